Background: an optimization exercise with open tools, aiming at small area, a short achievable clock period and few clock cycles. Do not read the settings as production practice.
Where RTL was checked, it was by simulation tests only, not by an equivalence proof against the original.
The runs stand in the order in which they began. Some may have run side by side, so a run need not build on the results above it, and the first need not be the original design.
Some runs may be left out. An edit can pass the tests and still lose a function that they never use.
Only the layout flow was run in runs 1 to 4, 16 and 22; the RTL was not checked for function there.
No activity file was given, so power comes from the tool's default toggle rates.

[flow/config.mk]
export PLATFORM = sky130hd
export DESIGN_NAME = crc_unit
export DESIGN_NICKNAME = crc_unit
export VERILOG_FILES = /design/flow/design.v
export SDC_FILE = /design/flow/constraint.sdc
export NUM_CORES = 4
export LEC_CHECK = 0
export CAP_MARGIN = 20
export CORE_MARGIN = 2
export CORE_UTILIZATION = 40
export SLEW_MARGIN = 20
[flow/constraint.sdc]
create_clock -name core_clock -period 10.0 [get_ports {clk}]
set_input_delay 2.0000 -clock core_clock [delete_from_list [all_inputs] [get_ports {clk}]]
set_output_delay 2.0000 -clock core_clock [all_outputs]
set_load 0.01 [all_outputs]
[flow/design.v]
module crc_engine (
    input  wire [1:0]  poly,
    input  wire [31:0] c,
    input  wire [31:0] d,
    output reg  [31:0] crc1,
    output reg  [31:0] crc4
);
    wire [7:0] p0_1, p0_4;
    wire [15:0] p1_1, p1_4;
    wire [31:0] p2_1, p2_4;
    wire [31:0] p3_1, p3_4;
    wire x_9_1 = c[9] ^ d[1];
    wire x_14_14 = c[14] ^ d[14];
    wire x_5_5 = c[5] ^ d[5];
    wire x_3_3 = c[3] ^ d[3];
    wire x_22_22 = c[22] ^ d[22];
    wire x_13_5 = c[13] ^ d[5];
    wire x_19_19 = c[19] ^ d[19];
    wire x_13_13 = c[13] ^ d[13];
    wire x_6_6 = c[6] ^ d[6];
    wire x_12_4 = c[12] ^ d[4];
    wire x_15_7 = c[15] ^ d[7];
    wire x_4_12 = c[4] ^ d[12];
    wire x_30_30 = c[30] ^ d[30];
    wire x_28_28 = c[28] ^ d[28];
    wire x_1_9 = c[1] ^ d[9];
    wire x_24_24 = c[24] ^ d[24];
    wire x_11_11 = c[11] ^ d[11];
    wire x_4_4 = c[4] ^ d[4];
    wire x_1_1 = c[1] ^ d[1];
    wire x_26_26 = c[26] ^ d[26];
    wire x_10_2 = c[10] ^ d[2];
    wire x_16_16 = c[16] ^ d[16];
    wire x_25_25 = c[25] ^ d[25];
    wire x_0_0 = c[0] ^ d[0];
    wire x_7_15 = c[7] ^ d[15];
    wire x_5_13 = c[5] ^ d[13];
    wire x_3_11 = c[3] ^ d[11];
    wire x_27_27 = c[27] ^ d[27];
    wire x_8_0 = c[8] ^ d[0];
    wire x_21_21 = c[21] ^ d[21];
    wire x_9_9 = c[9] ^ d[9];
    wire x_29_29 = c[29] ^ d[29];
    wire x_2_2 = c[2] ^ d[2];
    wire x_8_8 = c[8] ^ d[8];
    wire x_18_18 = c[18] ^ d[18];
    wire x_12_12 = c[12] ^ d[12];
    wire x_14_6 = c[14] ^ d[6];
    wire x_10_10 = c[10] ^ d[10];
    wire x_11_3 = c[11] ^ d[3];
    wire x_31_31 = c[31] ^ d[31];
    wire x_20_20 = c[20] ^ d[20];
    wire x_0_8 = c[0] ^ d[8];
    wire x_6_14 = c[6] ^ d[14];
    wire x_7_7 = c[7] ^ d[7];
    wire x_17_17 = c[17] ^ d[17];
    wire x_23_23 = c[23] ^ d[23];
    wire x_2_10 = c[2] ^ d[10];
    wire x_15_15 = c[15] ^ d[15];
    wire t0 = x_0_0 ^ x_4_4;
    wire t1 = x_1_1 ^ x_6_6;
    wire t2 = x_2_2 ^ x_5_5;
    wire t3 = x_3_3 ^ x_7_7;
    wire t4 = x_20_20 ^ x_23_23;
    wire t5 = x_10_10 ^ x_26_26;
    wire t6 = x_25_25 ^ x_30_30;
    wire t7 = x_15_15 ^ x_22_22;
    wire t8 = x_11_11 ^ x_27_27;
    wire t9 = x_21_21 ^ x_24_24;
    wire t10 = x_28_28 ^ x_29_29;
    wire t11 = x_17_17 ^ x_8_8;
    wire t12 = x_19_19 ^ x_31_31;
    wire t13 = t1 ^ x_2_2;
    wire t14 = x_14_14 ^ x_9_9;
    wire t15 = x_0_0 ^ x_3_3;
    wire t16 = x_12_12 ^ x_13_13;
    wire t17 = t0 ^ t2;
    wire t18 = t3 ^ x_6_6;
    wire t19 = t6 ^ x_18_18;
    wire t20 = t4 ^ x_16_16;
    wire t21 = t1 ^ t2;
    wire t22 = x_0_0 ^ x_5_5;
    wire t23 = x_4_4 ^ x_7_7;
    wire t24 = d[16] ^ d[28];
    wire t25 = x_10_2 ^ x_14_6;
    wire t26 = x_12_4 ^ x_8_0;
    wire t27 = x_13_5 ^ x_9_1;
    wire t28 = x_16_16 ^ x_23_23;
    wire t29 = x_1_1 ^ x_3_3;
    wire t30 = t3 ^ x_4_4;
    wire t31 = t5 ^ x_12_12;
    wire t32 = d[18] ^ d[21];
    wire t33 = d[19] ^ d[22];
    wire t34 = t0 ^ t12;
    wire t35 = t1 ^ x_5_5;
    wire t36 = t10 ^ t9;
    wire t37 = d[17] ^ d[20];
    wire t38 = d[23] ^ t33;
    wire t39 = x_11_3 ^ x_15_7;
    wire t40 = x_13_13 ^ x_14_14;
    wire t41 = x_13_13 ^ x_26_26;
    wire t42 = x_18_18 ^ x_21_21;
    wire t43 = x_1_1 ^ x_7_7;
    wire t44 = t11 ^ t8;
    wire t45 = d[24] ^ t24;
    wire t46 = x_0_8 ^ x_7_15;
    wire t47 = x_15_15 ^ x_31_31;
    wire t48 = x_23_23 ^ x_27_27;
    wire t49 = x_24_24 ^ x_28_28;
    wire t50 = x_3_11 ^ x_6_14;
    wire t51 = t0 ^ t29;
    wire t52 = t16 ^ x_25_25;
    wire t53 = t3 ^ t9;
    wire t54 = t7 ^ x_17_17;
    wire t55 = t7 ^ x_19_19;
    wire t56 = t0 ^ t13;
    wire t57 = t17 ^ x_7_7;
    wire t58 = t19 ^ x_9_9;
    wire t59 = d[25] ^ d[29];
    wire t60 = d[26] ^ d[30];
    wire t61 = d[27] ^ d[31];
    wire t62 = d[21] ^ t37;
    wire t63 = d[22] ^ t32;
    wire t64 = x_19_19 ^ x_22_22;
    wire t65 = x_1_9 ^ x_2_10;
    wire t66 = x_29_29 ^ x_7_7;
    wire t67 = x_2_2 ^ x_6_6;
    wire t68 = x_30_30 ^ x_6_6;
    wire t69 = x_3_3 ^ x_4_4;
    wire t70 = x_8_8 ^ x_9_9;
    wire t71 = t1 ^ x_7_7;
    wire t72 = t12 ^ t7;
    wire t73 = t16 ^ x_26_26;
    wire t74 = t2 ^ x_1_1;
    wire t75 = t25 ^ x_15_7;
    wire t76 = t26 ^ x_13_5;
    wire t77 = t27 ^ x_14_6;
    wire t78 = t3 ^ x_2_2;
    wire t79 = t4 ^ x_29_29;
    wire t80 = t40 ^ t5;
    wire t81 = t14 ^ t20;
    wire t82 = t18 ^ x_28_28;
    wire t83 = t18 ^ x_4_4;
    wire t84 = t35 ^ x_3_3;
    wire t85 = d[29] ^ d[8];
    wire t86 = d[17] ^ x_8_0;
    wire t87 = d[18] ^ x_9_1;
    wire t88 = d[19] ^ x_10_2;
    wire t89 = x_10_10 ^ x_11_11;
    wire t90 = x_11_3 ^ x_4_12;
    wire t91 = x_12_12 ^ x_14_14;
    wire t92 = x_16_16 ^ x_29_29;
    wire t93 = x_18_18 ^ x_30_30;
    wire t94 = x_1_1 ^ x_5_5;
    wire t95 = d[23] ^ t46;
    wire t96 = t1 ^ t41;
    wire t97 = t2 ^ x_6_6;
    wire t98 = t22 ^ x_1_1;
    wire t99 = t23 ^ t49;
    wire t100 = t28 ^ x_2_2;
    wire t101 = t38 ^ t50;
    wire t102 = t4 ^ t42;
    wire t103 = t5 ^ t8;
    wire t104 = t63 ^ x_5_13;
    wire t105 = t8 ^ x_31_31;
    wire t106 = t10 ^ t44;
    wire t107 = t13 ^ t9;
    wire t108 = t13 ^ x_0_0;
    wire t109 = t2 ^ t31;
    wire t110 = t34 ^ t80;
    wire t111 = t54 ^ x_31_31;
    wire t112 = t3 ^ t56;
    wire t113 = d[10] ^ d[31];
    wire t114 = d[12] ^ d[25];
    wire t115 = d[14] ^ d[26];
    wire t116 = d[15] ^ d[27];
    wire t117 = d[23] ^ d[28];
    wire t118 = d[30] ^ d[9];
    wire t119 = c[8] ^ x_2_2;
    wire t120 = d[20] ^ t61;
    wire t121 = d[29] ^ x_0_8;
    wire t122 = d[30] ^ x_7_15;
    wire t123 = d[31] ^ x_2_10;
    wire t124 = t117 ^ t85;
    wire t125 = x_10_10 ^ x_13_13;
    wire t126 = x_10_10 ^ x_25_25;
    wire t127 = x_11_11 ^ x_22_22;
    wire t128 = x_11_11 ^ x_23_23;
    wire t129 = x_15_15 ^ x_17_17;
    wire t130 = x_15_15 ^ x_25_25;
    wire t131 = x_15_7 ^ x_6_14;
    wire t132 = x_18_18 ^ x_3_3;
    wire t133 = x_1_9 ^ x_4_12;
    wire t134 = x_20_20 ^ x_24_24;
    wire t135 = x_24_24 ^ x_25_25;
    wire t136 = x_27_27 ^ x_8_8;
    wire t137 = x_5_5 ^ x_6_6;
    wire t138 = d[11] ^ t45;
    wire t139 = d[16] ^ t46;
    wire t140 = t0 ^ t137;
    wire t141 = t0 ^ x_7_7;
    wire t142 = t10 ^ t12;
    wire t143 = t10 ^ t14;
    wire t144 = t10 ^ t15;
    wire t145 = t11 ^ t127;
    wire t146 = t11 ^ t48;
    wire t147 = t11 ^ t6;
    wire t148 = t11 ^ x_20_20;
    wire t149 = t12 ^ t14;
    wire t150 = t122 ^ t65;
    wire t151 = t133 ^ t62;
    wire t152 = t14 ^ t42;
    wire t153 = t14 ^ t6;
    wire t154 = t15 ^ x_6_6;
    wire t155 = t16 ^ t28;
    wire t156 = t2 ^ t38;
    wire t157 = t25 ^ x_5_13;
    wire t158 = t26 ^ x_15_7;
    wire t159 = t29 ^ x_4_4;
    wire t160 = t4 ^ x_30_30;
    wire t161 = t40 ^ x_29_29;
    wire t162 = t41 ^ x_22_22;
    wire t163 = t45 ^ t50;
    wire t164 = t48 ^ x_8_8;
    wire t165 = t5 ^ x_27_27;
    wire t166 = t59 ^ t90;
    wire t167 = t6 ^ x_9_9;
    wire t168 = t65 ^ t86;
    wire t169 = t7 ^ x_11_11;
    wire t170 = t92 ^ x_12_12;
    wire t171 = t93 ^ x_20_20;
    wire t172 = t1 ^ t17;
    wire t173 = t101 ^ x_12_4;
    wire t174 = t102 ^ t52;
    wire t175 = t104 ^ x_6_14;
    wire t176 = t143 ^ t34;
    wire t177 = t15 ^ t21;
    wire t178 = t155 ^ t68;
    wire t179 = t163 ^ t88;
    wire t180 = t17 ^ t19;
    wire t181 = t18 ^ t36;
    wire t182 = t19 ^ t43;
    wire t183 = t20 ^ t64;
    wire t184 = t21 ^ t3;
    wire t185 = t22 ^ t71;
    wire t186 = t24 ^ t95;
    wire t187 = t30 ^ t94;
    wire t188 = t30 ^ x_9_9;
    wire t189 = t31 ^ x_28_28;
    wire t190 = t31 ^ x_5_5;
    wire t191 = t55 ^ x_10_10;
    wire t192 = t75 ^ t87;
    wire t193 = t78 ^ x_0_0;
    wire t194 = t79 ^ x_17_17;
    wire t195 = t97 ^ x_4_4;
    wire t196 = t111 ^ x_18_18;
    wire t197 = t164 ^ t84;
    wire t198 = t21 ^ t81;
    wire t199 = t34 ^ t82;
    wire t200 = t36 ^ t58;
    assign p0_1[0] = t140;
    assign p0_1[1] = (x_7_7 ^ t35);
    assign p0_1[2] = t57;
    assign p0_1[3] = t51;
    assign p0_1[4] = t108;
    assign p0_1[5] = (x_1_1 ^ t78);
    assign p0_1[6] = (x_2_2 ^ t69);
    assign p0_1[7] = (x_5_5 ^ t69);
    assign p0_4[0] = ((t32 ^ (d[24] ^ t118)) ^ (t43 ^ (t0 ^ t124)));
    assign p0_4[1] = (t74 ^ ((t118 ^ t33) ^ (t59 ^ (d[8] ^ t113))));
    assign p0_4[2] = (((((d[20] ^ d[26]) ^ t113) ^ (t32 ^ t85)) ^ t138) ^ t112);
    assign p0_4[3] = ((t138 ^ t156) ^ (t15 ^ (t114 ^ ((d[17] ^ d[18]) ^ (d[27] ^ d[8])))));
    assign p0_4[4] = (t18 ^ (((t114 ^ t60) ^ t62) ^ (x_0_0 ^ (d[24] ^ (d[13] ^ d[19])))));
    assign p0_4[5] = ((x_1_1 ^ ((d[13] ^ d[25]) ^ t115)) ^ (t63 ^ (t120 ^ t23)));
    assign p0_4[6] = (((d[21] ^ t115) ^ (t116 ^ t24)) ^ t156);
    assign p0_4[7] = (t154 ^ (t124 ^ (t37 ^ (d[22] ^ t116))));
    assign p1_1[0] = t26;
    assign p1_1[1] = t27;
    assign p1_1[2] = t25;
    assign p1_1[3] = t39;
    assign p1_1[4] = x_12_4;
    assign p1_1[5] = t76;
    assign p1_1[6] = t77;
    assign p1_1[7] = t75;
    assign p1_1[8] = (c[0] ^ t39);
    assign p1_1[9] = (c[1] ^ x_12_4);
    assign p1_1[10] = (c[2] ^ x_13_5);
    assign p1_1[11] = (c[3] ^ x_14_6);
    assign p1_1[12] = (c[4] ^ t158);
    assign p1_1[13] = (c[5] ^ t27);
    assign p1_1[14] = (c[6] ^ t25);
    assign p1_1[15] = (c[7] ^ t39);
    assign p1_4[0] = (((d[20] ^ x_12_4) ^ t90) ^ t179);
    assign p1_4[1] = (t166 ^ (t62 ^ ((x_12_4 ^ x_13_5) ^ (x_5_13 ^ x_7_15))));
    assign p1_4[2] = (((t60 ^ x_14_6) ^ t76) ^ t175);
    assign p1_4[3] = (t77 ^ (t38 ^ ((t61 ^ x_7_15) ^ t131)));
    assign p1_4[4] = (((d[20] ^ x_8_0) ^ t75) ^ t186);
    assign p1_4[5] = (t179 ^ (t158 ^ ((x_9_1 ^ t121) ^ t151)));
    assign p1_4[6] = ((((t37 ^ x_10_2) ^ t27) ^ t104) ^ (t150 ^ t166));
    assign p1_4[7] = (((t123 ^ t26) ^ (x_11_3 ^ (t32 ^ t60))) ^ (t101 ^ t157));
    assign p1_4[8] = (t173 ^ (t139 ^ ((t27 ^ t39) ^ (x_4_12 ^ t120))));
    assign p1_4[9] = (t186 ^ (t76 ^ (t151 ^ t157)));
    assign p1_4[10] = (t175 ^ (t77 ^ ((t121 ^ t39) ^ t168)));
    assign p1_4[11] = (t192 ^ (t150 ^ t173));
    assign p1_4[12] = ((t45 ^ (t123 ^ t131)) ^ (t76 ^ t95));
    assign p1_4[13] = ((t139 ^ t77) ^ (t86 ^ (x_3_11 ^ (t59 ^ x_1_9))));
    assign p1_4[14] = (((t60 ^ x_4_12) ^ t168) ^ t192);
    assign p1_4[15] = ((t39 ^ t87) ^ (t88 ^ ((t61 ^ x_2_10) ^ (x_3_11 ^ x_5_13))));
    assign p2_1[0] = t119;
    assign p2_1[1] = (c[9] ^ t15);
    assign p2_1[2] = ((c[10] ^ x_1_1) ^ t0);
    assign p2_1[3] = (c[11] ^ t74);
    assign p2_1[4] = (t67 ^ (c[12] ^ t15));
    assign p2_1[5] = ((c[13] ^ x_1_1) ^ t30);
    assign p2_1[6] = (x_5_5 ^ (c[14] ^ x_4_4));
    assign p2_1[7] = ((c[15] ^ x_6_6) ^ t22);
    assign p2_1[8] = (c[16] ^ t71);
    assign p2_1[9] = (c[17] ^ x_7_7);
    assign p2_1[10] = (c[18] ^ x_2_2);
    assign p2_1[11] = (c[19] ^ x_3_3);
    assign p2_1[12] = (c[20] ^ t0);
    assign p2_1[13] = (c[21] ^ t98);
    assign p2_1[14] = (c[22] ^ t13);
    assign p2_1[15] = (c[23] ^ t78);
    assign p2_1[16] = (t0 ^ (x_3_3 ^ (c[24] ^ x_2_2)));
    assign p2_1[17] = ((c[25] ^ x_5_5) ^ t51);
    assign p2_1[18] = (c[26] ^ t172);
    assign p2_1[19] = (c[27] ^ t184);
    assign p2_1[20] = (c[28] ^ t83);
    assign p2_1[21] = (t23 ^ (c[29] ^ t2));
    assign p2_1[22] = ((c[30] ^ x_3_3) ^ t97);
    assign p2_1[23] = (c[31] ^ t83);
    assign p2_1[24] = t57;
    assign p2_1[25] = t177;
    assign p2_1[26] = t112;
    assign p2_1[27] = t187;
    assign p2_1[28] = t140;
    assign p2_1[29] = t185;
    assign p2_1[30] = (x_0_0 ^ t71);
    assign p2_1[31] = t43;
    assign p2_4[0] = (((x_8_8 ^ (x_22_22 ^ x_26_26)) ^ t20) ^ t112);
    assign p2_4[1] = (t188 ^ (t74 ^ (t9 ^ t146)));
    assign p2_4[2] = (((t132 ^ t49) ^ t17) ^ (t70 ^ ((x_22_22 ^ x_6_6) ^ t126)));
    assign p2_4[3] = (t188 ^ (t35 ^ ((t128 ^ t5) ^ (x_29_29 ^ (x_19_19 ^ x_25_25)))));
    assign p2_4[4] = (t109 ^ ((x_8_8 ^ t134) ^ (t8 ^ (t23 ^ t68))));
    assign p2_4[5] = (t82 ^ ((t105 ^ t52) ^ (t70 ^ (x_21_21 ^ t22))));
    assign p2_4[6] = ((((x_10_10 ^ x_2_2) ^ t16) ^ t144) ^ t81);
    assign p2_4[7] = (((t89 ^ t9) ^ (x_30_30 ^ t129)) ^ (t159 ^ t161));
    assign p2_4[8] = ((((x_16_16 ^ x_31_31) ^ t91) ^ t169) ^ t180);
    assign p2_4[9] = (t57 ^ (t72 ^ (t16 ^ t148)));
    assign p2_4[10] = ((t152 ^ t162) ^ t57);
    assign p2_4[11] = ((x_14_14 ^ t191) ^ t197);
    assign p2_4[12] = ((t20 ^ t99) ^ (t67 ^ (x_9_9 ^ (x_11_11 ^ x_15_15))));
    assign p2_4[13] = ((t170 ^ t53) ^ (t22 ^ (t11 ^ t126)));
    assign p2_4[14] = (t58 ^ (t96 ^ (t0 ^ t145)));
    assign p2_4[15] = (t109 ^ (t149 ^ (t48 ^ (x_18_18 ^ t43))));
    assign p2_4[16] = ((((x_13_13 ^ x_1_1) ^ t28) ^ t103) ^ (t55 ^ t99));
    assign p2_4[17] = (t106 ^ (t20 ^ (t91 ^ (t135 ^ t2))));
    assign p2_4[18] = ((t73 ^ (t129 ^ t154)) ^ t200);
    assign p2_4[19] = (t182 ^ (((x_22_22 ^ x_27_27) ^ t92) ^ t110));
    assign p2_4[20] = ((t54 ^ (t8 ^ ((x_14_14 ^ x_16_16) ^ (x_30_30 ^ x_5_5)))) ^ t199);
    assign p2_4[21] = ((((x_12_12 ^ x_26_26) ^ t2) ^ t144) ^ t196);
    assign p2_4[22] = (((x_2_2 ^ t136) ^ t171) ^ (t66 ^ (t41 ^ t64)));
    assign p2_4[23] = ((t149 ^ t160) ^ (t15 ^ ((x_21_21 ^ x_28_28) ^ t136)));
    assign p2_4[24] = (t181 ^ (t100 ^ (t70 ^ (t47 ^ t5))));
    assign p2_4[25] = (t194 ^ ((t13 ^ t167) ^ (x_24_24 ^ t103)));
    assign p2_4[26] = (t189 ^ ((t19 ^ t53) ^ (x_2_2 ^ t105)));
    assign p2_4[27] = (t108 ^ (((x_7_7 ^ t8) ^ t142) ^ (t20 ^ t52)));
    assign p2_4[28] = (t178 ^ (t36 ^ (t0 ^ (x_22_22 ^ (x_14_14 ^ x_17_17)))));
    assign p2_4[29] = (t182 ^ ((((x_23_23 ^ x_24_24) ^ t22) ^ t161) ^ t111));
    assign p2_4[30] = (((x_14_14 ^ t134) ^ t19) ^ (t30 ^ t72));
    assign p2_4[31] = (((x_25_25 ^ (x_0_0 ^ x_21_21)) ^ t72) ^ t184);
    assign p3_1[0] = (t119 ^ t51);
    assign p3_1[1] = ((c[9] ^ t29) ^ t17);
    assign p3_1[2] = ((c[10] ^ t69) ^ t21);
    assign p3_1[3] = ((c[11] ^ t2) ^ t83);
    assign p3_1[4] = ((c[12] ^ x_7_7) ^ t21);
    assign p3_1[5] = (t23 ^ (c[13] ^ t1));
    assign p3_1[6] = (c[14] ^ t187);
    assign p3_1[7] = (c[15] ^ t84);
    assign p3_1[8] = ((c[16] ^ t67) ^ t141);
    assign p3_1[9] = (c[17] ^ t57);
    assign p3_1[10] = (c[18] ^ t195);
    assign p3_1[11] = ((c[19] ^ x_5_5) ^ t18);
    assign p3_1[12] = ((c[20] ^ t3) ^ t13);
    assign p3_1[13] = (c[21] ^ t43);
    assign p3_1[14] = (c[22] ^ t159);
    assign p3_1[15] = (c[23] ^ t17);
    assign p3_1[16] = ((c[24] ^ t15) ^ t35);
    assign p3_1[17] = ((c[25] ^ x_7_7) ^ t56);
    assign p3_1[18] = ((c[26] ^ x_5_5) ^ t23);
    assign p3_1[19] = ((c[27] ^ x_3_3) ^ t172);
    assign p3_1[20] = (t30 ^ (c[28] ^ t21));
    assign p3_1[21] = (c[29] ^ t185);
    assign p3_1[22] = ((c[30] ^ t0) ^ t18);
    assign p3_1[23] = (t3 ^ (c[31] ^ t2));
    assign p3_1[24] = t13;
    assign p3_1[25] = t193;
    assign p3_1[26] = x_2_2;
    assign p3_1[27] = x_3_3;
    assign p3_1[28] = t0;
    assign p3_1[29] = t98;
    assign p3_1[30] = t108;
    assign p3_1[31] = (x_1_1 ^ t193);
    assign p3_4[0] = ((t99 ^ (t8 ^ (x_26_26 ^ t130))) ^ t198);
    assign p3_4[1] = (t181 ^ ((t130 ^ ((x_16_16 ^ x_27_27) ^ t11)) ^ t109));
    assign p3_4[2] = (((x_16_16 ^ t162) ^ t106) ^ (t58 ^ t83));
    assign p3_4[3] = (t190 ^ (((x_7_7 ^ t93) ^ t146) ^ t176));
    assign p3_4[4] = (t110 ^ (t19 ^ ((x_8_8 ^ t66) ^ t100)));
    assign p3_4[5] = ((t100 ^ t147) ^ t199);
    assign p3_4[6] = (t106 ^ ((t28 ^ t47) ^ (t67 ^ ((x_14_14 ^ x_25_25) ^ t132))));
    assign p3_4[7] = ((t177 ^ t194) ^ (t19 ^ (t91 ^ (x_19_19 ^ t8))));
    assign p3_4[8] = (t107 ^ ((((x_15_15 ^ x_28_28) ^ t12) ^ t171) ^ (t30 ^ t73)));
    assign p3_4[9] = ((t70 ^ (t128 ^ t15)) ^ (t96 ^ (t36 ^ t72)));
    assign p3_4[10] = (((t10 ^ t68) ^ t169) ^ t190);
    assign p3_4[11] = (((x_0_0 ^ t66) ^ t105) ^ t178);
    assign p3_4[12] = (((t47 ^ t167) ^ t195) ^ (t73 ^ (t20 ^ t44)));
    assign p3_4[13] = (t174 ^ (t51 ^ (t89 ^ ((x_17_17 ^ x_2_2) ^ t47))));
    assign p3_4[14] = (t82 ^ (((x_27_27 ^ x_9_9) ^ t55) ^ t174));
    assign p3_4[15] = (t183 ^ ((t36 ^ t80) ^ (x_8_8 ^ t141)));
    assign p3_4[16] = ((t44 ^ t79) ^ (t98 ^ ((t7 ^ t9) ^ t153)));
    assign p3_4[17] = (((t7 ^ (x_31_31 ^ t28)) ^ t107) ^ (t189 ^ t58));
    assign p3_4[18] = (t84 ^ (((x_20_20 ^ t125) ^ t54) ^ t176));
    assign p3_4[19] = (t165 ^ t200);
    assign p3_4[20] = (t142 ^ ((x_22_22 ^ t6) ^ t103));
    assign p3_4[21] = ((t47 ^ (x_24_24 ^ t23)) ^ (t21 ^ (t153 ^ t170)));
    assign p3_4[22] = ((t160 ^ t44) ^ (t51 ^ ((t14 ^ t49) ^ (x_31_31 ^ t125))));
    assign p3_4[23] = (((t42 ^ t66) ^ (x_6_6 ^ (x_27_27 ^ x_31_31))) ^ (t20 ^ t31));
    assign p3_4[24] = (((x_21_21 ^ t147) ^ t81) ^ (t96 ^ (t17 ^ t55)));
    assign p3_4[25] = (t198 ^ ((t165 ^ t53) ^ t196));
    assign p3_4[26] = (((t15 ^ t5) ^ (t64 ^ t94)) ^ (t148 ^ t152));
    assign p3_4[27] = (t56 ^ (((x_9_9 ^ t8) ^ t102) ^ t191));
    assign p3_4[28] = (t183 ^ ((t53 ^ t74) ^ (t89 ^ (x_28_28 ^ (x_0_0 ^ x_12_12)))));
    assign p3_4[29] = (t107 ^ ((t52 ^ t79) ^ (t69 ^ t145)));
    assign p3_4[30] = (t180 ^ (t73 ^ (((x_22_22 ^ x_23_23) ^ t14) ^ t53)));
    assign p3_4[31] = (((t135 ^ t7) ^ t110) ^ t197);
    always @(*) begin
        case (poly)
            2'd0: begin crc1 = {24'd0, p0_1}; crc4 = {24'd0, p0_4}; end
            2'd1: begin crc1 = {16'd0, p1_1}; crc4 = {16'd0, p1_4}; end
            2'd2: begin crc1 = p2_1; crc4 = p2_4; end
            default: begin crc1 = p3_1; crc4 = p3_4; end
        endcase
    end
endmodule
module crc_unit (
    input  wire        clk,
    input  wire        rst,
    input  wire        fs,
    input  wire        req,
    input  wire        we,
    input  wire [7:0]  addr,
    input  wire [31:0] wdata,
    output wire        ready,
    output wire [31:0] rdata
);
    wire       wr     = req && we;
    wire [5:0] widx   = addr[7:2];
    wire [2:0] blk    = addr[7:5];    
    wire [2:0] reg_id = addr[4:2];
    wire [1:0] ch     = addr[6:5] - 2'd1;
    reg [3:0] ctl;        
    reg [3:0] mismatch;   
    reg [3:0] mm_sat;     
    reg       cfg_rej;    
    reg [5:0]  cfg     [0:3];
    reg [15:0] cfg2    [0:3];   
    reg [31:0] val     [0:3];
    reg [31:0] res_raw [0:3];   
    reg [1:0]  res_poly[0:3];   
    reg [31:0] mm_cnt  [0:3];
    reg [3:0]  active, open;
    reg [2:0]  cnt     [0:3];   
    wire [1:0]  poly_s = cfg[ch][1:0];
    wire [31:0] val_s  = val[ch];
    wire [31:0] crc1, crc4;
    crc_engine u_eng (.poly(poly_s), .c(val_s), .d(wdata), .crc1(crc1), .crc4(crc4));
    reg [31:0] init_s;
    always @(*) begin
        case (poly_s)
            2'd0:    init_s = 32'h000000FF;
            2'd1:    init_s = 32'h0000FFFF;
            default: init_s = 32'hFFFFFFFF;
        endcase
    end
    wire [31:0] val_new = !reg_id[2] ? wdata : reg_id[1] ? init_s : reg_id[0] ? crc1 : crc4;
    wire [3:0] reject, mm_event, sat_event, end_pend;
    genvar c;
    generate
        for (c = 0; c < 4; c = c + 1) begin : chn
            wire [1:0] poly  = cfg[c][1:0];
            wire [2:0] snoop = cfg[c][4:2];
            wire       dir   = cfg[c][5];
            wire sel       = wr && (blk == c + 1);
            wire wr_cfg    = sel && reg_id == 3'd0;
            wire wr_cfg2   = sel && reg_id == 3'd1;
            wire wr_val    = sel && reg_id == 3'd2;
            wire wr_feed32 = sel && reg_id == 3'd4;
            wire wr_feed8  = sel && reg_id == 3'd5;
            wire wr_cmd    = sel && reg_id == 3'd6;
            reg [31:0] mask, residue;
            reg [2:0]  width;
            always @(*) begin
                case (poly)
                    2'd0:    begin mask = 32'h000000FF; residue = 32'h000000C4; width = 3'd1; end
                    2'd1:    begin mask = 32'h0000FFFF; residue = 32'h00000000; width = 3'd2; end
                    2'd2:    begin mask = 32'hFFFFFFFF; residue = 32'hDEBB20E3; width = 3'd4; end
                    default: begin mask = 32'hFFFFFFFF; residue = 32'hB798B438; width = 3'd4; end
                endcase
            end
            assign end_pend[c] = active[c] && !ctl[c] && open[c];
            wire act_a  = fs ? ctl[c] : active[c];
            wire fs_end = fs && end_pend[c];
            wire open_a = open[c] && !fs_end;
            wire sw      = act_a && (snoop == 3'd0);
            wire cmd_end = sw && wr_cmd && wdata[1] && open_a;
            wire cmd_go  = sw && wr_cmd && wdata[0];
            wire feed8   = sw && open_a && wr_feed8;
            wire feed32  = sw && open_a && wr_feed32;
            wire val_ok  = !act_a || sw;
            wire cfg_bad = act_a || (wdata[4:2] > 3'd4) || (wdata[4:2] == 3'd4 && wdata[5]);
            assign reject[c] = (wr_cfg && cfg_bad) || (wr_cfg2 && act_a) || (wr_val && !val_ok);
            wire stream_end = fs_end || cmd_end;
            wire bad_check  = (cnt[c] < width) || ((val[c] & mask) != residue);
            wire mm_max     = &mm_cnt[c];
            assign mm_event[c]  = stream_end && dir && bad_check;
            assign sat_event[c] = mm_event[c] && (&mm_cnt[c][31:1]);
            always @(posedge clk) begin
                if (rst) begin
                    cfg[c]      <= 6'd0;
                    cfg2[c]     <= 16'd0;
                    val[c]      <= 32'd0;
                    res_raw[c]  <= 32'd0;
                    res_poly[c] <= 2'd1;   
                    mm_cnt[c]   <= 32'd0;
                    active[c]   <= 1'b0;
                    open[c]     <= 1'b0;
                    cnt[c]      <= 3'd0;
                end else begin
                    active[c] <= act_a;
                    open[c]   <= cmd_go || (open_a && !cmd_end);
                    if (wr_cfg && !cfg_bad)
                        cfg[c] <= wdata[5:0];
                    if (wr_cfg2 && !act_a)
                        cfg2[c] <= {wdata[18:16], wdata[14:8], wdata[5:0]};
                    if (stream_end && !dir) begin
                        res_raw[c]  <= val[c];
                        res_poly[c] <= poly;
                    end
                    if (mm_event[c] && !mm_max)
                        mm_cnt[c] <= mm_cnt[c] + 32'd1;
                    if ((wr_val && val_ok) || feed8 || feed32 || cmd_go)
                        val[c] <= val_new;
                    if (feed8)
                        cnt[c] <= (cnt[c] >= 3'd3) ? 3'd4 : cnt[c] + 3'd1;
                    if (feed32)
                        cnt[c] <= 3'd4;
                    if (cmd_go)
                        cnt[c] <= 3'd0;
                end
            end
        end
    endgenerate
    wire stat_wr = wr && widx == 6'd1;
    always @(posedge clk) begin
        if (rst) begin
            ctl      <= 4'd0;
            mismatch <= 4'd0;
            mm_sat   <= 4'd0;
            cfg_rej  <= 1'b0;
        end else begin
            if (wr && widx == 6'd0)
                ctl <= wdata[3:0];
            if (stat_wr) begin
                mismatch <= (mismatch & ~wdata[3:0]) | mm_event;
                mm_sat   <= (mm_sat & ~wdata[7:4]) | sat_event;
                cfg_rej  <= (cfg_rej & ~wdata[8]) | (|reject);
            end else begin
                mismatch <= mismatch | mm_event;
                mm_sat   <= mm_sat | sat_event;
                cfg_rej  <= cfg_rej | (|reject);
            end
        end
    end
    wire [1:0]  rp = res_poly[ch];
    wire [31:0] res_s = (res_raw[ch] & (rp == 2'd0 ? 32'h000000FF : rp == 2'd1 ? 32'h0000FFFF : 32'hFFFFFFFF))
                      ^ (rp == 2'd0 ? 32'h000000FF : rp == 2'd1 ? 32'h00000000 : 32'hFFFFFFFF);
    wire [15:0] c2 = cfg2[ch];
    reg  [31:0] rval;
    always @(*) begin
        rval = 32'd0;
        if (widx == 6'd0)
            rval = {28'd0, ctl};
        else if (widx == 6'd1)
            rval = {23'd0, cfg_rej, mm_sat, mismatch};
        else if (blk >= 3'd1 && blk <= 3'd4) begin
            case (reg_id)
                3'd0: rval = {26'd0, cfg[ch]};
                3'd1: rval = {13'd0, c2[15:13], 1'b0, c2[12:6], 2'b00, c2[5:0]};
                3'd2: rval = val_s;
                3'd3: rval = res_s;
                3'd7: rval = mm_cnt[ch];
                default: rval = 32'd0;
            endcase
        end
    end
    reg        rv;    
    reg [31:0] rdq;
    always @(posedge clk) begin
        rdq <= rval;
        if (rst)
            rv <= 1'b0;
        else
            rv <= req && !we && !rv && !(fs && (|end_pend));
    end
    assign ready = we || rv;
    assign rdata = rdq;
endmodule
[flow/run.sh]
#!/bin/bash
# synth_recipe.tcl (not shown) runs the flow's synth.tcl, then flattens the netlist and writes it again
# the make line also repeats each setting of config.mk as NAME=value (left out here)
make -C /OpenROAD-flow-scripts/flow DESIGN_CONFIG=/design/flow/config.mk WORK_HOME=/design/flow/orfs CLKGATE_MAP_FILE= SYNTH_SCRIPT=/design/flow/synth_recipe.tcl finish
==> impl_summary.log, run 1 <==
[metrics] part of the cycle the worst path needs: 67.1%
[metrics] achievable clock frequency: 149 MHz
[metrics] clock buffers created by TritonCTS: 60
[metrics] most frequent cells in the layout: dfxtp_1, xnor2_1, nand2_1
[metrics] Worst setup SP type: primary input
[metrics] number of antenna violations at the first check in global routing: 4
[metrics] xor and xnor area share after synthesis: around a quarter
[metrics] Longest Clk Path Bufs: 3
[metrics] end of the worst register-to-register path: val[0][10]$_SDFFE_PP0P_
[metrics] GRT Overall Usage: between 20% and 30%
[metrics] reported net switching power: 0.00186 W
[metrics] CP max stage cell: mux4_2
[metrics] Critical Path End Type: flip-flop
[metrics] global-route wire length before repair: 200000 um
[metrics] maximum cell stage delay along the critical path: 0.77 ns
[metrics] share of synthesized cell area in and, or, nand and nor gates: 15.9%
[metrics] total wire length after detailed routing: roughly 140000 um
[metrics] DRT iter0 DRCs: 3584
[metrics] setup slack on the worst flop-to-flop path: ~5.4 ns
[metrics] post-synthesis adder-cell area fraction: less than 1%
[metrics] number of detailed-route iterations in the first pass: 6
[metrics] worst-case hold path end point: res_raw[1][26]$_SDFFE_PP0P_
[metrics] DRC: 0
[metrics] width of the die: 304 um
[metrics] height of the chip: 304 um
[metrics] most frequent standard cell in the layout excluding fill and tap cells: dfxtp_1
[metrics] number of levels in the clock H-tree: 2
[metrics] required time of the critical path: 10.46 ns
[metrics] clock sink count: 546
[metrics] number of input and output port buffers inserted: 75
[metrics] IO Count: 78
[metrics] Reg clk slew, reported paths: approximately 0.06 ns
[metrics] kind of path behind the tightest hold check: flip-flop to flip-flop
[metrics] post-DP HPWL: approximately 100000 um
[metrics] final critical delay including setup and external delays: 6.71 ns
[metrics] internal power of the cells: 0.00419 W
[metrics] largest net degree at the start of global routing: 213
[metrics] slew at the pin closest to its max-slew limit: approximately 1.2 ns
[metrics] max-slew headroom at the worst pin: 21.7%
[metrics] proportion of synthesized area in mux cells: 11.8%
[metrics] die footprint: 92700 sq um
[metrics] average vias per placed instance: 6.03
[metrics] RD Place Congestion: 0.997
[metrics] critical path data arrival time: between 7 and 8 ns
[metrics] overall power of the completed layout: 0.00604 W
[metrics] worst setup slack after layout: 3.29 ns
[metrics] maximum net fanout on the critical path: 57
[metrics] hold path depth: 2
[metrics] main combinational cell family by area after synthesis: XOR/XNOR gates
[metrics] R2R depth: 10
[metrics] clock latency on the worst-skew pair: 0.63 ns
[metrics] CTS root buf: clkbuf_16
[metrics] aggregate negative setup slack: 0 ns
[metrics] Starting Density: around two fifths
[metrics] Site Rows: 110
[metrics] total of endpoints with negative setup slack in the final report: 0
[metrics] gr ovfl total: 0
[metrics] max cap viols: 0
[metrics] number of antenna-violating nets in the routed design: 0
[metrics] number of warnings reported in the yosys synthesis log: 9
[metrics] worst IR drop on VDD: 0.141 mV
[metrics] Worst Hold Launch: res_raw[1][26]$_SDFFE_PP0P_
[metrics] Mapped Cells: 3876
[metrics] post-synthesis instance area: approximately 36000 sq um
[metrics] number of buffers inserted by hold repair at cts: 0
[metrics] average size of a mapped cell: 9.32 sq um
[metrics] setup clock skew after layout: about 0.018 ns
[metrics] antenna diode instance count: 0
[metrics] Net count, final: about 4000
[metrics] fill cell total of the finished layout: about 8700
[metrics] Hold Violations, Final: 0
[metrics] worst r2r src: val[3][0]$_SDFFE_PP0P_
[metrics] leakage power summed over all cells: 14.0 nW
[metrics] chain of cells forming the critical path: buf_8 > buf_12 > mux4_2 > xnor2_4 > buf_4 > xnor3_1 > xnor2_1 > xnor3_1 > nand2_1 > o2111a_1 > a31oi_1 > o32ai_1
[metrics] most used cell, CP: xnor3_1
[metrics] setup repair after global routing missed its margin: false
[metrics] area delta synth->final: 10.6%
[metrics] postcts setup bufs: 0
[metrics] total vias in the final route: a little over 30000
[metrics] setup slack after placement: 2.83 ns
[metrics] fraction of registers with async set or reset after synthesis: 0%
[metrics] combinational share of power: between 20 and 30%
[metrics] quantity of gates resized following cts: 0
[metrics] via count of the first global-routing pass: 28531
[metrics] share of the synthesized area in compound gates (AO/OA/AOI/OAI): 11.9%
[metrics] unique cell type count in the Yosys netlist: 90
[metrics] TritonCTS clock tree: done
[metrics] count of final max-slew check failures: 0
[metrics] power density relative to cell area: 151 nW/um^2
[metrics] power share of the clock group: approximately 37%
[metrics] number of synthesized flops with an enable pin: 0
[metrics] primary flip-flop cell chosen by synthesis mapping: dfxtp_1
[metrics] average wire length per cell after detail routing: about 27 um
[metrics] number of flip-flops and latches in the synthesized netlist: 546
[metrics] CORE AREA: about 90000 sq um
[metrics] critical path class: primary input to flip-flop
[metrics] proportion of total power due to net switching: 30.7%
[metrics] portion of the post-synthesis area used by sequential elements: 30.3%
[metrics] register share of total power: 36.1%
[metrics] nets in the synthesized netlist: 3941
[metrics] fraction of final layout cells with drive strength greater than 1: a little under an eighth
[metrics] status: no timing/DRC/antenna violations
## worst max-delay path: cells and delay by family
family,cells,cell delay [ns]
AO/OA/AOI/OAI,3,1.03
AND/OR/NAND/NOR,1,0.06
multiplexers,1,0.77
buffers and inverters,3,1.24
XOR/XNOR,4,1.90
## logic make-up after synthesis
group / count (synthesis)
AND/OR/NAND/NOR: 1277
XOR/XNOR: 781
AO/OA/AOI/OAI: 678
flip-flops: 546
buffers and inverters: 304
multiplexers: 270
adder cells (fa/ha/maj): 20
## stage by stage
stage / instance area [sq um] / std cells / util (%) / hold WS [ns]
after floorplan: 36100 / 3876 / - / 0.425
after global placement: 38000 / 4949 / 42.3 / 0.438
after detailed placement: 38000 / 4949 / 42.3 / 0.443
after CTS: 39900 / 5060 / 44.5 / 0.451
after global routing: 39900 / 5060 / 44.5 / 0.464
final: 39900 / 5060 / 44.5 / 0.453
## area by class of cell
class / instances / area [sq um] / area share (%)
multi-input cells: 3026 / 24000 / 60.1
clock inverters: 24 / 214 / 0.536
repair buffers: 161 / 1430 / 3.58
flip-flops and latches: 546 / 10900 / 27.4
inverters: 40 / 150 / 0.376
well taps: 1176 / 1470 / 3.68
clock buffers: 87 / 1720 / 4.32
## state kept, by name, indices dropped and copies added, names as in the netlist, 4 cells and up
name	cells
mm_cnt	128
res_raw	128
val	128
cfg2	64
rdq	32
cfg	24
cnt	12
res_poly	8
active	4
ctl	4
mismatch	4
mm_sat	4
open	4
## synthesized netlist by cell type (26+ instances only)
library cell | instances | area (sq um)
dfxtp_1 | 546 | 10900
buf_1 | 29 | 109
nor2_1 | 404 | 1520
and3_1 | 30 | 188
clkbuf_1 | 205 | 769
xor2_1 | 115 | 1010
xnor2_1 | 469 | 4110
nor3_1 | 56 | 280
a21oi_1 | 258 | 1290
nand2_1 | 450 | 1690
mux2i_1 | 131 | 1310
nand4_1 | 32 | 200
xnor3_1 | 111 | 2500
o21ai_0 | 128 | 641
a211oi_1 | 40 | 300
mux4_2 | 121 | 2730
inv_1 | 40 | 150
xnor2_4 | 26 | 716
or3_1 | 34 | 213
a221oi_1 | 26 | 228
o31ai_1 | 34 | 255
nand3_1 | 135 | 676
xnor2_2 | 44 | 716
## power by group through the flow
| stage | Clock (W) | Sequential [W] | Combinational [W] |
|---|---|---|---|
| global placement | 0 | 0.00223 | 0.00161 |
| floorplan | 0 | 0.00223 | 0.00118 |
| finish | 0.00222 | 0.00218 | 0.00164 |
| CTS | 0.00224 | 0.00218 | 0.00161 |
| global route | 0.00232 | 0.00218 | 0.00169 |
| detailed placement | 0 | 0.00223 | 0.00160 |
## metal layers
metal  share of wire (%)  routed length, um  vias up  track usage (%)
met4                 4.7               6510        6             12.1
met3                 9.8              13500      319             4.99
li1                    -                  -    13596                -
met2                  45              61200     1606             44.7
met5               0.030                 41        -                0
met1                  41              55900    15009             39.8
## worst max-delay path by stage
stage	from	to	slack, ns	cells past startpoint
floorplan	addr[5]	val[1][13]$_SDFFE_PP0P_	4.88	13
global placement	addr[5]	val[0][10]$_SDFFE_PP0P_	2.85	12
detailed placement	addr[5]	val[3][10]$_SDFFE_PP0P_	2.83	12
CTS	addr[5]	val[0][10]$_SDFFE_PP0P_	3.48	12
global route	addr[5]	val[0][10]$_SDFFE_PP0P_	3.25	12
finish	addr[5]	val[0][10]$_SDFFE_PP0P_	3.29	12
==> run 2: changes to the inputs <==
--- a/flow/design.v
+++ b/flow/design.v
@@ -456,7 +456,10 @@
 );
-    wire       wr     = req && we;
-    wire [5:0] widx   = addr[7:2];
-    wire [2:0] blk    = addr[7:5];    
-    wire [2:0] reg_id = addr[4:2];
-    wire [1:0] ch     = addr[6:5] - 2'd1;
+    reg        wr;        
+    reg        fsq;       
+    reg [7:2]  aq;        
+    reg [31:0] wd;        
+    wire [5:0] widx   = aq[7:2];
+    wire [2:0] blk    = aq[7:5];    
+    wire [2:0] reg_id = aq[4:2];
+    wire [1:0] ch     = aq[6:5] - 2'd1;
     reg [3:0] ctl;        
@@ -467,8 +470,10 @@
     reg [15:0] cfg2    [0:3];   
-    reg [31:0] val     [0:3];
+    reg [31:0] val     [0:3];   
     reg [31:0] res_raw [0:3];   
     reg [1:0]  res_poly[0:3];   
+    reg [2:0]  cnt     [0:3];   
     reg [31:0] mm_cnt  [0:3];
     reg [3:0]  active, open;
-    reg [2:0]  cnt     [0:3];   
+    reg [3:0]  val_ok;          
+    reg [3:0]  res_ok;          
     wire [1:0]  poly_s = cfg[ch][1:0];
@@ -476,3 +481,3 @@
     wire [31:0] crc1, crc4;
-    crc_engine u_eng (.poly(poly_s), .c(val_s), .d(wdata), .crc1(crc1), .crc4(crc4));
+    crc_engine u_eng (.poly(poly_s), .c(val_s), .d(wd), .crc1(crc1), .crc4(crc4));
     reg [31:0] init_s;
@@ -485,3 +490,3 @@
     end
-    wire [31:0] val_new = !reg_id[2] ? wdata : reg_id[1] ? init_s : reg_id[0] ? crc1 : crc4;
+    wire [31:0] val_new = !reg_id[2] ? wd : reg_id[1] ? init_s : reg_id[0] ? crc1 : crc4;
     wire [3:0] reject, mm_event, sat_event, end_pend;
@@ -511,13 +516,14 @@
             assign end_pend[c] = active[c] && !ctl[c] && open[c];
-            wire act_a  = fs ? ctl[c] : active[c];
-            wire fs_end = fs && end_pend[c];
+            wire act_a  = fsq ? ctl[c] : active[c];
+            wire fs_end = fsq && end_pend[c];
             wire open_a = open[c] && !fs_end;
             wire sw      = act_a && (snoop == 3'd0);
-            wire cmd_end = sw && wr_cmd && wdata[1] && open_a;
-            wire cmd_go  = sw && wr_cmd && wdata[0];
+            wire cmd_end = sw && wr_cmd && wd[1] && open_a;
+            wire cmd_go  = sw && wr_cmd && wd[0];
             wire feed8   = sw && open_a && wr_feed8;
             wire feed32  = sw && open_a && wr_feed32;
-            wire val_ok  = !act_a || sw;
-            wire cfg_bad = act_a || (wdata[4:2] > 3'd4) || (wdata[4:2] == 3'd4 && wdata[5]);
-            assign reject[c] = (wr_cfg && cfg_bad) || (wr_cfg2 && act_a) || (wr_val && !val_ok);
+            wire val_wok = !act_a || sw;
+            wire val_we  = (wr_val && val_wok) || feed8 || feed32 || cmd_go;
+            wire cfg_bad = act_a || (wd[4:2] > 3'd4) || (wd[4:2] == 3'd4 && wd[5]);
+            assign reject[c] = (wr_cfg && cfg_bad) || (wr_cfg2 && act_a) || (wr_val && !val_wok);
             wire stream_end = fs_end || cmd_end;
@@ -525,2 +531,3 @@
             wire mm_max     = &mm_cnt[c];
+            wire res_we     = stream_end && !dir;
             assign mm_event[c]  = stream_end && dir && bad_check;
@@ -529,11 +536,9 @@
                 if (rst) begin
-                    cfg[c]      <= 6'd0;
-                    cfg2[c]     <= 16'd0;
-                    val[c]      <= 32'd0;
-                    res_raw[c]  <= 32'd0;
-                    res_poly[c] <= 2'd1;   
-                    mm_cnt[c]   <= 32'd0;
-                    active[c]   <= 1'b0;
-                    open[c]     <= 1'b0;
-                    cnt[c]      <= 3'd0;
+                    cfg[c]    <= 6'd0;
+                    cfg2[c]   <= 16'd0;
+                    mm_cnt[c] <= 32'd0;
+                    active[c] <= 1'b0;
+                    open[c]   <= 1'b0;
+                    val_ok[c] <= 1'b0;
+                    res_ok[c] <= 1'b0;
                 end else begin
@@ -542,20 +547,26 @@
                     if (wr_cfg && !cfg_bad)
-                        cfg[c] <= wdata[5:0];
+                        cfg[c] <= wd[5:0];
                     if (wr_cfg2 && !act_a)
-                        cfg2[c] <= {wdata[18:16], wdata[14:8], wdata[5:0]};
-                    if (stream_end && !dir) begin
-                        res_raw[c]  <= val[c];
-                        res_poly[c] <= poly;
-                    end
+                        cfg2[c] <= {wd[18:16], wd[14:8], wd[5:0]};
                     if (mm_event[c] && !mm_max)
                         mm_cnt[c] <= mm_cnt[c] + 32'd1;
-                    if ((wr_val && val_ok) || feed8 || feed32 || cmd_go)
-                        val[c] <= val_new;
-                    if (feed8)
-                        cnt[c] <= (cnt[c] >= 3'd3) ? 3'd4 : cnt[c] + 3'd1;
-                    if (feed32)
-                        cnt[c] <= 3'd4;
-                    if (cmd_go)
-                        cnt[c] <= 3'd0;
+                    if (val_we)
+                        val_ok[c] <= 1'b1;
+                    if (res_we)
+                        res_ok[c] <= 1'b1;
+                end
+            end
+            always @(posedge clk) begin
+                if (res_we) begin
+                    res_raw[c]  <= val[c];
+                    res_poly[c] <= poly;
                 end
+                if (val_we)
+                    val[c] <= val_new;
+                if (feed8)
+                    cnt[c] <= (cnt[c] >= 3'd3) ? 3'd4 : cnt[c] + 3'd1;
+                if (feed32)
+                    cnt[c] <= 3'd4;
+                if (cmd_go)
+                    cnt[c] <= 3'd0;
             end
@@ -572,7 +583,7 @@
             if (wr && widx == 6'd0)
-                ctl <= wdata[3:0];
+                ctl <= wd[3:0];
             if (stat_wr) begin
-                mismatch <= (mismatch & ~wdata[3:0]) | mm_event;
-                mm_sat   <= (mm_sat & ~wdata[7:4]) | sat_event;
-                cfg_rej  <= (cfg_rej & ~wdata[8]) | (|reject);
+                mismatch <= (mismatch & ~wd[3:0]) | mm_event;
+                mm_sat   <= (mm_sat & ~wd[7:4]) | sat_event;
+                cfg_rej  <= (cfg_rej & ~wd[8]) | (|reject);
             end else begin
@@ -599,4 +610,4 @@
                 3'd1: rval = {13'd0, c2[15:13], 1'b0, c2[12:6], 2'b00, c2[5:0]};
-                3'd2: rval = val_s;
-                3'd3: rval = res_s;
+                3'd2: rval = val_ok[ch] ? val_s : 32'd0;
+                3'd3: rval = res_ok[ch] ? res_s : 32'd0;
                 3'd7: rval = mm_cnt[ch];
@@ -606,13 +617,19 @@
     end
-    reg        rv;    
-    reg [31:0] rdq;
+    reg  rv;    
+    wire rd_ok = rv && !(fsq && (|end_pend));
     always @(posedge clk) begin
-        rdq <= rval;
-        if (rst)
-            rv <= 1'b0;
-        else
-            rv <= req && !we && !rv && !(fs && (|end_pend));
+        aq <= addr[7:2];
+        wd <= wdata;
+        if (rst) begin
+            wr  <= 1'b0;
+            fsq <= 1'b0;
+            rv  <= 1'b0;
+        end else begin
+            wr  <= req && we;
+            fsq <= fs;
+            rv  <= req && !we && !rd_ok;
+        end
     end
-    assign ready = we || rv;
-    assign rdata = rdq;
+    assign ready = we || rd_ok;
+    assign rdata = rval;
 endmodule
==> run 2 against run 1 <==
Against the previous run:
- worst hold slack lost 0.0099 ns
- highest routed layer is now met4
- still clean on timing, DRC and antenna
- clock skew rose by 0.043 ns
- wire length shrank 7.0%
- largest power group is now combinational cells
- critical endpoint is now rdata[7]
==> impl_summary.log, run 2 <==
[metrics] worst r2r src: aq[6]$_DFF_P_
[metrics] CORE AREA: 85400 sq um (-4.8%)
[metrics] post-synthesis cell type with the largest combined area: edfxtp_1
[metrics] most frequent standard cell in the layout excluding fill and tap cells: xnor2_1
[metrics] total vias in the final route: 27889 (-8.7%)
[metrics] DRC: 0 (unchanged)
[metrics] Worst setup SP type: flip-flop
[metrics] setup clock skew after layout: 0.0602 ns (+0.0425 ns)
[metrics] TritonCTS clock tree: done
[metrics] number of input and output port buffers inserted: 75 (unchanged)
[metrics] worst IR drop on VDD: 0.164 mV (+16%)
[metrics] Reg clk slew, reported paths: 0.06 ns (about the same)
[metrics] largest net degree at the start of global routing: 122 (-43%)
[metrics] DRT iter0 DRCs: 4602 (+28%)
[metrics] critical path data arrival time: 5.30 ns (-1.87 ns)
[metrics] maximum cell stage delay along the critical path: 0.66 ns (-0.11 ns)
[metrics] CP max stage cell: dfxtp_1
[metrics] required time of the critical path: 8.00 ns (-2.46 ns)
[metrics] fraction of final layout cells with drive strength greater than 1: 9.22% (-2.4 points)
[metrics] Mapped Cells: 3358 (-13%)
[metrics] kind of path behind the tightest hold check: flip-flop to flip-flop
[metrics] setup repair after global routing missed its margin: false
[metrics] xor and xnor area share after synthesis: 26.1% (+0.13 points)
[metrics] number of buffers inserted by hold repair at cts: 0 (unchanged)
[metrics] post-synthesis instance area: 34600 sq um (-4.2%)
[metrics] top cells by area, synth: edfxtp_1, dfxtp_1, xnor2_1
[metrics] leading registers by flop count: mm_cnt: 128 flops, res_raw: 128 flops, val: 128 flops
[metrics] area share of the largest cell type after synthesis: 22.9% (-7.4 points)
[metrics] global-route wire length before repair: 184000 um (-8.2%)
[metrics] start point of the critical path: aq[5]$_DFF_P_
[metrics] gr ovfl total: 0 (unchanged)
[metrics] chain of cells forming the critical path: inv_1 > ha_4 > buf_12 > a222oi_1 > nand2_1 > o21ai_1 > nand2_1 > xnor2_1 > a222oi_1 > o21ai_0 > clkdlybuf4s50_1
[metrics] Fin Hold WS: 0.443 ns (-0.00986 ns)
[metrics] IO Count: 78 (unchanged)
[metrics] status: no timing/DRC/antenna violations
[metrics] number of detailed-route iterations in the first pass: 13 (+7)
[metrics] clock latency on the worst-skew pair: 0.66 ns (+0.03 ns)
[metrics] max cap viols: 0 (unchanged)
[metrics] nets in the synthesized netlist: 3429 (-13%)
[metrics] multi-input logic area: 19800 sq um (-17%)
[metrics] via count of the first global-routing pass: 25895 (-9.2%)
[metrics] post-DP HPWL: 89400 um (-9.4%)
[metrics] part of the cycle the worst path needs: 73.0% (+5.9 points)
[metrics] Hold Violations, Final: 0 (unchanged)
[metrics] die footprint: 88900 sq um (-4.1%)
[metrics] most used standard cells in the synthesized netlist: xnor2_1, nand2_1, dfxtp_1
[metrics] number of antenna violations at the first check in global routing: 2 (-2)
[metrics] proportion of synthesized area in mux cells: 1.69% (-10 points)
[metrics] count of final max-slew check failures: 0 (unchanged)
[metrics] leakage power summed over all cells: 13.3 nW (-5.2%)
[metrics] quantity of gates resized following cts: 0 (unchanged)
[metrics] final critical delay including setup and external delays: 7.30 ns (+0.589 ns)
[metrics] number of warnings reported in the yosys synthesis log: 9 (unchanged)
[metrics] primary flip-flop cell chosen by synthesis mapping: dfxtp_1
[metrics] power density relative to cell area: 208 nW/um^2 (+37%)
[metrics] Site Rows: 107 (-2.7%)
[metrics] number of synthesized flops with an enable pin: 264 (+264)
[metrics] non-filler instance count after layout: 4562 (-9.8%)
[metrics] Crit path depth: 11 (-1)
[metrics] fill cell total of the finished layout: 8083 (-7.6%)
[metrics] Non-Filler Cell Area, Final: 38700 sq um (-3.1%)
[metrics] GRT Overall Usage: 27.8% (-1.1 points)
[metrics] most frequent cells in the layout: xnor2_1, nand2_1, dfxtp_1
[metrics] portion of the post-synthesis area used by sequential elements: 40.1% (+9.9 points)
[metrics] top cell family by delay on the critical path: compound AO/OA/AOI/OAI gates
[metrics] cell total after placement: 4448 (-10%)
[metrics] average size of a mapped cell: 10.3 sq um (+11%)
[metrics] achievable clock frequency: 137 MHz (-8.1%)
[metrics] postcts setup bufs: 0 (unchanged)
[metrics] instance area after placement: 36700 sq um (-3.4%)
[metrics] Starting Density: 40.5% (+0.27 points)
[metrics] Longest Clk Path Bufs: 3 (unchanged)
[metrics] number of antenna-violating nets in the routed design: 0 (unchanged)
[metrics] number of levels in the clock H-tree: 2 (unchanged)
[metrics] number of flip-flops and latches in the synthesized netlist: 562 (+2.9%)
[metrics] critical path class: flip-flop to output port
[metrics] antenna diode instance count: 0 (unchanged)
[metrics] average vias per placed instance: 6.11 (+1.3%)
[metrics] CP bufs+invs: 3 (unchanged)
[metrics] end point of the critical path: rdata[7]
[metrics] CTS root buf: clkbuf_16
[metrics] Final Core Density: 45.3% (+0.80 points)
[metrics] flip-flop and latch area: 13900 sq um (+27%)
[metrics] total of endpoints with negative setup slack in the final report: 0 (unchanged)
[metrics] share of synthesized cell area in and, or, nand and nor gates: 13.8% (-2.1 points)
[metrics] unique cell type count in the Yosys netlist: 91 (+1.1%)
[metrics] most frequent cell after synthesis: xnor2_1
[metrics] Critical Path End Type: output port
[metrics] height of the chip: 298 um (-2.1%)
[metrics] end of the worst register-to-register path: val[3][14]$_DFFE_PP_
[metrics] slew at the pin closest to its max-slew limit: 1.21 ns (+0.0343 ns)
[metrics] RD Place Congestion: 0.987 (-1.0%)
[metrics] main combinational cell family by area after synthesis: XOR/XNOR gates
[metrics] maximum net fanout on the critical path: 65 (+14%)
[metrics] R2R depth: 12 (+2)
[metrics] fraction of registers with async set or reset after synthesis: 0% (unchanged)
[metrics] setup slack on the worst flop-to-flop path: 3.18 ns (-2.19 ns)
[metrics] total wire length after detailed routing: 128000 um (-7.0%)
[metrics] post-synthesis adder-cell area fraction: 0.940% (+0.25 points)
[metrics] Net count, final: 3438 (-12%)
[metrics] aggregate negative setup slack: 0 ns (unchanged)
[metrics] area delta synth->final: 11.8%
[metrics] clock sink count: 562 (+2.9%)
[metrics] width of the die: 298 um (-2.1%)
[metrics] average wire length per cell after detail routing: 27.9 um (+3.1%)
[metrics] clock buffers created by TritonCTS: 60 (unchanged)
[metrics] share of the synthesized area in compound gates (AO/OA/AOI/OAI): 14.3% (+2.4 points)
[metrics] max-slew headroom at the worst pin: 18.8% (-2.9 points)
-- run 2: cell count changes in the layout (fill, tap and decap cells not counted), sizes merged, moves of 90 or more --
cell    before  now
edfxtp       0  264
a222oi       9  136
mux4       121    2
dfxtp      546  298
xnor2      539  448
mux2i      132   41
nand2      450  360
nor2       404  277
-- run 2: worst register-to-register path, delay by kind of cell (launching register included) --
kind                       cells  cell delay, ns
AOI/OAI and AO/OA              4            1.30
xor gates and xnor gates       4            2.71
adders and majority gates      1            0.37
buffers and inverters          3            1.62
DFF                            1            0.51
-- run 2: metal layers --
metal  track usage (%)  part of all wire, %
met4              13.6                  5.5
met1              39.0                   41
met2              40.8                   42
met5                 0                    0
met3              5.58                   11
-- run 2: cells by family (layout without fill, tap and decap cells) --
logic type | count (synthesis) | count (layout)
muxes | 52 | 52
and+or+nand+nor | 1026 | 1026
buffers and inverters | 246 | 306
AOI/OAI and AO/OA | 701 | 701
DFF | 562 | 562
xor gates and xnor gates | 745 | 745
adders and majority gates | 26 | 26
-- run 2: power by group --
group	leakage, nW	switching (W)	internal (W)
sequential	4.79	0.0000250	0.00242
combinational	7.53	0.00170	0.00163
clock	0.980	0.000965	0.00131
-- run 2: layout make-up --
type | count | area share, %
sequential | 562 | 35.9
multi-input combinational | 2550 | 51.3
clock buffer | 80 | 4.23
tap | 1144 | 3.70
inverter | 37 | 0.365
clock inverter | 33 | 0.951
timing repair buffer | 156 | 3.58
-- run 2: per-stage QoR --
step | worst slack [ns] | total power [W]
finish | 2.70 | 0.00804
CTS | 2.70 | 0.00797
floorplan | 5.06 | 0.00496
detailed placement | 3.43 | 0.00570
global route | 2.46 | 0.00827
global placement | 3.37 | 0.00570
-- run 2: worst min-delay path by stage --
stage,depth (start not counted),slack (ns),to,from
after floorplan,0,0.41,res_poly[2][1]$_DFFE_PP_,cfg[2][1]$_SDFFE_PP0P_
after global placement,2,0.44,cfg2[2][1]$_SDFFE_PP0P_,cfg2[2][1]$_SDFFE_PP0P_
after detailed placement,0,0.44,res_raw[0][6]$_DFFE_PP_,val[0][6]$_DFFE_PP_
after CTS,0,0.44,res_raw[2][11]$_DFFE_PP_,val[2][11]$_DFFE_PP_
after global routing,0,0.46,res_raw[2][11]$_DFFE_PP_,val[2][11]$_DFFE_PP_
final,0,0.44,res_raw[2][11]$_DFFE_PP_,val[2][11]$_DFFE_PP_
==> run 3: changes to the inputs <==
--- a/flow/design.v
+++ b/flow/design.v
@@ -463,3 +463,2 @@
     wire [2:0] reg_id = aq[4:2];
-    wire [1:0] ch     = aq[6:5] - 2'd1;
     reg [3:0] ctl;        
@@ -478,4 +477,16 @@
     reg [3:0]  res_ok;          
-    wire [1:0]  poly_s = cfg[ch][1:0];
-    wire [31:0] val_s  = val[ch];
+    reg [3:0] s_ch;                   
+    reg [3:0] s_cfg, s_cfg2, s_res, s_mm;   
+    reg       s_ctl, s_stat, s_val;   
+    reg [1:0]  poly_s;
+    reg [31:0] val_s;
+    integer k;
+    always @(*) begin
+        poly_s = 2'd0;
+        val_s  = 32'd0;
+        for (k = 0; k < 4; k = k + 1) begin
+            poly_s = poly_s | ({2{s_ch[k]}} & cfg[k][1:0]);
+            val_s  = val_s  | ({32{s_ch[k]}} & val[k]);
+        end
+    end
     wire [31:0] crc1, crc4;
@@ -595,24 +606,28 @@
     end
-    wire [1:0]  rp = res_poly[ch];
-    wire [31:0] res_s = (res_raw[ch] & (rp == 2'd0 ? 32'h000000FF : rp == 2'd1 ? 32'h0000FFFF : 32'hFFFFFFFF))
-                      ^ (rp == 2'd0 ? 32'h000000FF : rp == 2'd1 ? 32'h00000000 : 32'hFFFFFFFF);
-    wire [15:0] c2 = cfg2[ch];
-    reg  [31:0] rval;
+    reg [31:0] res_t, mm_t;
+    reg [15:0] c2_t;
+    reg [5:0]  cfg_t;
+    reg [1:0]  rp;
+    reg        rok, vok;
     always @(*) begin
-        rval = 32'd0;
-        if (widx == 6'd0)
-            rval = {28'd0, ctl};
-        else if (widx == 6'd1)
-            rval = {23'd0, cfg_rej, mm_sat, mismatch};
-        else if (blk >= 3'd1 && blk <= 3'd4) begin
-            case (reg_id)
-                3'd0: rval = {26'd0, cfg[ch]};
-                3'd1: rval = {13'd0, c2[15:13], 1'b0, c2[12:6], 2'b00, c2[5:0]};
-                3'd2: rval = val_ok[ch] ? val_s : 32'd0;
-                3'd3: rval = res_ok[ch] ? res_s : 32'd0;
-                3'd7: rval = mm_cnt[ch];
-                default: rval = 32'd0;
-            endcase
+        res_t = 32'd0; mm_t = 32'd0; c2_t = 16'd0; cfg_t = 6'd0; rp = 2'd0; rok = 1'b0; vok = 1'b0;
+        for (k = 0; k < 4; k = k + 1) begin
+            res_t = res_t | ({32{s_res[k]}} & res_raw[k]);
+            rp    = rp    | ({2{s_res[k]}} & res_poly[k]);
+            rok   = rok   | (s_res[k] & res_ok[k]);
+            mm_t  = mm_t  | ({32{s_mm[k]}} & mm_cnt[k]);
+            c2_t  = c2_t  | ({16{s_cfg2[k]}} & cfg2[k]);
+            cfg_t = cfg_t | ({6{s_cfg[k]}} & cfg[k]);
+            vok   = vok   | (s_ch[k] & val_ok[k]);
         end
     end
+    wire [31:0] res_v = (res_t & (rp == 2'd0 ? 32'h000000FF : rp == 2'd1 ? 32'h0000FFFF : 32'hFFFFFFFF))
+                      ^ (rp == 2'd0 ? 32'h000000FF : rp == 2'd1 ? 32'h00000000 : 32'hFFFFFFFF);
+    wire [31:0] rval = ({32{s_val && vok}} & val_s)
+                     | ({32{rok}} & res_v)
+                     | mm_t
+                     | {13'd0, c2_t[15:13], 1'b0, c2_t[12:6], 2'b00, c2_t[5:0]}
+                     | {26'd0, cfg_t}
+                     | ({32{s_ctl}} & {28'd0, ctl})
+                     | ({32{s_stat}} & {23'd0, cfg_rej, mm_sat, mismatch});
     reg  rv;    
@@ -622,2 +637,12 @@
         wd <= wdata;
+        s_ctl  <= addr[7:2] == 6'd0;
+        s_stat <= addr[7:2] == 6'd1;
+        s_val  <= addr[4:2] == 3'd2;
+        for (k = 0; k < 4; k = k + 1) begin
+            s_ch[k]   <= addr[7:5] == k + 1;
+            s_cfg[k]  <= addr[7:5] == k + 1 && addr[4:2] == 3'd0;
+            s_cfg2[k] <= addr[7:5] == k + 1 && addr[4:2] == 3'd1;
+            s_res[k]  <= addr[7:5] == k + 1 && addr[4:2] == 3'd3;
+            s_mm[k]   <= addr[7:5] == k + 1 && addr[4:2] == 3'd7;
+        end
         if (rst) begin
==> run 3 against run 2 <==
Against the previous run:
- clock power up 7%
- setup slack better by 0.54 ns
- flip-flop and latch count up 23
- cell count down 1.4%
- count of clock-buffer cells in the layout up 11
- sequential power up 4%
- non-clock buffer count down 5
- synthesized cell count down 2.7%
- synthesized area up 1.7%
- via count down 3.1%
- critical path type unchanged
==> impl_summary.log, run 3 <==
[metrics] post-synthesis cell type with the largest combined area: edfxtp_1
[metrics] number of flip-flops and latches in the synthesized netlist: 585 (+4.1%)
[metrics] gr ovfl total: 0 (unchanged)
[metrics] RD Place Congestion: 0.996 (+0.99%)
[metrics] share of the synthesized area in compound gates (AO/OA/AOI/OAI): 12.7% (-1.5 points)
[metrics] via count of the first global-routing pass: 24972 (-3.6%)
[metrics] status: no timing/DRC/antenna violations
[metrics] number of input and output port buffers inserted: 75 (unchanged)
[metrics] total vias in the final route: 27036 (-3.1%)
[metrics] post-synthesis adder-cell area fraction: 0.711% (-0.23 points)
[metrics] setup slack on the worst flop-to-flop path: 4.78 ns (+1.60 ns)
[metrics] CORE AREA: 87000 sq um (+1.9%)
[metrics] global-route wire length before repair: 183000 um (-0.50%)
[metrics] non-filler instance count after layout: 4496 (-1.4%)
[metrics] Reg clk slew, reported paths: 0.06 ns (about the same)
[metrics] Net count, final: 3355 (-2.4%)
[metrics] DRC: 0 (unchanged)
[metrics] hold path depth: 2 (+2)
[metrics] quantity of gates resized following cts: 0 (unchanged)
[metrics] postcts setup bufs: 0 (unchanged)
[metrics] Critical Path End Type: output port
[metrics] Worst setup SP type: flip-flop
[metrics] total of endpoints with negative setup slack in the final report: 0 (unchanged)
[metrics] unique cell type count in the Yosys netlist: 101 (+11%)
[metrics] height of the chip: 301 um (+0.81%)
[metrics] final critical delay including setup and external delays: 6.76 ns (-0.542 ns)
[metrics] CTS root buf: clkbuf_16
[metrics] kind of path behind the tightest hold check: flip-flop to flip-flop
[metrics] Starting Density: 40.4% (-0.091 points)
[metrics] number of synthesized flops with an enable pin: 264 (unchanged)
[metrics] Fin Hold WS: 0.458 ns (+0.0149 ns)
[metrics] largest net degree at the start of global routing: 101 (-17%)
[metrics] average wire length per cell after detail routing: 28.6 um (+2.4%)
[metrics] end of the worst register-to-register path: val[2][6]$_DFFE_PP_
[metrics] leading registers by flop count: mm_cnt: 128 flops, res_raw: 128 flops, val: 128 flops
[metrics] critical path data arrival time: 4.76 ns (-0.54 ns)
[metrics] slew at the pin closest to its max-slew limit: 1.17 ns (-0.0368 ns)
[metrics] number of detailed-route iterations in the first pass: 6 (-7)
[metrics] width of the die: 301 um (+0.81%)
[metrics] clock latency on the worst-skew pair: 0.62 ns (-0.04 ns)
[metrics] leakage power summed over all cells: 14.5 nW (+8.8%)
[metrics] setup repair after global routing missed its margin: false
[metrics] Mapped Cells: 3266 (-2.7%)
[metrics] proportion of synthesized area in mux cells: 3.44% (+1.7 points)
[metrics] clock buffers created by TritonCTS: 66 (+10%)
[metrics] Longest Clk Path Bufs: 3 (unchanged)
[metrics] xor and xnor area share after synthesis: 25.9% (-0.21 points)
[metrics] achievable clock frequency: 148 MHz (+8.0%)
[metrics] main combinational cell family by area after synthesis: XOR/XNOR gates
[metrics] IO Count: 78 (unchanged)
[metrics] area share of the largest cell type after synthesis: 22.5% (-0.37 points)
[metrics] most used standard cells in the synthesized netlist: xnor2_1, nor2_1, dfxtp_1
[metrics] fraction of registers with async set or reset after synthesis: 0% (unchanged)
[metrics] TritonCTS clock tree: done
[metrics] die footprint: 90300 sq um (+1.6%)
[metrics] required time of the critical path: 8.00 ns (about the same)
[metrics] max cap viols: 0 (unchanged)
[metrics] nets in the synthesized netlist: 3331 (-2.9%)
[metrics] total wire length after detailed routing: 129000 um (+0.92%)
[metrics] portion of the post-synthesis area used by sequential elements: 40.8% (+0.65 points)
[metrics] GRT Overall Usage: 27.9% (+0.15 points)
[metrics] share of synthesized cell area in and, or, nand and nor gates: 13.3% (-0.51 points)
[metrics] area delta synth->final: 11.6%
[metrics] number of warnings reported in the yosys synthesis log: 9 (unchanged)
[metrics] part of the cycle the worst path needs: 67.6% (-5.4 points)
[metrics] cell total after placement: 4377 (-1.6%)
[metrics] most frequent cell after synthesis: xnor2_1
[metrics] power density relative to cell area: 198 nW/um^2 (-4.6%)
[metrics] max-slew headroom at the worst pin: 21.2% (+2.4 points)
[metrics] aggregate negative setup slack: 0 ns (unchanged)
[metrics] clock sink count: 585 (+4.1%)
[metrics] post-DP HPWL: 93100 um (+4.2%)
[metrics] Hold Violations, Final: 0 (unchanged)
[metrics] number of levels in the clock H-tree: 3 (+1)
[metrics] worst-case hold path end point: mismatch[3]$_SDFF_PP0_
[metrics] number of buffers inserted by hold repair at cts: 0 (unchanged)
[metrics] Site Rows: 108 (+0.93%)
[metrics] maximum net fanout on the critical path: 19 (-71%)
[metrics] number of antenna-violating nets in the routed design: 0 (unchanged)
[metrics] setup clock skew after layout: 0.0271 ns (-0.0331 ns)
[metrics] fraction of final layout cells with drive strength greater than 1: 9.70% (+0.48 points)
[metrics] count of final max-slew check failures: 0 (unchanged)
[metrics] post-synthesis instance area: 35200 sq um (+1.7%)
[metrics] worst r2r src: s_ch[3]$_DFF_P_
[metrics] R2R depth: 9 (-3)
[metrics] average vias per placed instance: 6.01 (-1.6%)
[metrics] top cells by area, synth: edfxtp_1, dfxtp_1, xnor2_1
[metrics] DRT iter0 DRCs: 3701 (-20%)
[metrics] critical path class: flip-flop to output port
[metrics] most frequent cells in the layout: xnor2_1, nor2_1, dfxtp_1
[metrics] average size of a mapped cell: 10.8 sq um (+4.5%)
[metrics] worst IR drop on VDD: 0.178 mV (+8.5%)
[metrics] Worst Hold Launch: mismatch[3]$_SDFF_PP0_
[metrics] most frequent standard cell in the layout excluding fill and tap cells: xnor2_1
[metrics] primary flip-flop cell chosen by synthesis mapping: dfxtp_1
[metrics] number of antenna violations at the first check in global routing: 2 (unchanged)
[run 3: changes by cell type in the layout (fill, tap and decap cells not counted), sizes merged, moves of 20 or more]
cell / change
xnor2: -25
a221oi: +28
a21oi: -121
a22oi: +171
nand3: -20
mux2i: +73
a222oi: -130
a22o: +30
o21ai: -66
nor3: +20
nand2: -162
nor2b: -20
dfxtp: +23
nor2: +70
[run 3: cells by family (layout without fill, tap and decap cells)]
family,count (synthesis),after routing
DFF,585,585
muxes,120,120
xor gates and xnor gates,730,730
buffers and inverters,240,314
AOI/OAI and AO/OA,614,614
other,0,1
and+or+nand+nor,957,957
adders and majority gates,20,20
[run 3: how the worst max path moves through the flow]
| stage | start | endpoint |
|---|---|---|
| 6_report | s_res[3]$_DFF_P_ | rdata[18] |
| 5_1_grt | s_res[3]$_DFF_P_ | rdata[18] |
| 4_1_cts | s_res[3]$_DFF_P_ | rdata[18] |
| 3_5_place_dp | s_res[3]$_DFF_P_ | rdata[18] |
| 3_3_place_gp | s_res[3]$_DFF_P_ | rdata[18] |
| 2_1_floorplan | s_res[0]$_DFF_P_ | rdata[0] |
[run 3: cell type report]
type | count | area, sq um
Multi-Input combinational cell | 2441 | 19800
Inverter | 45 | 169
Sequential cell | 585 | 14400
Timing Repair Buffer | 151 | 1330
Clock inverter | 27 | 312
Fill cell | 8251 | 47800
Tap cell | 1155 | 1450
Clock buffer | 91 | 1830
Antenna cell | 1 | 2.50
[run 3: layer usage]
| metal | vias to the layer above | global-route usage (%) | part of all wire, % | routed length [um] |
|---|---|---|---|---|
| met5 | - | 0 | 0.0085 | 11 |
| met4 | 2 | 10.9 | 4.4 | 5680 |
| met3 | 262 | 7.07 | 11 | 14500 |
| li1 | 11922 | - | - | - |
| met1 | 13339 | 38.8 | 41 | 53200 |
| met2 | 1511 | 41.7 | 43 | 55300 |
[run 3: report_power, final]
group	internal [W]	switching [W]
combinational	0.00138	0.00145
clock	0.00142	0.00101
sequential	0.00251	0.0000274
[run 3: critical path, cell delays in order (launching register included)]
cell and delay [ns]:
dfxtp_1 1.04, buf_4 0.42, a22oi_1 0.12, and2_1 0.34
nor2_2 0.78, a32oi_1 0.52, nand4_1 0.32, clkdlybuf4s50_1 0.57
[run 3: metrics by stage]
stage / area, sq um / power [W] / util [%] / setup WS, ns
global route: 39300 / 0.00797 / 45.1 / 3.21
floorplan: 35200 / 0.00465 / - / 5.64
global placement: 37100 / 0.00532 / 42.7 / 3.96
detailed placement: 37100 / 0.00532 / 42.7 / 3.91
finish: 39300 / 0.00778 / 45.1 / 3.24
CTS: 39300 / 0.00774 / 45.1 / 3.27
==> run 4: changes to the inputs <==
--- a/flow/config.mk
+++ b/flow/config.mk
@@ -7,2 +7,3 @@
 export LEC_CHECK = 0
+export ABC_CLOCK_PERIOD_IN_PS = 4400
 export CAP_MARGIN = 20
@@ -10,2 +11,3 @@
 export CORE_UTILIZATION = 40
+export SETUP_SLACK_MARGIN = 5
 export SLEW_MARGIN = 20
==> run 4 against run 3 <==
Against the previous run:
- synthesized cell count is the same
- cell area grew 0.93%
- maximum frequency grew 37%
- combinational power is essentially flat
- worst hold slack gained 0.0034 ns
- sequential share of layout area shrank 0.30 points
- via count grew 0.29%
- critical path type is now primary input to output port
- highest routed layer unchanged
==> impl_summary.log, run 4 <==
[metrics] post-DP HPWL: 93100 um (unchanged)
[metrics] slew at the pin closest to its max-slew limit: 1.14 ns (-0.0325 ns)
[metrics] critical path data arrival time: 2.95 ns (-1.81 ns)
[metrics] antenna diode instance count: 0 (-1)
[metrics] kind of path behind the tightest hold check: flip-flop to flip-flop
[metrics] total of endpoints with negative setup slack in the final report: 0 (unchanged)
[metrics] aggregate negative setup slack: 0 ns (unchanged)
[metrics] Final Core Density: 45.5% (+0.42 points)
[metrics] required time of the critical path: 8.00 ns (about the same)
[metrics] main combinational cell family by area after synthesis: XOR/XNOR gates
[metrics] GRT Overall Usage: 28.2% (+0.23 points)
[metrics] maximum net fanout on the critical path: 2 (-17)
[metrics] count of final max-slew check failures: 0 (unchanged)
[metrics] proportion of synthesized area in mux cells: 3.44% (unchanged)
[metrics] number of warnings reported in the yosys synthesis log: 9 (unchanged)
[metrics] worst IR drop on VDD: 0.183 mV (+2.5%)
[metrics] DRT iter0 DRCs: 3578 (-3.3%)
[metrics] setup repair after global routing missed its margin: true
[metrics] post-synthesis adder-cell area fraction: 0.711% (unchanged)
[metrics] most frequent standard cell in the layout excluding fill and tap cells: xnor2_1
[metrics] number of levels in the clock H-tree: 3 (unchanged)
[metrics] Fin Hold WS: 0.461 ns (+0.00341 ns)
[metrics] die footprint: 90300 sq um (unchanged)
[metrics] Mapped Cells: 3266 (unchanged)
[metrics] R2R depth: 10 (+1)
[metrics] xor and xnor area share after synthesis: 25.9% (unchanged)
[metrics] most used standard cells in the synthesized netlist: xnor2_1, nor2_1, dfxtp_1
[metrics] nets in the synthesized netlist: 3331 (unchanged)
[metrics] IO Count: 78 (unchanged)
[metrics] global-route wire length before repair: 184000 um (+0.74%)
[metrics] hold path depth: 2 (unchanged)
[metrics] clock buffers created by TritonCTS: 66 (unchanged)
[metrics] fraction of final layout cells with drive strength greater than 1: 10.6% (+0.87 points)
[metrics] max-slew headroom at the worst pin: 23.4% (+2.2 points)
[metrics] TritonCTS clock tree: done
[metrics] share of synthesized cell area in and, or, nand and nor gates: 13.3% (unchanged)
[metrics] Non-Filler Cell Area, Final: 39600 sq um (+0.93%)
[metrics] CP max stage cell: clkdlybuf4s50_1
[metrics] width of the die: 301 um (unchanged)
[metrics] part of the cycle the worst path needs: 49.5% (-18 points)
[metrics] non-filler instance count after layout: 4503 (+0.16%)
[metrics] number of antenna violations at the first check in global routing: 3 (+1)
[metrics] leading registers by flop count: mm_cnt: 128 flops, res_raw: 128 flops, val: 128 flops
[metrics] height of the chip: 301 um (unchanged)
[metrics] area delta synth->final: 12.6%
[metrics] maximum cell stage delay along the critical path: 0.43 ns (-0.61 ns)
[metrics] status: no timing/DRC/antenna violations
[metrics] setup clock skew after layout: 0.0293 ns (+0.00221 ns)
[metrics] total vias in the final route: 27115 (+0.29%)
[metrics] number of input and output port buffers inserted: 75 (unchanged)
[metrics] DRC: 0 (unchanged)
[metrics] Net count, final: 3363 (+0.24%)
[metrics] leakage power summed over all cells: 15.0 nW (+3.3%)
[metrics] total wire length after detailed routing: 130000 um (+0.77%)
[metrics] Worst setup SP type: primary input
[metrics] CORE AREA: 87000 sq um (unchanged)
[metrics] unique cell type count in the Yosys netlist: 101 (unchanged)
[metrics] largest net degree at the start of global routing: 101 (unchanged)
[metrics] post-synthesis cell type with the largest combined area: edfxtp_1
[metrics] RD Place Congestion: 0.996 (unchanged)
[metrics] number of detailed-route iterations in the first pass: 6 (unchanged)
[metrics] number of flip-flops and latches in the synthesized netlist: 585 (unchanged)
[metrics] share of the synthesized area in compound gates (AO/OA/AOI/OAI): 12.7% (unchanged)
[metrics] clock sink count: 585 (unchanged)
[metrics] max cap viols: 0 (unchanged)
[metrics] area share of the largest cell type after synthesis: 22.5% (unchanged)
[metrics] portion of the post-synthesis area used by sequential elements: 40.8% (unchanged)
[metrics] chain of cells forming the critical path: clkdlybuf4s50_1 > a41o_1 > dlygate4sd2_1
[metrics] Hold Violations, Final: 0 (unchanged)
[metrics] post-synthesis instance area: 35200 sq um (unchanged)
[metrics] Critical Path End Type: output port
[metrics] achievable clock frequency: 202 MHz (+37%)
[metrics] average size of a mapped cell: 10.8 sq um (unchanged)
[metrics] Reg clk slew, reported paths: 0.06 ns (about the same)
[metrics] primary flip-flop cell chosen by synthesis mapping: dfxtp_1
[metrics] number of buffers inserted by hold repair at cts: 0 (unchanged)
[metrics] number of synthesized flops with an enable pin: 264 (unchanged)
[metrics] clock latency on the worst-skew pair: 0.63 ns (about the same)
[metrics] gr ovfl total: 0 (unchanged)
[metrics] average wire length per cell after detail routing: 28.8 um (+0.62%)
[metrics] CTS root buf: clkbuf_16
[metrics] top cells by area, synth: edfxtp_1, dfxtp_1, xnor2_1
[metrics] Starting Density: 40.4% (unchanged)
[metrics] number of antenna-violating nets in the routed design: 0 (unchanged)
[metrics] Longest Clk Path Bufs: 3 (unchanged)
[metrics] via count of the first global-routing pass: 25050 (+0.31%)
[metrics] critical path class: primary input to output port
[metrics] average vias per placed instance: 6.02 (+0.14%)
[metrics] fraction of registers with async set or reset after synthesis: 0% (unchanged)
[metrics] power density relative to cell area: 197 nW/um^2 (-0.85%)
[metrics] final critical delay including setup and external delays: 4.95 ns (-1.81 ns)
[metrics] instance area after placement: 37100 sq um (unchanged)
[metrics] cell total after placement: 4377 (unchanged)
[metrics] most frequent cells in the layout: xnor2_1, nor2_1, dfxtp_1
[metrics] Site Rows: 108 (unchanged)
[metrics] most frequent cell after synthesis: xnor2_1
run 4: cell counts after synthesis:
Identical to the previous run, type by type.
run 4: per-stage QoR:
stage	total power (W)	worst slack [ns]
final	0.00779	5.05
after global routing	0.00798	4.92
after CTS	0.00774	4.89
after detailed placement	0.00532	3.91
after global placement	0.00532	3.96
after floorplan	0.00465	5.64
run 4: routing by layer:
layer	vias up	wire (um)	track usage [%]
met5	-	27	0
met4	4	5780	11.3
met3	253	14900	7.31
met2	1511	55600	42.0
met1	13409	53400	39.0
li1	11938	-	-
run 4: repair_timing:
action	CTS	global route
setup buffers	7	0
gates resized for setup	68	20
endpoints found under the setup margin	33	21
pin swaps	10	4
hold endpoints to repair	0	0
cloned	1	0
run 4: layout make-up:
| cell class | count | area [sq um] |
|---|---|---|
| fill | 8206 | 47400 |
| clock inverter | 27 | 312 |
| tap | 1155 | 1450 |
| inverter | 45 | 169 |
| timing repair buffer | 159 | 1520 |
| sequential | 585 | 14400 |
| multi-input combinational | 2441 | 20000 |
| clock buffer | 91 | 1830 |
run 4: kinds of logic after synthesis:
family / Yosys count
AO/OA/AOI/OAI: 614
multiplexers: 120
flip-flops: 585
XOR/XNOR: 730
adder cells (fa/ha/maj): 20
AND/OR/NAND/NOR: 957
buffers and inverters: 240
run 4: final timing paths:
kind,start,to,slack (ns)
hold / removal,mismatch[3]$_SDFF_PP0_,mismatch[3]$_SDFF_PP0_,0.46
hold reg to reg,mismatch[3]$_SDFF_PP0_,mismatch[3]$_SDFF_PP0_,0.46
setup / recovery,we,ready,5.05
setup reg to reg,s_ch[3]$_DFF_P_,val[2][6]$_DFFE_PP_,5.15
run 4: where the power goes:
group	total, W	internal [W]	switching [W]
Sequential	0.00253	0.00251	0.0000268
Combinational	0.00283	0.00138	0.00145
Clock	0.00243	0.00142	0.00101
Total	0.00779	0.00530	0.00249
run 4: critical path: cells and delay by family:
family | cells | cell delay, ns
buffers and inverters | 2 | 0.71
AO/OA/AOI/OAI | 1 | 0.23
==> run 5: changes to the inputs <==
==> flow/design.v (replaced) <==
module crc_engine (
    input  wire [1:0]  poly,
    input  wire [31:0] c,
    input  wire [31:0] d,
    output reg  [31:0] crc1,
    output reg  [31:0] crc4
);
    wire [7:0] p0_1, p0_4;
    wire [15:0] p1_1, p1_4;
    wire [31:0] p2_1, p2_4;
    wire [31:0] p3_1, p3_4;
    wire x_15_7 = c[15] ^ d[7];
    wire x_15_15 = c[15] ^ d[15];
    wire x_12_4 = c[12] ^ d[4];
    wire x_27_27 = c[27] ^ d[27];
    wire x_4_12 = c[4] ^ d[12];
    wire x_2_2 = c[2] ^ d[2];
    wire x_2_10 = c[2] ^ d[10];
    wire x_26_26 = c[26] ^ d[26];
    wire x_13_13 = c[13] ^ d[13];
    wire x_3_3 = c[3] ^ d[3];
    wire x_12_12 = c[12] ^ d[12];
    wire x_11_3 = c[11] ^ d[3];
    wire x_6_14 = c[6] ^ d[14];
    wire x_25_25 = c[25] ^ d[25];
    wire x_11_11 = c[11] ^ d[11];
    wire x_5_5 = c[5] ^ d[5];
    wire x_29_29 = c[29] ^ d[29];
    wire x_0_0 = c[0] ^ d[0];
    wire x_16_16 = c[16] ^ d[16];
    wire x_30_30 = c[30] ^ d[30];
    wire x_1_1 = c[1] ^ d[1];
    wire x_17_17 = c[17] ^ d[17];
    wire x_5_13 = c[5] ^ d[13];
    wire x_1_9 = c[1] ^ d[9];
    wire x_0_8 = c[0] ^ d[8];
    wire x_10_10 = c[10] ^ d[10];
    wire x_14_14 = c[14] ^ d[14];
    wire x_7_15 = c[7] ^ d[15];
    wire x_9_9 = c[9] ^ d[9];
    wire x_13_5 = c[13] ^ d[5];
    wire x_22_22 = c[22] ^ d[22];
    wire x_23_23 = c[23] ^ d[23];
    wire x_6_6 = c[6] ^ d[6];
    wire x_3_11 = c[3] ^ d[11];
    wire x_18_18 = c[18] ^ d[18];
    wire x_31_31 = c[31] ^ d[31];
    wire x_21_21 = c[21] ^ d[21];
    wire x_7_7 = c[7] ^ d[7];
    wire x_10_2 = c[10] ^ d[2];
    wire x_20_20 = c[20] ^ d[20];
    wire x_9_1 = c[9] ^ d[1];
    wire x_14_6 = c[14] ^ d[6];
    wire x_19_19 = c[19] ^ d[19];
    wire x_8_8 = c[8] ^ d[8];
    wire x_4_4 = c[4] ^ d[4];
    wire x_24_24 = c[24] ^ d[24];
    wire x_8_0 = c[8] ^ d[0];
    wire x_28_28 = c[28] ^ d[28];
    assign p0_1[0] = ((x_0_0 ^ x_4_4) ^ (x_5_5 ^ x_6_6));
    assign p0_1[1] = ((x_1_1 ^ x_5_5) ^ (x_6_6 ^ x_7_7));
    assign p0_1[2] = ((x_4_4 ^ x_5_5) ^ (x_7_7 ^ (x_0_0 ^ x_2_2)));
    assign p0_1[3] = ((x_0_0 ^ x_1_1) ^ (x_3_3 ^ x_4_4));
    assign p0_1[4] = ((x_0_0 ^ x_1_1) ^ (x_2_2 ^ x_6_6));
    assign p0_1[5] = ((x_1_1 ^ x_2_2) ^ (x_3_3 ^ x_7_7));
    assign p0_1[6] = (x_4_4 ^ (x_2_2 ^ x_3_3));
    assign p0_1[7] = (x_5_5 ^ (x_3_3 ^ x_4_4));
    assign p0_4[0] = ((x_7_7 ^ ((d[23] ^ d[24]) ^ (d[28] ^ d[29]))) ^ ((x_1_1 ^ x_4_4) ^ (((d[30] ^ d[8]) ^ x_0_0) ^ (d[9] ^ (d[18] ^ d[21])))));
    assign p0_4[1] = ((((d[22] ^ d[25]) ^ (d[29] ^ d[30])) ^ ((d[31] ^ d[8]) ^ x_1_1)) ^ ((d[9] ^ (d[10] ^ d[19])) ^ (x_2_2 ^ x_5_5)));
    assign p0_4[2] = ((((x_0_0 ^ x_1_1) ^ (x_2_2 ^ x_3_3)) ^ (x_7_7 ^ ((d[10] ^ d[11]) ^ (d[16] ^ d[18])))) ^ ((x_4_4 ^ x_6_6) ^ (((d[20] ^ d[21]) ^ (d[24] ^ d[26])) ^ ((d[28] ^ d[29]) ^ (d[31] ^ d[8])))));
    assign p0_4[3] = ((x_5_5 ^ ((d[16] ^ d[17]) ^ (d[18] ^ d[19]))) ^ ((((d[22] ^ d[23]) ^ (d[24] ^ d[25])) ^ ((d[27] ^ d[28]) ^ x_0_0)) ^ ((d[8] ^ (d[11] ^ d[12])) ^ (x_2_2 ^ x_3_3))));
    assign p0_4[4] = ((x_7_7 ^ ((d[12] ^ d[13]) ^ (d[17] ^ d[19]))) ^ ((x_3_3 ^ x_6_6) ^ (((d[20] ^ d[21]) ^ (d[24] ^ d[25])) ^ ((d[26] ^ d[30]) ^ x_0_0))));
    assign p0_4[5] = ((((d[13] ^ d[14]) ^ (d[18] ^ d[20])) ^ ((d[21] ^ d[22]) ^ (d[25] ^ d[26]))) ^ (((d[27] ^ d[31]) ^ x_1_1) ^ (x_4_4 ^ x_7_7)));
    assign p0_4[6] = ((((d[21] ^ d[22]) ^ (d[23] ^ d[26])) ^ ((d[27] ^ d[28]) ^ x_2_2)) ^ (x_5_5 ^ ((d[14] ^ d[15]) ^ (d[16] ^ d[19]))));
    assign p0_4[7] = ((((d[20] ^ d[22]) ^ (d[23] ^ d[27])) ^ ((d[28] ^ d[29]) ^ x_0_0)) ^ ((d[8] ^ (d[15] ^ d[17])) ^ (x_3_3 ^ x_6_6)));
    assign p1_1[0] = (x_12_4 ^ x_8_0);
    assign p1_1[1] = (x_13_5 ^ x_9_1);
    assign p1_1[2] = (x_10_2 ^ x_14_6);
    assign p1_1[3] = (x_11_3 ^ x_15_7);
    assign p1_1[4] = x_12_4;
    assign p1_1[5] = (x_8_0 ^ (x_12_4 ^ x_13_5));
    assign p1_1[6] = (x_9_1 ^ (x_13_5 ^ x_14_6));
    assign p1_1[7] = (x_15_7 ^ (x_10_2 ^ x_14_6));
    assign p1_1[8] = (x_15_7 ^ (c[0] ^ x_11_3));
    assign p1_1[9] = (c[1] ^ x_12_4);
    assign p1_1[10] = (c[2] ^ x_13_5);
    assign p1_1[11] = (c[3] ^ x_14_6);
    assign p1_1[12] = ((c[4] ^ x_12_4) ^ (x_15_7 ^ x_8_0));
    assign p1_1[13] = (x_9_1 ^ (c[5] ^ x_13_5));
    assign p1_1[14] = (x_14_6 ^ (c[6] ^ x_10_2));
    assign p1_1[15] = (x_15_7 ^ (c[7] ^ x_11_3));
    assign p1_4[0] = ((x_6_14 ^ ((d[20] ^ d[24]) ^ x_10_2)) ^ ((x_3_11 ^ x_4_12) ^ ((d[28] ^ (d[16] ^ d[19])) ^ (x_11_3 ^ x_12_4))));
    assign p1_4[1] = ((x_7_15 ^ ((d[21] ^ d[25]) ^ x_11_3)) ^ ((x_4_12 ^ x_5_13) ^ ((d[29] ^ (d[17] ^ d[20])) ^ (x_12_4 ^ x_13_5))));
    assign p1_4[2] = ((x_8_0 ^ ((d[22] ^ d[26]) ^ x_12_4)) ^ ((x_5_13 ^ x_6_14) ^ ((d[30] ^ (d[18] ^ d[21])) ^ (x_13_5 ^ x_14_6))));
    assign p1_4[3] = ((x_9_1 ^ ((d[23] ^ d[27]) ^ x_13_5)) ^ ((x_6_14 ^ x_7_15) ^ ((d[31] ^ (d[19] ^ d[22])) ^ (x_14_6 ^ x_15_7))));
    assign p1_4[4] = ((((d[16] ^ d[20]) ^ (d[23] ^ d[28])) ^ (x_0_8 ^ x_10_2)) ^ ((x_14_6 ^ x_15_7) ^ (x_7_15 ^ x_8_0)));
    assign p1_4[5] = ((((x_0_8 ^ x_10_2) ^ (x_12_4 ^ x_15_7)) ^ ((x_1_9 ^ x_3_11) ^ (x_4_12 ^ x_6_14))) ^ ((x_8_0 ^ x_9_1) ^ (((d[16] ^ d[17]) ^ (d[19] ^ d[20])) ^ ((d[21] ^ d[24]) ^ (d[28] ^ d[29])))));
    assign p1_4[6] = ((((x_13_5 ^ x_1_9) ^ (x_2_10 ^ x_4_12)) ^ (x_9_1 ^ ((d[17] ^ d[18]) ^ (d[20] ^ d[21])))) ^ ((x_5_13 ^ x_7_15) ^ (((d[22] ^ d[25]) ^ (d[29] ^ d[30])) ^ (x_10_2 ^ x_11_3))));
    assign p1_4[7] = ((((x_12_4 ^ x_14_6) ^ (x_2_10 ^ x_3_11)) ^ (x_8_0 ^ ((d[18] ^ d[19]) ^ (d[21] ^ d[22])))) ^ ((x_5_13 ^ x_6_14) ^ (((d[23] ^ d[26]) ^ (d[30] ^ d[31])) ^ (x_10_2 ^ x_11_3))));
    assign p1_4[8] = ((((x_0_8 ^ x_11_3) ^ (x_12_4 ^ x_13_5)) ^ ((x_15_7 ^ x_3_11) ^ (x_4_12 ^ x_6_14))) ^ ((x_7_15 ^ x_9_1) ^ (((d[20] ^ d[22]) ^ (d[23] ^ d[27])) ^ (d[31] ^ (d[16] ^ d[19])))));
    assign p1_4[9] = ((((x_13_5 ^ x_14_6) ^ (x_1_9 ^ x_4_12)) ^ (x_8_0 ^ ((d[16] ^ d[17]) ^ (d[20] ^ d[21])))) ^ ((x_5_13 ^ x_7_15) ^ (((d[23] ^ d[28]) ^ x_0_8) ^ (x_10_2 ^ x_12_4))));
    assign p1_4[10] = ((((x_11_3 ^ x_13_5) ^ (x_14_6 ^ x_15_7)) ^ ((x_1_9 ^ x_2_10) ^ (x_5_13 ^ x_6_14))) ^ ((x_8_0 ^ x_9_1) ^ (((d[21] ^ d[22]) ^ x_0_8) ^ (d[29] ^ (d[17] ^ d[18])))));
    assign p1_4[11] = ((((x_15_7 ^ x_1_9) ^ (x_2_10 ^ x_3_11)) ^ (x_9_1 ^ ((d[22] ^ d[23]) ^ x_10_2))) ^ ((x_6_14 ^ x_7_15) ^ ((d[30] ^ (d[18] ^ d[19])) ^ (x_12_4 ^ x_14_6))));
    assign p1_4[12] = ((x_8_0 ^ ((d[24] ^ d[28]) ^ x_0_8)) ^ (((d[31] ^ (d[16] ^ d[23])) ^ (x_12_4 ^ x_13_5)) ^ ((x_15_7 ^ x_2_10) ^ (x_6_14 ^ x_7_15))));
    assign p1_4[13] = (((x_14_6 ^ x_1_9) ^ (x_3_11 ^ x_7_15)) ^ ((x_8_0 ^ x_9_1) ^ (((d[16] ^ d[17]) ^ (d[25] ^ d[29])) ^ (x_0_8 ^ x_13_5))));
    assign p1_4[14] = (((x_15_7 ^ x_1_9) ^ (x_2_10 ^ x_4_12)) ^ ((x_8_0 ^ x_9_1) ^ (((d[17] ^ d[18]) ^ (d[26] ^ d[30])) ^ (x_10_2 ^ x_14_6))));
    assign p1_4[15] = ((x_9_1 ^ ((d[18] ^ d[19]) ^ (d[27] ^ d[31]))) ^ ((x_3_11 ^ x_5_13) ^ ((x_10_2 ^ x_11_3) ^ (x_15_7 ^ x_2_10))));
    assign p2_1[0] = (c[8] ^ x_2_2);
    assign p2_1[1] = (x_3_3 ^ (c[9] ^ x_0_0));
    assign p2_1[2] = ((c[10] ^ x_0_0) ^ (x_1_1 ^ x_4_4));
    assign p2_1[3] = ((c[11] ^ x_1_1) ^ (x_2_2 ^ x_5_5));
    assign p2_1[4] = ((x_2_2 ^ x_3_3) ^ (x_6_6 ^ (c[12] ^ x_0_0)));
    assign p2_1[5] = ((x_3_3 ^ x_4_4) ^ (x_7_7 ^ (c[13] ^ x_1_1)));
    assign p2_1[6] = (x_5_5 ^ (c[14] ^ x_4_4));
    assign p2_1[7] = ((c[15] ^ x_0_0) ^ (x_5_5 ^ x_6_6));
    assign p2_1[8] = ((c[16] ^ x_1_1) ^ (x_6_6 ^ x_7_7));
    assign p2_1[9] = (c[17] ^ x_7_7);
    assign p2_1[10] = (c[18] ^ x_2_2);
    assign p2_1[11] = (c[19] ^ x_3_3);
    assign p2_1[12] = (x_4_4 ^ (c[20] ^ x_0_0));
    assign p2_1[13] = ((c[21] ^ x_0_0) ^ (x_1_1 ^ x_5_5));
    assign p2_1[14] = ((c[22] ^ x_1_1) ^ (x_2_2 ^ x_6_6));
    assign p2_1[15] = ((c[23] ^ x_2_2) ^ (x_3_3 ^ x_7_7));
    assign p2_1[16] = ((x_2_2 ^ x_3_3) ^ (x_4_4 ^ (c[24] ^ x_0_0)));
    assign p2_1[17] = ((x_4_4 ^ x_5_5) ^ ((c[25] ^ x_0_0) ^ (x_1_1 ^ x_3_3)));
    assign p2_1[18] = (((x_1_1 ^ x_2_2) ^ (x_4_4 ^ x_5_5)) ^ (x_6_6 ^ (c[26] ^ x_0_0)));
    assign p2_1[19] = (((x_2_2 ^ x_3_3) ^ (x_5_5 ^ x_6_6)) ^ (x_7_7 ^ (c[27] ^ x_1_1)));
    assign p2_1[20] = ((x_4_4 ^ x_6_6) ^ (x_7_7 ^ (c[28] ^ x_3_3)));
    assign p2_1[21] = ((x_4_4 ^ x_5_5) ^ (x_7_7 ^ (c[29] ^ x_2_2)));
    assign p2_1[22] = ((x_3_3 ^ x_5_5) ^ (x_6_6 ^ (c[30] ^ x_2_2)));
    assign p2_1[23] = ((x_4_4 ^ x_6_6) ^ (x_7_7 ^ (c[31] ^ x_3_3)));
    assign p2_1[24] = ((x_4_4 ^ x_5_5) ^ (x_7_7 ^ (x_0_0 ^ x_2_2)));
    assign p2_1[25] = ((x_5_5 ^ x_6_6) ^ ((x_0_0 ^ x_1_1) ^ (x_2_2 ^ x_3_3)));
    assign p2_1[26] = (((x_2_2 ^ x_3_3) ^ (x_4_4 ^ x_6_6)) ^ (x_7_7 ^ (x_0_0 ^ x_1_1)));
    assign p2_1[27] = ((x_4_4 ^ x_5_5) ^ (x_7_7 ^ (x_1_1 ^ x_3_3)));
    assign p2_1[28] = ((x_0_0 ^ x_4_4) ^ (x_5_5 ^ x_6_6));
    assign p2_1[29] = ((x_5_5 ^ x_6_6) ^ (x_7_7 ^ (x_0_0 ^ x_1_1)));
    assign p2_1[30] = ((x_0_0 ^ x_1_1) ^ (x_6_6 ^ x_7_7));
    assign p2_1[31] = (x_1_1 ^ x_7_7);
    assign p2_4[0] = ((((x_26_26 ^ x_2_2) ^ (x_3_3 ^ x_4_4)) ^ (x_8_8 ^ (x_0_0 ^ x_16_16))) ^ ((x_6_6 ^ x_7_7) ^ ((x_1_1 ^ x_20_20) ^ (x_22_22 ^ x_23_23))));
    assign p2_4[1] = ((((x_2_2 ^ x_3_3) ^ (x_4_4 ^ x_5_5)) ^ (x_9_9 ^ (x_17_17 ^ x_1_1))) ^ ((x_7_7 ^ x_8_8) ^ ((x_21_21 ^ x_23_23) ^ (x_24_24 ^ x_27_27))));
    assign p2_4[2] = ((((x_24_24 ^ x_25_25) ^ (x_28_28 ^ x_2_2)) ^ ((x_3_3 ^ x_4_4) ^ (x_5_5 ^ x_6_6))) ^ ((x_8_8 ^ x_9_9) ^ ((x_0_0 ^ x_10_10) ^ (x_18_18 ^ x_22_22))));
    assign p2_4[3] = ((((x_23_23 ^ x_25_25) ^ (x_26_26 ^ x_29_29)) ^ ((x_3_3 ^ x_4_4) ^ (x_5_5 ^ x_6_6))) ^ ((x_7_7 ^ x_9_9) ^ ((x_10_10 ^ x_11_11) ^ (x_19_19 ^ x_1_1))));
    assign p2_4[4] = ((((x_24_24 ^ x_26_26) ^ (x_27_27 ^ x_2_2)) ^ ((x_30_30 ^ x_4_4) ^ (x_5_5 ^ x_6_6))) ^ ((x_7_7 ^ x_8_8) ^ ((x_10_10 ^ x_11_11) ^ (x_12_12 ^ x_20_20))));
    assign p2_4[5] = ((((x_12_12 ^ x_13_13) ^ (x_21_21 ^ x_25_25)) ^ ((x_27_27 ^ x_28_28) ^ (x_31_31 ^ x_3_3))) ^ (((x_5_5 ^ x_6_6) ^ (x_7_7 ^ x_8_8)) ^ (x_9_9 ^ (x_0_0 ^ x_11_11))));
    assign p2_4[6] = ((((x_20_20 ^ x_23_23) ^ (x_28_28 ^ x_29_29)) ^ (x_9_9 ^ (x_0_0 ^ x_10_10))) ^ ((x_2_2 ^ x_3_3) ^ ((x_12_12 ^ x_13_13) ^ (x_14_14 ^ x_16_16))));
    assign p2_4[7] = ((((x_1_1 ^ x_21_21) ^ (x_24_24 ^ x_29_29)) ^ (x_4_4 ^ (x_10_10 ^ x_11_11))) ^ ((x_30_30 ^ x_3_3) ^ ((x_13_13 ^ x_14_14) ^ (x_15_15 ^ x_17_17))));
    assign p2_4[8] = ((((x_15_15 ^ x_16_16) ^ (x_18_18 ^ x_22_22)) ^ ((x_25_25 ^ x_2_2) ^ (x_30_30 ^ x_31_31))) ^ ((x_4_4 ^ x_5_5) ^ ((x_0_0 ^ x_11_11) ^ (x_12_12 ^ x_14_14))));
    assign p2_4[9] = ((((x_17_17 ^ x_19_19) ^ (x_20_20 ^ x_22_22)) ^ ((x_2_2 ^ x_31_31) ^ (x_4_4 ^ x_5_5))) ^ ((x_7_7 ^ x_8_8) ^ ((x_0_0 ^ x_12_12) ^ (x_13_13 ^ x_15_15))));
    assign p2_4[10] = (((x_4_4 ^ x_5_5) ^ (x_7_7 ^ x_9_9)) ^ (((x_0_0 ^ x_13_13) ^ (x_14_14 ^ x_18_18)) ^ ((x_21_21 ^ x_22_22) ^ (x_26_26 ^ x_2_2))));
    assign p2_4[11] = (((x_3_3 ^ x_5_5) ^ (x_6_6 ^ x_8_8)) ^ (((x_10_10 ^ x_14_14) ^ (x_15_15 ^ x_19_19)) ^ ((x_1_1 ^ x_22_22) ^ (x_23_23 ^ x_27_27))));
    assign p2_4[12] = (((x_4_4 ^ x_6_6) ^ (x_7_7 ^ x_9_9)) ^ (((x_11_11 ^ x_15_15) ^ (x_16_16 ^ x_20_20)) ^ ((x_23_23 ^ x_24_24) ^ (x_28_28 ^ x_2_2))));
    assign p2_4[13] = ((((x_24_24 ^ x_25_25) ^ (x_29_29 ^ x_3_3)) ^ (x_8_8 ^ (x_0_0 ^ x_10_10))) ^ ((x_5_5 ^ x_7_7) ^ ((x_12_12 ^ x_16_16) ^ (x_17_17 ^ x_21_21))));
    assign p2_4[14] = ((((x_18_18 ^ x_1_1) ^ (x_22_22 ^ x_25_25)) ^ ((x_26_26 ^ x_30_30) ^ (x_4_4 ^ x_6_6))) ^ ((x_8_8 ^ x_9_9) ^ ((x_0_0 ^ x_11_11) ^ (x_13_13 ^ x_17_17))));
    assign p2_4[15] = ((((x_19_19 ^ x_1_1) ^ (x_23_23 ^ x_26_26)) ^ ((x_27_27 ^ x_2_2) ^ (x_31_31 ^ x_5_5))) ^ ((x_7_7 ^ x_9_9) ^ ((x_10_10 ^ x_12_12) ^ (x_14_14 ^ x_18_18))));
    assign p2_4[16] = ((((x_13_13 ^ x_15_15) ^ (x_16_16 ^ x_19_19)) ^ ((x_1_1 ^ x_22_22) ^ (x_23_23 ^ x_24_24))) ^ (((x_26_26 ^ x_27_27) ^ (x_28_28 ^ x_4_4)) ^ (x_7_7 ^ (x_10_10 ^ x_11_11))));
    assign p2_4[17] = ((((x_14_14 ^ x_16_16) ^ (x_17_17 ^ x_20_20)) ^ ((x_23_23 ^ x_24_24) ^ (x_25_25 ^ x_27_27))) ^ (((x_28_28 ^ x_29_29) ^ (x_2_2 ^ x_5_5)) ^ (x_8_8 ^ (x_11_11 ^ x_12_12))));
    assign p2_4[18] = ((((x_0_0 ^ x_12_12) ^ (x_13_13 ^ x_15_15)) ^ ((x_17_17 ^ x_18_18) ^ (x_21_21 ^ x_24_24))) ^ (((x_25_25 ^ x_26_26) ^ (x_28_28 ^ x_29_29)) ^ ((x_30_30 ^ x_3_3) ^ (x_6_6 ^ x_9_9))));
    assign p2_4[19] = (((x_31_31 ^ x_4_4) ^ ((x_13_13 ^ x_14_14) ^ (x_16_16 ^ x_18_18))) ^ ((x_7_7 ^ (x_0_0 ^ x_10_10)) ^ (((x_19_19 ^ x_1_1) ^ (x_22_22 ^ x_25_25)) ^ ((x_26_26 ^ x_27_27) ^ (x_29_29 ^ x_30_30)))));
    assign p2_4[20] = (((x_5_5 ^ x_6_6) ^ ((x_14_14 ^ x_15_15) ^ (x_16_16 ^ x_17_17))) ^ ((x_7_7 ^ (x_0_0 ^ x_11_11)) ^ (((x_19_19 ^ x_22_22) ^ (x_27_27 ^ x_28_28)) ^ ((x_30_30 ^ x_31_31) ^ (x_3_3 ^ x_4_4)))));
    assign p2_4[21] = ((((x_26_26 ^ x_28_28) ^ (x_29_29 ^ x_2_2)) ^ (x_5_5 ^ (x_0_0 ^ x_12_12))) ^ ((x_31_31 ^ x_3_3) ^ ((x_15_15 ^ x_17_17) ^ (x_18_18 ^ x_22_22))));
    assign p2_4[22] = (((x_2_2 ^ x_30_30) ^ (x_7_7 ^ x_8_8)) ^ (((x_13_13 ^ x_18_18) ^ (x_19_19 ^ x_20_20)) ^ ((x_22_22 ^ x_26_26) ^ (x_27_27 ^ x_29_29))));
    assign p2_4[23] = ((((x_27_27 ^ x_28_28) ^ (x_30_30 ^ x_31_31)) ^ (x_9_9 ^ (x_0_0 ^ x_14_14))) ^ ((x_3_3 ^ x_8_8) ^ ((x_19_19 ^ x_20_20) ^ (x_21_21 ^ x_23_23))));
    assign p2_4[24] = ((((x_10_10 ^ x_15_15) ^ (x_16_16 ^ x_21_21)) ^ ((x_23_23 ^ x_24_24) ^ (x_26_26 ^ x_28_28))) ^ (((x_29_29 ^ x_2_2) ^ (x_31_31 ^ x_3_3)) ^ ((x_6_6 ^ x_7_7) ^ (x_8_8 ^ x_9_9))));
    assign p2_4[25] = ((((x_17_17 ^ x_1_1) ^ (x_20_20 ^ x_23_23)) ^ ((x_24_24 ^ x_25_25) ^ (x_26_26 ^ x_27_27))) ^ (((x_29_29 ^ x_2_2) ^ (x_30_30 ^ x_6_6)) ^ (x_9_9 ^ (x_10_10 ^ x_11_11))));
    assign p2_4[26] = ((((x_12_12 ^ x_18_18) ^ (x_21_21 ^ x_24_24)) ^ ((x_25_25 ^ x_26_26) ^ (x_27_27 ^ x_28_28))) ^ (((x_2_2 ^ x_30_30) ^ (x_31_31 ^ x_3_3)) ^ (x_7_7 ^ (x_10_10 ^ x_11_11))));
    assign p2_4[27] = (((x_31_31 ^ x_6_6) ^ ((x_12_12 ^ x_13_13) ^ (x_16_16 ^ x_19_19))) ^ ((x_7_7 ^ (x_0_0 ^ x_11_11)) ^ (((x_1_1 ^ x_20_20) ^ (x_23_23 ^ x_25_25)) ^ ((x_27_27 ^ x_28_28) ^ (x_29_29 ^ x_2_2)))));
    assign p2_4[28] = ((((x_13_13 ^ x_14_14) ^ (x_16_16 ^ x_17_17)) ^ ((x_21_21 ^ x_22_22) ^ (x_23_23 ^ x_24_24))) ^ (((x_28_28 ^ x_29_29) ^ (x_30_30 ^ x_4_4)) ^ (x_6_6 ^ (x_0_0 ^ x_12_12))));
    assign p2_4[29] = ((((x_0_0 ^ x_13_13) ^ (x_14_14 ^ x_15_15)) ^ ((x_17_17 ^ x_18_18) ^ (x_1_1 ^ x_22_22))) ^ (((x_23_23 ^ x_24_24) ^ (x_25_25 ^ x_29_29)) ^ ((x_30_30 ^ x_31_31) ^ (x_5_5 ^ x_7_7))));
    assign p2_4[30] = ((((x_24_24 ^ x_25_25) ^ (x_30_30 ^ x_31_31)) ^ (x_7_7 ^ (x_14_14 ^ x_15_15))) ^ ((x_3_3 ^ x_4_4) ^ ((x_18_18 ^ x_19_19) ^ (x_20_20 ^ x_22_22))));
    assign p2_4[31] = ((((x_25_25 ^ x_2_2) ^ (x_31_31 ^ x_3_3)) ^ (x_7_7 ^ (x_0_0 ^ x_15_15))) ^ ((x_5_5 ^ x_6_6) ^ ((x_19_19 ^ x_1_1) ^ (x_21_21 ^ x_22_22))));
    assign p3_1[0] = ((x_3_3 ^ x_4_4) ^ ((c[8] ^ x_0_0) ^ (x_1_1 ^ x_2_2)));
    assign p3_1[1] = (((x_1_1 ^ x_2_2) ^ (x_3_3 ^ x_4_4)) ^ (x_5_5 ^ (c[9] ^ x_0_0)));
    assign p3_1[2] = (((x_2_2 ^ x_3_3) ^ (x_4_4 ^ x_5_5)) ^ (x_6_6 ^ (c[10] ^ x_1_1)));
    assign p3_1[3] = (((x_3_3 ^ x_4_4) ^ (x_5_5 ^ x_6_6)) ^ (x_7_7 ^ (c[11] ^ x_2_2)));
    assign p3_1[4] = ((x_6_6 ^ x_7_7) ^ ((c[12] ^ x_1_1) ^ (x_2_2 ^ x_5_5)));
    assign p3_1[5] = ((x_4_4 ^ x_6_6) ^ (x_7_7 ^ (c[13] ^ x_1_1)));
    assign p3_1[6] = ((x_5_5 ^ x_7_7) ^ ((c[14] ^ x_1_1) ^ (x_3_3 ^ x_4_4)));
    assign p3_1[7] = ((x_3_3 ^ x_5_5) ^ (x_6_6 ^ (c[15] ^ x_1_1)));
    assign p3_1[8] = ((x_6_6 ^ x_7_7) ^ ((c[16] ^ x_0_0) ^ (x_2_2 ^ x_4_4)));
    assign p3_1[9] = ((x_5_5 ^ x_7_7) ^ ((c[17] ^ x_0_0) ^ (x_2_2 ^ x_4_4)));
    assign p3_1[10] = ((x_4_4 ^ x_5_5) ^ (x_6_6 ^ (c[18] ^ x_2_2)));
    assign p3_1[11] = ((x_5_5 ^ x_6_6) ^ (x_7_7 ^ (c[19] ^ x_3_3)));
    assign p3_1[12] = ((x_6_6 ^ x_7_7) ^ ((c[20] ^ x_1_1) ^ (x_2_2 ^ x_3_3)));
    assign p3_1[13] = (x_7_7 ^ (c[21] ^ x_1_1));
    assign p3_1[14] = ((c[22] ^ x_1_1) ^ (x_3_3 ^ x_4_4));
    assign p3_1[15] = ((x_2_2 ^ x_4_4) ^ (x_5_5 ^ (c[23] ^ x_0_0)));
    assign p3_1[16] = ((x_5_5 ^ x_6_6) ^ ((c[24] ^ x_0_0) ^ (x_1_1 ^ x_3_3)));
    assign p3_1[17] = (((x_1_1 ^ x_2_2) ^ (x_4_4 ^ x_6_6)) ^ (x_7_7 ^ (c[25] ^ x_0_0)));
    assign p3_1[18] = ((c[26] ^ x_4_4) ^ (x_5_5 ^ x_7_7));
    assign p3_1[19] = (((c[27] ^ x_0_0) ^ (x_1_1 ^ x_2_2)) ^ ((x_3_3 ^ x_4_4) ^ (x_5_5 ^ x_6_6)));
    assign p3_1[20] = (((c[28] ^ x_1_1) ^ (x_2_2 ^ x_3_3)) ^ ((x_4_4 ^ x_5_5) ^ (x_6_6 ^ x_7_7)));
    assign p3_1[21] = ((x_6_6 ^ x_7_7) ^ ((c[29] ^ x_0_0) ^ (x_1_1 ^ x_5_5)));
    assign p3_1[22] = ((x_6_6 ^ x_7_7) ^ ((c[30] ^ x_0_0) ^ (x_3_3 ^ x_4_4)));
    assign p3_1[23] = ((x_3_3 ^ x_5_5) ^ (x_7_7 ^ (c[31] ^ x_2_2)));
    assign p3_1[24] = (x_6_6 ^ (x_1_1 ^ x_2_2));
    assign p3_1[25] = ((x_0_0 ^ x_2_2) ^ (x_3_3 ^ x_7_7));
    assign p3_1[26] = x_2_2;
    assign p3_1[27] = x_3_3;
    assign p3_1[28] = (x_0_0 ^ x_4_4);
    assign p3_1[29] = (x_5_5 ^ (x_0_0 ^ x_1_1));
    assign p3_1[30] = ((x_0_0 ^ x_1_1) ^ (x_2_2 ^ x_6_6));
    assign p3_1[31] = ((x_2_2 ^ x_3_3) ^ (x_7_7 ^ (x_0_0 ^ x_1_1)));
    assign p3_4[0] = (((x_7_7 ^ x_9_9) ^ ((x_11_11 ^ x_14_14) ^ (x_15_15 ^ x_16_16))) ^ (((x_2_2 ^ x_4_4) ^ (x_5_5 ^ x_6_6)) ^ (((x_1_1 ^ x_20_20) ^ (x_23_23 ^ x_24_24)) ^ ((x_25_25 ^ x_26_26) ^ (x_27_27 ^ x_28_28)))));
    assign p3_4[1] = (((x_7_7 ^ x_8_8) ^ ((x_10_10 ^ x_12_12) ^ (x_15_15 ^ x_16_16))) ^ (((x_2_2 ^ x_3_3) ^ (x_5_5 ^ x_6_6)) ^ (((x_17_17 ^ x_21_21) ^ (x_24_24 ^ x_25_25)) ^ ((x_26_26 ^ x_27_27) ^ (x_28_28 ^ x_29_29)))));
    assign p3_4[2] = (((x_8_8 ^ x_9_9) ^ ((x_11_11 ^ x_13_13) ^ (x_16_16 ^ x_17_17))) ^ (((x_3_3 ^ x_4_4) ^ (x_6_6 ^ x_7_7)) ^ (((x_18_18 ^ x_22_22) ^ (x_25_25 ^ x_26_26)) ^ ((x_27_27 ^ x_28_28) ^ (x_29_29 ^ x_30_30)))));
    assign p3_4[3] = ((((x_28_28 ^ x_29_29) ^ (x_30_30 ^ x_31_31)) ^ ((x_4_4 ^ x_5_5) ^ (x_7_7 ^ x_8_8))) ^ ((x_9_9 ^ (x_0_0 ^ x_10_10)) ^ (((x_12_12 ^ x_14_14) ^ (x_17_17 ^ x_18_18)) ^ ((x_19_19 ^ x_23_23) ^ (x_26_26 ^ x_27_27)))));
    assign p3_4[4] = (((x_4_4 ^ x_7_7) ^ ((x_13_13 ^ x_14_14) ^ (x_16_16 ^ x_18_18))) ^ ((x_8_8 ^ (x_0_0 ^ x_10_10)) ^ (((x_19_19 ^ x_23_23) ^ (x_25_25 ^ x_26_26)) ^ ((x_29_29 ^ x_2_2) ^ (x_30_30 ^ x_31_31)))));
    assign p3_4[5] = ((((x_17_17 ^ x_19_19) ^ (x_23_23 ^ x_25_25)) ^ ((x_28_28 ^ x_2_2) ^ (x_30_30 ^ x_31_31))) ^ (((x_3_3 ^ x_4_4) ^ (x_6_6 ^ x_7_7)) ^ (x_8_8 ^ (x_0_0 ^ x_16_16))));
    assign p3_4[6] = ((((x_11_11 ^ x_14_14) ^ (x_15_15 ^ x_16_16)) ^ ((x_17_17 ^ x_18_18) ^ (x_23_23 ^ x_25_25))) ^ (((x_27_27 ^ x_28_28) ^ (x_29_29 ^ x_2_2)) ^ ((x_31_31 ^ x_3_3) ^ (x_6_6 ^ x_8_8))));
    assign p3_4[7] = (((x_5_5 ^ x_6_6) ^ ((x_0_0 ^ x_11_11) ^ (x_12_12 ^ x_14_14))) ^ (((x_29_29 ^ x_2_2) ^ (x_30_30 ^ x_3_3)) ^ (((x_17_17 ^ x_18_18) ^ (x_19_19 ^ x_1_1)) ^ ((x_20_20 ^ x_23_23) ^ (x_25_25 ^ x_27_27)))));
    assign p3_4[8] = (((x_6_6 ^ x_7_7) ^ ((x_12_12 ^ x_13_13) ^ (x_15_15 ^ x_18_18))) ^ (((x_30_30 ^ x_31_31) ^ (x_3_3 ^ x_4_4)) ^ (((x_19_19 ^ x_1_1) ^ (x_20_20 ^ x_21_21)) ^ ((x_24_24 ^ x_26_26) ^ (x_28_28 ^ x_2_2)))));
    assign p3_4[9] = (((x_8_8 ^ x_9_9) ^ ((x_0_0 ^ x_11_11) ^ (x_13_13 ^ x_15_15))) ^ (((x_29_29 ^ x_31_31) ^ (x_3_3 ^ x_6_6)) ^ (((x_19_19 ^ x_1_1) ^ (x_21_21 ^ x_22_22)) ^ ((x_23_23 ^ x_24_24) ^ (x_26_26 ^ x_28_28)))));
    assign p3_4[10] = ((x_6_6 ^ (x_10_10 ^ x_11_11)) ^ (((x_12_12 ^ x_15_15) ^ (x_22_22 ^ x_26_26)) ^ ((x_28_28 ^ x_29_29) ^ (x_30_30 ^ x_5_5))));
    assign p3_4[11] = (((x_30_30 ^ x_31_31) ^ (x_6_6 ^ x_7_7)) ^ (((x_0_0 ^ x_11_11) ^ (x_12_12 ^ x_13_13)) ^ ((x_16_16 ^ x_23_23) ^ (x_27_27 ^ x_29_29))));
    assign p3_4[12] = ((((x_27_27 ^ x_2_2) ^ (x_30_30 ^ x_31_31)) ^ ((x_4_4 ^ x_5_5) ^ (x_6_6 ^ x_8_8))) ^ ((x_9_9 ^ (x_11_11 ^ x_12_12)) ^ (((x_13_13 ^ x_15_15) ^ (x_16_16 ^ x_17_17)) ^ ((x_20_20 ^ x_23_23) ^ (x_25_25 ^ x_26_26)))));
    assign p3_4[13] = (((x_31_31 ^ x_3_3) ^ ((x_11_11 ^ x_12_12) ^ (x_13_13 ^ x_15_15))) ^ ((x_4_4 ^ (x_0_0 ^ x_10_10)) ^ (((x_17_17 ^ x_18_18) ^ (x_1_1 ^ x_20_20)) ^ ((x_21_21 ^ x_23_23) ^ (x_25_25 ^ x_2_2)))));
    assign p3_4[14] = ((((x_12_12 ^ x_13_13) ^ (x_15_15 ^ x_18_18)) ^ ((x_19_19 ^ x_20_20) ^ (x_21_21 ^ x_22_22))) ^ (((x_23_23 ^ x_25_25) ^ (x_27_27 ^ x_28_28)) ^ ((x_3_3 ^ x_6_6) ^ (x_7_7 ^ x_9_9))));
    assign p3_4[15] = (((x_4_4 ^ x_7_7) ^ ((x_13_13 ^ x_14_14) ^ (x_16_16 ^ x_19_19))) ^ ((x_8_8 ^ (x_0_0 ^ x_10_10)) ^ (((x_20_20 ^ x_21_21) ^ (x_22_22 ^ x_23_23)) ^ ((x_24_24 ^ x_26_26) ^ (x_28_28 ^ x_29_29)))));
    assign p3_4[16] = (((x_8_8 ^ x_9_9) ^ ((x_0_0 ^ x_11_11) ^ (x_14_14 ^ x_15_15))) ^ (((x_27_27 ^ x_29_29) ^ (x_30_30 ^ x_5_5)) ^ (((x_17_17 ^ x_1_1) ^ (x_20_20 ^ x_21_21)) ^ ((x_22_22 ^ x_23_23) ^ (x_24_24 ^ x_25_25)))));
    assign p3_4[17] = (((x_6_6 ^ x_9_9) ^ ((x_10_10 ^ x_12_12) ^ (x_15_15 ^ x_16_16))) ^ (((x_28_28 ^ x_2_2) ^ (x_30_30 ^ x_31_31)) ^ (((x_18_18 ^ x_1_1) ^ (x_21_21 ^ x_22_22)) ^ ((x_23_23 ^ x_24_24) ^ (x_25_25 ^ x_26_26)))));
    assign p3_4[18] = (((x_6_6 ^ x_9_9) ^ ((x_0_0 ^ x_10_10) ^ (x_13_13 ^ x_14_14))) ^ (((x_31_31 ^ x_3_3) ^ (x_4_4 ^ x_5_5)) ^ (((x_15_15 ^ x_17_17) ^ (x_19_19 ^ x_1_1)) ^ ((x_20_20 ^ x_22_22) ^ (x_28_28 ^ x_29_29)))));
    assign p3_4[19] = ((x_9_9 ^ (x_10_10 ^ x_18_18)) ^ (((x_21_21 ^ x_24_24) ^ (x_25_25 ^ x_26_26)) ^ ((x_27_27 ^ x_28_28) ^ (x_29_29 ^ x_30_30))));
    assign p3_4[20] = ((x_31_31 ^ (x_10_10 ^ x_11_11)) ^ (((x_19_19 ^ x_22_22) ^ (x_25_25 ^ x_26_26)) ^ ((x_27_27 ^ x_28_28) ^ (x_29_29 ^ x_30_30))));
    assign p3_4[21] = ((((x_12_12 ^ x_14_14) ^ (x_15_15 ^ x_16_16)) ^ ((x_1_1 ^ x_24_24) ^ (x_25_25 ^ x_29_29))) ^ (((x_2_2 ^ x_30_30) ^ (x_31_31 ^ x_4_4)) ^ ((x_5_5 ^ x_6_6) ^ (x_7_7 ^ x_9_9))));
    assign p3_4[22] = (((x_8_8 ^ x_9_9) ^ ((x_0_0 ^ x_10_10) ^ (x_11_11 ^ x_13_13))) ^ (((x_30_30 ^ x_31_31) ^ (x_3_3 ^ x_4_4)) ^ (((x_14_14 ^ x_17_17) ^ (x_1_1 ^ x_20_20)) ^ ((x_23_23 ^ x_24_24) ^ (x_27_27 ^ x_28_28)))));
    assign p3_4[23] = ((((x_23_23 ^ x_26_26) ^ (x_27_27 ^ x_29_29)) ^ (x_7_7 ^ (x_10_10 ^ x_12_12))) ^ ((x_31_31 ^ x_6_6) ^ ((x_16_16 ^ x_18_18) ^ (x_20_20 ^ x_21_21))));
    assign p3_4[24] = (((x_6_6 ^ x_8_8) ^ ((x_14_14 ^ x_15_15) ^ (x_16_16 ^ x_17_17))) ^ ((((x_19_19 ^ x_1_1) ^ (x_20_20 ^ x_21_21)) ^ ((x_22_22 ^ x_23_23) ^ (x_25_25 ^ x_26_26))) ^ (((x_2_2 ^ x_30_30) ^ (x_4_4 ^ x_5_5)) ^ (x_9_9 ^ (x_0_0 ^ x_13_13)))));
    assign p3_4[25] = (((x_6_6 ^ x_7_7) ^ ((x_15_15 ^ x_16_16) ^ (x_17_17 ^ x_18_18))) ^ ((((x_1_1 ^ x_20_20) ^ (x_21_21 ^ x_22_22)) ^ ((x_23_23 ^ x_24_24) ^ (x_26_26 ^ x_27_27))) ^ (((x_2_2 ^ x_31_31) ^ (x_3_3 ^ x_5_5)) ^ (x_9_9 ^ (x_10_10 ^ x_14_14)))));
    assign p3_4[26] = ((((x_14_14 ^ x_17_17) ^ (x_18_18 ^ x_19_19)) ^ ((x_1_1 ^ x_20_20) ^ (x_21_21 ^ x_22_22))) ^ (((x_26_26 ^ x_3_3) ^ (x_5_5 ^ x_8_8)) ^ (x_9_9 ^ (x_0_0 ^ x_10_10))));
    assign p3_4[27] = ((((x_0_0 ^ x_10_10) ^ (x_11_11 ^ x_15_15)) ^ ((x_18_18 ^ x_19_19) ^ (x_1_1 ^ x_20_20))) ^ (((x_21_21 ^ x_22_22) ^ (x_23_23 ^ x_27_27)) ^ ((x_2_2 ^ x_4_4) ^ (x_6_6 ^ x_9_9))));
    assign p3_4[28] = (((x_3_3 ^ x_5_5) ^ ((x_11_11 ^ x_12_12) ^ (x_16_16 ^ x_19_19))) ^ ((x_7_7 ^ (x_0_0 ^ x_10_10)) ^ (((x_1_1 ^ x_20_20) ^ (x_21_21 ^ x_22_22)) ^ ((x_23_23 ^ x_24_24) ^ (x_28_28 ^ x_2_2)))));
    assign p3_4[29] = (((x_4_4 ^ x_6_6) ^ ((x_13_13 ^ x_17_17) ^ (x_1_1 ^ x_20_20))) ^ ((x_8_8 ^ (x_11_11 ^ x_12_12)) ^ (((x_21_21 ^ x_22_22) ^ (x_23_23 ^ x_24_24)) ^ ((x_25_25 ^ x_29_29) ^ (x_2_2 ^ x_3_3)))));
    assign p3_4[30] = (((x_7_7 ^ x_9_9) ^ ((x_0_0 ^ x_12_12) ^ (x_13_13 ^ x_14_14))) ^ (((x_30_30 ^ x_3_3) ^ (x_4_4 ^ x_5_5)) ^ (((x_18_18 ^ x_21_21) ^ (x_22_22 ^ x_23_23)) ^ ((x_24_24 ^ x_25_25) ^ (x_26_26 ^ x_2_2)))));
    assign p3_4[31] = ((((x_25_25 ^ x_26_26) ^ (x_27_27 ^ x_31_31)) ^ ((x_3_3 ^ x_4_4) ^ (x_5_5 ^ x_6_6))) ^ ((x_8_8 ^ (x_0_0 ^ x_10_10)) ^ (((x_13_13 ^ x_14_14) ^ (x_15_15 ^ x_19_19)) ^ ((x_1_1 ^ x_22_22) ^ (x_23_23 ^ x_24_24)))));
    always @(*) begin
        case (poly)
            2'd0: begin crc1 = {24'd0, p0_1}; crc4 = {24'd0, p0_4}; end
            2'd1: begin crc1 = {16'd0, p1_1}; crc4 = {16'd0, p1_4}; end
            2'd2: begin crc1 = p2_1; crc4 = p2_4; end
            default: begin crc1 = p3_1; crc4 = p3_4; end
        endcase
    end
endmodule
module crc_unit (
    input  wire        clk,
    input  wire        rst,
    input  wire        fs,
    input  wire        req,
    input  wire        we,
    input  wire [7:0]  addr,
    input  wire [31:0] wdata,
    output wire        ready,
    output wire [31:0] rdata
);
    reg        wr;        
    reg        fsq;       
    reg [7:2]  aq;        
    reg [31:0] wd;        
    wire [5:0] widx   = aq[7:2];
    wire [2:0] blk    = aq[7:5];    
    wire [2:0] reg_id = aq[4:2];
    reg [3:0] ctl;        
    reg [3:0] mismatch;   
    reg [3:0] mm_sat;     
    reg       cfg_rej;    
    reg [5:0]  cfg     [0:3];
    reg [15:0] cfg2    [0:3];   
    reg [31:0] val     [0:3];   
    reg [31:0] res_raw [0:3];   
    reg [1:0]  res_poly[0:3];   
    reg [2:0]  cnt     [0:3];   
    reg [31:0] mm_cnt  [0:3];
    reg [3:0]  active, open;
    reg [3:0]  val_ok;          
    reg [3:0]  res_ok;          
    reg [3:0] s_ch;                   
    reg [3:0] s_cfg, s_cfg2, s_mm;    
    reg       s_ctl, s_stat;          
    reg [1:0]  poly_s;
    reg [31:0] val_s;
    integer k;
    always @(*) begin
        poly_s = 2'd0;
        val_s  = 32'd0;
        for (k = 0; k < 4; k = k + 1) begin
            poly_s = poly_s | ({2{s_ch[k]}} & cfg[k][1:0]);
            val_s  = val_s  | ({32{s_ch[k]}} & val[k]);
        end
    end
    wire [31:0] crc1, crc4;
    crc_engine u_eng (.poly(poly_s), .c(val_s), .d(wd), .crc1(crc1), .crc4(crc4));
    reg [31:0] init_s;
    always @(*) begin
        case (poly_s)
            2'd0:    init_s = 32'h000000FF;
            2'd1:    init_s = 32'h0000FFFF;
            default: init_s = 32'hFFFFFFFF;
        endcase
    end
    wire [31:0] val_new = !reg_id[2] ? wd : reg_id[1] ? init_s : reg_id[0] ? crc1 : crc4;
    wire [3:0] reject, mm_event, sat_event, end_pend;
    wire [3:0] val_ok_n, res_ok_n, end_pend_n;   
    wire [1:0] res_poly_n [0:3];
    wire [3:0] ctl_n = (wr && widx == 6'd0) ? wd[3:0] : ctl;
    wire [31:0] wd_r = rst ? 32'd0 : wd;    
    genvar c;
    generate
        for (c = 0; c < 4; c = c + 1) begin : chn
            wire [1:0] poly  = cfg[c][1:0];
            wire [2:0] snoop = cfg[c][4:2];
            wire       dir   = cfg[c][5];
            wire sel       = wr && (blk == c + 1);
            wire wr_cfg    = sel && reg_id == 3'd0;
            wire wr_cfg2   = sel && reg_id == 3'd1;
            wire wr_val    = sel && reg_id == 3'd2;
            wire wr_feed32 = sel && reg_id == 3'd4;
            wire wr_feed8  = sel && reg_id == 3'd5;
            wire wr_cmd    = sel && reg_id == 3'd6;
            reg [31:0] mask, residue;
            reg [2:0]  width;
            always @(*) begin
                case (poly)
                    2'd0:    begin mask = 32'h000000FF; residue = 32'h000000C4; width = 3'd1; end
                    2'd1:    begin mask = 32'h0000FFFF; residue = 32'h00000000; width = 3'd2; end
                    2'd2:    begin mask = 32'hFFFFFFFF; residue = 32'hDEBB20E3; width = 3'd4; end
                    default: begin mask = 32'hFFFFFFFF; residue = 32'hB798B438; width = 3'd4; end
                endcase
            end
            assign end_pend[c] = active[c] && !ctl[c] && open[c];
            wire act_a  = fsq ? ctl[c] : active[c];
            wire fs_end = fsq && end_pend[c];
            wire open_a = open[c] && !fs_end;
            wire sw      = act_a && (snoop == 3'd0);
            wire cmd_end = sw && wr_cmd && wd[1] && open_a;
            wire cmd_go  = sw && wr_cmd && wd[0];
            wire feed8   = sw && open_a && wr_feed8;
            wire feed32  = sw && open_a && wr_feed32;
            wire val_wok = !act_a || sw;
            wire val_we  = (wr_val && val_wok) || feed8 || feed32 || cmd_go;
            wire cfg_bad = act_a || (wd[4:2] > 3'd4) || (wd[4:2] == 3'd4 && wd[5]);
            assign reject[c] = (wr_cfg && cfg_bad) || (wr_cfg2 && act_a) || (wr_val && !val_wok);
            wire stream_end = fs_end || cmd_end;
            wire bad_check  = (cnt[c] < width) || ((val[c] & mask) != residue);
            reg [31:0] mm_p;
            reg [7:0]  mm_g, mm_gp;
            integer b;
            always @(*) begin
                for (b = 0; b < 8; b = b + 1)
                    mm_g[b] = &mm_cnt[c][4*b +: 4];
                mm_gp[0] = 1'b1;
                for (b = 1; b < 8; b = b + 1)
                    mm_gp[b] = mm_gp[b - 1] & mm_g[b - 1];
                for (b = 0; b < 32; b = b + 1)
                    mm_p[b] = mm_gp[b / 4] & &(mm_cnt[c][4*(b/4) +: 4] | (4'hF << (b % 4)));
            end
            wire mm_inc = mm_event[c] && !(mm_gp[7] && mm_g[7]);
            wire res_we     = stream_end && !dir;
            assign mm_event[c]  = stream_end && dir && bad_check;
            wire open_n = cmd_go || (open_a && !cmd_end);
            assign val_ok_n[c]   = !rst && (val_ok[c] || val_we);
            assign res_ok_n[c]   = !rst && (res_ok[c] || res_we);
            assign res_poly_n[c] = res_we ? poly : res_poly[c];
            assign end_pend_n[c] = !rst && act_a && !ctl_n[c] && open_n;
            assign sat_event[c] = mm_event[c] && (&mm_cnt[c][31:1]);
            always @(posedge clk) begin
                if (rst) begin
                    mm_cnt[c] <= 32'd0;
                    active[c] <= 1'b0;
                    open[c]   <= 1'b0;
                    val_ok[c] <= 1'b0;
                    res_ok[c] <= 1'b0;
                end else begin
                    active[c] <= act_a;
                    open[c]   <= open_n;
                    mm_cnt[c] <= mm_cnt[c] ^ ({32{mm_inc}} & mm_p);
                    if (val_we)
                        val_ok[c] <= 1'b1;
                    if (res_we)
                        res_ok[c] <= 1'b1;
                end
            end
            always @(posedge clk) begin
                if (rst || (wr_cfg && !cfg_bad))
                    cfg[c] <= wd_r[5:0];
                if (rst || (wr_cfg2 && !act_a))
                    cfg2[c] <= {wd_r[18:16], wd_r[14:8], wd_r[5:0]};
            end
            always @(posedge clk) begin
                if (res_we) begin
                    res_raw[c]  <= val[c];
                    res_poly[c] <= poly;
                end
                if (val_we)
                    val[c] <= val_new;
                if (feed8)
                    cnt[c] <= (cnt[c] >= 3'd3) ? 3'd4 : cnt[c] + 3'd1;
                if (feed32)
                    cnt[c] <= 3'd4;
                if (cmd_go)
                    cnt[c] <= 3'd0;
            end
        end
    endgenerate
    wire stat_wr = wr && widx == 6'd1;
    always @(posedge clk) begin
        if (rst) begin
            ctl      <= 4'd0;
            mismatch <= 4'd0;
            mm_sat   <= 4'd0;
            cfg_rej  <= 1'b0;
        end else begin
            if (wr && widx == 6'd0)
                ctl <= wd[3:0];
            if (stat_wr) begin
                mismatch <= (mismatch & ~wd[3:0]) | mm_event;
                mm_sat   <= (mm_sat & ~wd[7:4]) | sat_event;
                cfg_rej  <= (cfg_rej & ~wd[8]) | (|reject);
            end else begin
                mismatch <= mismatch | mm_event;
                mm_sat   <= mm_sat | sat_event;
                cfg_rej  <= cfg_rej | (|reject);
            end
        end
    end
    reg [3:0] s_rres;   
    reg       s_vok;    
    reg       s_inv_lo, s_keep_mid, s_inv_mid, s_hi;   
    reg [31:0] res_t, mm_t;
    reg [15:0] c2_t;
    reg [5:0]  cfg_t;
    always @(*) begin
        res_t = 32'd0; mm_t = 32'd0; c2_t = 16'd0; cfg_t = 6'd0;
        for (k = 0; k < 4; k = k + 1) begin
            res_t = res_t | ({32{s_rres[k]}} & res_raw[k]);
            mm_t  = mm_t  | ({32{s_mm[k]}} & mm_cnt[k]);
            c2_t  = c2_t  | ({16{s_cfg2[k]}} & cfg2[k]);
            cfg_t = cfg_t | ({6{s_cfg[k]}} & cfg[k]);
        end
    end
    wire [31:0] res_v = {(res_t[31:16] & {16{s_hi}}) ^ {16{s_hi}},
                         (res_t[15:8] & {8{s_keep_mid}}) ^ {8{s_inv_mid}},
                         res_t[7:0] ^ {8{s_inv_lo}}};
    wire [31:0] rval = ({32{s_vok}} & val_s)
                     | res_v
                     | mm_t
                     | {13'd0, c2_t[15:13], 1'b0, c2_t[12:6], 2'b00, c2_t[5:0]}
                     | {26'd0, cfg_t}
                     | ({32{s_ctl}} & {28'd0, ctl})
                     | ({32{s_stat}} & {23'd0, cfg_rej, mm_sat, mismatch});
    wire       a_ch   = addr[7:5] >= 3'd1 && addr[7:5] <= 3'd4;
    wire [1:0] a_c    = addr[6:5] - 2'd1;
    wire       a_rok  = a_ch && addr[4:2] == 3'd3 && res_ok_n[a_c];
    wire [1:0] a_rp   = res_poly_n[a_c];
    reg  rd_ok;
    always @(posedge clk) begin
        aq <= addr[7:2];
        wd <= wdata;
        s_ctl  <= addr[7:2] == 6'd0;
        s_stat <= addr[7:2] == 6'd1;
        s_vok  <= a_ch && addr[4:2] == 3'd2 && val_ok_n[a_c];
        for (k = 0; k < 4; k = k + 1) begin
            s_ch[k]   <= addr[7:5] == k + 1;
            s_cfg[k]  <= addr[7:5] == k + 1 && addr[4:2] == 3'd0;
            s_cfg2[k] <= addr[7:5] == k + 1 && addr[4:2] == 3'd1;
            s_rres[k] <= addr[7:5] == k + 1 && addr[4:2] == 3'd3 && res_ok_n[k];
            s_mm[k]   <= addr[7:5] == k + 1 && addr[4:2] == 3'd7;
        end
        s_inv_lo   <= a_rok && a_rp != 2'd1;
        s_keep_mid <= a_rok && a_rp != 2'd0;
        s_inv_mid  <= a_rok && a_rp[1];
        s_hi       <= a_rok && a_rp[1];
        if (rst) begin
            wr    <= 1'b0;
            fsq   <= 1'b0;
            rd_ok <= 1'b0;
        end else begin
            wr    <= req && we;
            fsq   <= fs;
            rd_ok <= req && !we && !rd_ok && !(fs && (|end_pend_n));
        end
    end
    assign ready = we || rd_ok;
    assign rdata = rval;
endmodule
==> flow/flow/run.sh (new file) <==
#!/bin/bash
set -o pipefail
export SETUP_SLACK_MARGIN=5.7
bash standard.sh > standard.log 2>&1
==> flow/standard.sh (new file) <==
#!/bin/bash
# synth_recipe.tcl (not shown) runs the flow's synth.tcl, then flattens the netlist and writes it again
# the make line also repeats each setting of config.mk as NAME=value (left out here)
make -C /OpenROAD-flow-scripts/flow DESIGN_CONFIG=/design/flow/config.mk WORK_HOME=/design/flow/orfs CLKGATE_MAP_FILE= SYNTH_SCRIPT=/design/flow/synth_recipe.tcl "${@:-finish}"
--- a/flow/config.mk
+++ b/flow/config.mk
@@ -7,3 +7,2 @@
 export LEC_CHECK = 0
-export ABC_CLOCK_PERIOD_IN_PS = 4400
 export CAP_MARGIN = 20
@@ -11,3 +10,2 @@
 export CORE_UTILIZATION = 40
-export SETUP_SLACK_MARGIN = 5
 export SLEW_MARGIN = 20
removed: flow/run.sh
==> run 5 against run 4 <==
Against the previous run:
- sequential share of layout area up 1.6 points
- global-route usage fell by 0.36 points
- setup slack improved by 0.51 ns
- non-clock buffer count is 59 higher
- power increased by 5.6%
- count of clock-buffer cells in the layout stayed put
- sequential power up 5%
- critical path type unchanged
- largest power group unchanged
==> impl_summary.log, run 5 <==
[metrics] reported net switching power: 0.00282 W (+13%)
[metrics] Net count, final: 3324 (-1.2%)
[metrics] number of flip-flops and latches in the synthesized netlist: 588 (+0.51%)
[metrics] total of endpoints with negative setup slack in the final report: 0 (unchanged)
[metrics] most used standard cells in the synthesized netlist: xnor2_1, edfxtp_1, nor2_1
[metrics] largest net degree at the start of global routing: 109 (+7.9%)
[metrics] Final Core Density: 47.5% (+2.0 points)
[metrics] Reg clk slew, reported paths: 0.06 ns (about the same)
[metrics] DRC: 0 (unchanged)
[metrics] instance area after placement: 36100 sq um (-2.8%)
[metrics] post-DP HPWL: 87100 um (-6.5%)
[metrics] achievable clock frequency: 225 MHz (+11%)
[metrics] number of antenna-violating nets in the routed design: 0 (unchanged)
[metrics] DRT iter0 DRCs: 3159 (-12%)
[metrics] post-synthesis instance area: 34100 sq um (-3.2%)
[metrics] CP max stage cell: or2_4
[metrics] count of final max-slew check failures: 0 (unchanged)
[metrics] Starting Density: 40.2% (-0.23 points)
[metrics] kind of path behind the tightest hold check: flip-flop to flip-flop
[metrics] number of antenna violations at the first check in global routing: 1 (-2)
[metrics] via count of the first global-routing pass: 24621 (-1.7%)
[metrics] most used cell, CP: buf_6
[metrics] TritonCTS clock tree: done
[metrics] area share of the largest cell type after synthesis: 30.3% (+7.8 points)
[metrics] primary flip-flop cell chosen by synthesis mapping: edfxtp_1
[metrics] area delta synth->final: 18.2%
[metrics] RD Place Congestion: 0.981 (-1.5%)
[metrics] portion of the post-synthesis area used by sequential elements: 44.7% (+3.9 points)
[metrics] Site Rows: 107 (-0.93%)
[metrics] aggregate negative setup slack: 0 ns (unchanged)
[metrics] Longest Clk Path Bufs: 3 (unchanged)
[metrics] Non-Filler Cell Area, Final: 40300 sq um (+1.6%)
[metrics] critical path class: primary input to output port
[metrics] Critical Path End Type: output port
[metrics] clock sink count: 588 (+0.51%)
[metrics] number of warnings reported in the yosys synthesis log: 9 (unchanged)
[metrics] gr ovfl total: 0 (unchanged)
[metrics] max cap viols: 0 (unchanged)
[metrics] most frequent cell after synthesis: xnor2_1
[metrics] global-route wire length before repair: 176000 um (-4.5%)
[metrics] fraction of final layout cells with drive strength greater than 1: 16.0% (+5.4 points)
[metrics] required time of the critical path: 8.00 ns (about the same)
[metrics] worst setup slack after layout: 5.56 ns (+0.509 ns)
[metrics] average size of a mapped cell: 10.9 sq um (+1.1%)
[metrics] critical path data arrival time: 2.44 ns (-0.51 ns)
[metrics] clock latency on the worst-skew pair: 0.62 ns (about the same)
[metrics] die footprint: 87500 sq um (-3.1%)
[metrics] GRT Overall Usage: 27.8% (-0.36 points)
[metrics] maximum net fanout on the critical path: 2 (unchanged)
[metrics] CP bufs+invs: 2 (unchanged)
[metrics] CORE AREA: 84700 sq um (-2.6%)
[metrics] part of the cycle the worst path needs: 44.4% (-5.1 points)
[metrics] IO Count: 78 (unchanged)
[metrics] CTS root buf: clkbuf_16
[metrics] combinational share of power: 37.5% (+1.2 points)
[metrics] unique cell type count in the Yosys netlist: 88 (-13%)
[metrics] slew at the pin closest to its max-slew limit: 1.16 ns (+0.0163 ns)
[metrics] clock buffers created by TritonCTS: 67 (+1.5%)
[metrics] most frequent cells in the layout: xnor2_1, edfxtp_1, nor2_1
[metrics] number of input and output port buffers inserted: 75 (unchanged)
[metrics] setup repair after global routing missed its margin: true
[metrics] nets in the synthesized netlist: 3198 (-4.0%)
[metrics] height of the chip: 296 um (-1.6%)
[metrics] Hold Violations, Final: 0 (unchanged)
[metrics] worst IR drop on VDD: 0.192 mV (+5.0%)
[metrics] setup clock skew after layout: 0.0250 ns (-0.00426 ns)
[metrics] total vias in the final route: 25926 (-4.4%)
[metrics] proportion of total power due to net switching: 34.3% (+2.3 points)
[metrics] total wire length after detailed routing: 124000 um (-4.0%)
[metrics] setup slack after placement: 4.84 ns (+0.930 ns)
[metrics] internal power of the cells: 0.00540 W (+1.9%)
[metrics] average vias per placed instance: 5.82 (-3.3%)
[metrics] leading registers by flop count: mm_cnt: 128 flops, res_raw: 128 flops, val: 128 flops
[metrics] number of synthesized flops with an enable pin: 344 (+30%)
[metrics] power share of the clock group: 30.3% (-0.9 points)
[metrics] number of detailed-route iterations in the first pass: 6 (unchanged)
[metrics] register share of total power: 32.2% (-0.3 points)
[metrics] number of levels in the clock H-tree: 3 (unchanged)
[metrics] top cell family by delay on the critical path: simple AND/OR/NAND/NOR gates
[metrics] Worst setup SP type: primary input
[metrics] fraction of registers with async set or reset after synthesis: 0% (unchanged)
[metrics] top cells by area, synth: edfxtp_1, dfxtp_1, xnor2_1
[metrics] power density relative to cell area: 204 nW/um^2 (+3.9%)
[metrics] final critical delay including setup and external delays: 4.44 ns (-0.509 ns)
[metrics] max-slew headroom at the worst pin: 22.9% (-0.44 points)
[metrics] post-synthesis cell type with the largest combined area: edfxtp_1
[metrics] maximum cell stage delay along the critical path: 0.23 ns (-0.20 ns)
[metrics] Mapped Cells: 3128 (-4.2%)
[metrics] most frequent standard cell in the layout excluding fill and tap cells: xnor2_1
[metrics] leakage power summed over all cells: 13.8 nW (-7.7%)
[metrics] status: no timing/DRC/antenna violations
[metrics] chain of cells forming the critical path: buf_6 > or2_4 > buf_6
[metrics] average wire length per cell after detail routing: 27.9 um (-3.0%)
[metrics] fill cell total of the finished layout: 7705 (-6.1%)
[metrics] width of the die: 296 um (-1.6%)
==> run 5: area by class of cell <==
class / count / area, sq um / area share, %
multi-input cells: 2343 / 19000 / 47.1
clock buffers: 91 / 1880 / 4.67
flip-flops and latches: 588 / 15300 / 37.9
clock inverters: 33 / 368 / 0.914
diodes: 1 / 2.50 / 0.00621
repair buffers: 218 / 2220 / 5.51
well taps: 1144 / 1430 / 3.55
inverters: 36 / 135 / 0.336
==> run 5: per-layer routing <==
layer	track usage [%]	part of all wire (%)
met1	36.2	40
met2	44.3	46
met3	6.02	9.3
met4	12.7	5.0
met5	0	0
==> run 5: worst register-to-register path, cell delays in order (launching register included) <==
cell      delay [ns]
edfxtp_1        0.52
a22oi_1         0.22
nand2_1         0.33
xor2_2          0.26
buf_4           0.28
xnor2_2         0.65
xnor2_2         0.28
xnor3_1         0.42
xnor2_1         0.31
nand2_1         0.10
a311oi_1        0.45
a211oi_2        0.18
==> run 5: cells by family (layout without fill, tap and decap cells) <==
group / Yosys count / after routing / share of synthesized area (%)
flops: 588 / 588 / 44.7
buf+inv: 197 / 378 / 2.64
mux: 27 / 27 / 0.856
fa+ha+maj: 27 / 27 / 0.977
xor+xnor: 872 / 872 / 26.8
other cells: 0 / 1 / 0
simple gates: 843 / 843 / 12.1
compound gates: 574 / 574 / 12.0
==> run 5: what timing repair did <==
action | in CTS | in global routing
pin swaps | 49 | 62
gates cloned | 6 | 4
endpoints found under the setup margin | 93 | 81
setup buffers | 19 | 46
hold buffers | 0 | 0
gates resized for setup | 224 | 129
==> run 5: per-stage QoR <==
step | std cells | hold slack, ns | total power [W]
detailed placement | 4254 | 0.443 | 0.00564
global route | 4453 | 0.473 | 0.00848
global placement | 4254 | 0.436 | 0.00564
floorplan | 3128 | 0.424 | 0.00488
CTS | 4403 | 0.458 | 0.00813
finish | 4454 | 0.457 | 0.00822
==> run 5: power groups by stage <==
stage	Sequential (W)	Combinational, W	Clock, W
2_1_floorplan	0.00268	0.00221	0
3_3_place_gp	0.00270	0.00294	0
3_5_place_dp	0.00270	0.00294	0
4_1_cts	0.00265	0.00297	0.00252
5_1_grt	0.00265	0.00320	0.00263
6_report	0.00265	0.00308	0.00249
==> run 5: final timing paths <==
path | from | to | slack [ns] | cells past startpoint
setup / recovery | we | ready | 5.56 | 3
setup reg to reg | val[0][3]$_DFFE_PP_ | val[3][2]$_DFFE_PP_ | 5.67 | 11
hold / removal | val_ok[3]$_SDFFE_PP0P_ | val_ok[3]$_SDFFE_PP0P_ | 0.46 | 2
hold reg to reg | val_ok[3]$_SDFFE_PP0P_ | val_ok[3]$_SDFFE_PP0P_ | 0.46 | 2
Testbench counts for the RTL of run 5, summed over its fixed seeds: cycles 57,215.
==> run 6: changes to the inputs <==
==> flow/flow/run.sh (replaced) <==
#!/bin/bash
set -o pipefail
export SETUP_SLACK_MARGIN=5.56
bash standard.sh > standard.log 2>&1
==> run 6 against run 5 <==
Against the previous run:
- highest routed layer is now met5
- still clean on timing, DRC and antenna
- synthesized cell count unchanged
- sequential power about the same
- first-iteration DRC count down 5.9%
- register-to-register slack got worse by 0.04 ns
- clock skew increased by 0.011 ns
- setup slack worse by 0.021 ns
- synthesized area unchanged
- cell area decreased by 2.7%
- wire length fell by 2.5%
- critical path type is now flip-flop to output port
- largest cell class unchanged
==> impl_summary.log, run 6 <==
[metrics] status: no timing/DRC/antenna violations
[metrics] Reg clk slew, reported paths: 0.06 ns (about the same)
[metrics] critical path data arrival time: 2.46 ns (+0.02 ns)
[metrics] power density relative to cell area: 209 nW/um^2 (+2.5%)
[metrics] maximum net fanout on the critical path: 32 (+30)
[metrics] setup slack after placement: 4.79 ns (-0.0475 ns)
[metrics] achievable clock frequency: 224 MHz (-0.47%)
[metrics] max-slew headroom at the worst pin: 22.9% (about the same)
[metrics] number of warnings reported in the yosys synthesis log: 9 (unchanged)
[metrics] most frequent cell after synthesis: xnor2_1
[metrics] via count of the first global-routing pass: 24268 (-1.4%)
[metrics] clock buffers created by TritonCTS: 67 (unchanged)
[metrics] largest net degree at the start of global routing: 99 (-9.2%)
[metrics] TritonCTS clock tree: done
[metrics] Starting Density: 40.2% (unchanged)
[metrics] fraction of final layout cells with drive strength greater than 1: 12.7% (-3.3 points)
[metrics] post-DP HPWL: 87200 um (+0.15%)
[metrics] most frequent standard cell in the layout excluding fill and tap cells: xnor2_1
[metrics] aggregate negative setup slack: 0 ns (unchanged)
[metrics] unique cell type count in the Yosys netlist: 88 (unchanged)
[metrics] number of antenna-violating nets in the routed design: 0 (unchanged)
[metrics] number of input and output port buffers inserted: 75 (unchanged)
[metrics] area share of the largest cell type after synthesis: 30.3% (unchanged)
[metrics] gr ovfl total: 0 (unchanged)
[metrics] most frequent cells in the layout: xnor2_1, edfxtp_1, nor2_1
[metrics] total wire length after detailed routing: 121000 um (-2.5%)
[metrics] final critical delay including setup and external delays: 4.46 ns (+0.0208 ns)
[metrics] part of the cycle the worst path needs: 44.6% (+0.21 points)
[metrics] width of the die: 296 um (unchanged)
[metrics] number of antenna violations at the first check in global routing: 3 (+2)
[metrics] overall power of the completed layout: 0.00820 W (-0.27%)
[metrics] max cap viols: 0 (unchanged)
[metrics] DRC: 0 (unchanged)
[metrics] clock sink count: 588 (unchanged)
[metrics] number of detailed-route iterations in the first pass: 6 (unchanged)
[metrics] CTS root buf: clkbuf_16
[metrics] portion of the post-synthesis area used by sequential elements: 44.7% (unchanged)
[metrics] die footprint: 87500 sq um (unchanged)
[metrics] post-synthesis cell type with the largest combined area: edfxtp_1
[metrics] number of synthesized flops with an enable pin: 344 (unchanged)
[metrics] DRT iter0 DRCs: 2974 (-5.9%)
[metrics] number of levels in the clock H-tree: 3 (unchanged)
[metrics] leakage power summed over all cells: 13.4 nW (-3.2%)
[metrics] global-route wire length before repair: 173000 um (-1.3%)
[metrics] Net count, final: 3267 (-1.7%)
[metrics] fraction of registers with async set or reset after synthesis: 0% (unchanged)
[metrics] number of flip-flops and latches in the synthesized netlist: 588 (unchanged)
[metrics] top cells by area, synth: edfxtp_1, dfxtp_1, xnor2_1
[metrics] average vias per placed instance: 5.85 (+0.52%)
[metrics] antenna diode instance count: 0 (-1)
[metrics] required time of the critical path: 8.00 ns (about the same)
[metrics] Hold Violations, Final: 0 (unchanged)
[metrics] Mapped Cells: 3128 (unchanged)
[metrics] total of endpoints with negative setup slack in the final report: 0 (unchanged)
[metrics] nets in the synthesized netlist: 3198 (unchanged)
[metrics] average wire length per cell after detail routing: 27.6 um (-1.2%)
[metrics] IO Count: 78 (unchanged)
[metrics] Critical Path End Type: output port
[metrics] RD Place Congestion: 0.986 (+0.46%)
[metrics] clock latency on the worst-skew pair: 0.62 ns (about the same)
[metrics] worst setup slack after layout: 5.54 ns (-0.0208 ns)
[metrics] primary flip-flop cell chosen by synthesis mapping: edfxtp_1
[metrics] area delta synth->final: 14.9%
[metrics] leading registers by flop count: mm_cnt: 128 flops, res_raw: 128 flops, val: 128 flops
[metrics] setup repair after global routing missed its margin: true
[metrics] critical path class: flip-flop to output port
[metrics] Worst setup SP type: flip-flop
[metrics] most used standard cells in the synthesized netlist: xnor2_1, edfxtp_1, nor2_1
[metrics] setup clock skew after layout: 0.0356 ns (+0.0106 ns)
[metrics] Longest Clk Path Bufs: 3 (unchanged)
[metrics] count of final max-slew check failures: 0 (unchanged)
[metrics] kind of path behind the tightest hold check: flip-flop to flip-flop
[metrics] worst IR drop on VDD: 0.222 mV (+16%)
[metrics] average size of a mapped cell: 10.9 sq um (unchanged)
[metrics] Site Rows: 107 (unchanged)
[metrics] GRT Overall Usage: 27.4% (-0.39 points)
[metrics] total vias in the final route: 25711 (-0.83%)
[metrics] post-synthesis instance area: 34100 sq um (unchanged)
[metrics] CORE AREA: 84700 sq um (unchanged)
[metrics] height of the chip: 296 um (unchanged)
[metrics] slew at the pin closest to its max-slew limit: 1.15 ns (-0.00356 ns)
[metrics] number of buffers inserted by hold repair at cts: 0 (unchanged)
run 6: worst max-delay path, stage by stage, from the launching register on:
cell and delay [ns]:
dfxtp_1 0.32, buf_12 0.17, a22o_1 0.29, a221oi_4 0.31
nand3_1 0.18, clkdlybuf4s50_1 0.52
run 6: repair_timing:
item	4_1_cts	5_1_grt
pin swaps	40	22
cloned	2	0
setup endpoints to repair	50	41
setup buffers	11	7
gates resized for setup	172	41
run 6: per-layer routing:
layer	wire (um)	global-route usage (%)	up-vias
met5	13	0	-
met4	5720	11.5	2
met3	10900	4.22	289
met2	55500	43.9	1392
met1	49300	36.9	12640
li1	-	-	11388
run 6: area by class of cell:
class                           count  area (sq um)
Timing Repair Buffer              161          1530
Inverter                           36           135
Sequential cell                   588         15200
Fill cell                        7820         45600
Clock inverter                     29           299
Clock buffer                       93          1920
Multi-Input combinational cell   2343         18600
Tap cell                         1144          1430
run 6: stage by stage:
| step | instance area (sq um) | hold WS (ns) | utilization, % | cells |
|---|---|---|---|---|
| after floorplan | 34100 | 0.424 | - | 3128 |
| after global placement | 36100 | 0.438 | 42.6 | 4252 |
| after detailed placement | 36100 | 0.445 | 42.6 | 4252 |
| after CTS | 39000 | 0.459 | 46.0 | 4387 |
| after global routing | 39200 | 0.476 | 46.2 | 4394 |
| final | 39200 | 0.458 | 46.2 | 4394 |
run 6: worst paths after layout:
kind	start	endpoint	slack [ns]	depth (start not counted)
worst max register to register	val[2][2]$_DFFE_PP_	val[0][7]$_DFFE_PP_	5.63	10
worst min-delay path	val_ok[2]$_SDFFE_PP0P_	val_ok[2]$_SDFFE_PP0P_	0.46	2
worst max-delay path	s_mm[0]$_DFF_P_	rdata[22]	5.54	5
worst min register to register	val_ok[2]$_SDFFE_PP0P_	val_ok[2]$_SDFFE_PP0P_	0.46	2
run 6: logic make-up after synthesis:
| group | share of synthesized area, % |
|---|---|
| XOR/XNOR | 26.8 |
| AND/OR/NAND/NOR | 12.1 |
| flip-flops | 44.7 |
| AO/OA/AOI/OAI | 12.0 |
| buffers and inverters | 2.64 |
| multiplexers | 0.856 |
| adder cells (fa/ha/maj) | 0.977 |
run 6: where the power goes:
part,internal (W),leakage [nW],switching (W)
clock network,0.00146,1.09,0.00103
logic,0.00132,7.15,0.00174
registers,0.00261,5.13,0.0000432
total,0.00539,13.4,0.00281
==> run 7: changes to the inputs <==
--- a/flow/design.v
+++ b/flow/design.v
@@ -11,50 +11,50 @@
     wire [31:0] p3_1, p3_4;
-    wire x_15_7 = c[15] ^ d[7];
-    wire x_15_15 = c[15] ^ d[15];
+    wire x_0_0 = c[0] ^ d[0];
+    wire x_0_8 = c[0] ^ d[8];
+    wire x_10_10 = c[10] ^ d[10];
+    wire x_10_2 = c[10] ^ d[2];
+    wire x_11_11 = c[11] ^ d[11];
+    wire x_11_3 = c[11] ^ d[3];
+    wire x_12_12 = c[12] ^ d[12];
     wire x_12_4 = c[12] ^ d[4];
-    wire x_27_27 = c[27] ^ d[27];
-    wire x_4_12 = c[4] ^ d[12];
-    wire x_2_2 = c[2] ^ d[2];
-    wire x_2_10 = c[2] ^ d[10];
-    wire x_26_26 = c[26] ^ d[26];
     wire x_13_13 = c[13] ^ d[13];
-    wire x_3_3 = c[3] ^ d[3];
-    wire x_12_12 = c[12] ^ d[12];
-    wire x_11_3 = c[11] ^ d[3];
-    wire x_6_14 = c[6] ^ d[14];
-    wire x_25_25 = c[25] ^ d[25];
-    wire x_11_11 = c[11] ^ d[11];
-    wire x_5_5 = c[5] ^ d[5];
-    wire x_29_29 = c[29] ^ d[29];
-    wire x_0_0 = c[0] ^ d[0];
+    wire x_13_5 = c[13] ^ d[5];
+    wire x_14_14 = c[14] ^ d[14];
+    wire x_14_6 = c[14] ^ d[6];
+    wire x_15_15 = c[15] ^ d[15];
+    wire x_15_7 = c[15] ^ d[7];
     wire x_16_16 = c[16] ^ d[16];
-    wire x_30_30 = c[30] ^ d[30];
-    wire x_1_1 = c[1] ^ d[1];
     wire x_17_17 = c[17] ^ d[17];
-    wire x_5_13 = c[5] ^ d[13];
+    wire x_18_18 = c[18] ^ d[18];
+    wire x_19_19 = c[19] ^ d[19];
+    wire x_1_1 = c[1] ^ d[1];
     wire x_1_9 = c[1] ^ d[9];
-    wire x_0_8 = c[0] ^ d[8];
-    wire x_10_10 = c[10] ^ d[10];
-    wire x_14_14 = c[14] ^ d[14];
-    wire x_7_15 = c[7] ^ d[15];
-    wire x_9_9 = c[9] ^ d[9];
-    wire x_13_5 = c[13] ^ d[5];
+    wire x_20_20 = c[20] ^ d[20];
+    wire x_21_21 = c[21] ^ d[21];
     wire x_22_22 = c[22] ^ d[22];
     wire x_23_23 = c[23] ^ d[23];
-    wire x_6_6 = c[6] ^ d[6];
-    wire x_3_11 = c[3] ^ d[11];
-    wire x_18_18 = c[18] ^ d[18];
+    wire x_24_24 = c[24] ^ d[24];
+    wire x_25_25 = c[25] ^ d[25];
+    wire x_26_26 = c[26] ^ d[26];
+    wire x_27_27 = c[27] ^ d[27];
+    wire x_28_28 = c[28] ^ d[28];
+    wire x_29_29 = c[29] ^ d[29];
+    wire x_2_10 = c[2] ^ d[10];
+    wire x_2_2 = c[2] ^ d[2];
+    wire x_30_30 = c[30] ^ d[30];
     wire x_31_31 = c[31] ^ d[31];
-    wire x_21_21 = c[21] ^ d[21];
-    wire x_7_7 = c[7] ^ d[7];
-    wire x_10_2 = c[10] ^ d[2];
-    wire x_20_20 = c[20] ^ d[20];
-    wire x_9_1 = c[9] ^ d[1];
-    wire x_14_6 = c[14] ^ d[6];
-    wire x_19_19 = c[19] ^ d[19];
-    wire x_8_8 = c[8] ^ d[8];
+    wire x_3_11 = c[3] ^ d[11];
+    wire x_3_3 = c[3] ^ d[3];
+    wire x_4_12 = c[4] ^ d[12];
     wire x_4_4 = c[4] ^ d[4];
-    wire x_24_24 = c[24] ^ d[24];
+    wire x_5_13 = c[5] ^ d[13];
+    wire x_5_5 = c[5] ^ d[5];
+    wire x_6_14 = c[6] ^ d[14];
+    wire x_6_6 = c[6] ^ d[6];
+    wire x_7_15 = c[7] ^ d[15];
+    wire x_7_7 = c[7] ^ d[7];
     wire x_8_0 = c[8] ^ d[0];
-    wire x_28_28 = c[28] ^ d[28];
+    wire x_8_8 = c[8] ^ d[8];
+    wire x_9_1 = c[9] ^ d[1];
+    wire x_9_9 = c[9] ^ d[9];
     assign p0_1[0] = ((x_0_0 ^ x_4_4) ^ (x_5_5 ^ x_6_6));
==> flow/flow/run.sh (replaced) <==
#!/bin/bash
set -o pipefail
here=$(pwd)
rm -rf "$here/scripts"
cp -r "$FLOW_HOME/scripts" "$here/scripts"
cp "$here/flow/abc_speed.script" "$here/scripts/abc_speed.script"
export SETUP_SLACK_MARGIN=5.56
bash standard.sh synth SCRIPTS_DIR="$here/scripts" > synth.log 2>&1
bash standard.sh > layout.log 2>&1
==> flow/flow/abc_speed.script (new file) <==
&get -n
&st
&dch
&nf
&st
&syn2
&if -g -K 6
&synch2
&nf
&st
&syn2
&if -g -K 6
&synch2
&nf
&st
&dch -f
&nf -a
&put
==> run 7 against run 6 <==
Against the previous run:
- still clean on timing, DRC and antenna
- non-clock buffer count up 65
- power down 4.1%
- synthesized area shrank 5.0%
- first-iteration DRC count increased by 33%
- cell count shrank 0.41%
- via count increased by 3.9%
- die area decreased by 4.9%
- clock skew up 0.016 ns
- register-to-register slack lost 0.11 ns
- maximum frequency decreased by 2.9%
- synthesized cell count decreased by 4.9%
- worst hold slack worse by 0.0013 ns
- critical path type unchanged
- highest routed layer is now met4
==> impl_summary.log, run 7 <==
[metrics] portion of the post-synthesis area used by sequential elements: 47.0% (+2.4 points)
[metrics] width of the die: 288 um (-2.5%)
[metrics] power share of the clock group: 30.3% (about the same)
[metrics] Starting Density: 40.3% (+0.11 points)
[metrics] Net count, final: 3333 (+2.0%)
[metrics] area delta synth->final: 19.7%
[metrics] met3 wire length: 14000 um (+28%)
[metrics] most frequent cell after synthesis: xnor2_1
[metrics] sum of met2 wire segment lengths after detailed routing: 55800 um (+0.61%)
[metrics] number of antenna-violating nets in the routed design: 0 (unchanged)
[metrics] clock sink count: 588 (unchanged)
[metrics] maximum net fanout on the critical path: 5 (-84%)
[metrics] CORE AREA: 80300 sq um (-5.3%)
[metrics] clock buffers created by TritonCTS: 60 (-10%)
[metrics] primary flip-flop cell chosen by synthesis mapping: edfxtp_1
[metrics] average vias per placed instance: 6.10 (+4.3%)
[metrics] most frequent cells in the layout: xnor2_1, edfxtp_1, dfxtp_1
[metrics] total of endpoints with negative setup slack in the final report: 0 (unchanged)
[metrics] required time of the critical path: 8.00 ns (about the same)
[metrics] number of levels in the clock H-tree: 2 (-1)
[metrics] count of final max-slew check failures: 0 (unchanged)
[metrics] combinational share of power: 36.2% (-1.1 points)
[metrics] gr ovfl total: 0 (unchanged)
[metrics] worst setup slack after layout: 5.41 ns (-0.134 ns)
[metrics] Final Core Density: 48.2% (+2.0 points)
[metrics] number of input and output port buffers inserted: 75 (unchanged)
[metrics] number of detailed-route iterations in the first pass: 6 (unchanged)
[metrics] critical path data arrival time: 2.59 ns (+0.13 ns)
[metrics] unique cell type count in the Yosys netlist: 67 (-24%)
[metrics] Metal-1 WL: 50400 um (+2.4%)
[metrics] critical path class: flip-flop to output port
[metrics] leakage power summed over all cells: 13.6 nW (+1.6%)
[metrics] IO Count: 78 (unchanged)
[metrics] achievable clock frequency: 218 MHz (-2.9%)
[metrics] DRT iter0 DRCs: 3958 (+33%)
[metrics] average size of a mapped cell: 10.9 sq um (-0.12%)
[metrics] Worst Hold Launch: val[3][14]$_DFFE_PP_
[metrics] worst r2r src: s_ch[0]$_DFF_P_
[metrics] via count of the first global-routing pass: 25119 (+3.5%)
[metrics] max cap viols: 0 (unchanged)
[metrics] setup clock skew after layout: 0.0520 ns (+0.0164 ns)
[metrics] Mapped Cells: 2975 (-4.9%)
[metrics] area share of the largest cell type after synthesis: 31.9% (+1.6 points)
[metrics] setup slack after placement: 4.83 ns (+0.0366 ns)
[metrics] post-synthesis instance area: 32400 sq um (-5.0%)
[metrics] number of warnings reported in the yosys synthesis log: 9 (unchanged)
[metrics] CTS root buf: clkbuf_16
[metrics] average wire length per cell after detail routing: 29.4 um (+6.5%)
[metrics] total wire length after detailed routing: 129000 um (+6.1%)
[metrics] most frequent standard cell in the layout excluding fill and tap cells: xnor2_1
[metrics] proportion of total power due to net switching: 33.7% (-0.59 points)
[metrics] Hold Violations, Final: 0 (unchanged)
[metrics] RD Place Congestion: 0.986 (about the same)
[metrics] nets in the synthesized netlist: 3045 (-4.8%)
[metrics] setup repair after global routing missed its margin: true
[metrics] global-route wire length before repair: 182000 um (+5.0%)
[metrics] start point of the critical path: s_mm[1]$_DFF_P_
[metrics] clock latency on the worst-skew pair: 0.67 ns (+0.05 ns)
[metrics] Worst setup SP type: flip-flop
[metrics] internal power of the cells: 0.00522 W (-3.2%)
[metrics] DRC: 0 (unchanged)
[metrics] Longest Clk Path Bufs: 3 (unchanged)
[metrics] fraction of final layout cells with drive strength greater than 1: 12.6% (-0.099 points)
[metrics] largest net degree at the start of global routing: 96 (-3.0%)
[metrics] cell total after placement: 4197 (-1.3%)
[metrics] status: no timing/DRC/antenna violations
[metrics] most used standard cells in the synthesized netlist: xnor2_1, edfxtp_1, nand2_1
[metrics] height of the chip: 288 um (-2.5%)
[metrics] part of the cycle the worst path needs: 45.9% (+1.3 points)
[metrics] post-synthesis cell type with the largest combined area: edfxtp_1
[metrics] R2R depth: 12 (+2)
[metrics] post-DP HPWL: 92100 um (+5.5%)
[metrics] number of flip-flops and latches in the synthesized netlist: 588 (unchanged)
[metrics] slew at the pin closest to its max-slew limit: 1.14 ns (-0.00824 ns)
[metrics] non-filler instance count after layout: 4376 (-0.41%)
[metrics] kind of path behind the tightest hold check: flip-flop to flip-flop
[metrics] number of antenna violations at the first check in global routing: 2 (-1)
[metrics] leading registers by flop count: mm_cnt: 128 flops, res_raw: 128 flops, val: 128 flops
[metrics] die footprint: 83200 sq um (-4.9%)
[metrics] register share of total power: 33.6% (+1.2 points)
[metrics] top sig layer: met4
[metrics] hold path depth: 0 (-2)
[metrics] TritonCTS clock tree: done
[metrics] fraction of registers with async set or reset after synthesis: 0% (unchanged)
[metrics] reported net switching power: 0.00265 W (-5.7%)
[metrics] Reg clk slew, reported paths: 0.07 ns (about the same)
[metrics] aggregate negative setup slack: 0 ns (unchanged)
[metrics] overall power of the completed layout: 0.00787 W (-4.1%)
[metrics] power density relative to cell area: 203 nW/um^2 (-3.0%)
[metrics] worst IR drop on VDD: 0.156 mV (-30%)
[metrics] total vias in the final route: 26708 (+3.9%)
[metrics] Critical Path End Type: output port
[metrics] max-slew headroom at the worst pin: 22.8% (-0.16 points)
[metrics] final critical delay including setup and external delays: 4.59 ns (+0.134 ns)
[metrics] Site Rows: 104 (-2.8%)
[metrics] top cells by area, synth: edfxtp_1, dfxtp_1, xnor2_1
[metrics] number of synthesized flops with an enable pin: 344 (unchanged)
[metrics] GRT Overall Usage: 30.4% (+2.9 points)
run 7: cell families (layout without fill, tap and decap cells):
group | count (synthesis) | after routing | synth area share (%)
buffers and inverters | 42 | 382 | 0.487
flip-flops | 588 | 588 | 47.0
adder cells (fa/ha/maj) | 25 | 25 | 0.967
multiplexers | 20 | 20 | 0.638
XOR/XNOR | 800 | 800 | 24.0
AO/OA/AOI/OAI | 612 | 612 | 13.6
AND/OR/NAND/NOR | 888 | 888 | 13.4
other | 0 | 1 | 0
run 7: timing repair:
item	in CTS	in global routing
setup endpoints to repair	135	111
gates resized for setup	199	94
setup buffers	46	13
gates cloned	2	3
pin swaps	74	44
hold buffers	0	0
run 7: cell type report:
| class | instances | area (sq um) |
|---|---|---|
| multi-input combinational | 2345 | 17800 |
| sequential | 588 | 15200 |
| timing repair buffer | 226 | 2050 |
| clock buffer | 78 | 1700 |
| inverter | 42 | 161 |
| fill | 7310 | 41500 |
| tap | 1060 | 1330 |
| clock inverter | 36 | 415 |
| antenna | 1 | 2.50 |
run 7: metal layers:
metal / up-vias / GRT usage, %
met5: - / 0
met4: 0 / 16.9
met3: 369 / 5.15
met2: 1644 / 46.2
met1: 12956 / 41.1
li1: 11739 / -
run 7: metrics by stage:
| stage | hold slack (ns) | instance area, sq um |
|---|---|---|
| 2_1_floorplan | 0.422 | 32400 |
| 3_3_place_gp | 0.436 | 35200 |
| 3_5_place_dp | 0.451 | 35200 |
| 4_1_cts | 0.434 | 38300 |
| 5_1_grt | 0.462 | 38700 |
| 6_report | 0.457 | 38700 |
run 7: power groups by stage:
stage,registers (W),clock network [W],logic [W]
finish,0.00264,0.00238,0.00285
global route,0.00264,0.00250,0.00295
CTS,0.00264,0.00240,0.00275
detailed placement,0.00270,0,0.00270
global placement,0.00270,0,0.00271
floorplan,0.00269,0,0.00192
run 7: critical path, stage by stage, from the launching register on:
cell	delay, ns
dfxtp_4	0.35
buf_12	0.13
a222oi_1	0.50
nand3_1	0.15
a21oi_1	0.15
nand3_1	0.13
or3_4	0.40
buf_6	0.14
run 7: worst paths after layout:
path	endpoint	slack, ns
hold reg to reg	res_raw[3][14]$_DFFE_PP_	0.46
setup / recovery	rdata[5]	5.41
setup reg to reg	val[0][2]$_DFFE_PP_	5.52
hold / removal	res_raw[3][14]$_DFFE_PP_	0.46
Testbench counts for the RTL of run 7, summed over its fixed seeds: cycles 57,215.
==> run 8: changes to the inputs <==
==> flow/flow/run.sh (replaced) <==
#!/bin/bash
set -o pipefail
export SETUP_SLACK_MARGIN=5.56
bash standard.sh > standard.log 2>&1
--- a/flow/config.mk
+++ b/flow/config.mk
@@ -10,2 +10,4 @@
 export CORE_UTILIZATION = 40
+export CTS_CLUSTER_DIAMETER = 100
+export CTS_CLUSTER_SIZE = 28
 export SLEW_MARGIN = 20
removed: flow/flow/abc_speed.script
==> run 8 against run 7 <==
Against the previous run:
- flip-flop and latch count stayed put
- critical path type unchanged
- worst hold slack better by 0.0094 ns
- clock skew is 0.0071 ns lower
- via count is 5.1% lower
- sequential share of layout area is 0.77 points higher
- still clean
- count of clock-buffer cells in the layout is 38 lower
- global-route usage is 3.5 points lower
- cell count is 1.1% lower
- core utilization is 3.4 points lower
- clock power is 42% lower
==> impl_summary.log, run 8 <==
[metrics] post-DP HPWL: 87200 um (-5.2%)
[metrics] fill cell total of the finished layout: 7912 (+8.2%)
[metrics] worst IR drop on VDD: 0.233 mV (+49%)
[metrics] slew at the pin closest to its max-slew limit: 1.13 ns (-0.0125 ns)
[metrics] CTS root buf: clkbuf_16
[metrics] GRT Overall Usage: 26.9% (-3.5 points)
[metrics] area delta synth->final: 11.5%
[metrics] number of warnings reported in the yosys synthesis log: 9 (unchanged)
[metrics] average size of a mapped cell: 10.9 sq um (+0.12%)
[metrics] fraction of final layout cells with drive strength greater than 1: 11.8% (-0.86 points)
[metrics] overall power of the completed layout: 0.00709 W (-9.9%)
[metrics] CP max stage cell: clkdlybuf4s50_1
[metrics] average wire length per cell after detail routing: 27.8 um (-5.6%)
[metrics] leakage power summed over all cells: 12.7 nW (-6.3%)
[metrics] non-filler instance count after layout: 4328 (-1.1%)
[metrics] die footprint: 87500 sq um (+5.2%)
[metrics] width of the die: 296 um (+2.6%)
[metrics] power density relative to cell area: 187 nW/um^2 (-8.1%)
[metrics] leading registers by flop count: mm_cnt: 128 flops, res_raw: 128 flops, val: 128 flops
[metrics] number of detailed-route iterations in the first pass: 6 (unchanged)
[metrics] critical path class: flip-flop to output port
[metrics] DRC: 0 (unchanged)
[metrics] Crit path depth: 6 (-1)
[metrics] portion of the post-synthesis area used by sequential elements: 44.7% (-2.4 points)
[metrics] sum of met2 wire segment lengths after detailed routing: 54900 um (-1.6%)
[metrics] Site Rows: 107 (+2.9%)
[metrics] fraction of registers with async set or reset after synthesis: 0% (unchanged)
[metrics] flip-flop and latch area: 15200 sq um (about the same)
[metrics] Starting Density: 40.2% (-0.11 points)
[metrics] multi-input logic area: 18700 sq um (+4.8%)
[metrics] number of antenna-violating nets in the routed design: 0 (unchanged)
[metrics] number of levels in the clock H-tree: 1 (-1)
[metrics] Mapped Cells: 3128 (+5.1%)
[metrics] top cell family by delay on the critical path: buffers and inverters
[metrics] start point of the critical path: s_ch[0]$_DFF_P_
[metrics] number of buffers inserted by hold repair at cts: 0 (unchanged)
[metrics] cell total after placement: 4252 (+1.3%)
[metrics] chain of cells forming the critical path: buf_12 > a22oi_2 > nand2_4 > a21oi_1 > nand2_1 > clkdlybuf4s50_1
[metrics] unique cell type count in the Yosys netlist: 88 (+31%)
[metrics] worst r2r src: val[0][4]$_DFFE_PP_
[metrics] IO Count: 78 (unchanged)
[metrics] gr ovfl total: 0 (unchanged)
[metrics] worst setup slack after layout: 5.51 ns (+0.106 ns)
[metrics] R2R depth: 10 (-2)
[metrics] total of endpoints with negative setup slack in the final report: 0 (unchanged)
[metrics] primary flip-flop cell chosen by synthesis mapping: edfxtp_1
[metrics] Net count, final: 3233 (-3.0%)
[metrics] setup slack on the worst flop-to-flop path: 5.58 ns (+0.06 ns)
[metrics] required time of the critical path: 8.00 ns (about the same)
[metrics] aggregate negative setup slack: 0 ns (unchanged)
[metrics] met3 wire length: 10400 um (-26%)
[metrics] CORE AREA: 84700 sq um (+5.6%)
[metrics] most frequent standard cell in the layout excluding fill and tap cells: xnor2_1
[metrics] Metal-1 WL: 49300 um (-2.3%)
[metrics] post-synthesis cell type with the largest combined area: edfxtp_1
[metrics] number of input and output port buffers inserted: 75 (unchanged)
[metrics] Reg clk slew, reported paths: 0.12 ns (+0.05 ns)
[metrics] maximum cell stage delay along the critical path: 0.56 ns (+0.06 ns)
[metrics] end point of the critical path: rdata[11]
[metrics] total wire length after detailed routing: 120000 um (-6.6%)
[metrics] part of the cycle the worst path needs: 44.9% (-1.1 points)
[metrics] nets in the synthesized netlist: 3198 (+5.0%)
[metrics] status: no timing/DRC/antenna violations
[metrics] most used standard cells in the synthesized netlist: xnor2_1, edfxtp_1, nor2_1
[metrics] end of the worst register-to-register path: val[0][2]$_DFFE_PP_
[metrics] clock latency on the worst-skew pair: 0.64 ns (-0.03 ns)
[metrics] CP bufs+invs: 2 (unchanged)
[metrics] setup slack after placement: 4.79 ns (-0.0366 ns)
[metrics] maximum net fanout on the critical path: 34 (+29)
[metrics] Longest Clk Path Bufs: 3 (unchanged)
[metrics] final critical delay including setup and external delays: 4.49 ns (-0.106 ns)
[metrics] DRT iter0 DRCs: 3122 (-21%)
[metrics] height of the chip: 296 um (+2.6%)
[metrics] TritonCTS clock tree: done
[metrics] post-synthesis instance area: 34100 sq um (+5.3%)
[metrics] achievable clock frequency: 223 MHz (+2.4%)
[metrics] max cap viols: 0 (unchanged)
[metrics] number of antenna violations at the first check in global routing: 3 (+1)
[metrics] kind of path behind the tightest hold check: flip-flop to flip-flop
[metrics] number of synthesized flops with an enable pin: 344 (unchanged)
[metrics] via count of the first global-routing pass: 23822 (-5.2%)
[metrics] count of final max-slew check failures: 0 (unchanged)
[metrics] antenna diode instance count: 0 (-1)
[metrics] largest net degree at the start of global routing: 99 (+3.1%)
[metrics] Fin Hold WS: 0.466 ns (+0.00939 ns)
[metrics] Hold Violations, Final: 0 (unchanged)
[metrics] top cells by area, synth: edfxtp_1, dfxtp_1, xnor2_1
[metrics] Critical Path End Type: output port
[metrics] max-slew headroom at the worst pin: 24.3% (+1.6 points)
[metrics] area share of the largest cell type after synthesis: 30.3% (-1.6 points)
[metrics] setup repair after global routing missed its margin: true
[metrics] RD Place Congestion: 0.986 (about the same)
[metrics] number of flip-flops and latches in the synthesized netlist: 588 (unchanged)
[metrics] clock buffers created by TritonCTS: 27 (-55%)
[metrics] clock sink count: 588 (unchanged)
[metrics] Worst setup SP type: flip-flop
[metrics] total vias in the final route: 25344 (-5.1%)
[metrics] setup clock skew after layout: 0.0448 ns (-0.00713 ns)
[metrics] critical path data arrival time: 2.49 ns (-0.10 ns)
[metrics] most frequent cells in the layout: xnor2_1, edfxtp_1, nor2_1
[metrics] most frequent cell after synthesis: xnor2_1
[metrics] average vias per placed instance: 5.86 (-4.1%)
[metrics] global-route wire length before repair: 171000 um (-6.0%)
[metrics] top sig layer: met4
[run 8: changes by cell type after synthesis, moves of 26 or more]
| cell | before | now |
|---|---|---|
| nor3_1 | 78 | 43 |
| a221oi_1 | 11 | 37 |
| a222oi_1 | 95 | 21 |
| and3_1 | 40 | 8 |
| nor2_1 | 228 | 265 |
| clkbuf_1 | 0 | 112 |
| nand2_1 | 251 | 190 |
| xor2_1 | 220 | 246 |
| xnor2_2 | 0 | 31 |
| inv_1 | 0 | 36 |
| a22oi_1 | 69 | 150 |
| clkinv_1 | 42 | 0 |
[run 8: layout make-up]
class	count	area share, %
Timing Repair Buffer	167	4.28
Clock inverter	10	0.392
Sequential cell	588	40.1
Inverter	36	0.356
Tap cell	1144	3.77
Clock buffer	40	1.91
Multi-Input combinational cell	2343	49.2
[run 8: how the worst min path moves through the flow]
stage	start	endpoint	slack, ns	depth (start not counted)
floorplan	val_ok[0]$_SDFFE_PP0P_	val_ok[0]$_SDFFE_PP0P_	0.42	2
global placement	val_ok[2]$_SDFFE_PP0P_	val_ok[2]$_SDFFE_PP0P_	0.44	2
detailed placement	res_poly[0][1]$_DFF_P_	res_poly[0][1]$_DFF_P_	0.44	2
CTS	mismatch[2]$_SDFF_PP0_	mismatch[2]$_SDFF_PP0_	0.47	2
global route	mm_sat[2]$_SDFF_PP0_	mm_sat[2]$_SDFF_PP0_	0.48	2
finish	val_ok[2]$_SDFFE_PP0P_	val_ok[2]$_SDFFE_PP0P_	0.47	2
[run 8: tightest hold or removal path: stages (launching register included)]
cell     delay [ns]
dfxtp_1        0.33
nor2_1         0.05
nor2_1         0.07
[run 8: kinds of logic (layout without fill, tap and decap cells)]
logic type                 count (synthesis)  in the layout  share of synthesized area (%)
AOI/OAI and AO/OA                        574            574                           12.0
xor gates and xnor gates                 872            872                           26.8
adders and majority gates                 27             27                          0.977
buffers and inverters                    197            253                           2.64
DFF                                      588            588                           44.7
muxes                                     27             27                          0.856
and+or+nand+nor                          843            843                           12.1
[run 8: stage by stage]
step | cell area [sq um] | utilization [%]
6_report | 38000 | 44.8
5_1_grt | 38000 | 44.8
4_1_cts | 37700 | 44.4
3_5_place_dp | 36100 | 42.6
3_3_place_gp | 36100 | 42.6
2_1_floorplan | 34100 | -
[run 8: where the power goes]
part	leakage (nW)	total (W)	switching, W	internal (W)
registers	5.14	0.00265	0.0000436	0.00261
logic	7.19	0.00306	0.00174	0.00132
clock network	0.414	0.00137	0.000817	0.000558
[run 8: per-layer routing]
metal	vias to the layer above	global-route usage (%)
met5	-	0
met4	0	10.4
met3	268	3.00
met2	1370	43.5
met1	12440	37.0
li1	11266	-
[run 8: timing repair]
item                       CTS  global route
setup buffers               10            12
pin swaps                   37            35
gates resized for setup    175            70
cloned                       2             2
setup endpoints to repair   50            41
==> run 9: changes to the inputs <==
==> flow/flow/run.sh (replaced) <==
#!/bin/bash
set -o pipefail
export SETUP_SLACK_MARGIN=5.62
export BUFFER_PORTS_ARGS="-buffer_cell sky130_fd_sc_hd__buf_4"
bash standard.sh > standard.log 2>&1
--- a/flow/config.mk
+++ b/flow/config.mk
@@ -10,4 +10,4 @@
 export CORE_UTILIZATION = 40
-export CTS_CLUSTER_DIAMETER = 100
-export CTS_CLUSTER_SIZE = 28
+export CTS_CLUSTER_DIAMETER = 90
+export CTS_CLUSTER_SIZE = 24
 export SLEW_MARGIN = 20
==> run 9 against run 8 <==
Against the previous run:
- first-iteration DRC count increased by 7.7%
- register-to-register slack about the same
- global-route usage increased by 0.71 points
- sequential share of layout area decreased by 0.58 points
- synthesized area unchanged
- clock skew increased by 0.0088 ns
- sequential power about the same
- largest cell class unchanged
- largest power group unchanged
==> impl_summary.log, run 9 <==
[metrics] status: no timing/DRC/antenna violations
[metrics] top cell family by delay on the critical path: simple AND/OR/NAND/NOR gates
[metrics] via count of the first global-routing pass: 24150 (+1.4%)
[metrics] final critical delay including setup and external delays: 4.44 ns (-0.0520 ns)
[metrics] post-synthesis instance area: 34100 sq um (unchanged)
[metrics] slew at the pin closest to its max-slew limit: 1.08 ns (-0.0477 ns)
[metrics] most used cell, CP: buf_6
[metrics] most frequent cell after synthesis: xnor2_1
[metrics] TritonCTS clock tree: done
[metrics] reported net switching power: 0.00269 W (+3.4%)
[metrics] Net count, final: 3287 (+1.7%)
[metrics] number of synthesized flops with an enable pin: 344 (unchanged)
[metrics] register share of total power: 36.0% (-1.4 points)
[metrics] average vias per placed instance: 5.86 (+0.13%)
[metrics] total of endpoints with negative setup slack in the final report: 0 (unchanged)
[metrics] Site Rows: 107 (unchanged)
[metrics] post-synthesis cell type with the largest combined area: edfxtp_1
[metrics] proportion of synthesized area in mux cells: 0.856% (unchanged)
[metrics] number of antenna violations at the first check in global routing: 4 (+1)
[metrics] gr ovfl total: 0 (unchanged)
[metrics] met3 wire length: 10900 um (+5.5%)
[metrics] Reg clk slew, reported paths: 0.09 ns (-0.03 ns)
[metrics] CP max stage cell: or2_4
[metrics] area share of the largest cell type after synthesis: 30.3% (unchanged)
[metrics] Longest Clk Path Bufs: 3 (unchanged)
[metrics] power density relative to cell area: 190 nW/um^2 (+2.1%)
[metrics] non-filler instance count after layout: 4387 (+1.4%)
[metrics] critical path class: primary input to output port
[metrics] number of levels in the clock H-tree: 2 (+1)
[metrics] number of antenna-violating nets in the routed design: 0 (unchanged)
[metrics] share of synthesized cell area in and, or, nand and nor gates: 12.1% (unchanged)
[metrics] leading registers by flop count: mm_cnt: 128 flops, res_raw: 128 flops, val: 128 flops
[metrics] cell total after placement: 4263 (+0.26%)
[metrics] Hold Violations, Final: 0 (unchanged)
[metrics] internal power of the cells: 0.00465 W (+3.7%)
[metrics] post-synthesis adder-cell area fraction: 0.977% (unchanged)
[metrics] CORE AREA: 84700 sq um (unchanged)
[metrics] maximum cell stage delay along the critical path: 0.22 ns (-0.34 ns)
[metrics] Mapped Cells: 3128 (unchanged)
[metrics] Starting Density: 40.2% (unchanged)
[metrics] overall power of the completed layout: 0.00734 W (+3.6%)
[metrics] most frequent cells in the layout: xnor2_1, edfxtp_1, nor2_1
[metrics] hold path depth: 2 (unchanged)
[metrics] R2R depth: 11 (+1)
[metrics] xor and xnor area share after synthesis: 26.8% (unchanged)
[metrics] CTS root buf: clkbuf_16
[metrics] nets in the synthesized netlist: 3198 (unchanged)
[metrics] chain of cells forming the critical path: buf_6 > or2_4 > buf_6
[metrics] max cap viols: 0 (unchanged)
[metrics] DRC: 0 (unchanged)
[metrics] sum of met2 wire segment lengths after detailed routing: 56700 um (+3.2%)
[metrics] top sig layer: met5
[metrics] total wire length after detailed routing: 124000 um (+2.9%)
[metrics] Metal-1 WL: 49900 um (+1.3%)
[metrics] Crit path depth: 3 (-3)
[metrics] area delta synth->final: 13.1%
[metrics] critical path data arrival time: 2.44 ns (-0.05 ns)
[metrics] average wire length per cell after detail routing: 28.2 um (+1.5%)
[metrics] proportion of total power due to net switching: 36.6% (-0.047 points)
[metrics] kind of path behind the tightest hold check: flip-flop to flip-flop
[metrics] main combinational cell family by area after synthesis: XOR/XNOR gates
[metrics] Critical Path End Type: output port
[metrics] setup repair after global routing missed its margin: true
[metrics] antenna diode instance count: 0 (unchanged)
[metrics] most frequent standard cell in the layout excluding fill and tap cells: xnor2_1
[metrics] number of input and output port buffers inserted: 75 (unchanged)
[metrics] number of flip-flops and latches in the synthesized netlist: 588 (unchanged)
[metrics] clock sink count: 588 (unchanged)
[metrics] clock latency on the worst-skew pair: 0.62 ns (-0.02 ns)
[metrics] post-DP HPWL: 88000 um (+0.82%)
[metrics] IO Count: 78 (unchanged)
[metrics] count of final max-slew check failures: 0 (unchanged)
[metrics] leakage power summed over all cells: 13.1 nW (+2.8%)
[metrics] power share of the clock group: 21.7% (+2.3 points)
[metrics] combinational share of power: 42.3% (-0.9 points)
[metrics] achievable clock frequency: 225 MHz (+1.2%)
[metrics] fraction of registers with async set or reset after synthesis: 0% (unchanged)
[metrics] RD Place Congestion: 0.983 (-0.24%)
[metrics] clock buffers created by TritonCTS: 34 (+26%)
[metrics] fraction of final layout cells with drive strength greater than 1: 14.7% (+3.0 points)
[metrics] share of the synthesized area in compound gates (AO/OA/AOI/OAI): 12.0% (unchanged)
[metrics] Final Core Density: 45.5% (+0.65 points)
[metrics] CP bufs+invs: 2 (unchanged)
[metrics] number of warnings reported in the yosys synthesis log: 9 (unchanged)
[metrics] width of the die: 296 um (unchanged)
[metrics] required time of the critical path: 8.00 ns (about the same)
[metrics] unique cell type count in the Yosys netlist: 88 (unchanged)
[metrics] average size of a mapped cell: 10.9 sq um (unchanged)
[metrics] maximum net fanout on the critical path: 2 (-94%)
[metrics] worst IR drop on VDD: 0.173 mV (-26%)
[metrics] height of the chip: 296 um (unchanged)
[metrics] global-route wire length before repair: 175000 um (+2.1%)
[metrics] portion of the post-synthesis area used by sequential elements: 44.7% (unchanged)
[metrics] number of detailed-route iterations in the first pass: 7 (+1)
[metrics] GRT Overall Usage: 27.6% (+0.71 points)
[metrics] largest net degree at the start of global routing: 104 (+5.1%)
[metrics] max-slew headroom at the worst pin: 26.8% (+2.5 points)
[metrics] fill cell total of the finished layout: 7909 (-0.038%)
[metrics] aggregate negative setup slack: 0 ns (unchanged)
[metrics] setup slack on the worst flop-to-flop path: 5.57 ns (about the same)
[metrics] most used standard cells in the synthesized netlist: xnor2_1, edfxtp_1, nor2_1
[metrics] part of the cycle the worst path needs: 44.4% (-0.52 points)
[metrics] die footprint: 87500 sq um (unchanged)
[metrics] setup clock skew after layout: 0.0537 ns (+0.00883 ns)
[metrics] top cells by area, synth: edfxtp_1, dfxtp_1, xnor2_1
[metrics] DRT iter0 DRCs: 3361 (+7.7%)
[metrics] Worst setup SP type: primary input
[metrics] primary flip-flop cell chosen by synthesis mapping: edfxtp_1
[metrics] total vias in the final route: 25724 (+1.5%)
==> run 9: worst paths after layout <==
| path | end | start |
|---|---|---|
| worst max-delay path | ready | we |
| worst min-delay path | val_ok[2]$_SDFFE_PP0P_ | val_ok[2]$_SDFFE_PP0P_ |
| worst max register to register | val[0][2]$_DFFE_PP_ | s_ch[0]$_DFF_P_ |
| worst min register to register | val_ok[2]$_SDFFE_PP0P_ | val_ok[2]$_SDFFE_PP0P_ |
==> run 9: metrics by stage <==
| step | area (sq um) | hold slack (ns) | setup WS (ns) |
|---|---|---|---|
| 2_1_floorplan | 34100 | 0.424 | 5.65 |
| 3_3_place_gp | 36000 | 0.437 | 5.28 |
| 3_5_place_dp | 36000 | 0.446 | 5.31 |
| 4_1_cts | 38000 | 0.471 | 5.50 |
| 5_1_grt | 38500 | 0.498 | 5.54 |
| 6_report | 38500 | 0.470 | 5.56 |
==> run 9: kinds of logic (layout without fill, tap and decap cells) <==
family | count (synthesis) | after routing
fa+ha+maj | 27 | 27
xor+xnor | 872 | 872
flops | 588 | 588
buf+inv | 197 | 312
mux | 27 | 27
compound gates | 574 | 574
simple gates | 843 | 843
==> run 9: area by class of cell <==
class / instances / area [sq um] / share of cell area (%)
Multi-Input combinational cell: 2343 / 18700 / 48.4
Sequential cell: 588 / 15200 / 39.5
Timing Repair Buffer: 214 / 1960 / 5.09
Tap cell: 1144 / 1430 / 3.71
Clock buffer: 51 / 936 / 2.43
Clock inverter: 11 / 183 / 0.474
Inverter: 36 / 135 / 0.351
==> run 9: layer usage <==
metal	vias to the layer above	GRT usage (%)
met3	284	3.98
met5	-	0
met4	4	11.5
li1	11377	-
met1	12656	37.1
met2	1403	44.7
==> run 9: timing repair <==
item                                    4_1_cts  5_1_grt
setup buffers                                31       24
hold buffers                                  0        0
cloned                                        4        3
gates resized for setup                      94       59
pin swaps                                    21       37
endpoints found under the setup margin       82       53
==> run 9: power by group through the flow <==
stage / logic, W / registers (W) / clock network [W]
after global routing: 0.00319 / 0.00265 / 0.00171
after floorplan: 0.00221 / 0.00268 / 0
after CTS: 0.00300 / 0.00264 / 0.00163
after global placement: 0.00296 / 0.00270 / 0
final: 0.00311 / 0.00264 / 0.00159
after detailed placement: 0.00296 / 0.00270 / 0
==> run 9: worst register-to-register path, cell delays in order, from the launching register on <==
cell and delay (ns):
dfxtp_1 0.34, buf_6 0.35, a22oi_1 0.18, nand2_2 0.27, xor2_4 0.57, xnor2_4 0.36
xnor2_2 0.68, xnor2_1 0.19, xnor2_1 0.33, nand2_1 0.10, a311oi_1 0.55, a211oi_2 0.18
==> run 10: changes to the inputs <==
==> flow/flow/run.sh (replaced) <==
#!/bin/bash
set -o pipefail
export SETUP_SLACK_MARGIN=5.56
export BUFFER_PORTS_ARGS="-buffer_cell sky130_fd_sc_hd__buf_2"
bash standard.sh > standard.log 2>&1
==> run 10 against run 9 <==
Against the previous run:
- setup slack worse by 0.10 ns
- first-iteration DRC count is 4.9% lower
- critical endpoint is now val[3][2]$_DFFE_PP_
- power down 0.40%
- clock skew decreased by 0.018 ns
- largest cell class unchanged
- non-clock buffer count decreased by 39
- cell area fell by 2.2%
- via count is 1.6% lower
==> impl_summary.log, run 10 <==
[metrics] average size of a mapped cell: 10.9 sq um (unchanged)
[metrics] aggregate negative setup slack: 0 ns (unchanged)
[metrics] fraction of registers with async set or reset after synthesis: 0% (unchanged)
[metrics] area share of the largest cell type after synthesis: 30.3% (unchanged)
[metrics] primary flip-flop cell chosen by synthesis mapping: edfxtp_1
[metrics] fill cell total of the finished layout: 7983 (+0.94%)
[metrics] kind of path behind the tightest hold check: flip-flop to flip-flop
[metrics] die footprint: 87500 sq um (unchanged)
[metrics] Longest Clk Path Bufs: 3 (unchanged)
[metrics] most frequent standard cell in the layout excluding fill and tap cells: xnor2_1
[metrics] DRT iter0 DRCs: 3195 (-4.9%)
[metrics] RD Place Congestion: 1.01 (+2.5%)
[metrics] status: no timing/DRC/antenna violations
[metrics] Site Rows: 107 (unchanged)
[metrics] number of flip-flops and latches in the synthesized netlist: 588 (unchanged)
[metrics] post-synthesis instance area: 34100 sq um (unchanged)
[metrics] unique cell type count in the Yosys netlist: 88 (unchanged)
[metrics] met1 Usage GRT: 37.1% (-0.046 points)
[metrics] Worst setup SP type: flip-flop
[metrics] via count of the first global-routing pass: 23977 (-0.72%)
[metrics] number of levels in the clock H-tree: 2 (unchanged)
[metrics] width of the die: 296 um (unchanged)
[metrics] critical path data arrival time: 4.83 ns (+2.39 ns)
[metrics] max-slew headroom at the worst pin: 29.9% (+3.1 points)
[metrics] clock latency on the worst-skew pair: 0.61 ns (about the same)
[metrics] CTS root buf: clkbuf_16
[metrics] setup clock skew after layout: 0.0353 ns (-0.0184 ns)
[metrics] height of the chip: 296 um (unchanged)
[metrics] Worst Hold Launch: res_poly[0][1]$_DFF_P_
[metrics] number of input and output port buffers inserted: 75 (unchanged)
[metrics] Mapped Cells: 3128 (unchanged)
[metrics] global-route layer with the greatest usage: met2
[metrics] GRT Overall Usage: 27.3% (-0.37 points)
[metrics] setup repair after global routing missed its margin: true
[metrics] start point of the critical path: s_ch[2]$_DFF_P_
[metrics] area delta synth->final: 10.7%
[metrics] most frequent cell after synthesis: xnor2_1
[metrics] number of buffers inserted by hold repair at cts: 0 (unchanged)
[metrics] Starting Density: 40.2% (unchanged)
[metrics] Reg clk slew, reported paths: 0.10 ns (about the same)
[metrics] leading registers by flop count: mm_cnt: 128 flops, res_raw: 128 flops, val: 128 flops
[metrics] flip-flop and latch area: 15200 sq um (-0.15%)
[metrics] clock buffers created by TritonCTS: 34 (unchanged)
[metrics] average vias per placed instance: 5.82 (-0.75%)
[metrics] gr ovfl total: 0 (unchanged)
[metrics] grt met2 use: 43.4% (-1.3 points)
[metrics] global-route wire length before repair: 173000 um (-1.2%)
[metrics] total wire length after detailed routing: 120000 um (-2.9%)
[metrics] leakage power summed over all cells: 12.7 nW (-2.7%)
[metrics] final critical delay including setup and external delays: 4.54 ns (+0.104 ns)
[metrics] maximum net fanout on the critical path: 34 (+32)
[metrics] total vias in the final route: 25309 (-1.6%)
[metrics] nets in the synthesized netlist: 3198 (unchanged)
[metrics] required time of the critical path: 10.29 ns (+2.29 ns)
[metrics] Critical Path End Type: flip-flop
[metrics] cell total after placement: 4257 (-0.14%)
[metrics] TritonCTS clock tree: done
[metrics] multi-input logic area: 18500 sq um (-0.62%)
[metrics] number of antenna-violating nets in the routed design: 0 (unchanged)
[metrics] max cap viols: 0 (unchanged)
[metrics] number of warnings reported in the yosys synthesis log: 9 (unchanged)
[metrics] worst IR drop on VDD: 0.202 mV (+17%)
[metrics] Net count, final: 3248 (-1.2%)
[metrics] slew at the pin closest to its max-slew limit: 1.05 ns (-0.0321 ns)
[metrics] count of final max-slew check failures: 0 (unchanged)
[metrics] post-DP HPWL: 87700 um (-0.31%)
[metrics] number of detailed-route iterations in the first pass: 6 (-1)
[metrics] most used standard cells in the synthesized netlist: xnor2_1, edfxtp_1, nor2_1
[metrics] R2R depth: 11 (unchanged)
[metrics] portion of the post-synthesis area used by sequential elements: 44.7% (unchanged)
[metrics] most frequent cells in the layout: xnor2_1, edfxtp_1, nor2_1
[metrics] DRC: 0 (unchanged)
[metrics] worst r2r src: s_ch[2]$_DFF_P_
[metrics] power density relative to cell area: 194 nW/um^2 (+1.8%)
[metrics] clock sink count: 588 (unchanged)
[metrics] average wire length per cell after detail routing: 27.6 um (-2.0%)
[metrics] critical path class: flip-flop to flip-flop
[metrics] CORE AREA: 84700 sq um (unchanged)
[metrics] post-synthesis cell type with the largest combined area: edfxtp_1
[metrics] part of the cycle the worst path needs: 45.4% (+1.0 points)
[metrics] met3 track utilization from global routing: 4.10% (+0.12 points)
[metrics] IO Count: 78 (unchanged)
[metrics] fraction of final layout cells with drive strength greater than 1: 12.8% (-1.9 points)
[metrics] number of antenna violations at the first check in global routing: 4 (unchanged)
[metrics] top cells by area, synth: edfxtp_1, dfxtp_1, xnor2_1
[metrics] number of synthesized flops with an enable pin: 344 (unchanged)
[metrics] largest net degree at the start of global routing: 104 (unchanged)
[metrics] achievable clock frequency: 220 MHz (-2.3%)
[metrics] hold path depth: 2 (unchanged)
[metrics] Hold Violations, Final: 0 (unchanged)
[metrics] total of endpoints with negative setup slack in the final report: 0 (unchanged)
[metrics] non-filler instance count after layout: 4349 (-0.87%)
## run 10: repair_timing
item,CTS,global route
setup endpoints to repair,58,76
gates resized for setup,55,42
setup buffers,10,19
hold endpoints to repair,0,0
pin swaps,10,18
## run 10: through the flow
| stage | total power [W] | util, % | cell area, sq um | hold slack [ns] | worst slack [ns] |
|---|---|---|---|---|---|
| finish | 0.00731 | 44.5 | 37700 | 0.474 | 5.46 |
| global route | 0.00754 | 44.5 | 37700 | 0.486 | 5.47 |
| CTS | 0.00724 | 44.0 | 37300 | 0.461 | 5.30 |
| detailed placement | 0.00564 | 42.2 | 35700 | 0.446 | 5.34 |
| global placement | 0.00563 | 42.2 | 35700 | 0.436 | 5.35 |
| floorplan | 0.00488 | - | 34100 | 0.424 | 5.65 |
## run 10: cells by family (layout without fill, tap and decap cells)
family / Yosys count / after routing / synth area share, %
adders and majority gates: 27 / 27 / 0.977
muxes: 27 / 27 / 0.856
AOI/OAI and AO/OA: 574 / 574 / 12.0
xor gates and xnor gates: 872 / 872 / 26.8
other: 0 / 1 / 0
and+or+nand+nor: 843 / 843 / 12.1
buffers and inverters: 197 / 273 / 2.64
DFF: 588 / 588 / 44.7
## run 10: power breakdown
part | switching (W) | internal [W]
clock network | 0.000879 | 0.000720
registers | 0.0000415 | 0.00261
logic | 0.00174 | 0.00133
total | 0.00266 | 0.00466
## run 10: routing by layer
layer | vias to the layer above | part of all wire (%)
li1 | 11312 | -
met1 | 12502 | 42
met2 | 1225 | 45
met3 | 270 | 8.3
met4 | 0 | 4.7
met5 | - | 0
## run 10: path summary, 6_finish.rpt
check	end	slack, ns
setup / recovery	val[3][2]$_DFFE_PP_	5.46
hold / removal	res_poly[0][1]$_DFF_P_	0.47
setup reg to reg	val[3][2]$_DFFE_PP_	5.46
hold reg to reg	res_poly[0][1]$_DFF_P_	0.47
## run 10: layout make-up
type	count	share of cell area (%)
multi-input combinational	2343	49.2
sequential	588	40.4
tap	1144	3.80
timing repair buffer	175	3.31
clock buffer	53	2.61
clock inverter	9	0.395
inverter	36	0.358
antenna	1	0.00664
## run 10: critical path, cell delays in order (launching register included)
cell and delay (ns):
dfxtp_1 0.34, buf_6 0.33, a22oi_1 0.17, nand2_2 0.32, xor2_4 0.56, xnor2_1 0.33
xnor2_1 0.40, xnor3_1 0.31, xnor2_1 0.40, nand2_1 0.10, a311oi_1 0.62, a211oi_1 0.28
==> run 11: changes to the inputs <==
==> flow/flow/run.sh (replaced) <==
#!/bin/bash
set -o pipefail
export SETUP_SLACK_MARGIN=5.56
bash standard.sh > standard.log 2>&1
--- a/flow/config.mk
+++ b/flow/config.mk
@@ -9,3 +9,3 @@
 export CORE_MARGIN = 2
-export CORE_UTILIZATION = 40
+export CORE_UTILIZATION = 55
 export CTS_CLUSTER_DIAMETER = 90
==> run 11 against run 10 <==
Against the previous run:
- die area is 27% lower
- register-to-register slack improved by 0.02 ns
- power is 0.79% higher
- non-clock buffer count increased by 68
- worst hold slack got worse by 0.0013 ns
- synthesized cell count unchanged
- wire length increased by 7.0%
- synthesized area unchanged
- sequential power barely moved
- clock power is 4% lower
- critical endpoint is now rdata[11]
- highest routed layer unchanged
==> impl_summary.log, run 11 <==
[metrics] critical path class: flip-flop to output port
[metrics] kind of path behind the tightest hold check: flip-flop to flip-flop
[metrics] power share of the clock group: 20.7% (-1.2 points)
[metrics] chain of cells forming the critical path: buf_4 > a22oi_1 > nand4_1 > a21oi_2 > nand2_1 > clkdlybuf4s50_1
[metrics] combinational share of power: 43.4% (+1.5 points)
[metrics] antenna diode instance count: 0 (-1)
[metrics] leakage power summed over all cells: 13.4 nW (+4.9%)
[metrics] number of input and output port buffers inserted: 75 (unchanged)
[metrics] Critical Path End Type: output port
[metrics] number of synthesized flops with an enable pin: 344 (unchanged)
[metrics] end point of the critical path: rdata[11]
[metrics] average wire length per cell after detail routing: 31.7 um (+15%)
[metrics] proportion of synthesized area in mux cells: 0.856% (unchanged)
[metrics] count of final max-slew check failures: 0 (unchanged)
[metrics] Site Rows: 91 (-15%)
[metrics] Worst setup SP type: flip-flop
[metrics] share of synthesized cell area in and, or, nand and nor gates: 12.1% (unchanged)
[metrics] number of antenna-violating nets in the routed design: 0 (unchanged)
[metrics] setup clock skew after layout: 0.0253 ns (-0.00999 ns)
[metrics] status: no timing/DRC/antenna violations
[metrics] most frequent standard cell in the layout excluding fill and tap cells: xnor2_1
[metrics] GRT Overall Usage: 39.6% (+12 points)
[metrics] CORE AREA: 61500 sq um (-27%)
[metrics] unique cell type count in the Yosys netlist: 88 (unchanged)
[metrics] worst r2r src: s_ch[0]$_DFF_P_
[metrics] fraction of final layout cells with drive strength greater than 1: 13.7% (+0.83 points)
[metrics] power density relative to cell area: 191 nW/um^2 (-1.5%)
[metrics] xor and xnor area share after synthesis: 26.8% (unchanged)
[metrics] post-DP HPWL: 90700 um (+3.4%)
[metrics] portion of the post-synthesis area used by sequential elements: 44.7% (unchanged)
[metrics] setup repair after global routing missed its margin: true
[metrics] Reg clk slew, reported paths: 0.09 ns (about the same)
[metrics] fraction of registers with async set or reset after synthesis: 0% (unchanged)
[metrics] average vias per placed instance: 6.58 (+13%)
[metrics] DRT iter0 DRCs: 3836 (+20%)
[metrics] CP bufs+invs: 2 (+1)
[metrics] area delta synth->final: 13.2%
[metrics] share of the synthesized area in compound gates (AO/OA/AOI/OAI): 12.0% (unchanged)
[metrics] maximum cell stage delay along the critical path: 0.47 ns (-0.15 ns)
[metrics] aggregate negative setup slack: 0 ns (unchanged)
[metrics] top cell family by delay on the critical path: buffers and inverters
[metrics] DRC: 0 (unchanged)
[metrics] number of detailed-route iterations in the first pass: 7 (+1)
[metrics] end of the worst register-to-register path: val[2][12]$_DFFE_PP_
[metrics] R2R depth: 10 (-1)
[metrics] internal power of the cells: 0.00465 W (-0.10%)
[metrics] Mapped Cells: 3128 (unchanged)
[metrics] max cap viols: 0 (unchanged)
[metrics] leading registers by flop count: mm_cnt: 128 flops, res_raw: 128 flops, val: 128 flops
[metrics] worst IR drop on VDD: 0.210 mV (+4.2%)
[metrics] register share of total power: 35.9% (-0.3 points)
[metrics] critical path data arrival time: 2.58 ns (-2.25 ns)
[metrics] CTS root buf: clkbuf_16
[metrics] number of warnings reported in the yosys synthesis log: 9 (unchanged)
[metrics] IO Count: 78 (unchanged)
[metrics] maximum net fanout on the critical path: 7 (-79%)
[metrics] slew at the pin closest to its max-slew limit: 1.11 ns (+0.0575 ns)
[metrics] number of levels in the clock H-tree: 2 (unchanged)
[metrics] required time of the critical path: 8.00 ns (-2.29 ns)
[metrics] average size of a mapped cell: 10.9 sq um (unchanged)
[metrics] nets in the synthesized netlist: 3198 (unchanged)
[metrics] fill cell total of the finished layout: 5012 (-37%)
[metrics] top cells by area, synth: edfxtp_1, dfxtp_1, xnor2_1
[metrics] TritonCTS clock tree: done
[metrics] primary flip-flop cell chosen by synthesis mapping: edfxtp_1
[metrics] die footprint: 63900 sq um (-27%)
[metrics] Longest Clk Path Bufs: 3 (unchanged)
[metrics] clock buffers created by TritonCTS: 34 (unchanged)
[metrics] achievable clock frequency: 218 MHz (-0.80%)
[metrics] Hold Violations, Final: 0 (unchanged)
[metrics] post-synthesis instance area: 34100 sq um (unchanged)
[metrics] RD Place Congestion: 1.03 (+2.6%)
[metrics] reported net switching power: 0.00272 W (+2.4%)
[metrics] final critical delay including setup and external delays: 4.58 ns (+0.0368 ns)
[metrics] height of the chip: 253 um (-15%)
[metrics] cell total after placement: 3906 (-8.2%)
[metrics] area share of the largest cell type after synthesis: 30.3% (unchanged)
[metrics] Starting Density: 55.4% (+15 points)
[metrics] non-filler instance count after layout: 4055 (-6.8%)
[metrics] post-synthesis adder-cell area fraction: 0.977% (unchanged)
[metrics] CP max stage cell: clkdlybuf4s50_1
[metrics] clock latency on the worst-skew pair: 0.59 ns (-0.02 ns)
[metrics] most frequent cell after synthesis: xnor2_1
[metrics] largest net degree at the start of global routing: 96 (-7.7%)
[metrics] via count of the first global-routing pass: 25255 (+5.3%)
[metrics] gr ovfl total: 0 (unchanged)
[metrics] post-synthesis cell type with the largest combined area: edfxtp_1
[metrics] global-route wire length before repair: 181000 um (+4.6%)
[metrics] setup slack on the worst flop-to-flop path: 5.48 ns (+0.02 ns)
[metrics] Crit path depth: 6 (-5)
[metrics] number of flip-flops and latches in the synthesized netlist: 588 (unchanged)
[metrics] total vias in the final route: 26671 (+5.4%)
[metrics] total wire length after detailed routing: 128000 um (+7.0%)
[metrics] clock sink count: 588 (unchanged)
[metrics] proportion of total power due to net switching: 36.9% (+0.56 points)
[metrics] Net count, final: 3316 (+2.1%)
[metrics] most used standard cells in the synthesized netlist: xnor2_1, edfxtp_1, nor2_1
[metrics] most frequent cells in the layout: xnor2_1, edfxtp_1, nor2_1
[metrics] width of the die: 253 um (-15%)
[metrics] part of the cycle the worst path needs: 45.8% (+0.37 points)
[metrics] start point of the critical path: s_mm[1]$_DFF_P_
[metrics] max-slew headroom at the worst pin: 25.5% (-4.4 points)
[metrics] total of endpoints with negative setup slack in the final report: 0 (unchanged)
[metrics] number of antenna violations at the first check in global routing: 4 (unchanged)
[metrics] main combinational cell family by area after synthesis: XOR/XNOR gates
-- run 11: changes by cell type in the layout (fill, tap and decap cells not counted), sizes merged --
cell | before | now
buf | 175 | 170
bufbuf | 0 | 3
clkbuf | 53 | 51
clkdlybuf4s15 | 0 | 3
clkdlybuf4s50 | 0 | 41
clkinv | 3 | 2
diode | 1 | 0
dlygate4sd2 | 0 | 16
dlymetal6s2s | 0 | 7
inv | 42 | 41
-- run 11: metal layers --
layer | up-vias | share of wire (%) | GRT usage (%)
met5 | - | 0 | 0
met1 | 13114 | 39 | 54.8
met2 | 1786 | 43 | 59.0
li1 | 11448 | - | -
met3 | 323 | 13 | 10.3
met4 | 0 | 5.0 | 16.5
-- run 11: logic make-up after synthesis --
kind of cell | after synthesis
XOR/XNOR | 872
AND/OR/NAND/NOR | 843
flip-flops | 588
AO/OA/AOI/OAI | 574
buffers and inverters | 197
multiplexers | 27
adder cells (fa/ha/maj) | 27
-- run 11: what timing repair did --
action | CTS | global route
resized for setup | 163 | 56
setup endpoints to repair | 147 | 120
gates cloned | 3 | 2
hold buffers | 0 | 0
pin swaps | 55 | 38
setup buffers | 51 | 38
-- run 11: cell type report --
cell class | count | area [sq um] | area share (%)
Clock buffer | 48 | 925 | 2.40
Clock inverter | 7 | 134 | 0.347
Inverter | 36 | 135 | 0.350
Multi-Input combinational cell | 2343 | 18700 | 48.5
Sequential cell | 588 | 15300 | 39.5
Tap cell | 790 | 988 | 2.56
Timing Repair Buffer | 243 | 2430 | 6.31
-- run 11: worst min-delay path by stage --
stage,cells after the start,slack (ns),start,endpoint
after floorplan,2,0.42,val_ok[0]$_SDFFE_PP0P_,val_ok[0]$_SDFFE_PP0P_
after global placement,2,0.43,val_ok[1]$_SDFFE_PP0P_,val_ok[1]$_SDFFE_PP0P_
after detailed placement,2,0.45,val_ok[1]$_SDFFE_PP0P_,val_ok[1]$_SDFFE_PP0P_
after CTS,2,0.47,res_poly[0][1]$_DFF_P_,res_poly[0][1]$_DFF_P_
after global routing,0,0.49,val[1][28]$_DFFE_PP_,res_raw[1][28]$_DFFE_PP_
final,2,0.47,val_ok[3]$_SDFFE_PP0P_,val_ok[3]$_SDFFE_PP0P_
-- run 11: power by group through the flow --
stage | logic, W | registers [W] | clock network [W]
6_report | 0.00320 | 0.00264 | 0.00153
5_1_grt | 0.00331 | 0.00265 | 0.00162
4_1_cts | 0.00307 | 0.00264 | 0.00154
3_5_place_dp | 0.00300 | 0.00271 | 0
3_3_place_gp | 0.00300 | 0.00271 | 0
2_1_floorplan | 0.00221 | 0.00268 | 0
-- run 11: worst reg2reg max path: cells and delay by family, from the launching register on --
family / cells / cell delay (ns)
AOI/OAI and AO/OA: 2 / 0.94
buffers and inverters: 1 / 0.20
DFF: 1 / 0.43
xor gates and xnor gates: 5 / 2.24
and+or+nand+nor: 2 / 0.39
-- run 11: metrics by stage --
step / cell area [sq um] / utilization, % / power (W) / worst slack, ns / hold WS [ns]
floorplan: 34100 / - / 0.00488 / 5.65 / 0.424
global placement: 35700 / 58.0 / 0.00571 / 4.80 / 0.435
detailed placement: 35700 / 58.0 / 0.00571 / 4.78 / 0.451
CTS: 37900 / 61.7 / 0.00726 / 5.33 / 0.473
global route: 38600 / 62.7 / 0.00758 / 5.37 / 0.495
finish: 38600 / 62.7 / 0.00737 / 5.42 / 0.473
==> run 12: changes to the inputs <==
--- a/flow/config.mk
+++ b/flow/config.mk
@@ -9,3 +9,3 @@
 export CORE_MARGIN = 2
-export CORE_UTILIZATION = 55
+export CORE_UTILIZATION = 40
 export CTS_CLUSTER_DIAMETER = 90
==> run 12 against run 11 <==
Against the previous run:
- still clean
- via count shrank 4.7%
- clock skew grew 0.020 ns
- sequential power is essentially flat
- sequential share of layout area grew 0.49 points
- core utilization shrank 18 points
- first-iteration DRC count shrank 23%
- cell count grew 7.0%
- cell area shrank 1.3%
==> impl_summary.log, run 12 <==
[metrics] top sig layer: met4
[metrics] Hold Violations, Final: 0 (unchanged)
[metrics] proportion of synthesized area in mux cells: 0.856% (unchanged)
[metrics] final critical delay including setup and external delays: 4.44 ns (-0.142 ns)
[metrics] number of input and output port buffers inserted: 75 (unchanged)
[metrics] nets in the synthesized netlist: 3198 (unchanged)
[metrics] top cells by area, synth: edfxtp_1, dfxtp_1, xnor2_1
[metrics] Starting Density: 40.2% (-15 points)
[metrics] worst r2r src: val[0][4]$_DFFE_PP_
[metrics] setup clock skew after layout: 0.0451 ns (+0.0198 ns)
[metrics] portion of the post-synthesis area used by sequential elements: 44.7% (unchanged)
[metrics] most used standard cells in the synthesized netlist: xnor2_1, edfxtp_1, nor2_1
[metrics] DRC: 0 (unchanged)
[metrics] Mapped Cells: 3128 (unchanged)
[metrics] fraction of registers with async set or reset after synthesis: 0% (unchanged)
[metrics] height of the chip: 296 um (+17%)
[metrics] total of endpoints with negative setup slack in the final report: 0 (unchanged)
[metrics] critical path data arrival time: 2.44 ns (-0.14 ns)
[metrics] R2R depth: 10 (unchanged)
[metrics] gr ovfl total: 0 (unchanged)
[metrics] critical path class: primary input to output port
[metrics] status: no timing/DRC/antenna violations
[metrics] instance area after placement: 36100 sq um (+1.1%)
[metrics] kind of path behind the tightest hold check: flip-flop to flip-flop
[metrics] Site Rows: 107 (+18%)
[metrics] Metal-1 WL: 49200 um (-1.3%)
[metrics] power density relative to cell area: 191 nW/um^2 (+0.12%)
[metrics] setup slack on the worst flop-to-flop path: 5.57 ns (+0.09 ns)
[metrics] number of detailed-route iterations in the first pass: 6 (-1)
[metrics] via count of the first global-routing pass: 23957 (-5.1%)
[metrics] post-synthesis adder-cell area fraction: 0.977% (unchanged)
[metrics] width of the die: 296 um (+17%)
[metrics] maximum net fanout on the critical path: 2 (-5)
[metrics] Non-Filler Cell Area, Final: 38100 sq um (-1.3%)
[metrics] end of the worst register-to-register path: val[0][2]$_DFFE_PP_
[metrics] leakage power summed over all cells: 12.8 nW (-4.3%)
[metrics] CORE AREA: 84700 sq um (+38%)
[metrics] number of synthesized flops with an enable pin: 344 (unchanged)
[metrics] met3 wire length: 10400 um (-39%)
[metrics] Final Core Density: 44.9% (-18 points)
[metrics] Reg clk slew, reported paths: 0.10 ns (about the same)
[metrics] xor and xnor area share after synthesis: 26.8% (unchanged)
[metrics] DRT iter0 DRCs: 2939 (-23%)
[metrics] most frequent cell after synthesis: xnor2_1
[metrics] main combinational cell family by area after synthesis: XOR/XNOR gates
[metrics] max-slew headroom at the worst pin: 26.2% (+0.71 points)
[metrics] most frequent cells in the layout: xnor2_1, edfxtp_1, nor2_1
[metrics] RD Place Congestion: 0.986 (-4.7%)
[metrics] share of the synthesized area in compound gates (AO/OA/AOI/OAI): 12.0% (unchanged)
[metrics] global-route wire length before repair: 172000 um (-5.0%)
[metrics] worst-case hold path end point: val_ok[2]$_SDFFE_PP0P_
[metrics] Longest Clk Path Bufs: 3 (unchanged)
[metrics] achievable clock frequency: 225 MHz (+3.2%)
[metrics] IO Count: 78 (unchanged)
[metrics] primary flip-flop cell chosen by synthesis mapping: edfxtp_1
[metrics] Critical Path End Type: output port
[metrics] clock buffers created by TritonCTS: 34 (unchanged)
[metrics] part of the cycle the worst path needs: 44.4% (-1.4 points)
[metrics] number of levels in the clock H-tree: 2 (unchanged)
[metrics] unique cell type count in the Yosys netlist: 88 (unchanged)
[metrics] post-synthesis instance area: 34100 sq um (unchanged)
[metrics] required time of the critical path: 8.00 ns (about the same)
[metrics] GRT Overall Usage: 27.1% (-12 points)
[metrics] number of antenna-violating nets in the routed design: 0 (unchanged)
[metrics] slew at the pin closest to its max-slew limit: 1.10 ns (-0.00615 ns)
[metrics] setup repair after global routing missed its margin: true
[metrics] largest net degree at the start of global routing: 99 (+3.1%)
[metrics] leading registers by flop count: mm_cnt: 128 flops, res_raw: 128 flops, val: 128 flops
[metrics] fraction of final layout cells with drive strength greater than 1: 11.4% (-2.3 points)
[metrics] sum of met2 wire segment lengths after detailed routing: 54400 um (-1.4%)
[metrics] average size of a mapped cell: 10.9 sq um (unchanged)
[metrics] Net count, final: 3237 (-2.4%)
[metrics] antenna diode instance count: 0 (unchanged)
[metrics] average wire length per cell after detail routing: 27.7 um (-13%)
[metrics] clock latency on the worst-skew pair: 0.61 ns (+0.02 ns)
[metrics] clock sink count: 588 (unchanged)
[metrics] post-DP HPWL: 87200 um (-3.8%)
[metrics] max cap viols: 0 (unchanged)
[metrics] worst IR drop on VDD: 0.234 mV (+11%)
[metrics] total wire length after detailed routing: 120000 um (-6.5%)
[metrics] post-synthesis cell type with the largest combined area: edfxtp_1
[metrics] average vias per placed instance: 5.86 (-11%)
[metrics] share of synthesized cell area in and, or, nand and nor gates: 12.1% (unchanged)
[metrics] area share of the largest cell type after synthesis: 30.3% (unchanged)
[metrics] Worst setup SP type: primary input
[metrics] number of antenna violations at the first check in global routing: 5 (+1)
[metrics] TritonCTS clock tree: done
[metrics] area delta synth->final: 11.7%
[metrics] CTS root buf: clkbuf_16
[metrics] die footprint: 87500 sq um (+37%)
[metrics] number of buffers inserted by hold repair at cts: 0 (unchanged)
[metrics] count of final max-slew check failures: 0 (unchanged)
[metrics] number of flip-flops and latches in the synthesized netlist: 588 (unchanged)
[metrics] hold path depth: 2 (unchanged)
[metrics] aggregate negative setup slack: 0 ns (unchanged)
[metrics] Fin Hold WS: 0.467 ns (-0.00520 ns)
[metrics] total vias in the final route: 25421 (-4.7%)
[metrics] number of warnings reported in the yosys synthesis log: 9 (unchanged)
[metrics] Worst Hold Launch: val_ok[2]$_SDFFE_PP0P_
[metrics] most frequent standard cell in the layout excluding fill and tap cells: xnor2_1
==> run 12: per-layer routing <==
metal	track usage (%)	vias to the layer above
met5	0	-
met3	3.52	283
met2	43.2	1319
met4	12.1	0
li1	-	11275
met1	36.8	12544
==> run 12: metrics by stage <==
stage | instances | total power (W) | worst slack (ns)
after global routing | 4337 | 0.00750 | 5.53
after global placement | 4252 | 0.00566 | 4.79
final | 4337 | 0.00728 | 5.56
after floorplan | 3128 | 0.00488 | 5.65
after CTS | 4328 | 0.00722 | 5.48
after detailed placement | 4252 | 0.00566 | 4.79
==> run 12: worst max-delay path by stage <==
stage	start	end	slack [ns]	depth (start not counted)
2_1_floorplan	aq[3]$_DFF_P_	s_vok$_DFF_P_	5.65	7
3_3_place_gp	we	ready	4.79	3
3_5_place_dp	we	ready	4.79	3
4_1_cts	s_mm[1]$_DFF_P_	rdata[8]	5.48	6
5_1_grt	s_rres[2]$_DFF_P_	rdata[6]	5.53	6
6_report	we	ready	5.56	3
==> run 12: layout make-up <==
type | count | area, sq um
inverter | 36 | 135
tap | 1144 | 1430
clock buffer | 50 | 932
timing repair buffer | 164 | 1560
fill | 7931 | 46700
clock inverter | 12 | 166
sequential | 588 | 15200
multi-input combinational | 2343 | 18600
==> run 12: cell families after synthesis <==
logic type,Yosys count
compound gates,574
xor+xnor,872
fa+ha+maj,27
buf+inv,197
flops,588
mux,27
simple gates,843
==> run 12: worst max-delay path, stage by stage <==
cell   delay, ns
buf_6       0.09
or2_4       0.22
buf_6       0.12
==> run 12: timing repair <==
item / CTS / global route
endpoints found under the setup margin: 50 / 39
pin swaps: 41 / 23
gates resized for setup: 179 / 37
hold endpoints to repair: 0 / 0
setup buffers: 12 / 8
gates cloned: 2 / 1
==> run 12: where the power goes <==
part	switching, W	internal [W]	leakage, nW
registers	0.0000430	0.00261	5.14
clock network	0.000880	0.000689	0.523
logic	0.00174	0.00132	7.13
==> run 13: changes to the inputs <==
==> flow/flow/run.sh (replaced) <==
#!/bin/bash
set -o pipefail
here=$(pwd)
rm -rf "$here/scripts"
cp -r "$FLOW_HOME/scripts" "$here/scripts"
cp "$here/flow/abc_speed.script" "$here/scripts/abc_speed.script"
export SETUP_SLACK_MARGIN=5.56
bash standard.sh synth SCRIPTS_DIR="$here/scripts" > synth.log 2>&1
bash standard.sh > layout.log 2>&1
==> flow/flow/abc_speed.script (new file) <==
&get -n
&st
&dch
&nf
&st
&syn2
&if -g -K 6
&synch2
&nf
&st
&syn2
&if -g -K 6
&synch2
&nf
&st
&dch -f
&nf -a
&put
buffer -c
topo
stime -c
upsize -c
dnsize -c
==> run 13 against run 12 <==
Against the previous run:
- non-clock buffer count rose by 73
- cell count rose by 0.28%
- count of clock-buffer cells in the layout fell by 2
- maximum frequency fell by 4.8%
- critical path type is now flip-flop to output port
- largest power group unchanged
- cell area rose by 0.65%
- clock power fell by 9%
- global-route usage rose by 1.6 points
- core utilization rose by 1.0 points
- critical endpoint is now rdata[5]
- wire length rose by 6.4%
- via count rose by 4.9%
- still clean
==> impl_summary.log, run 13 <==
[metrics] required time of the critical path: 8.00 ns (about the same)
[metrics] number of input and output port buffers inserted: 75 (unchanged)
[metrics] Site Rows: 106 (-0.93%)
[metrics] total of endpoints with negative setup slack in the final report: 0 (unchanged)
[metrics] primary flip-flop cell chosen by synthesis mapping: edfxtp_1
[metrics] die footprint: 86300 sq um (-1.4%)
[metrics] worst IR drop on VDD: 0.177 mV (-24%)
[metrics] status: no timing/DRC/antenna violations
[metrics] fill cell total of the finished layout: 7880 (-0.64%)
[metrics] fraction of final layout cells with drive strength greater than 1: 13.3% (+1.9 points)
[metrics] leading registers by flop count: mm_cnt: 128 flops, res_raw: 128 flops, val: 128 flops
[metrics] aggregate negative setup slack: 0 ns (unchanged)
[metrics] Worst setup SP type: flip-flop
[metrics] proportion of total power due to net switching: 35.6% (-0.96 points)
[metrics] post-synthesis cell type with the largest combined area: edfxtp_1
[metrics] slew at the pin closest to its max-slew limit: 1.04 ns (-0.0637 ns)
[metrics] maximum net fanout on the critical path: 16 (+14)
[metrics] power density relative to cell area: 182 nW/um^2 (-5.0%)
[metrics] number of levels in the clock H-tree: 1 (-1)
[metrics] post-synthesis instance area: 33600 sq um (-1.4%)
[metrics] GRT Overall Usage: 28.7% (+1.6 points)
[metrics] number of synthesized flops with an enable pin: 344 (unchanged)
[metrics] most used standard cells in the synthesized netlist: xnor2_1, edfxtp_1, dfxtp_1
[metrics] register share of total power: 38.0% (+1.6 points)
[metrics] CTS root buf: clkbuf_16
[metrics] number of flip-flops and latches in the synthesized netlist: 588 (unchanged)
[metrics] critical path class: flip-flop to output port
[metrics] most frequent cells in the layout: xnor2_1, edfxtp_1, dfxtp_1
[metrics] final critical delay including setup and external delays: 4.66 ns (+0.226 ns)
[metrics] combinational share of power: 41.5% (-0.5 points)
[metrics] maximum cell stage delay along the critical path: 0.56 ns (+0.34 ns)
[metrics] setup slack after placement: 4.80 ns (+0.00783 ns)
[metrics] power share of the clock group: 20.5% (-1.0 points)
[metrics] IO Count: 78 (unchanged)
[metrics] CP max stage cell: a222oi_1
[metrics] area share of the largest cell type after synthesis: 30.8% (+0.44 points)
[metrics] part of the cycle the worst path needs: 46.6% (+2.3 points)
[metrics] number of warnings reported in the yosys synthesis log: 9 (unchanged)
[metrics] most frequent standard cell in the layout excluding fill and tap cells: xnor2_1
[metrics] DRC: 0 (unchanged)
[metrics] average wire length per cell after detail routing: 29.4 um (+6.1%)
[metrics] setup repair after global routing missed its margin: true
[metrics] CP bufs+invs: 2 (unchanged)
[metrics] via count of the first global-routing pass: 24769 (+3.4%)
[metrics] CORE AREA: 83400 sq um (-1.6%)
[metrics] reported net switching power: 0.00248 W (-6.9%)
[metrics] clock buffers created by TritonCTS: 30 (-12%)
[metrics] unique cell type count in the Yosys netlist: 88 (unchanged)
[metrics] top cell family by delay on the critical path: compound AO/OA/AOI/OAI gates
[metrics] Reg clk slew, reported paths: 0.10 ns (about the same)
[metrics] area delta synth->final: 14.1%
[metrics] chain of cells forming the critical path: bufbuf_16 > a222oi_1 > a21oi_1 > or3_4 > buf_6
[metrics] clock sink count: 588 (unchanged)
[metrics] Longest Clk Path Bufs: 3 (unchanged)
[metrics] Critical Path End Type: output port
[metrics] number of antenna-violating nets in the routed design: 0 (unchanged)
[metrics] clock latency on the worst-skew pair: 0.66 ns (+0.05 ns)
[metrics] global-route wire length before repair: 180000 um (+4.9%)
[metrics] max-slew headroom at the worst pin: 29.8% (+3.6 points)
[metrics] Hold Violations, Final: 0 (unchanged)
[metrics] top cells by area, synth: edfxtp_1, dfxtp_1, xnor2_1
[metrics] portion of the post-synthesis area used by sequential elements: 45.3% (+0.65 points)
[metrics] kind of path behind the tightest hold check: flip-flop to flip-flop
[metrics] count of final max-slew check failures: 0 (unchanged)
[metrics] Mapped Cells: 3130 (+0.064%)
[metrics] fraction of registers with async set or reset after synthesis: 0% (unchanged)
[metrics] critical path data arrival time: 2.66 ns (+0.22 ns)
[metrics] flip-flop and latch area: 15200 sq um (about the same)
[metrics] TritonCTS clock tree: done
[metrics] total vias in the final route: 26670 (+4.9%)
[metrics] height of the chip: 294 um (-0.70%)
[metrics] number of buffers inserted by hold repair at cts: 0 (unchanged)
[metrics] gr ovfl total: 0 (unchanged)
[metrics] worst setup slack after layout: 5.34 ns (-0.226 ns)
[metrics] post-DP HPWL: 92700 um (+6.3%)
[metrics] width of the die: 294 um (-0.70%)
[metrics] max cap viols: 0 (unchanged)
[metrics] leakage power summed over all cells: 13.4 nW (+4.9%)
[metrics] largest net degree at the start of global routing: 105 (+6.1%)
[metrics] average vias per placed instance: 6.13 (+4.6%)
[metrics] Starting Density: 40.3% (+0.055 points)
[metrics] average size of a mapped cell: 10.7 sq um (-1.5%)
[metrics] achievable clock frequency: 215 MHz (-4.8%)
[metrics] internal power of the cells: 0.00448 W (-3.0%)
[metrics] most frequent cell after synthesis: xnor2_1
[metrics] multi-input logic area: 18400 sq um (-1.1%)
[metrics] Net count, final: 3314 (+2.4%)
[metrics] setup clock skew after layout: 0.0367 ns (-0.00832 ns)
[metrics] DRT iter0 DRCs: 3882 (+32%)
[metrics] number of antenna violations at the first check in global routing: 3 (-2)
[metrics] nets in the synthesized netlist: 3200 (+0.063%)
[metrics] RD Place Congestion: 0.996 (+1.1%)
[metrics] number of detailed-route iterations in the first pass: 7 (+1)
[metrics] total wire length after detailed routing: 128000 um (+6.4%)
## run 13: cell types whose count changed in the layout (fill, tap and decap cells not counted), sizes merged, moves of 17 or more
cell	change
xnor2	-19
nand3	-21
a221oi	-27
nor3	+34
and3	+32
nand2	+39
a21oi	+24
a222oi	+74
nor2	-38
a22o	-17
buf	+83
a211oi	+21
a22oi	-84
xor2	-66
## run 13: cell type report
type                            count  share of cell area [%]
Clock buffer                       48                    2.14
Inverter                           42                   0.412
Sequential cell                   588                    39.8
Timing Repair Buffer              237                    5.81
Antenna cell                        1                 0.00653
Multi-Input combinational cell   2345                    48.0
Tap cell                         1080                    3.53
Clock inverter                      8                   0.340
## run 13: power groups by stage
stage                     logic (W)  registers, W  clock network (W)
after floorplan             0.00201       0.00267                  0
after global placement      0.00271       0.00270                  0
after detailed placement    0.00271       0.00270                  0
after CTS                   0.00275       0.00264            0.00145
after global routing        0.00298       0.00265            0.00152
final                       0.00289       0.00264            0.00143
## run 13: stage by stage
step | util, % | power [W] | hold slack (ns) | area [sq um] | instances
floorplan | - | 0.00468 | 0.422 | 33600 | 3130
global placement | 42.6 | 0.00541 | 0.435 | 35500 | 4194
detailed placement | 42.6 | 0.00541 | 0.445 | 35500 | 4194
CTS | 44.9 | 0.00684 | 0.467 | 37400 | 4292
global route | 45.9 | 0.00715 | 0.500 | 38300 | 4348
finish | 45.9 | 0.00696 | 0.463 | 38300 | 4349
## run 13: kinds of logic after synthesis
family                   count (synthesis)  share of synthesized area, %
buffers and inverters                  197                          2.55
adder cells (fa/ha/maj)                 25                         0.931
XOR/XNOR                               800                          24.5
AO/OA/AOI/OAI                          612                          13.1
multiplexers                            20                         0.615
AND/OR/NAND/NOR                        888                          13.0
flip-flops                             588                          45.3
## run 13: worst paths after layout
path	from	endpoint	slack [ns]	depth (start not counted)
setup / recovery	s_rres[0]$_DFF_P_	rdata[5]	5.34	5
hold / removal	val_ok[0]$_SDFFE_PP0P_	val_ok[0]$_SDFFE_PP0P_	0.46	2
setup reg to reg	s_ch[0]$_DFF_P_	val[1][25]$_DFFE_PP_	5.47	14
hold reg to reg	val_ok[0]$_SDFFE_PP0P_	val_ok[0]$_SDFFE_PP0P_	0.46	2
## run 13: per-layer routing
| layer | part of all wire (%) | global-route usage (%) | vias to the layer above |
|---|---|---|---|
| met5 | 0.086 | 0.964 | - |
| met4 | 5.0 | 12.3 | 2 |
| met3 | 11 | 4.95 | 296 |
| met2 | 44 | 44.5 | 1631 |
| met1 | 40 | 39.5 | 13086 |
| li1 | - | - | 11655 |
## run 13: repair_timing
| item | in CTS | in global routing |
|---|---|---|
| gates resized for setup | 211 | 117 |
| endpoints found under the setup margin | 109 | 89 |
| gates cloned | 3 | 3 |
| pin swaps | 72 | 76 |
| setup buffers | 39 | 53 |
## run 13: worst reg2reg max path: cells and delay by family (launching register included)
family | cells | cell delay, ns
xor+xnor | 5 | 2.05
compound gates | 4 | 0.93
buf+inv | 4 | 0.69
flops | 1 | 0.37
simple gates | 1 | 0.23
==> run 14: changes to the inputs <==
==> flow/flow/run.sh (replaced) <==
#!/bin/bash
set -o pipefail
export SETUP_SLACK_MARGIN=5.56
bash standard.sh > standard.log 2>&1
--- a/flow/config.mk
+++ b/flow/config.mk
@@ -9,3 +9,3 @@
 export CORE_MARGIN = 2
-export CORE_UTILIZATION = 40
+export CORE_UTILIZATION = 30
 export CTS_CLUSTER_DIAMETER = 90
removed: flow/flow/abc_speed.script
==> run 14 against run 13 <==
Against the previous run:
- sequential power about the same
- worst hold slack improved by 0.0046 ns
- synthesized cell count about the same
- count of clock-buffer cells in the layout unchanged
- critical path type unchanged
- cell area increased by 2.6%
- clock skew increased by 0.0032 ns
- still clean on timing, DRC and antenna
- first-iteration DRC count decreased by 12%
- cell count increased by 9.2%
- critical path depth increased by 2
- largest cell class unchanged
- clock power increased by 15%
- non-clock buffer count decreased by 16
==> impl_summary.log, run 14 <==
[metrics] number of synthesized flops with an enable pin: 344 (unchanged)
[metrics] Non-Filler Cell Area, Final: 39300 sq um (+2.6%)
[metrics] instance area after placement: 36700 sq um (+3.1%)
[metrics] required time of the critical path: 8.00 ns (about the same)
[metrics] unique cell type count in the Yosys netlist: 88 (unchanged)
[metrics] clock buffers created by TritonCTS: 35 (+17%)
[metrics] cell total after placement: 4627 (+10%)
[metrics] most frequent standard cell in the layout excluding fill and tap cells: xnor2_1
[metrics] part of the cycle the worst path needs: 45.6% (-1.0 points)
[metrics] Hold Violations, Final: 0 (unchanged)
[metrics] Worst setup SP type: flip-flop
[metrics] portion of the post-synthesis area used by sequential elements: 44.7% (-0.65 points)
[metrics] Critical Path End Type: output port
[metrics] RD Place Congestion: 0.981 (-1.5%)
[metrics] height of the chip: 341 um (+16%)
[metrics] maximum net fanout on the critical path: 9 (-7)
[metrics] TritonCTS clock tree: done
[metrics] fraction of registers with async set or reset after synthesis: 0% (unchanged)
[metrics] number of antenna-violating nets in the routed design: 0 (unchanged)
[metrics] area delta synth->final: 15.3%
[metrics] primary flip-flop cell chosen by synthesis mapping: edfxtp_1
[metrics] width of the die: 341 um (+16%)
[metrics] count of final max-slew check failures: 0 (unchanged)
[metrics] final critical delay including setup and external delays: 4.56 ns (-0.104 ns)
[metrics] power density relative to cell area: 189 nW/um^2 (+4.0%)
[metrics] largest net degree at the start of global routing: 71 (-32%)
[metrics] clock latency on the worst-skew pair: 0.61 ns (-0.05 ns)
[metrics] Longest Clk Path Bufs: 3 (unchanged)
[metrics] average vias per placed instance: 5.44 (-11%)
[metrics] kind of path behind the tightest hold check: flip-flop to flip-flop
[metrics] CORE AREA: 112000 sq um (+35%)
[metrics] fraction of final layout cells with drive strength greater than 1: 13.7% (+0.38 points)
[metrics] aggregate negative setup slack: 0 ns (unchanged)
[metrics] Mapped Cells: 3128 (-0.064%)
[metrics] GRT Overall Usage: 21.4% (-7.4 points)
[metrics] clock sink count: 588 (unchanged)
[metrics] total wire length after detailed routing: 129000 um (+0.80%)
[metrics] most frequent cell after synthesis: xnor2_1
[metrics] average wire length per cell after detail routing: 27.1 um (-7.7%)
[metrics] critical path data arrival time: 2.56 ns (-0.10 ns)
[metrics] Net count, final: 3295 (-0.57%)
[metrics] IO Count: 78 (unchanged)
[metrics] number of input and output port buffers inserted: 75 (unchanged)
[metrics] global-route wire length before repair: 181000 um (+0.41%)
[metrics] nets in the synthesized netlist: 3198 (-0.063%)
[metrics] critical path class: flip-flop to output port
[metrics] DRT iter0 DRCs: 3434 (-12%)
[metrics] achievable clock frequency: 219 MHz (+2.3%)
[metrics] number of levels in the clock H-tree: 2 (+1)
[metrics] total vias in the final route: 25852 (-3.1%)
[metrics] setup repair after global routing missed its margin: true
[metrics] via count of the first global-routing pass: 24421 (-1.4%)
[metrics] leakage power summed over all cells: 13.2 nW (-1.7%)
[metrics] non-filler instance count after layout: 4751 (+9.2%)
[metrics] status: no timing/DRC/antenna violations
[metrics] die footprint: 116000 sq um (+35%)
[metrics] area share of the largest cell type after synthesis: 30.3% (-0.44 points)
[metrics] number of antenna violations at the first check in global routing: 6 (+3)
[metrics] average size of a mapped cell: 10.9 sq um (+1.5%)
[metrics] leading registers by flop count: mm_cnt: 128 flops, res_raw: 128 flops, val: 128 flops
[metrics] slew at the pin closest to its max-slew limit: 1.07 ns (+0.0358 ns)
[metrics] DRC: 0 (unchanged)
[metrics] most used standard cells in the synthesized netlist: xnor2_1, edfxtp_1, nor2_1
[metrics] setup clock skew after layout: 0.0400 ns (+0.00322 ns)
[metrics] post-synthesis cell type with the largest combined area: edfxtp_1
[metrics] fill cell total of the finished layout: 11125 (+41%)
[metrics] top cells by area, synth: edfxtp_1, dfxtp_1, xnor2_1
[metrics] post-DP HPWL: 90600 um (-2.3%)
[metrics] CTS root buf: clkbuf_16
[metrics] Starting Density: 30.3% (-10 points)
[metrics] Reg clk slew, reported paths: 0.10 ns (about the same)
[metrics] most frequent cells in the layout: xnor2_1, edfxtp_1, nor2_1
[metrics] gr ovfl total: 0 (unchanged)
[metrics] worst IR drop on VDD: 0.106 mV (-40%)
[metrics] total of endpoints with negative setup slack in the final report: 0 (unchanged)
[metrics] flip-flop and latch area: 15200 sq um (unchanged)
[metrics] post-synthesis instance area: 34100 sq um (+1.4%)
[metrics] max cap viols: 0 (unchanged)
[metrics] max-slew headroom at the worst pin: 27.4% (-2.4 points)
[metrics] Site Rows: 123 (+16%)
[metrics] number of flip-flops and latches in the synthesized netlist: 588 (unchanged)
[metrics] multi-input logic area: 18700 sq um (+1.7%)
[metrics] number of detailed-route iterations in the first pass: 6 (-1)
[metrics] number of warnings reported in the yosys synthesis log: 9 (unchanged)
[run 14: critical path, stage by stage (launching register included)]
cell and delay, ns:
dfxtp_4 0.38, buf_12 0.15, buf_12 0.15, a22oi_2 0.25, nand4_1 0.47, a21oi_2 0.27, nand2_2 0.11, buf_2 0.16
[run 14: cell families (layout without fill, tap and decap cells)]
group / Yosys count / count (layout) / synth area share [%]
AND/OR/NAND/NOR: 843 / 843 / 12.1
other: 0 / 1 / 0
multiplexers: 27 / 27 / 0.856
adder cells (fa/ha/maj): 27 / 27 / 0.977
buffers and inverters: 197 / 319 / 2.64
XOR/XNOR: 872 / 872 / 26.8
AO/OA/AOI/OAI: 574 / 574 / 12.0
flip-flops: 588 / 588 / 44.7
[run 14: per-stage QoR]
| step | total power, W | hold WS (ns) | worst slack [ns] | utilization [%] |
|---|---|---|---|---|
| finish | 0.00742 | 0.467 | 5.44 | 34.9 |
| global route | 0.00764 | 0.488 | 5.44 | 34.9 |
| CTS | 0.00735 | 0.465 | 5.35 | 34.4 |
| detailed placement | 0.00570 | 0.446 | 4.80 | 32.6 |
| global placement | 0.00570 | 0.436 | 4.80 | 32.6 |
| floorplan | 0.00488 | 0.424 | 5.65 | - |
[run 14: layout make-up]
cell class              count  area share, %
inverters                  36          0.344
clock buffers              48           2.35
flip-flops and latches    588           38.8
repair buffers            221           5.54
clock inverters            14          0.611
multi-input cells        2343           47.6
diodes                      1        0.00637
well taps                1500           4.78
[run 14: timing repair]
item	in CTS	in global routing
pin swaps	58	36
setup buffers	22	33
gates resized for setup	205	57
setup endpoints to repair	121	67
gates cloned	4	2
hold buffers	0	0
[run 14: final timing paths]
kind / from / endpoint / slack, ns / cells past startpoint
setup / recovery: s_mm[1]$_DFF_P_ / rdata[11] / 5.44 / 7
hold / removal: val_ok[1]$_SDFFE_PP0P_ / val_ok[1]$_SDFFE_PP0P_ / 0.47 / 2
setup reg to reg: val[0][3]$_DFFE_PP_ / val[1][5]$_DFFE_PP_ / 5.50 / 11
hold reg to reg: val_ok[1]$_SDFFE_PP0P_ / val_ok[1]$_SDFFE_PP0P_ / 0.47 / 2
[run 14: report_power, final]
part	total, W	switching (W)	internal (W)	leakage, nW
clock network	0.00164	0.000897	0.000747	0.562
registers	0.00264	0.0000363	0.00261	5.14
logic	0.00313	0.00179	0.00134	7.49
total	0.00742	0.00272	0.00470	13.2
[run 14: metal layers]
layer	vias up	global-route usage, %	part of all wire (%)
li1	11402	-	-
met1	12792	29.7	42
met2	1403	32.9	44
met3	251	3.59	9.3
met4	4	8.86	4.6
met5	-	0	0.022
==> run 15: changes to the inputs <==
==> flow/flow/run.sh (replaced) <==
#!/bin/bash
set -o pipefail
export SETUP_SLACK_MARGIN=5.56
export CTS_ARGS="-sink_clustering_enable -repair_clock_nets -sink_clustering_size 24 -sink_clustering_max_diameter 90 -dont_use_dummy_load"
bash standard.sh > standard.log 2>&1
--- a/flow/config.mk
+++ b/flow/config.mk
@@ -9,3 +9,3 @@
 export CORE_MARGIN = 2
-export CORE_UTILIZATION = 30
+export CORE_UTILIZATION = 40
 export CTS_CLUSTER_DIAMETER = 90
==> run 15 against run 14 <==
Against the previous run:
- cell area fell by 3.8%
- clock skew rose by 0.068 ns
- register-to-register slack improved by 0.03 ns
- die area fell by 25%
- sequential share of layout area rose by 1.5 points
- wire length fell by 6.6%
- power fell by 4.2%
- synthesized cell count did not move
- clock power fell by 15%
- largest power group unchanged
==> impl_summary.log, run 15 <==
[metrics] post-synthesis cell type with the largest combined area: edfxtp_1
[metrics] overall power of the completed layout: 0.00711 W (-4.2%)
[metrics] average size of a mapped cell: 10.9 sq um (unchanged)
[metrics] CTS root buf: clkbuf_16
[metrics] Starting Density: 40.2% (+9.9 points)
[metrics] critical path class: flip-flop to flip-flop
[metrics] Reg clk slew, reported paths: 0.10 ns (about the same)
[metrics] average wire length per cell after detail routing: 27.9 um (+2.9%)
[metrics] Worst setup SP type: flip-flop
[metrics] IO Count: 78 (unchanged)
[metrics] RD Place Congestion: 0.986 (+0.46%)
[metrics] post-synthesis adder-cell area fraction: 0.977% (unchanged)
[metrics] GRT Overall Usage: 27.1% (+5.7 points)
[metrics] total of endpoints with negative setup slack in the final report: 0 (unchanged)
[metrics] Site Rows: 107 (-13%)
[metrics] Net count, final: 3237 (-1.8%)
[metrics] TritonCTS clock tree: done
[metrics] setup slack after placement: 4.79 ns (-0.0118 ns)
[metrics] aggregate negative setup slack: 0 ns (unchanged)
[metrics] Longest Clk Path Bufs: 3 (unchanged)
[metrics] DRC: 0 (unchanged)
[metrics] height of the chip: 296 um (-13%)
[metrics] Hold Violations, Final: 0 (unchanged)
[metrics] gr ovfl total: 0 (unchanged)
[metrics] number of antenna-violating nets in the routed design: 0 (unchanged)
[metrics] most used standard cells in the synthesized netlist: xnor2_1, edfxtp_1, nor2_1
[metrics] Final Core Density: 44.6% (+9.7 points)
[metrics] area share of the largest cell type after synthesis: 30.3% (unchanged)
[metrics] cell total after placement: 4252 (-8.1%)
[metrics] global-route wire length before repair: 172000 um (-5.0%)
[metrics] power density relative to cell area: 188 nW/um^2 (-0.41%)
[metrics] top cells by area, synth: edfxtp_1, dfxtp_1, xnor2_1
[metrics] leakage power summed over all cells: 12.7 nW (-3.8%)
[metrics] number of levels in the clock H-tree: 2 (unchanged)
[metrics] Worst Hold Launch: val_ok[2]$_SDFFE_PP0P_
[metrics] total wire length after detailed routing: 120000 um (-6.6%)
[metrics] most frequent cells in the layout: xnor2_1, edfxtp_1, nor2_1
[metrics] count of final max-slew check failures: 0 (unchanged)
[metrics] unique cell type count in the Yosys netlist: 88 (unchanged)
[metrics] end point of the critical path: val[0][2]$_DFFE_PP_
[metrics] status: no timing/DRC/antenna violations
[metrics] width of the die: 296 um (-13%)
[metrics] proportion of synthesized area in mux cells: 0.856% (unchanged)
[metrics] R2R depth: 10 (-1)
[metrics] fill cell total of the finished layout: 7935 (-29%)
[metrics] critical path data arrival time: 4.73 ns (+2.17 ns)
[metrics] fraction of registers with async set or reset after synthesis: 0% (unchanged)
[metrics] final critical delay including setup and external delays: 4.47 ns (-0.0863 ns)
[metrics] post-DP HPWL: 87200 um (-3.7%)
[metrics] kind of path behind the tightest hold check: flip-flop to flip-flop
[metrics] hold path depth: 2 (unchanged)
[metrics] portion of the post-synthesis area used by sequential elements: 44.7% (unchanged)
[metrics] end of the worst register-to-register path: val[0][2]$_DFFE_PP_
[metrics] leading registers by flop count: mm_cnt: 128 flops, res_raw: 128 flops, val: 128 flops
[metrics] share of synthesized cell area in and, or, nand and nor gates: 12.1% (unchanged)
[metrics] clock sink count: 588 (unchanged)
[metrics] worst IR drop on VDD: 0.234 mV (+120%)
[metrics] most frequent standard cell in the layout excluding fill and tap cells: xnor2_1
[metrics] setup clock skew after layout: 0.108 ns (+0.0684 ns)
[metrics] clock buffers created by TritonCTS: 34 (-2.9%)
[metrics] setup repair after global routing missed its margin: true
[metrics] post-synthesis instance area: 34100 sq um (unchanged)
[metrics] most frequent cell after synthesis: xnor2_1
[metrics] DRT iter0 DRCs: 2996 (-13%)
[metrics] setup slack on the worst flop-to-flop path: 5.53 ns (+0.03 ns)
[metrics] part of the cycle the worst path needs: 44.7% (-0.86 points)
[metrics] non-filler instance count after layout: 4312 (-9.2%)
[metrics] average vias per placed instance: 5.88 (+8.1%)
[metrics] nets in the synthesized netlist: 3198 (unchanged)
[metrics] maximum net fanout on the critical path: 7 (-2)
[metrics] number of buffers inserted by hold repair at cts: 0 (unchanged)
[metrics] worst r2r src: val[0][4]$_DFFE_PP_
[metrics] number of antenna violations at the first check in global routing: 5 (-1)
[metrics] achievable clock frequency: 224 MHz (+1.9%)
[metrics] Mapped Cells: 3128 (unchanged)
[metrics] total vias in the final route: 25363 (-1.9%)
[metrics] max cap viols: 0 (unchanged)
[metrics] share of the synthesized area in compound gates (AO/OA/AOI/OAI): 12.0% (unchanged)
[metrics] fraction of final layout cells with drive strength greater than 1: 11.1% (-2.6 points)
[metrics] area delta synth->final: 11.0%
[metrics] start point of the critical path: val[0][4]$_DFFE_PP_
[metrics] largest net degree at the start of global routing: 99 (+39%)
[metrics] number of input and output port buffers inserted: 75 (unchanged)
[metrics] clock latency on the worst-skew pair: 0.61 ns (about the same)
[metrics] number of warnings reported in the yosys synthesis log: 9 (unchanged)
[metrics] number of detailed-route iterations in the first pass: 6 (unchanged)
[metrics] Critical Path End Type: flip-flop
[metrics] CORE AREA: 84700 sq um (-25%)
[metrics] die footprint: 87500 sq um (-25%)
[metrics] primary flip-flop cell chosen by synthesis mapping: edfxtp_1
[metrics] xor and xnor area share after synthesis: 26.8% (unchanged)
[metrics] slew at the pin closest to its max-slew limit: 1.11 ns (+0.0359 ns)
[metrics] number of synthesized flops with an enable pin: 344 (unchanged)
[metrics] main combinational cell family by area after synthesis: XOR/XNOR gates
[metrics] via count of the first global-routing pass: 23812 (-2.5%)
[metrics] required time of the critical path: 10.26 ns (+2.26 ns)
[metrics] worst setup slack after layout: 5.53 ns (+0.0863 ns)
[metrics] number of flip-flops and latches in the synthesized netlist: 588 (unchanged)
[metrics] max-slew headroom at the worst pin: 25.7% (-1.7 points)
-- run 15: cell counts after synthesis --
Identical to the previous run, type by type.
-- run 15: per-layer routing --
layer	up-vias	GRT usage, %	share of wire [%]
met5	-	0	0
met1	12500	36.9	41
li1	11269	-	-
met4	0	12.0	4.9
met2	1323	43.2	45
met3	271	3.47	8.7
-- run 15: what timing repair did --
action | 4_1_cts | 5_1_grt
setup endpoints to repair | 52 | 39
hold endpoints to repair | 0 | 0
pin swaps | 41 | 21
gates resized for setup | 178 | 37
setup buffers | 12 | 8
cloned | 2 | 1
-- run 15: worst max-delay path, cell delays in order (launching register included) --
cell      delay [ns]
edfxtp_1        0.54
a22oi_1         0.26
nand2_2         0.24
xor2_4          0.68
xnor2_2         0.44
xnor2_2         0.47
xnor3_1         0.40
xnor2_1         0.34
nand2_1         0.11
a311oi_1        0.49
a211oi_2        0.17
-- run 15: how the worst min path moves through the flow --
| stage | endpoint | slack (ns) |
|---|---|---|
| floorplan | val_ok[0]$_SDFFE_PP0P_ | 0.42 |
| global placement | val_ok[2]$_SDFFE_PP0P_ | 0.44 |
| detailed placement | res_poly[0][1]$_DFF_P_ | 0.44 |
| CTS | mm_sat[2]$_SDFF_PP0_ | 0.47 |
| global route | mm_sat[2]$_SDFF_PP0_ | 0.48 |
| finish | val_ok[2]$_SDFFE_PP0P_ | 0.47 |
-- run 15: kinds of logic after synthesis --
group,count (synthesis)
AO/OA/AOI/OAI,574
buffers and inverters,197
multiplexers,27
XOR/XNOR,872
adder cells (fa/ha/maj),27
flip-flops,588
AND/OR/NAND/NOR,843
-- run 15: report_power, final --
part / switching (W) / internal, W
sequential: 0.0000431 / 0.00261
combinational: 0.00174 / 0.00132
clock: 0.000788 / 0.000608
total: 0.00257 / 0.00454
-- run 15: area by class of cell --
type / instances / area [sq um] / area share (%)
multi-input cells: 2343 / 18600 / 49.2
clock buffers: 34 / 851 / 2.25
well taps: 1144 / 1430 / 3.78
repair buffers: 164 / 1560 / 4.12
inverters: 36 / 135 / 0.357
flip-flops and latches: 588 / 15200 / 40.3
diodes: 3 / 7.51 / 0.0199
-- run 15: through the flow --
step / instance area (sq um) / hold slack (ns)
2_1_floorplan: 34100 / 0.424
4_1_cts: 37600 / 0.466
6_report: 37800 / 0.465
3_5_place_dp: 36100 / 0.445
3_3_place_gp: 36100 / 0.438
5_1_grt: 37800 / 0.483
==> run 16: changes to the inputs <==
--- a/flow/design.v
+++ b/flow/design.v
@@ -257,6 +257,4 @@
     reg        fsq;       
-    reg [7:2]  aq;        
+    reg [4:2]  aq;        
     reg [31:0] wd;        
-    wire [5:0] widx   = aq[7:2];
-    wire [2:0] blk    = aq[7:5];    
     wire [2:0] reg_id = aq[4:2];
@@ -304,3 +302,3 @@
     wire [1:0] res_poly_n [0:3];
-    wire [3:0] ctl_n = (wr && widx == 6'd0) ? wd[3:0] : ctl;
+    wire [3:0] ctl_n = (wr && s_ctl) ? wd[3:0] : ctl;
     wire [31:0] wd_r = rst ? 32'd0 : wd;    
@@ -312,3 +310,3 @@
             wire       dir   = cfg[c][5];
-            wire sel       = wr && (blk == c + 1);
+            wire sel       = wr && s_ch[c];
             wire wr_cfg    = sel && reg_id == 3'd0;
@@ -404,3 +402,3 @@
     endgenerate
-    wire stat_wr = wr && widx == 6'd1;
+    wire stat_wr = wr && s_stat;
     always @(posedge clk) begin
@@ -412,3 +410,3 @@
         end else begin
-            if (wr && widx == 6'd0)
+            if (wr && s_ctl)
                 ctl <= wd[3:0];
@@ -456,3 +454,3 @@
     always @(posedge clk) begin
-        aq <= addr[7:2];
+        aq <= addr[4:2];
         wd <= wdata;
==> run 16 against run 15 <==
Against the previous run:
- wire length is 9.4% higher
- non-clock buffer count up 57
- cell count grew 1.0%
- register-to-register slack gained 0.03 ns
- first-iteration DRC count up 23%
- largest power group unchanged
==> impl_summary.log, run 16 <==
[metrics] status: no timing/DRC/antenna violations
[metrics] kind of path behind the tightest hold check: flip-flop to flip-flop
[metrics] Critical Path End Type: output port
[metrics] final critical delay including setup and external delays: 4.79 ns (+0.318 ns)
[metrics] number of levels in the clock H-tree: 1 (-1)
[metrics] fraction of registers with async set or reset after synthesis: 0% (unchanged)
[metrics] CTS root buf: clkbuf_16
[metrics] post-synthesis instance area: 34900 sq um (+2.5%)
[metrics] GRT Overall Usage: 28.6% (+1.5 points)
[metrics] setup clock skew after layout: 0.0938 ns (-0.0146 ns)
[metrics] nets in the synthesized netlist: 3191 (-0.22%)
[metrics] part of the cycle the worst path needs: 47.9% (+3.2 points)
[metrics] number of synthesized flops with an enable pin: 344 (unchanged)
[metrics] setup slack after placement: 4.73 ns (-0.0646 ns)
[metrics] worst IR drop on VDD: 0.195 mV (-17%)
[metrics] count of final max-slew check failures: 0 (unchanged)
[metrics] Reg clk slew, reported paths: 0.10 ns (about the same)
[metrics] global-route wire length before repair: 184000 um (+7.3%)
[metrics] average size of a mapped cell: 11.2 sq um (+2.7%)
[metrics] max-slew headroom at the worst pin: 26.7% (+1.0 points)
[metrics] most used standard cells in the synthesized netlist: xnor2_1, edfxtp_1, nor2_1
[metrics] critical path class: flip-flop to output port
[metrics] most frequent cell after synthesis: xnor2_1
[metrics] most frequent standard cell in the layout excluding fill and tap cells: xnor2_1
[metrics] primary flip-flop cell chosen by synthesis mapping: edfxtp_1
[metrics] Longest Clk Path Bufs: 3 (unchanged)
[metrics] number of warnings reported in the yosys synthesis log: 9 (unchanged)
[metrics] Site Rows: 108 (+0.93%)
[metrics] height of the chip: 299 um (+1.2%)
[metrics] IO Count: 78 (unchanged)
[metrics] Mapped Cells: 3121 (-0.22%)
[metrics] Worst setup SP type: flip-flop
[metrics] slew at the pin closest to its max-slew limit: 1.07 ns (-0.0388 ns)
[metrics] unique cell type count in the Yosys netlist: 90 (+2.3%)
[metrics] antenna diode instance count: 0 (-3)
[metrics] number of antenna-violating nets in the routed design: 0 (unchanged)
[metrics] Hold Violations, Final: 0 (unchanged)
[metrics] clock buffers created by TritonCTS: 31 (-8.8%)
[metrics] average vias per placed instance: 6.04 (+2.7%)
[metrics] number of antenna violations at the first check in global routing: 5 (unchanged)
[metrics] total of endpoints with negative setup slack in the final report: 0 (unchanged)
[metrics] most frequent cells in the layout: xnor2_1, edfxtp_1, nor2_1
[metrics] aggregate negative setup slack: 0 ns (unchanged)
[metrics] achievable clock frequency: 209 MHz (-6.6%)
[metrics] post-synthesis cell type with the largest combined area: edfxtp_1
[metrics] Starting Density: 40.3% (+0.12 points)
[metrics] clock sink count: 585 (-0.51%)
[metrics] critical path data arrival time: 2.79 ns (-1.94 ns)
[metrics] TritonCTS clock tree: done
[metrics] clock latency on the worst-skew pair: 0.66 ns (+0.05 ns)
[metrics] cell total after placement: 4268 (+0.38%)
[metrics] average wire length per cell after detail routing: 30.2 um (+8.3%)
[metrics] area delta synth->final: 12.9%
[metrics] CORE AREA: 86600 sq um (+2.2%)
[metrics] die footprint: 89700 sq um (+2.5%)
[metrics] worst setup slack after layout: 5.21 ns (-0.318 ns)
[metrics] fill cell total of the finished layout: 7951 (+0.20%)
[metrics] number of flip-flops and latches in the synthesized netlist: 585 (-0.51%)
[metrics] total wire length after detailed routing: 132000 um (+9.4%)
[metrics] area share of the largest cell type after synthesis: 29.6% (-0.74 points)
[metrics] number of detailed-route iterations in the first pass: 8 (+2)
[metrics] gr ovfl total: 0 (unchanged)
[metrics] top cells by area, synth: edfxtp_1, dfxtp_1, xnor2_1
[metrics] fraction of final layout cells with drive strength greater than 1: 13.7% (+2.6 points)
[metrics] setup repair after global routing missed its margin: true
[metrics] total vias in the final route: 26326 (+3.8%)
[metrics] largest net degree at the start of global routing: 84 (-15%)
[metrics] DRC: 0 (unchanged)
[metrics] leading registers by flop count: mm_cnt: 128 flops, res_raw: 128 flops, val: 128 flops
[metrics] max cap viols: 0 (unchanged)
[metrics] maximum net fanout on the critical path: 6 (-1)
[metrics] number of input and output port buffers inserted: 75 (unchanged)
[metrics] non-filler instance count after layout: 4357 (+1.0%)
[metrics] power density relative to cell area: 182 nW/um^2 (-3.3%)
[metrics] width of the die: 299 um (+1.2%)
[metrics] required time of the critical path: 8.00 ns (-2.26 ns)
[metrics] RD Place Congestion: 1.00 (+1.8%)
[metrics] DRT iter0 DRCs: 3681 (+23%)
[metrics] portion of the post-synthesis area used by sequential elements: 43.4% (-1.3 points)
[metrics] leakage power summed over all cells: 14.2 nW (+12%)
[metrics] via count of the first global-routing pass: 24373 (+2.4%)
[metrics] Net count, final: 3274 (+1.1%)
[metrics] post-DP HPWL: 92500 um (+6.0%)
## run 16: cell types whose count changed in the layout (fill, tap and decap cells not counted), moves of 13 or more
cell     change
xor2_1      -91
xnor3_1     +83
xnor2_1     -78
buf_4       +40
or3_1       +28
nand3_1     -18
o21ai_0     +18
inv_1       +17
xor3_1      +16
and3_1      +13
## run 16: final cells by class
cell class	count	area [sq um]	area share (%)
Multi-Input combinational cell	2312	19600	49.8
Sequential cell	585	15200	38.5
Timing Repair Buffer	221	2200	5.57
Tap cell	1155	1450	3.67
Clock buffer	31	776	1.97
Inverter	53	199	0.505
## run 16: path summary, 6_finish.rpt
| path | startpoint | endpoint | slack, ns | cells past startpoint |
|---|---|---|---|---|
| hold reg to reg | val[1][2]$_DFFE_PP_ | res_raw[1][2]$_DFFE_PP_ | 0.42 | 0 |
| hold / removal | val[1][2]$_DFFE_PP_ | res_raw[1][2]$_DFFE_PP_ | 0.42 | 0 |
| setup / recovery | s_mm[0]$_DFF_P_ | rdata[6] | 5.21 | 4 |
| setup reg to reg | s_ch[3]$_DFF_P_ | val[1][12]$_DFFE_PP_ | 5.56 | 11 |
## run 16: routing by layer
layer / part of all wire [%] / track usage (%)
met1: 40 / 39.8
met2: 42 / 41.7
met3: 12 / 6.88
met4: 5.7 / 13.5
met5: 0.041 / 0
## run 16: where the power goes
| group | switching, W | total (W) | internal, W |
|---|---|---|---|
| registers | 0.0000259 | 0.00261 | 0.00259 |
| clock network | 0.000771 | 0.00132 | 0.000548 |
| logic | 0.00169 | 0.00324 | 0.00156 |
## run 16: worst max-delay path, cell delays in order (launching register included)
cell,delay (ns)
dfxtp_4,0.36
buf_12,0.14
a222oi_1,0.82
nand4_1,0.52
buf_2,0.30
## run 16: metrics by stage
step | area, sq um | hold WS [ns] | total power, W | utilization [%]
finish | 39400 | 0.420 | 0.00717 | 45.5
CTS | 39100 | 0.416 | 0.00710 | 45.1
global placement | 37100 | 0.434 | 0.00578 | 42.8
detailed placement | 37100 | 0.443 | 0.00578 | 42.8
global route | 39400 | 0.417 | 0.00736 | 45.5
floorplan | 34900 | 0.424 | 0.00494 | -
## run 16: logic make-up (layout without fill, tap and decap cells)
| family | Yosys count | count (layout) | share of synthesized area [%] |
|---|---|---|---|
| buffers and inverters | 224 | 305 | 2.71 |
| multiplexers | 42 | 42 | 1.31 |
| flip-flops | 585 | 585 | 43.4 |
| XOR/XNOR | 790 | 790 | 27.5 |
| adder cells (fa/ha/maj) | 25 | 25 | 0.896 |
| AND/OR/NAND/NOR | 844 | 844 | 11.8 |
| AO/OA/AOI/OAI | 611 | 611 | 12.4 |
## run 16: timing repair
action	4_1_cts	5_1_grt
cloned	6	2
gates resized for setup	239	67
hold buffers	0	0
setup endpoints to repair	126	56
setup buffers	33	17
pin swaps	65	45
endpoints found under the hold margin	0	0
==> run 17: changes to the inputs <==
--- a/flow/design.v
+++ b/flow/design.v
@@ -257,4 +257,6 @@
     reg        fsq;       
-    reg [4:2]  aq;        
+    reg [7:2]  aq;        
     reg [31:0] wd;        
+    wire [5:0] widx   = aq[7:2];
+    wire [2:0] blk    = aq[7:5];    
     wire [2:0] reg_id = aq[4:2];
@@ -302,3 +304,3 @@
     wire [1:0] res_poly_n [0:3];
-    wire [3:0] ctl_n = (wr && s_ctl) ? wd[3:0] : ctl;
+    wire [3:0] ctl_n = (wr && widx == 6'd0) ? wd[3:0] : ctl;
     wire [31:0] wd_r = rst ? 32'd0 : wd;    
@@ -310,3 +312,3 @@
             wire       dir   = cfg[c][5];
-            wire sel       = wr && s_ch[c];
+            wire sel       = wr && (blk == c + 1);
             wire wr_cfg    = sel && reg_id == 3'd0;
@@ -402,3 +404,3 @@
     endgenerate
-    wire stat_wr = wr && s_stat;
+    wire stat_wr = wr && widx == 6'd1;
     always @(posedge clk) begin
@@ -410,3 +412,3 @@
         end else begin
-            if (wr && s_ctl)
+            if (wr && widx == 6'd0)
                 ctl <= wd[3:0];
@@ -454,3 +456,3 @@
     always @(posedge clk) begin
-        aq <= addr[4:2];
+        aq <= addr[7:2];
         wd <= wdata;
==> flow/flow/run.sh (replaced) <==
#!/bin/bash
set -o pipefail
export SETUP_SLACK_MARGIN=5.56
export BUFFER_PORTS_ARGS="-buffer_cell sky130_fd_sc_hd__buf_1"
export CTS_ARGS="-sink_clustering_enable -repair_clock_nets -sink_clustering_size 24 -sink_clustering_max_diameter 90 -dont_use_dummy_load"
bash standard.sh > standard.log 2>&1
==> run 17 against run 16 <==
Against the previous run:
- die area shrank 2.4%
- cell count shrank 0.90%
- largest power group unchanged
- critical path depth grew 7
- still clean on timing, DRC and antenna
- sequential share of layout area grew 2.4 points
- register-to-register slack lost 0.098 ns
==> impl_summary.log, run 17 <==
[metrics] number of warnings reported in the yosys synthesis log: 9 (unchanged)
[metrics] clock latency on the worst-skew pair: 0.60 ns (-0.06 ns)
[metrics] primary flip-flop cell chosen by synthesis mapping: edfxtp_1
[metrics] post-DP HPWL: 88400 um (-4.4%)
[metrics] xor and xnor area share after synthesis: 26.8% (-0.70 points)
[metrics] main combinational cell family by area after synthesis: XOR/XNOR gates
[metrics] area delta synth->final: 9.24%
[metrics] Hold Violations, Final: 0 (unchanged)
[metrics] clock buffers created by TritonCTS: 35 (+13%)
[metrics] Final Core Density: 43.9% (-1.6 points)
[metrics] maximum net fanout on the critical path: 34 (+28)
[metrics] IO Count: 78 (unchanged)
[metrics] max-slew headroom at the worst pin: 31.1% (+4.4 points)
[metrics] aggregate negative setup slack: 0 ns (unchanged)
[metrics] setup clock skew after layout: 0.0954 ns (+0.00164 ns)
[metrics] kind of path behind the tightest hold check: flip-flop to flip-flop
[metrics] width of the die: 296 um (-1.2%)
[metrics] post-synthesis cell type with the largest combined area: edfxtp_1
[metrics] Starting Density: 40.2% (-0.12 points)
[metrics] leading registers by flop count: mm_cnt: 128 flops, res_raw: 128 flops, val: 128 flops
[metrics] max cap viols: 0 (unchanged)
[metrics] maximum cell stage delay along the critical path: 0.72 ns (-0.10 ns)
[metrics] average vias per placed instance: 5.85 (-3.3%)
[metrics] average wire length per cell after detail routing: 27.9 um (-7.5%)
[metrics] clock sink count: 588 (+0.51%)
[metrics] number of flip-flops and latches in the synthesized netlist: 588 (+0.51%)
[metrics] Worst setup SP type: flip-flop
[metrics] share of synthesized cell area in and, or, nand and nor gates: 12.1% (+0.28 points)
[metrics] most frequent cells in the layout: xnor2_1, edfxtp_1, nor2_1
[metrics] share of the synthesized area in compound gates (AO/OA/AOI/OAI): 12.0% (-0.40 points)
[metrics] post-synthesis adder-cell area fraction: 0.977% (+0.081 points)
[metrics] number of detailed-route iterations in the first pass: 6 (-2)
[metrics] Crit path depth: 11 (+7)
[metrics] most frequent standard cell in the layout excluding fill and tap cells: xnor2_1
[metrics] number of antenna-violating nets in the routed design: 0 (unchanged)
[metrics] DRT iter0 DRCs: 3116 (-15%)
[metrics] TritonCTS clock tree: done
[metrics] CP max stage cell: xnor3_1
[metrics] top cells by area, synth: edfxtp_1, dfxtp_1, xnor2_1
[metrics] number of input and output port buffers inserted: 75 (unchanged)
[metrics] fraction of final layout cells with drive strength greater than 1: 10.0% (-3.7 points)
[metrics] Non-Filler Cell Area, Final: 37200 sq um (-5.6%)
[metrics] area share of the largest cell type after synthesis: 30.3% (+0.74 points)
[metrics] Net count, final: 3246 (-0.86%)
[metrics] achievable clock frequency: 220 MHz (+5.5%)
[metrics] part of the cycle the worst path needs: 45.4% (-2.5 points)
[metrics] antenna diode instance count: 0 (unchanged)
[metrics] nets in the synthesized netlist: 3198 (+0.22%)
[metrics] CORE AREA: 84700 sq um (-2.2%)
[metrics] total wire length after detailed routing: 121000 um (-8.4%)
[metrics] Site Rows: 107 (-0.93%)
[metrics] CP bufs+invs: 1 (-1)
[metrics] proportion of synthesized area in mux cells: 0.856% (-0.46 points)
[metrics] height of the chip: 296 um (-1.2%)
[metrics] setup slack on the worst flop-to-flop path: 5.46 ns (-0.10 ns)
[metrics] unique cell type count in the Yosys netlist: 88 (-2.2%)
[metrics] via count of the first global-routing pass: 23981 (-1.6%)
[metrics] most used cell, CP: xnor3_1
[metrics] fill cell total of the finished layout: 8026 (+0.94%)
[metrics] worst IR drop on VDD: 0.194 mV (-0.42%)
[metrics] count of final max-slew check failures: 0 (unchanged)
[metrics] most frequent cell after synthesis: xnor2_1
[metrics] post-synthesis instance area: 34100 sq um (-2.4%)
[metrics] total vias in the final route: 25239 (-4.1%)
[metrics] required time of the critical path: 10.32 ns (+2.32 ns)
[metrics] global-route wire length before repair: 172000 um (-6.3%)
[metrics] leakage power summed over all cells: 12.4 nW (-13%)
[metrics] power density relative to cell area: 192 nW/um^2 (+5.3%)
[metrics] setup repair after global routing missed its margin: true
[metrics] fraction of registers with async set or reset after synthesis: 0% (unchanged)
[metrics] DRC: 0 (unchanged)
[metrics] instance area after placement: 35700 sq um (-3.9%)
[metrics] number of buffers inserted by hold repair at cts: 0 (unchanged)
[metrics] number of synthesized flops with an enable pin: 344 (unchanged)
[metrics] die footprint: 87500 sq um (-2.4%)
[metrics] top cell family by delay on the critical path: XOR/XNOR gates
[metrics] critical path class: flip-flop to flip-flop
[metrics] critical path data arrival time: 4.86 ns (+2.07 ns)
[metrics] Critical Path End Type: flip-flop
[metrics] number of antenna violations at the first check in global routing: 6 (+1)
[metrics] gr ovfl total: 0 (unchanged)
[metrics] slew at the pin closest to its max-slew limit: 1.03 ns (-0.0414 ns)
[metrics] overall power of the completed layout: 0.00713 W (-0.61%)
[metrics] largest net degree at the start of global routing: 90 (+7.1%)
[metrics] Mapped Cells: 3128 (+0.22%)
[metrics] chain of cells forming the critical path: buf_6 > a22oi_1 > nand2_2 > xor2_4 > xnor3_1 > xnor3_1 > xor2_1 > xnor2_1 > o22ai_1 > o21ai_1 > a21oi_1
[metrics] RD Place Congestion: 0.987 (-1.6%)
[metrics] most used standard cells in the synthesized netlist: xnor2_1, edfxtp_1, nor2_1
[metrics] Reg clk slew, reported paths: 0.10 ns (about the same)
[metrics] number of levels in the clock H-tree: 2 (+1)
[metrics] final critical delay including setup and external delays: 4.54 ns (-0.250 ns)
[metrics] R2R depth: 11 (unchanged)
[metrics] status: no timing/DRC/antenna violations
[metrics] Longest Clk Path Bufs: 3 (unchanged)
[metrics] portion of the post-synthesis area used by sequential elements: 44.7% (+1.3 points)
[metrics] hold path depth: 2 (+2)
[metrics] average size of a mapped cell: 10.9 sq um (-2.7%)
[metrics] total of endpoints with negative setup slack in the final report: 0 (unchanged)
[metrics] GRT Overall Usage: 27.3% (-1.3 points)
[metrics] CTS root buf: clkbuf_16
[run 17: cells by family after synthesis]
logic type	count (synthesis)
AND/OR/NAND/NOR	843
XOR/XNOR	872
flip-flops	588
buffers and inverters	197
adder cells (fa/ha/maj)	27
multiplexers	27
AO/OA/AOI/OAI	574
[run 17: worst paths after layout]
kind                          start                      to
max                 s_ch[2]$_DFF_P_    val[3][15]$_DFFE_PP_
min          val_ok[0]$_SDFFE_PP0P_  val_ok[0]$_SDFFE_PP0P_
max reg2reg         s_ch[2]$_DFF_P_    val[3][15]$_DFFE_PP_
min reg2reg  val_ok[0]$_SDFFE_PP0P_  val_ok[0]$_SDFFE_PP0P_
[run 17: where the power goes]
part / switching (W) / total [W] / internal, W
clock network: 0.000788 / 0.00141 / 0.000625
logic: 0.00174 / 0.00306 / 0.00132
registers: 0.0000430 / 0.00265 / 0.00261
[run 17: metal layers]
metal	vias to the layer above	routed length, um	track usage (%)
met5	-	13	0
met4	2	5160	10.7
met3	255	10500	4.48
met2	1267	55200	43.8
met1	12449	49800	36.7
li1	11266	-	-
[run 17: worst reg2reg max path: stages (launching register included)]
cell and delay (ns):
dfxtp_1 0.34, buf_6 0.33, a22oi_1 0.18, nand2_2 0.29, xor2_4 0.61, xnor3_1 0.72
xnor3_1 0.28, xor2_1 0.16, xnor2_1 0.18, o22ai_1 0.39, o21ai_1 0.20, a21oi_1 0.56
[run 17: timing repair]
action,CTS,global route
pin swaps,5,16
endpoints found under the setup margin,39,49
setup buffers,1,25
endpoints found under the hold margin,0,0
resized for setup,45,42
[run 17: layout make-up]
type | count | area [sq um] | area share (%)
Clock buffer | 35 | 876 | 2.35
Sequential cell | 588 | 15200 | 40.9
Tap cell | 1144 | 1430 | 3.85
Timing Repair Buffer | 172 | 1160 | 3.11
Inverter | 36 | 135 | 0.363
Multi-Input combinational cell | 2343 | 18400 | 49.4
[run 17: through the flow]
| stage | hold slack [ns] | std cells | setup WS (ns) |
|---|---|---|---|
| 2_1_floorplan | 0.424 | 3128 | 5.65 |
| 3_3_place_gp | 0.437 | 4255 | 5.48 |
| 3_5_place_dp | 0.444 | 4257 | 5.44 |
| 4_1_cts | 0.464 | 4293 | 5.47 |
| 5_1_grt | 0.470 | 4318 | 5.48 |
| 6_report | 0.464 | 4318 | 5.46 |
Testbench counts for the RTL of run 17, summed over its fixed seeds: cycles 57,215.
==> run 18: changes to the inputs <==
==> flow/flow/run.sh (replaced) <==
#!/bin/bash
set -o pipefail
export SETUP_SLACK_MARGIN=5.56
export CTS_ARGS="-sink_clustering_enable -repair_clock_nets -sink_clustering_size 28 -sink_clustering_max_diameter 100 -dont_use_dummy_load"
bash standard.sh > standard.log 2>&1
--- a/flow/config.mk
+++ b/flow/config.mk
@@ -10,4 +10,4 @@
 export CORE_UTILIZATION = 40
-export CTS_CLUSTER_DIAMETER = 90
-export CTS_CLUSTER_SIZE = 24
+export CTS_CLUSTER_DIAMETER = 100
+export CTS_CLUSTER_SIZE = 28
 export SLEW_MARGIN = 20
==> run 18 against run 17 <==
Against the previous run:
- still clean on timing, DRC and antenna
- register-to-register slack gained 0.05 ns
- wire length is 0.17% lower
- count of clock-buffer cells in the layout down 8
- synthesized area unchanged
- global-route usage is 0.37 points lower
- power shrank 2.5%
- clock skew rose by 0.022 ns
- via count grew 0.58%
- die area unchanged
- flip-flop and latch count is the same
- critical path type unchanged
- critical endpoint is now val[0][2]$_DFFE_PP_
==> impl_summary.log, run 18 <==
[metrics] status: no timing/DRC/antenna violations
[metrics] leakage power summed over all cells: 12.7 nW (+2.7%)
[metrics] most frequent cell after synthesis: xnor2_1
[metrics] worst IR drop on VDD: 0.232 mV (+19%)
[metrics] average wire length per cell after detail routing: 27.9 um (about the same)
[metrics] fraction of registers with async set or reset after synthesis: 0% (unchanged)
[metrics] most frequent cells in the layout: xnor2_1, edfxtp_1, nor2_1
[metrics] Worst setup SP type: flip-flop
[metrics] kind of path behind the tightest hold check: flip-flop to flip-flop
[metrics] post-synthesis cell type with the largest combined area: edfxtp_1
[metrics] die footprint: 87500 sq um (unchanged)
[metrics] TritonCTS clock tree: done
[metrics] RD Place Congestion: 0.986 (-0.19%)
[metrics] number of buffers inserted by hold repair at cts: 0 (unchanged)
[metrics] area delta synth->final: 11.1%
[metrics] clock buffers created by TritonCTS: 27 (-23%)
[metrics] GRT Overall Usage: 26.9% (-0.37 points)
[metrics] largest net degree at the start of global routing: 99 (+10%)
[metrics] number of antenna violations at the first check in global routing: 3 (-3)
[metrics] unique cell type count in the Yosys netlist: 88 (unchanged)
[metrics] count of final max-slew check failures: 0 (unchanged)
[metrics] height of the chip: 296 um (unchanged)
[metrics] aggregate negative setup slack: 0 ns (unchanged)
[metrics] slew at the pin closest to its max-slew limit: 1.11 ns (+0.0840 ns)
[metrics] Mapped Cells: 3128 (unchanged)
[metrics] top cells by area, synth: edfxtp_1, dfxtp_1, xnor2_1
[metrics] number of flip-flops and latches in the synthesized netlist: 588 (unchanged)
[metrics] primary flip-flop cell chosen by synthesis mapping: edfxtp_1
[metrics] total vias in the final route: 25385 (+0.58%)
[metrics] width of the die: 296 um (unchanged)
[metrics] Net count, final: 3241 (-0.15%)
[metrics] clock sink count: 588 (unchanged)
[metrics] IO Count: 78 (unchanged)
[metrics] total wire length after detailed routing: 120000 um (-0.17%)
[metrics] clock latency on the worst-skew pair: 0.64 ns (+0.04 ns)
[metrics] leading registers by flop count: mm_cnt: 128 flops, res_raw: 128 flops, val: 128 flops
[metrics] CORE AREA: 84700 sq um (unchanged)
[metrics] part of the cycle the worst path needs: 44.9% (-0.47 points)
[metrics] DRT iter0 DRCs: 3134 (+0.58%)
[metrics] global-route wire length before repair: 171000 um (-0.99%)
[metrics] setup repair after global routing missed its margin: true
[metrics] achievable clock frequency: 223 MHz (+1.1%)
[metrics] post-DP HPWL: 87200 um (-1.3%)
[metrics] Longest Clk Path Bufs: 3 (unchanged)
[metrics] area share of the largest cell type after synthesis: 30.3% (unchanged)
[metrics] fraction of final layout cells with drive strength greater than 1: 11.5% (+1.5 points)
[metrics] nets in the synthesized netlist: 3198 (unchanged)
[metrics] Reg clk slew, reported paths: 0.11 ns (about the same)
[metrics] critical path data arrival time: 4.78 ns (-0.08 ns)
[metrics] post-synthesis instance area: 34100 sq um (unchanged)
[metrics] setup clock skew after layout: 0.118 ns (+0.0222 ns)
[metrics] CTS root buf: clkbuf_16
[metrics] power density relative to cell area: 184 nW/um^2 (-4.1%)
[metrics] maximum net fanout on the critical path: 17 (-50%)
[metrics] most frequent standard cell in the layout excluding fill and tap cells: xnor2_1
[metrics] max-slew headroom at the worst pin: 25.4% (-5.6 points)
[metrics] number of detailed-route iterations in the first pass: 6 (unchanged)
[metrics] most used standard cells in the synthesized netlist: xnor2_1, edfxtp_1, nor2_1
[metrics] average size of a mapped cell: 10.9 sq um (unchanged)
[metrics] Final Core Density: 44.7% (+0.76 points)
[metrics] average vias per placed instance: 5.89 (+0.70%)
[metrics] number of synthesized flops with an enable pin: 344 (unchanged)
[metrics] critical path class: flip-flop to flip-flop
[metrics] portion of the post-synthesis area used by sequential elements: 44.7% (unchanged)
[metrics] number of input and output port buffers inserted: 75 (unchanged)
[metrics] number of levels in the clock H-tree: 1 (-1)
[metrics] antenna diode instance count: 0 (unchanged)
[metrics] number of antenna-violating nets in the routed design: 0 (unchanged)
[metrics] required time of the critical path: 10.29 ns (-0.03 ns)
[metrics] final critical delay including setup and external delays: 4.49 ns (-0.0473 ns)
[metrics] gr ovfl total: 0 (unchanged)
[metrics] Hold Violations, Final: 0 (unchanged)
[metrics] number of warnings reported in the yosys synthesis log: 9 (unchanged)
[metrics] Site Rows: 107 (unchanged)
[metrics] Critical Path End Type: flip-flop
[metrics] max cap viols: 0 (unchanged)
[metrics] via count of the first global-routing pass: 23753 (-0.95%)
[metrics] DRC: 0 (unchanged)
[metrics] Starting Density: 40.2% (unchanged)
[metrics] total of endpoints with negative setup slack in the final report: 0 (unchanged)
==> run 18: metal layers <==
| layer | track usage [%] | up-vias | wire (um) |
|---|---|---|---|
| li1 | - | 11278 | - |
| met4 | 10.6 | 0 | 5750 |
| met2 | 43.3 | 1392 | 55000 |
| met5 | 0 | - | 0 |
| met1 | 36.9 | 12451 | 49300 |
| met3 | 3.10 | 264 | 10400 |
==> run 18: cells by family (layout without fill, tap and decap cells) <==
kind of cell | after synthesis | count (layout) | synth area share (%)
compound gates | 574 | 574 | 12.0
simple gates | 843 | 843 | 12.1
mux | 27 | 27 | 0.856
xor+xnor | 872 | 872 | 26.8
buf+inv | 197 | 238 | 2.64
flops | 588 | 588 | 44.7
fa+ha+maj | 27 | 27 | 0.977
==> run 18: path summary, 6_finish.rpt <==
check / from / endpoint / slack [ns] / depth (start not counted)
worst max-delay path: s_ch[0]$_DFF_P_ / val[0][2]$_DFFE_PP_ / 5.51 / 11
worst min-delay path: val[2][8]$_DFFE_PP_ / res_raw[2][8]$_DFFE_PP_ / 0.45 / 0
worst max register to register: s_ch[0]$_DFF_P_ / val[0][2]$_DFFE_PP_ / 5.51 / 11
worst min register to register: val[2][8]$_DFFE_PP_ / res_raw[2][8]$_DFFE_PP_ / 0.45 / 0
==> run 18: stage by stage <==
step,worst slack [ns],instance area [sq um],hold slack [ns],instances,power (W)
4_1_cts,5.45,37500,0.442,4292,0.00687
6_report,5.51,37900,0.446,4313,0.00695
3_3_place_gp,4.79,36100,0.438,4252,0.00566
5_1_grt,5.46,37900,0.464,4313,0.00715
3_5_place_dp,4.79,36100,0.445,4252,0.00566
2_1_floorplan,5.65,34100,0.424,3128,0.00488
==> run 18: area by class of cell <==
type | count | area (sq um)
fill | 7913 | 46900
multi-input combinational | 2343 | 18700
sequential | 588 | 15200
timing repair buffer | 175 | 1710
tap | 1144 | 1430
clock buffer | 27 | 676
inverter | 36 | 135
==> run 18: timing repair <==
item                                    4_1_cts  5_1_grt
resized for setup                           182       59
setup buffers                                11       18
endpoints found under the setup margin       56       40
cloned                                        2        3
pin swaps                                    39       34
==> run 18: worst max-delay path, cell delays in order (launching register included) <==
cell and delay [ns]:
dfxtp_4 0.41, buf_12 0.18, a22oi_1 0.23, nand2_2 0.24
xor2_4 0.69, xnor2_2 0.42, xnor2_2 0.47, xnor3_1 0.40
xnor2_1 0.34, nand2_1 0.11, a311oi_1 0.45, a211oi_2 0.17
==> run 18: power breakdown <==
part	total, W	internal [W]	switching (W)
clock	0.00123	0.000482	0.000745
sequential	0.00265	0.00261	0.0000441
combinational	0.00307	0.00133	0.00174
==> run 19: changes to the inputs <==
==> flow/flow/run.sh (replaced) <==
#!/bin/bash
set -o pipefail
export SETUP_SLACK_MARGIN=5.65
export CTS_ARGS="-sink_clustering_enable -repair_clock_nets -sink_clustering_size 24 -sink_clustering_max_diameter 90 -dont_use_dummy_load"
bash standard.sh > standard.log 2>&1
--- a/flow/config.mk
+++ b/flow/config.mk
@@ -10,4 +10,4 @@
 export CORE_UTILIZATION = 40
-export CTS_CLUSTER_DIAMETER = 100
-export CTS_CLUSTER_SIZE = 28
+export CTS_CLUSTER_DIAMETER = 90
+export CTS_CLUSTER_SIZE = 24
 export SLEW_MARGIN = 20
==> run 19 against run 18 <==
Against the previous run:
- still clean
- sequential power is essentially flat
- first-iteration DRC count up 2.5%
- via count up 0.86%
- core utilization grew 0.66 points
- cell count is 0.46% higher
- worst hold slack gained 0.022 ns
- global-route usage rose by 0.45 points
- synthesized cell count did not move
- register-to-register slack better by 0.09 ns
- maximum frequency rose by 1.3%
- largest cell class unchanged
==> impl_summary.log, run 19 <==
[metrics] clock latency on the worst-skew pair: 0.60 ns (-0.04 ns)
[metrics] most frequent standard cell in the layout excluding fill and tap cells: xnor2_1
[metrics] top cells by area, synth: edfxtp_1, dfxtp_1, xnor2_1
[metrics] die footprint: 87500 sq um (unchanged)
[metrics] most frequent cells in the layout: xnor2_1, edfxtp_1, nor2_1
[metrics] gr ovfl total: 0 (unchanged)
[metrics] most used standard cells in the synthesized netlist: xnor2_1, edfxtp_1, nor2_1
[metrics] critical path data arrival time: 2.44 ns (-2.34 ns)
[metrics] number of antenna-violating nets in the routed design: 0 (unchanged)
[metrics] largest net degree at the start of global routing: 99 (unchanged)
[metrics] Net count, final: 3261 (+0.62%)
[metrics] slew at the pin closest to its max-slew limit: 1.12 ns (+0.00370 ns)
[metrics] maximum cell stage delay along the critical path: 0.22 ns (-0.47 ns)
[metrics] post-synthesis cell type with the largest combined area: edfxtp_1
[metrics] DRC: 0 (unchanged)
[metrics] most used cell, CP: buf_6
[metrics] setup slack after placement: 4.79 ns (unchanged)
[metrics] number of flip-flops and latches in the synthesized netlist: 588 (unchanged)
[metrics] average vias per placed instance: 5.91 (+0.40%)
[metrics] number of warnings reported in the yosys synthesis log: 9 (unchanged)
[metrics] number of antenna violations at the first check in global routing: 2 (-1)
[metrics] maximum net fanout on the critical path: 2 (-15)
[metrics] via count of the first global-routing pass: 23926 (+0.73%)
[metrics] RD Place Congestion: 0.986 (unchanged)
[metrics] fraction of final layout cells with drive strength greater than 1: 12.9% (+1.4 points)
[metrics] total of endpoints with negative setup slack in the final report: 0 (unchanged)
[metrics] CORE AREA: 84700 sq um (unchanged)
[metrics] width of the die: 296 um (unchanged)
[metrics] required time of the critical path: 8.00 ns (-2.29 ns)
[metrics] status: no timing/DRC/antenna violations
[metrics] count of final max-slew check failures: 0 (unchanged)
[metrics] Longest Clk Path Bufs: 3 (unchanged)
[metrics] Starting Density: 40.2% (unchanged)
[metrics] max cap viols: 0 (unchanged)
[metrics] worst IR drop on VDD: 0.232 mV (+0.29%)
[metrics] portion of the post-synthesis area used by sequential elements: 44.7% (unchanged)
[metrics] number of input and output port buffers inserted: 75 (unchanged)
[metrics] CP max stage cell: or2_4
[metrics] final critical delay including setup and external delays: 4.44 ns (-0.0557 ns)
[metrics] number of buffers inserted by hold repair at cts: 0 (unchanged)
[metrics] kind of path behind the tightest hold check: flip-flop to flip-flop
[metrics] average size of a mapped cell: 10.9 sq um (unchanged)
[metrics] number of detailed-route iterations in the first pass: 8 (+2)
[metrics] Critical Path End Type: output port
[metrics] worst setup slack after layout: 5.56 ns (+0.0557 ns)
[metrics] primary flip-flop cell chosen by synthesis mapping: edfxtp_1
[metrics] achievable clock frequency: 225 MHz (+1.3%)
[metrics] height of the chip: 296 um (unchanged)
[metrics] Site Rows: 107 (unchanged)
[metrics] GRT Overall Usage: 27.3% (+0.45 points)
[metrics] setup clock skew after layout: 0.105 ns (-0.0126 ns)
[metrics] leading registers by flop count: mm_cnt: 128 flops, res_raw: 128 flops, val: 128 flops
[metrics] max-slew headroom at the worst pin: 25.2% (-0.25 points)
[metrics] TritonCTS clock tree: done
[metrics] Worst setup SP type: primary input
[metrics] fraction of registers with async set or reset after synthesis: 0% (unchanged)
[metrics] clock sink count: 588 (unchanged)
[metrics] area share of the largest cell type after synthesis: 30.3% (unchanged)
[metrics] part of the cycle the worst path needs: 44.4% (-0.56 points)
[metrics] number of levels in the clock H-tree: 2 (+1)
[metrics] most frequent cell after synthesis: xnor2_1
[metrics] leakage power summed over all cells: 12.9 nW (+1.8%)
[metrics] critical path class: primary input to output port
[metrics] unique cell type count in the Yosys netlist: 88 (unchanged)
[metrics] Reg clk slew, reported paths: 0.10 ns (about the same)
[metrics] power density relative to cell area: 186 nW/um^2 (+1.2%)
[metrics] CTS root buf: clkbuf_16
[metrics] Mapped Cells: 3128 (unchanged)
[metrics] DRT iter0 DRCs: 3213 (+2.5%)
[metrics] IO Count: 78 (unchanged)
[metrics] area delta synth->final: 12.8%
[metrics] global-route wire length before repair: 173000 um (+1.2%)
[metrics] Hold Violations, Final: 0 (unchanged)
[metrics] post-synthesis instance area: 34100 sq um (unchanged)
[metrics] total wire length after detailed routing: 122000 um (+1.3%)
[metrics] post-DP HPWL: 87200 um (unchanged)
[metrics] antenna diode instance count: 0 (unchanged)
[metrics] total vias in the final route: 25604 (+0.86%)
[metrics] chain of cells forming the critical path: buf_6 > or2_4 > buf_6
[metrics] aggregate negative setup slack: 0 ns (unchanged)
[metrics] setup repair after global routing missed its margin: true
[metrics] clock buffers created by TritonCTS: 34 (+26%)
[metrics] average wire length per cell after detail routing: 28.2 um (+0.86%)
[metrics] Final Core Density: 45.3% (+0.66 points)
[metrics] nets in the synthesized netlist: 3198 (unchanged)
[metrics] number of synthesized flops with an enable pin: 344 (unchanged)
[run 19: cell counts after synthesis]
Identical to the previous run, type by type.
[run 19: timing repair]
action / in CTS / in global routing
gates resized for setup: 220 / 81
setup endpoints to repair: 72 / 58
hold endpoints to repair: 0 / 0
setup buffers: 19 / 22
gates cloned: 5 / 1
pin swaps: 52 / 47
[run 19: per-stage QoR]
| step | power (W) | instances | cell area (sq um) | hold slack, ns |
|---|---|---|---|---|
| global placement | 0.00566 | 4252 | 36100 | 0.438 |
| CTS | 0.00705 | 4310 | 37900 | 0.466 |
| detailed placement | 0.00566 | 4252 | 36100 | 0.445 |
| global route | 0.00735 | 4333 | 38400 | 0.483 |
| finish | 0.00714 | 4333 | 38400 | 0.468 |
| floorplan | 0.00488 | 3128 | 34100 | 0.424 |
[run 19: final timing paths]
| path | depth (start not counted) | slack, ns | endpoint | startpoint |
|---|---|---|---|---|
| worst min-delay path | 2 | 0.47 | mm_sat[2]$_SDFF_PP0_ | mm_sat[2]$_SDFF_PP0_ |
| worst max register to register | 12 | 5.60 | val[0][2]$_DFFE_PP_ | s_ch[0]$_DFF_P_ |
| worst max-delay path | 3 | 5.56 | ready | we |
| worst min register to register | 2 | 0.47 | mm_sat[2]$_SDFF_PP0_ | mm_sat[2]$_SDFF_PP0_ |
[run 19: cells by family after synthesis]
family          synth area share, %
flops                          44.7
buf+inv                        2.64
fa+ha+maj                     0.977
simple gates                   12.1
xor+xnor                       26.8
mux                           0.856
compound gates                 12.0
[run 19: layout make-up]
type	instances	area [sq um]
fillers	7855	46300
repair buffers	188	1940
clock buffers	34	851
multi-input cells	2343	18800
well taps	1144	1430
inverters	36	135
flip-flops and latches	588	15300
[run 19: power breakdown]
group / switching (W) / internal, W / leakage [nW]
Clock: 0.000790 / 0.000608 / 0.419
Sequential: 0.0000428 / 0.00261 / 5.14
Combinational: 0.00175 / 0.00134 / 7.37
Total: 0.00258 / 0.00456 / 12.9
[run 19: critical path: cells and delay by family]
kind	cells	cell delay [ns]
AND/OR/NAND/NOR	1	0.22
buffers and inverters	2	0.21
[run 19: routing by layer]
layer / up-vias / share of wire [%] / global-route usage (%)
met5: - / 0 / 0
met3: 271 / 9.1 / 3.60
met1: 12662 / 40 / 37.0
met4: 0 / 4.8 / 11.3
met2: 1354 / 46 / 44.1
li1: 11317 / - / -
==> run 20: changes to the inputs <==
==> flow/flow/run.sh (replaced) <==
#!/bin/bash
set -o pipefail
export SETUP_SLACK_MARGIN=5.65
export BUFFER_PORTS_ARGS="-buffer_cell sky130_fd_sc_hd__buf_1"
export CTS_ARGS="-sink_clustering_enable -repair_clock_nets -sink_clustering_size 24 -sink_clustering_max_diameter 90 -dont_use_dummy_load"
bash standard.sh > standard.log 2>&1
==> run 20 against run 19 <==
Against the previous run:
- still clean on timing, DRC and antenna
- maximum frequency shrank 0.17%
- power grew 0.30%
- sequential power is essentially flat
- highest routed layer is now met5
==> impl_summary.log, run 20 <==
[metrics] status: no timing/DRC/antenna violations
[metrics] non-filler instance count after layout: 4358 (+0.58%)
[metrics] final critical delay including setup and external delays: 4.44 ns (+0.00774 ns)
[metrics] slew at the pin closest to its max-slew limit: 1.03 ns (-0.0882 ns)
[metrics] critical path data arrival time: 4.76 ns (+2.32 ns)
[metrics] fill cell total of the finished layout: 7953 (+1.2%)
[metrics] DRC: 0 (unchanged)
[metrics] Longest Clk Path Bufs: 3 (unchanged)
[metrics] TritonCTS clock tree: done
[metrics] average vias per placed instance: 5.89 (-0.30%)
[metrics] total wire length after detailed routing: 123000 um (+0.98%)
[metrics] number of levels in the clock H-tree: 2 (unchanged)
[metrics] number of warnings reported in the yosys synthesis log: 9 (unchanged)
[metrics] Worst setup SP type: flip-flop
[metrics] nets in the synthesized netlist: 3198 (unchanged)
[metrics] max-slew headroom at the worst pin: 30.4% (+5.3 points)
[metrics] most frequent standard cell in the layout excluding fill and tap cells: xnor2_1
[metrics] portion of the post-synthesis area used by sequential elements: 44.7% (unchanged)
[metrics] post-DP HPWL: 88400 um (+1.3%)
[metrics] gr ovfl total: 0 (unchanged)
[metrics] width of the die: 296 um (unchanged)
[metrics] post-synthesis adder-cell area fraction: 0.977% (unchanged)
[metrics] global-route wire length before repair: 174000 um (+0.59%)
[metrics] cell total after placement: 4257 (+0.12%)
[metrics] post-synthesis cell type with the largest combined area: edfxtp_1
[metrics] post-synthesis instance area: 34100 sq um (unchanged)
[metrics] IO Count: 78 (unchanged)
[metrics] clock sink count: 588 (unchanged)
[metrics] fraction of final layout cells with drive strength greater than 1: 12.8% (-0.12 points)
[metrics] Net count, final: 3283 (+0.67%)
[metrics] main combinational cell family by area after synthesis: XOR/XNOR gates
[metrics] most frequent cells in the layout: xnor2_1, edfxtp_1, nor2_1
[metrics] most used standard cells in the synthesized netlist: xnor2_1, edfxtp_1, nor2_1
[metrics] DRT iter0 DRCs: 3347 (+4.2%)
[metrics] setup repair after global routing missed its margin: true
[metrics] achievable clock frequency: 225 MHz (-0.17%)
[metrics] number of antenna violations at the first check in global routing: 6 (+4)
[metrics] worst IR drop on VDD: 0.198 mV (-15%)
[metrics] unique cell type count in the Yosys netlist: 88 (unchanged)
[metrics] kind of path behind the tightest hold check: flip-flop to flip-flop
[metrics] share of synthesized cell area in and, or, nand and nor gates: 12.1% (unchanged)
[metrics] power density relative to cell area: 188 nW/um^2 (+1.3%)
[metrics] number of antenna-violating nets in the routed design: 0 (unchanged)
[metrics] RD Place Congestion: 0.987 (+0.19%)
[metrics] number of detailed-route iterations in the first pass: 6 (-2)
[metrics] total of endpoints with negative setup slack in the final report: 0 (unchanged)
[metrics] CORE AREA: 84700 sq um (unchanged)
[metrics] Reg clk slew, reported paths: 0.10 ns (about the same)
[metrics] average wire length per cell after detail routing: 28.3 um (+0.40%)
[metrics] CTS root buf: clkbuf_16
[metrics] number of input and output port buffers inserted: 75 (unchanged)
[metrics] critical path class: flip-flop to flip-flop
[metrics] average size of a mapped cell: 10.9 sq um (unchanged)
[metrics] number of buffers inserted by hold repair at cts: 0 (unchanged)
[metrics] xor and xnor area share after synthesis: 26.8% (unchanged)
[metrics] aggregate negative setup slack: 0 ns (unchanged)
[metrics] GRT Overall Usage: 27.5% (+0.20 points)
[metrics] most frequent cell after synthesis: xnor2_1
[metrics] maximum net fanout on the critical path: 34 (+32)
[metrics] fraction of registers with async set or reset after synthesis: 0% (unchanged)
[metrics] part of the cycle the worst path needs: 44.4% (+0.077 points)
[metrics] die footprint: 87500 sq um (unchanged)
[metrics] Critical Path End Type: flip-flop
[metrics] Site Rows: 107 (unchanged)
[metrics] proportion of synthesized area in mux cells: 0.856% (unchanged)
[metrics] clock latency on the worst-skew pair: 0.60 ns (about the same)
[metrics] Starting Density: 40.2% (unchanged)
[metrics] top cells by area, synth: edfxtp_1, dfxtp_1, xnor2_1
[metrics] max cap viols: 0 (unchanged)
[metrics] setup clock skew after layout: 0.0950 ns (-0.00998 ns)
[metrics] primary flip-flop cell chosen by synthesis mapping: edfxtp_1
[metrics] Hold Violations, Final: 0 (unchanged)
[metrics] largest net degree at the start of global routing: 90 (-9.1%)
[metrics] leakage power summed over all cells: 12.8 nW (-1.2%)
[metrics] area delta synth->final: 11.6%
[metrics] via count of the first global-routing pass: 24139 (+0.89%)
[metrics] total vias in the final route: 25674 (+0.27%)
[metrics] count of final max-slew check failures: 0 (unchanged)
[metrics] area share of the largest cell type after synthesis: 30.3% (unchanged)
[metrics] number of synthesized flops with an enable pin: 344 (unchanged)
[metrics] leading registers by flop count: mm_cnt: 128 flops, res_raw: 128 flops, val: 128 flops
[metrics] Mapped Cells: 3128 (unchanged)
[metrics] height of the chip: 296 um (unchanged)
[metrics] required time of the critical path: 10.32 ns (+2.32 ns)
[metrics] clock buffers created by TritonCTS: 35 (+2.9%)
[metrics] share of the synthesized area in compound gates (AO/OA/AOI/OAI): 12.0% (unchanged)
[metrics] number of flip-flops and latches in the synthesized netlist: 588 (unchanged)
## run 20: cell count changes in the layout (fill, tap and decap cells not counted), sizes merged, moves of 3 or more
cell / before / now
buf: 126 / 197
diode: 0 / 3
clkdlybuf4s50: 40 / 0
dlygate4sd2: 7 / 0
clkbuf: 41 / 46
clkdlybuf4s15: 4 / 0
## run 20: worst paths after layout
path | from | to | slack, ns | cells past startpoint
setup / recovery | s_ch[0]$_DFF_P_ | val[3][15]$_DFFE_PP_ | 5.56 | 11
setup reg to reg | s_ch[0]$_DFF_P_ | val[3][15]$_DFFE_PP_ | 5.56 | 11
hold / removal | val_ok[0]$_SDFFE_PP0P_ | val_ok[0]$_SDFFE_PP0P_ | 0.46 | 2
hold reg to reg | val_ok[0]$_SDFFE_PP0P_ | val_ok[0]$_SDFFE_PP0P_ | 0.46 | 2
## run 20: what timing repair did
| action | 4_1_cts | 5_1_grt |
|---|---|---|
| endpoints found under the hold margin | 0 | 0 |
| pin swaps | 15 | 49 |
| setup buffers | 8 | 50 |
| cloned | 2 | 3 |
| setup endpoints to repair | 68 | 77 |
| resized for setup | 82 | 106 |
## run 20: kinds of logic after synthesis
kind of cell	Yosys count
buffers and inverters	197
adder cells (fa/ha/maj)	27
AND/OR/NAND/NOR	843
AO/OA/AOI/OAI	574
multiplexers	27
XOR/XNOR	872
flip-flops	588
## run 20: area by class of cell
type / count / area [sq um] / share of cell area (%)
repair buffers: 209 / 1670 / 4.39
well taps: 1144 / 1430 / 3.76
inverters: 36 / 135 / 0.355
clock buffers: 35 / 876 / 2.30
multi-input cells: 2343 / 18700 / 49.1
flip-flops and latches: 588 / 15200 / 40.1
diodes: 3 / 7.51 / 0.0197
## run 20: per-layer routing
metal	up-vias	share of wire, %	GRT usage, %
met3	266	9.1	4.38
met5	-	0.011	0
met1	12652	41	37.0
li1	11359	-	-
met4	2	4.5	11.4
met2	1395	46	44.1
## run 20: metrics by stage
stage                     hold WS [ns]  power [W]  setup slack (ns)  util (%)  instance area [sq um]
after floorplan                  0.424    0.00488              5.65         -                  34100
after global placement           0.437    0.00563              5.48      42.0                  35600
after detailed placement         0.444    0.00564              5.44      42.1                  35700
after CTS                        0.464    0.00705              5.50      43.7                  37000
after global routing             0.470    0.00738              5.51      44.9                  38000
final                            0.464    0.00716              5.56      44.9                  38000
## run 20: power by group
part | switching [W] | internal (W)
combinational | 0.00175 | 0.00135
sequential | 0.0000425 | 0.00261
clock | 0.000788 | 0.000625
## run 20: critical path, cell delays in order (launching register included)
cell and delay (ns):
dfxtp_1 0.34, buf_6 0.31, a22oi_1 0.17, nand2_2 0.25, xor2_1 0.61, xnor3_1 0.62
xnor3_1 0.30, xor2_1 0.16, xnor2_1 0.19, o22ai_1 0.42, o21ai_1 0.20, a21oi_1 0.54
==> run 21: changes to the inputs <==
--- a/flow/flow/run.sh
+++ b/flow/flow/run.sh
@@ -2,3 +2,3 @@
 set -o pipefail
-export SETUP_SLACK_MARGIN=5.65
+export SETUP_SLACK_MARGIN=5.6
 export BUFFER_PORTS_ARGS="-buffer_cell sky130_fd_sc_hd__buf_1"
==> run 21 against run 20 <==
Against the previous run:
- core utilization shrank 0.35 points
- critical path type is now primary input to output port
- critical path depth shrank 8
- critical endpoint is now ready
- global-route usage barely moved
- power about the same
- still clean
==> impl_summary.log, run 21 <==
[metrics] part of the cycle the worst path needs: 44.4% (about the same)
[metrics] top cells by area, synth: edfxtp_1, dfxtp_1, xnor2_1
[metrics] global-route wire length before repair: 174000 um (-0.14%)
[metrics] power density relative to cell area: 190 nW/um^2 (+0.70%)
[metrics] setup repair after global routing missed its margin: true
[metrics] largest net degree at the start of global routing: 90 (unchanged)
[metrics] area delta synth->final: 10.8%
[metrics] gr ovfl total: 0 (unchanged)
[metrics] max cap viols: 0 (unchanged)
[metrics] internal power of the cells: 0.00457 W (-0.15%)
[metrics] chain of cells forming the critical path: buf_1 > or2_4 > buf_6
[metrics] status: no timing/DRC/antenna violations
[metrics] post-DP HPWL: 88400 um (unchanged)
[metrics] power share of the clock group: 19.7% (about the same)
[metrics] number of warnings reported in the yosys synthesis log: 9 (unchanged)
[metrics] Longest Clk Path Bufs: 3 (unchanged)
[metrics] width of the die: 296 um (unchanged)
[metrics] primary flip-flop cell chosen by synthesis mapping: edfxtp_1
[metrics] Hold Violations, Final: 0 (unchanged)
[metrics] Crit path depth: 3 (-8)
[metrics] end point of the critical path: ready
[metrics] kind of path behind the tightest hold check: flip-flop to flip-flop
[metrics] proportion of total power due to net switching: 36.1% (+0.048 points)
[metrics] DRC: 0 (unchanged)
[metrics] Critical Path End Type: output port
[metrics] Net count, final: 3273 (-0.30%)
[metrics] unique cell type count in the Yosys netlist: 88 (unchanged)
[metrics] start point of the critical path: we
[metrics] average vias per placed instance: 5.87 (-0.30%)
[metrics] number of flip-flops and latches in the synthesized netlist: 588 (unchanged)
[metrics] fill cell total of the finished layout: 7987 (+0.43%)
[metrics] height of the chip: 296 um (unchanged)
[metrics] TritonCTS clock tree: done
[metrics] critical path class: primary input to output port
[metrics] CP max stage cell: or2_4
[metrics] number of levels in the clock H-tree: 2 (unchanged)
[metrics] GRT Overall Usage: 27.5% (-0.032 points)
[metrics] multi-input logic area: 18500 sq um (-0.97%)
[metrics] clock latency on the worst-skew pair: 0.60 ns (about the same)
[metrics] post-synthesis cell type with the largest combined area: edfxtp_1
[metrics] total of endpoints with negative setup slack in the final report: 0 (unchanged)
[metrics] Reg clk slew, reported paths: 0.10 ns (about the same)
[metrics] CORE AREA: 84700 sq um (unchanged)
[metrics] reported net switching power: 0.00258 W (about the same)
[metrics] total wire length after detailed routing: 122000 um (-0.87%)
[metrics] DRT iter0 DRCs: 3301 (-1.4%)
[metrics] critical path data arrival time: 2.44 ns (-2.32 ns)
[metrics] number of detailed-route iterations in the first pass: 6 (unchanged)
[metrics] final critical delay including setup and external delays: 4.44 ns (-0.00137 ns)
[metrics] Starting Density: 40.2% (unchanged)
[metrics] worst r2r src: s_ch[0]$_DFF_P_
[metrics] IO Count: 78 (unchanged)
[metrics] R2R depth: 12 (+1)
[metrics] Site Rows: 107 (unchanged)
[metrics] total vias in the final route: 25520 (-0.60%)
[metrics] required time of the critical path: 8.00 ns (-2.32 ns)
[metrics] area share of the largest cell type after synthesis: 30.3% (unchanged)
[metrics] top cell family by delay on the critical path: simple AND/OR/NAND/NOR gates
[metrics] average size of a mapped cell: 10.9 sq um (unchanged)
[metrics] register share of total power: 37.1% (about the same)
[metrics] worst IR drop on VDD: 0.196 mV (-1.3%)
[metrics] RD Place Congestion: 0.987 (unchanged)
[metrics] maximum net fanout on the critical path: 2 (-94%)
[metrics] leading registers by flop count: mm_cnt: 128 flops, res_raw: 128 flops, val: 128 flops
[metrics] number of antenna-violating nets in the routed design: 0 (unchanged)
[metrics] flip-flop and latch area: 15200 sq um (about the same)
[metrics] Worst setup SP type: primary input
[metrics] most used standard cells in the synthesized netlist: xnor2_1, edfxtp_1, nor2_1
[metrics] Mapped Cells: 3128 (unchanged)
[metrics] leakage power summed over all cells: 12.6 nW (-1.3%)
[metrics] maximum cell stage delay along the critical path: 0.24 ns (-0.38 ns)
[metrics] combinational share of power: 43.2% (about the same)
[metrics] number of antenna violations at the first check in global routing: 6 (unchanged)
[metrics] portion of the post-synthesis area used by sequential elements: 44.7% (unchanged)
[metrics] clock buffers created by TritonCTS: 35 (unchanged)
[metrics] die footprint: 87500 sq um (unchanged)
[metrics] aggregate negative setup slack: 0 ns (unchanged)
[metrics] average wire length per cell after detail routing: 28.1 um (-0.57%)
[metrics] post-synthesis instance area: 34100 sq um (unchanged)
[metrics] fraction of registers with async set or reset after synthesis: 0% (unchanged)
[metrics] achievable clock frequency: 225 MHz (about the same)
[metrics] via count of the first global-routing pass: 24064 (-0.31%)
[metrics] slew at the pin closest to its max-slew limit: 1.03 ns (-0.000308 ns)
[metrics] fraction of final layout cells with drive strength greater than 1: 11.5% (-1.2 points)
[metrics] count of final max-slew check failures: 0 (unchanged)
[metrics] setup clock skew after layout: 0.0982 ns (+0.00317 ns)
[metrics] antenna diode instance count: 0 (-3)
[metrics] CP bufs+invs: 2 (+1)
[metrics] clock sink count: 588 (unchanged)
[metrics] end of the worst register-to-register path: val[1][29]$_DFFE_PP_
[metrics] overall power of the completed layout: 0.00715 W (about the same)
[metrics] setup slack on the worst flop-to-flop path: 5.56 ns (about the same)
[metrics] number of synthesized flops with an enable pin: 344 (unchanged)
[metrics] nets in the synthesized netlist: 3198 (unchanged)
[metrics] CTS root buf: clkbuf_16
[metrics] most frequent cell after synthesis: xnor2_1
[metrics] most frequent standard cell in the layout excluding fill and tap cells: xnor2_1
[metrics] number of input and output port buffers inserted: 75 (unchanged)
[metrics] most frequent cells in the layout: xnor2_1, edfxtp_1, nor2_1
[metrics] Final Core Density: 44.5% (-0.35 points)
[metrics] max-slew headroom at the worst pin: 30.5% (about the same)
==> run 21: logic make-up (layout without fill, tap and decap cells) <==
group	after synthesis	count (layout)	share of synthesized area, %
xor+xnor	872	872	26.8
simple gates	843	843	12.1
flops	588	588	44.7
compound gates	574	574	12.0
buf+inv	197	270	2.64
fa+ha+maj	27	27	0.977
mux	27	27	0.856
==> run 21: metrics by stage <==
| stage | instance area [sq um] | setup WS [ns] | hold WS, ns | instances |
|---|---|---|---|---|
| after global placement | 35600 | 5.48 | 0.437 | 4255 |
| after global routing | 37700 | 5.55 | 0.470 | 4345 |
| after detailed placement | 35700 | 5.44 | 0.444 | 4257 |
| after CTS | 37000 | 5.47 | 0.464 | 4304 |
| after floorplan | 34100 | 5.65 | 0.424 | 3128 |
| final | 37700 | 5.56 | 0.464 | 4345 |
==> run 21: worst reg2reg max path, cell delays in order (launching register included) <==
cell and delay (ns):
dfxtp_1 0.32, buf_6 0.20, a22oi_2 0.27, nand2_2 0.23, xor2_2 0.22, buf_4 0.27, xnor2_2 0.77, xnor2_1 0.32
xnor3_1 0.52, xnor2_1 0.40, o22ai_1 0.16, a221oi_1 0.27, nor2_1 0.19
==> run 21: layout make-up <==
cell class | instances | share of cell area (%)
flip-flops and latches | 588 | 40.4
inverters | 36 | 0.358
well taps | 1144 | 3.79
clock buffers | 35 | 2.32
multi-input cells | 2343 | 49.0
repair buffers | 199 | 4.17
==> run 21: repair_timing <==
| action | 4_1_cts | 5_1_grt |
|---|---|---|
| gates cloned | 2 | 1 |
| gates resized for setup | 65 | 71 |
| pin swaps | 14 | 32 |
| hold buffers | 0 | 0 |
| setup buffers | 10 | 40 |
| setup endpoints to repair | 55 | 64 |
| hold endpoints to repair | 0 | 0 |
==> run 21: worst min path at each step <==
| stage | from | slack, ns | to | depth (start not counted) |
|---|---|---|---|---|
| floorplan | val_ok[0]$_SDFFE_PP0P_ | 0.42 | val_ok[0]$_SDFFE_PP0P_ | 2 |
| global placement | res_poly[0][1]$_DFF_P_ | 0.44 | res_poly[0][1]$_DFF_P_ | 2 |
| detailed placement | val_ok[0]$_SDFFE_PP0P_ | 0.44 | val_ok[0]$_SDFFE_PP0P_ | 2 |
| CTS | mismatch[3]$_SDFF_PP0_ | 0.46 | mismatch[3]$_SDFF_PP0_ | 2 |
| global route | mm_sat[2]$_SDFF_PP0_ | 0.47 | mm_sat[2]$_SDFF_PP0_ | 2 |
| finish | val_ok[0]$_SDFFE_PP0P_ | 0.46 | val_ok[0]$_SDFFE_PP0P_ | 2 |
==> run 21: layer usage <==
layer	vias up	global-route usage, %	routed length (um)
li1	11315	-	-
met1	12622	36.9	50200
met2	1311	43.9	55600
met3	268	4.45	10500
met4	4	12.0	5820
met5	-	0	24
==> run 21: power groups by stage <==
| stage | sequential [W] | clock, W | combinational, W |
|---|---|---|---|
| 3_5_place_dp | 0.00271 | 0 | 0.00293 |
| 3_3_place_gp | 0.00271 | 0 | 0.00293 |
| 6_report | 0.00265 | 0.00141 | 0.00309 |
| 5_1_grt | 0.00266 | 0.00153 | 0.00319 |
| 2_1_floorplan | 0.00268 | 0 | 0.00221 |
| 4_1_cts | 0.00265 | 0.00145 | 0.00295 |
==> run 22: changes to the inputs <==
==> flow/design.v (replaced) <==
module crc_engine (
    input  wire [1:0]  poly,
    input  wire [31:0] c,
    input  wire [31:0] d,
    output reg  [31:0] crc1,
    output reg  [31:0] crc4
);
    wire [7:0] p0_1, p0_4;
    wire [15:0] p1_1, p1_4;
    wire [31:0] p2_1, p2_4;
    wire [31:0] p3_1, p3_4;
    wire x_0_0 = c[0] ^ d[0];
    wire x_0_8 = c[0] ^ d[8];
    wire x_10_10 = c[10] ^ d[10];
    wire x_10_2 = c[10] ^ d[2];
    wire x_11_11 = c[11] ^ d[11];
    wire x_11_3 = c[11] ^ d[3];
    wire x_12_12 = c[12] ^ d[12];
    wire x_12_4 = c[12] ^ d[4];
    wire x_13_13 = c[13] ^ d[13];
    wire x_13_5 = c[13] ^ d[5];
    wire x_14_14 = c[14] ^ d[14];
    wire x_14_6 = c[14] ^ d[6];
    wire x_15_15 = c[15] ^ d[15];
    wire x_15_7 = c[15] ^ d[7];
    wire x_16_16 = c[16] ^ d[16];
    wire x_17_17 = c[17] ^ d[17];
    wire x_18_18 = c[18] ^ d[18];
    wire x_19_19 = c[19] ^ d[19];
    wire x_1_1 = c[1] ^ d[1];
    wire x_1_9 = c[1] ^ d[9];
    wire x_20_20 = c[20] ^ d[20];
    wire x_21_21 = c[21] ^ d[21];
    wire x_22_22 = c[22] ^ d[22];
    wire x_23_23 = c[23] ^ d[23];
    wire x_24_24 = c[24] ^ d[24];
    wire x_25_25 = c[25] ^ d[25];
    wire x_26_26 = c[26] ^ d[26];
    wire x_27_27 = c[27] ^ d[27];
    wire x_28_28 = c[28] ^ d[28];
    wire x_29_29 = c[29] ^ d[29];
    wire x_2_10 = c[2] ^ d[10];
    wire x_2_2 = c[2] ^ d[2];
    wire x_30_30 = c[30] ^ d[30];
    wire x_31_31 = c[31] ^ d[31];
    wire x_3_11 = c[3] ^ d[11];
    wire x_3_3 = c[3] ^ d[3];
    wire x_4_12 = c[4] ^ d[12];
    wire x_4_4 = c[4] ^ d[4];
    wire x_5_13 = c[5] ^ d[13];
    wire x_5_5 = c[5] ^ d[5];
    wire x_6_14 = c[6] ^ d[14];
    wire x_6_6 = c[6] ^ d[6];
    wire x_7_15 = c[7] ^ d[15];
    wire x_7_7 = c[7] ^ d[7];
    wire x_8_0 = c[8] ^ d[0];
    wire x_8_8 = c[8] ^ d[8];
    wire x_9_1 = c[9] ^ d[1];
    wire x_9_9 = c[9] ^ d[9];
    wire t0 = x_0_0 ^ x_4_4;
    wire t1 = x_1_1 ^ x_6_6;
    wire t2 = x_2_2 ^ x_5_5;
    wire t3 = x_3_3 ^ x_7_7;
    wire t4 = x_20_20 ^ x_23_23;
    wire t5 = x_10_10 ^ x_26_26;
    wire t6 = x_25_25 ^ x_30_30;
    wire t7 = x_15_15 ^ x_22_22;
    wire t8 = x_11_11 ^ x_27_27;
    wire t9 = x_21_21 ^ x_24_24;
    wire t10 = x_28_28 ^ x_29_29;
    wire t11 = x_17_17 ^ x_8_8;
    wire t12 = x_19_19 ^ x_31_31;
    wire t13 = t1 ^ x_2_2;
    wire t14 = x_14_14 ^ x_9_9;
    wire t15 = x_0_0 ^ x_3_3;
    wire t16 = x_12_12 ^ x_13_13;
    wire t17 = t0 ^ t2;
    wire t18 = t3 ^ x_6_6;
    wire t19 = t6 ^ x_18_18;
    wire t20 = t4 ^ x_16_16;
    wire t21 = t1 ^ t2;
    wire t22 = x_0_0 ^ x_5_5;
    wire t23 = x_4_4 ^ x_7_7;
    wire t24 = d[16] ^ d[28];
    wire t25 = x_10_2 ^ x_14_6;
    wire t26 = x_12_4 ^ x_8_0;
    wire t27 = x_13_5 ^ x_9_1;
    wire t28 = x_16_16 ^ x_23_23;
    wire t29 = x_1_1 ^ x_3_3;
    wire t30 = t3 ^ x_4_4;
    wire t31 = t5 ^ x_12_12;
    wire t32 = d[18] ^ d[21];
    wire t33 = d[19] ^ d[22];
    wire t34 = t0 ^ t12;
    wire t35 = t1 ^ x_5_5;
    wire t36 = t10 ^ t9;
    wire t37 = d[17] ^ d[20];
    wire t38 = d[23] ^ t33;
    wire t39 = x_11_3 ^ x_15_7;
    wire t40 = x_13_13 ^ x_14_14;
    wire t41 = x_13_13 ^ x_26_26;
    wire t42 = x_18_18 ^ x_21_21;
    wire t43 = x_1_1 ^ x_7_7;
    wire t44 = t11 ^ t8;
    wire t45 = d[24] ^ t24;
    wire t46 = x_0_8 ^ x_7_15;
    wire t47 = x_15_15 ^ x_31_31;
    wire t48 = x_23_23 ^ x_27_27;
    wire t49 = x_24_24 ^ x_28_28;
    wire t50 = x_3_11 ^ x_6_14;
    wire t51 = t0 ^ t29;
    wire t52 = t16 ^ x_25_25;
    wire t53 = t3 ^ t9;
    wire t54 = t7 ^ x_17_17;
    wire t55 = t7 ^ x_19_19;
    wire t56 = t0 ^ t13;
    wire t57 = t17 ^ x_7_7;
    wire t58 = t19 ^ x_9_9;
    wire t59 = d[25] ^ d[29];
    wire t60 = d[26] ^ d[30];
    wire t61 = d[27] ^ d[31];
    wire t62 = d[21] ^ t37;
    wire t63 = d[22] ^ t32;
    wire t64 = x_19_19 ^ x_22_22;
    wire t65 = x_1_9 ^ x_2_10;
    wire t66 = x_29_29 ^ x_7_7;
    wire t67 = x_2_2 ^ x_6_6;
    wire t68 = x_30_30 ^ x_6_6;
    wire t69 = x_3_3 ^ x_4_4;
    wire t70 = x_8_8 ^ x_9_9;
    wire t71 = t1 ^ x_7_7;
    wire t72 = t12 ^ t7;
    wire t73 = t16 ^ x_26_26;
    wire t74 = t2 ^ x_1_1;
    wire t75 = t25 ^ x_15_7;
    wire t76 = t26 ^ x_13_5;
    wire t77 = t27 ^ x_14_6;
    wire t78 = t3 ^ x_2_2;
    wire t79 = t4 ^ x_29_29;
    wire t80 = t40 ^ t5;
    wire t81 = t14 ^ t20;
    wire t82 = t18 ^ x_28_28;
    wire t83 = t18 ^ x_4_4;
    wire t84 = t35 ^ x_3_3;
    wire t85 = d[29] ^ d[8];
    wire t86 = d[17] ^ x_8_0;
    wire t87 = d[18] ^ x_9_1;
    wire t88 = d[19] ^ x_10_2;
    wire t89 = x_10_10 ^ x_11_11;
    wire t90 = x_11_3 ^ x_4_12;
    wire t91 = x_12_12 ^ x_14_14;
    wire t92 = x_16_16 ^ x_29_29;
    wire t93 = x_18_18 ^ x_30_30;
    wire t94 = x_1_1 ^ x_5_5;
    wire t95 = d[23] ^ t46;
    wire t96 = t1 ^ t41;
    wire t97 = t2 ^ x_6_6;
    wire t98 = t22 ^ x_1_1;
    wire t99 = t23 ^ t49;
    wire t100 = t28 ^ x_2_2;
    wire t101 = t38 ^ t50;
    wire t102 = t4 ^ t42;
    wire t103 = t5 ^ t8;
    wire t104 = t63 ^ x_5_13;
    wire t105 = t8 ^ x_31_31;
    wire t106 = t10 ^ t44;
    wire t107 = t13 ^ t9;
    wire t108 = t13 ^ x_0_0;
    wire t109 = t2 ^ t31;
    wire t110 = t34 ^ t80;
    wire t111 = t54 ^ x_31_31;
    wire t112 = t3 ^ t56;
    wire t113 = d[10] ^ d[31];
    wire t114 = d[12] ^ d[25];
    wire t115 = d[14] ^ d[26];
    wire t116 = d[15] ^ d[27];
    wire t117 = d[23] ^ d[28];
    wire t118 = d[30] ^ d[9];
    wire t119 = c[8] ^ x_2_2;
    wire t120 = d[20] ^ t61;
    wire t121 = d[29] ^ x_0_8;
    wire t122 = d[30] ^ x_7_15;
    wire t123 = d[31] ^ x_2_10;
    wire t124 = t117 ^ t85;
    wire t125 = x_10_10 ^ x_13_13;
    wire t126 = x_10_10 ^ x_25_25;
    wire t127 = x_11_11 ^ x_22_22;
    wire t128 = x_11_11 ^ x_23_23;
    wire t129 = x_15_15 ^ x_17_17;
    wire t130 = x_15_15 ^ x_25_25;
    wire t131 = x_15_7 ^ x_6_14;
    wire t132 = x_18_18 ^ x_3_3;
    wire t133 = x_1_9 ^ x_4_12;
    wire t134 = x_20_20 ^ x_24_24;
    wire t135 = x_24_24 ^ x_25_25;
    wire t136 = x_27_27 ^ x_8_8;
    wire t137 = x_5_5 ^ x_6_6;
    wire t138 = d[11] ^ t45;
    wire t139 = d[16] ^ t46;
    wire t140 = t0 ^ t137;
    wire t141 = t0 ^ x_7_7;
    wire t142 = t10 ^ t12;
    wire t143 = t10 ^ t14;
    wire t144 = t10 ^ t15;
    wire t145 = t11 ^ t127;
    wire t146 = t11 ^ t48;
    wire t147 = t11 ^ t6;
    wire t148 = t11 ^ x_20_20;
    wire t149 = t12 ^ t14;
    wire t150 = t122 ^ t65;
    wire t151 = t133 ^ t62;
    wire t152 = t14 ^ t42;
    wire t153 = t14 ^ t6;
    wire t154 = t15 ^ x_6_6;
    wire t155 = t16 ^ t28;
    wire t156 = t2 ^ t38;
    wire t157 = t25 ^ x_5_13;
    wire t158 = t26 ^ x_15_7;
    wire t159 = t29 ^ x_4_4;
    wire t160 = t4 ^ x_30_30;
    wire t161 = t40 ^ x_29_29;
    wire t162 = t41 ^ x_22_22;
    wire t163 = t45 ^ t50;
    wire t164 = t48 ^ x_8_8;
    wire t165 = t5 ^ x_27_27;
    wire t166 = t59 ^ t90;
    wire t167 = t6 ^ x_9_9;
    wire t168 = t65 ^ t86;
    wire t169 = t7 ^ x_11_11;
    wire t170 = t92 ^ x_12_12;
    wire t171 = t93 ^ x_20_20;
    wire t172 = t1 ^ t17;
    wire t173 = t101 ^ x_12_4;
    wire t174 = t102 ^ t52;
    wire t175 = t104 ^ x_6_14;
    wire t176 = t143 ^ t34;
    wire t177 = t15 ^ t21;
    wire t178 = t155 ^ t68;
    wire t179 = t163 ^ t88;
    wire t180 = t17 ^ t19;
    wire t181 = t18 ^ t36;
    wire t182 = t19 ^ t43;
    wire t183 = t20 ^ t64;
    wire t184 = t21 ^ t3;
    wire t185 = t22 ^ t71;
    wire t186 = t24 ^ t95;
    wire t187 = t30 ^ t94;
    wire t188 = t30 ^ x_9_9;
    wire t189 = t31 ^ x_28_28;
    wire t190 = t31 ^ x_5_5;
    wire t191 = t55 ^ x_10_10;
    wire t192 = t75 ^ t87;
    wire t193 = t78 ^ x_0_0;
    wire t194 = t79 ^ x_17_17;
    wire t195 = t97 ^ x_4_4;
    wire t196 = t111 ^ x_18_18;
    wire t197 = t164 ^ t84;
    wire t198 = t21 ^ t81;
    wire t199 = t34 ^ t82;
    wire t200 = t36 ^ t58;
    assign p0_1[0] = t140;
    assign p0_1[1] = (x_7_7 ^ t35);
    assign p0_1[2] = t57;
    assign p0_1[3] = t51;
    assign p0_1[4] = t108;
    assign p0_1[5] = (x_1_1 ^ t78);
    assign p0_1[6] = (x_2_2 ^ t69);
    assign p0_1[7] = (x_5_5 ^ t69);
    assign p0_4[0] = ((t32 ^ (d[24] ^ t118)) ^ (t43 ^ (t0 ^ t124)));
    assign p0_4[1] = (t74 ^ ((t118 ^ t33) ^ (t59 ^ (d[8] ^ t113))));
    assign p0_4[2] = (((((d[20] ^ d[26]) ^ t113) ^ (t32 ^ t85)) ^ t138) ^ t112);
    assign p0_4[3] = ((t138 ^ t156) ^ (t15 ^ (t114 ^ ((d[17] ^ d[18]) ^ (d[27] ^ d[8])))));
    assign p0_4[4] = (t18 ^ (((t114 ^ t60) ^ t62) ^ (x_0_0 ^ (d[24] ^ (d[13] ^ d[19])))));
    assign p0_4[5] = ((x_1_1 ^ ((d[13] ^ d[25]) ^ t115)) ^ (t63 ^ (t120 ^ t23)));
    assign p0_4[6] = (((d[21] ^ t115) ^ (t116 ^ t24)) ^ t156);
    assign p0_4[7] = (t154 ^ (t124 ^ (t37 ^ (d[22] ^ t116))));
    assign p1_1[0] = t26;
    assign p1_1[1] = t27;
    assign p1_1[2] = t25;
    assign p1_1[3] = t39;
    assign p1_1[4] = x_12_4;
    assign p1_1[5] = t76;
    assign p1_1[6] = t77;
    assign p1_1[7] = t75;
    assign p1_1[8] = (c[0] ^ t39);
    assign p1_1[9] = (c[1] ^ x_12_4);
    assign p1_1[10] = (c[2] ^ x_13_5);
    assign p1_1[11] = (c[3] ^ x_14_6);
    assign p1_1[12] = (c[4] ^ t158);
    assign p1_1[13] = (c[5] ^ t27);
    assign p1_1[14] = (c[6] ^ t25);
    assign p1_1[15] = (c[7] ^ t39);
    assign p1_4[0] = (((d[20] ^ x_12_4) ^ t90) ^ t179);
    assign p1_4[1] = (t166 ^ (t62 ^ ((x_12_4 ^ x_13_5) ^ (x_5_13 ^ x_7_15))));
    assign p1_4[2] = (((t60 ^ x_14_6) ^ t76) ^ t175);
    assign p1_4[3] = (t77 ^ (t38 ^ ((t61 ^ x_7_15) ^ t131)));
    assign p1_4[4] = (((d[20] ^ x_8_0) ^ t75) ^ t186);
    assign p1_4[5] = (t179 ^ (t158 ^ ((x_9_1 ^ t121) ^ t151)));
    assign p1_4[6] = ((((t37 ^ x_10_2) ^ t27) ^ t104) ^ (t150 ^ t166));
    assign p1_4[7] = (((t123 ^ t26) ^ (x_11_3 ^ (t32 ^ t60))) ^ (t101 ^ t157));
    assign p1_4[8] = (t173 ^ (t139 ^ ((t27 ^ t39) ^ (x_4_12 ^ t120))));
    assign p1_4[9] = (t186 ^ (t76 ^ (t151 ^ t157)));
    assign p1_4[10] = (t175 ^ (t77 ^ ((t121 ^ t39) ^ t168)));
    assign p1_4[11] = (t192 ^ (t150 ^ t173));
    assign p1_4[12] = ((t45 ^ (t123 ^ t131)) ^ (t76 ^ t95));
    assign p1_4[13] = ((t139 ^ t77) ^ (t86 ^ (x_3_11 ^ (t59 ^ x_1_9))));
    assign p1_4[14] = (((t60 ^ x_4_12) ^ t168) ^ t192);
    assign p1_4[15] = ((t39 ^ t87) ^ (t88 ^ ((t61 ^ x_2_10) ^ (x_3_11 ^ x_5_13))));
    assign p2_1[0] = t119;
    assign p2_1[1] = (c[9] ^ t15);
    assign p2_1[2] = ((c[10] ^ x_1_1) ^ t0);
    assign p2_1[3] = (c[11] ^ t74);
    assign p2_1[4] = (t67 ^ (c[12] ^ t15));
    assign p2_1[5] = ((c[13] ^ x_1_1) ^ t30);
    assign p2_1[6] = (x_5_5 ^ (c[14] ^ x_4_4));
    assign p2_1[7] = ((c[15] ^ x_6_6) ^ t22);
    assign p2_1[8] = (c[16] ^ t71);
    assign p2_1[9] = (c[17] ^ x_7_7);
    assign p2_1[10] = (c[18] ^ x_2_2);
    assign p2_1[11] = (c[19] ^ x_3_3);
    assign p2_1[12] = (c[20] ^ t0);
    assign p2_1[13] = (c[21] ^ t98);
    assign p2_1[14] = (c[22] ^ t13);
    assign p2_1[15] = (c[23] ^ t78);
    assign p2_1[16] = (t0 ^ (x_3_3 ^ (c[24] ^ x_2_2)));
    assign p2_1[17] = ((c[25] ^ x_5_5) ^ t51);
    assign p2_1[18] = (c[26] ^ t172);
    assign p2_1[19] = (c[27] ^ t184);
    assign p2_1[20] = (c[28] ^ t83);
    assign p2_1[21] = (t23 ^ (c[29] ^ t2));
    assign p2_1[22] = ((c[30] ^ x_3_3) ^ t97);
    assign p2_1[23] = (c[31] ^ t83);
    assign p2_1[24] = t57;
    assign p2_1[25] = t177;
    assign p2_1[26] = t112;
    assign p2_1[27] = t187;
    assign p2_1[28] = t140;
    assign p2_1[29] = t185;
    assign p2_1[30] = (x_0_0 ^ t71);
    assign p2_1[31] = t43;
    assign p2_4[0] = (((x_8_8 ^ (x_22_22 ^ x_26_26)) ^ t20) ^ t112);
    assign p2_4[1] = (t188 ^ (t74 ^ (t9 ^ t146)));
    assign p2_4[2] = (((t132 ^ t49) ^ t17) ^ (t70 ^ ((x_22_22 ^ x_6_6) ^ t126)));
    assign p2_4[3] = (t188 ^ (t35 ^ ((t128 ^ t5) ^ (x_29_29 ^ (x_19_19 ^ x_25_25)))));
    assign p2_4[4] = (t109 ^ ((x_8_8 ^ t134) ^ (t8 ^ (t23 ^ t68))));
    assign p2_4[5] = (t82 ^ ((t105 ^ t52) ^ (t70 ^ (x_21_21 ^ t22))));
    assign p2_4[6] = ((((x_10_10 ^ x_2_2) ^ t16) ^ t144) ^ t81);
    assign p2_4[7] = (((t89 ^ t9) ^ (x_30_30 ^ t129)) ^ (t159 ^ t161));
    assign p2_4[8] = ((((x_16_16 ^ x_31_31) ^ t91) ^ t169) ^ t180);
    assign p2_4[9] = (t57 ^ (t72 ^ (t16 ^ t148)));
    assign p2_4[10] = ((t152 ^ t162) ^ t57);
    assign p2_4[11] = ((x_14_14 ^ t191) ^ t197);
    assign p2_4[12] = ((t20 ^ t99) ^ (t67 ^ (x_9_9 ^ (x_11_11 ^ x_15_15))));
    assign p2_4[13] = ((t170 ^ t53) ^ (t22 ^ (t11 ^ t126)));
    assign p2_4[14] = (t58 ^ (t96 ^ (t0 ^ t145)));
    assign p2_4[15] = (t109 ^ (t149 ^ (t48 ^ (x_18_18 ^ t43))));
    assign p2_4[16] = ((((x_13_13 ^ x_1_1) ^ t28) ^ t103) ^ (t55 ^ t99));
    assign p2_4[17] = (t106 ^ (t20 ^ (t91 ^ (t135 ^ t2))));
    assign p2_4[18] = ((t73 ^ (t129 ^ t154)) ^ t200);
    assign p2_4[19] = (t182 ^ (((x_22_22 ^ x_27_27) ^ t92) ^ t110));
    assign p2_4[20] = ((t54 ^ (t8 ^ ((x_14_14 ^ x_16_16) ^ (x_30_30 ^ x_5_5)))) ^ t199);
    assign p2_4[21] = ((((x_12_12 ^ x_26_26) ^ t2) ^ t144) ^ t196);
    assign p2_4[22] = (((x_2_2 ^ t136) ^ t171) ^ (t66 ^ (t41 ^ t64)));
    assign p2_4[23] = ((t149 ^ t160) ^ (t15 ^ ((x_21_21 ^ x_28_28) ^ t136)));
    assign p2_4[24] = (t181 ^ (t100 ^ (t70 ^ (t47 ^ t5))));
    assign p2_4[25] = (t194 ^ ((t13 ^ t167) ^ (x_24_24 ^ t103)));
    assign p2_4[26] = (t189 ^ ((t19 ^ t53) ^ (x_2_2 ^ t105)));
    assign p2_4[27] = (t108 ^ (((x_7_7 ^ t8) ^ t142) ^ (t20 ^ t52)));
    assign p2_4[28] = (t178 ^ (t36 ^ (t0 ^ (x_22_22 ^ (x_14_14 ^ x_17_17)))));
    assign p2_4[29] = (t182 ^ ((((x_23_23 ^ x_24_24) ^ t22) ^ t161) ^ t111));
    assign p2_4[30] = (((x_14_14 ^ t134) ^ t19) ^ (t30 ^ t72));
    assign p2_4[31] = (((x_25_25 ^ (x_0_0 ^ x_21_21)) ^ t72) ^ t184);
    assign p3_1[0] = (t119 ^ t51);
    assign p3_1[1] = ((c[9] ^ t29) ^ t17);
    assign p3_1[2] = ((c[10] ^ t69) ^ t21);
    assign p3_1[3] = ((c[11] ^ t2) ^ t83);
    assign p3_1[4] = ((c[12] ^ x_7_7) ^ t21);
    assign p3_1[5] = (t23 ^ (c[13] ^ t1));
    assign p3_1[6] = (c[14] ^ t187);
    assign p3_1[7] = (c[15] ^ t84);
    assign p3_1[8] = ((c[16] ^ t67) ^ t141);
    assign p3_1[9] = (c[17] ^ t57);
    assign p3_1[10] = (c[18] ^ t195);
    assign p3_1[11] = ((c[19] ^ x_5_5) ^ t18);
    assign p3_1[12] = ((c[20] ^ t3) ^ t13);
    assign p3_1[13] = (c[21] ^ t43);
    assign p3_1[14] = (c[22] ^ t159);
    assign p3_1[15] = (c[23] ^ t17);
    assign p3_1[16] = ((c[24] ^ t15) ^ t35);
    assign p3_1[17] = ((c[25] ^ x_7_7) ^ t56);
    assign p3_1[18] = ((c[26] ^ x_5_5) ^ t23);
    assign p3_1[19] = ((c[27] ^ x_3_3) ^ t172);
    assign p3_1[20] = (t30 ^ (c[28] ^ t21));
    assign p3_1[21] = (c[29] ^ t185);
    assign p3_1[22] = ((c[30] ^ t0) ^ t18);
    assign p3_1[23] = (t3 ^ (c[31] ^ t2));
    assign p3_1[24] = t13;
    assign p3_1[25] = t193;
    assign p3_1[26] = x_2_2;
    assign p3_1[27] = x_3_3;
    assign p3_1[28] = t0;
    assign p3_1[29] = t98;
    assign p3_1[30] = t108;
    assign p3_1[31] = (x_1_1 ^ t193);
    assign p3_4[0] = ((t99 ^ (t8 ^ (x_26_26 ^ t130))) ^ t198);
    assign p3_4[1] = (t181 ^ ((t130 ^ ((x_16_16 ^ x_27_27) ^ t11)) ^ t109));
    assign p3_4[2] = (((x_16_16 ^ t162) ^ t106) ^ (t58 ^ t83));
    assign p3_4[3] = (t190 ^ (((x_7_7 ^ t93) ^ t146) ^ t176));
    assign p3_4[4] = (t110 ^ (t19 ^ ((x_8_8 ^ t66) ^ t100)));
    assign p3_4[5] = ((t100 ^ t147) ^ t199);
    assign p3_4[6] = (t106 ^ ((t28 ^ t47) ^ (t67 ^ ((x_14_14 ^ x_25_25) ^ t132))));
    assign p3_4[7] = ((t177 ^ t194) ^ (t19 ^ (t91 ^ (x_19_19 ^ t8))));
    assign p3_4[8] = (t107 ^ ((((x_15_15 ^ x_28_28) ^ t12) ^ t171) ^ (t30 ^ t73)));
    assign p3_4[9] = ((t70 ^ (t128 ^ t15)) ^ (t96 ^ (t36 ^ t72)));
    assign p3_4[10] = (((t10 ^ t68) ^ t169) ^ t190);
    assign p3_4[11] = (((x_0_0 ^ t66) ^ t105) ^ t178);
    assign p3_4[12] = (((t47 ^ t167) ^ t195) ^ (t73 ^ (t20 ^ t44)));
    assign p3_4[13] = (t174 ^ (t51 ^ (t89 ^ ((x_17_17 ^ x_2_2) ^ t47))));
    assign p3_4[14] = (t82 ^ (((x_27_27 ^ x_9_9) ^ t55) ^ t174));
    assign p3_4[15] = (t183 ^ ((t36 ^ t80) ^ (x_8_8 ^ t141)));
    assign p3_4[16] = ((t44 ^ t79) ^ (t98 ^ ((t7 ^ t9) ^ t153)));
    assign p3_4[17] = (((t7 ^ (x_31_31 ^ t28)) ^ t107) ^ (t189 ^ t58));
    assign p3_4[18] = (t84 ^ (((x_20_20 ^ t125) ^ t54) ^ t176));
    assign p3_4[19] = (t165 ^ t200);
    assign p3_4[20] = (t142 ^ ((x_22_22 ^ t6) ^ t103));
    assign p3_4[21] = ((t47 ^ (x_24_24 ^ t23)) ^ (t21 ^ (t153 ^ t170)));
    assign p3_4[22] = ((t160 ^ t44) ^ (t51 ^ ((t14 ^ t49) ^ (x_31_31 ^ t125))));
    assign p3_4[23] = (((t42 ^ t66) ^ (x_6_6 ^ (x_27_27 ^ x_31_31))) ^ (t20 ^ t31));
    assign p3_4[24] = (((x_21_21 ^ t147) ^ t81) ^ (t96 ^ (t17 ^ t55)));
    assign p3_4[25] = (t198 ^ ((t165 ^ t53) ^ t196));
    assign p3_4[26] = (((t15 ^ t5) ^ (t64 ^ t94)) ^ (t148 ^ t152));
    assign p3_4[27] = (t56 ^ (((x_9_9 ^ t8) ^ t102) ^ t191));
    assign p3_4[28] = (t183 ^ ((t53 ^ t74) ^ (t89 ^ (x_28_28 ^ (x_0_0 ^ x_12_12)))));
    assign p3_4[29] = (t107 ^ ((t52 ^ t79) ^ (t69 ^ t145)));
    assign p3_4[30] = (t180 ^ (t73 ^ (((x_22_22 ^ x_23_23) ^ t14) ^ t53)));
    assign p3_4[31] = (((t135 ^ t7) ^ t110) ^ t197);
    always @(*) begin
        case (poly)
            2'd0: begin crc1 = {24'd0, p0_1}; crc4 = {24'd0, p0_4}; end
            2'd1: begin crc1 = {16'd0, p1_1}; crc4 = {16'd0, p1_4}; end
            2'd2: begin crc1 = p2_1; crc4 = p2_4; end
            default: begin crc1 = p3_1; crc4 = p3_4; end
        endcase
    end
endmodule
module crc_unit (
    input  wire        clk,
    input  wire        rst,
    input  wire        fs,
    input  wire        req,
    input  wire        we,
    input  wire [7:0]  addr,
    input  wire [31:0] wdata,
    output wire        ready,
    output wire [31:0] rdata
);
    reg        wr;        
    reg        fsq;       
    reg [7:2]  aq;        
    reg [31:0] wd;        
    wire [5:0] widx   = aq[7:2];
    wire [2:0] blk    = aq[7:5];    
    wire [2:0] reg_id = aq[4:2];
    reg [3:0] ctl;        
    reg [3:0] mismatch;   
    reg [3:0] mm_sat;     
    reg       cfg_rej;    
    reg [5:0]  cfg     [0:3];
    reg [15:0] cfg2    [0:3];   
    reg [31:0] val     [0:3];   
    reg [31:0] res_raw [0:3];   
    reg [1:0]  res_poly[0:3];   
    reg [2:0]  cnt     [0:3];   
    reg [31:0] mm_cnt  [0:3];
    reg [3:0]  active, open;
    reg [3:0]  val_ok;          
    reg [3:0]  res_ok;          
    reg [3:0] s_ch;                   
    reg [3:0] s_cfg, s_cfg2, s_mm;    
    reg       s_ctl, s_stat;          
    reg [1:0]  poly_s;
    reg [31:0] val_s;
    integer k;
    always @(*) begin
        poly_s = 2'd0;
        val_s  = 32'd0;
        for (k = 0; k < 4; k = k + 1) begin
            poly_s = poly_s | ({2{s_ch[k]}} & cfg[k][1:0]);
            val_s  = val_s  | ({32{s_ch[k]}} & val[k]);
        end
    end
    wire [31:0] crc1, crc4;
    crc_engine u_eng (.poly(poly_s), .c(val_s), .d(wd), .crc1(crc1), .crc4(crc4));
    reg [31:0] init_s;
    always @(*) begin
        case (poly_s)
            2'd0:    init_s = 32'h000000FF;
            2'd1:    init_s = 32'h0000FFFF;
            default: init_s = 32'hFFFFFFFF;
        endcase
    end
    wire [31:0] val_new = !reg_id[2] ? wd : reg_id[1] ? init_s : reg_id[0] ? crc1 : crc4;
    wire [3:0] reject, mm_event, sat_event, end_pend;
    wire [3:0] val_ok_n, res_ok_n, end_pend_n;   
    wire [1:0] res_poly_n [0:3];
    wire [3:0] ctl_n = (wr && widx == 6'd0) ? wd[3:0] : ctl;
    wire [31:0] wd_r = rst ? 32'd0 : wd;    
    genvar c;
    generate
        for (c = 0; c < 4; c = c + 1) begin : chn
            wire [1:0] poly  = cfg[c][1:0];
            wire [2:0] snoop = cfg[c][4:2];
            wire       dir   = cfg[c][5];
            wire sel       = wr && (blk == c + 1);
            wire wr_cfg    = sel && reg_id == 3'd0;
            wire wr_cfg2   = sel && reg_id == 3'd1;
            wire wr_val    = sel && reg_id == 3'd2;
            wire wr_feed32 = sel && reg_id == 3'd4;
            wire wr_feed8  = sel && reg_id == 3'd5;
            wire wr_cmd    = sel && reg_id == 3'd6;
            reg [31:0] mask, residue;
            reg [2:0]  width;
            always @(*) begin
                case (poly)
                    2'd0:    begin mask = 32'h000000FF; residue = 32'h000000C4; width = 3'd1; end
                    2'd1:    begin mask = 32'h0000FFFF; residue = 32'h00000000; width = 3'd2; end
                    2'd2:    begin mask = 32'hFFFFFFFF; residue = 32'hDEBB20E3; width = 3'd4; end
                    default: begin mask = 32'hFFFFFFFF; residue = 32'hB798B438; width = 3'd4; end
                endcase
            end
            assign end_pend[c] = active[c] && !ctl[c] && open[c];
            wire act_a  = fsq ? ctl[c] : active[c];
            wire fs_end = fsq && end_pend[c];
            wire open_a = open[c] && !fs_end;
            wire sw      = act_a && (snoop == 3'd0);
            wire cmd_end = sw && wr_cmd && wd[1] && open_a;
            wire cmd_go  = sw && wr_cmd && wd[0];
            wire feed8   = sw && open_a && wr_feed8;
            wire feed32  = sw && open_a && wr_feed32;
            wire val_wok = !act_a || sw;
            wire val_we  = (wr_val && val_wok) || feed8 || feed32 || cmd_go;
            wire cfg_bad = act_a || (wd[4:2] > 3'd4) || (wd[4:2] == 3'd4 && wd[5]);
            assign reject[c] = (wr_cfg && cfg_bad) || (wr_cfg2 && act_a) || (wr_val && !val_wok);
            wire stream_end = fs_end || cmd_end;
            wire bad_check  = (cnt[c] < width) || ((val[c] & mask) != residue);
            reg [31:0] mm_p;
            reg [7:0]  mm_g, mm_gp;
            integer b;
            always @(*) begin
                for (b = 0; b < 8; b = b + 1)
                    mm_g[b] = &mm_cnt[c][4*b +: 4];
                mm_gp[0] = 1'b1;
                for (b = 1; b < 8; b = b + 1)
                    mm_gp[b] = mm_gp[b - 1] & mm_g[b - 1];
                for (b = 0; b < 32; b = b + 1)
                    mm_p[b] = mm_gp[b / 4] & &(mm_cnt[c][4*(b/4) +: 4] | (4'hF << (b % 4)));
            end
            wire mm_inc = mm_event[c] && !(mm_gp[7] && mm_g[7]);
            wire res_we     = stream_end && !dir;
            assign mm_event[c]  = stream_end && dir && bad_check;
            wire open_n = cmd_go || (open_a && !cmd_end);
            assign val_ok_n[c]   = !rst && (val_ok[c] || val_we);
            assign res_ok_n[c]   = !rst && (res_ok[c] || res_we);
            assign res_poly_n[c] = res_we ? poly : res_poly[c];
            assign end_pend_n[c] = !rst && act_a && !ctl_n[c] && open_n;
            assign sat_event[c] = mm_event[c] && (&mm_cnt[c][31:1]);
            always @(posedge clk) begin
                if (rst) begin
                    mm_cnt[c] <= 32'd0;
                    active[c] <= 1'b0;
                    open[c]   <= 1'b0;
                    val_ok[c] <= 1'b0;
                    res_ok[c] <= 1'b0;
                end else begin
                    active[c] <= act_a;
                    open[c]   <= open_n;
                    mm_cnt[c] <= mm_cnt[c] ^ ({32{mm_inc}} & mm_p);
                    if (val_we)
                        val_ok[c] <= 1'b1;
                    if (res_we)
                        res_ok[c] <= 1'b1;
                end
            end
            always @(posedge clk) begin
                if (rst || (wr_cfg && !cfg_bad))
                    cfg[c] <= wd_r[5:0];
                if (rst || (wr_cfg2 && !act_a))
                    cfg2[c] <= {wd_r[18:16], wd_r[14:8], wd_r[5:0]};
            end
            always @(posedge clk) begin
                if (res_we) begin
                    res_raw[c]  <= val[c];
                    res_poly[c] <= poly;
                end
                if (val_we)
                    val[c] <= val_new;
                if (feed8)
                    cnt[c] <= (cnt[c] >= 3'd3) ? 3'd4 : cnt[c] + 3'd1;
                if (feed32)
                    cnt[c] <= 3'd4;
                if (cmd_go)
                    cnt[c] <= 3'd0;
            end
        end
    endgenerate
    wire stat_wr = wr && widx == 6'd1;
    always @(posedge clk) begin
        if (rst) begin
            ctl      <= 4'd0;
            mismatch <= 4'd0;
            mm_sat   <= 4'd0;
            cfg_rej  <= 1'b0;
        end else begin
            if (wr && widx == 6'd0)
                ctl <= wd[3:0];
            if (stat_wr) begin
                mismatch <= (mismatch & ~wd[3:0]) | mm_event;
                mm_sat   <= (mm_sat & ~wd[7:4]) | sat_event;
                cfg_rej  <= (cfg_rej & ~wd[8]) | (|reject);
            end else begin
                mismatch <= mismatch | mm_event;
                mm_sat   <= mm_sat | sat_event;
                cfg_rej  <= cfg_rej | (|reject);
            end
        end
    end
    reg [3:0] s_rres;   
    reg       s_vok;    
    reg       s_inv_lo, s_keep_mid, s_inv_mid, s_hi;   
    reg [31:0] res_t, mm_t;
    reg [15:0] c2_t;
    reg [5:0]  cfg_t;
    always @(*) begin
        res_t = 32'd0; mm_t = 32'd0; c2_t = 16'd0; cfg_t = 6'd0;
        for (k = 0; k < 4; k = k + 1) begin
            res_t = res_t | ({32{s_rres[k]}} & res_raw[k]);
            mm_t  = mm_t  | ({32{s_mm[k]}} & mm_cnt[k]);
            c2_t  = c2_t  | ({16{s_cfg2[k]}} & cfg2[k]);
            cfg_t = cfg_t | ({6{s_cfg[k]}} & cfg[k]);
        end
    end
    wire [31:0] res_v = {(res_t[31:16] & {16{s_hi}}) ^ {16{s_hi}},
                         (res_t[15:8] & {8{s_keep_mid}}) ^ {8{s_inv_mid}},
                         res_t[7:0] ^ {8{s_inv_lo}}};
    wire [31:0] rval = ({32{s_vok}} & val_s)
                     | res_v
                     | mm_t
                     | {13'd0, c2_t[15:13], 1'b0, c2_t[12:6], 2'b00, c2_t[5:0]}
                     | {26'd0, cfg_t}
                     | ({32{s_ctl}} & {28'd0, ctl})
                     | ({32{s_stat}} & {23'd0, cfg_rej, mm_sat, mismatch});
    wire       a_ch   = addr[7:5] >= 3'd1 && addr[7:5] <= 3'd4;
    wire [1:0] a_c    = addr[6:5] - 2'd1;
    wire       a_rok  = a_ch && addr[4:2] == 3'd3 && res_ok_n[a_c];
    wire [1:0] a_rp   = res_poly_n[a_c];
    reg  rd_ok;
    always @(posedge clk) begin
        aq <= addr[7:2];
        wd <= wdata;
        s_ctl  <= addr[7:2] == 6'd0;
        s_stat <= addr[7:2] == 6'd1;
        s_vok  <= a_ch && addr[4:2] == 3'd2 && val_ok_n[a_c];
        for (k = 0; k < 4; k = k + 1) begin
            s_ch[k]   <= addr[7:5] == k + 1;
            s_cfg[k]  <= addr[7:5] == k + 1 && addr[4:2] == 3'd0;
            s_cfg2[k] <= addr[7:5] == k + 1 && addr[4:2] == 3'd1;
            s_rres[k] <= addr[7:5] == k + 1 && addr[4:2] == 3'd3 && res_ok_n[k];
            s_mm[k]   <= addr[7:5] == k + 1 && addr[4:2] == 3'd7;
        end
        s_inv_lo   <= a_rok && a_rp != 2'd1;
        s_keep_mid <= a_rok && a_rp != 2'd0;
        s_inv_mid  <= a_rok && a_rp[1];
        s_hi       <= a_rok && a_rp[1];
        if (rst) begin
            wr    <= 1'b0;
            fsq   <= 1'b0;
            rd_ok <= 1'b0;
        end else begin
            wr    <= req && we;
            fsq   <= fs;
            rd_ok <= req && !we && !rd_ok && !(fs && (|end_pend_n));
        end
    end
    assign ready = we || rd_ok;
    assign rdata = rval;
endmodule
==> flow/flow/run.sh (replaced) <==
#!/bin/bash
# Own layout flow. Each tool's output goes to a log of its own here
# (map_engine.log, standard.log; ORFS also keeps each step's log under
# orfs/logs/).
#
# 1. The CRC engine module (crc_engine, no registers) is mapped on its own:
#    its XOR network is kept as written in the RTL (each XOR becomes one
#    xor2 cell, flow/xmap.v), and ABC maps only its output multiplexers.
set -o pipefail
here=$(pwd)
lib=$FLOW_HOME/platforms/sky130hd/lib/sky130_fd_sc_hd__tt_025C_1v80.lib
cat > map_engine.ys <<EOT
read_verilog $here/design.v
hierarchy -top crc_engine
synth -top crc_engine -flatten -noshare -nofsm -noabc
techmap -map $here/flow/xmap.v
abc -liberty $lib -dont_use *lpflow* -dont_use *probe*
opt_clean -purge
stat -liberty $lib
write_verilog -noattr -noexpr $here/engine_mapped.v
EOT
yosys -s map_engine.ys > map_engine.log 2>&1 || exit 1
# design_mapped.v: design.v with the crc_engine module replaced by its netlist
python3 - "$here" <<'EOT' || exit 1
import re, sys
here = sys.argv[1]
d = open(here + '/design.v').read()
m = re.search(r'(?ms)^\s*module\s+crc_engine\b.*?^\s*endmodule\b[^\n]*\n?', d)
assert m, 'crc_engine not found'
e = open(here + '/engine_mapped.v').read()
open(here + '/design_mapped.v', 'w').write(d[:m.start()] + d[m.end():] + '\n' + e)
EOT
export SETUP_SLACK_MARGIN=5.56
export BUFFER_PORTS_ARGS="-buffer_cell sky130_fd_sc_hd__buf_1"
export CTS_ARGS="-sink_clustering_enable -repair_clock_nets -sink_clustering_size 24 -sink_clustering_max_diameter 90 -dont_use_dummy_load"
bash standard.sh VERILOG_FILES="$here/design_mapped.v" finish > standard.log 2>&1
==> flow/flow/xmap.v (new file) <==
module \$_XOR_ (input A, input B, output Y); sky130_fd_sc_hd__xor2_1 _TECHMAP_REPLACE_ (.A(A), .B(B), .X(Y)); endmodule
module \$_XNOR_ (input A, input B, output Y); sky130_fd_sc_hd__xnor2_1 _TECHMAP_REPLACE_ (.A(A), .B(B), .Y(Y)); endmodule
==> run 22 against run 21 <==
Against the previous run:
- still clean
- register-to-register slack worse by 0.02 ns
- sequential share of layout area down 0.77 points
- sequential power about the same
- synthesized area down 1.2%
- die area down 1.2%
- flip-flop and latch count unchanged
- core utilization up 1.6 points
- setup slack worse by 0.022 ns
- critical path depth up 13
- global-route usage about the same
- clock power about the same
- via count up 5.4%
- highest routed layer is now met4
==> impl_summary.log, run 22 <==
[metrics] status: no timing/DRC/antenna violations
[metrics] clock latency on the worst-skew pair: 0.61 ns (about the same)
[metrics] IO Count: 78 (unchanged)
[metrics] Mapped Cells: 3229 (+3.2%)
[metrics] aggregate negative setup slack: 0 ns (unchanged)
[metrics] Starting Density: 40.3% (+0.13 points)
[metrics] max cap viols: 0 (unchanged)
[metrics] most frequent cell after synthesis: xor2_1
[metrics] instance area after placement: 35700 sq um (+0.14%)
[metrics] DRT iter0 DRCs: 3015 (-8.7%)
[metrics] reported net switching power: 0.00259 W (+0.18%)
[metrics] Reg clk slew, reported paths: 0.10 ns (about the same)
[metrics] required time of the critical path: 10.27 ns (+2.27 ns)
[metrics] DRC: 0 (unchanged)
[metrics] cell total after placement: 4352 (+2.2%)
[metrics] Net count, final: 3454 (+5.5%)
[metrics] Non-Filler Cell Area, Final: 38500 sq um (+2.1%)
[metrics] number of input and output port buffers inserted: 75 (unchanged)
[metrics] top cells by area, synth: edfxtp_1, xor2_1, dfxtp_1
[metrics] final critical delay including setup and external delays: 4.46 ns (+0.0225 ns)
[metrics] most used standard cells in the synthesized netlist: xor2_1, edfxtp_1, dfxtp_1
[metrics] clock buffers created by TritonCTS: 34 (-2.9%)
[metrics] met1 Usage GRT: 36.8% (-0.086 points)
[metrics] number of warnings reported in the yosys synthesis log: 8 (-1)
[metrics] total vias in the final route: 26892 (+5.4%)
[metrics] post-DP HPWL: 88600 um (+0.29%)
[metrics] kind of path behind the tightest hold check: flip-flop to flip-flop
[metrics] unique cell type count in the Yosys netlist: 94 (+6.8%)
[metrics] average wire length per cell after detail routing: 27.5 um (-2.1%)
[metrics] fraction of final layout cells with drive strength greater than 1: 13.8% (+2.3 points)
[metrics] nets in the synthesized netlist: 3299 (+3.2%)
[metrics] Site Rows: 106 (-0.93%)
[metrics] Final Core Density: 46.2% (+1.6 points)
[metrics] area delta synth->final: 14.5%
[metrics] setup repair after global routing missed its margin: true
[metrics] CORE AREA: 83400 sq um (-1.6%)
[metrics] critical path class: flip-flop to flip-flop
[metrics] TritonCTS clock tree: done
[metrics] global-route wire length before repair: 175000 um (+0.55%)
[metrics] die footprint: 86500 sq um (-1.2%)
[metrics] Critical Path End Type: flip-flop
[metrics] CTS root buf: clkbuf_16
[metrics] number of buffers inserted by hold repair at cts: 0 (unchanged)
[metrics] CP max stage cell: a211oi_1
[metrics] number of detailed-route iterations in the first pass: 6 (unchanged)
[metrics] clock sink count: 588 (unchanged)
[metrics] Longest Clk Path Bufs: 3 (unchanged)
[metrics] Hold Violations, Final: 0 (unchanged)
[metrics] post-synthesis cell type with the largest combined area: edfxtp_1
[metrics] combinational share of power: 41.0% (-2.2 points)
[metrics] part of the cycle the worst path needs: 44.6% (+0.22 points)
[metrics] most used cell, CP: xor2_1
[metrics] most frequent cells in the layout: xor2_1, edfxtp_1, dfxtp_1
[metrics] count of final max-slew check failures: 0 (unchanged)
[metrics] maximum cell stage delay along the critical path: 0.45 ns (+0.21 ns)
[metrics] number of flip-flops and latches in the synthesized netlist: 588 (unchanged)
[metrics] total wire length after detailed routing: 123000 um (+0.59%)
[metrics] grt met2 use: 44.8% (+0.96 points)
[metrics] internal power of the cells: 0.00423 W (-7.5%)
[metrics] register share of total power: 38.7% (+1.6 points)
[metrics] number of synthesized flops with an enable pin: 344 (unchanged)
[metrics] area share of the largest cell type after synthesis: 30.7% (+0.38 points)
[metrics] gr ovfl total: 0 (unchanged)
[metrics] power share of the clock group: 20.3% (+0.6 points)
[metrics] number of antenna violations at the first check in global routing: 2 (-4)
[metrics] RD Place Congestion: 0.952 (-3.6%)
[metrics] fill cell total of the finished layout: 7738 (-3.1%)
[metrics] fraction of registers with async set or reset after synthesis: 0% (unchanged)
[metrics] post-synthesis instance area: 33600 sq um (-1.2%)
[metrics] CP bufs+invs: 3 (+1)
[metrics] number of levels in the clock H-tree: 2 (unchanged)
[metrics] setup clock skew after layout: 0.0951 ns (-0.00308 ns)
[metrics] achievable clock frequency: 224 MHz (-0.50%)
[metrics] Fin Hold WS: 0.458 ns (-0.00616 ns)
[metrics] critical path data arrival time: 4.73 ns (+2.29 ns)
[metrics] max-slew headroom at the worst pin: 29.5% (-0.96 points)
[metrics] slew at the pin closest to its max-slew limit: 1.06 ns (+0.0279 ns)
[metrics] primary flip-flop cell chosen by synthesis mapping: edfxtp_1
[metrics] worst IR drop on VDD: 0.150 mV (-23%)
[metrics] power density relative to cell area: 177 nW/um^2 (-6.7%)
[metrics] global-route layer with the greatest usage: met2
[metrics] most frequent standard cell in the layout excluding fill and tap cells: xor2_1
[metrics] maximum net fanout on the critical path: 34 (+32)
[metrics] leakage power summed over all cells: 13.8 nW (+9.3%)
[metrics] non-filler instance count after layout: 4463 (+2.7%)
[metrics] height of the chip: 294 um (-0.61%)
[metrics] top cell family by delay on the critical path: XOR/XNOR gates
[metrics] total of endpoints with negative setup slack in the final report: 0 (unchanged)
[metrics] average size of a mapped cell: 10.4 sq um (-4.3%)
[metrics] proportion of total power due to net switching: 37.9% (+1.9 points)
[metrics] Worst setup SP type: flip-flop
[metrics] via count of the first global-routing pass: 25244 (+4.9%)
[metrics] number of antenna-violating nets in the routed design: 0 (unchanged)
[metrics] GRT Overall Usage: 27.5% (about the same)
[metrics] average vias per placed instance: 6.03 (+2.6%)
[metrics] met3 track utilization from global routing: 4.10% (-0.35 points)
[metrics] portion of the post-synthesis area used by sequential elements: 45.2% (+0.56 points)
[metrics] leading registers by flop count: mm_cnt: 128 flops, res_raw: 128 flops, val: 128 flops
[metrics] largest net degree at the start of global routing: 91 (+1.1%)
[metrics] chain of cells forming the critical path: clkbuf_8 > a22oi_1 > nand2_2 > xor2_1 > buf_4 > xor2_1 > buf_4 > xor2_1 > xor2_1 > xor2_1 > xor2_1 > nand3b_1 > nand4_1 > nor2b_1 > a211oi_1 > a21oi_1
[metrics] width of the die: 294 um (-0.61%)
[run 22: cell families (layout without fill, tap and decap cells)]
| family | count (synthesis) | count (layout) | synth area share (%) |
|---|---|---|---|
| XOR/XNOR | 769 | 769 | 20.0 |
| AO/OA/AOI/OAI | 615 | 615 | 13.3 |
| buffers and inverters | 201 | 354 | 2.36 |
| multiplexers | 72 | 72 | 2.38 |
| other | 0 | 1 | 0 |
| AND/OR/NAND/NOR | 959 | 959 | 15.8 |
| adder cells (fa/ha/maj) | 25 | 25 | 0.930 |
| flip-flops | 588 | 588 | 45.2 |
[run 22: path summary, 6_finish.rpt]
path,end,depth (start not counted),slack (ns),start
setup / recovery,val[3][1]$_DFFE_PP_,16,5.54,s_ch[2]$_DFF_P_
hold / removal,val_ok[2]$_SDFFE_PP0P_,2,0.46,val_ok[2]$_SDFFE_PP0P_
setup reg to reg,val[3][1]$_DFFE_PP_,16,5.54,s_ch[2]$_DFF_P_
hold reg to reg,val_ok[2]$_SDFFE_PP0P_,2,0.46,val_ok[2]$_SDFFE_PP0P_
[run 22: cell type report]
| class | count | area [sq um] | area share, % |
|---|---|---|---|
| Clock buffer | 34 | 851 | 2.21 |
| Inverter | 66 | 248 | 0.643 |
| Multi-Input combinational cell | 2440 | 18900 | 49.1 |
| Tap cell | 1080 | 1350 | 3.51 |
| Antenna cell | 1 | 2.50 | 0.00649 |
| Timing Repair Buffer | 254 | 1910 | 4.97 |
| Sequential cell | 588 | 15200 | 39.6 |
[run 22: worst reg2reg max path: cells and delay by family (launching register included)]
family	cells	cell delay (ns)
AO/OA/AOI/OAI	3	0.95
XOR/XNOR	6	1.34
buffers and inverters	3	0.78
flip-flops	1	0.32
AND/OR/NAND/NOR	4	0.72
[run 22: what timing repair did]
item | in CTS | in global routing
setup buffers | 29 | 43
resized for setup | 133 | 85
endpoints found under the setup margin | 155 | 132
pin swaps | 14 | 18
cloned | 0 | 4
[run 22: power groups by stage]
stage | logic [W] | registers (W) | clock network [W]
6_report | 0.00279 | 0.00264 | 0.00139
5_1_grt | 0.00290 | 0.00264 | 0.00148
4_1_cts | 0.00263 | 0.00264 | 0.00141
3_5_place_dp | 0.00249 | 0.00269 | 0
3_3_place_gp | 0.00249 | 0.00269 | 0
2_1_floorplan | 0.00172 | 0.00268 | 0
[run 22: per-layer routing]
layer	wire length, um	vias to the layer above
met5	0	-
met4	5370	0
met3	9900	246
met2	57100	1205
met1	50500	13341
li1	-	12100
[run 22: through the flow]
step | setup slack (ns) | total power [W]
CTS | 5.40 | 0.00668
finish | 5.54 | 0.00682
global route | 5.46 | 0.00702
global placement | 4.16 | 0.00519
floorplan | 5.64 | 0.00440
detailed placement | 4.23 | 0.00519
==> run 23: changes to the inputs <==
--- a/flow/design.v
+++ b/flow/design.v
@@ -2,6 +2,6 @@
     input  wire [1:0]  poly,
+    input  wire [2:0]  op,
     input  wire [31:0] c,
     input  wire [31:0] d,
-    output reg  [31:0] crc1,
-    output reg  [31:0] crc4
+    output wire [31:0] vn
 );
@@ -436,10 +436,40 @@
     assign p3_4[31] = (((t135 ^ t7) ^ t110) ^ t197);
-    always @(*) begin
-        case (poly)
-            2'd0: begin crc1 = {24'd0, p0_1}; crc4 = {24'd0, p0_4}; end
-            2'd1: begin crc1 = {16'd0, p1_1}; crc4 = {16'd0, p1_4}; end
-            2'd2: begin crc1 = p2_1; crc4 = p2_4; end
-            default: begin crc1 = p3_1; crc4 = p3_4; end
-        endcase
-    end
+    wire [3:0] ps = 4'b0001 << poly;
+    wire s_wd = !op[2];
+    wire s_init = op[2] && op[1];
+    wire [3:0] s1 = {4{op[2] && !op[1] && op[0]}} & ps;
+    wire [3:0] s4 = {4{op[2] && !op[1] && !op[0]}} & ps;
+    wire si_lo = s_init, si_mid = s_init && !ps[0], si_hi = s_init && poly[1];
+    assign vn[0] = (d[0] & s_wd) | si_lo | (p0_1[0] & s1[0]) | (p0_4[0] & s4[0]) | (p1_1[0] & s1[1]) | (p1_4[0] & s4[1]) | (p2_1[0] & s1[2]) | (p2_4[0] & s4[2]) | (p3_1[0] & s1[3]) | (p3_4[0] & s4[3]);
+    assign vn[1] = (d[1] & s_wd) | si_lo | (p0_1[1] & s1[0]) | (p0_4[1] & s4[0]) | (p1_1[1] & s1[1]) | (p1_4[1] & s4[1]) | (p2_1[1] & s1[2]) | (p2_4[1] & s4[2]) | (p3_1[1] & s1[3]) | (p3_4[1] & s4[3]);
+    assign vn[2] = (d[2] & s_wd) | si_lo | (p0_1[2] & s1[0]) | (p0_4[2] & s4[0]) | (p1_1[2] & s1[1]) | (p1_4[2] & s4[1]) | (p2_1[2] & s1[2]) | (p2_4[2] & s4[2]) | (p3_1[2] & s1[3]) | (p3_4[2] & s4[3]);
+    assign vn[3] = (d[3] & s_wd) | si_lo | (p0_1[3] & s1[0]) | (p0_4[3] & s4[0]) | (p1_1[3] & s1[1]) | (p1_4[3] & s4[1]) | (p2_1[3] & s1[2]) | (p2_4[3] & s4[2]) | (p3_1[3] & s1[3]) | (p3_4[3] & s4[3]);
+    assign vn[4] = (d[4] & s_wd) | si_lo | (p0_1[4] & s1[0]) | (p0_4[4] & s4[0]) | (p1_1[4] & s1[1]) | (p1_4[4] & s4[1]) | (p2_1[4] & s1[2]) | (p2_4[4] & s4[2]) | (p3_1[4] & s1[3]) | (p3_4[4] & s4[3]);
+    assign vn[5] = (d[5] & s_wd) | si_lo | (p0_1[5] & s1[0]) | (p0_4[5] & s4[0]) | (p1_1[5] & s1[1]) | (p1_4[5] & s4[1]) | (p2_1[5] & s1[2]) | (p2_4[5] & s4[2]) | (p3_1[5] & s1[3]) | (p3_4[5] & s4[3]);
+    assign vn[6] = (d[6] & s_wd) | si_lo | (p0_1[6] & s1[0]) | (p0_4[6] & s4[0]) | (p1_1[6] & s1[1]) | (p1_4[6] & s4[1]) | (p2_1[6] & s1[2]) | (p2_4[6] & s4[2]) | (p3_1[6] & s1[3]) | (p3_4[6] & s4[3]);
+    assign vn[7] = (d[7] & s_wd) | si_lo | (p0_1[7] & s1[0]) | (p0_4[7] & s4[0]) | (p1_1[7] & s1[1]) | (p1_4[7] & s4[1]) | (p2_1[7] & s1[2]) | (p2_4[7] & s4[2]) | (p3_1[7] & s1[3]) | (p3_4[7] & s4[3]);
+    assign vn[8] = (d[8] & s_wd) | si_mid | (p1_1[8] & s1[1]) | (p1_4[8] & s4[1]) | (p2_1[8] & s1[2]) | (p2_4[8] & s4[2]) | (p3_1[8] & s1[3]) | (p3_4[8] & s4[3]);
+    assign vn[9] = (d[9] & s_wd) | si_mid | (p1_1[9] & s1[1]) | (p1_4[9] & s4[1]) | (p2_1[9] & s1[2]) | (p2_4[9] & s4[2]) | (p3_1[9] & s1[3]) | (p3_4[9] & s4[3]);
+    assign vn[10] = (d[10] & s_wd) | si_mid | (p1_1[10] & s1[1]) | (p1_4[10] & s4[1]) | (p2_1[10] & s1[2]) | (p2_4[10] & s4[2]) | (p3_1[10] & s1[3]) | (p3_4[10] & s4[3]);
+    assign vn[11] = (d[11] & s_wd) | si_mid | (p1_1[11] & s1[1]) | (p1_4[11] & s4[1]) | (p2_1[11] & s1[2]) | (p2_4[11] & s4[2]) | (p3_1[11] & s1[3]) | (p3_4[11] & s4[3]);
+    assign vn[12] = (d[12] & s_wd) | si_mid | (p1_1[12] & s1[1]) | (p1_4[12] & s4[1]) | (p2_1[12] & s1[2]) | (p2_4[12] & s4[2]) | (p3_1[12] & s1[3]) | (p3_4[12] & s4[3]);
+    assign vn[13] = (d[13] & s_wd) | si_mid | (p1_1[13] & s1[1]) | (p1_4[13] & s4[1]) | (p2_1[13] & s1[2]) | (p2_4[13] & s4[2]) | (p3_1[13] & s1[3]) | (p3_4[13] & s4[3]);
+    assign vn[14] = (d[14] & s_wd) | si_mid | (p1_1[14] & s1[1]) | (p1_4[14] & s4[1]) | (p2_1[14] & s1[2]) | (p2_4[14] & s4[2]) | (p3_1[14] & s1[3]) | (p3_4[14] & s4[3]);
+    assign vn[15] = (d[15] & s_wd) | si_mid | (p1_1[15] & s1[1]) | (p1_4[15] & s4[1]) | (p2_1[15] & s1[2]) | (p2_4[15] & s4[2]) | (p3_1[15] & s1[3]) | (p3_4[15] & s4[3]);
+    assign vn[16] = (d[16] & s_wd) | si_hi | (p2_1[16] & s1[2]) | (p2_4[16] & s4[2]) | (p3_1[16] & s1[3]) | (p3_4[16] & s4[3]);
+    assign vn[17] = (d[17] & s_wd) | si_hi | (p2_1[17] & s1[2]) | (p2_4[17] & s4[2]) | (p3_1[17] & s1[3]) | (p3_4[17] & s4[3]);
+    assign vn[18] = (d[18] & s_wd) | si_hi | (p2_1[18] & s1[2]) | (p2_4[18] & s4[2]) | (p3_1[18] & s1[3]) | (p3_4[18] & s4[3]);
+    assign vn[19] = (d[19] & s_wd) | si_hi | (p2_1[19] & s1[2]) | (p2_4[19] & s4[2]) | (p3_1[19] & s1[3]) | (p3_4[19] & s4[3]);
+    assign vn[20] = (d[20] & s_wd) | si_hi | (p2_1[20] & s1[2]) | (p2_4[20] & s4[2]) | (p3_1[20] & s1[3]) | (p3_4[20] & s4[3]);
+    assign vn[21] = (d[21] & s_wd) | si_hi | (p2_1[21] & s1[2]) | (p2_4[21] & s4[2]) | (p3_1[21] & s1[3]) | (p3_4[21] & s4[3]);
+    assign vn[22] = (d[22] & s_wd) | si_hi | (p2_1[22] & s1[2]) | (p2_4[22] & s4[2]) | (p3_1[22] & s1[3]) | (p3_4[22] & s4[3]);
+    assign vn[23] = (d[23] & s_wd) | si_hi | (p2_1[23] & s1[2]) | (p2_4[23] & s4[2]) | (p3_1[23] & s1[3]) | (p3_4[23] & s4[3]);
+    assign vn[24] = (d[24] & s_wd) | si_hi | (p2_1[24] & s1[2]) | (p2_4[24] & s4[2]) | (p3_1[24] & s1[3]) | (p3_4[24] & s4[3]);
+    assign vn[25] = (d[25] & s_wd) | si_hi | (p2_1[25] & s1[2]) | (p2_4[25] & s4[2]) | (p3_1[25] & s1[3]) | (p3_4[25] & s4[3]);
+    assign vn[26] = (d[26] & s_wd) | si_hi | (p2_1[26] & s1[2]) | (p2_4[26] & s4[2]) | (p3_1[26] & s1[3]) | (p3_4[26] & s4[3]);
+    assign vn[27] = (d[27] & s_wd) | si_hi | (p2_1[27] & s1[2]) | (p2_4[27] & s4[2]) | (p3_1[27] & s1[3]) | (p3_4[27] & s4[3]);
+    assign vn[28] = (d[28] & s_wd) | si_hi | (p2_1[28] & s1[2]) | (p2_4[28] & s4[2]) | (p3_1[28] & s1[3]) | (p3_4[28] & s4[3]);
+    assign vn[29] = (d[29] & s_wd) | si_hi | (p2_1[29] & s1[2]) | (p2_4[29] & s4[2]) | (p3_1[29] & s1[3]) | (p3_4[29] & s4[3]);
+    assign vn[30] = (d[30] & s_wd) | si_hi | (p2_1[30] & s1[2]) | (p2_4[30] & s4[2]) | (p3_1[30] & s1[3]) | (p3_4[30] & s4[3]);
+    assign vn[31] = (d[31] & s_wd) | si_hi | (p2_1[31] & s1[2]) | (p2_4[31] & s4[2]) | (p3_1[31] & s1[3]) | (p3_4[31] & s4[3]);
 endmodule
@@ -491,13 +521,4 @@
     end
-    wire [31:0] crc1, crc4;
-    crc_engine u_eng (.poly(poly_s), .c(val_s), .d(wd), .crc1(crc1), .crc4(crc4));
-    reg [31:0] init_s;
-    always @(*) begin
-        case (poly_s)
-            2'd0:    init_s = 32'h000000FF;
-            2'd1:    init_s = 32'h0000FFFF;
-            default: init_s = 32'hFFFFFFFF;
-        endcase
-    end
-    wire [31:0] val_new = !reg_id[2] ? wd : reg_id[1] ? init_s : reg_id[0] ? crc1 : crc4;
+    wire [31:0] val_new;
+    crc_engine u_eng (.poly(poly_s), .op(reg_id), .c(val_s), .d(wd), .vn(val_new));
     wire [3:0] reject, mm_event, sat_event, end_pend;
--- a/flow/flow/run.sh
+++ b/flow/flow/run.sh
@@ -32,3 +32,3 @@
 EOT
-export SETUP_SLACK_MARGIN=5.56
+export SETUP_SLACK_MARGIN=5.65
 export BUFFER_PORTS_ARGS="-buffer_cell sky130_fd_sc_hd__buf_1"
==> run 23 against run 22 <==
Against the previous run:
- still clean
- maximum frequency shrank 0.23%
- critical path depth is 3 lower
- first-iteration DRC count up 15%
- critical path type unchanged
- largest power group is now sequential cells
==> impl_summary.log, run 23 <==
[metrics] DRT iter0 DRCs: 3469 (+15%)
[metrics] number of synthesized flops with an enable pin: 344 (unchanged)
[metrics] CTS root buf: clkbuf_16
[metrics] most used cell, CP: xor2_1
[metrics] average vias per placed instance: 6.14 (+1.9%)
[metrics] global-route wire length before repair: 173000 um (-1.1%)
[metrics] Reg clk slew, reported paths: 0.10 ns (about the same)
[metrics] total vias in the final route: 26332 (-2.1%)
[metrics] maximum cell stage delay along the critical path: 0.51 ns (+0.06 ns)
[metrics] height of the chip: 290 um (-1.3%)
[metrics] Mapped Cells: 3112 (-3.6%)
[metrics] Longest Clk Path Bufs: 3 (unchanged)
[metrics] post-synthesis cell type with the largest combined area: edfxtp_1
[metrics] setup slack after placement: 4.70 ns (+0.463 ns)
[metrics] number of flip-flops and latches in the synthesized netlist: 588 (unchanged)
[metrics] setup clock skew after layout: 0.0743 ns (-0.0208 ns)
[metrics] CP bufs+invs: 3 (unchanged)
[metrics] post-DP HPWL: 85900 um (-3.1%)
[metrics] critical path class: flip-flop to flip-flop
[metrics] top cell family by delay on the critical path: XOR/XNOR gates
[metrics] overall power of the completed layout: 0.00653 W (-4.2%)
[metrics] kind of path behind the tightest hold check: flip-flop to flip-flop
[metrics] number of antenna-violating nets in the routed design: 0 (unchanged)
[metrics] total of endpoints with negative setup slack in the final report: 0 (unchanged)
[metrics] RD Place Congestion: 1.00 (+5.4%)
[metrics] Worst setup SP type: flip-flop
[metrics] maximum net fanout on the critical path: 34 (unchanged)
[metrics] part of the cycle the worst path needs: 44.7% (+0.10 points)
[metrics] IO Count: 78 (unchanged)
[metrics] number of buffers inserted by hold repair at cts: 0 (unchanged)
[metrics] most frequent cells in the layout: xor2_1, edfxtp_1, dfxtp_1
[metrics] post-synthesis instance area: 32800 sq um (-2.5%)
[metrics] achievable clock frequency: 223 MHz (-0.23%)
[metrics] number of input and output port buffers inserted: 75 (unchanged)
[metrics] slew at the pin closest to its max-slew limit: 1.18 ns (+0.120 ns)
[metrics] fraction of registers with async set or reset after synthesis: 0% (unchanged)
[metrics] portion of the post-synthesis area used by sequential elements: 46.4% (+1.2 points)
[metrics] Site Rows: 104 (-1.9%)
[metrics] clock sink count: 588 (unchanged)
[metrics] average wire length per cell after detail routing: 28.0 um (+1.8%)
[metrics] Hold Violations, Final: 0 (unchanged)
[metrics] most used standard cells in the synthesized netlist: xor2_1, edfxtp_1, dfxtp_1
[metrics] die footprint: 84300 sq um (-2.5%)
[metrics] clock buffers created by TritonCTS: 34 (unchanged)
[metrics] clock latency on the worst-skew pair: 0.59 ns (-0.02 ns)
[metrics] most frequent cell after synthesis: xor2_1
[metrics] nets in the synthesized netlist: 3183 (-3.5%)
[metrics] required time of the critical path: 10.20 ns (-0.07 ns)
[metrics] unique cell type count in the Yosys netlist: 94 (unchanged)
[metrics] count of final max-slew check failures: 0 (unchanged)
[metrics] worst IR drop on VDD: 0.152 mV (+1.1%)
[metrics] max-slew headroom at the worst pin: 21.2% (-8.3 points)
[metrics] width of the die: 290 um (-1.3%)
[metrics] number of detailed-route iterations in the first pass: 9 (+3)
[metrics] top cells by area, synth: edfxtp_1, xor2_1, dfxtp_1
[metrics] worst setup slack after layout: 5.53 ns (-0.0103 ns)
[metrics] chain of cells forming the critical path: buf_6 > a22oi_1 > nand2_1 > xor2_1 > buf_4 > xor2_1 > buf_4 > xor2_1 > xor2_1 > xor2_1 > xor2_1 > a222oi_1 > nand3_1
[metrics] GRT Overall Usage: 27.6% (+0.11 points)
[metrics] fraction of final layout cells with drive strength greater than 1: 10.9% (-2.9 points)
[metrics] CP max stage cell: xor2_1
[metrics] TritonCTS clock tree: done
[metrics] Final Core Density: 45.6% (-0.54 points)
[metrics] via count of the first global-routing pass: 24373 (-3.5%)
[metrics] leakage power summed over all cells: 13.2 nW (-4.3%)
[metrics] setup repair after global routing missed its margin: true
[metrics] Net count, final: 3303 (-4.4%)
[metrics] gr ovfl total: 0 (unchanged)
[metrics] total wire length after detailed routing: 120000 um (-2.1%)
[metrics] CORE AREA: 80800 sq um (-3.1%)
[metrics] final critical delay including setup and external delays: 4.47 ns (+0.0103 ns)
[metrics] largest net degree at the start of global routing: 187 (+110%)
[metrics] status: no timing/DRC/antenna violations
[metrics] DRC: 0 (unchanged)
[metrics] power density relative to cell area: 177 nW/um^2 (about the same)
[metrics] Starting Density: 40.6% (+0.25 points)
[metrics] number of levels in the clock H-tree: 2 (unchanged)
[metrics] number of antenna violations at the first check in global routing: 1 (-1)
[metrics] average size of a mapped cell: 10.5 sq um (+1.1%)
[metrics] max cap viols: 0 (unchanged)
[metrics] antenna diode instance count: 0 (-1)
[metrics] area share of the largest cell type after synthesis: 31.5% (+0.80 points)
[metrics] most frequent standard cell in the layout excluding fill and tap cells: xor2_1
[metrics] primary flip-flop cell chosen by synthesis mapping: edfxtp_1
[metrics] Critical Path End Type: flip-flop
[metrics] leading registers by flop count: mm_cnt: 128 flops, res_raw: 128 flops, val: 128 flops
[metrics] aggregate negative setup slack: 0 ns (unchanged)
[metrics] number of warnings reported in the yosys synthesis log: 8 (unchanged)
[metrics] area delta synth->final: 12.5%
[metrics] critical path data arrival time: 4.67 ns (-0.06 ns)
-- run 23: cell count changes after synthesis, sizes merged, moves of 12 or more --
cell	previous run	this run
a222oi	21	61
nand3b	55	17
a221o	12	0
a221oi	36	53
a22oi	131	145
xnor2	31	16
o211ai	28	7
a22o	81	45
nand3	108	120
or3b	21	2
nor2	175	154
mux2	52	38
clkbuf	111	97
inv	66	49
-- run 23: layer usage --
layer / GRT usage (%) / up-vias / part of all wire [%]
met5: 0 / - / 0
met2: 43.4 / 1388 / 45
met1: 38.6 / 12954 / 42
li1: - / 11733 / -
met3: 3.62 / 257 / 9.2
met4: 10.9 / 0 / 4.4
-- run 23: through the flow --
stage,cell area [sq um],instances,hold slack [ns]
floorplan,32800,3112,0.425
global placement,34800,4219,0.444
detailed placement,34800,4220,0.451
CTS,36400,4269,0.464
finish,36900,4290,0.467
global route,36900,4290,0.482
-- run 23: path summary, 6_finish.rpt --
path                                             start                     end  slack (ns)  depth (start not counted)
worst max-delay path                   s_ch[2]$_DFF_P_    val[3][15]$_DFFE_PP_        5.53                         13
worst min-delay path            mismatch[3]$_SDFF_PP0_  mismatch[3]$_SDFF_PP0_        0.47                          2
worst max register to register         s_ch[2]$_DFF_P_    val[3][15]$_DFFE_PP_        5.53                         13
worst min register to register  mismatch[3]$_SDFF_PP0_  mismatch[3]$_SDFF_PP0_        0.47                          2
-- run 23: worst reg2reg max path, delay by kind of cell (launching register included) --
kind,cells,cell delay [ns]
buffers and inverters,3,0.94
flip-flops,1,0.34
AO/OA/AOI/OAI,2,0.66
AND/OR/NAND/NOR,2,0.68
XOR/XNOR,6,1.49
-- run 23: kinds of logic after synthesis --
logic type,share of synthesized area [%]
compound gates,13.8
fa+ha+maj,0.992
simple gates,14.7
flops,46.4
mux,1.72
buf+inv,2.13
xor+xnor,20.3
-- run 23: what timing repair did --
action	in CTS	in global routing
gates cloned	0	1
pin swaps	10	12
setup buffers	15	20
setup endpoints to repair	153	113
resized for setup	91	64
-- run 23: cell type report --
| type | count | area (sq um) |
|---|---|---|
| Fill cell | 7565 | 43900 |
| Inverter | 58 | 218 |
| Multi-Input combinational cell | 2347 | 17800 |
| Timing Repair Buffer | 203 | 1410 |
| Sequential cell | 588 | 15200 |
| Clock buffer | 34 | 851 |
| Tap cell | 1060 | 1330 |
-- run 23: power breakdown --
group	switching (W)	internal [W]
Sequential	0.0000398	0.00261
Combinational	0.00167	0.000825
Clock	0.000778	0.000609
Total	0.00249	0.00404
Testbench counts for the RTL of run 23, summed over its fixed seeds: cycles 57,215.
==> run 24: changes to the inputs <==
--- a/flow/flow/run.sh
+++ b/flow/flow/run.sh
@@ -32,3 +32,3 @@
 EOT
-export SETUP_SLACK_MARGIN=5.65
+export SETUP_SLACK_MARGIN=5.75
 export BUFFER_PORTS_ARGS="-buffer_cell sky130_fd_sc_hd__buf_1"
==> run 24 against run 23 <==
Against the previous run:
- sequential share of layout area shrank 1.4 points
- setup slack gained 0.043 ns
- critical path depth shrank 10
- core utilization grew 1.6 points
- global-route usage grew 0.25 points
- via count grew 1.6%
- power is essentially flat
- register-to-register slack gained 0.18 ns
- sequential power is essentially flat
- worst hold slack lost 0.028 ns
- count of clock-buffer cells in the layout shrank 3
==> impl_summary.log, run 24 <==
[metrics] number of input and output port buffers inserted: 75 (unchanged)
[metrics] part of the cycle the worst path needs: 44.3% (-0.43 points)
[metrics] leading registers by flop count: mm_cnt: 128 flops, res_raw: 128 flops, val: 128 flops
[metrics] critical path class: primary input to output port
[metrics] max cap viols: 0 (unchanged)
[metrics] largest net degree at the start of global routing: 195 (+4.3%)
[metrics] max-slew headroom at the worst pin: 20.6% (-0.62 points)
[metrics] kind of path behind the tightest hold check: flip-flop to flip-flop
[metrics] fraction of final layout cells with drive strength greater than 1: 15.6% (+4.7 points)
[metrics] number of antenna violations at the first check in global routing: 6 (+5)
[metrics] Non-Filler Cell Area, Final: 38200 sq um (+3.5%)
[metrics] status: no timing/DRC/antenna violations
[metrics] Net count, final: 3359 (+1.7%)
[metrics] number of synthesized flops with an enable pin: 344 (unchanged)
[metrics] R2R depth: 12 (-1)
[metrics] most frequent cell after synthesis: xor2_1
[metrics] RD Place Congestion: 1.03 (+2.2%)
[metrics] end of the worst register-to-register path: val[2][11]$_DFFE_PP_
[metrics] most frequent cells in the layout: xor2_1, edfxtp_1, dfxtp_1
[metrics] Longest Clk Path Bufs: 3 (unchanged)
[metrics] worst r2r src: s_ch[1]$_DFF_P_
[metrics] aggregate negative setup slack: 0 ns (unchanged)
[metrics] worst IR drop on VDD: 0.184 mV (+21%)
[metrics] GRT Overall Usage: 27.9% (+0.25 points)
[metrics] average size of a mapped cell: 10.5 sq um (unchanged)
[metrics] clock latency on the worst-skew pair: 0.66 ns (+0.07 ns)
[metrics] hold path depth: 0 (-2)
[metrics] clock buffers created by TritonCTS: 31 (-8.8%)
[metrics] DRC: 0 (unchanged)
[metrics] setup repair after global routing missed its margin: true
[metrics] width of the die: 290 um (unchanged)
[metrics] count of final max-slew check failures: 0 (unchanged)
[metrics] gr ovfl total: 0 (unchanged)
[metrics] Reg clk slew, reported paths: 0.10 ns (about the same)
[metrics] via count of the first global-routing pass: 24697 (+1.3%)
[metrics] required time of the critical path: 8.00 ns (-2.20 ns)
[metrics] global-route wire length before repair: 175000 um (+1.1%)
[metrics] Final Core Density: 47.3% (+1.6 points)
[metrics] number of detailed-route iterations in the first pass: 9 (unchanged)
[metrics] CORE AREA: 80800 sq um (unchanged)
[metrics] clock sink count: 588 (unchanged)
[metrics] critical path data arrival time: 2.43 ns (-2.24 ns)
[metrics] Hold Violations, Final: 0 (unchanged)
[metrics] TritonCTS clock tree: done
[metrics] leakage power summed over all cells: 13.8 nW (+4.6%)
[metrics] unique cell type count in the Yosys netlist: 94 (unchanged)
[metrics] Mapped Cells: 3112 (unchanged)
[metrics] Worst setup SP type: primary input
[metrics] area delta synth->final: 16.5%
[metrics] total of endpoints with negative setup slack in the final report: 0 (unchanged)
[metrics] instance area after placement: 34800 sq um (about the same)
[metrics] post-DP HPWL: 85900 um (about the same)
[metrics] total vias in the final route: 26745 (+1.6%)
[metrics] number of warnings reported in the yosys synthesis log: 8 (unchanged)
[metrics] Worst Hold Launch: val[3][8]$_DFFE_PP_
[metrics] worst-case hold path end point: res_raw[3][8]$_DFFE_PP_
[metrics] height of the chip: 290 um (unchanged)
[metrics] achievable clock frequency: 226 MHz (+0.97%)
[metrics] average wire length per cell after detail routing: 28.0 um (about the same)
[metrics] nets in the synthesized netlist: 3183 (unchanged)
[metrics] setup clock skew after layout: 0.108 ns (+0.0334 ns)
[metrics] Starting Density: 40.6% (unchanged)
[metrics] average vias per placed instance: 6.15 (+0.21%)
[metrics] DRT iter0 DRCs: 3538 (+2.0%)
[metrics] primary flip-flop cell chosen by synthesis mapping: edfxtp_1
[metrics] final critical delay including setup and external delays: 4.43 ns (-0.0430 ns)
[metrics] post-synthesis cell type with the largest combined area: edfxtp_1
[metrics] portion of the post-synthesis area used by sequential elements: 46.4% (unchanged)
[metrics] Critical Path End Type: output port
[metrics] maximum net fanout on the critical path: 2 (-94%)
[metrics] setup slack on the worst flop-to-flop path: 5.71 ns (+0.18 ns)
[metrics] CTS root buf: clkbuf_16
[metrics] number of buffers inserted by hold repair at cts: 0 (unchanged)
[metrics] die footprint: 84300 sq um (unchanged)
[metrics] area share of the largest cell type after synthesis: 31.5% (unchanged)
[metrics] most frequent standard cell in the layout excluding fill and tap cells: xor2_1
[metrics] start point of the critical path: we
[metrics] slew at the pin closest to its max-slew limit: 1.18 ns (+0.00239 ns)
[metrics] Site Rows: 104 (unchanged)
[metrics] IO Count: 78 (unchanged)
[metrics] total wire length after detailed routing: 122000 um (+1.3%)
[metrics] power density relative to cell area: 171 nW/um^2 (-3.4%)
[metrics] top cells by area, synth: edfxtp_1, xor2_1, dfxtp_1
[metrics] number of antenna-violating nets in the routed design: 0 (unchanged)
[metrics] number of levels in the clock H-tree: 1 (-1)
[metrics] most used standard cells in the synthesized netlist: xor2_1, edfxtp_1, dfxtp_1
[metrics] fraction of registers with async set or reset after synthesis: 0% (unchanged)
[metrics] post-synthesis instance area: 32800 sq um (unchanged)
[metrics] number of flip-flops and latches in the synthesized netlist: 588 (unchanged)
## run 24: cell counts after synthesis
No cell type changed its count.
## run 24: routing by layer
metal  global-route usage [%]  share of wire, %  up-vias
met5                        0             0.047        -
met4                     10.9               4.8        8
met3                     3.92               9.4      316
met2                     44.8                45     1391
met1                     38.0                40    13188
li1                         -                 -    11842
## run 24: logic make-up (layout without fill, tap and decap cells)
group / after synthesis / count (layout) / share of synthesized area [%]
buffers and inverters: 177 / 351 / 2.13
xor gates and xnor gates: 759 / 759 / 20.3
adders and majority gates: 26 / 26 / 0.992
other: 0 / 2 / 0
muxes: 51 / 51 / 1.72
DFF: 588 / 588 / 46.4
AOI/OAI and AO/OA: 618 / 618 / 13.8
and+or+nand+nor: 893 / 893 / 14.7
## run 24: worst max path at each step
stage,to,cells after the start
4_1_cts,ready,3
3_5_place_dp,val[2][19]$_DFFE_PP_,11
6_report,ready,3
3_3_place_gp,val[2][19]$_DFFE_PP_,11
5_1_grt,ready,3
2_1_floorplan,ready,1
## run 24: worst max-delay path, cell delays in order
cell,delay (ns)
buf_1,0.08
or2_4,0.23
buf_6,0.12
## run 24: final cells by class
class | instances | area [sq um]
Timing Repair Buffer | 262 | 2230
Multi-Input combinational cell | 2347 | 18400
Inverter | 58 | 218
Tap cell | 1060 | 1330
Clock buffer | 31 | 776
Sequential cell | 588 | 15300
Fill cell | 7484 | 42600
Antenna cell | 2 | 5.00
## run 24: report_power, final
group,switching (W),internal [W],total [W]
logic,0.00170,0.000877,0.00257
clock network,0.000757,0.000548,0.00130
registers,0.0000453,0.00261,0.00265
## run 24: metrics by stage
| step | power, W | setup WS [ns] | hold slack [ns] | instances |
|---|---|---|---|---|
| 2_1_floorplan | 0.00423 | 5.76 | 0.425 | 3112 |
| 3_3_place_gp | 0.00499 | 4.41 | 0.439 | 4221 |
| 3_5_place_dp | 0.00498 | 4.43 | 0.443 | 4222 |
| 4_1_cts | 0.00635 | 5.56 | 0.440 | 4302 |
| 5_1_grt | 0.00671 | 5.55 | 0.463 | 4346 |
| 6_report | 0.00653 | 5.57 | 0.440 | 4348 |
## run 24: timing repair
action                                  4_1_cts  5_1_grt
setup buffers                                44       44
pin swaps                                    48       54
endpoints found under the setup margin      161      110
cloned                                        5        0
gates resized for setup                     209      122
==> run 25: changes to the inputs <==
==> flow/flow/run.sh (replaced) <==
#!/bin/bash
set -o pipefail
export SETUP_SLACK_MARGIN=5.56
export BUFFER_PORTS_ARGS="-buffer_cell sky130_fd_sc_hd__buf_1"
export CTS_ARGS="-sink_clustering_enable -repair_clock_nets -sink_clustering_size 24 -sink_clustering_max_diameter 90 -dont_use_dummy_load"
bash standard.sh > standard.log 2>&1
removed: flow/flow/xmap.v
==> run 25 against run 24 <==
Against the previous run:
- still clean on timing, DRC and antenna
- register-to-register slack lost 0.14 ns
- synthesized area increased by 1.9%
- critical path depth increased by 3
- combinational power grew 11%
- global-route usage down 1.0 points
- power grew 4.3%
- non-clock buffer count fell by 73
- maximum frequency is 1.8% lower
- clock skew down 0.012 ns
- via count shrank 6.4%
- synthesized cell count down 3.5%
- largest power group is now combinational cells
==> impl_summary.log, run 25 <==
[metrics] max cap viols: 0 (unchanged)
[metrics] number of detailed-route iterations in the first pass: 7 (-2)
[metrics] chain of cells forming the critical path: bufbuf_16 > buf_4 > a22oi_1 > nand4_1 > a211o_1 > buf_6
[metrics] average size of a mapped cell: 11.1 sq um (+5.6%)
[metrics] aggregate negative setup slack: 0 ns (unchanged)
[metrics] top cells by area, synth: edfxtp_1, dfxtp_1, xnor2_1
[metrics] largest net degree at the start of global routing: 95 (-51%)
[metrics] slew at the pin closest to its max-slew limit: 1.12 ns (-0.0568 ns)
[metrics] max-slew headroom at the worst pin: 24.3% (+3.7 points)
[metrics] area share of the largest cell type after synthesis: 30.9% (-0.59 points)
[metrics] nets in the synthesized netlist: 3074 (-3.4%)
[metrics] number of antenna violations at the first check in global routing: 1 (-5)
[metrics] Fin Hold WS: 0.460 ns (+0.0204 ns)
[metrics] total of endpoints with negative setup slack in the final report: 0 (unchanged)
[metrics] IO Count: 78 (unchanged)
[metrics] CP bufs+invs: 3 (+1)
[metrics] unique cell type count in the Yosys netlist: 88 (-6.4%)
[metrics] primary flip-flop cell chosen by synthesis mapping: edfxtp_1
[metrics] number of antenna-violating nets in the routed design: 0 (unchanged)
[metrics] critical path data arrival time: 2.51 ns (+0.08 ns)
[metrics] share of the synthesized area in compound gates (AO/OA/AOI/OAI): 12.4% (-1.4 points)
[metrics] post-synthesis cell type with the largest combined area: edfxtp_1
[metrics] height of the chip: 293 um (+0.94%)
[metrics] fraction of registers with async set or reset after synthesis: 0% (unchanged)
[metrics] Hold Violations, Final: 0 (unchanged)
[metrics] Worst setup SP type: flip-flop
[metrics] CP max stage cell: a211o_1
[metrics] via count of the first global-routing pass: 23437 (-5.1%)
[metrics] number of levels in the clock H-tree: 1 (unchanged)
[metrics] post-synthesis instance area: 33400 sq um (+1.9%)
[metrics] die footprint: 85900 sq um (+1.9%)
[metrics] leading registers by flop count: mm_cnt: 128 flops, res_raw: 128 flops, val: 128 flops
[metrics] power density relative to cell area: 182 nW/um^2 (+6.7%)
[metrics] average wire length per cell after detail routing: 28.8 um (+2.7%)
[metrics] overall power of the completed layout: 0.00681 W (+4.3%)
[metrics] setup clock skew after layout: 0.0956 ns (-0.0121 ns)
[metrics] GRT Overall Usage: 26.9% (-1.0 points)
[metrics] width of the die: 293 um (+0.94%)
[metrics] clock buffers created by TritonCTS: 31 (unchanged)
[metrics] most frequent cell after synthesis: xnor2_1
[metrics] Starting Density: 40.6% (about the same)
[metrics] required time of the critical path: 8.00 ns (about the same)
[metrics] portion of the post-synthesis area used by sequential elements: 45.5% (-0.87 points)
[metrics] xor and xnor area share after synthesis: 25.7% (+5.5 points)
[metrics] kind of path behind the tightest hold check: flip-flop to flip-flop
[metrics] Critical Path End Type: output port
[metrics] CTS root buf: clkbuf_16
[metrics] post-synthesis adder-cell area fraction: 0.966% (-0.026 points)
[metrics] total vias in the final route: 25037 (-6.4%)
[metrics] number of warnings reported in the yosys synthesis log: 8 (unchanged)
[metrics] Mapped Cells: 3004 (-3.5%)
[metrics] fill cell total of the finished layout: 7583 (+1.3%)
[metrics] Final Core Density: 45.3% (-1.9 points)
[metrics] count of final max-slew check failures: 0 (unchanged)
[metrics] leakage power summed over all cells: 12.8 nW (-7.5%)
[metrics] final critical delay including setup and external delays: 4.51 ns (+0.0803 ns)
[metrics] DRT iter0 DRCs: 3103 (-12%)
[metrics] area delta synth->final: 11.7%
[metrics] main combinational cell family by area after synthesis: XOR/XNOR gates
[metrics] Net count, final: 3138 (-6.6%)
[metrics] share of synthesized cell area in and, or, nand and nor gates: 12.0% (-2.7 points)
[metrics] number of flip-flops and latches in the synthesized netlist: 588 (unchanged)
[metrics] DRC: 0 (unchanged)
[metrics] most frequent standard cell in the layout excluding fill and tap cells: xnor2_1
[metrics] most used standard cells in the synthesized netlist: xnor2_1, edfxtp_1, dfxtp_1
[metrics] clock sink count: 588 (unchanged)
[metrics] average vias per placed instance: 6.05 (-1.6%)
[metrics] number of buffers inserted by hold repair at cts: 0 (unchanged)
[metrics] gr ovfl total: 0 (unchanged)
[metrics] CORE AREA: 82400 sq um (+1.9%)
[metrics] maximum net fanout on the critical path: 4 (+2)
[metrics] Longest Clk Path Bufs: 3 (unchanged)
[metrics] TritonCTS clock tree: done
[metrics] proportion of synthesized area in mux cells: 0.805% (-0.92 points)
[metrics] status: no timing/DRC/antenna violations
[metrics] top cell family by delay on the critical path: compound AO/OA/AOI/OAI gates
[metrics] most frequent cells in the layout: xnor2_1, edfxtp_1, dfxtp_1
[metrics] global-route wire length before repair: 168000 um (-3.7%)
[metrics] post-DP HPWL: 85200 um (-0.88%)
[metrics] clock latency on the worst-skew pair: 0.65 ns (about the same)
[metrics] setup slack on the worst flop-to-flop path: 5.57 ns (-0.14 ns)
[metrics] number of input and output port buffers inserted: 75 (unchanged)
[metrics] number of synthesized flops with an enable pin: 344 (unchanged)
[metrics] worst IR drop on VDD: 0.168 mV (-8.3%)
[metrics] setup repair after global routing missed its margin: true
[metrics] total wire length after detailed routing: 119000 um (-2.3%)
[metrics] Reg clk slew, reported paths: 0.10 ns (about the same)
[metrics] fraction of final layout cells with drive strength greater than 1: 13.2% (-2.4 points)
[metrics] part of the cycle the worst path needs: 45.1% (+0.80 points)
[metrics] critical path class: flip-flop to output port
[metrics] Site Rows: 105 (+0.96%)
[metrics] RD Place Congestion: 1.05 (+2.6%)
[metrics] maximum cell stage delay along the critical path: 0.41 ns (+0.18 ns)
[metrics] achievable clock frequency: 222 MHz (-1.8%)
run 25: final cells by class:
class	instances	area [sq um]	share of cell area, %
Tap cell	1070	1340	3.59
Timing Repair Buffer	189	1600	4.29
Clock buffer	31	776	2.08
Inverter	40	150	0.402
Sequential cell	588	15300	40.9
Multi-Input combinational cell	2218	18200	48.8
Antenna cell	1	2.50	0.00670
run 25: routing by layer:
metal	part of all wire, %	GRT usage, %	vias up
met5	0	0	-
met4	4.5	9.51	0
met3	10	4.92	290
met2	45	43.0	1334
met1	40	36.5	12365
li1	-	-	11048
run 25: path summary, 6_finish.rpt:
path                        startpoint                       end  cells after the start
setup reg to reg       s_ch[2]$_DFF_P_       val[0][0]$_DFFE_PP_                     11
setup / recovery       s_mm[0]$_DFF_P_                  rdata[1]                      6
hold / removal    val[1][28]$_DFFE_PP_  res_raw[1][28]$_DFFE_PP_                      0
hold reg to reg   val[1][28]$_DFFE_PP_  res_raw[1][28]$_DFFE_PP_                      0
run 25: timing repair:
| item | CTS | global route |
|---|---|---|
| setup buffers | 32 | 16 |
| pin swaps | 39 | 50 |
| gates resized for setup | 135 | 89 |
| gates cloned | 6 | 2 |
| endpoints found under the setup margin | 77 | 51 |
run 25: cells by family after synthesis:
family | Yosys count
muxes | 23
buffers and inverters | 198
AOI/OAI and AO/OA | 556
adders and majority gates | 26
xor gates and xnor gates | 809
and+or+nand+nor | 804
DFF | 588
run 25: through the flow:
stage / cells / setup slack, ns / cell area (sq um)
detailed placement: 4049 / 5.19 / 34900
global route: 4136 / 5.43 / 37300
finish: 4137 / 5.49 / 37300
CTS: 4118 / 5.46 / 36700
floorplan: 3004 / 5.68 / 33400
global placement: 4049 / 5.21 / 34900
run 25: report_power, final:
| part | total, W | internal, W | leakage [nW] | switching (W) |
|---|---|---|---|---|
| clock network | 0.00130 | 0.000548 | 0.382 | 0.000752 |
| logic | 0.00286 | 0.00124 | 7.23 | 0.00162 |
| registers | 0.00265 | 0.00261 | 5.16 | 0.0000434 |
| total | 0.00681 | 0.00439 | 12.8 | 0.00242 |
==> run 26: changes to the inputs <==
==> flow/flow/run.sh (replaced) <==
#!/bin/bash
# Own layout flow. Each tool's output goes to a log of its own here
# (map_engine.log, standard.log; ORFS also keeps each step's log under
# orfs/logs/).
#
# 1. The CRC engine module (crc_engine, no registers) is mapped on its own:
#    its XOR network is kept as written in the RTL (each XOR becomes one
#    xor2 cell, flow/xmap.v), and ABC maps only its output multiplexers.
set -o pipefail
here=$(pwd)
lib=$FLOW_HOME/platforms/sky130hd/lib/sky130_fd_sc_hd__tt_025C_1v80.lib
cat > map_engine.ys <<EOT
read_verilog $here/design.v
hierarchy -top crc_engine
synth -top crc_engine -flatten -noshare -nofsm -noabc
techmap -map $here/flow/xmap.v
abc -liberty $lib -dont_use *lpflow* -dont_use *probe*
opt_clean -purge
stat -liberty $lib
write_verilog -noattr -noexpr $here/engine_mapped.v
EOT
yosys -s map_engine.ys > map_engine.log 2>&1 || exit 1
# design_mapped.v: design.v with the crc_engine module replaced by its netlist
python3 - "$here" <<'EOT' || exit 1
import re, sys
here = sys.argv[1]
d = open(here + '/design.v').read()
m = re.search(r'(?ms)^\s*module\s+crc_engine\b.*?^\s*endmodule\b[^\n]*\n?', d)
assert m, 'crc_engine not found'
e = open(here + '/engine_mapped.v').read()
open(here + '/design_mapped.v', 'w').write(d[:m.start()] + d[m.end():] + '\n' + e)
EOT
export SETUP_SLACK_MARGIN=5.56
export BUFFER_PORTS_ARGS="-buffer_cell sky130_fd_sc_hd__buf_1"
export CTS_ARGS="-sink_clustering_enable -repair_clock_nets -sink_clustering_size 24 -sink_clustering_max_diameter 90 -dont_use_dummy_load"
bash standard.sh VERILOG_FILES="$here/design_mapped.v" finish > standard.log 2>&1
==> flow/flow/xmap.v (new file) <==
module \$_XOR_ (input A, input B, output Y); sky130_fd_sc_hd__xor2_1 _TECHMAP_REPLACE_ (.A(A), .B(B), .X(Y)); endmodule
module \$_XNOR_ (input A, input B, output Y); sky130_fd_sc_hd__xnor2_1 _TECHMAP_REPLACE_ (.A(A), .B(B), .Y(Y)); endmodule
==> run 26 against run 25 <==
Against the previous run:
- highest routed layer is now met5
- wire length up 0.23%
- clock skew up 0.011 ns
- count of clock-buffer cells in the layout unchanged
- synthesized area down 1.9%
==> impl_summary.log, run 26 <==
[metrics] status: no timing/DRC/antenna violations
[metrics] total vias in the final route: 26199 (+4.6%)
[metrics] part of the cycle the worst path needs: 44.9% (-0.26 points)
[metrics] max-slew headroom at the worst pin: 23.0% (-1.4 points)
[metrics] kind of path behind the tightest hold check: flip-flop to flip-flop
[metrics] total wire length after detailed routing: 119000 um (+0.23%)
[metrics] RD Place Congestion: 1.01 (-3.6%)
[metrics] most used standard cells in the synthesized netlist: xor2_1, edfxtp_1, dfxtp_1
[metrics] most frequent cells in the layout: xor2_1, edfxtp_1, dfxtp_1
[metrics] CORE AREA: 80800 sq um (-1.9%)
[metrics] Reg clk slew, reported paths: 0.10 ns (about the same)
[metrics] Longest Clk Path Bufs: 3 (unchanged)
[metrics] final critical delay including setup and external delays: 4.49 ns (-0.0264 ns)
[metrics] leakage power summed over all cells: 13.1 nW (+2.7%)
[metrics] most frequent standard cell in the layout excluding fill and tap cells: xor2_1
[metrics] Worst Hold Launch: val[0][8]$_DFFE_PP_
[metrics] aggregate negative setup slack: 0 ns (unchanged)
[metrics] post-DP HPWL: 86900 um (+2.0%)
[metrics] critical path data arrival time: 4.72 ns (+2.21 ns)
[metrics] non-filler instance count after layout: 4290 (+3.7%)
[metrics] instance area after placement: 34800 sq um (-0.26%)
[metrics] clock sink count: 588 (unchanged)
[metrics] max cap viols: 0 (unchanged)
[metrics] gr ovfl total: 0 (unchanged)
[metrics] most frequent cell after synthesis: xor2_1
[metrics] Non-Filler Cell Area, Final: 36600 sq um (-1.9%)
[metrics] unique cell type count in the Yosys netlist: 94 (+6.8%)
[metrics] number of antenna violations at the first check in global routing: 4 (+3)
[metrics] die footprint: 84300 sq um (-1.8%)
[metrics] width of the die: 290 um (-0.93%)
[metrics] fraction of final layout cells with drive strength greater than 1: 10.7% (-2.5 points)
[metrics] global-route wire length before repair: 171000 um (+1.9%)
[metrics] average vias per placed instance: 6.11 (+0.91%)
[metrics] area share of the largest cell type after synthesis: 31.5% (+0.59 points)
[metrics] proportion of total power due to net switching: 38.4% (+2.9 points)
[metrics] number of input and output port buffers inserted: 75 (unchanged)
[metrics] nets in the synthesized netlist: 3183 (+3.5%)
[metrics] average wire length per cell after detail routing: 27.8 um (-3.3%)
[metrics] reported net switching power: 0.00247 W (+2.3%)
[metrics] post-synthesis instance area: 32800 sq um (-1.9%)
[metrics] slew at the pin closest to its max-slew limit: 1.15 ns (+0.0219 ns)
[metrics] CTS root buf: clkbuf_16
[metrics] TritonCTS clock tree: done
[metrics] maximum net fanout on the critical path: 34 (+30)
[metrics] number of levels in the clock H-tree: 1 (unchanged)
[metrics] largest net degree at the start of global routing: 83 (-13%)
[metrics] clock buffers created by TritonCTS: 31 (unchanged)
[metrics] Critical Path End Type: flip-flop
[metrics] power density relative to cell area: 176 nW/um^2 (-3.5%)
[metrics] number of detailed-route iterations in the first pass: 8 (+1)
[metrics] achievable clock frequency: 223 MHz (+0.59%)
[metrics] number of warnings reported in the yosys synthesis log: 8 (unchanged)
[metrics] leading registers by flop count: mm_cnt: 128 flops, res_raw: 128 flops, val: 128 flops
[metrics] fraction of registers with async set or reset after synthesis: 0% (unchanged)
[metrics] portion of the post-synthesis area used by sequential elements: 46.4% (+0.87 points)
[metrics] post-synthesis cell type with the largest combined area: edfxtp_1
[metrics] DRC: 0 (unchanged)
[metrics] start point of the critical path: s_ch[2]$_DFF_P_
[metrics] Starting Density: 40.6% (about the same)
[metrics] primary flip-flop cell chosen by synthesis mapping: edfxtp_1
[metrics] Site Rows: 104 (-0.95%)
[metrics] count of final max-slew check failures: 0 (unchanged)
[metrics] required time of the critical path: 10.23 ns (+2.23 ns)
[metrics] setup repair after global routing missed its margin: true
[metrics] Net count, final: 3301 (+5.2%)
[metrics] IO Count: 78 (unchanged)
[metrics] number of flip-flops and latches in the synthesized netlist: 588 (unchanged)
[metrics] clock latency on the worst-skew pair: 0.66 ns (about the same)
[metrics] number of buffers inserted by hold repair at cts: 0 (unchanged)
[metrics] setup clock skew after layout: 0.107 ns (+0.0110 ns)
[metrics] worst r2r src: s_ch[2]$_DFF_P_
[metrics] total of endpoints with negative setup slack in the final report: 0 (unchanged)
[metrics] Worst setup SP type: flip-flop
[metrics] GRT Overall Usage: 27.3% (+0.41 points)
[metrics] area delta synth->final: 11.7% (about the same)
[metrics] Hold Violations, Final: 0 (unchanged)
[metrics] register share of total power: 41.1% (+2.2 points)
[metrics] worst IR drop on VDD: 0.149 mV (-12%)
[metrics] number of antenna-violating nets in the routed design: 0 (unchanged)
[metrics] internal power of the cells: 0.00398 W (-9.5%)
[metrics] via count of the first global-routing pass: 24429 (+4.2%)
[metrics] average size of a mapped cell: 10.5 sq um (-5.3%)
[metrics] power share of the clock group: 20.4% (+1.3 points)
[metrics] height of the chip: 290 um (-0.93%)
[metrics] Mapped Cells: 3112 (+3.6%)
[metrics] DRT iter0 DRCs: 3006 (-3.1%)
[metrics] critical path class: flip-flop to flip-flop
[metrics] combinational share of power: 38.6% (-3.4 points)
[metrics] top cells by area, synth: edfxtp_1, xor2_1, dfxtp_1
[metrics] cell total after placement: 4225 (+4.3%)
[metrics] number of synthesized flops with an enable pin: 344 (unchanged)
run 26: final cells by class:
cell class / count / area (sq um)
flip-flops and latches: 588 / 15200
clock buffers: 31 / 776
inverters: 58 / 218
diodes: 2 / 5.00
repair buffers: 204 / 1360
multi-input cells: 2347 / 17700
fillers: 7635 / 44200
well taps: 1060 / 1330
run 26: logic make-up (layout without fill, tap and decap cells):
group,count (synthesis),after routing,synth area share (%)
AO/OA/AOI/OAI,618,618,13.8
XOR/XNOR,759,759,20.3
adder cells (fa/ha/maj),26,26,0.992
buffers and inverters,177,293,2.13
flip-flops,588,588,46.4
multiplexers,51,51,1.72
other,0,2,0
AND/OR/NAND/NOR,893,893,14.7
run 26: final timing paths:
path	to	slack, ns	cells past startpoint
hold / removal	res_raw[0][8]$_DFFE_PP_	0.44	0
setup / recovery	val[0][10]$_DFFE_PP_	5.51	12
hold reg to reg	res_raw[0][8]$_DFFE_PP_	0.44	0
setup reg to reg	val[0][10]$_DFFE_PP_	5.51	12
run 26: per-stage QoR:
stage	setup WS, ns	total power, W	hold slack (ns)	util [%]
floorplan	5.58	0.00423	0.425	-
global route	5.52	0.00662	0.463	45.3
finish	5.51	0.00645	0.440	45.3
CTS	5.54	0.00634	0.437	44.7
global placement	4.76	0.00501	0.442	43.0
detailed placement	4.73	0.00500	0.450	43.0
run 26: repair_timing:
| item | 4_1_cts | 5_1_grt |
|---|---|---|
| setup endpoints to repair | 159 | 109 |
| resized for setup | 81 | 62 |
| setup buffers | 8 | 24 |
| pin swaps | 8 | 17 |
| gates cloned | 0 | 0 |
run 26: metal layers:
| metal | routed length, um | GRT usage (%) | up-vias |
|---|---|---|---|
| met5 | 13 | 0 | - |
| met4 | 5570 | 10.8 | 2 |
| met3 | 10400 | 3.71 | 272 |
| met2 | 53800 | 43.7 | 1345 |
| met1 | 49500 | 37.3 | 12851 |
| li1 | - | - | 11729 |
run 26: power groups by stage:
stage / Clock, W / Combinational (W) / Sequential, W
final: 0.00131 / 0.00249 / 0.00265
after global routing: 0.00141 / 0.00256 / 0.00265
after CTS: 0.00134 / 0.00235 / 0.00265
after detailed placement: 0 / 0.00229 / 0.00271
after global placement: 0 / 0.00230 / 0.00271
after floorplan: 0 / 0.00154 / 0.00269
run 26: critical path, cell delays in order, from the launching register on:
cell	delay, ns
dfxtp_1	0.32
clkbuf_8	0.25
a22oi_1	0.24
nand2_1	0.32
xor2_2	0.24
buf_4	0.33
xor2_1	0.18
buf_4	0.33
xor2_1	0.28
xor2_1	0.36
xor2_1	0.12
a222oi_1	0.66
nand3_1	0.40
==> run 27: changes to the inputs <==
--- a/flow/config.mk
+++ b/flow/config.mk
@@ -12,2 +12,3 @@
 export CTS_CLUSTER_SIZE = 24
+export GPL_TIMING_DRIVEN = 0
 export SLEW_MARGIN = 20
==> run 27 against run 26 <==
Against the previous run:
- wire length increased by 12%
- non-clock buffer count increased by 124
- die area unchanged
- global-route usage increased by 3.5 points
- combinational power increased by 5%
- worst hold slack improved by 0.029 ns
- sequential share of layout area decreased by 2.6 points
- setup slack improved by 0.019 ns
- count of clock-buffer cells in the layout increased by 5
- synthesized area unchanged
- critical path depth decreased by 5
==> impl_summary.log, run 27 <==
[metrics] required time of the critical path: 8.00 ns (-2.23 ns)
[metrics] count of final max-slew check failures: 0 (unchanged)
[metrics] most frequent cell after synthesis: xor2_1
[metrics] nets in the synthesized netlist: 3183 (unchanged)
[metrics] width of the die: 290 um (unchanged)
[metrics] part of the cycle the worst path needs: 44.7% (-0.19 points)
[metrics] fraction of registers with async set or reset after synthesis: 0% (unchanged)
[metrics] worst IR drop on VDD: 0.128 mV (-14%)
[metrics] max cap viols: 0 (unchanged)
[metrics] CORE AREA: 80800 sq um (unchanged)
[metrics] die footprint: 84300 sq um (unchanged)
[metrics] number of input and output port buffers inserted: 74 (-1.3%)
[metrics] fraction of final layout cells with drive strength greater than 1: 15.3% (+4.6 points)
[metrics] number of antenna violations at the first check in global routing: 4 (unchanged)
[metrics] total wire length after detailed routing: 134000 um (+12%)
[metrics] overall power of the completed layout: 0.00675 W (+4.6%)
[metrics] clock sink count: 588 (unchanged)
[metrics] gr ovfl total: 0 (unchanged)
[metrics] slew at the pin closest to its max-slew limit: 1.19 ns (+0.0474 ns)
[metrics] RD Place Congestion: 0.995 (-1.9%)
[metrics] clock latency on the worst-skew pair: 0.61 ns (-0.05 ns)
[metrics] via count of the first global-routing pass: 25914 (+6.1%)
[metrics] power density relative to cell area: 173 nW/um^2 (-1.8%)
[metrics] most frequent standard cell in the layout excluding fill and tap cells: xor2_1
[metrics] Critical Path End Type: output port
[metrics] Worst setup SP type: flip-flop
[metrics] unique cell type count in the Yosys netlist: 94 (unchanged)
[metrics] critical path class: flip-flop to output port
[metrics] R2R depth: 15 (+3)
[metrics] IO Count: 78 (unchanged)
[metrics] largest net degree at the start of global routing: 36 (-57%)
[metrics] GRT Overall Usage: 30.8% (+3.5 points)
[metrics] DRC: 0 (unchanged)
[metrics] final critical delay including setup and external delays: 4.47 ns (-0.0188 ns)
[metrics] top cell family by delay on the critical path: buffers and inverters
[metrics] maximum net fanout on the critical path: 10 (-71%)
[metrics] setup repair after global routing missed its margin: true
[metrics] Reg clk slew, reported paths: 0.11 ns (about the same)
[metrics] height of the chip: 290 um (unchanged)
[metrics] clock buffers created by TritonCTS: 36 (+16%)
[metrics] TritonCTS clock tree: done
[metrics] Net count, final: 3430 (+3.9%)
[metrics] post-DP HPWL: 99800 um (+15%)
[metrics] status: no timing/DRC/antenna violations
[metrics] total of endpoints with negative setup slack in the final report: 0 (unchanged)
[metrics] top cells by area, synth: edfxtp_1, xor2_1, dfxtp_1
[metrics] number of detailed-route iterations in the first pass: 10 (+2)
[metrics] Crit path depth: 7 (-5)
[metrics] Longest Clk Path Bufs: 3 (unchanged)
[metrics] CP bufs+invs: 3 (unchanged)
[metrics] number of flip-flops and latches in the synthesized netlist: 588 (unchanged)
[metrics] achievable clock frequency: 224 MHz (+0.42%)
[metrics] Mapped Cells: 3112 (unchanged)
[metrics] area delta synth->final: 19.1%
[metrics] post-synthesis instance area: 32800 sq um (unchanged)
[metrics] primary flip-flop cell chosen by synthesis mapping: edfxtp_1
[metrics] most frequent cells in the layout: xor2_1, edfxtp_1, dfxtp_1
[metrics] maximum cell stage delay along the critical path: 0.31 ns (-0.35 ns)
[metrics] leakage power summed over all cells: 14.0 nW (+6.5%)
[metrics] portion of the post-synthesis area used by sequential elements: 46.4% (unchanged)
[metrics] chain of cells forming the critical path: clkbuf_2 > clkbuf_4 > a22oi_1 > nand2_2 > nand2_1 > nand4_1 > buf_1
[metrics] kind of path behind the tightest hold check: flip-flop to flip-flop
[metrics] setup clock skew after layout: 0.0899 ns (-0.0167 ns)
[metrics] average vias per placed instance: 6.25 (+2.4%)
[metrics] hold path depth: 2 (+2)
[metrics] number of warnings reported in the yosys synthesis log: 8 (unchanged)
[metrics] average size of a mapped cell: 10.5 sq um (unchanged)
[metrics] average wire length per cell after detail routing: 30.3 um (+8.9%)
[metrics] number of antenna-violating nets in the routed design: 0 (unchanged)
[metrics] Hold Violations, Final: 0 (unchanged)
[metrics] max-slew headroom at the worst pin: 20.4% (-2.6 points)
[metrics] post-synthesis cell type with the largest combined area: edfxtp_1
[metrics] total vias in the final route: 27628 (+5.5%)
[metrics] global-route wire length before repair: 188000 um (+9.9%)
[metrics] most used standard cells in the synthesized netlist: xor2_1, edfxtp_1, dfxtp_1
[metrics] Starting Density: 40.6% (unchanged)
[metrics] DRT iter0 DRCs: 3964 (+32%)
[metrics] Site Rows: 104 (unchanged)
[metrics] number of levels in the clock H-tree: 2 (+1)
[metrics] number of synthesized flops with an enable pin: 344 (unchanged)
[metrics] aggregate negative setup slack: 0 ns (unchanged)
[metrics] critical path data arrival time: 2.47 ns (-2.25 ns)
[metrics] leading registers by flop count: mm_cnt: 128 flops, res_raw: 128 flops, val: 128 flops
[metrics] area share of the largest cell type after synthesis: 31.5% (unchanged)
[metrics] CP max stage cell: dfxtp_1
[metrics] CTS root buf: clkbuf_16
==> run 27: cell count changes in the layout (fill, tap and decap cells not counted), sizes merged <==
cell,change
diode,-1
buf,+38
clkbuf,+90
clkdlybuf4s15,+1
==> run 27: what timing repair did <==
| action | 4_1_cts | 5_1_grt |
|---|---|---|
| pin swaps | 36 | 41 |
| endpoints found under the setup margin | 167 | 126 |
| setup buffers | 47 | 58 |
| endpoints found under the hold margin | 0 | 0 |
| resized for setup | 274 | 71 |
| hold buffers | 0 | 0 |
==> run 27: per-layer routing <==
metal / vias up / share of wire [%] / track usage [%]
met4: 0 / 5.8 / 15.7
li1: 11976 / - / -
met3: 365 / 11 / 6.73
met1: 13559 / 39 / 40.9
met2: 1728 / 44 / 47.2
met5: - / 0 / 0
==> run 27: kinds of logic (layout without fill, tap and decap cells) <==
logic type | count (synthesis) | after routing | share of synthesized area [%]
buffers and inverters | 177 | 422 | 2.13
xor gates and xnor gates | 759 | 759 | 20.3
other | 0 | 1 | 0
DFF | 588 | 588 | 46.4
muxes | 51 | 51 | 1.72
adders and majority gates | 26 | 26 | 0.992
AOI/OAI and AO/OA | 618 | 618 | 13.8
and+or+nand+nor | 893 | 893 | 14.7
==> run 27: cell type report <==
type,instances,area (sq um)
flip-flops and latches,588,15200
clock buffers,36,901
plain buffers,119,689
well taps,1060,1330
inverters,58,218
multi-input cells,2347,18800
repair buffers,209,1890
diodes,1,2.50
fillers,7341,41700
==> run 27: worst paths after layout <==
kind                                  to              startpoint  slack (ns)
setup / recovery                rdata[7]         s_ch[2]$_DFF_P_        5.53
hold / removal    res_poly[0][1]$_DFF_P_  res_poly[0][1]$_DFF_P_        0.47
setup reg to reg    val[0][20]$_DFFE_PP_         s_ch[2]$_DFF_P_        5.57
hold reg to reg   res_poly[0][1]$_DFF_P_  res_poly[0][1]$_DFF_P_        0.47
==> run 27: where the power goes <==
| part | total, W | switching, W | leakage [nW] | internal (W) |
|---|---|---|---|---|
| clock network | 0.00145 | 0.000809 | 0.444 | 0.000642 |
| logic | 0.00262 | 0.00172 | 8.38 | 0.000904 |
| registers | 0.00268 | 0.0000650 | 5.14 | 0.00261 |
| total | 0.00675 | 0.00259 | 14.0 | 0.00416 |
==> run 27: worst register-to-register path, cell delays in order (launching register included) <==
cell and delay [ns]:
dfxtp_1 0.31, clkbuf_2 0.20, clkbuf_4 0.30, a22oi_1 0.27
nand2_2 0.20, xor2_4 0.21, buf_12 0.17, xor2_4 0.18
buf_12 0.15, xor2_4 0.41, xor2_2 0.29, xor2_1 0.34
xor2_1 0.12, a222oi_1 0.67, nand3_2 0.13, buf_4 0.21
==> run 27: stage by stage <==
step           utilization [%]  instances  instance area [sq um]  hold slack [ns]  setup slack, ns
2_1_floorplan                -       3112                  32800            0.425             5.58
3_3_place_gp              42.6       4246                  34400            0.441             2.66
3_5_place_dp              43.7       4275                  35300            0.443             3.50
4_1_cts                   47.2       4358                  38200            0.467             5.56
5_1_grt                   48.3       4417                  39100            0.498             5.47
6_report                  48.3       4418                  39100            0.469             5.53
==> run 28: changes to the inputs <==
--- a/flow/config.mk
+++ b/flow/config.mk
@@ -12,3 +12,3 @@
 export CTS_CLUSTER_SIZE = 24
-export GPL_TIMING_DRIVEN = 0
+export GPL_ROUTABILITY_DRIVEN = 0
 export SLEW_MARGIN = 20
==> run 28 against run 27 <==
Against the previous run:
- cell count fell by 3.2%
- register-to-register slack worse by 0.07 ns
- core utilization is 3.1 points lower
- power is 5.8% lower
- via count decreased by 4.2%
- non-clock buffer count decreased by 134
==> impl_summary.log, run 28 <==
[metrics] fill cell total of the finished layout: 7576 (+3.2%)
[metrics] total of endpoints with negative setup slack in the final report: 0 (unchanged)
[metrics] clock latency on the worst-skew pair: 0.66 ns (+0.05 ns)
[metrics] number of antenna violations at the first check in global routing: 0 (-4)
[metrics] count of final max-slew check failures: 0 (unchanged)
[metrics] Worst Hold Launch: val[3][22]$_DFFE_PP_
[metrics] maximum net fanout on the critical path: 34 (+24)
[metrics] most frequent standard cell in the layout excluding fill and tap cells: xor2_1
[metrics] Non-Filler Cell Area, Final: 36500 sq um (-6.5%)
[metrics] critical path class: flip-flop to flip-flop
[metrics] cell total after placement: 4225 (-1.2%)
[metrics] unique cell type count in the Yosys netlist: 94 (unchanged)
[metrics] number of synthesized flops with an enable pin: 344 (unchanged)
[metrics] chain of cells forming the critical path: clkbuf_8 > a22oi_1 > nand2_2 > xor2_1 > buf_4 > xor2_1 > xor2_2 > xor2_2 > xor2_1 > xor2_1 > a222oi_1 > nand3_1
[metrics] die footprint: 84300 sq um (unchanged)
[metrics] average size of a mapped cell: 10.5 sq um (unchanged)
[metrics] aggregate negative setup slack: 0 ns (unchanged)
[metrics] clock sink count: 588 (unchanged)
[metrics] number of buffers inserted by hold repair at cts: 0 (unchanged)
[metrics] number of detailed-route iterations in the first pass: 9 (-1)
[metrics] post-DP HPWL: 84400 um (-15%)
[metrics] top cell family by delay on the critical path: XOR/XNOR gates
[metrics] start point of the critical path: s_ch[2]$_DFF_P_
[metrics] flip-flop and latch area: 15200 sq um (+0.12%)
[metrics] total vias in the final route: 26477 (-4.2%)
[metrics] Starting Density: 40.6% (unchanged)
[metrics] number of warnings reported in the yosys synthesis log: 8 (unchanged)
[metrics] Reg clk slew, reported paths: 0.10 ns (about the same)
[metrics] Site Rows: 104 (unchanged)
[metrics] fraction of final layout cells with drive strength greater than 1: 9.88% (-5.4 points)
[metrics] Longest Clk Path Bufs: 3 (unchanged)
[metrics] DRC: 0 (unchanged)
[metrics] most frequent cells in the layout: xor2_1, edfxtp_1, dfxtp_1
[metrics] CTS root buf: clkbuf_16
[metrics] average wire length per cell after detail routing: 27.5 um (-9.1%)
[metrics] setup slack after placement: 4.75 ns (+1.24 ns)
[metrics] Mapped Cells: 3112 (unchanged)
[metrics] required time of the critical path: 10.32 ns (+2.32 ns)
[metrics] multi-input logic area: 17600 sq um (-6.2%)
[metrics] achievable clock frequency: 222 MHz (-0.71%)
[metrics] final critical delay including setup and external delays: 4.50 ns (+0.0318 ns)
[metrics] part of the cycle the worst path needs: 45.0% (+0.32 points)
[metrics] TritonCTS clock tree: done
[metrics] CP bufs+invs: 2 (-1)
[metrics] number of antenna-violating nets in the routed design: 0 (unchanged)
[metrics] number of input and output port buffers inserted: 75 (+1.4%)
[metrics] worst setup slack after layout: 5.50 ns (-0.0318 ns)
[metrics] post-synthesis instance area: 32800 sq um (unchanged)
[metrics] Fin Hold WS: 0.448 ns (-0.0216 ns)
[metrics] width of the die: 290 um (unchanged)
[metrics] global-route wire length before repair: 169000 um (-10%)
[metrics] number of flip-flops and latches in the synthesized netlist: 588 (unchanged)
[metrics] IO Count: 78 (unchanged)
[metrics] portion of the post-synthesis area used by sequential elements: 46.4% (unchanged)
[metrics] setup slack on the worst flop-to-flop path: 5.50 ns (-0.07 ns)
[metrics] top cells by area, synth: edfxtp_1, xor2_1, dfxtp_1
[metrics] most frequent cell after synthesis: xor2_1
[metrics] total wire length after detailed routing: 118000 um (-12%)
[metrics] primary flip-flop cell chosen by synthesis mapping: edfxtp_1
[metrics] slew at the pin closest to its max-slew limit: 1.19 ns (+0.000145 ns)
[metrics] DRT iter0 DRCs: 3344 (-16%)
[metrics] critical path data arrival time: 4.82 ns (+2.35 ns)
[metrics] number of levels in the clock H-tree: 1 (-1)
[metrics] max cap viols: 0 (unchanged)
[metrics] height of the chip: 290 um (unchanged)
[metrics] CORE AREA: 80800 sq um (unchanged)
[metrics] most used cell, CP: xor2_1
[metrics] maximum cell stage delay along the critical path: 0.50 ns (+0.19 ns)
[metrics] Hold Violations, Final: 0 (unchanged)
[metrics] non-filler instance count after layout: 4278 (-3.2%)
[metrics] GRT Overall Usage: 26.9% (-3.9 points)
[metrics] max-slew headroom at the worst pin: 20.3% (-0.10 points)
[metrics] gr ovfl total: 0 (unchanged)
[metrics] area share of the largest cell type after synthesis: 31.5% (unchanged)
[metrics] CP max stage cell: a222oi_1
[metrics] setup clock skew after layout: 0.101 ns (+0.0112 ns)
[metrics] antenna diode instance count: 0 (-1)
[metrics] average vias per placed instance: 6.19 (-1.0%)
[metrics] largest net degree at the start of global routing: 203 (+460%)
[metrics] status: no timing/DRC/antenna violations
[metrics] most used standard cells in the synthesized netlist: xor2_1, edfxtp_1, dfxtp_1
[metrics] kind of path behind the tightest hold check: flip-flop to flip-flop
[metrics] worst IR drop on VDD: 0.163 mV (+27%)
[metrics] power density relative to cell area: 174 nW/um^2 (+0.70%)
[metrics] instance area after placement: 34800 sq um (-1.6%)
[metrics] clock buffers created by TritonCTS: 31 (-14%)
[metrics] Net count, final: 3291 (-4.1%)
[metrics] leakage power summed over all cells: 13.1 nW (-6.4%)
[metrics] nets in the synthesized netlist: 3183 (unchanged)
[metrics] Critical Path End Type: flip-flop
[metrics] fraction of registers with async set or reset after synthesis: 0% (unchanged)
[metrics] setup repair after global routing missed its margin: true
[metrics] worst r2r src: s_ch[2]$_DFF_P_
[metrics] leading registers by flop count: mm_cnt: 128 flops, res_raw: 128 flops, val: 128 flops
[metrics] post-synthesis cell type with the largest combined area: edfxtp_1
[metrics] Worst setup SP type: flip-flop
[metrics] area delta synth->final: 11.4%
[metrics] via count of the first global-routing pass: 24155 (-6.8%)
==> run 28: changes by cell type in the layout (fill, tap and decap cells not counted), moves of 25 or more <==
cell and delta:
xor2_4 -40, clkbuf_2 -25, clkbuf_1 -37, buf_2 -25, xor2_1 +45
==> run 28: logic make-up after synthesis <==
kind of cell / synth area share (%)
simple gates: 14.7
xor+xnor: 20.3
compound gates: 13.8
flops: 46.4
buf+inv: 2.13
mux: 1.72
fa+ha+maj: 0.992
==> run 28: worst reg2reg max path: stages, from the launching register on <==
cell and delay [ns]:
dfxtp_1 0.32, clkbuf_8 0.25, a22oi_1 0.30, nand2_2 0.22, xor2_1 0.21, buf_4 0.30, xor2_1 0.32, xor2_2 0.46
xor2_2 0.39, xor2_1 0.44, xor2_1 0.19, a222oi_1 0.50, nand3_1 0.33
==> run 28: layout make-up <==
class                   instances  area share [%]
clock buffers                  31            2.12
multi-input cells            2347            48.3
inverters                      58           0.596
well taps                    1060            3.63
flip-flops and latches        588            41.7
repair buffers                194            3.64
==> run 28: where the power goes <==
group          switching [W]  internal [W]
Sequential         0.0000417       0.00261
Clock               0.000759      0.000548
Combinational        0.00159      0.000804
Total                0.00240       0.00396
==> run 28: repair_timing <==
item	in CTS	in global routing
pin swaps	8	12
setup endpoints to repair	144	98
hold endpoints to repair	0	0
resized for setup	69	58
setup buffers	6	16
==> run 28: layer usage <==
layer,track usage [%],routed length [um]
met5,0,0
met4,10.4,5350
met3,4.39,11400
met2,41.7,51900
met1,37.7,49200
==> run 28: final timing paths <==
| path | to | cells past startpoint |
|---|---|---|
| worst max-delay path | val[2][11]$_DFFE_PP_ | 12 |
| worst min-delay path | res_raw[3][22]$_DFFE_PP_ | 0 |
| worst max register to register | val[2][11]$_DFFE_PP_ | 12 |
| worst min register to register | res_raw[3][22]$_DFFE_PP_ | 0 |
==> run 28: stage by stage <==
step / util [%] / power, W
CTS: 44.6 / 0.00625
finish: 45.2 / 0.00636
floorplan: - / 0.00423
detailed placement: 43.0 / 0.00492
global placement: 43.0 / 0.00491
global route: 45.2 / 0.00654
==> run 29: changes to the inputs <==
--- a/flow/flow/run.sh
+++ b/flow/flow/run.sh
@@ -7,3 +7,4 @@
 #    its XOR network is kept as written in the RTL (each XOR becomes one
-#    xor2 cell, flow/xmap.v), and ABC maps only its output multiplexers.
+#    xor2 cell, flow/xmap.v), and ABC maps only its output multiplexers,
+#    with an 800 ps delay target.
 set -o pipefail
@@ -16,3 +17,3 @@
 techmap -map $here/flow/xmap.v
-abc -liberty $lib -dont_use *lpflow* -dont_use *probe*
+abc -liberty $lib -dont_use *lpflow* -dont_use *probe* -script +strash;dch;map,-D,800
 opt_clean -purge
@@ -32,3 +33,3 @@
 EOT
-export SETUP_SLACK_MARGIN=5.56
+export SETUP_SLACK_MARGIN=5.62
 export BUFFER_PORTS_ARGS="-buffer_cell sky130_fd_sc_hd__buf_1"
--- a/flow/config.mk
+++ b/flow/config.mk
@@ -12,3 +12,2 @@
 export CTS_CLUSTER_SIZE = 24
-export GPL_ROUTABILITY_DRIVEN = 0
 export SLEW_MARGIN = 20
==> run 29 against run 28 <==
Against the previous run:
- via count fell by 0.32%
- cell count is 1.4% higher
- largest cell class unchanged
- register-to-register slack gained 0.098 ns
- flip-flop and latch count stayed put
- die area increased by 0.34%
- synthesized area grew 0.35%
- clock power hardly changed
- sequential share of layout area shrank 0.40 points
- cell area up 0.96%
- wire length grew 1.5%
==> impl_summary.log, run 29 <==
[metrics] status: no timing/DRC/antenna violations
[metrics] count of final max-slew check failures: 0 (unchanged)
[metrics] clock buffers created by TritonCTS: 31 (unchanged)
[metrics] total of endpoints with negative setup slack in the final report: 0 (unchanged)
[metrics] height of the chip: 291 um (+0.17%)
[metrics] power density relative to cell area: 173 nW/um^2 (-0.74%)
[metrics] slew at the pin closest to its max-slew limit: 1.14 ns (-0.0557 ns)
[metrics] Net count, final: 3339 (+1.5%)
[metrics] top cells by area, synth: edfxtp_1, xor2_1, dfxtp_1
[metrics] critical path data arrival time: 2.50 ns (-2.32 ns)
[metrics] number of detailed-route iterations in the first pass: 8 (-1)
[metrics] setup slack on the worst flop-to-flop path: 5.60 ns (+0.10 ns)
[metrics] nets in the synthesized netlist: 3227 (+1.4%)
[metrics] most frequent cells in the layout: xor2_1, edfxtp_1, dfxtp_1
[metrics] critical path class: flip-flop to output port
[metrics] max cap viols: 0 (unchanged)
[metrics] required time of the critical path: 8.00 ns (-2.32 ns)
[metrics] proportion of synthesized area in mux cells: 1.72% (-0.0060 points)
[metrics] number of flip-flops and latches in the synthesized netlist: 588 (unchanged)
[metrics] max-slew headroom at the worst pin: 23.9% (+3.6 points)
[metrics] most frequent cell after synthesis: xor2_1
[metrics] R2R depth: 11 (-1)
[metrics] average vias per placed instance: 6.09 (-1.7%)
[metrics] Site Rows: 105 (+0.96%)
[metrics] unique cell type count in the Yosys netlist: 93 (-1.1%)
[metrics] setup repair after global routing missed its margin: true
[metrics] overall power of the completed layout: 0.00637 W (+0.21%)
[metrics] main combinational cell family by area after synthesis: XOR/XNOR gates
[metrics] xor and xnor area share after synthesis: 20.2% (-0.070 points)
[metrics] Final Core Density: 45.1% (-0.072 points)
[metrics] share of synthesized cell area in and, or, nand and nor gates: 14.9% (+0.22 points)
[metrics] worst r2r src: s_ch[3]$_DFF_P_
[metrics] via count of the first global-routing pass: 24670 (+2.1%)
[metrics] clock sink count: 588 (unchanged)
[metrics] DRT iter0 DRCs: 2780 (-17%)
[metrics] Longest Clk Path Bufs: 3 (unchanged)
[metrics] final critical delay including setup and external delays: 4.50 ns (+0.00127 ns)
[metrics] leading registers by flop count: mm_cnt: 128 flops, res_raw: 128 flops, val: 128 flops
[metrics] number of antenna-violating nets in the routed design: 0 (unchanged)
[metrics] number of warnings reported in the yosys synthesis log: 8 (unchanged)
[metrics] post-synthesis cell type with the largest combined area: edfxtp_1
[metrics] fraction of registers with async set or reset after synthesis: 0% (unchanged)
[metrics] TritonCTS clock tree: done
[metrics] number of levels in the clock H-tree: 1 (unchanged)
[metrics] most used standard cells in the synthesized netlist: xor2_1, edfxtp_1, dfxtp_1
[metrics] post-DP HPWL: 86100 um (+1.9%)
[metrics] CORE AREA: 81700 sq um (+1.1%)
[metrics] number of antenna violations at the first check in global routing: 6 (+6)
[metrics] setup clock skew after layout: 0.122 ns (+0.0213 ns)
[metrics] fraction of final layout cells with drive strength greater than 1: 11.5% (+1.6 points)
[metrics] global-route wire length before repair: 172000 um (+1.4%)
[metrics] Critical Path End Type: output port
[metrics] antenna diode instance count: 0 (unchanged)
[metrics] average size of a mapped cell: 10.4 sq um (-1.1%)
[metrics] number of buffers inserted by hold repair at cts: 0 (unchanged)
[metrics] number of input and output port buffers inserted: 75 (unchanged)
[metrics] gr ovfl total: 0 (unchanged)
[metrics] post-synthesis adder-cell area fraction: 0.989% (-0.0034 points)
[metrics] area share of the largest cell type after synthesis: 31.4% (-0.11 points)
[metrics] maximum net fanout on the critical path: 8 (-76%)
[metrics] clock latency on the worst-skew pair: 0.67 ns (about the same)
[metrics] aggregate negative setup slack: 0 ns (unchanged)
[metrics] worst IR drop on VDD: 0.147 mV (-10%)
[metrics] Reg clk slew, reported paths: 0.10 ns (about the same)
[metrics] share of the synthesized area in compound gates (AO/OA/AOI/OAI): 13.8% (about the same)
[metrics] leakage power summed over all cells: 13.2 nW (+1.4%)
[metrics] number of synthesized flops with an enable pin: 344 (unchanged)
[metrics] area delta synth->final: 12.1%
[metrics] IO Count: 78 (unchanged)
[metrics] GRT Overall Usage: 27.4% (+0.45 points)
[metrics] worst-case hold path end point: res_raw[3][5]$_DFFE_PP_
[metrics] DRC: 0 (unchanged)
[metrics] Mapped Cells: 3156 (+1.4%)
[metrics] RD Place Congestion: 0.992
[metrics] Starting Density: 40.3% (-0.31 points)
[metrics] width of the die: 291 um (+0.17%)
[metrics] achievable clock frequency: 222 MHz (about the same)
[metrics] maximum cell stage delay along the critical path: 0.37 ns (-0.13 ns)
[metrics] Worst setup SP type: flip-flop
[metrics] total vias in the final route: 26391 (-0.32%)
[metrics] Hold Violations, Final: 0 (unchanged)
[metrics] Worst Hold Launch: val[3][5]$_DFFE_PP_
[metrics] kind of path behind the tightest hold check: flip-flop to flip-flop
[metrics] total wire length after detailed routing: 120000 um (+1.5%)
[metrics] part of the cycle the worst path needs: 45.0% (about the same)
[metrics] average wire length per cell after detail routing: 27.6 um (+0.18%)
[metrics] most used cell, CP: buf_12
[metrics] post-synthesis instance area: 32900 sq um (+0.35%)
[metrics] chain of cells forming the critical path: buf_12 > buf_4 > buf_12 > a22o_1 > a221oi_2 > nand3_1 > buf_1
[metrics] end of the worst register-to-register path: val[2][4]$_DFFE_PP_
[metrics] portion of the post-synthesis area used by sequential elements: 46.2% (-0.16 points)
[metrics] CP max stage cell: dfxtp_4
[metrics] CTS root buf: clkbuf_16
[metrics] largest net degree at the start of global routing: 71 (-65%)
[metrics] primary flip-flop cell chosen by synthesis mapping: edfxtp_1
[metrics] most frequent standard cell in the layout excluding fill and tap cells: xor2_1
[metrics] hold path depth: 0 (unchanged)
[metrics] die footprint: 84600 sq um (+0.34%)
run 29: cell count changes after synthesis:
cell      previous run  this run
clkinv_1             9        12
nand2b_1            22        20
nand3b_1            17        16
a221oi_1            53        60
a21oi_1            115       132
o21ai_0             69        61
a22oi_1            145       186
or2_2                5         6
nor2_1             154       163
nand2_1            204       222
a222oi_1            61        21
nand3_1            118       110
nand4_1             65        73
or3b_1               1         0
run 29: worst max-delay path by stage:
stage / from / to / cells after the start
CTS: s_mm[1]$_DFF_P_ / rdata[3] / 8
floorplan: s_ch[2]$_DFF_P_ / val[0][2]$_DFFE_PP_ / 14
detailed placement: s_ch[0]$_DFF_P_ / val[0][2]$_DFFE_PP_ / 15
global route: s_mm[1]$_DFF_P_ / rdata[3] / 8
finish: s_mm[1]$_DFF_P_ / rdata[20] / 7
global placement: s_ch[0]$_DFF_P_ / val[0][2]$_DFFE_PP_ / 15
run 29: power by group:
part	switching, W	internal [W]	total (W)
clock	0.000759	0.000548	0.00131
combinational	0.00162	0.000793	0.00241
sequential	0.0000449	0.00261	0.00265
total	0.00242	0.00395	0.00637
run 29: per-stage QoR:
stage | hold WS, ns | instance area [sq um] | worst slack [ns] | cells
final | 0.436 | 36900 | 5.50 | 4336
after global routing | 0.455 | 36900 | 5.43 | 4336
after CTS | 0.435 | 36400 | 5.49 | 4322
after detailed placement | 0.451 | 34900 | 4.94 | 4278
after global placement | 0.443 | 34900 | 5.02 | 4278
after floorplan | 0.425 | 32900 | 5.62 | 3156
run 29: layout make-up:
| class | instances | area, sq um |
|---|---|---|
| Inverter | 61 | 229 |
| Clock buffer | 31 | 776 |
| Tap cell | 1070 | 1340 |
| Multi-Input combinational cell | 2388 | 17800 |
| Sequential cell | 588 | 15200 |
| Timing Repair Buffer | 198 | 1480 |
| Fill cell | 7760 | 44800 |
run 29: worst max-delay path, delay by kind of cell, from the launching register on:
family / cells / cell delay [ns]
AOI/OAI and AO/OA: 2 / 0.56
buffers and inverters: 4 / 0.63
and+or+nand+nor: 1 / 0.26
DFF: 1 / 0.37
run 29: per-layer routing:
layer	part of all wire, %	vias to the layer above	GRT usage, %
li1	-	11800	-
met5	0.061	-	0
met3	8.5	285	4.12
met1	41	12974	36.7
met2	46	1322	44.3
met4	4.9	10	11.1
run 29: cells by family (layout without fill, tap and decap cells):
logic type | count (synthesis) | after routing
adders and majority gates | 26 | 26
buffers and inverters | 180 | 290
DFF | 588 | 588
xor gates and xnor gates | 759 | 759
AOI/OAI and AO/OA | 635 | 635
muxes | 51 | 51
and+or+nand+nor | 917 | 917
run 29: timing repair:
| action | CTS | global route |
|---|---|---|
| setup buffers | 9 | 14 |
| gates cloned | 4 | 0 |
| pin swaps | 21 | 31 |
| endpoints found under the hold margin | 0 | 0 |
| resized for setup | 123 | 78 |
| endpoints found under the setup margin | 146 | 83 |
==> run 30: changes to the inputs <==
--- a/flow/flow/run.sh
+++ b/flow/flow/run.sh
@@ -33,3 +33,3 @@
 EOT
-export SETUP_SLACK_MARGIN=5.62
+export SETUP_SLACK_MARGIN=5.56
 export BUFFER_PORTS_ARGS="-buffer_cell sky130_fd_sc_hd__buf_1"
==> run 30 against run 29 <==
Against the previous run:
- highest routed layer unchanged
- core utilization down 0.91 points
- sequential share of layout area up 0.81 points
- critical path depth down 4
- combinational power down 3%
- sequential power about the same
- still clean
- largest power group unchanged
- cell area down 2.0%
- global-route usage down 0.29 points
==> impl_summary.log, run 30 <==
[metrics] primary flip-flop cell chosen by synthesis mapping: edfxtp_1
[metrics] most used standard cells in the synthesized netlist: xor2_1, edfxtp_1, dfxtp_1
[metrics] leading registers by flop count: mm_cnt: 128 flops, res_raw: 128 flops, val: 128 flops
[metrics] post-synthesis instance area: 32900 sq um (unchanged)
[metrics] number of antenna-violating nets in the routed design: 0 (unchanged)
[metrics] combinational share of power: 36.6% (-1.2 points)
[metrics] final critical delay including setup and external delays: 4.44 ns (-0.0640 ns)
[metrics] share of the synthesized area in compound gates (AO/OA/AOI/OAI): 13.8% (unchanged)
[metrics] overall power of the completed layout: 0.00641 W (+0.66%)
[metrics] fraction of registers with async set or reset after synthesis: 0% (unchanged)
[metrics] internal power of the cells: 0.00401 W (+1.5%)
[metrics] reported net switching power: 0.00240 W (-0.68%)
[metrics] number of detailed-route iterations in the first pass: 7 (-1)
[metrics] clock buffers created by TritonCTS: 35 (+13%)
[metrics] clock latency on the worst-skew pair: 0.60 ns (-0.07 ns)
[metrics] kind of path behind the tightest hold check: flip-flop to flip-flop
[metrics] total of endpoints with negative setup slack in the final report: 0 (unchanged)
[metrics] share of synthesized cell area in and, or, nand and nor gates: 14.9% (unchanged)
[metrics] area delta synth->final: 9.86%
[metrics] nets in the synthesized netlist: 3227 (unchanged)
[metrics] CORE AREA: 81700 sq um (unchanged)
[metrics] setup repair after global routing missed its margin: true
[metrics] Worst setup SP type: primary input
[metrics] average vias per placed instance: 6.04 (-0.72%)
[metrics] count of final max-slew check failures: 0 (unchanged)
[metrics] power share of the clock group: 22.0% (+1.5 points)
[metrics] number of input and output port buffers inserted: 75 (unchanged)
[metrics] IO Count: 78 (unchanged)
[metrics] area share of the largest cell type after synthesis: 31.4% (unchanged)
[metrics] CTS root buf: clkbuf_16
[metrics] power density relative to cell area: 177 nW/um^2 (+2.7%)
[metrics] xor and xnor area share after synthesis: 20.2% (unchanged)
[metrics] main combinational cell family by area after synthesis: XOR/XNOR gates
[metrics] number of flip-flops and latches in the synthesized netlist: 588 (unchanged)
[metrics] fraction of final layout cells with drive strength greater than 1: 8.41% (-3.0 points)
[metrics] via count of the first global-routing pass: 24430 (-0.97%)
[metrics] average wire length per cell after detail routing: 27.2 um (-1.3%)
[metrics] proportion of synthesized area in mux cells: 1.72% (unchanged)
[metrics] antenna diode instance count: 0 (unchanged)
[metrics] total wire length after detailed routing: 118000 um (-1.8%)
[metrics] total vias in the final route: 26073 (-1.2%)
[metrics] number of levels in the clock H-tree: 2 (+1)
[metrics] critical path class: primary input to output port
[metrics] unique cell type count in the Yosys netlist: 93 (unchanged)
[metrics] Site Rows: 105 (unchanged)
[metrics] worst setup slack after layout: 5.56 ns (+0.0640 ns)
[metrics] average size of a mapped cell: 10.4 sq um (unchanged)
[metrics] part of the cycle the worst path needs: 44.4% (-0.64 points)
[metrics] die footprint: 84600 sq um (unchanged)
[metrics] critical path data arrival time: 2.44 ns (-0.06 ns)
[metrics] leakage power summed over all cells: 13.0 nW (-2.2%)
[metrics] width of the die: 291 um (unchanged)
[metrics] RD Place Congestion: 1.00 (+1.3%)
[metrics] largest net degree at the start of global routing: 173 (+140%)
[metrics] slew at the pin closest to its max-slew limit: 1.16 ns (+0.0183 ns)
[metrics] number of warnings reported in the yosys synthesis log: 8 (unchanged)
[metrics] most frequent cell after synthesis: xor2_1
[metrics] register share of total power: 41.5% (-0.2 points)
[metrics] number of antenna violations at the first check in global routing: 4 (-2)
[metrics] fill cell total of the finished layout: 7851 (+1.2%)
[metrics] Longest Clk Path Bufs: 3 (unchanged)
[metrics] setup slack after placement: 5.03 ns (+0.0903 ns)
[metrics] most frequent cells in the layout: xor2_1, edfxtp_1, dfxtp_1
[metrics] required time of the critical path: 8.00 ns (about the same)
[metrics] Hold Violations, Final: 0 (unchanged)
[metrics] GRT Overall Usage: 27.1% (-0.29 points)
[metrics] status: no timing/DRC/antenna violations
[metrics] max-slew headroom at the worst pin: 22.3% (-1.7 points)
[metrics] aggregate negative setup slack: 0 ns (unchanged)
[metrics] most frequent standard cell in the layout excluding fill and tap cells: xor2_1
[metrics] clock sink count: 588 (unchanged)
[metrics] number of buffers inserted by hold repair at cts: 0 (unchanged)
[metrics] post-synthesis cell type with the largest combined area: edfxtp_1
[metrics] Starting Density: 40.3% (unchanged)
[metrics] Mapped Cells: 3156 (unchanged)
[metrics] setup clock skew after layout: 0.0872 ns (-0.0352 ns)
[metrics] post-DP HPWL: 85500 um (-0.67%)
[metrics] worst IR drop on VDD: 0.143 mV (-2.7%)
[metrics] gr ovfl total: 0 (unchanged)
[metrics] maximum net fanout on the critical path: 2 (-6)
[metrics] DRC: 0 (unchanged)
[metrics] TritonCTS clock tree: done
[metrics] Reg clk slew, reported paths: 0.09 ns (about the same)
[metrics] global-route wire length before repair: 170000 um (-1.1%)
[metrics] DRT iter0 DRCs: 2797 (+0.61%)
[metrics] height of the chip: 291 um (unchanged)
[metrics] top cells by area, synth: edfxtp_1, xor2_1, dfxtp_1
[metrics] Net count, final: 3318 (-0.63%)
[metrics] post-synthesis adder-cell area fraction: 0.989% (unchanged)
[metrics] Fin Hold WS: 0.464 ns (+0.0280 ns)
[metrics] portion of the post-synthesis area used by sequential elements: 46.2% (unchanged)
[metrics] Critical Path End Type: output port
[metrics] achievable clock frequency: 225 MHz (+1.4%)
[metrics] number of synthesized flops with an enable pin: 344 (unchanged)
[metrics] max cap viols: 0 (unchanged)
[metrics] proportion of total power due to net switching: 37.5% (-0.51 points)
run 30: area by class of cell:
cell class	instances	area [sq um]	share of cell area, %
flip-flops and latches	588	15200	42.1
clock buffers	35	876	2.42
inverters	61	229	0.633
repair buffers	173	1080	2.98
multi-input cells	2388	17400	48.1
well taps	1070	1340	3.70
run 30: metal layers:
metal  up-vias  global-route usage, %  wire length, um
li1      11743                      -                -
met1     12856                   36.4            48800
met2      1227                   43.0            53700
met3       243                   4.44             9690
met4         4                   11.7             5330
met5         -                      0               18
run 30: logic make-up (layout without fill, tap and decap cells):
group           count (synthesis)  count (layout)
fa+ha+maj                      26              26
mux                            51              51
flops                         588             588
compound gates                635             635
simple gates                  917             917
buf+inv                       180             269
xor+xnor                      759             759
run 30: power by group through the flow:
stage / clock, W / sequential, W / combinational, W
2_1_floorplan: 0 / 0.00269 / 0.00155
4_1_cts: 0.00144 / 0.00266 / 0.00226
5_1_grt: 0.00151 / 0.00266 / 0.00245
6_report: 0.00141 / 0.00266 / 0.00234
3_3_place_gp: 0 / 0.00272 / 0.00224
3_5_place_dp: 0 / 0.00272 / 0.00223
run 30: final timing paths:
kind / cells after the start / to / from / slack [ns]
setup / recovery: 3 / ready / we / 5.56
setup reg to reg: 12 / val[2][17]$_DFFE_PP_ / s_ch[0]$_DFF_P_ / 5.57
hold reg to reg: 2 / mismatch[3]$_SDFF_PP0_ / mismatch[3]$_SDFF_PP0_ / 0.46
hold / removal: 2 / mismatch[3]$_SDFF_PP0_ / mismatch[3]$_SDFF_PP0_ / 0.46
run 30: worst max-delay path, cell delays in order:
cell and delay (ns):
buf_1 0.08, or2_4 0.23, buf_6 0.12
run 30: what timing repair did:
item | 4_1_cts | 5_1_grt
pin swaps | 3 | 4
gates resized for setup | 39 | 35
setup buffers | 0 | 5
endpoints found under the setup margin | 104 | 68
run 30: stage by stage:
step           utilization (%)  std cells  area (sq um)
2_1_floorplan                -       3156         32900
3_3_place_gp              42.7       4274         34900
3_5_place_dp              42.7       4275         34900
4_1_cts                   44.0       4310         35900
5_1_grt                   44.2       4315         36100
6_report                  44.2       4315         36100
==> run 31: changes to the inputs <==
--- a/flow/flow/run.sh
+++ b/flow/flow/run.sh
@@ -8,3 +8,4 @@
 #    xor2 cell, flow/xmap.v), and ABC maps only its output multiplexers,
-#    with an 800 ps delay target.
+#    with an 800 ps delay target; XOR cells driving four or more pins are
+#    given the stronger xor2_2.
 set -o pipefail
@@ -31,2 +32,12 @@
 e = open(here + '/engine_mapped.v').read()
+# XOR cells that drive four or more pins get the stronger xor2_2.
+fan = {}
+for body in re.findall(r'sky130_fd_sc_hd__\w+\s+\S+\s*\((.*?)\);', e, re.S):
+    for p, net in re.findall(r'\.(\w+)\(([^()]*)\)', body):
+        if p not in ('X', 'Y'):
+            fan[net.strip()] = fan.get(net.strip(), 0) + 1
+def up(m):
+    net = re.search(r'\.X\(([^()]*)\)', m.group(0)).group(1).strip()
+    return m.group(0).replace('xor2_1', 'xor2_2', 1) if fan.get(net, 0) >= 4 else m.group(0)
+e = re.sub(r'sky130_fd_sc_hd__xor2_1\s+\S+\s*\(.*?\);', up, e, flags=re.S)
 open(here + '/design_mapped.v', 'w').write(d[:m.start()] + d[m.end():] + '\n' + e)
==> run 31 against run 30 <==
Against the previous run:
- still clean on timing, DRC and antenna
- clock skew increased by 0.0069 ns
- sequential power is essentially flat
- critical path depth is 2 higher
- die area rose by 2.1%
- core utilization increased by 0.17 points
- critical path type is now flip-flop to output port
==> impl_summary.log, run 31 <==
[metrics] worst r2r src: s_ch[0]$_DFF_P_
[metrics] IO Count: 78 (unchanged)
[metrics] setup clock skew after layout: 0.0942 ns (+0.00695 ns)
[metrics] end point of the critical path: rdata[29]
[metrics] maximum cell stage delay along the critical path: 0.63 ns (+0.40 ns)
[metrics] area share of the largest cell type after synthesis: 30.7% (-0.65 points)
[metrics] end of the worst register-to-register path: val[1][3]$_DFFE_PP_
[metrics] most frequent standard cell in the layout excluding fill and tap cells: xor2_1
[metrics] Worst setup SP type: flip-flop
[metrics] Metal-1 WL: 48700 um (-0.25%)
[metrics] most used standard cells in the synthesized netlist: xor2_1, edfxtp_1, dfxtp_1
[metrics] fraction of registers with async set or reset after synthesis: 0% (unchanged)
[metrics] number of antenna violations at the first check in global routing: 3 (-1)
[metrics] GRT Overall Usage: 27.0% (-0.063 points)
[metrics] primary flip-flop cell chosen by synthesis mapping: edfxtp_1
[metrics] met3 wire length: 10600 um (+9.4%)
[metrics] number of flip-flops and latches in the synthesized netlist: 588 (unchanged)
[metrics] average vias per placed instance: 6.06 (+0.24%)
[metrics] slew at the pin closest to its max-slew limit: 1.09 ns (-0.0648 ns)
[metrics] multi-input logic area: 18400 sq um (+5.5%)
[metrics] part of the cycle the worst path needs: 44.6% (+0.21 points)
[metrics] most frequent cell after synthesis: xor2_1
[metrics] fill cell total of the finished layout: 7867 (+0.20%)
[metrics] Critical Path End Type: output port
[metrics] unique cell type count in the Yosys netlist: 94 (+1.1%)
[metrics] leakage power summed over all cells: 13.0 nW (+0.49%)
[metrics] maximum net fanout on the critical path: 32 (+30)
[metrics] DRC: 0 (unchanged)
[metrics] post-synthesis instance area: 33600 sq um (+2.1%)
[metrics] aggregate negative setup slack: 0 ns (unchanged)
[metrics] top cells by area, synth: edfxtp_1, xor2_1, dfxtp_1
[metrics] fraction of final layout cells with drive strength greater than 1: 10.4% (+2.0 points)
[metrics] Starting Density: 40.3% (about the same)
[metrics] RD Place Congestion: 0.974 (-3.0%)
[metrics] global-route wire length before repair: 171000 um (+0.63%)
[metrics] required time of the critical path: 8.00 ns (about the same)
[metrics] area delta synth->final: 10.3%
[metrics] leading registers by flop count: mm_cnt: 128 flops, res_raw: 128 flops, val: 128 flops
[metrics] power density relative to cell area: 175 nW/um^2 (-1.5%)
[metrics] kind of path behind the tightest hold check: flip-flop to flip-flop
[metrics] post-synthesis cell type with the largest combined area: edfxtp_1
[metrics] gr ovfl total: 0 (unchanged)
[metrics] CTS root buf: clkbuf_16
[metrics] Longest Clk Path Bufs: 3 (unchanged)
[metrics] final critical delay including setup and external delays: 4.46 ns (+0.0215 ns)
[metrics] achievable clock frequency: 224 MHz (-0.48%)
[metrics] largest net degree at the start of global routing: 191 (+10%)
[metrics] setup repair after global routing missed its margin: true
[metrics] number of levels in the clock H-tree: 2 (unchanged)
[metrics] post-DP HPWL: 85500 um (about the same)
[metrics] Fin Hold WS: 0.463 ns (-0.00131 ns)
[metrics] number of antenna-violating nets in the routed design: 0 (unchanged)
[metrics] max-slew headroom at the worst pin: 27.3% (+5.0 points)
[metrics] R2R depth: 11 (-1)
[metrics] total vias in the final route: 26106 (+0.13%)
[metrics] flip-flop and latch area: 15200 sq um (about the same)
[metrics] DRT iter0 DRCs: 2932 (+4.8%)
[metrics] CORE AREA: 83400 sq um (+2.1%)
[metrics] Hold Violations, Final: 0 (unchanged)
[metrics] count of final max-slew check failures: 0 (unchanged)
[metrics] CP max stage cell: a221oi_1
[metrics] width of the die: 294 um (+1.0%)
[metrics] clock latency on the worst-skew pair: 0.61 ns (about the same)
[metrics] height of the chip: 294 um (+1.0%)
[metrics] nets in the synthesized netlist: 3227 (unchanged)
[metrics] portion of the post-synthesis area used by sequential elements: 45.3% (-0.96 points)
[metrics] clock sink count: 588 (unchanged)
[metrics] status: no timing/DRC/antenna violations
[metrics] start point of the critical path: s_mm[0]$_DFF_P_
[metrics] number of synthesized flops with an enable pin: 344 (unchanged)
[metrics] clock buffers created by TritonCTS: 35 (unchanged)
[metrics] total of endpoints with negative setup slack in the final report: 0 (unchanged)
[metrics] TritonCTS clock tree: done
[metrics] average size of a mapped cell: 10.6 sq um (+2.1%)
[metrics] average wire length per cell after detail routing: 27.5 um (+1.0%)
[metrics] sum of met2 wire segment lengths after detailed routing: 54000 um (+0.65%)
[metrics] Reg clk slew, reported paths: 0.08 ns (about the same)
[metrics] top sig layer: met4
[metrics] chain of cells forming the critical path: buf_6 > a22o_1 > a221oi_1 > nand3_1 > buf_1
[metrics] critical path data arrival time: 2.46 ns (+0.02 ns)
[metrics] most frequent cells in the layout: xor2_1, edfxtp_1, dfxtp_1
[metrics] Net count, final: 3301 (-0.51%)
[metrics] number of warnings reported in the yosys synthesis log: 8 (unchanged)
[metrics] setup slack on the worst flop-to-flop path: 5.62 ns (+0.05 ns)
[metrics] die footprint: 86300 sq um (+2.1%)
[metrics] number of detailed-route iterations in the first pass: 8 (+1)
[metrics] worst IR drop on VDD: 0.146 mV (+2.0%)
[metrics] Site Rows: 106 (+0.95%)
[metrics] via count of the first global-routing pass: 24354 (-0.31%)
[metrics] number of input and output port buffers inserted: 75 (unchanged)
[metrics] critical path class: flip-flop to output port
[metrics] total wire length after detailed routing: 119000 um (+0.90%)
[metrics] Mapped Cells: 3156 (unchanged)
[metrics] max cap viols: 0 (unchanged)
## run 31: how the worst min path moves through the flow
stage                           startpoint                endpoint  depth (start not counted)  slack [ns]
floorplan           res_poly[0][1]$_DFF_P_  res_poly[0][1]$_DFF_P_                          2        0.42
global placement    res_poly[0][1]$_DFF_P_  res_poly[0][1]$_DFF_P_                          2        0.44
detailed placement  res_poly[0][1]$_DFF_P_  res_poly[0][1]$_DFF_P_                          2        0.45
CTS                 mismatch[2]$_SDFF_PP0_  mismatch[2]$_SDFF_PP0_                          2        0.46
global route        mismatch[2]$_SDFF_PP0_  mismatch[2]$_SDFF_PP0_                          2        0.48
finish              res_poly[0][1]$_DFF_P_  res_poly[0][1]$_DFF_P_                          2        0.46
## run 31: repair_timing
item	CTS	global route
pin swaps	5	4
setup endpoints to repair	123	85
gates resized for setup	53	42
hold buffers	0	0
setup buffers	8	11
## run 31: worst max-delay path: cells and delay by family, from the launching register on
family                 cells  cell delay (ns)
DFF                        1             0.31
buffers and inverters      2             0.39
and+or+nand+nor            1             0.25
AOI/OAI and AO/OA          2             0.89
## run 31: power by group
group	switching [W]	total, W	internal (W)
clock network	0.000791	0.00142	0.000625
registers	0.0000483	0.00266	0.00261
logic	0.00161	0.00240	0.000794
total	0.00245	0.00648	0.00403
## run 31: cell type report
cell class	count	share of cell area, %
multi-input combinational	2388	49.5
sequential	588	41.1
tap	1080	3.65
timing repair buffer	156	2.70
clock buffer	35	2.36
inverter	61	0.618
antenna	2	0.0135
## run 31: routing by layer
metal  global-route usage, %  vias up
met2                    42.8     1301
met5                       0        -
met4                    11.5        0
li1                        -    11677
met3                    3.63      250
met1                    37.0    12878
## run 31: logic make-up (layout without fill, tap and decap cells)
group / count (synthesis) / count (layout) / synth area share (%)
adders and majority gates: 26 / 26 / 0.968
xor gates and xnor gates: 759 / 759 / 21.9
and+or+nand+nor: 917 / 917 / 14.6
AOI/OAI and AO/OA: 635 / 635 / 13.5
buffers and inverters: 180 / 252 / 2.11
other: 0 / 2 / 0
DFF: 588 / 588 / 45.3
muxes: 51 / 51 / 1.68
## run 31: per-stage QoR
step	cells	area, sq um	worst slack [ns]	utilization [%]	power [W]
6_report	4310	37000	5.54	44.4	0.00648
5_1_grt	4308	37000	5.50	44.4	0.00669
4_1_cts	4297	36700	5.45	44.0	0.00642
3_5_place_dp	4254	35300	5.15	42.4	0.00497
3_3_place_gp	4254	35300	5.11	42.3	0.00498
2_1_floorplan	3156	33600	5.68	-	0.00429
==> run 32: changes to the inputs <==
--- a/flow/flow/run.sh
+++ b/flow/flow/run.sh
@@ -8,3 +8,3 @@
 #    xor2 cell, flow/xmap.v), and ABC maps only its output multiplexers,
-#    with an 800 ps delay target; XOR cells driving four or more pins are
+#    with an 800 ps delay target; XOR cells driving three or more pins are
 #    given the stronger xor2_2.
@@ -32,3 +32,3 @@
 e = open(here + '/engine_mapped.v').read()
-# XOR cells that drive four or more pins get the stronger xor2_2.
+# XOR cells that drive three or more pins get the stronger xor2_2.
 fan = {}
@@ -40,3 +40,3 @@
     net = re.search(r'\.X\(([^()]*)\)', m.group(0)).group(1).strip()
-    return m.group(0).replace('xor2_1', 'xor2_2', 1) if fan.get(net, 0) >= 4 else m.group(0)
+    return m.group(0).replace('xor2_1', 'xor2_2', 1) if fan.get(net, 0) >= 3 else m.group(0)
 e = re.sub(r'sky130_fd_sc_hd__xor2_1\s+\S+\s*\(.*?\);', up, e, flags=re.S)
==> run 32 against run 31 <==
Against the previous run:
- still clean on timing, DRC and antenna
- die area rose by 1.0%
- first-iteration DRC count fell by 2.0%
- synthesized area rose by 1.0%
- combinational power barely moved
- worst hold slack got worse by 0.0055 ns
- via count fell by 0.79%
- register-to-register slack got worse by 0.06 ns
- cell count rose by 1.3%
- core utilization barely moved
- maximum frequency rose by 0.17%
- largest cell class unchanged
==> impl_summary.log, run 32 <==
[metrics] met1 Usage GRT: 36.7% (-0.28 points)
[metrics] die footprint: 87200 sq um (+1.0%)
[metrics] share of the synthesized area in compound gates (AO/OA/AOI/OAI): 13.3% (-0.14 points)
[metrics] number of levels in the clock H-tree: 2 (unchanged)
[metrics] grt met2 use: 43.0% (+0.22 points)
[metrics] largest net degree at the start of global routing: 195 (+2.1%)
[metrics] leading registers by flop count: mm_cnt: 128 flops, res_raw: 128 flops, val: 128 flops
[metrics] top cell family by delay on the critical path: simple AND/OR/NAND/NOR gates
[metrics] power share of the clock group: 21.5% (-0.4 points)
[metrics] part of the cycle the worst path needs: 44.5% (-0.078 points)
[metrics] unique cell type count in the Yosys netlist: 94 (unchanged)
[metrics] width of the die: 295 um (+0.51%)
[metrics] Non-Filler Cell Area, Final: 37300 sq um (+0.58%)
[metrics] Reg clk slew, reported paths: 0.09 ns (about the same)
[metrics] GRT Overall Usage: 26.8% (-0.16 points)
[metrics] number of input and output port buffers inserted: 75 (unchanged)
[metrics] combinational share of power: 37.4% (+0.3 points)
[metrics] setup clock skew after layout: 0.0900 ns (-0.00419 ns)
[metrics] reported net switching power: 0.00245 W (+0.16%)
[metrics] total wire length after detailed routing: 118000 um (-0.23%)
[metrics] CTS root buf: clkbuf_16
[metrics] overall power of the completed layout: 0.00647 W (about the same)
[metrics] Longest Clk Path Bufs: 3 (unchanged)
[metrics] nets in the synthesized netlist: 3227 (unchanged)
[metrics] RD Place Congestion: 0.988 (+1.4%)
[metrics] power density relative to cell area: 174 nW/um^2 (-0.61%)
[metrics] gr ovfl total: 0 (unchanged)
[metrics] clock latency on the worst-skew pair: 0.60 ns (about the same)
[metrics] most frequent cell after synthesis: xor2_1
[metrics] Mapped Cells: 3156 (unchanged)
[metrics] number of flip-flops and latches in the synthesized netlist: 588 (unchanged)
[metrics] slew at the pin closest to its max-slew limit: 1.06 ns (-0.0280 ns)
[metrics] maximum cell stage delay along the critical path: 0.24 ns (-0.39 ns)
[metrics] most frequent cells in the layout: xor2_1, edfxtp_1, dfxtp_1
[metrics] chain of cells forming the critical path: buf_1 > or2_4 > buf_6
[metrics] number of synthesized flops with an enable pin: 344 (unchanged)
[metrics] aggregate negative setup slack: 0 ns (unchanged)
[metrics] maximum net fanout on the critical path: 2 (-94%)
[metrics] IO Count: 78 (unchanged)
[metrics] xor and xnor area share after synthesis: 22.7% (+0.79 points)
[metrics] area delta synth->final: 9.76%
[metrics] fraction of registers with async set or reset after synthesis: 0% (unchanged)
[metrics] Hold Violations, Final: 0 (unchanged)
[metrics] post-DP HPWL: 86800 um (+1.4%)
[metrics] area share of the largest cell type after synthesis: 30.4% (-0.31 points)
[metrics] share of synthesized cell area in and, or, nand and nor gates: 14.5% (-0.15 points)
[metrics] primary flip-flop cell chosen by synthesis mapping: edfxtp_1
[metrics] via count of the first global-routing pass: 24404 (+0.21%)
[metrics] number of warnings reported in the yosys synthesis log: 8 (unchanged)
[metrics] post-synthesis adder-cell area fraction: 0.958% (-0.0098 points)
[metrics] TritonCTS clock tree: done
[metrics] Starting Density: 40.5% (+0.22 points)
[metrics] met3 track utilization from global routing: 4.02% (+0.40 points)
[metrics] setup slack after placement: 5.13 ns (-0.0178 ns)
[metrics] top cells by area, synth: edfxtp_1, xor2_1, dfxtp_1
[metrics] post-synthesis instance area: 33900 sq um (+1.0%)
[metrics] CP max stage cell: or2_4
[metrics] required time of the critical path: 8.00 ns (about the same)
[metrics] worst IR drop on VDD: 0.164 mV (+13%)
[metrics] leakage power summed over all cells: 13.0 nW (+0.14%)
[metrics] most used standard cells in the synthesized netlist: xor2_1, edfxtp_1, dfxtp_1
[metrics] CP bufs+invs: 2 (unchanged)
[metrics] fraction of final layout cells with drive strength greater than 1: 11.7% (+1.3 points)
[metrics] status: no timing/DRC/antenna violations
[metrics] instance area after placement: 35800 sq um (+1.3%)
[metrics] critical path class: primary input to output port
[metrics] register share of total power: 41.1% (about the same)
[metrics] kind of path behind the tightest hold check: flip-flop to flip-flop
[metrics] global-route wire length before repair: 171000 um (+0.27%)
[metrics] internal power of the cells: 0.00402 W (-0.16%)
[metrics] Net count, final: 3302 (+0.030%)
[metrics] number of detailed-route iterations in the first pass: 6 (-2)
[metrics] proportion of synthesized area in mux cells: 1.67% (-0.017 points)
[metrics] setup slack on the worst flop-to-flop path: 5.56 ns (-0.06 ns)
[metrics] clock sink count: 588 (unchanged)
[metrics] DRC: 0 (unchanged)
[metrics] setup repair after global routing missed its margin: true
[metrics] CORE AREA: 83800 sq um (+0.48%)
[metrics] Site Rows: 106 (unchanged)
[metrics] final critical delay including setup and external delays: 4.45 ns (-0.00775 ns)
[metrics] number of antenna violations at the first check in global routing: 5 (+2)
[metrics] max-slew headroom at the worst pin: 28.2% (+0.94 points)
[metrics] critical path data arrival time: 2.45 ns (about the same)
[metrics] total of endpoints with negative setup slack in the final report: 0 (unchanged)
[metrics] main combinational cell family by area after synthesis: XOR/XNOR gates
[metrics] worst setup slack after layout: 5.55 ns (+0.00775 ns)
[metrics] number of buffers inserted by hold repair at cts: 0 (unchanged)
[metrics] portion of the post-synthesis area used by sequential elements: 44.8% (-0.46 points)
[metrics] DRT iter0 DRCs: 2873 (-2.0%)
[metrics] average vias per placed instance: 5.93 (-2.0%)
[metrics] proportion of total power due to net switching: 37.9% (+0.074 points)
[metrics] clock buffers created by TritonCTS: 34 (-2.9%)
[metrics] post-synthesis cell type with the largest combined area: edfxtp_1
[metrics] max cap viols: 0 (unchanged)
[metrics] Critical Path End Type: output port
[metrics] height of the chip: 295 um (+0.51%)
[metrics] Worst setup SP type: primary input
[metrics] number of antenna-violating nets in the routed design: 0 (unchanged)
[metrics] global-route layer with the greatest usage: met2
[metrics] count of final max-slew check failures: 0 (unchanged)
[metrics] total vias in the final route: 25900 (-0.79%)
[metrics] fill cell total of the finished layout: 7986 (+1.5%)
[metrics] average size of a mapped cell: 10.8 sq um (+1.0%)
[metrics] average wire length per cell after detail routing: 27.1 um (-1.5%)
[metrics] achievable clock frequency: 225 MHz (+0.17%)
[metrics] most frequent standard cell in the layout excluding fill and tap cells: xor2_1
## run 32: worst register-to-register path, cell delays in order, from the launching register on
cell and delay, ns:
dfxtp_1 0.34, buf_6 0.30, a22oi_1 0.19, nand2_1 0.34, xor2_2 0.69, xor2_4 0.46
xor2_2 0.49, xor2_1 0.26, xor2_1 0.20, xor2_1 0.09, a22oi_1 0.35, nand4_1 0.36
## run 32: worst paths after layout
kind | from | endpoint | cells past startpoint
setup / recovery | we | ready | 3
hold / removal | val[1][25]$_DFFE_PP_ | res_raw[1][25]$_DFFE_PP_ | 0
setup reg to reg | s_ch[2]$_DFF_P_ | val[1][15]$_DFFE_PP_ | 11
hold reg to reg | val[1][25]$_DFFE_PP_ | res_raw[1][25]$_DFFE_PP_ | 0
## run 32: timing repair
item,4_1_cts,5_1_grt
setup buffers,7,5
resized for setup,51,31
endpoints found under the setup margin,128,55
pin swaps,6,7
## run 32: routing by layer
metal	wire, um	vias to the layer above
met2	54000	1194
met4	4890	6
met3	9940	233
met5	44	-
li1	-	11651
met1	49500	12816
## run 32: metrics by stage
step | hold slack [ns] | std cells | utilization, %
3_5_place_dp | 0.446 | 4317 | 42.7
4_1_cts | 0.454 | 4358 | 44.2
3_3_place_gp | 0.443 | 4317 | 42.7
6_report | 0.458 | 4364 | 44.5
5_1_grt | 0.462 | 4363 | 44.5
2_1_floorplan | 0.425 | 3156 | -
## run 32: cell type report
type	instances	area [sq um]	area share [%]
antenna	1	2.50	0.00672
clock buffer	34	851	2.28
inverter	61	229	0.614
multi-input combinational	2388	18600	49.8
sequential	588	15200	40.9
tap	1134	1420	3.81
timing repair buffer	158	986	2.65
## run 32: kinds of logic (layout without fill, tap and decap cells)
group / after synthesis / in the layout
AO/OA/AOI/OAI: 635 / 635
XOR/XNOR: 759 / 759
adder cells (fa/ha/maj): 26 / 26
buffers and inverters: 180 / 253
flip-flops: 588 / 588
multiplexers: 51 / 51
other: 0 / 1
AND/OR/NAND/NOR: 917 / 917
## run 32: power groups by stage
| stage | combinational [W] | clock, W | sequential (W) |
|---|---|---|---|
| after floorplan | 0.00164 | 0 | 0.00269 |
| after global placement | 0.00231 | 0 | 0.00272 |
| after detailed placement | 0.00231 | 0 | 0.00272 |
| after CTS | 0.00234 | 0.00142 | 0.00266 |
| after global routing | 0.00253 | 0.00150 | 0.00266 |
| final | 0.00242 | 0.00139 | 0.00266 |

## afterwards: timing with drivers on the ports
Ports are ideal in the flow. The routed layouts listed here were re-timed in OpenROAD. Step 1 (the two cells are an assumption about what drives the block):
set clk [get_ports {clk}]
set_driving_cell -lib_cell sky130_fd_sc_hd__clkbuf_16 $clk
set_driving_cell -lib_cell sky130_fd_sc_hd__buf_2 [delete_from_list [all_inputs] $clk]
Step 2 times the ports against the registers' clock, not the clock port: input delays grow and output delays shrink by t, the midpoint of the rising clock arrivals with the driver on. Slacks: ideal ports / drivers / drivers and shift; pairs: ideal ports / drivers.
run | t, ns | setup slack, ns | clock arrival spread, ns | worst data-port slew with drivers (ns) | pins driven straight from the clock port
run 1 | 0.682 | 3.289 / 3.287 / 2.605 | 0.019 / 0.019 | 0.06 | 1
run 2 | 0.700 | 2.700 / 2.632 / 3.181 | 0.062 / 0.062 | 0.05 | 1
run 3 | 0.672 | 3.242 / 3.181 / 3.853 | 0.028 / 0.028 | 0.05 | 1
run 4 | 0.674 | 5.050 / 5.001 / 5.029 | 0.029 / 0.029 | 0.05 | 1
run 5 | 0.669 | 5.560 / 5.523 / 5.527 | 0.026 / 0.026 | 0.05 | 1
run 6 | 0.669 | 5.539 / 5.472 / 5.533 | 0.036 / 0.037 | 0.05 | 1
run 7 | 0.707 | 5.405 / 5.338 / 5.419 | 0.052 / 0.053 | 0.04 | 1
run 8 | 0.681 | 5.512 / 5.448 / 5.534 | 0.047 / 0.046 | 0.05 | 1
run 9 | 0.657 | 5.564 / 5.529 / 5.529 | 0.054 / 0.055 | 0.05 | 1
run 10 | 0.655 | 5.459 / 5.442 / 5.459 | 0.037 / 0.037 | 0.05 | 1
run 11 | 0.643 | 5.422 / 5.359 / 5.238 | 0.032 / 0.032 | 0.04 | 1
run 12 | 0.651 | 5.565 / 5.528 / 5.533 | 0.047 / 0.047 | 0.05 | 1
run 13 | 0.710 | 5.339 / 5.271 / 5.466 | 0.038 / 0.038 | 0.04 | 1
run 14 | 0.657 | 5.443 / 5.380 / 5.458 | 0.041 / 0.040 | 0.05 | 1
run 15 | 0.618 | 5.530 / 5.496 / 5.530 | 0.109 / 0.110 | 0.05 | 1
run 16 | 0.683 | 5.212 / 5.141 / 5.528 | 0.094 / 0.094 | 0.05 | 1
run 17 | 0.618 | 5.462 / 5.462 / 5.444 | 0.098 / 0.098 | 0.05 | 1
run 18 | 0.649 | 5.509 / 5.490 / 5.509 | 0.117 / 0.118 | 0.05 | 1
run 19 | 0.614 | 5.565 / 5.506 / 5.533 | 0.111 / 0.111 | 0.05 | 1
run 20 | 0.615 | 5.557 / 5.509 / 5.461 | 0.099 / 0.099 | 0.05 | 1
run 21 | 0.618 | 5.558 / 5.529 / 5.436 | 0.104 / 0.104 | 0.05 | 1
run 22 | 0.628 | 5.536 / 5.482 / 5.133 | 0.098 / 0.098 | 0.04 | 1
run 23 | 0.615 | 5.525 / 5.525 / 5.525 | 0.075 / 0.075 | 0.04 | 1
run 24 | 0.673 | 5.568 / 5.545 / 5.545 | 0.111 / 0.112 | 0.04 | 1
run 25 | 0.667 | 5.488 / 5.426 / 5.551 | 0.097 / 0.097 | 0.04 | 1
run 26 | 0.672 | 5.515 / 5.473 / 5.102 | 0.112 / 0.113 | 0.05 | 1
run 27 | 0.626 | 5.533 / 5.472 / 5.087 | 0.090 / 0.090 | 0.03 | 1
run 28 | 0.673 | 5.502 / 5.477 / 5.502 | 0.106 / 0.106 | 0.04 | 1
run 29 | 0.676 | 5.500 / 5.431 / 5.542 | 0.123 / 0.124 | 0.05 | 1
run 30 | 0.629 | 5.564 / 5.545 / 5.545 | 0.088 / 0.087 | 0.04 | 1
run 31 | 0.625 | 5.543 / 5.483 / 5.544 | 0.098 / 0.099 | 0.04 | 1
run 32 | 0.613 | 5.550 / 5.529 / 5.529 | 0.091 / 0.090 | 0.05 | 1
After both steps every run listed still meets setup and hold. The setup slack of run 1, which loses most, moves by -0.002 ns with the drivers and by -0.684 ns with both steps.
